Source: an optimization exercise on an open RTL-to-GDS flow (aim: small area, a short achievable clock period and few clock cycles). Production flows keep margins and buffers that such runs may drop.
Where RTL was checked, it was by simulation tests only, not by an equivalence proof against the original.
The runs stand in the order in which they began. Some may have run side by side, so a run need not build on the results above it, and the first need not be the original design.
Some runs may be left out. An edit can pass the tests and still lose a function that they never use.
No functional check of the RTL was part of runs 2 to 7, 9, 11, 14 and 16 to 20.

## flow/constraint.sdc

```tcl
create_clock -name core_clock -period 6.5 [get_ports {clk}]
set_input_delay 1.3000 -clock core_clock [delete_from_list [all_inputs] [get_ports {clk}]]
set_output_delay 1.3000 -clock core_clock [all_outputs]
set_load 0.01 [all_outputs]
```

## flow/design.v

```verilog
module pred_expand (
    input  wire        clk,
    input  wire        rst,
    input  wire        cmd_valid,
    output wire        cmd_ready,
    input  wire [14:0] cmd_size,
    input  wire        in_valid,
    output wire        in_ready,
    input  wire [7:0]  in_data,
    input  wire        in_last,
    output wire        out_valid,
    input  wire        out_ready,
    output wire [7:0]  out_data,
    output wire        done_valid,
    output wire        done_err
);
    localparam [3:0] S_IDLE  = 4'd0,
                     S_PRED  = 4'd1,
                     S_K0    = 4'd2,
                     S_UNARY = 4'd3,
                     S_REM   = 4'd4,
                     S_ESC   = 4'd5,
                     S_EMIT  = 4'd6,
                     S_ZERO  = 4'd7,
                     S_DRAIN = 4'd8,
                     S_DONE  = 4'd9;
    reg [3:0]  state;
    reg [14:0] remain;       
    reg [5:0]  opos;         
    reg [2:0]  pred;
    reg [2:0]  k;
    reg        c;
    reg [4:0]  q;
    reg [10:0] u;
    reg [7:0]  hist [0:7];   
    reg [15:0] bbuf;         
    reg [4:0]  bcnt;         
    reg        seen_last;    
    reg        err;
    reg [3:0] need;
    always @(*) begin
        case (state)
            S_PRED, S_K0: need = 4'd3;
            S_UNARY:      need = 4'd1;
            S_REM:        need = {1'b0, k};
            S_ESC:        need = 4'd8;
            default:      need = 4'd0;
        endcase
    end
    wire decoding = (state == S_PRED) || (state == S_K0) || (state == S_UNARY) ||
                    (state == S_REM)  || (state == S_ESC);
    wire have     = (bcnt >= {1'b0, need});
    wire starved  = decoding && !have && seen_last;
    wire take     = decoding && have;
    assign in_ready = !seen_last &&
                      (((decoding || state == S_EMIT || state == S_ZERO) && bcnt <= 5'd8) ||
                       (state == S_DRAIN));
    wire in_fire  = in_valid && in_ready;
    wire [7:0] kmask = (8'd1 << k) - 8'd1;
    wire [7:0] h0 = hist[0];
    wire [7:0] h1 = hist[1];
    wire [7:0] h3 = hist[3];
    wire [7:0] h7 = hist[7];
    reg  [7:0] p;
    always @(*) begin
        case (pred)
            3'd0:    p = h0;
            3'd1:    p = h1;
            3'd2:    p = h3;
            3'd3:    p = h7;
            3'd4:    p = {h0[6:0], 1'b0} - h1;
            default: p = 8'd0;
        endcase
    end
    wire [7:0]  u_half  = u[8:1] + 8'd1;    
    wire [7:0]  r       = u[0] ? (8'd0 - u_half) : u[8:1];
    wire [7:0]  x_emit  = (pred == 3'd5) ? (u[7:0] ^ h7) : (p + r);
    assign out_valid  = (state == S_EMIT) || (state == S_ZERO);
    assign out_data   = (state == S_EMIT) ? x_emit : 8'd0;
    wire   out_fire   = out_valid && out_ready;
    assign cmd_ready  = (state == S_IDLE);
    assign done_valid = (state == S_DONE);
    assign done_err   = err;
    wire [10:0] u_shk   = u >> k;
    wire [10:0] k_half  = (k == 3'd0) ? 11'd0 : (11'd1 << (k - 3'd1));
    reg  [2:0]  k_next;
    reg         c_next;
    always @(*) begin
        k_next = k;
        c_next = 1'b0;
        if (u_shk >= 11'd2) begin
            k_next = (k == 3'd7) ? 3'd7 : k + 3'd1;
        end else if (k != 3'd0 && u < k_half) begin
            if (c) k_next = k - 3'd1;
            else   c_next = 1'b1;
        end
    end
    reg [3:0] used;
    always @(*) begin
        used = 4'd0;
        if (take) used = need;
    end
    wire [15:0] bbuf_shr = bbuf >> used;
    wire [4:0]  bcnt_sub = bcnt - {1'b0, used};
    integer n;
    always @(posedge clk) begin
        if (rst) begin
            state     <= S_IDLE;
            remain    <= 15'd0;
            opos      <= 6'd0;
            pred      <= 3'd0;
            k         <= 3'd0;
            c         <= 1'b0;
            q         <= 5'd0;
            u         <= 11'd0;
            bbuf      <= 16'd0;
            bcnt      <= 5'd0;
            seen_last <= 1'b0;
            err       <= 1'b0;
            for (n = 0; n < 8; n = n + 1) hist[n] <= 8'd0;
        end else begin
            if (in_fire && state != S_DRAIN) begin
                bbuf <= bbuf_shr | ({8'd0, in_data} << bcnt_sub);
                bcnt <= bcnt_sub + 5'd8;
            end else begin
                bbuf <= bbuf_shr;
                bcnt <= bcnt_sub;
            end
            if (in_fire && in_last) seen_last <= 1'b1;
            case (state)
                S_IDLE: begin
                    if (cmd_valid) begin
                        state     <= S_PRED;
                        remain    <= cmd_size;
                        opos      <= 6'd0;
                        bbuf      <= 16'd0;
                        bcnt      <= 5'd0;
                        seen_last <= 1'b0;
                        err       <= 1'b0;
                        for (n = 0; n < 8; n = n + 1) hist[n] <= 8'd0;
                    end
                end
                S_PRED: begin
                    if (take) begin
                        pred  <= bbuf[2:0];
                        state <= (bbuf[2:0] == 3'd7) ? S_ZERO : S_K0;
                    end
                end
                S_K0: begin
                    if (take) begin
                        k     <= bbuf[2:0];
                        c     <= 1'b0;
                        q     <= 5'd0;
                        state <= S_UNARY;
                    end
                end
                S_UNARY: begin
                    if (take) begin
                        if (bbuf[0]) begin
                            q <= q + 5'd1;
                            if (q == 5'd15) state <= S_ESC;
                        end else begin
                            state <= S_REM;
                        end
                    end
                end
                S_REM: begin
                    if (take) begin
                        u     <= ({6'd0, q} << k) | {3'd0, bbuf[7:0] & kmask};
                        state <= S_EMIT;
                    end
                end
                S_ESC: begin
                    if (take) begin
                        u     <= {3'd0, bbuf[7:0]};
                        state <= S_EMIT;
                    end
                end
                S_EMIT, S_ZERO: begin
                    if (out_fire) begin
                        hist[0] <= out_data;
                        for (n = 1; n < 8; n = n + 1) hist[n] <= hist[n-1];
                        if (state == S_EMIT) begin
                            k <= k_next;
                            c <= c_next;
                        end
                        q      <= 5'd0;
                        remain <= remain - 15'd1;
                        opos   <= opos + 6'd1;
                        if (remain == 15'd1)
                            state <= S_DRAIN;
                        else if (opos == 6'd63)
                            state <= S_PRED;
                        else if (state == S_EMIT)
                            state <= S_UNARY;
                    end
                end
                S_DRAIN: begin
                    if (seen_last) state <= S_DONE;
                end
                S_DONE: begin
                    state <= S_IDLE;
                end
                default: state <= S_IDLE;
            endcase
            if (starved) begin
                err   <= 1'b1;
                state <= S_DONE;
            end
        end
    end
endmodule
```

## flow/config.mk

```make
export PLATFORM = sky130hd
export DESIGN_NAME = pred_expand
export DESIGN_NICKNAME = pred_expand
export VERILOG_FILES = /design/flow/design.v
export SDC_FILE = /design/flow/constraint.sdc
export NUM_CORES = 4
export LEC_CHECK = 0
export CAP_MARGIN = 20
export CORE_MARGIN = 2
export CORE_UTILIZATION = 40
export PLACE_DENSITY = 0.6
export SLEW_MARGIN = 20
```

## flow/run.sh

```bash
#!/bin/bash
# synth_recipe.tcl (not shown) runs the flow's synth.tcl, then flattens the netlist and writes it again
# the make line also repeats each setting of config.mk as NAME=value (left out here)
make -C /OpenROAD-flow-scripts/flow DESIGN_CONFIG=/design/flow/config.mk WORK_HOME=/design/flow/orfs CLKGATE_MAP_FILE= SYNTH_SCRIPT=/design/flow/synth_recipe.tcl finish
```

==> results of run 1 <==
## path summary, 6_finish.rpt
path                                 from                 endpoint  cells after the start
setup reg to reg    state[0]$_SDFFE_PP0P_       bbuf[7]$_SDFF_PP0_                     13
setup / recovery  hist[1][2]$_SDFFE_PP0P_              out_data[7]                     17
hold / removal    hist[6][7]$_SDFFE_PP0P_  hist[6][7]$_SDFFE_PP0P_                      2
hold reg to reg   hist[6][7]$_SDFFE_PP0P_  hist[6][7]$_SDFFE_PP0P_                      2
## synthesized netlist by cell type (24+ instances only)
cell        n
nand2_1   161
dfxtp_1   135
a21oi_1   132
nor2_1     95
nand3_1    91
clkbuf_1   65
o21ai_0    52
ha_1       40
nor3_1     31
a211oi_1   29
inv_1      29
mux2i_1    25
xor2_1     24
## stage by stage
| stage | util (%) | cells |
|---|---|---|
| finish | 45.58 | 1506 |
| global route | 45.58 | 1506 |
| CTS | 45.58 | 1506 |
| detailed placement | 43.09 | 1474 |
| global placement | 43.09 | 1474 |
| floorplan | - | 1227 |
## flip-flops by register name, summed over array words and instances (netlist names)
signal and cells:
bbuf 16, bcnt 5, c 1, err 1
hist 64, k 3, opos 6, pred 3
q 5, remain 15, seen_last 1, state 4
u 11
## final cells by class
class | count | area, sq um | share of cell area (%)
multi-input combinational | 964 | 6098 | 58.91
sequential | 135 | 2703 | 26.11
timing repair buffer | 50 | 475.5 | 4.593
clock buffer | 20 | 446.7 | 4.315
tap | 285 | 356.6 | 3.445
inverter | 40 | 152.6 | 1.475
clock inverter | 12 | 118.9 | 1.148
## layer usage
layer  vias up  part of all wire (%)
li1       4454                     -
met1      4211                    48
met2       328                    44
met3        42                   5.8
met4         0                   2.5
met5         -                     0
## kinds of logic after synthesis
family,count (synthesis)
adders and majority gates,43
AOI/OAI and AO/OA,344
xor gates and xnor gates,42
buffers and inverters,128
muxes,44
DFF,135
and+or+nand+nor,491
## worst max-delay path: cells and delay by family (launching register included)
family / cells / cell delay (ps)
fa+ha+maj: 2 / 570
compound gates: 5 / 720
buf+inv: 2 / 620
flops: 1 / 370
simple gates: 6 / 1150
xor+xnor: 2 / 330
==> key figures, run 1 <==
Critical path
  • Required time of the critical path: around 5200 ps
  • Critical Path Fanout Max: 4
  • Crit path launch type: register
  • Critical-path top delay cell: clkdlybuf4s50_1
  • Flop-to-flop setup slack: between 1000 and 1500 ps
  • Crit Path Class: register to output port
  • Crit-path max cell delay: 560 ps
  • Crit path DAT: about 4200 ps
  • CP Capture Type: output port
  • CP Cell Sequence: inv_1 > ha_1 > nor2b_1 > o21ai_0 > nand2b_1 > a21o_1 > a21oi_1 > xor2_1 > o21ai_0 > ha_1 > or3_1 > o211ai_1 > xnor2_1 > nor3b_1 > nor3_1 > nor2_1 > clkdlybuf4s50_1

STA
  • Slew HR: a little over a quarter
  • Worst Tran Pin Value: around 1100 ps
  • Max frequency: 181.7 MHz
  • Setup_tns: 0 ps
  • Final setup fails: 0
  • Skew final: 14.84 ps
  • Count of final hold-check violations: 0
  • Hold slack: roughly 450 ps
  • RSZ-0062 raised after global routing: no
  • Fin. max-slew vios: 0
  • Final critical-path share of the clock period: 84.68%
  • Tmin final: 5504 ps
  • Setup ws final: roughly 1000 ps

Hold path
  • Hold WC Path Type: register to register

Final layout
  • Inserted Diodes: 0
  • Finished Cell Area: ~10000 sq um
  • Layout cell share with drive strength beyond 1: between 6 and 7%
  • Fillers: ~2300
  • Commonest non-fill, non-tap cell in the layout: nand2_1
  • Nets: roughly 1300
  • Layout overhead on the synthesized area: 11.33%
  • Commonest cells after routing, fill and taps aside: nand2_1 (161), dfxtp_1 (135), a21oi_1 (132)

Logic synthesis
  • Synth Instances: 1227
  • Seq/Total Area, Yosys: just under 30%
  • Async SR Flop Fraction: 0%
  • Adder-cell area share of the yosys netlist: 6.029%
  • Top FF cell, synth: dfxtp_1
  • EDFF count, synth: 0
  • Synth area leader: dfxtp_1
  • Net Count, Synth: 1299
  • Synthesized area: around 9300 sq um
  • XOR/XNOR share of the synthesized area: under 10%
  • Synth unique cells: 84
  • Simple-Gate Fraction of Synth Area: about a quarter
  • Ys Warns: 2
  • Syn avg cell area: ~7.6 sq um
  • Area contributors post-synth: dfxtp_1 (29%), a21oi_1 (7.1%), nand2_1 (6.5%), ha_1 (5.4%), nand3_1 (4.9%)
  • FF+latch count, synth: 135
  • Post-synthesis mux area share: around 6.2%
  • Yosys top cell area share: slightly below 30%
  • Compound-gate portion of the synthesized area: about a quarter
  • Largest family of logic cells by synthesized area: simple AND/OR/NAND/NOR gates

Die
  • Core area: between 20000 and 25000 sq um
  • Starting Density: between 40% and 50%
  • I/O pin cnt: 42
  • Chip height: between 150 and 200 microns
  • Die ar.: between 20000 and 25000 sq um
  • # rows: 55
  • Die width: 156.5 microns

Route
  • Routed wire length: between 20000 and 30000 microns
  • Post-route DRC violation count: 0
  • Detail Route Antenna Nets: 0
  • DR pass1 iterations: 5
  • Vias post-DR: 9035
  • WL/cell: 18.01 microns
  • Via/cell ratio: roughly 6.0
  • Initial DRC count: about 800

Clock tree
  • CTS Root Cell: clkbuf_16
  • CTS Buf Count: 17
  • CTS resizes: 0
  • CTS tree: built
  • CTS clk-pin slew, worst paths: 60 ps
  • Clock Path Buffers: 2
  • Post-CTS Setup Bufs: 0
  • H-tree depth: 4
  • Worst skew pair latency: about 430 ps
  • Total clock sinks: 135
  • Hold bufs inserted after CTS: 0

Global routing
  • Largest net degree at the start of global routing: 81
  • GR Overflow Total: 0
  • Vias in the first global route: 7953
  • First-pass GRT wire length: around 43000 microns
  • GR peak layer: met2
  • Met1 Track Usage GR: between 30% and 40%
  • Met2 Track Usage GR: approximately 33%
  • GRT Overall Usage: a little over a fifth
  • Antenna violations before repair: 0
  • Met3 Resource Use GR: under 10%

Place
  • Placed Area: about 9800 sq um
  • Worst slack, placed: approximately 1100 ps
  • Final GP Congestion: roughly 0.94
  • DP HPWL: about 19000 microns
  • I/O Buffers: 41

Run
  • Max cap viols: 0

Status
  • Status: finished clean
Testbench counts, summed over its fixed seeds: cycles 1,589,074.
Power of run 1 is not shown: the default activity estimate is doubtful for this run.
==> run 2: changes to the inputs <==
==> flow/design.v (replaced) <==
module pred_expand (
    input  wire        clk,
    input  wire        rst,
    input  wire        cmd_valid,
    output wire        cmd_ready,
    input  wire [14:0] cmd_size,
    input  wire        in_valid,
    output wire        in_ready,
    input  wire [7:0]  in_data,
    input  wire        in_last,
    output wire        out_valid,
    input  wire        out_ready,
    output wire [7:0]  out_data,
    output wire        done_valid,
    output wire        done_err
);
    localparam [2:0] S_IDLE = 3'd0,
                     S_HDR  = 3'd1,
                     S_RES  = 3'd2,
                     S_ZERO = 3'd3,
                     S_END  = 3'd4,
                     S_DONE = 3'd5;
    reg [2:0]  state;
    reg [14:0] remain;       
    reg [5:0]  opos;         
    reg [2:0]  pred;
    reg [2:0]  k;
    reg        c;
    reg        seen_last;
    reg        err;
    reg [31:0] bbuf;         
    reg [4:0]  rp;           
    reg [1:0]  wp;           
    reg [5:0]  bcnt;         
    reg        t_valid;
    reg [8:0]  t_u;
    reg        o_valid;
    reg [7:0]  o_data;
    reg [7:0]  hist [1:7];
    wire o_free  = !o_valid || out_ready;
    wire x_take  = t_valid && o_free;
    wire t_free  = !t_valid || o_free;
    wire [63:0] bb2 = {bbuf, bbuf};
    wire [23:0] w   = bb2 >> rp;
    reg  [4:0] z;            
    integer i;
    always @(*) begin
        z = 5'd16;
        for (i = 15; i >= 0; i = i - 1)
            if (!w[i]) z = i[4:0];
    end
    wire        esc    = z[4];
    wire [22:0] wz     = w[23:1] >> z[3:0];      
    wire [7:0]  kmask  = (8'd1 << k) - 8'd1;
    wire [6:0]  field  = wz[6:0] & kmask[6:0];
    wire [10:0] u_n    = ({7'd0, z[3:0]} << k) | {4'd0, field};
    wire [7:0]  u_e    = w[23:16];
    wire [8:0]  u9     = esc ? {1'b0, u_e} : u_n[8:0];
    wire [4:0]  len_n  = {1'b0, z[3:0]} + 5'd1 + {2'b0, k};
    wire [4:0]  len    = esc ? 5'd24 : len_n;
    wire        have_r = (bcnt >= {1'b0, len});
    wire        fbit_km1 = wz[k - 3'd1];         
    reg  [2:0]  k_next;
    reg         c_next;
    always @(*) begin
        k_next = k;
        c_next = 1'b0;
        if (esc ? ((u_e >> k) >= 8'd2) : (z[3:0] >= 4'd2)) begin
            k_next = (k == 3'd7) ? 3'd7 : k + 3'd1;
        end else if (k != 3'd0 && (esc ? ({3'd0, u_e} < (11'd1 << (k - 3'd1)))
                                       : (z[3:0] == 4'd0 && !fbit_km1))) begin
            if (c) k_next = k - 3'd1;
            else   c_next = 1'b1;
        end
    end
    wire        hdr_zero = (w[2:0] == 3'd7);
    wire        have_h   = hdr_zero ? (bcnt >= 6'd3) : (bcnt >= 6'd6);
    wire act_hdr = (state == S_HDR) && t_free;
    wire act_res = (state == S_RES) && t_free;
    wire act_zer = (state == S_ZERO) && t_free;
    wire take_h  = act_hdr && have_h;
    wire take_r  = act_res && have_r;
    wire starved = ((act_hdr && !have_h) || (act_res && !have_r)) && seen_last;
    wire emit    = take_r || act_zer;
    reg [4:0] used;
    always @(*) begin
        used = 5'd0;
        if (take_h)      used = hdr_zero ? 5'd3 : 5'd6;
        else if (take_r) used = len;
    end
    wire active  = (state == S_HDR) || (state == S_RES) || (state == S_ZERO);
    assign in_ready = !seen_last && ((active && bcnt <= 6'd24) || (state == S_END));
    wire in_fire = in_valid && in_ready;
    reg [7:0] p;
    always @(*) begin
        case (pred)
            3'd0:    p = o_data;
            3'd1:    p = hist[1];
            3'd2:    p = hist[3];
            3'd3:    p = hist[7];
            3'd4:    p = {o_data[6:0], 1'b0} - hist[1];
            default: p = 8'd0;
        endcase
    end
    wire [7:0] r = t_u[8:1] ^ {8{t_u[0]}};
    reg  [7:0] x;
    always @(*) begin
        case (pred)
            3'd5:    x = t_u[7:0] ^ hist[7];
            3'd7:    x = 8'd0;
            default: x = p + r;
        endcase
    end
    assign out_valid  = o_valid;
    assign out_data   = o_data;
    assign cmd_ready  = (state == S_IDLE);
    assign done_valid = (state == S_DONE);
    assign done_err   = err;
    integer n;
    always @(posedge clk) begin
        if (in_fire) begin
            case (wp)
                2'd0: bbuf[7:0]   <= in_data;
                2'd1: bbuf[15:8]  <= in_data;
                2'd2: bbuf[23:16] <= in_data;
                default: bbuf[31:24] <= in_data;
            endcase
        end
        if (emit) t_u <= u9;
        if (x_take) begin
            o_data  <= x;
            hist[1] <= o_data;
            for (n = 2; n < 8; n = n + 1) hist[n] <= hist[n-1];
        end
        if (rst) begin
            state     <= S_IDLE;
            remain    <= 15'd0;
            opos      <= 6'd0;
            pred      <= 3'd0;
            k         <= 3'd0;
            c         <= 1'b0;
            seen_last <= 1'b0;
            err       <= 1'b0;
            rp        <= 5'd0;
            wp        <= 2'd0;
            bcnt      <= 6'd0;
            t_valid   <= 1'b0;
            o_valid   <= 1'b0;
        end else begin
            rp   <= rp + used;
            wp   <= wp + {1'b0, in_fire};
            bcnt <= bcnt + (in_fire ? 6'd8 : 6'd0) - {1'b0, used};
            if (in_fire && in_last) seen_last <= 1'b1;
            if (emit)        t_valid <= 1'b1;
            else if (x_take) t_valid <= 1'b0;
            if (x_take)         o_valid <= 1'b1;
            else if (out_ready) o_valid <= 1'b0;
            if (take_h) begin
                pred <= w[2:0];
                k    <= w[5:3];
                c    <= 1'b0;
            end
            if (take_r) begin
                k <= k_next;
                c <= c_next;
            end
            case (state)
                S_IDLE: begin
                    if (cmd_valid) begin
                        state     <= S_HDR;
                        remain    <= cmd_size;
                        opos      <= 6'd0;
                        rp        <= 5'd0;
                        wp        <= 2'd0;
                        bcnt      <= 6'd0;
                        seen_last <= 1'b0;
                        err       <= 1'b0;
                    end
                end
                S_HDR: begin
                    if (take_h) state <= hdr_zero ? S_ZERO : S_RES;
                end
                S_RES, S_ZERO: begin
                    if (emit) begin
                        remain <= remain - 15'd1;
                        opos   <= opos + 6'd1;
                        if (remain == 15'd1)   state <= S_END;
                        else if (opos == 6'd63) state <= S_HDR;
                    end
                end
                S_END: begin
                    if (seen_last && !t_valid && o_free) state <= S_DONE;
                end
                S_DONE: begin
                    state <= S_IDLE;
                end
                default: state <= S_IDLE;
            endcase
            if (starved) begin
                err   <= 1'b1;
                state <= S_END;
            end
        end
        if (rst || (state == S_IDLE && cmd_valid)) begin
            o_data <= 8'd0;
            for (n = 1; n < 8; n = n + 1) hist[n] <= 8'd0;
        end
    end
endmodule
==> key figures, run 2 <==
Route
  • Routed wl met3: 2840 microns (+80%)
  • Detail Route Antenna Nets: 0 (unchanged)
  • Vias post-DR: 12290 (+36%)
  • Metal-1 WL: 18210 microns (+41%)
  • Via/cell ratio: 6.068 (+1.1%)
  • WL/cell: 20.92 microns (+16%)
  • DR pass1 iterations: 5 (unchanged)
  • Post-route DRC violation count: 0 (unchanged)
  • WL met2: 19650 microns (+64%)
  • Initial DRC count: 1168 (+45%)
  • Routed wire length: 42370 microns (+56%)
  • Top sig layer: met4

Global routing
  • Vias in the first global route: 11710 (+47%)
  • First-pass GRT wire length: 66720 microns (+55%)
  • Antenna violations before repair: 0 (unchanged)
  • GR Overflow Total: 0 (unchanged)
  • GRT Overall Usage: 25.08% (+3.1 points)
  • Largest net degree at the start of global routing: 67 (-17%)

Clock tree
  • CTS Buf Count: 17 (unchanged)
  • Worst skew pair latency: 430 ps (about the same)
  • H-tree depth: 4 (unchanged)
  • CTS Root Cell: clkbuf_16
  • CTS clk-pin slew, worst paths: 60 ps (about the same)
  • Clock Path Buffers: 2 (unchanged)
  • Hold bufs inserted after CTS: 0 (unchanged)
  • Total clock sinks: 153 (+13%)
  • CTS tree: built

Place
  • DP HPWL: 30980 microns (+64%)
  • Final GP Congestion: 0.9731 (+3.6%)
  • Worst slack, placed: 140.9 ps (-985.9 ps)
  • I/O Buffers: 41 (unchanged)
  • Placed Area: 14470 sq um (+48%)

Hold path
  • Hold path start: hist[5][5]$_SDFFE_PP0P_
  • Hold Path Sink: hist[6][5]$_SDFFE_PP0P_
  • Hold path depth: 2 (unchanged)
  • Hold WC Path Type: register to register

Final layout
  • Layout overhead on the synthesized area: 16.60%
  • Finished Core Util: 47.07% (+1.5 points)
  • Layout cell share with drive strength beyond 1: 20.33% (+13 points)
  • Commonest cells after routing, fill and taps aside: nand2_1 (216), buf_4 (127), a21oi_1 (110)
  • Number of flip-flops in the largest register: 56 (-13%)
  • Largest Register: hist
  • Fillers: 3129 (+37%)
  • Nets: 1657 (+29%)
  • Inserted Diodes: 0 (unchanged)
  • Largest regs: hist x56, bbuf x32, remain x15
  • Finished Cell Area: 15240 sq um (+47%)
  • Commonest non-fill, non-tap cell in the layout: nand2_1

Logic synthesis
  • Synth unique cells: 87 (+3.6%)
  • Yosys top cell area share: 17.16% (-12 points)
  • Area contributors post-synth: dfxtp_1 (17%), mux4_2 (11%), edfxtp_1 (9.4%), nand2_1 (6.2%), mux2i_1 (5.2%)
  • Seq/Total Area, Yosys: 26.58% (-2.5 points)
  • Syn avg cell area: 8.734 sq um (+15%)
  • Most numerous cell in the Yosys netlist: nand2_1
  • FF+latch count, synth: 153 (+13%)
  • EDFF count, synth: 41 (+41)
  • Most frequent cells after synthesis: nand2_1 (217), a21oi_1 (113), dfxtp_1 (112)
  • Synthesized area: 13070 sq um (+41%)
  • Ys Warns: 2 (unchanged)
  • Net Count, Synth: 1582 (+22%)
  • Synth Instances: 1496 (+22%)
  • Async SR Flop Fraction: 0% (unchanged)
  • Synth area leader: dfxtp_1
  • Top FF cell, synth: dfxtp_1

Critical path
  • FF-to-FF path depth: 30 (+17)
  • RR Startpoint: rp[2]$_SDFF_PP0_
  • Crit Path Class: register to register
  • Critical-path top delay cell: mux4_2
  • CP Capture Type: register
  • Crit path launch type: register
  • Reg2reg end: rp[4]$_SDFF_PP0_
  • Flop-to-flop setup slack: 270 ps (-750 ps)
  • Critical Path Fanout Max: 8 (+4)
  • Required time of the critical path: 6800 ps (+1600 ps)
  • Crit path DAT: 6530 ps (+2330 ps)
  • Crit-path max cell delay: 530 ps (-30 ps)

STA
  • Setup ws final: 268.5 ps (-727.4 ps)
  • Tmin final: 6232 ps (+727.4 ps)
  • Worst Tran Pin Value: 849.2 ps (-244.0 ps)
  • Count of final hold-check violations: 0 (unchanged)
  • Skew final: 12.83 ps (-2.004 ps)
  • Max frequency: 160.5 MHz (-12%)
  • Slew HR: 43.38% (+17 points)
  • Final critical-path share of the clock period: 95.87% (+11 points)
  • Fin. max-slew vios: 0 (unchanged)
  • Hold slack: 450.9 ps (-0.9890 ps)
  • Final setup fails: 0 (unchanged)

Die
  • Die width: 184.7 microns (+18%)
  • # rows: 66 (+20%)
  • Core area: 32370 sq um (+43%)
  • Starting Density: 40.36% (-0.58 points)
  • I/O pin cnt: 42 (unchanged)
  • Die ar.: 34130 sq um (+39%)
  • Chip height: 184.7 microns (+18%)

Run
  • Max cap viols: 0 (unchanged)

Status
  • Status: finished clean
run 2: cell types whose count changed after synthesis, moves of 20 or more:
cell      change
o22ai_1      +24
edfxtp_1     +41
dfxtp_1      -23
mux4_2       +54
a21o_1       +24
a22oi_1      +20
mux2_2       +44
mux2i_1      +43
nand3_1      -48
nand2_1      +56
run 2: what timing repair did:
action / 4_1_cts / 5_1_grt
endpoints found under the hold margin: 0 / 0
endpoints found under the setup margin: 0 / 5
gates resized for setup: 0 / 13
setup buffers: 0 / 8
run 2: per-stage QoR:
stage,instances,TNS (ps)
4_1_cts,2018,0
3_5_place_dp,1986,0
6_report,2026,0
2_1_floorplan,1496,0
5_1_grt,2026,-35.29
3_3_place_gp,1986,0
run 2: cell type report:
type | instances | area, sq um | area share (%)
well taps | 442 | 553.0 | 3.630
clock inverters | 10 | 136.4 | 0.8951
clock buffers | 22 | 495.5 | 3.252
multi-input cells | 1177 | 8940 | 58.68
inverters | 50 | 190.2 | 1.248
flip-flops and latches | 153 | 3486 | 22.88
repair buffers | 172 | 1435 | 9.419
run 2: how the worst max path moves through the flow:
stage / slack (ps) / end / cells after the start / from
4_1_cts: 130 / bcnt[5]$_SDFF_PP0_ / 32 / rp[2]$_SDFF_PP0_
3_5_place_dp: 140 / bcnt[5]$_SDFF_PP0_ / 31 / rp[2]$_SDFF_PP0_
5_1_grt: -30 / rp[4]$_SDFF_PP0_ / 30 / rp[2]$_SDFF_PP0_
2_1_floorplan: 40 / remain[3]$_SDFFE_PP0P_ / 28 / rp[1]$_SDFF_PP0_
6_report: 270 / rp[4]$_SDFF_PP0_ / 30 / rp[2]$_SDFF_PP0_
3_3_place_gp: 230 / bcnt[5]$_SDFF_PP0_ / 33 / rp[1]$_SDFF_PP0_
run 2: logic make-up after synthesis:
family	count (synthesis)	share of synthesized area, %
muxes	185	20.92
xor gates and xnor gates	48	3.217
AOI/OAI and AO/OA	393	20.29
adders and majority gates	57	5.803
buffers and inverters	166	5.554
and+or+nand+nor	494	17.63
DFF	153	26.58
run 2: critical path, delay by kind of cell (launching register included):
kind / cells / cell delay, ps
buffers and inverters: 5 / 480
muxes: 3 / 1300
DFF: 1 / 450
and+or+nand+nor: 7 / 810
AOI/OAI and AO/OA: 8 / 1350
xor gates and xnor gates: 2 / 290
adders and majority gates: 5 / 1410
run 2: routing by layer:
metal	vias to the layer above	global-route usage [%]
met5	-	0
met1	5879	33.29
li1	5736	-
met3	128	3.715
met2	550	41.22
met4	0	9.683
Power of run 2 is not shown: the default activity estimate is doubtful for this run.
==> run 3: changes to the inputs <==
==> flow/design.v (replaced) <==
module pred_expand (
    input  wire        clk,
    input  wire        rst,
    input  wire        cmd_valid,
    output wire        cmd_ready,
    input  wire [14:0] cmd_size,
    input  wire        in_valid,
    output wire        in_ready,
    input  wire [7:0]  in_data,
    input  wire        in_last,
    output wire        out_valid,
    input  wire        out_ready,
    output wire [7:0]  out_data,
    output wire        done_valid,
    output wire        done_err
);
    reg st_idle, st_hdr, st_res, st_zero, st_end, st_done;
    reg [14:0] remain;       
    reg [5:0]  opos;         
    reg [2:0]  pred;
    reg [2:0]  k;
    reg        c;
    reg        seen_last;
    reg        err;
    reg [31:0] bbuf;         
    reg [5:0]  rp;           
    reg [2:0]  wp;           
    wire [5:0] bcnt = {wp, 3'd0} - rp;    
    reg        t_valid;
    reg [8:0]  t_u;
    reg        o_valid;
    reg [7:0]  o_data;
    reg [7:0]  hist [1:7];
    wire o_free  = !o_valid || out_ready;
    wire x_take  = t_valid && o_free;
    wire t_free  = !t_valid || o_free;
    wire active  = st_hdr || st_res || st_zero;
    assign in_ready = !seen_last && ((active && bcnt <= 6'd24) || st_end);
    wire in_fire = in_valid && in_ready;
    wire [31:0] r1 = rp[0] ? {bbuf[0],    bbuf[31:1]}  : bbuf;
    wire [31:0] r2 = rp[1] ? {r1[1:0],    r1[31:2]}    : r1;
    wire [31:0] r3 = rp[2] ? {r2[3:0],    r2[31:4]}    : r2;
    wire [31:0] r4 = rp[3] ? {r3[7:0],    r3[31:8]}    : r3;
    wire [23:0] w  = rp[4] ? {r4[7:0],    r4[31:16]}   : r4[23:0];
    wire [15:0] nz  = ~w[15:0];
    wire        a8  = |nz[7:0];
    wire [7:0]  h8  = a8 ? nz[7:0] : nz[15:8];
    wire        a4  = |h8[3:0];
    wire [3:0]  h4  = a4 ? h8[3:0] : h8[7:4];
    wire        a2  = |h4[1:0];
    wire [1:0]  h2  = a2 ? h4[1:0] : h4[3:2];
    wire [3:0]  z   = {!a8, !a4, !a2, !h2[0]};
    wire        esc = ~|nz;
    wire [22:0] wz     = w[23:1] >> z;           
    wire [7:0]  kmask  = (8'd1 << k) - 8'd1;
    wire [6:0]  field  = wz[6:0] & kmask[6:0];
    wire [10:0] u_n    = ({7'd0, z} << k) | {4'd0, field};
    wire [7:0]  u_e    = w[23:16];
    wire [8:0]  u9     = esc ? {1'b0, u_e} : u_n[8:0];
    reg  [23:0] bthermo;     
    integer j;
    always @(*) begin
        for (j = 0; j < 24; j = j + 1)
            bthermo[j] = (bcnt > j[5:0]);
    end
    wire [15:0] zmask  = bthermo >> k;          
    wire        have_n = |(nz & zmask);
    wire        have_e = (bcnt >= 6'd24);
    wire        have_r = have_n || (esc && have_e);
    wire        grow   = esc ? ({3'd0, u_e} >= (11'd2 << k)) : (z >= 4'd2);
    wire        shrink  = (k != 3'd0) &&
                         (esc ? ({3'd0, u_e} < (11'd1 << (k - 3'd1))) : (z == 4'd0 && !w[k]));
    wire [2:0]  k_next = grow  ? ((k == 3'd7) ? 3'd7 : k + 3'd1) :
                         (shrink && c) ? k - 3'd1 : k;
    wire        c_next = shrink && !c && !grow;
    wire        hdr_zero = (w[2:0] == 3'd7);
    wire        have_h   = hdr_zero ? (bcnt >= 6'd3) : (bcnt >= 6'd6);
    wire act_hdr = st_hdr  && t_free;
    wire act_res = st_res  && t_free;
    wire act_zer = st_zero && t_free;
    wire take_h  = act_hdr && have_h;
    wire take_r  = act_res && have_r;
    wire starved = ((act_hdr && !have_h) || (act_res && !have_r)) && seen_last;
    wire emit    = take_r || act_zer;
    wire [5:0] rpk    = rp + 6'd1 + {3'd0, k};
    wire [5:0] rz3    = z[3] ? rpk + 6'd8 : rpk;
    wire [5:0] rz2    = z[2] ? rz3 + 6'd4 : rz3;
    wire [5:0] rz1    = z[1] ? rz2 + 6'd2 : rz2;
    wire [5:0] rz0    = z[0] ? rz1 + 6'd1 : rz1;
    wire [5:0] rp_res = esc ? {rp[5:3] + 3'd3, rp[2:0]} : rz0;
    wire [5:0] rp_hdr = rp + (hdr_zero ? 6'd3 : 6'd6);
    reg [7:0] p;
    always @(*) begin
        case (pred)
            3'd0:    p = o_data;
            3'd1:    p = hist[1];
            3'd2:    p = hist[3];
            3'd3:    p = hist[7];
            3'd4:    p = {o_data[6:0], 1'b0} - hist[1];
            default: p = 8'd0;
        endcase
    end
    wire [7:0] r = t_u[8:1] ^ {8{t_u[0]}};
    reg  [7:0] x;
    always @(*) begin
        case (pred)
            3'd5:    x = t_u[7:0] ^ hist[7];
            3'd7:    x = 8'd0;
            default: x = p + r;
        endcase
    end
    assign out_valid  = o_valid;
    assign out_data   = o_data;
    assign cmd_ready  = st_idle;
    assign done_valid = st_done;
    assign done_err   = err;
    wire start = st_idle && cmd_valid;
    integer n;
    always @(posedge clk) begin
        if (in_fire) begin
            case (wp[1:0])
                2'd0: bbuf[7:0]   <= in_data;
                2'd1: bbuf[15:8]  <= in_data;
                2'd2: bbuf[23:16] <= in_data;
                default: bbuf[31:24] <= in_data;
            endcase
        end
        if (emit) t_u <= u9;
        if (x_take) begin
            o_data  <= x;
            hist[1] <= o_data;
            for (n = 2; n < 8; n = n + 1) hist[n] <= hist[n-1];
        end
        if (rst) begin
            st_idle   <= 1'b1;
            st_hdr    <= 1'b0;
            st_res    <= 1'b0;
            st_zero   <= 1'b0;
            st_end    <= 1'b0;
            st_done   <= 1'b0;
            remain    <= 15'd0;
            opos      <= 6'd0;
            pred      <= 3'd0;
            k         <= 3'd0;
            c         <= 1'b0;
            seen_last <= 1'b0;
            err       <= 1'b0;
            rp        <= 6'd0;
            wp        <= 3'd0;
            t_valid   <= 1'b0;
            o_valid   <= 1'b0;
        end else begin
            if (take_r)      rp <= rp_res;
            else if (take_h) rp <= rp_hdr;
            wp   <= wp + {2'b0, in_fire};
            if (in_fire && in_last) seen_last <= 1'b1;
            if (emit)        t_valid <= 1'b1;
            else if (x_take) t_valid <= 1'b0;
            if (x_take)         o_valid <= 1'b1;
            else if (out_ready) o_valid <= 1'b0;
            if (take_h) begin
                pred <= w[2:0];
                k    <= w[5:3];
                c    <= 1'b0;
            end
            if (take_r) begin
                k <= k_next;
                c <= c_next;
            end
            if (emit) begin
                remain <= remain - 15'd1;
                opos   <= opos + 6'd1;
            end
            if (start) begin
                st_idle   <= 1'b0;
                st_hdr    <= 1'b1;
                remain    <= cmd_size;
                opos      <= 6'd0;
                rp        <= 6'd0;
                wp        <= 3'd0;
                seen_last <= 1'b0;
                err       <= 1'b0;
            end
            if (take_h) begin
                st_hdr  <= 1'b0;
                st_zero <= hdr_zero;
                st_res  <= !hdr_zero;
            end
            if (emit && (remain == 15'd1 || opos == 6'd63)) begin
                st_res  <= 1'b0;
                st_zero <= 1'b0;
                st_end  <= (remain == 15'd1);
                st_hdr  <= (remain != 15'd1);
            end
            if (starved) begin
                err     <= 1'b1;
                st_hdr  <= 1'b0;
                st_res  <= 1'b0;
                st_end  <= 1'b1;
            end
            if (st_end && seen_last && !t_valid && o_free) begin
                st_end  <= 1'b0;
                st_done <= 1'b1;
            end
            if (st_done) begin
                st_done <= 1'b0;
                st_idle <= 1'b1;
            end
        end
        if (rst || start) begin
            o_data <= 8'd0;
            for (n = 1; n < 8; n = n + 1) hist[n] <= 8'd0;
        end
    end
endmodule
--- a/flow/config.mk
+++ b/flow/config.mk
@@ -6,4 +6,5 @@
 export NUM_CORES = 4
 export LEC_CHECK = 0
+export ABC_AREA = 1
 export CAP_MARGIN = 20
 export CORE_MARGIN = 2
==> key figures, run 3 <==
STA
  • Count of final hold-check violations: 0 (unchanged)
  • Skew final: 19.46 ps (+6.627 ps)
  • Max frequency: 202.8 MHz (+26%)
  • Tmin final: 4931 ps (-1301 ps)
  • Worst Tran Pin Value: 1023 ps (+173.7 ps)
  • Final critical-path share of the clock period: 75.86% (-20 points)
  • Hold slack: 458.0 ps (+7.153 ps)
  • Setup ws final: 1569 ps (+1301 ps)
  • RSZ-0062 raised after global routing: no
  • Slew HR: 31.28% (-12 points)
  • Setup_tns: 0 ps (unchanged)
  • Final setup fails: 0 (unchanged)
  • Fin. max-slew vios: 0 (unchanged)

Hold path
  • Hold WC Path Type: register to register
  • Hold path start: st_done$_SDFF_PP0_

Clock tree
  • CTS tree: built
  • Post-CTS Setup Bufs: 0 (unchanged)
  • Worst skew pair latency: 460 ps (+30 ps)
  • CTS resizes: 0 (unchanged)
  • Clock Path Buffers: 2 (unchanged)
  • Hold bufs inserted after CTS: 0 (unchanged)
  • H-tree depth: 4 (unchanged)
  • Total clock sinks: 152 (-0.65%)
  • CTS Buf Count: 17 (unchanged)
  • CTS Root Cell: clkbuf_16
  • CTS clk-pin slew, worst paths: 80 ps (+20 ps)

Critical path
  • Required time of the critical path: 5200 ps (-1600 ps)
  • Critical Path Fanout Max: 40 (+32)
  • Critical-path top delay cell: clkdlybuf4s50_1
  • CP Cell Sequence: inv_2 > ha_1 > nand2_1 > o21ai_1 > xnor2_1 > inv_2 > nand3_1 > o311ai_0 > nand2_1 > nand2_1 > inv_1 > clkdlybuf4s50_1
  • Crit. Startpoint: rp[0]$_SDFFE_PP0P_
  • Cell mode on critical path: nand2_1
  • Crit path DAT: 3630 ps (-2900 ps)
  • Crit-path max cell delay: 530 ps (about the same)
  • RR Startpoint: rp[0]$_SDFFE_PP0P_
  • Crit Path Class: register to output port
  • Crit path launch type: register
  • CP Capture Type: output port

Global routing
  • Antenna violations before repair: 0 (unchanged)
  • Met2 Track Usage GR: 37.44% (-3.8 points)
  • Largest net degree at the start of global routing: 68 (+1.5%)
  • First-pass GRT wire length: 62330 microns (-6.6%)
  • GRT Overall Usage: 23.66% (-1.4 points)
  • GR peak layer: met2
  • GR Overflow Total: 0 (unchanged)
  • Met3 Resource Use GR: 3.557% (-0.16 points)
  • Met1 Track Usage GR: 32.79% (-0.50 points)
  • Vias in the first global route: 11740 (+0.29%)

Logic synthesis
  • Net Count, Synth: 2022 (+28%)
  • Synth Instances: 1932 (+29%)
  • Async SR Flop Fraction: 0% (unchanged)
  • Seq/Total Area, Yosys: 27.79% (+1.2 points)
  • Most frequent cells after synthesis: nand2_1 (436), nand3_1 (314), nor2_1 (211)
  • FF+latch count, synth: 152 (-0.65%)
  • Synthesized area: 12430 sq um (-4.9%)
  • Most numerous cell in the Yosys netlist: nand2_1
  • Synth area leader: dfxtp_1
  • Ys Warns: 2 (unchanged)
  • Top FF cell, synth: dfxtp_1
  • Syn avg cell area: 6.432 sq um (-26%)
  • Synth unique cells: 65 (-25%)
  • EDFF count, synth: 41 (unchanged)
  • Area contributors post-synth: dfxtp_1 (18%), nand2_1 (13%), nand3_1 (13%), edfxtp_1 (9.9%), nor2_1 (6.4%)
  • Yosys top cell area share: 17.88% (+0.72 points)

Final layout
  • Largest Register: hist
  • Layout cell share with drive strength beyond 1: 5.904% (-14 points)
  • Inserted Diodes: 0 (unchanged)
  • Nets: 2008 (+21%)
  • Commonest cells after routing, fill and taps aside: nand2_1 (436), nand3_1 (314), nor2_1 (209)
  • Largest regs: hist x56, bbuf x32, remain x15
  • Fillers: 3192 (+2.0%)
  • Commonest non-fill, non-tap cell in the layout: nand2_1
  • Layout overhead on the synthesized area: 9.837%
  • Number of flip-flops in the largest register: 56 (unchanged)

Route
  • Vias post-DR: 12910 (+5.0%)
  • Routed wire length: 39010 microns (-8.0%)
  • DR pass1 iterations: 5 (unchanged)
  • Initial DRC count: 1209 (+3.5%)
  • WL/cell: 16.76 microns (-20%)
  • Post-route DRC violation count: 0 (unchanged)
  • Via/cell ratio: 5.546 (-8.6%)
  • Detail Route Antenna Nets: 0 (unchanged)

Die
  • Chip height: 180.3 microns (-2.4%)
  • Die width: 180.3 microns (-2.4%)
  • Starting Density: 40.62% (+0.26 points)
  • Core area: 30590 sq um (-5.5%)
  • Die ar.: 32490 sq um (-4.8%)
  • # rows: 64 (-3.0%)
  • I/O pin cnt: 42 (unchanged)

Place
  • DP HPWL: 28620 microns (-7.6%)
  • Worst slack, placed: 1686 ps (+1545 ps)
  • I/O Buffers: 41 (unchanged)
  • Final GP Congestion: 0.9310 (-4.3%)

Run
  • Max cap viols: 0 (unchanged)

Status
  • Status: finished clean
[run 3: cell count changes in the layout (fill, tap and decap cells not counted), sizes merged, moves of 31 or more]
cell / before / now
nand3: 43 / 316
nand2: 217 / 458
nor2: 87 / 217
inv: 50 / 173
o21ai: 53 / 173
buf: 131 / 18
mux2i: 68 / 3
mux4: 65 / 0
mux2: 52 / 0
o22ai: 34 / 3
[run 3: cell families after synthesis]
family / synth area share, %
and+or+nand+nor: 37.32
DFF: 27.79
adders and majority gates: 6.323
muxes: 0.2417
xor gates and xnor gates: 3.101
buffers and inverters: 8.991
AOI/OAI and AO/OA: 16.23
[run 3: critical path: cells and delay by family (launching register included)]
family / cells / cell delay [ps]
buffers and inverters: 4 / 1250
adder cells (fa/ha/maj): 1 / 370
AO/OA/AOI/OAI: 2 / 380
XOR/XNOR: 1 / 260
AND/OR/NAND/NOR: 4 / 570
flip-flops: 1 / 320
[run 3: area by class of cell]
class / instances / area (sq um) / share of cell area (%)
Multi-Input combinational cell: 1516 / 7876 / 57.70
Sequential cell: 152 / 3453 / 25.30
Inverter: 171 / 644.4 / 4.721
Timing Repair Buffer: 60 / 550.5 / 4.033
Tap cell: 396 / 495.5 / 3.630
Clock buffer: 20 / 478.0 / 3.502
Clock inverter: 12 / 151.4 / 1.109
[run 3: final timing paths]
path,endpoint,slack (ps),cells past startpoint
min,st_done$_SDFF_PP0_,460,1
max,in_ready,1570,12
max reg2reg,remain[12]$_SDFFE_PP0P_,1610,22
min reg2reg,st_done$_SDFF_PP0_,460,1
[run 3: stage by stage]
step                instances  util [%]  area (sq um)
floorplan                1932         -         12430
global placement         2294     42.53         13010
detailed placement       2294     42.53         13010
CTS                      2326     44.59         13640
global route             2327     44.62         13650
finish                   2327     44.62         13650
[run 3: routing by layer]
layer	vias up	part of all wire [%]
li1	6473	-
met5	-	0
met3	64	7.1
met2	505	45
met4	0	2.4
met1	5863	46
Power of run 3 is left out: the tool's default activity adds up to more than one toggle a clock period on the data nets, which glitch-free logic cannot reach.
==> run 4: changes to the inputs <==
--- a/flow/design.v
+++ b/flow/design.v
@@ -24,7 +24,7 @@
     reg        err;
     reg [31:0] bbuf;         
-    reg [5:0]  rp;           
-    reg [2:0]  wp;           
-    wire [5:0] bcnt = {wp, 3'd0} - rp;    
+    reg [4:0]  rp;           
+    reg [1:0]  wp;           
+    reg [5:0]  bcnt;         
     reg        t_valid;
     reg [8:0]  t_u;
@@ -58,11 +58,11 @@
     wire [7:0]  u_e    = w[23:16];
     wire [8:0]  u9     = esc ? {1'b0, u_e} : u_n[8:0];
-    reg  [23:0] bthermo;     
+    wire [6:0]  bck    = {1'b0, bcnt} - 7'd1 - {4'd0, k};
+    reg  [15:0] zmask;
     integer j;
     always @(*) begin
-        for (j = 0; j < 24; j = j + 1)
-            bthermo[j] = (bcnt > j[5:0]);
-    end
-    wire [15:0] zmask  = bthermo >> k;          
+        for (j = 0; j < 16; j = j + 1)
+            zmask[j] = !bck[6] && (bck[5:0] >= j[5:0]);
+    end
     wire        have_n = |(nz & zmask);
     wire        have_e = (bcnt >= 6'd24);
@@ -83,11 +83,12 @@
     wire starved = ((act_hdr && !have_h) || (act_res && !have_r)) && seen_last;
     wire emit    = take_r || act_zer;
-    wire [5:0] rpk    = rp + 6'd1 + {3'd0, k};
-    wire [5:0] rz3    = z[3] ? rpk + 6'd8 : rpk;
-    wire [5:0] rz2    = z[2] ? rz3 + 6'd4 : rz3;
-    wire [5:0] rz1    = z[1] ? rz2 + 6'd2 : rz2;
-    wire [5:0] rz0    = z[0] ? rz1 + 6'd1 : rz1;
-    wire [5:0] rp_res = esc ? {rp[5:3] + 3'd3, rp[2:0]} : rz0;
-    wire [5:0] rp_hdr = rp + (hdr_zero ? 6'd3 : 6'd6);
+    wire [4:0] rpk    = rp + 5'd1 + {2'd0, k};
+    wire [4:0] rp_res = esc ? {rp[4:3] + 2'd3, rp[2:0]} : rpk + {1'b0, z};
+    wire [4:0] rp_hdr = rp + (hdr_zero ? 5'd3 : 5'd6);
+    wire [5:0] bc_in  = bcnt + {in_fire, 3'd0};
+    wire [5:0] bck_in = bc_in - 6'd1 - {3'd0, k};
+    wire [5:0] bc_res = esc ? bc_in - 6'd24 : bck_in - {2'b0, z};
+    wire [5:0] bc_hdr = bc_in - (hdr_zero ? 6'd3 : 6'd6);
+    wire [5:0] bc_dec = take_r ? bc_res : take_h ? bc_hdr : bc_in;
     reg [7:0] p;
     always @(*) begin
@@ -119,5 +120,5 @@
     always @(posedge clk) begin
         if (in_fire) begin
-            case (wp[1:0])
+            case (wp)
                 2'd0: bbuf[7:0]   <= in_data;
                 2'd1: bbuf[15:8]  <= in_data;
@@ -146,6 +147,7 @@
             seen_last <= 1'b0;
             err       <= 1'b0;
-            rp        <= 6'd0;
-            wp        <= 3'd0;
+            rp        <= 5'd0;
+            wp        <= 2'd0;
+            bcnt      <= 6'd0;
             t_valid   <= 1'b0;
             o_valid   <= 1'b0;
@@ -153,5 +155,6 @@
             if (take_r)      rp <= rp_res;
             else if (take_h) rp <= rp_hdr;
-            wp   <= wp + {2'b0, in_fire};
+            wp   <= wp + {1'b0, in_fire};
+            bcnt <= bc_dec;
             if (in_fire && in_last) seen_last <= 1'b1;
             if (emit)        t_valid <= 1'b1;
@@ -177,6 +180,7 @@
                 remain    <= cmd_size;
                 opos      <= 6'd0;
-                rp        <= 6'd0;
-                wp        <= 3'd0;
+                rp        <= 5'd0;
+                wp        <= 2'd0;
+                bcnt      <= 6'd0;
                 seen_last <= 1'b0;
                 err       <= 1'b0;
==> key figures, run 4 <==
Status
  • Status: finished clean

Logic synthesis
  • Async SR Flop Fraction: 0% (unchanged)
  • EDFF count, synth: 41 (unchanged)
  • Ys Warns: 2 (unchanged)
  • FF+latch count, synth: 156 (+2.6%)
  • Net Count, Synth: 1885 (-6.8%)
  • Most frequent cells after synthesis: nand2_1 (365), nand3_1 (305), nor2_1 (200)
  • Seq/Total Area, Yosys: 29.82% (+2.0 points)
  • Synthesized area: 11850 sq um (-4.7%)
  • Area contributors post-synth: dfxtp_1 (19%), nand3_1 (13%), nand2_1 (12%), edfxtp_1 (10%), ha_1 (7.0%)
  • Synth unique cells: 55 (-15%)
  • Yosys top cell area share: 19.43% (+1.6 points)
  • Synth area leader: dfxtp_1
  • Most numerous cell in the Yosys netlist: nand2_1
  • Top FF cell, synth: dfxtp_1
  • Synth Instances: 1781 (-7.8%)
  • Syn avg cell area: 6.652 sq um (+3.4%)

Clock tree
  • Worst skew pair latency: 460 ps (about the same)
  • CTS Root Cell: clkbuf_16
  • CTS clk-pin slew, worst paths: 70 ps (about the same)
  • CTS resizes: 0 (unchanged)
  • Post-CTS Setup Bufs: 0 (unchanged)
  • CTS tree: built
  • Clock Path Buffers: 2 (unchanged)
  • H-tree depth: 4 (unchanged)
  • Total clock sinks: 156 (+2.6%)
  • Hold bufs inserted after CTS: 0 (unchanged)
  • CTS Buf Count: 17 (unchanged)

STA
  • Slew HR: 30.72% (-0.55 points)
  • Max frequency: 191.6 MHz (-5.5%)
  • Fin. max-slew vios: 0 (unchanged)
  • Hold slack: 464.0 ps (+6.014 ps)
  • Final setup fails: 0 (unchanged)
  • Count of final hold-check violations: 0 (unchanged)
  • Final critical-path share of the clock period: 80.30% (+4.4 points)
  • Skew final: 23.38 ps (+3.925 ps)
  • RSZ-0062 raised after global routing: no
  • Worst Tran Pin Value: 1031 ps (+8.223 ps)
  • Setup_tns: 0 ps (unchanged)
  • Tmin final: 5220 ps (+288.9 ps)

Die
  • # rows: 63 (-1.6%)
  • Starting Density: 40.30% (-0.33 points)
  • Die ar.: 31010 sq um (-4.6%)
  • Die width: 176.1 microns (-2.3%)
  • I/O pin cnt: 42 (unchanged)
  • Core area: 29400 sq um (-3.9%)
  • Chip height: 176.1 microns (-2.3%)

Critical path
  • Flop-to-flop setup slack: 1280 ps (-330 ps)
  • Crit path DAT: 5540 ps (+1910 ps)
  • Cell mode on critical path: nand3_1
  • Critical Path Fanout Max: 36 (-10%)
  • Crit Path Class: register to register
  • Worst path top cell family by delay: simple AND/OR/NAND/NOR gates
  • Reg2reg end: rp[4]$_SDFFE_PP0P_
  • Critical-path top delay cell: a21oi_2
  • FF-to-FF path depth: 26 (+18%)
  • RR Startpoint: rp[1]$_SDFFE_PP0P_
  • Required time of the critical path: 6820 ps (+1620 ps)
  • Crit path launch type: register
  • CP Capture Type: register
  • WP buf/inv: 3 (-1)
  • Crit-path max cell delay: 550 ps (+20 ps)

Hold path
  • Hold Path Sink: hist[7][3]$_SDFFE_PP0P_
  • Hold path start: hist[6][3]$_SDFFE_PP0P_
  • Hold path depth: 2 (+1)
  • Hold WC Path Type: register to register

Route
  • Vias post-DR: 12060 (-6.5%)
  • DR pass1 iterations: 8 (+3)
  • Post-route DRC violation count: 0 (unchanged)
  • Detail Route Antenna Nets: 0 (unchanged)
  • Routed wire length: 35930 microns (-7.9%)
  • Initial DRC count: 1056 (-13%)
  • WL/cell: 16.40 microns (-2.2%)
  • Via/cell ratio: 5.504 (-0.75%)

Final layout
  • Inserted Diodes: 0 (unchanged)
  • Largest regs: hist x56, bbuf x32, remain x15
  • Fillers: 3040 (-4.8%)
  • Largest Register: hist
  • Nets: 1892 (-5.8%)
  • Register Area: 3533 sq um (+2.3%)
  • Finished Cell Area: 13200 sq um (-3.3%)
  • Multi-input gate area: 7311 sq um (-7.2%)
  • Layout overhead on the synthesized area: 11.38%
  • Layout cell share with drive strength beyond 1: 5.386% (-0.52 points)
  • Commonest cells after routing, fill and taps aside: nand2_1 (365), nand3_1 (305), nor2_1 (198)
  • Finished Core Util: 44.88% (+0.26 points)
  • Commonest non-fill, non-tap cell in the layout: nand2_1
  • Number of flip-flops in the largest register: 56 (unchanged)

Global routing
  • Antenna violations before repair: 0 (unchanged)
  • GR Overflow Total: 0 (unchanged)
  • GRT Overall Usage: 23.60% (-0.057 points)
  • Vias in the first global route: 11270 (-4.0%)
  • Largest net degree at the start of global routing: 76 (+12%)
  • First-pass GRT wire length: 58420 microns (-6.3%)

Place
  • DP HPWL: 26530 microns (-7.3%)
  • I/O Buffers: 41 (unchanged)
  • Final GP Congestion: 0.9427 (+1.3%)
  • Placed Area: 12540 sq um (-3.6%)

Run
  • Max cap viols: 0 (unchanged)
## run 4: final cells by class
cell class | count | area share, %
Clock buffer | 21 | 3.736
Sequential cell | 156 | 26.78
Tap cell | 390 | 3.698
Multi-Input combinational cell | 1380 | 55.40
Timing Repair Buffer | 62 | 4.305
Inverter | 171 | 4.911
Clock inverter | 11 | 1.176
## run 4: logic make-up (layout without fill, tap and decap cells)
kind of cell | count (synthesis) | after routing | share of synthesized area (%)
AO/OA/AOI/OAI | 317 | 317 | 14.87
XOR/XNOR | 44 | 44 | 3.253
adder cells (fa/ha/maj) | 75 | 75 | 8.491
buffers and inverters | 245 | 265 | 8.639
flip-flops | 156 | 156 | 29.82
AND/OR/NAND/NOR | 944 | 944 | 34.92
## run 4: worst max path at each step
stage                  startpoint                  to  slack [ps]  cells after the start
3_3_place_gp   rp[1]$_SDFFE_PP0P_  rp[4]$_SDFFE_PP0P_        1380                     26
4_1_cts        rp[1]$_SDFFE_PP0P_  rp[4]$_SDFFE_PP0P_        1350                     26
6_report       rp[1]$_SDFFE_PP0P_  rp[4]$_SDFFE_PP0P_        1280                     26
3_5_place_dp   rp[1]$_SDFFE_PP0P_  rp[4]$_SDFFE_PP0P_        1350                     26
5_1_grt        rp[1]$_SDFFE_PP0P_  rp[4]$_SDFFE_PP0P_         840                     26
2_1_floorplan  rp[2]$_SDFFE_PP0P_  bcnt[5]$_SDFF_PP0_        2390                     26
## run 4: through the flow
stage                     setup slack, ps  cells
after global routing                835.8   2191
final                                1280   2191
after detailed placement             1348   2159
after CTS                            1349   2191
after floorplan                      2391   1781
after global placement               1379   2159
## run 4: metal layers
layer	GRT usage, %	share of wire (%)	vias up
met4	7.920	2.4	0
met1	32.24	47	5568
li1	-	-	6025
met2	37.47	45	405
met5	0	0	-
met3	4.436	5.6	62
## run 4: worst register-to-register path, stage by stage, from the launching register on
cell     delay (ps)
dfxtp_1         310
buf_4           360
inv_2           360
nand3_1         220
nand3_1         120
nand3_1         160
nand3_1          90
nand2_1         280
nand2_1         150
nor2_4          200
nand2_4         130
nor2_1          140
nor2_2           90
a21oi_2         550
nand2_2         130
nand2_2         290
ha_1            180
inv_1            40
ha_1            200
fa_1            400
nand3_1         100
nand2_1          70
xnor2_1         120
a21oi_1         170
nor2_1           70
a21oi_1         130
a21oi_1          80
Power of run 4 is not shown: the default activity estimate is doubtful for this run.
==> run 5: changes to the inputs <==
--- a/flow/design.v
+++ b/flow/design.v
@@ -18,4 +18,5 @@
     reg [14:0] remain;       
     reg [5:0]  opos;         
+    reg        emit_d;
     reg [2:0]  pred;
     reg [2:0]  k;
@@ -52,22 +53,39 @@
     wire [3:0]  z   = {!a8, !a4, !a2, !h2[0]};
     wire        esc = ~|nz;
-    wire [22:0] wz     = w[23:1] >> z;           
-    wire [7:0]  kmask  = (8'd1 << k) - 8'd1;
-    wire [6:0]  field  = wz[6:0] & kmask[6:0];
-    wire [10:0] u_n    = ({7'd0, z} << k) | {4'd0, field};
+    reg  [15:0] zoh;
+    reg  [15:0] ones;        
+    reg  [6:0]  fw;          
+    integer i, j;
+    always @(*) begin
+        ones[0] = w[0];
+        for (j = 1; j < 16; j = j + 1)
+            ones[j] = ones[j-1] & w[j];
+        zoh[0] = nz[0];
+        for (j = 1; j < 16; j = j + 1)
+            zoh[j] = nz[j] & ones[j-1];
+        for (i = 0; i < 7; i = i + 1) begin
+            fw[i] = 1'b0;
+            for (j = 0; j < 16; j = j + 1)
+                fw[i] = fw[i] | (zoh[j] & w[j + 1 + i]);
+        end
+    end
+    reg  [8:0]  u_n;
+    always @(*) begin
+        for (i = 0; i < 9; i = i + 1)
+            u_n[i] = (i < k) ? fw[i] : (i - k < 4) ? z[i - k] : 1'b0;
+    end
     wire [7:0]  u_e    = w[23:16];
-    wire [8:0]  u9     = esc ? {1'b0, u_e} : u_n[8:0];
-    wire [6:0]  bck    = {1'b0, bcnt} - 7'd1 - {4'd0, k};
-    reg  [15:0] zmask;
-    integer j;
-    always @(*) begin
-        for (j = 0; j < 16; j = j + 1)
-            zmask[j] = !bck[6] && (bck[5:0] >= j[5:0]);
-    end
+    wire [8:0]  u9     = esc ? {1'b0, u_e} : u_n;
+    reg  [23:0] bthermo;     
+    always @(*) begin
+        for (j = 0; j < 24; j = j + 1)
+            bthermo[j] = (bcnt > j[5:0]);
+    end
+    wire [15:0] zmask  = bthermo >> k;          
     wire        have_n = |(nz & zmask);
-    wire        have_e = (bcnt >= 6'd24);
+    wire        have_e = bthermo[23];
     wire        have_r = have_n || (esc && have_e);
     wire        grow   = esc ? ({3'd0, u_e} >= (11'd2 << k)) : (z >= 4'd2);
-    wire        shrink  = (k != 3'd0) &&
+    wire        shrink = (k != 3'd0) &&
                          (esc ? ({3'd0, u_e} < (11'd1 << (k - 3'd1))) : (z == 4'd0 && !w[k]));
     wire [2:0]  k_next = grow  ? ((k == 3'd7) ? 3'd7 : k + 3'd1) :
@@ -75,5 +93,5 @@
     wire        c_next = shrink && !c && !grow;
     wire        hdr_zero = (w[2:0] == 3'd7);
-    wire        have_h   = hdr_zero ? (bcnt >= 6'd3) : (bcnt >= 6'd6);
+    wire        have_h   = hdr_zero ? bthermo[2] : bthermo[5];
     wire act_hdr = st_hdr  && t_free;
     wire act_res = st_res  && t_free;
@@ -83,12 +101,21 @@
     wire starved = ((act_hdr && !have_h) || (act_res && !have_r)) && seen_last;
     wire emit    = take_r || act_zer;
+    wire last_job    = emit_d ? (remain == 15'd2) : (remain == 15'd1);
+    wire last_stripe = emit_d ? (opos == 6'd62)   : (opos == 6'd63);
     wire [4:0] rpk    = rp + 5'd1 + {2'd0, k};
-    wire [4:0] rp_res = esc ? {rp[4:3] + 2'd3, rp[2:0]} : rpk + {1'b0, z};
+    wire [4:0] rz3    = z[3] ? rpk + 5'd8 : rpk;
+    wire [4:0] rz2    = z[2] ? rz3 + 5'd4 : rz3;
+    wire [4:0] rz1    = z[1] ? rz2 + 5'd2 : rz2;
+    wire [4:0] rz0    = z[0] ? rz1 + 5'd1 : rz1;
+    wire [4:0] rp_res = esc ? {rp[4:3] + 2'd3, rp[2:0]} : rz0;
     wire [4:0] rp_hdr = rp + (hdr_zero ? 5'd3 : 5'd6);
-    wire [5:0] bc_in  = bcnt + {in_fire, 3'd0};
-    wire [5:0] bck_in = bc_in - 6'd1 - {3'd0, k};
-    wire [5:0] bc_res = esc ? bc_in - 6'd24 : bck_in - {2'b0, z};
-    wire [5:0] bc_hdr = bc_in - (hdr_zero ? 6'd3 : 6'd6);
-    wire [5:0] bc_dec = take_r ? bc_res : take_h ? bc_hdr : bc_in;
+    wire [5:0] bck    = bcnt - 6'd1 - {3'd0, k};
+    wire [5:0] bz3    = z[3] ? bck - 6'd8 : bck;
+    wire [5:0] bz2    = z[2] ? bz3 - 6'd4 : bz3;
+    wire [5:0] bz1    = z[1] ? bz2 - 6'd2 : bz2;
+    wire [5:0] bz0    = z[0] ? bz1 - 6'd1 : bz1;
+    wire [5:0] bc_res = esc ? bcnt - 6'd24 : bz0;
+    wire [5:0] bc_hdr = bcnt - (hdr_zero ? 6'd3 : 6'd6);
+    wire [5:0] bc_dec = take_r ? bc_res : take_h ? bc_hdr : bcnt;
     reg [7:0] p;
     always @(*) begin
@@ -127,5 +154,5 @@
             endcase
         end
-        if (emit) t_u <= u9;
+        if (t_free) t_u <= u9;
         if (x_take) begin
             o_data  <= x;
@@ -142,4 +169,5 @@
             remain    <= 15'd0;
             opos      <= 6'd0;
+            emit_d    <= 1'b0;
             pred      <= 3'd0;
             k         <= 3'd0;
@@ -156,5 +184,5 @@
             else if (take_h) rp <= rp_hdr;
             wp   <= wp + {1'b0, in_fire};
-            bcnt <= bc_dec;
+            bcnt <= bc_dec + {in_fire, 3'd0};
             if (in_fire && in_last) seen_last <= 1'b1;
             if (emit)        t_valid <= 1'b1;
@@ -171,5 +199,6 @@
                 c <= c_next;
             end
-            if (emit) begin
+            emit_d <= emit;
+            if (emit_d) begin
                 remain <= remain - 15'd1;
                 opos   <= opos + 6'd1;
@@ -180,4 +209,5 @@
                 remain    <= cmd_size;
                 opos      <= 6'd0;
+                emit_d    <= 1'b0;
                 rp        <= 5'd0;
                 wp        <= 2'd0;
@@ -191,9 +221,9 @@
                 st_res  <= !hdr_zero;
             end
-            if (emit && (remain == 15'd1 || opos == 6'd63)) begin
+            if (emit && (last_job || last_stripe)) begin
                 st_res  <= 1'b0;
                 st_zero <= 1'b0;
-                st_end  <= (remain == 15'd1);
-                st_hdr  <= (remain != 15'd1);
+                st_end  <= last_job;
+                st_hdr  <= !last_job;
             end
             if (starved) begin
==> key figures, run 5 <==
Global routing
  • Antenna violations before repair: 0 (unchanged)
  • First-pass GRT wire length: 68140 microns (+17%)
  • Vias in the first global route: 12520 (+11%)
  • Largest net degree at the start of global routing: 71 (-6.6%)
  • GR Overflow Total: 0 (unchanged)
  • GRT Overall Usage: 25.49% (+1.9 points)

Die
  • Chip height: 184.3 microns (+4.7%)
  • Die width: 184.3 microns (+4.7%)
  • Core area: 32290 sq um (+9.8%)
  • Starting Density: 40.29% (about the same)
  • # rows: 66 (+4.8%)
  • I/O pin cnt: 42 (unchanged)
  • Die ar.: 33980 sq um (+9.6%)

Logic synthesis
  • XOR/XNOR share of the synthesized area: 2.828% (-0.42 points)
  • Net Count, Synth: 2077 (+10%)
  • Async SR Flop Fraction: 0% (unchanged)
  • Adder-cell area share of the yosys netlist: 7.637% (-0.85 points)
  • FF+latch count, synth: 157 (+0.64%)
  • Synth unique cells: 65 (+18%)
  • Area contributors post-synth: dfxtp_1 (18%), nand2_1 (11%), nand3_1 (9.6%), edfxtp_1 (9.5%), ha_1 (7.0%)
  • Most numerous cell in the Yosys netlist: nand2_1
  • Seq/Total Area, Yosys: 27.32% (-2.5 points)
  • Most frequent cells after synthesis: nand2_1 (385), nand3_1 (250), nor2_1 (208)
  • Largest family of logic cells by synthesized area: simple AND/OR/NAND/NOR gates
  • Syn avg cell area: 6.600 sq um (-0.78%)
  • Synthesized area: 13010 sq um (+9.8%)
  • Top FF cell, synth: dfxtp_1
  • Ys Warns: 4 (+2)
  • Compound-gate portion of the synthesized area: 19.64% (+4.8 points)
  • Synth area leader: dfxtp_1
  • Simple-Gate Fraction of Synth Area: 33.04% (-1.9 points)
  • Post-synthesis mux area share: 0% (unchanged)
  • Synth Instances: 1971 (+11%)
  • EDFF count, synth: 41 (unchanged)
  • Yosys top cell area share: 17.85% (-1.6 points)

STA
  • Count of final hold-check violations: 0 (unchanged)
  • Slew HR: 35.75% (+5.0 points)
  • Setup_tns: 0 ps (unchanged)
  • Final setup fails: 0 (unchanged)
  • Final critical-path share of the clock period: 74.82% (-5.5 points)
  • RSZ-0062 raised after global routing: no
  • Fin. max-slew vios: 0 (unchanged)
  • Max frequency: 205.6 MHz (+7.3%)
  • Skew final: 16.16 ps (-7.229 ps)
  • Tmin final: 4864 ps (-356.1 ps)
  • Worst Tran Pin Value: 956.4 ps (-74.81 ps)

Hold path
  • Hold WC Path Type: register to register

Clock tree
  • Hold bufs inserted after CTS: 0 (unchanged)
  • Total clock sinks: 157 (+0.64%)
  • CTS tree: built
  • CTS clk-pin slew, worst paths: 80 ps (about the same)
  • Clock Path Buffers: 2 (unchanged)
  • CTS Buf Count: 17 (unchanged)
  • Post-CTS Setup Bufs: 0 (unchanged)
  • H-tree depth: 4 (unchanged)
  • CTS resizes: 0 (unchanged)
  • Worst skew pair latency: 450 ps (about the same)
  • CTS Root Cell: clkbuf_16

Final layout
  • Nets: 2075 (+9.7%)
  • Layout cell share with drive strength beyond 1: 6.357% (+0.97 points)
  • Commonest cells after routing, fill and taps aside: nand2_1 (385), nand3_1 (250), nor2_1 (206)
  • Number of flip-flops in the largest register: 56 (unchanged)
  • Largest Register: hist
  • Layout overhead on the synthesized area: 10.57%
  • Commonest non-fill, non-tap cell in the layout: nand2_1
  • Fillers: 3332 (+9.6%)
  • Largest regs: hist x56, bbuf x32, remain x15
  • Inserted Diodes: 0 (unchanged)

Route
  • WL/cell: 17.73 microns (+8.1%)
  • Via/cell ratio: 5.650 (+2.6%)
  • Vias post-DR: 13700 (+14%)
  • Initial DRC count: 1481 (+40%)
  • Post-route DRC violation count: 0 (unchanged)
  • Routed wire length: 42970 microns (+20%)
  • Detail Route Antenna Nets: 0 (unchanged)
  • DR pass1 iterations: 6 (-2)

Critical path
  • Crit Path Class: register to register
  • Crit path launch type: register
  • Required time of the critical path: 6820 ps (about the same)
  • WP buf/inv: 5 (+2)
  • CP Capture Type: register
  • Critical Path Fanout Max: 34 (-5.6%)
  • Cell mode on critical path: nand2_1
  • Crit-path max cell delay: 420 ps (-130 ps)
  • Critical-path top delay cell: nand2_1
  • Crit path DAT: 5180 ps (-360 ps)
  • Worst path top cell family by delay: simple AND/OR/NAND/NOR gates

Run
  • Max cap viols: 0 (unchanged)

Status
  • Status: finished clean

Place
  • Final GP Congestion: 1.013 (+7.4%)
  • DP HPWL: 32100 microns (+21%)
  • I/O Buffers: 41 (unchanged)
## run 5: tightest hold or removal path, stage by stage (launching register included)
cell and delay (ps):
dfxtp_1 330, nand2_1 50, o21ai_0 50
## run 5: area by class of cell
cell class                      instances  area [sq um]  share of cell area, %
Multi-Input combinational cell       1511          8239                  57.28
Sequential cell                       157          3553                  24.70
Inverter                              216         820.8                  5.706
Timing Repair Buffer                   66         598.1                  4.158
Tap cell                              442         553.0                  3.845
Clock buffer                           17         425.4                  2.958
Clock inverter                         15         193.9                  1.348
## run 5: cells by family (layout without fill, tap and decap cells)
group	after synthesis	after routing
AND/OR/NAND/NOR	959	959
AO/OA/AOI/OAI	433	433
buffers and inverters	303	314
flip-flops	157	157
adder cells (fa/ha/maj)	77	77
XOR/XNOR	42	42
## run 5: metrics by stage
stage | instance area, sq um | utilization, % | worst slack, ps | instances | hold WS, ps
2_1_floorplan | 13010 | - | 2240 | 1971 | 444.2
3_3_place_gp | 13750 | 42.60 | 1780 | 2392 | 441.9
3_5_place_dp | 13750 | 42.60 | 1742 | 2392 | 458.2
4_1_cts | 14370 | 44.52 | 1715 | 2424 | 477.0
5_1_grt | 14380 | 44.55 | 1252 | 2424 | 494.4
6_report | 14380 | 44.55 | 1637 | 2424 | 468.5
## run 5: final timing paths
path,end,startpoint,slack (ps),cells past startpoint
max,bcnt[4]$_SDFF_PP0_,rp[0]$_SDFFE_PP0P_,1640,28
min,err$_SDFFE_PP0P_,err$_SDFFE_PP0P_,470,2
max reg2reg,bcnt[4]$_SDFF_PP0_,rp[0]$_SDFFE_PP0P_,1640,28
min reg2reg,err$_SDFFE_PP0P_,err$_SDFFE_PP0P_,470,2
## run 5: metal layers
metal,part of all wire (%),track usage [%],routed length (microns),vias to the layer above
li1,-,-,-,6728
met1,46,35.10,19680,6425
met2,46,40.72,19570,485
met3,6.7,4.307,2888,57
met4,1.9,7.712,831,0
met5,0,0,0,-
Power of run 5 is not shown: the default activity estimate is doubtful for this run.
==> run 6: changes to the inputs <==
--- a/flow/config.mk
+++ b/flow/config.mk
@@ -11,3 +11,4 @@
 export CORE_UTILIZATION = 40
 export PLACE_DENSITY = 0.6
+export SETUP_SLACK_MARGIN = 3
 export SLEW_MARGIN = 20
==> key figures, run 6 <==
Status
  • Status: finished clean

Critical path
  • Crit path launch type: register
  • RR Startpoint: rp[0]$_SDFFE_PP0P_
  • CP Capture Type: register
  • Cell mode on critical path: nand3_2
  • Crit-path max cell delay: 490 ps (+70 ps)
  • Critical Path Fanout Max: 7 (-79%)
  • Flop-to-flop setup slack: 2600 ps (+960 ps)
  • Crit Path Class: register to register
  • Crit path DAT: 4240 ps (-940 ps)
  • FF-to-FF path depth: 27 (-3.6%)
  • Critical-path top delay cell: dfxtp_4
  • Required time of the critical path: 6840 ps (+20 ps)
  • Reg2reg end: bcnt[5]$_SDFF_PP0_

Clock tree
  • H-tree depth: 4 (unchanged)
  • Clock Path Buffers: 2 (unchanged)
  • CTS tree: built
  • Total clock sinks: 157 (unchanged)
  • CTS clk-pin slew, worst paths: 70 ps (about the same)
  • Hold bufs inserted after CTS: 0 (unchanged)
  • CTS Buf Count: 17 (unchanged)
  • CTS Root Cell: clkbuf_16
  • Worst skew pair latency: 450 ps (about the same)

Logic synthesis
  • Seq/Total Area, Yosys: 27.32% (unchanged)
  • Syn avg cell area: 6.600 sq um (unchanged)
  • Most frequent cells after synthesis: nand2_1 (385), nand3_1 (250), nor2_1 (208)
  • Synth unique cells: 65 (unchanged)
  • Async SR Flop Fraction: 0% (unchanged)
  • Synth Instances: 1971 (unchanged)
  • Synth area leader: dfxtp_1
  • Most numerous cell in the Yosys netlist: nand2_1
  • Net Count, Synth: 2077 (unchanged)
  • FF+latch count, synth: 157 (unchanged)
  • Top FF cell, synth: dfxtp_1
  • Area contributors post-synth: dfxtp_1 (18%), nand2_1 (11%), nand3_1 (9.6%), edfxtp_1 (9.5%), ha_1 (7.0%)
  • Synthesized area: 13010 sq um (unchanged)
  • Yosys top cell area share: 17.85% (unchanged)
  • EDFF count, synth: 41 (unchanged)
  • Ys Warns: 4 (unchanged)

Die
  • Die ar.: 33980 sq um (unchanged)
  • Die width: 184.3 microns (unchanged)
  • I/O pin cnt: 42 (unchanged)
  • Chip height: 184.3 microns (unchanged)
  • Starting Density: 40.29% (unchanged)
  • Core area: 32290 sq um (unchanged)
  • # rows: 66 (unchanged)

STA
  • Final setup fails: 0 (unchanged)
  • RSZ-0062 raised after global routing: yes
  • Max frequency: 256.4 MHz (+25%)
  • Final critical-path share of the clock period: 60.01% (-15 points)
  • Tmin final: 3900 ps (-963.1 ps)
  • Slew HR: 45.94% (+10 points)
  • Count of final hold-check violations: 0 (unchanged)
  • Worst Tran Pin Value: 805.5 ps (-150.9 ps)
  • Fin. max-slew vios: 0 (unchanged)
  • Setup_tns: 0 ps (unchanged)
  • Skew final: 13.40 ps (-2.759 ps)

Global routing
  • Largest net degree at the start of global routing: 71 (unchanged)
  • First-pass GRT wire length: 72510 microns (+6.4%)
  • GR Overflow Total: 0 (unchanged)
  • Antenna violations before repair: 0 (unchanged)
  • GRT Overall Usage: 27.15% (+1.7 points)
  • Vias in the first global route: 13320 (+6.4%)

Route
  • DR pass1 iterations: 7 (+1)
  • Initial DRC count: 1720 (+16%)
  • WL/cell: 19.14 microns (+8.0%)
  • Vias post-DR: 14790 (+8.0%)
  • Detail Route Antenna Nets: 0 (unchanged)
  • Routed wire length: 48760 microns (+13%)
  • Via/cell ratio: 5.806 (+2.8%)
  • Post-route DRC violation count: 0 (unchanged)

Place
  • Placed Cells incl. Taps: 2388 (-0.17%)
  • DP HPWL: 32350 microns (+0.77%)
  • Final GP Congestion: 0.9906 (-2.2%)
  • I/O Buffers: 41 (unchanged)

Final layout
  • Number of flip-flops in the largest register: 56 (unchanged)
  • Layout overhead on the synthesized area: 35.44%
  • Largest regs: hist x56, bbuf x32, remain x15
  • Nets: 2198 (+5.9%)
  • Finished Core Util: 54.57% (+10 points)
  • Layout cell share with drive strength beyond 1: 28.60% (+22 points)
  • Largest Register: hist
  • Inserted Diodes: 0 (unchanged)
  • Commonest cells after routing, fill and taps aside: nand2_1 (328), nor2_1 (181), inv_1 (169)
  • Commonest non-fill, non-tap cell in the layout: nand2_1
  • Non-Filler Instances: 2547 (+5.1%)

Hold path
  • Hold path depth: 1 (-1)
  • Hold path start: st_done$_SDFF_PP0_
  • Hold Path Sink: st_done$_SDFF_PP0_
  • Hold WC Path Type: register to register

Run
  • Max cap viols: 0 (unchanged)
[run 6: cell counts after synthesis]
No cell type changed its count.
[run 6: cell families after synthesis]
| family | Yosys count | synth area share [%] |
|---|---|---|
| simple gates | 959 | 33.04 |
| compound gates | 433 | 19.64 |
| buf+inv | 303 | 9.541 |
| flops | 157 | 27.32 |
| fa+ha+maj | 77 | 7.637 |
| xor+xnor | 42 | 2.828 |
[run 6: per-layer routing]
layer | global-route usage [%] | wire length, microns | up-vias | share of wire [%]
met5 | 0 | 0 | - | 0
met4 | 8.960 | 1539 | 0 | 3.2
met3 | 4.920 | 3571 | 119 | 7.3
met2 | 43.79 | 22660 | 641 | 46
met1 | 36.55 | 20990 | 7019 | 43
li1 | - | - | 7008 | -
[run 6: layout make-up]
cell class	instances	area [sq um]
repair inverters	2	27.53
repair buffers	187	1793
inverters	216	929.6
well taps	442	553.0
fillers	3010	14670
clock buffers	22	454.2
multi-input cells	1511	10210
clock inverters	10	66.31
flip-flops and latches	157	3586
[run 6: stage by stage]
step	hold WS, ps	setup WS (ps)	area (sq um)
final	455.6	2600	17620
after global routing	471.6	2455	17620
after CTS	457.9	2754	15740
after detailed placement	445.2	1613	13740
after global placement	444.4	1655	13740
after floorplan	444.2	3016	13070
[run 6: critical path: cells and delay by family, from the launching register on]
kind                       cells  cell delay (ps)
AOI/OAI and AO/OA              2              380
DFF                            1              490
and+or+nand+nor               19             2090
buffers and inverters          3              350
xor gates and xnor gates       1              100
adders and majority gates      2              360
[run 6: repair_timing]
action,4_1_cts,5_1_grt
gates resized for setup,218,309
endpoints found under the setup margin,113,59
setup buffers,53,67
gates cloned,6,1
pin swaps,33,132
[run 6: worst max path at each step]
| stage | from | end | slack [ps] |
|---|---|---|---|
| floorplan | k[0]$_SDFFE_PP0P_ | bcnt[4]$_SDFF_PP0_ | 3020 |
| global placement | rp[0]$_SDFFE_PP0P_ | bcnt[4]$_SDFF_PP0_ | 1660 |
| detailed placement | rp[0]$_SDFFE_PP0P_ | bcnt[4]$_SDFF_PP0_ | 1610 |
| CTS | rp[0]$_SDFFE_PP0P_ | bcnt[4]$_SDFF_PP0_ | 2750 |
| global route | rp[0]$_SDFFE_PP0P_ | bcnt[5]$_SDFF_PP0_ | 2460 |
| finish | rp[0]$_SDFFE_PP0P_ | bcnt[5]$_SDFF_PP0_ | 2600 |
Power of run 6 is left out: the tool's default activity adds up to more than one toggle a clock period on the data nets, which glitch-free logic cannot reach.
==> run 7: changes to the inputs <==
--- a/flow/config.mk
+++ b/flow/config.mk
@@ -11,4 +11,4 @@
 export CORE_UTILIZATION = 40
 export PLACE_DENSITY = 0.6
-export SETUP_SLACK_MARGIN = 3
+export SETUP_SLACK_MARGIN = 2
 export SLEW_MARGIN = 20
==> key figures, run 7 <==
Status
  • Status: finished clean

Clock tree
  • CTS Root Cell: clkbuf_16
  • CTS clk-pin slew, worst paths: 80 ps (about the same)
  • CTS Buf Count: 17 (unchanged)
  • Clock Path Buffers: 2 (unchanged)
  • Total clock sinks: 157 (unchanged)
  • CTS tree: built
  • H-tree depth: 4 (unchanged)
  • Worst skew pair latency: 450 ps (about the same)

Route
  • Routed wl met3: 3025 microns (-15%)
  • DR pass1 iterations: 9 (+2)
  • Detail Route Antenna Nets: 0 (unchanged)
  • Vias post-DR: 13730 (-7.2%)
  • Metal-1 WL: 19770 microns (-5.8%)
  • WL/cell: 17.81 microns (-7.0%)
  • Post-route DRC violation count: 0 (unchanged)
  • Top sig layer: met4
  • WL met2: 19680 microns (-13%)
  • Routed wire length: 43440 microns (-11%)
  • Via/cell ratio: 5.629 (-3.0%)
  • Initial DRC count: 1400 (-19%)

STA
  • Worst Tran Pin Value: 972.1 ps (+166.6 ps)
  • RSZ-0062 raised after global routing: no
  • Skew final: 15.81 ps (+2.414 ps)
  • Final critical-path share of the clock period: 64.90% (+4.9 points)
  • Setup_tns: 0 ps (unchanged)
  • Slew HR: 34.69% (-11 points)
  • Fin. max-slew vios: 0 (unchanged)
  • Max frequency: 237.0 MHz (-7.5%)
  • Tmin final: 4219 ps (+318.3 ps)
  • Count of final hold-check violations: 0 (unchanged)
  • Setup ws final: 2281 ps (-318.3 ps)
  • Final setup fails: 0 (unchanged)

Final layout
  • Commonest non-fill, non-tap cell in the layout: nand2_1
  • Nets: 2090 (-4.9%)
  • Largest Register: hist
  • Fillers: 3323 (+10%)
  • Multi-input gate area: 8325 sq um (-18%)
  • Layout cell share with drive strength beyond 1: 8.062% (-21 points)
  • Layout overhead on the synthesized area: 12.51%
  • Number of flip-flops in the largest register: 56 (unchanged)
  • Register Area: 3555 sq um (-0.87%)
  • Inserted Diodes: 0 (unchanged)
  • Largest regs: hist x56, bbuf x32, remain x15
  • Commonest cells after routing, fill and taps aside: nand2_1 (382), nand3_1 (250), nor2_1 (200)

Critical path
  • FF-to-FF path depth: 22 (-19%)
  • CP Capture Type: register
  • Flop-to-flop setup slack: 2280 ps (-320 ps)
  • WP buf/inv: 6 (+3)
  • Crit-path max cell delay: 480 ps (about the same)
  • Critical-path top delay cell: nor2_1
  • Cell mode on critical path: nand3_1
  • Crit path DAT: 4540 ps (+300 ps)
  • RR Startpoint: rp[0]$_SDFFE_PP0P_
  • CP Cell Sequence: buf_12 > clkinv_8 > nand2_1 > nand3_1 > nand3_1 > nand3_1 > nand3_1 > nand2_4 > inv_1 > nor2_2 > inv_1 > nor2_2 > o21ai_0 > nor2_1 > buf_4 > nand3_1 > xor2_1 > nand2_1 > o211ai_1 > ha_1 > inv_1 > nor2_1
  • Reg2reg end: bcnt[4]$_SDFF_PP0_
  • Critical Path Fanout Max: 33 (+26)
  • Crit Path Class: register to register
  • Required time of the critical path: 6820 ps (-20 ps)
  • Crit path launch type: register
  • Worst path top cell family by delay: simple AND/OR/NAND/NOR gates

Logic synthesis
  • Top FF cell, synth: dfxtp_1
  • Synthesized area: 13010 sq um (unchanged)
  • Synth Instances: 1971 (unchanged)
  • Synth unique cells: 65 (unchanged)
  • Most frequent cells after synthesis: nand2_1 (385), nand3_1 (250), nor2_1 (208)
  • EDFF count, synth: 41 (unchanged)
  • Ys Warns: 4 (unchanged)
  • Yosys top cell area share: 17.85% (unchanged)
  • Synth area leader: dfxtp_1
  • FF+latch count, synth: 157 (unchanged)
  • Most numerous cell in the Yosys netlist: nand2_1
  • Net Count, Synth: 2077 (unchanged)
  • Seq/Total Area, Yosys: 27.32% (unchanged)
  • Syn avg cell area: 6.600 sq um (unchanged)
  • Area contributors post-synth: dfxtp_1 (18%), nand2_1 (11%), nand3_1 (9.6%), edfxtp_1 (9.5%), ha_1 (7.0%)
  • Async SR Flop Fraction: 0% (unchanged)

Hold path
  • Hold path start: err$_SDFFE_PP0P_
  • Hold WC Path Type: register to register
  • Hold path depth: 2 (+1)
  • Hold Path Sink: err$_SDFFE_PP0P_

Run
  • Max cap viols: 0 (unchanged)

Global routing
  • Vias in the first global route: 12560 (-5.7%)
  • First-pass GRT wire length: 68220 microns (-5.9%)
  • Antenna violations before repair: 0 (unchanged)
  • GRT Overall Usage: 25.52% (-1.6 points)
  • Largest net degree at the start of global routing: 71 (unchanged)
  • GR Overflow Total: 0 (unchanged)

Die
  • I/O pin cnt: 42 (unchanged)
  • Core area: 32290 sq um (unchanged)
  • Starting Density: 40.29% (unchanged)
  • Chip height: 184.3 microns (unchanged)
  • Die width: 184.3 microns (unchanged)
  • # rows: 66 (unchanged)
  • Die ar.: 33980 sq um (unchanged)

Place
  • DP HPWL: 32100 microns (-0.77%)
  • Final GP Congestion: 1.013 (+2.2%)
  • I/O Buffers: 41 (unchanged)
  • Worst slack, placed: 1742 ps (+128.5 ps)
[run 7: cell count changes in the layout (fill, tap and decap cells not counted), moves of 12 or more]
cell	change
inv_1	+24
dfxtp_1	+15
buf_4	-74
nand2_1	+54
clkinvlp_4	-12
nand2_2	-39
nand3_4	-38
nand3_1	+172
o21ai_0	+18
buf_6	-20
nand3_2	-134
nor2_1	+19
[run 7: cell type report]
type / instances / share of cell area (%)
Inverter: 216 / 5.753
Timing Repair Buffer: 80 / 5.035
Tap cell: 442 / 3.778
Multi-Input combinational cell: 1511 / 56.88
Sequential cell: 157 / 24.29
Clock inverter: 15 / 1.325
Timing Repair inverter: 1 / 0.03419
Clock buffer: 17 / 2.906
[run 7: stage by stage]
stage	utilization (%)	hold WS (ps)	cell area (sq um)	cells
4_1_cts	44.59	477.0	14400	2425
3_3_place_gp	42.60	441.9	13750	2392
5_1_grt	45.33	494.4	14640	2439
2_1_floorplan	-	444.2	13010	1971
6_report	45.33	468.8	14640	2439
3_5_place_dp	42.60	458.2	13750	2392
[run 7: worst reg2reg max path: cells and delay by family (launching register included)]
| family | cells | cell delay (ps) |
|---|---|---|
| adders and majority gates | 1 | 310 |
| xor gates and xnor gates | 1 | 150 |
| and+or+nand+nor | 12 | 2060 |
| buffers and inverters | 6 | 870 |
| DFF | 1 | 380 |
| AOI/OAI and AO/OA | 2 | 330 |
[run 7: what timing repair did]
action	CTS	global route
gates resized for setup	6	29
hold buffers	0	0
pin swaps	0	8
cloned	0	2
setup buffers	1	12
setup endpoints to repair	3	14
[run 7: how the worst max path moves through the flow]
stage	end	slack, ps	start	cells past startpoint
after CTS	bcnt[4]$_SDFF_PP0_	2040	rp[0]$_SDFFE_PP0P_	27
final	bcnt[4]$_SDFF_PP0_	2280	rp[0]$_SDFFE_PP0P_	22
after floorplan	bcnt[4]$_SDFF_PP0_	2240	k[0]$_SDFFE_PP0P_	23
after global placement	bcnt[4]$_SDFF_PP0_	1780	rp[2]$_SDFFE_PP0P_	24
after detailed placement	bcnt[4]$_SDFF_PP0_	1740	rp[0]$_SDFFE_PP0P_	28
after global routing	bcnt[5]$_SDFF_PP0_	2000	rp[0]$_SDFFE_PP0P_	28
[run 7: cells by family after synthesis]
| group | after synthesis | synth area share (%) |
|---|---|---|
| AND/OR/NAND/NOR | 959 | 33.04 |
| AO/OA/AOI/OAI | 433 | 19.64 |
| buffers and inverters | 303 | 9.541 |
| flip-flops | 157 | 27.32 |
| adder cells (fa/ha/maj) | 77 | 7.637 |
| XOR/XNOR | 42 | 2.828 |
[run 7: per-layer routing]
metal  GRT usage, %  vias to the layer above
li1               -                     6763
met1          34.94                     6383
met2          40.72                      514
met3          4.446                       69
met4          8.128                        0
met5              0                        -
Power of run 7 is not shown: the default activity estimate is doubtful for this run.
==> run 8: changes to the inputs <==
--- a/flow/design.v
+++ b/flow/design.v
@@ -110,12 +110,13 @@
     wire [4:0] rp_res = esc ? {rp[4:3] + 2'd3, rp[2:0]} : rz0;
     wire [4:0] rp_hdr = rp + (hdr_zero ? 5'd3 : 5'd6);
-    wire [5:0] bck    = bcnt - 6'd1 - {3'd0, k};
+    wire [5:0] bc_in  = bcnt + {in_fire, 3'd0};
+    wire [5:0] bck    = bc_in - 6'd1 - {3'd0, k};
     wire [5:0] bz3    = z[3] ? bck - 6'd8 : bck;
     wire [5:0] bz2    = z[2] ? bz3 - 6'd4 : bz3;
     wire [5:0] bz1    = z[1] ? bz2 - 6'd2 : bz2;
     wire [5:0] bz0    = z[0] ? bz1 - 6'd1 : bz1;
-    wire [5:0] bc_res = esc ? bcnt - 6'd24 : bz0;
-    wire [5:0] bc_hdr = bcnt - (hdr_zero ? 6'd3 : 6'd6);
-    wire [5:0] bc_dec = take_r ? bc_res : take_h ? bc_hdr : bcnt;
+    wire [5:0] bc_res = esc ? bc_in - 6'd24 : bz0;
+    wire [5:0] bc_hdr = bc_in - (hdr_zero ? 6'd3 : 6'd6);
+    wire [5:0] bc_dec = take_r ? bc_res : take_h ? bc_hdr : bc_in;
     reg [7:0] p;
     always @(*) begin
@@ -184,5 +185,5 @@
             else if (take_h) rp <= rp_hdr;
             wp   <= wp + {1'b0, in_fire};
-            bcnt <= bc_dec + {in_fire, 3'd0};
+            bcnt <= bc_dec;
             if (in_fire && in_last) seen_last <= 1'b1;
             if (emit)        t_valid <= 1'b1;
--- a/flow/config.mk
+++ b/flow/config.mk
@@ -9,6 +9,6 @@
 export CAP_MARGIN = 20
 export CORE_MARGIN = 2
-export CORE_UTILIZATION = 40
-export PLACE_DENSITY = 0.6
+export CORE_UTILIZATION = 65
+export PLACE_DENSITY = 0.75
 export SETUP_SLACK_MARGIN = 2
 export SLEW_MARGIN = 20
==> key figures, run 8 <==
Route
  • Detail Route Antenna Nets: 0 (unchanged)
  • WL/cell: 17.65 microns (-0.87%)
  • Via/cell ratio: 6.235 (+11%)
  • Initial DRC count: 1914 (+37%)
  • DR pass1 iterations: 7 (-2)
  • Vias post-DR: 14480 (+5.5%)
  • Routed wire length: 40990 microns (-5.6%)
  • Post-route DRC violation count: 0 (unchanged)

Clock tree
  • CTS tree: built
  • Total clock sinks: 157 (unchanged)
  • CTS Root Cell: clkbuf_16
  • Hold bufs inserted after CTS: 0 (unchanged)
  • CTS Buf Count: 17 (unchanged)
  • Clock Path Buffers: 2 (unchanged)
  • H-tree depth: 4 (unchanged)
  • Worst skew pair latency: 440 ps (about the same)
  • CTS clk-pin slew, worst paths: 70 ps (about the same)

Logic synthesis
  • Seq/Total Area, Yosys: 26.75% (-0.57 points)
  • Most frequent cells after synthesis: nand2_1 (467), nand3_1 (244), nor2_1 (222)
  • Synthesized area: 13290 sq um (+2.1%)
  • Top FF cell, synth: dfxtp_1
  • Yosys top cell area share: 17.48% (-0.37 points)
  • Net Count, Synth: 2143 (+3.2%)
  • FF+latch count, synth: 157 (unchanged)
  • Ys Warns: 4 (unchanged)
  • Area contributors post-synth: dfxtp_1 (17%), nand2_1 (13%), edfxtp_1 (9.3%), nand3_1 (9.2%), ha_1 (6.8%)
  • Synth unique cells: 63 (-3.1%)
  • Most numerous cell in the Yosys netlist: nand2_1
  • Syn avg cell area: 6.519 sq um (-1.2%)
  • Synth area leader: dfxtp_1
  • Synth Instances: 2038 (+3.4%)
  • EDFF count, synth: 41 (unchanged)
  • Async SR Flop Fraction: 0% (unchanged)

Hold path
  • Hold path start: st_done$_SDFF_PP0_
  • Hold WC Path Type: register to register
  • Hold Path Sink: st_done$_SDFF_PP0_
  • Hold path depth: 1 (-1)

Final layout
  • Nets: 2145 (+2.6%)
  • Number of flip-flops in the largest register: 56 (unchanged)
  • Inserted Diodes: 0 (unchanged)
  • Commonest non-fill, non-tap cell in the layout: nand2_1
  • Layout overhead on the synthesized area: 8.495%
  • Largest Register: hist
  • Layout cell share with drive strength beyond 1: 7.943% (-0.12 points)
  • Commonest cells after routing, fill and taps aside: nand2_1 (465), nand3_1 (244), nor2_1 (220)
  • Largest regs: hist x56, bbuf x32, remain x15

STA
  • Max frequency: 241.0 MHz (+1.7%)
  • RSZ-0062 raised after global routing: no
  • Tmin final: 4149 ps (-69.97 ps)
  • Fin. max-slew vios: 0 (unchanged)
  • Setup_tns: 0 ps (unchanged)
  • Final critical-path share of the clock period: 63.83% (-1.1 points)
  • Skew final: 12.01 ps (-3.804 ps)
  • Final setup fails: 0 (unchanged)
  • Slew HR: 34.06% (-0.64 points)
  • Count of final hold-check violations: 0 (unchanged)
  • Worst Tran Pin Value: 978.8 ps (+6.671 ps)

Global routing
  • First-pass GRT wire length: 66430 microns (-2.6%)
  • Antenna violations before repair: 0 (unchanged)
  • Vias in the first global route: 13230 (+5.3%)
  • GRT Overall Usage: 37.78% (+12 points)
  • GR Overflow Total: 0 (unchanged)
  • Largest net degree at the start of global routing: 72 (+1.4%)

Critical path
  • Crit Path Class: register to register
  • Crit path launch type: register
  • RR Startpoint: rp[0]$_SDFFE_PP0P_
  • Cell mode on critical path: nand2_1
  • Worst path top cell family by delay: simple AND/OR/NAND/NOR gates
  • Reg2reg end: rp[0]$_SDFFE_PP0P_
  • Critical-path top delay cell: dfxtp_4
  • CP Capture Type: register
  • Flop-to-flop setup slack: 2350 ps (+70 ps)
  • Required time of the critical path: 6780 ps (-40 ps)
  • CP Cell Sequence: inv_6 > nand2_1 > nand3_1 > nand3_1 > nand3_1 > nand3_1 > nand2_2 > nand2_4 > nor2_8 > nand2_4 > clkinv_1 > nand2_2 > inv_2 > nand2_1 > nand2_1 > nand2_2 > nand2_1 > nand2_1 > o21ai_0 > a21oi_1
  • Critical Path Fanout Max: 33 (unchanged)
  • Stages on worst setup path: 20 (-9.1%)
  • Crit path DAT: 4430 ps (-110 ps)
  • WP buf/inv: 3 (-3)
  • FF-to-FF path depth: 20 (-9.1%)
  • Crit-path max cell delay: 580 ps (+100 ps)

Place
  • I/O Buffers: 41 (unchanged)
  • DP HPWL: 30190 microns (-6.0%)
  • Final GP Congestion: 1.050 (+3.7%)

Die
  • Chip height: 147.0 microns (-20%)
  • I/O pin cnt: 42 (unchanged)
  • Die width: 147.0 microns (-20%)
  • Core area: 20170 sq um (-38%)
  • Die ar.: 21600 sq um (-36%)
  • Starting Density: 65.87% (+26 points)
  • # rows: 52 (-21%)

Run
  • Max cap viols: 0 (unchanged)

Status
  • Status: finished clean
## run 8: cell count changes after synthesis, sizes merged, moves of 8 or more
cell	change
nand2	+88
o211ai	+10
clkbuf	-8
inv	-8
nor3	-11
o21ai	-11
nor2	+22
a221oi	-9
## run 8: worst max path at each step
| stage | start | end | slack (ps) |
|---|---|---|---|
| after floorplan | in_valid | bcnt[4]$_SDFF_PP0_ | 2930 |
| after global placement | rp[0]$_SDFFE_PP0P_ | k[0]$_SDFFE_PP0P_ | 1840 |
| after detailed placement | rp[0]$_SDFFE_PP0P_ | rp[0]$_SDFFE_PP0P_ | 1790 |
| after CTS | bcnt[1]$_SDFFE_PP0P_ | bcnt[4]$_SDFF_PP0_ | 2030 |
| after global routing | rp[0]$_SDFFE_PP0P_ | k[2]$_SDFFE_PP0P_ | 2010 |
| final | rp[0]$_SDFFE_PP0P_ | rp[0]$_SDFFE_PP0P_ | 2350 |
## run 8: timing repair
| item | 4_1_cts | 5_1_grt |
|---|---|---|
| gates resized for setup | 3 | 19 |
| setup buffers | 0 | 3 |
| endpoints found under the hold margin | 0 | 0 |
| setup endpoints to repair | 8 | 15 |
## run 8: layout make-up
cell class              count  area (sq um)
inverters                 207         793.3
repair buffers             68         613.1
clock buffers              19         454.2
well taps                 270         337.8
clock inverters            12         117.6
multi-input cells        1589          8536
fillers                  1762          5756
flip-flops and latches    157          3562
## run 8: per-stage QoR
stage               utilization, %  hold WS [ps]  setup slack (ps)  instance area [sq um]  cells
CTS                          71.18         473.9              2030                  14360   2319
global placement             68.26         443.7              1842                  13770   2288
floorplan                        -         437.2              2931                  13290   2038
global route                 71.46         495.0              2014                  14410   2322
finish                       71.46         469.8              2351                  14410   2322
detailed placement           68.31         464.5              1794                  13780   2288
## run 8: cells by family (layout without fill, tap and decap cells)
| group | Yosys count | count (layout) | share of synthesized area (%) |
|---|---|---|---|
| xor gates and xnor gates | 40 | 40 | 2.637 |
| DFF | 157 | 157 | 26.75 |
| and+or+nand+nor | 1060 | 1060 | 35.64 |
| muxes | 4 | 4 | 0.3014 |
| AOI/OAI and AO/OA | 409 | 409 | 17.94 |
| buffers and inverters | 292 | 306 | 9.352 |
| adders and majority gates | 76 | 76 | 7.384 |
## run 8: layer usage
layer / track usage [%] / wire (microns)
met1: 50.15 / 16650
met2: 59.60 / 17850
met3: 7.826 / 4592
met4: 17.12 / 1894
met5: 0 / 0
Testbench counts for the RTL of run 8, summed over its fixed seeds: cycles 416,914.
Power of run 8 is not shown: the default activity estimate is doubtful for this run.
==> run 9: changes to the inputs <==
--- a/flow/design.v
+++ b/flow/design.v
@@ -25,9 +25,12 @@
     reg        err;
     reg [31:0] bbuf;         
-    reg [4:0]  rp;           
-    reg [1:0]  wp;           
-    reg [5:0]  bcnt;         
+    reg [5:0]  rp;           
+    reg [2:0]  wp;           
+    wire [5:0] bcnt = {wp, 3'd0} - rp;    
     reg        t_valid;
-    reg [8:0]  t_u;
+    reg        t_esc;
+    reg [3:0]  t_z;
+    reg [2:0]  t_k;
+    reg [7:0]  t_f;
     reg        o_valid;
     reg [7:0]  o_data;
@@ -36,6 +39,7 @@
     wire x_take  = t_valid && o_free;
     wire t_free  = !t_valid || o_free;
+    wire [2:0] slots = wp - rp[5:3];
     wire active  = st_hdr || st_res || st_zero;
-    assign in_ready = !seen_last && ((active && bcnt <= 6'd24) || st_end);
+    assign in_ready = !seen_last && ((active && !slots[2]) || st_end);
     wire in_fire = in_valid && in_ready;
     wire [31:0] r1 = rp[0] ? {bbuf[0],    bbuf[31:1]}  : bbuf;
@@ -55,5 +59,5 @@
     reg  [15:0] zoh;
     reg  [15:0] ones;        
-    reg  [6:0]  fw;          
+    reg  [6:0]  fw;
     integer i, j;
     always @(*) begin
@@ -70,11 +74,26 @@
         end
     end
-    reg  [8:0]  u_n;
-    always @(*) begin
-        for (i = 0; i < 9; i = i + 1)
-            u_n[i] = (i < k) ? fw[i] : (i - k < 4) ? z[i - k] : 1'b0;
-    end
-    wire [7:0]  u_e    = w[23:16];
-    wire [8:0]  u9     = esc ? {1'b0, u_e} : u_n;
+    wire [7:0]  kmask = (8'd1 << k) - 8'd1;
+    wire [7:0]  u_e   = w[23:16];
+    wire [7:0]  f8    = esc ? u_e : {1'b0, fw & kmask[6:0]};
+    function [5:0] pe32;     
+        input [31:0] v;
+        integer b;
+        begin
+            pe32 = 6'd0;
+            for (b = 31; b >= 0; b = b - 1)
+                if (v[b]) pe32 = {1'b1, b[4:0]};
+        end
+    endfunction
+    reg  [31:0] ge;          
+    always @(*) begin
+        for (j = 0; j < 32; j = j + 1)
+            ge[j] = (j[4:0] >= rp[4:0]);
+    end
+    wire [5:0]  pa    = pe32(~bbuf & ge);
+    wire [5:0]  pb    = pe32(~bbuf);
+    wire [4:0]  zpos  = pa[5] ? pa[4:0] : pb[4:0];
+    wire [5:0]  zp1k  = {1'b0, zpos} + 6'd1 + {3'd0, k};
+    wire [5:0]  rp_res = esc ? rp + 6'd24 : {rp[5] ^ (!pa[5] || zp1k[5]), zp1k[4:0]};
     reg  [23:0] bthermo;     
     always @(*) begin
@@ -86,7 +105,7 @@
     wire        have_e = bthermo[23];
     wire        have_r = have_n || (esc && have_e);
-    wire        grow   = esc ? ({3'd0, u_e} >= (11'd2 << k)) : (z >= 4'd2);
+    wire        grow   = esc ? ((u_e >> k) >= 8'd2) : (w[0] && w[1]);
     wire        shrink = (k != 3'd0) &&
-                         (esc ? ({3'd0, u_e} < (11'd1 << (k - 3'd1))) : (z == 4'd0 && !w[k]));
+                         (esc ? ({3'd0, u_e} < (11'd1 << (k - 3'd1))) : (!w[0] && !w[k]));
     wire [2:0]  k_next = grow  ? ((k == 3'd7) ? 3'd7 : k + 3'd1) :
                          (shrink && c) ? k - 3'd1 : k;
@@ -94,4 +113,5 @@
     wire        hdr_zero = (w[2:0] == 3'd7);
     wire        have_h   = hdr_zero ? bthermo[2] : bthermo[5];
+    wire [5:0]  rp_hdr   = rp + (hdr_zero ? 6'd3 : 6'd6);
     wire act_hdr = st_hdr  && t_free;
     wire act_res = st_res  && t_free;
@@ -103,20 +123,6 @@
     wire last_job    = emit_d ? (remain == 15'd2) : (remain == 15'd1);
     wire last_stripe = emit_d ? (opos == 6'd62)   : (opos == 6'd63);
-    wire [4:0] rpk    = rp + 5'd1 + {2'd0, k};
-    wire [4:0] rz3    = z[3] ? rpk + 5'd8 : rpk;
-    wire [4:0] rz2    = z[2] ? rz3 + 5'd4 : rz3;
-    wire [4:0] rz1    = z[1] ? rz2 + 5'd2 : rz2;
-    wire [4:0] rz0    = z[0] ? rz1 + 5'd1 : rz1;
-    wire [4:0] rp_res = esc ? {rp[4:3] + 2'd3, rp[2:0]} : rz0;
-    wire [4:0] rp_hdr = rp + (hdr_zero ? 5'd3 : 5'd6);
-    wire [5:0] bc_in  = bcnt + {in_fire, 3'd0};
-    wire [5:0] bck    = bc_in - 6'd1 - {3'd0, k};
-    wire [5:0] bz3    = z[3] ? bck - 6'd8 : bck;
-    wire [5:0] bz2    = z[2] ? bz3 - 6'd4 : bz3;
-    wire [5:0] bz1    = z[1] ? bz2 - 6'd2 : bz2;
-    wire [5:0] bz0    = z[0] ? bz1 - 6'd1 : bz1;
-    wire [5:0] bc_res = esc ? bc_in - 6'd24 : bz0;
-    wire [5:0] bc_hdr = bc_in - (hdr_zero ? 6'd3 : 6'd6);
-    wire [5:0] bc_dec = take_r ? bc_res : take_h ? bc_hdr : bc_in;
+    wire [10:0] zk = {7'd0, t_z} << t_k;
+    wire [8:0]  u9 = t_esc ? {1'b0, t_f} : (zk[8:0] | {1'b0, t_f});
     reg [7:0] p;
     always @(*) begin
@@ -130,9 +136,9 @@
         endcase
     end
-    wire [7:0] r = t_u[8:1] ^ {8{t_u[0]}};
+    wire [7:0] r = u9[8:1] ^ {8{u9[0]}};
     reg  [7:0] x;
     always @(*) begin
         case (pred)
-            3'd5:    x = t_u[7:0] ^ hist[7];
+            3'd5:    x = u9[7:0] ^ hist[7];
             3'd7:    x = 8'd0;
             default: x = p + r;
@@ -144,9 +150,8 @@
     assign done_valid = st_done;
     assign done_err   = err;
-    wire start = st_idle && cmd_valid;
     integer n;
     always @(posedge clk) begin
         if (in_fire) begin
-            case (wp)
+            case (wp[1:0])
                 2'd0: bbuf[7:0]   <= in_data;
                 2'd1: bbuf[15:8]  <= in_data;
@@ -155,5 +160,10 @@
             endcase
         end
-        if (t_free) t_u <= u9;
+        if (t_free) begin
+            t_esc <= esc;
+            t_z   <= z;
+            t_k   <= k;
+            t_f   <= f8;
+        end
         if (x_take) begin
             o_data  <= x;
@@ -168,15 +178,7 @@
             st_end    <= 1'b0;
             st_done   <= 1'b0;
-            remain    <= 15'd0;
-            opos      <= 6'd0;
-            emit_d    <= 1'b0;
             pred      <= 3'd0;
             k         <= 3'd0;
             c         <= 1'b0;
-            seen_last <= 1'b0;
-            err       <= 1'b0;
-            rp        <= 5'd0;
-            wp        <= 2'd0;
-            bcnt      <= 6'd0;
             t_valid   <= 1'b0;
             o_valid   <= 1'b0;
@@ -184,6 +186,5 @@
             if (take_r)      rp <= rp_res;
             else if (take_h) rp <= rp_hdr;
-            wp   <= wp + {1'b0, in_fire};
-            bcnt <= bc_dec;
+            wp <= wp + {2'b0, in_fire};
             if (in_fire && in_last) seen_last <= 1'b1;
             if (emit)        t_valid <= 1'b1;
@@ -205,15 +206,8 @@
                 opos   <= opos + 6'd1;
             end
-            if (start) begin
-                st_idle   <= 1'b0;
-                st_hdr    <= 1'b1;
-                remain    <= cmd_size;
-                opos      <= 6'd0;
-                emit_d    <= 1'b0;
-                rp        <= 5'd0;
-                wp        <= 2'd0;
-                bcnt      <= 6'd0;
-                seen_last <= 1'b0;
-                err       <= 1'b0;
+            if (st_idle && cmd_valid) begin
+                st_idle <= 1'b0;
+                st_hdr  <= 1'b1;
+                remain  <= cmd_size;
             end
             if (take_h) begin
@@ -243,6 +237,12 @@
             end
         end
-        if (rst || start) begin
-            o_data <= 8'd0;
+        if (rst || st_idle) begin
+            opos      <= 6'd0;
+            emit_d    <= 1'b0;
+            rp        <= 6'd0;
+            wp        <= 3'd0;
+            seen_last <= 1'b0;
+            err       <= 1'b0;
+            o_data    <= 8'd0;
             for (n = 1; n < 8; n = n + 1) hist[n] <= 8'd0;
         end
--- a/flow/config.mk
+++ b/flow/config.mk
@@ -9,6 +9,6 @@
 export CAP_MARGIN = 20
 export CORE_MARGIN = 2
-export CORE_UTILIZATION = 65
-export PLACE_DENSITY = 0.75
+export CORE_UTILIZATION = 40
+export PLACE_DENSITY = 0.6
 export SETUP_SLACK_MARGIN = 2
 export SLEW_MARGIN = 20
==> key figures, run 9 <==
Status
  • Status: finished clean

Route
  • Post-route DRC violation count: 0 (unchanged)
  • WL/cell: 16.99 microns (-3.8%)
  • DR pass1 iterations: 6 (-1)
  • Initial DRC count: 1311 (-32%)
  • Via/cell ratio: 5.486 (-12%)
  • Detail Route Antenna Nets: 0 (unchanged)
  • Routed wire length: 43600 microns (+6.4%)
  • Vias post-DR: 14080 (-2.8%)

Final layout
  • Commonest non-fill, non-tap cell in the layout: nand2_1
  • Multi-input gate area: 8368 sq um (-2.0%)
  • Number of flip-flops in the largest register: 56 (unchanged)
  • Fillers: 3504 (+99%)
  • Largest Register: hist
  • Commonest cells after routing, fill and taps aside: nand2_1 (539), nor2_1 (235), inv_1 (224)
  • Finished Core Util: 45.59% (-26 points)
  • Layout overhead on the synthesized area: 12.95%
  • Register Area: 3852 sq um (+8.1%)
  • Largest regs: hist x56, bbuf x32, remain x15
  • Layout cell share with drive strength beyond 1: 7.696% (-0.25 points)
  • Inserted Diodes: 0 (unchanged)
  • Nets: 2191 (+2.1%)

Critical path
  • Reg2reg end: t_f[0]$_DFFE_PN_
  • CP Capture Type: output port
  • FF-to-FF path depth: 23 (+15%)
  • RR Startpoint: rp[0]$_SDFFE_PP0P_
  • Flop-to-flop setup slack: 2300 ps (-50 ps)
  • Worst path top cell family by delay: buffers and inverters
  • Critical Path Fanout Max: 38 (+15%)
  • Crit path DAT: 2910 ps (-1520 ps)
  • CP Cell Sequence: inv_2 > clkbuf_8 > ha_1 > inv_1 > nor2_1 > o21ai_0 > o31ai_1 > o21ai_1 > nand2_1 > inv_1 > clkdlybuf4s50_1
  • Critical-path top delay cell: clkdlybuf4s50_1
  • Crit path launch type: register
  • Required time of the critical path: 5200 ps (-1580 ps)
  • WP buf/inv: 5 (+2)
  • Crit Path Class: register to output port
  • Crit-path max cell delay: 540 ps (-40 ps)
  • Cell mode on critical path: inv_1

Logic synthesis
  • Async SR Flop Fraction: 0% (unchanged)
  • FF+latch count, synth: 160 (+1.9%)
  • Most frequent cells after synthesis: nand2_1 (540), nor2_1 (238), inv_1 (227)
  • Synth unique cells: 62 (-1.6%)
  • Synth area leader: nand2_1
  • Area contributors post-synth: nand2_1 (15%), dfxtp_1 (14%), edfxtp_1 (14%), o21ai_0 (7.7%), nor2_1 (6.6%)
  • Syn avg cell area: 6.455 sq um (-0.98%)
  • Seq/Total Area, Yosys: 28.47% (+1.7 points)
  • Most numerous cell in the Yosys netlist: nand2_1
  • Synthesized area: 13470 sq um (+1.4%)
  • Synth Instances: 2086 (+2.4%)
  • Net Count, Synth: 2172 (+1.4%)
  • EDFF count, synth: 63 (+54%)
  • Ys Warns: 2 (-2)
  • Top FF cell, synth: dfxtp_1
  • Yosys top cell area share: 15.05% (-2.4 points)

Die
  • # rows: 67 (+29%)
  • Starting Density: 40.36% (-26 points)
  • I/O pin cnt: 42 (unchanged)
  • Die width: 187.5 microns (+28%)
  • Die ar.: 35150 sq um (+63%)
  • Core area: 33360 sq um (+65%)
  • Chip height: 187.5 microns (+28%)

Clock tree
  • Hold bufs inserted after CTS: 0 (unchanged)
  • H-tree depth: 4 (unchanged)
  • CTS Root Cell: clkbuf_16
  • Worst skew pair latency: 450 ps (about the same)
  • Clock Path Buffers: 2 (unchanged)
  • Total clock sinks: 160 (+1.9%)
  • CTS clk-pin slew, worst paths: 70 ps (about the same)
  • CTS tree: built
  • CTS Buf Count: 17 (unchanged)

Global routing
  • Vias in the first global route: 12930 (-2.2%)
  • First-pass GRT wire length: 68440 microns (+3.0%)
  • Antenna violations before repair: 0 (unchanged)
  • GRT Overall Usage: 24.19% (-14 points)
  • GR Overflow Total: 0 (unchanged)
  • Largest net degree at the start of global routing: 73 (+1.4%)

STA
  • Worst Tran Pin Value: 998.8 ps (+20.02 ps)
  • Tmin final: 4208 ps (+58.85 ps)
  • Fin. max-slew vios: 0 (unchanged)
  • Final setup fails: 0 (unchanged)
  • Slew HR: 33.31% (-0.74 points)
  • Count of final hold-check violations: 0 (unchanged)
  • Final critical-path share of the clock period: 64.73% (+0.91 points)
  • Skew final: 13.55 ps (+1.546 ps)
  • Hold slack: 472.7 ps (+2.921 ps)
  • RSZ-0062 raised after global routing: yes
  • Setup_tns: 0 ps (unchanged)
  • Max frequency: 237.7 MHz (-1.4%)

Hold path
  • Hold WC Path Type: register to register
  • Hold path depth: 1 (unchanged)
  • Hold path start: st_done$_SDFF_PP0_
  • Hold Path Sink: st_done$_SDFF_PP0_

Run
  • Max cap viols: 0 (unchanged)

Place
  • Final GP Congestion: 0.9342 (-11%)
  • I/O Buffers: 41 (unchanged)
  • DP HPWL: 32240 microns (+6.8%)
## run 9: cell count changes after synthesis, sizes merged, moves of 15 or more
cell    delta
o21ai    +104
inv       +42
nand3    -171
a31oi     +15
ha        -18
edfxtp    +22
dfxtp     -19
nand2     +55
mux2i     +17
## run 9: area by class of cell
| type | instances | area share [%] |
|---|---|---|
| clock inverters | 14 | 0.7733 |
| multi-input cells | 1594 | 55.02 |
| repair inverters | 1 | 0.05758 |
| well taps | 448 | 3.685 |
| repair buffers | 84 | 5.857 |
| flip-flops and latches | 160 | 25.33 |
| inverters | 247 | 6.318 |
| clock buffers | 18 | 2.961 |
## run 9: how the worst max path moves through the flow
stage / slack, ps / from / to / cells past startpoint
finish: 2290 / rp[4]$_SDFFE_PP0P_ / in_ready / 11
global placement: 1600 / rp[1]$_SDFFE_PP0P_ / rp[5]$_SDFFE_PP0P_ / 25
floorplan: 2290 / rp[3]$_SDFFE_PP0P_ / rp[5]$_SDFFE_PP0P_ / 26
detailed placement: 1460 / rp[1]$_SDFFE_PP0P_ / rp[5]$_SDFFE_PP0P_ / 25
global route: 1960 / rp[2]$_SDFFE_PP0P_ / rp[4]$_SDFFE_PP0P_ / 45
CTS: 2020 / rp[3]$_SDFFE_PP0P_ / rp[5]$_SDFFE_PP0P_ / 25
## run 9: what timing repair did
item | CTS | global route
cloned | 0 | 6
endpoints found under the hold margin | 0 | 0
gates resized for setup | 12 | 59
setup buffers | 0 | 16
setup endpoints to repair | 28 | 28
pin swaps | 0 | 2
## run 9: routing by layer
layer	vias to the layer above	routed length (microns)	GRT usage, %
met5	-	0	0
met4	0	1396	8.116
met3	91	2502	3.734
met2	490	19490	38.40
met1	6493	20210	33.57
li1	7004	-	-
## run 9: metrics by stage
step	instances	cell area (sq um)	setup slack, ps
floorplan	2086	13470	2288
global placement	2512	14150	1603
detailed placement	2512	14150	1463
CTS	2544	14750	2018
global route	2566	15210	1956
finish	2566	15210	2292
## run 9: logic make-up (layout without fill, tap and decap cells)
family                     after synthesis  count (layout)  synth area share [%]
AOI/OAI and AO/OA                      525             525                 22.33
xor gates and xnor gates                37              37                 2.407
buffers and inverters                  332             364                 10.37
adders and majority gates               57              57                 5.464
and+or+nand+nor                        954             954                 29.40
DFF                                    160             160                 28.47
muxes                                   21              21                 1.561
Power of run 9 is not shown: the default activity estimate is doubtful for this run.
==> run 10: changes to the inputs <==
==> flow/design.v: back to that of run 8 <==
--- a/flow/config.mk
+++ b/flow/config.mk
@@ -11,4 +11,4 @@
 export CORE_UTILIZATION = 40
 export PLACE_DENSITY = 0.6
-export SETUP_SLACK_MARGIN = 2
+export SETUP_SLACK_MARGIN = 2.5
 export SLEW_MARGIN = 20
==> key figures, run 10 <==
Status
  • Status: finished clean

Place
  • DP HPWL: 32160 microns (-0.23%)
  • Final GP Congestion: 0.9706 (+3.9%)
  • I/O Buffers: 41 (unchanged)

Final layout
  • Commonest cells after routing, fill and taps aside: nand2_1 (457), nand3_1 (243), nor2_1 (215)
  • Inserted Diodes: 0 (unchanged)
  • Fillers: 3376 (-3.7%)
  • Nets: 2177 (-0.64%)
  • Layout cell share with drive strength beyond 1: 10.89% (+3.2 points)
  • Register Area: 3572 sq um (-7.3%)
  • Commonest non-fill, non-tap cell in the layout: nand2_1
  • Largest Register: hist
  • Largest regs: hist x56, bbuf x32, remain x15
  • Number of flip-flops in the largest register: 56 (unchanged)
  • Multi-input gate area: 8728 sq um (+4.3%)
  • Layout overhead on the synthesized area: 13.68%

Critical path
  • Cell mode on critical path: nand3_1
  • WP buf/inv: 3 (-2)
  • CP Capture Type: register
  • CP Cell Sequence: buf_12 > nand2_1 > nand3_1 > nand3_1 > nand3_1 > nand3_1 > nand2_4 > nand2_2 > nor2_8 > nand3_2 > nand3_2 > nor2_2 > buf_4 > a21oi_2 > nand2_2 > nor2_1 > inv_1 > nor2_1 > nand3_1 > nand2_1 > nand3_1 > a21oi_2
  • Required time of the critical path: 6880 ps (+1680 ps)
  • Worst path top cell family by delay: simple AND/OR/NAND/NOR gates
  • Crit-path max cell delay: 360 ps (-180 ps)
  • Critical-path top delay cell: dfxtp_1
  • Crit Path Class: register to register
  • Crit path launch type: register
  • Critical Path Fanout Max: 35 (-7.9%)
  • Crit path DAT: 4200 ps (+1290 ps)

Global routing
  • First-pass GRT wire length: 68730 microns (+0.42%)
  • GR Overflow Total: 0 (unchanged)
  • Vias in the first global route: 13060 (+1.0%)
  • Largest net degree at the start of global routing: 71 (-2.7%)
  • Antenna violations before repair: 0 (unchanged)
  • GRT Overall Usage: 25.24% (+1.0 points)

Logic synthesis
  • Synth unique cells: 63 (+1.6%)
  • Net Count, Synth: 2143 (-1.3%)
  • EDFF count, synth: 41 (-35%)
  • Syn avg cell area: 6.519 sq um (+0.99%)
  • Ys Warns: 4 (+2)
  • Area contributors post-synth: dfxtp_1 (17%), nand2_1 (13%), edfxtp_1 (9.3%), nand3_1 (9.2%), ha_1 (6.8%)
  • Async SR Flop Fraction: 0% (unchanged)
  • Top FF cell, synth: dfxtp_1
  • Most frequent cells after synthesis: nand2_1 (467), nand3_1 (244), nor2_1 (222)
  • Yosys top cell area share: 17.48% (+2.4 points)
  • Most numerous cell in the Yosys netlist: nand2_1
  • Seq/Total Area, Yosys: 26.75% (-1.7 points)
  • Synthesized area: 13290 sq um (-1.3%)
  • FF+latch count, synth: 157 (-1.9%)
  • Synth area leader: dfxtp_1
  • Synth Instances: 2038 (-2.3%)

STA
  • Skew final: 14.95 ps (+1.402 ps)
  • Tmin final: 3815 ps (-393.1 ps)
  • Slew HR: 51.78% (+18 points)
  • Setup_tns: 0 ps (unchanged)
  • Count of final hold-check violations: 0 (unchanged)
  • Final critical-path share of the clock period: 58.68% (-6.0 points)
  • Worst Tran Pin Value: 722.5 ps (-276.3 ps)
  • RSZ-0062 raised after global routing: yes
  • Max frequency: 262.2 MHz (+10%)
  • Final setup fails: 0 (unchanged)
  • Fin. max-slew vios: 0 (unchanged)

Route
  • Initial DRC count: 1531 (+17%)
  • Detail Route Antenna Nets: 0 (unchanged)
  • Vias post-DR: 14300 (+1.5%)
  • Via/cell ratio: 5.657 (+3.1%)
  • Routed wire length: 43740 microns (+0.33%)
  • Post-route DRC violation count: 0 (unchanged)
  • WL/cell: 17.31 microns (+1.9%)
  • DR pass1 iterations: 7 (+1)

Clock tree
  • Worst skew pair latency: 450 ps (about the same)
  • CTS Buf Count: 17 (unchanged)
  • CTS Root Cell: clkbuf_16
  • Hold bufs inserted after CTS: 0 (unchanged)
  • H-tree depth: 4 (unchanged)
  • CTS clk-pin slew, worst paths: 80 ps (about the same)
  • CTS tree: built
  • Clock Path Buffers: 2 (unchanged)
  • Total clock sinks: 157 (-1.9%)

Run
  • Max cap viols: 0 (unchanged)

Die
  • # rows: 66 (-1.5%)
  • Starting Density: 40.73% (+0.37 points)
  • Chip height: 186.2 microns (-0.66%)
  • Die ar.: 34690 sq um (-1.3%)
  • I/O pin cnt: 42 (unchanged)
  • Die width: 186.2 microns (-0.66%)
  • Core area: 32620 sq um (-2.2%)

Hold path
  • Hold WC Path Type: register to register
[run 10: kinds of logic (layout without fill, tap and decap cells)]
group | Yosys count | count (layout) | synth area share [%]
fa+ha+maj | 76 | 76 | 7.384
flops | 157 | 157 | 26.75
mux | 4 | 4 | 0.3014
simple gates | 1060 | 1061 | 35.64
xor+xnor | 40 | 40 | 2.637
buf+inv | 292 | 338 | 9.352
compound gates | 409 | 409 | 17.94
[run 10: path summary, 6_finish.rpt]
kind,to,from,slack (ps),cells after the start
worst max-delay path,bcnt[5]$_SDFF_PP0_,rp[0]$_SDFFE_PP0P_,2690,22
worst max register to register,bcnt[5]$_SDFF_PP0_,rp[0]$_SDFFE_PP0P_,2690,22
worst min-delay path,st_done$_SDFF_PP0_,st_done$_SDFF_PP0_,470,1
worst min register to register,st_done$_SDFF_PP0_,st_done$_SDFF_PP0_,470,1
[run 10: layout make-up]
cell class / instances / share of cell area (%)
clock buffer: 17 / 2.817
timing repair inverter: 1 / 0.03314
timing repair buffer: 98 / 5.766
tap: 442 / 3.662
multi-input combinational: 1590 / 57.80
clock inverter: 15 / 0.8368
sequential: 157 / 23.65
inverter: 207 / 5.435
[run 10: metrics by stage]
step	setup slack, ps	area, sq um	utilization [%]	hold slack [ps]	std cells
after floorplan	2931	13290	-	437.2	2038
after global placement	1837	13990	42.89	455.0	2461
after detailed placement	1876	13990	42.89	457.7	2461
after CTS	2508	14660	44.95	475.0	2495
after global routing	2445	15100	46.30	491.8	2527
final	2685	15100	46.30	474.3	2527
[run 10: what timing repair did]
| action | CTS | global route |
|---|---|---|
| setup buffers | 1 | 31 |
| endpoints found under the hold margin | 0 | 0 |
| gates resized for setup | 35 | 58 |
| setup endpoints to repair | 29 | 27 |
| cloned | 1 | 1 |
| pin swaps | 1 | 11 |
[run 10: layer usage]
layer	vias up	share of wire [%]	global-route usage [%]	wire length, microns
met3	94	8.2	5.841	3596
met4	0	2.5	8.913	1090
met1	6623	45	33.61	19470
met2	623	45	40.03	19580
met5	-	0	0	0
li1	6955	-	-	-
Testbench counts for the RTL of run 10, summed over its fixed seeds: cycles 416,914.
Power of run 10 is not shown: the default activity estimate is doubtful for this run.
==> run 11: changes to the inputs <==
==> flow/design.v: back to that of run 9 <==
--- a/flow/config.mk
+++ b/flow/config.mk
@@ -11,4 +11,4 @@
 export CORE_UTILIZATION = 40
 export PLACE_DENSITY = 0.6
-export SETUP_SLACK_MARGIN = 2.5
+export SETUP_SLACK_MARGIN = 3
 export SLEW_MARGIN = 20
==> key figures, run 11 <==
Status
  • Status: finished clean

Logic synthesis
  • Area contributors post-synth: nand2_1 (15%), dfxtp_1 (14%), edfxtp_1 (14%), o21ai_0 (7.7%), nor2_1 (6.6%)
  • Synth area leader: nand2_1
  • Async SR Flop Fraction: 0% (unchanged)
  • Synth Instances: 2086 (+2.4%)
  • Synthesized area: 13470 sq um (+1.4%)
  • Yosys top cell area share: 15.05% (-2.4 points)
  • Ys Warns: 2 (-2)
  • Net Count, Synth: 2172 (+1.4%)
  • Synth unique cells: 62 (-1.6%)
  • FF+latch count, synth: 160 (+1.9%)
  • Most numerous cell in the Yosys netlist: nand2_1
  • EDFF count, synth: 63 (+54%)
  • Most frequent cells after synthesis: nand2_1 (540), nor2_1 (238), inv_1 (227)
  • Top FF cell, synth: dfxtp_1
  • Syn avg cell area: 6.455 sq um (-0.98%)
  • Seq/Total Area, Yosys: 28.47% (+1.7 points)

Route
  • Detail Route Antenna Nets: 0 (unchanged)
  • Post-route DRC violation count: 0 (unchanged)
  • DR pass1 iterations: 5 (-2)
  • WL/cell: 17.10 microns (-1.2%)
  • Initial DRC count: 1543 (+0.78%)
  • Routed wire length: 45760 microns (+4.6%)
  • Via/cell ratio: 5.562 (-1.7%)
  • Vias post-DR: 14880 (+4.1%)

STA
  • Count of final hold-check violations: 0 (unchanged)
  • Setup_tns: 0 ps (unchanged)
  • Tmin final: 3974 ps (+159.2 ps)
  • RSZ-0062 raised after global routing: yes
  • Hold slack: 469.3 ps (-4.991 ps)
  • Final critical-path share of the clock period: 61.13% (+2.4 points)
  • Max frequency: 251.7 MHz (-4.0%)
  • Setup ws final: 2526 ps (-159.2 ps)
  • Slew HR: 29.88% (-22 points)
  • Skew final: 15.37 ps (+0.4172 ps)
  • Fin. max-slew vios: 0 (unchanged)
  • Worst Tran Pin Value: 1044 ps (+321.3 ps)
  • Final setup fails: 0 (unchanged)

Final layout
  • Largest Register: hist
  • Layout overhead on the synthesized area: 25.97%
  • Non-Filler Instances: 2676 (+5.9%)
  • Nets: 2301 (+5.7%)
  • Largest regs: hist x56, bbuf x32, remain x15
  • Number of flip-flops in the largest register: 56 (unchanged)
  • Commonest non-fill, non-tap cell in the layout: nand2_1
  • Commonest cells after routing, fill and taps aside: nand2_1 (520), nor2_1 (214), inv_1 (208)
  • Layout cell share with drive strength beyond 1: 18.76% (+7.9 points)
  • Inserted Diodes: 0 (unchanged)
  • Fillers: 3335 (-1.2%)

Clock tree
  • Clock Path Buffers: 2 (unchanged)
  • Total clock sinks: 160 (+1.9%)
  • CTS clk-pin slew, worst paths: 70 ps (about the same)
  • CTS Buf Count: 17 (unchanged)
  • Hold bufs inserted after CTS: 0 (unchanged)
  • CTS tree: built
  • CTS Root Cell: clkbuf_16
  • Worst skew pair latency: 440 ps (about the same)
  • H-tree depth: 4 (unchanged)

Global routing
  • GR Overflow Total: 0 (unchanged)
  • Largest net degree at the start of global routing: 72 (+1.4%)
  • GRT Overall Usage: 25.52% (+0.28 points)
  • Vias in the first global route: 13920 (+6.6%)
  • Antenna violations before repair: 0 (unchanged)
  • First-pass GRT wire length: 73020 microns (+6.2%)

Die
  • # rows: 67 (+1.5%)
  • Die ar.: 35150 sq um (+1.3%)
  • I/O pin cnt: 42 (unchanged)
  • Die width: 187.5 microns (+0.66%)
  • Chip height: 187.5 microns (+0.66%)
  • Core area: 33360 sq um (+2.3%)
  • Starting Density: 40.36% (-0.37 points)

Hold path
  • Hold WC Path Type: register to register

Place
  • Worst slack, placed: 1846 ps (-30.36 ps)
  • Final GP Congestion: 0.9136 (-5.9%)
  • DP HPWL: 31420 microns (-2.3%)
  • I/O Buffers: 41 (unchanged)
  • Placed Cells incl. Taps: 2507 (+1.9%)

Critical path
  • Crit Path Class: register to register
  • Critical Path Fanout Max: 8 (-77%)
  • Crit-path max cell delay: 480 ps (+120 ps)
  • Crit path DAT: 4340 ps (+140 ps)
  • Cell mode on critical path: nand2_1
  • CP Capture Type: register
  • Critical-path top delay cell: dfxtp_4
  • Required time of the critical path: 6870 ps (about the same)
  • Crit path launch type: register

Run
  • Max cap viols: 0 (unchanged)
run 11: cell types whose count changed after synthesis, moves of 16 or more:
cell      delta
nor2_1      +16
ha_1        -18
dfxtp_1     -19
o21ai_0     +48
mux2i_1     +17
nand3_1    -161
nand2_1     +73
edfxtp_1    +22
inv_1       +42
o21ai_1     +52
run 11: logic make-up (layout without fill, tap and decap cells):
family / after synthesis / count (layout) / share of synthesized area (%)
muxes: 21 / 21 / 1.561
DFF: 160 / 160 / 28.47
xor gates and xnor gates: 37 / 37 / 2.407
buffers and inverters: 332 / 474 / 10.37
AOI/OAI and AO/OA: 525 / 525 / 22.33
and+or+nand+nor: 954 / 954 / 29.40
adders and majority gates: 57 / 57 / 5.464
run 11: final cells by class:
| class | count | area [sq um] | area share (%) |
|---|---|---|---|
| Clock buffer | 25 | 554.3 | 3.268 |
| Clock inverter | 7 | 80.08 | 0.4721 |
| Inverter | 247 | 1007 | 5.938 |
| Multi-Input combinational cell | 1594 | 9096 | 53.63 |
| Sequential cell | 160 | 3860 | 22.76 |
| Tap cell | 448 | 560.5 | 3.305 |
| Timing Repair Buffer | 190 | 1763 | 10.39 |
| Timing Repair inverter | 5 | 41.29 | 0.2434 |
run 11: timing repair:
| action | CTS | global route |
|---|---|---|
| gates cloned | 10 | 1 |
| endpoints found under the setup margin | 34 | 32 |
| setup buffers | 96 | 30 |
| gates resized for setup | 197 | 74 |
| pin swaps | 43 | 35 |
run 11: stage by stage:
| step | instance area (sq um) | util (%) |
|---|---|---|
| 3_5_place_dp | 14230 | 42.65 |
| 2_1_floorplan | 13650 | - |
| 6_report | 16960 | 50.84 |
| 4_1_cts | 16490 | 49.43 |
| 5_1_grt | 16960 | 50.84 |
| 3_3_place_gp | 14230 | 42.65 |
run 11: path summary, 6_finish.rpt:
path	slack, ps	cells past startpoint	start	end
worst min register to register	470	2	hist[4][0]$_SDFFE_PP0P_	hist[5][0]$_SDFFE_PP0P_
worst max-delay path	2530	31	rp[2]$_SDFFE_PP0P_	rp[5]$_SDFFE_PP0P_
worst min-delay path	470	2	hist[4][0]$_SDFFE_PP0P_	hist[5][0]$_SDFFE_PP0P_
worst max register to register	2530	31	rp[2]$_SDFFE_PP0P_	rp[5]$_SDFFE_PP0P_
run 11: worst max-delay path, delay by kind of cell (launching register included):
kind            cells  cell delay (ps)
buf+inv             5              670
simple gates       15             1220
flops               1              480
compound gates      9             1050
fa+ha+maj           1              310
xor+xnor            1              170
run 11: metal layers:
| metal | wire length (microns) | up-vias | part of all wire (%) | track usage (%) |
|---|---|---|---|---|
| met5 | 0 | - | 0 | 0 |
| li1 | - | 7232 | - | - |
| met4 | 1501 | 0 | 3.3 | 9.449 |
| met2 | 20810 | 575 | 45 | 41.79 |
| met3 | 2756 | 102 | 6.0 | 3.114 |
| met1 | 20690 | 6974 | 45 | 34.54 |
Power of run 11 is not shown: the default activity estimate is doubtful for this run.
==> run 12: changes to the inputs <==
==> flow/design.v: back to that of run 8 <==
--- a/flow/config.mk
+++ b/flow/config.mk
@@ -11,4 +11,4 @@
 export CORE_UTILIZATION = 40
 export PLACE_DENSITY = 0.6
-export SETUP_SLACK_MARGIN = 3
+export SETUP_SLACK_MARGIN = 2
 export SLEW_MARGIN = 20
==> key figures, run 12 <==
Status
  • Status: finished clean

Place
  • I/O Buffers: 41 (unchanged)
  • Final GP Congestion: 0.9706 (+6.2%)
  • Placed Cells incl. Taps: 2461 (-1.8%)
  • DP HPWL: 32160 microns (+2.4%)

Route
  • Post-route DRC violation count: 0 (unchanged)
  • WL/cell: 17.26 microns (+0.90%)
  • Routed wire length: 43090 microns (-5.8%)
  • Vias post-DR: 14040 (-5.7%)
  • Detail Route Antenna Nets: 0 (unchanged)
  • Via/cell ratio: 5.623 (+1.1%)
  • Initial DRC count: 1426 (-7.6%)
  • DR pass1 iterations: 5 (unchanged)

STA
  • Fin. max-slew vios: 0 (unchanged)
  • Tmin final: 4187 ps (+212.8 ps)
  • Skew final: 15.85 ps (+0.4779 ps)
  • Count of final hold-check violations: 0 (unchanged)
  • Final critical-path share of the clock period: 64.41% (+3.3 points)
  • RSZ-0062 raised after global routing: no
  • Final setup fails: 0 (unchanged)
  • Max frequency: 238.9 MHz (-5.1%)
  • Setup_tns: 0 ps (unchanged)
  • Worst Tran Pin Value: 1020 ps (-23.77 ps)
  • Slew HR: 31.47% (+1.6 points)

Die
  • Starting Density: 40.73% (+0.37 points)
  • Core area: 32620 sq um (-2.2%)
  • # rows: 66 (-1.5%)
  • Chip height: 186.2 microns (-0.66%)
  • Die width: 186.2 microns (-0.66%)
  • Die ar.: 34690 sq um (-1.3%)
  • I/O pin cnt: 42 (unchanged)

Global routing
  • Vias in the first global route: 12940 (-7.0%)
  • First-pass GRT wire length: 68180 microns (-6.6%)
  • Largest net degree at the start of global routing: 71 (-1.4%)
  • GR Overflow Total: 0 (unchanged)
  • Antenna violations before repair: 0 (unchanged)
  • GRT Overall Usage: 25.01% (-0.51 points)

Clock tree
  • CTS clk-pin slew, worst paths: 80 ps (about the same)
  • CTS Root Cell: clkbuf_16
  • Worst skew pair latency: 450 ps (about the same)
  • H-tree depth: 4 (unchanged)
  • Clock Path Buffers: 2 (unchanged)
  • CTS tree: built
  • CTS Buf Count: 17 (unchanged)
  • Total clock sinks: 157 (-1.9%)

Final layout
  • Largest regs: hist x56, bbuf x32, remain x15
  • Inserted Diodes: 0 (unchanged)
  • Layout cell share with drive strength beyond 1: 8.175% (-11 points)
  • Number of flip-flops in the largest register: 56 (unchanged)
  • Nets: 2147 (-6.7%)
  • Largest Register: hist
  • Commonest non-fill, non-tap cell in the layout: nand2_1
  • Commonest cells after routing, fill and taps aside: nand2_1 (465), nand3_1 (244), nor2_1 (218)
  • Non-Filler Instances: 2497 (-6.7%)
  • Layout overhead on the synthesized area: 10.26%

Logic synthesis
  • Most frequent cells after synthesis: nand2_1 (467), nand3_1 (244), nor2_1 (222)
  • Async SR Flop Fraction: 0% (unchanged)
  • Synth Instances: 2038 (-2.3%)
  • Syn avg cell area: 6.519 sq um (+0.99%)
  • Synth area leader: dfxtp_1
  • EDFF count, synth: 41 (-35%)
  • Most numerous cell in the Yosys netlist: nand2_1
  • Seq/Total Area, Yosys: 26.75% (-1.7 points)
  • Synth unique cells: 63 (+1.6%)
  • Area contributors post-synth: dfxtp_1 (17%), nand2_1 (13%), edfxtp_1 (9.3%), nand3_1 (9.2%), ha_1 (6.8%)
  • Synthesized area: 13290 sq um (-1.3%)
  • Top FF cell, synth: dfxtp_1
  • FF+latch count, synth: 157 (-1.9%)
  • Net Count, Synth: 2143 (-1.3%)
  • Yosys top cell area share: 17.48% (+2.4 points)
  • Ys Warns: 4 (+2)

Critical path
  • Crit path launch type: register
  • CP Capture Type: register
  • Critical Path Fanout Max: 35 (+27)
  • Required time of the critical path: 6840 ps (-30 ps)
  • Crit Path Class: register to register
  • Crit path DAT: 4530 ps (+190 ps)

Run
  • Max cap viols: 0 (unchanged)

Hold path
  • Hold WC Path Type: register to register
[run 12: worst max-delay path, stage by stage, from the launching register on]
cell      delay, ps
dfxtp_1         310
buf_4           370
inv_8           160
nand2_1         120
nand3_1         130
nand3_1         200
nand2_1          80
nand2_1          70
nand4_1         330
inv_2           330
nand3_2         160
inv_2            80
nor2_2           60
nand2_2         220
nand2_1          80
nand2_1         140
inv_1            60
ha_1            280
nand3b_1        160
nand2_2         100
nor2_1           50
nand2_1          90
nand2_1          60
nand2_1          60
o21ai_1          60
a21oi_1         270
[run 12: layout make-up]
cell class,instances,area [sq um]
Tap cell,442,553.0
Sequential cell,157,3560
Inverter,207,793.3
Timing Repair Buffer,70,631.9
Fill cell,3392,17970
Clock inverter,15,126.4
Multi-Input combinational cell,1589,8558
Clock buffer,17,425.4
[run 12: worst paths after layout]
check                           from                  to  slack (ps)  depth (start not counted)
hold / removal    st_done$_SDFF_PP0_  st_done$_SDFF_PP0_         470                          1
setup reg to reg  rp[0]$_SDFFE_PP0P_  rp[3]$_SDFFE_PP0P_        2310                         25
setup / recovery  rp[0]$_SDFFE_PP0P_  rp[3]$_SDFFE_PP0P_        2310                         25
hold reg to reg   st_done$_SDFF_PP0_  st_done$_SDFF_PP0_         470                          1
[run 12: stage by stage]
step | setup WS, ps | hold slack [ps] | utilization, % | instance area [sq um]
final | 2313 | 473.7 | 44.91 | 14650
after global routing | 1975 | 491.8 | 44.91 | 14650
after CTS | 1999 | 475.0 | 44.61 | 14550
after detailed placement | 1876 | 457.7 | 42.89 | 13990
after global placement | 1837 | 455.0 | 42.89 | 13990
after floorplan | 2931 | 437.2 | - | 13290
[run 12: layer usage]
layer	vias to the layer above	part of all wire, %	track usage, %
met1	6510	45	33.72
met3	90	7.5	5.432
met4	0	2.4	8.598
li1	6885	-	-
met5	-	0	0
met2	555	45	39.55
[run 12: cell families after synthesis]
family / synth area share [%]
compound gates: 17.94
xor+xnor: 2.637
fa+ha+maj: 7.384
buf+inv: 9.352
flops: 26.75
mux: 0.3014
simple gates: 35.64
[run 12: what timing repair did]
item	4_1_cts	5_1_grt
setup endpoints to repair	8	22
endpoints found under the hold margin	0	0
setup buffers	0	4
resized for setup	4	24
gates cloned	0	0
hold buffers	0	0
Testbench counts for the RTL of run 12, summed over its fixed seeds: cycles 416,914.
Power of run 12 is not shown: the default activity estimate is doubtful for this run.
==> run 13: changes to the inputs <==
--- a/flow/config.mk
+++ b/flow/config.mk
@@ -9,6 +9,6 @@
 export CAP_MARGIN = 20
 export CORE_MARGIN = 2
-export CORE_UTILIZATION = 40
-export PLACE_DENSITY = 0.6
-export SETUP_SLACK_MARGIN = 2
+export CORE_UTILIZATION = 60
+export PLACE_DENSITY = 0.7
+export SETUP_SLACK_MARGIN = 2.5
 export SLEW_MARGIN = 20
==> key figures, run 13 <==
Final layout
  • Nets: 2165 (+0.84%)
  • Layout cell share with drive strength beyond 1: 10.03% (+1.9 points)
  • Commonest cells after routing, fill and taps aside: nand2_1 (462), nand3_1 (243), nor2_1 (214)
  • Largest regs: hist x56, bbuf x32, remain x15
  • Commonest non-fill, non-tap cell in the layout: nand2_1
  • Largest Register: hist
  • Fillers: 1941 (-43%)
  • Number of flip-flops in the largest register: 56 (unchanged)
  • Layout overhead on the synthesized area: 11.33%
  • Finished Cell Area: 14790 sq um (+0.97%)
  • Finished Core Util: 67.98% (+23 points)

Logic synthesis
  • Ys Warns: 4 (unchanged)
  • Most numerous cell in the Yosys netlist: nand2_1
  • Area contributors post-synth: dfxtp_1 (17%), nand2_1 (13%), edfxtp_1 (9.3%), nand3_1 (9.2%), ha_1 (6.8%)
  • Synth Instances: 2038 (unchanged)
  • FF+latch count, synth: 157 (unchanged)
  • Syn avg cell area: 6.519 sq um (unchanged)
  • Yosys top cell area share: 17.48% (unchanged)
  • Net Count, Synth: 2143 (unchanged)
  • Top FF cell, synth: dfxtp_1
  • Synth area leader: dfxtp_1
  • Async SR Flop Fraction: 0% (unchanged)
  • Synthesized area: 13290 sq um (unchanged)
  • Most frequent cells after synthesis: nand2_1 (467), nand3_1 (244), nor2_1 (222)
  • Seq/Total Area, Yosys: 26.75% (unchanged)
  • Synth unique cells: 63 (unchanged)
  • EDFF count, synth: 41 (unchanged)

STA
  • Setup ws final: 2561 ps (+247.4 ps)
  • Final setup fails: 0 (unchanged)
  • Fin. max-slew vios: 0 (unchanged)
  • Count of final hold-check violations: 0 (unchanged)
  • Max frequency: 253.9 MHz (+6.3%)
  • Slew HR: 50.33% (+19 points)
  • Skew final: 12.87 ps (-2.983 ps)
  • Worst Tran Pin Value: 744.2 ps (-275.9 ps)
  • Setup_tns: 0 ps (unchanged)
  • RSZ-0062 raised after global routing: yes
  • Final critical-path share of the clock period: 60.60% (-3.8 points)
  • Tmin final: 3939 ps (-247.4 ps)

Place
  • Placed Area: 13770 sq um (-1.6%)
  • DP HPWL: 30800 microns (-4.2%)
  • Final GP Congestion: 1.007 (+3.7%)
  • Worst slack, placed: 2041 ps (+164.8 ps)
  • I/O Buffers: 41 (unchanged)

Die
  • Starting Density: 61.07% (+20 points)
  • # rows: 54 (-18%)
  • Die width: 152.8 microns (-18%)
  • Core area: 21760 sq um (-33%)
  • I/O pin cnt: 42 (unchanged)
  • Die ar.: 23350 sq um (-33%)
  • Chip height: 152.8 microns (-18%)

Critical path
  • CP Capture Type: register
  • Crit path launch type: register
  • Crit Path Class: register to register
  • Critical Path Fanout Max: 18 (-49%)
  • Crit path DAT: 4110 ps (-420 ps)
  • Required time of the critical path: 6670 ps (-170 ps)

Route
  • Post-route DRC violation count: 0 (unchanged)
  • Initial DRC count: 2097 (+47%)
  • Routed wl met3: 4704 microns (+46%)
  • DR pass1 iterations: 7 (+2)
  • Top sig layer: met4
  • Vias post-DR: 14650 (+4.3%)
  • Routed wire length: 42890 microns (-0.47%)
  • Via/cell ratio: 6.222 (+11%)
  • WL met2: 18270 microns (-5.0%)
  • Metal-1 WL: 18010 microns (-8.1%)
  • WL/cell: 18.22 microns (+5.6%)
  • Detail Route Antenna Nets: 0 (unchanged)

Clock tree
  • H-tree depth: 4 (unchanged)
  • CTS Root Cell: clkbuf_16
  • Hold bufs inserted after CTS: 0 (unchanged)
  • Worst skew pair latency: 440 ps (about the same)
  • CTS tree: built
  • Clock Path Buffers: 2 (unchanged)
  • CTS Buf Count: 17 (unchanged)
  • Total clock sinks: 157 (unchanged)
  • CTS clk-pin slew, worst paths: 70 ps (about the same)

Global routing
  • GR Overflow Total: 0 (unchanged)
  • Antenna violations before repair: 0 (unchanged)
  • GRT Overall Usage: 35.49% (+10 points)
  • Largest net degree at the start of global routing: 72 (+1.4%)
  • First-pass GRT wire length: 68170 microns (about the same)
  • Vias in the first global route: 13110 (+1.3%)

Status
  • Status: finished clean

Run
  • Max cap viols: 0 (unchanged)

Hold path
  • Hold WC Path Type: register to register
-- run 13: cell families after synthesis --
kind of cell / count (synthesis) / synth area share [%]
AOI/OAI and AO/OA: 409 / 17.94
xor gates and xnor gates: 40 / 2.637
adders and majority gates: 76 / 7.384
buffers and inverters: 292 / 9.352
DFF: 157 / 26.75
muxes: 4 / 0.3014
and+or+nand+nor: 1060 / 35.64
-- run 13: timing repair --
action | in CTS | in global routing
setup endpoints to repair | 27 | 31
setup buffers | 0 | 23
pin swaps | 0 | 10
gates cloned | 0 | 1
resized for setup | 19 | 57
-- run 13: area by class of cell --
type                       count  area (sq um)  share of cell area, %
antenna                        1         2.502                0.01692
tap                          280         350.3                  2.369
multi-input combinational   1590          8692                  58.77
clock buffer                  17         425.4                  2.876
inverter                     207         808.3                  5.465
clock inverter                15         153.9                  1.041
timing repair buffer          87         787.0                  5.321
sequential                   157          3571                  24.14
-- run 13: critical path, stage by stage (launching register included) --
cell and delay [ps]:
dfxtp_2 410, buf_4 260, nor2_2 470, nand2_1 150, nand4_1 370, inv_4 160
nand3_2 140, nand3_2 150, nor2_4 320, a21oi_2 100, nand2_1 450, o21ai_1 130
or2_1 240, nand4_1 80, nand2_1 60, nand2_1 60, nand2_1 90
-- run 13: path summary, 6_finish.rpt --
kind / from / end / slack, ps / cells after the start
setup / recovery: rp[3]$_SDFFE_PP0P_ / t_u[5]$_DFFE_PN_ / 2560 / 16
setup reg to reg: rp[3]$_SDFFE_PP0P_ / t_u[5]$_DFFE_PN_ / 2560 / 16
hold / removal: st_done$_SDFF_PP0_ / st_done$_SDFF_PP0_ / 460 / 1
hold reg to reg: st_done$_SDFF_PP0_ / st_done$_SDFF_PP0_ / 460 / 1
-- run 13: routing by layer --
layer / up-vias / GRT usage (%)
met3: 172 / 6.940
met1: 6642 / 49.37
met4: 0 / 14.68
met5: - / 0
met2: 906 / 54.03
li1: 6927 / -
-- run 13: per-stage QoR --
| stage | hold WS, ps | std cells |
|---|---|---|
| 6_report | 457.5 | 2354 |
| 2_1_floorplan | 437.2 | 2038 |
| 5_1_grt | 500.3 | 2353 |
| 4_1_cts | 459.8 | 2329 |
| 3_3_place_gp | 437.4 | 2297 |
| 3_5_place_dp | 449.0 | 2297 |
Power of run 13 is not shown: the default activity estimate is doubtful for this run.
==> run 14: changes to the inputs <==
--- a/flow/design.v
+++ b/flow/design.v
@@ -144,5 +144,4 @@
     assign done_valid = st_done;
     assign done_err   = err;
-    wire start = st_idle && cmd_valid;
     integer n;
     always @(posedge clk) begin
@@ -168,15 +167,7 @@
             st_end    <= 1'b0;
             st_done   <= 1'b0;
-            remain    <= 15'd0;
-            opos      <= 6'd0;
-            emit_d    <= 1'b0;
             pred      <= 3'd0;
             k         <= 3'd0;
             c         <= 1'b0;
-            seen_last <= 1'b0;
-            err       <= 1'b0;
-            rp        <= 5'd0;
-            wp        <= 2'd0;
-            bcnt      <= 6'd0;
             t_valid   <= 1'b0;
             o_valid   <= 1'b0;
@@ -205,15 +196,8 @@
                 opos   <= opos + 6'd1;
             end
-            if (start) begin
-                st_idle   <= 1'b0;
-                st_hdr    <= 1'b1;
-                remain    <= cmd_size;
-                opos      <= 6'd0;
-                emit_d    <= 1'b0;
-                rp        <= 5'd0;
-                wp        <= 2'd0;
-                bcnt      <= 6'd0;
-                seen_last <= 1'b0;
-                err       <= 1'b0;
+            if (st_idle && cmd_valid) begin
+                st_idle <= 1'b0;
+                st_hdr  <= 1'b1;
+                remain  <= cmd_size;
             end
             if (take_h) begin
@@ -243,6 +227,13 @@
             end
         end
-        if (rst || start) begin
-            o_data <= 8'd0;
+        if (rst || st_idle) begin
+            opos      <= 6'd0;
+            emit_d    <= 1'b0;
+            rp        <= 5'd0;
+            wp        <= 2'd0;
+            bcnt      <= 6'd0;
+            seen_last <= 1'b0;
+            err       <= 1'b0;
+            o_data    <= 8'd0;
             for (n = 1; n < 8; n = n + 1) hist[n] <= 8'd0;
         end
--- a/flow/config.mk
+++ b/flow/config.mk
@@ -9,6 +9,6 @@
 export CAP_MARGIN = 20
 export CORE_MARGIN = 2
-export CORE_UTILIZATION = 60
-export PLACE_DENSITY = 0.7
+export CORE_UTILIZATION = 40
+export PLACE_DENSITY = 0.6
 export SETUP_SLACK_MARGIN = 2.5
 export SLEW_MARGIN = 20
==> key figures, run 14 <==
Hold path
  • Hold path depth: 1 (unchanged)
  • Hold WC Path Type: register to register
  • Hold Path Sink: st_done$_SDFF_PP0_
  • Hold path start: st_done$_SDFF_PP0_

Clock tree
  • Total clock sinks: 157 (unchanged)
  • Clock Path Buffers: 2 (unchanged)
  • CTS Buf Count: 17 (unchanged)
  • CTS tree: built
  • Hold bufs inserted after CTS: 0 (unchanged)
  • Worst skew pair latency: 440 ps (about the same)
  • H-tree depth: 4 (unchanged)
  • CTS clk-pin slew, worst paths: 70 ps (about the same)
  • CTS Root Cell: clkbuf_16

Logic synthesis
  • Seq/Total Area, Yosys: 27.80% (+1.1 points)
  • Synth area leader: dfxtp_1
  • Top FF cell, synth: dfxtp_1
  • Yosys top cell area share: 15.18% (-2.3 points)
  • Most numerous cell in the Yosys netlist: nand2_1
  • Net Count, Synth: 2152 (+0.42%)
  • Area contributors post-synth: dfxtp_1 (15%), nand2_1 (14%), edfxtp_1 (13%), nand3_1 (10%), nor2_1 (6.8%)
  • Synth Instances: 2047 (+0.44%)
  • Most frequent cells after synthesis: nand2_1 (482), nand3_1 (271), nor2_1 (243)
  • Synthesized area: 13320 sq um (+0.26%)
  • EDFF count, synth: 56 (+37%)
  • Synth unique cells: 60 (-4.8%)
  • Ys Warns: 4 (unchanged)
  • Async SR Flop Fraction: 0% (unchanged)
  • FF+latch count, synth: 157 (unchanged)
  • Syn avg cell area: 6.507 sq um (-0.18%)

Route
  • Via/cell ratio: 5.582 (-10%)
  • Detail Route Antenna Nets: 0 (unchanged)
  • Routed wire length: 43970 microns (+2.5%)
  • Post-route DRC violation count: 0 (unchanged)
  • DR pass1 iterations: 6 (-1)
  • WL/cell: 17.43 microns (-4.3%)
  • Initial DRC count: 1502 (-28%)
  • Vias post-DR: 14080 (-3.8%)

Die
  • Die width: 186.5 microns (+22%)
  • # rows: 66 (+22%)
  • I/O pin cnt: 42 (unchanged)
  • Die ar.: 34780 sq um (+49%)
  • Core area: 32700 sq um (+50%)
  • Starting Density: 40.73% (-20 points)
  • Chip height: 186.5 microns (+22%)

Global routing
  • Largest net degree at the start of global routing: 73 (+1.4%)
  • GR Overflow Total: 0 (unchanged)
  • Vias in the first global route: 12850 (-2.0%)
  • Antenna violations before repair: 0 (unchanged)
  • First-pass GRT wire length: 70010 microns (+2.7%)
  • GRT Overall Usage: 24.78% (-11 points)

Critical path
  • Critical Path Fanout Max: 21 (+3)
  • Required time of the critical path: 6800 ps (+130 ps)
  • CP Capture Type: register
  • Crit Path Class: register to register
  • Crit path launch type: register
  • FF-to-FF path depth: 17 (+1)
  • Crit path DAT: 4090 ps (-20 ps)
  • Reg2reg end: k[0]$_SDFFE_PP0P_
  • Flop-to-flop setup slack: 2710 ps (+150 ps)
  • RR Startpoint: k[0]$_SDFFE_PP0P_

Place
  • DP HPWL: 32850 microns (+6.6%)
  • I/O Buffers: 41 (unchanged)
  • Final GP Congestion: 0.9740 (-3.3%)

STA
  • Skew final: 12.53 ps (-0.3343 ps)
  • Slew HR: 25.06% (-25 points)
  • Tmin final: 3794 ps (-145.1 ps)
  • Max frequency: 263.6 MHz (+3.8%)
  • Final critical-path share of the clock period: 58.37% (-2.2 points)
  • RSZ-0062 raised after global routing: yes
  • Count of final hold-check violations: 0 (unchanged)
  • Setup_tns: 0 ps (unchanged)
  • Fin. max-slew vios: 0 (unchanged)
  • Final setup fails: 0 (unchanged)
  • Worst Tran Pin Value: 1118 ps (+373.9 ps)

Final layout
  • Number of flip-flops in the largest register: 56 (unchanged)
  • Layout overhead on the synthesized area: 13.05%
  • Commonest cells after routing, fill and taps aside: nand2_1 (477), nand3_1 (269), nor2_1 (236)
  • Inserted Diodes: 0 (-1)
  • Layout cell share with drive strength beyond 1: 9.322% (-0.71 points)
  • Nets: 2173 (+0.37%)
  • Finished Core Util: 46.05% (-22 points)
  • Largest Register: hist
  • Fillers: 3422 (+76%)
  • Commonest non-fill, non-tap cell in the layout: nand2_1
  • Largest regs: hist x56, bbuf x32, remain x15

Run
  • Max cap viols: 0 (unchanged)

Status
  • Status: finished clean
run 14: changes by cell type in the layout (fill, tap and decap cells not counted), moves of 5 or more:
cell	delta
inv_1	-6
nor2_1	+22
o211ai_1	-17
nor2_2	-7
inv_2	-7
dfxtp_1	-14
a21oi_2	-5
edfxtp_1	+15
nand3_1	+26
nand2_1	+15
run 14: final cells by class:
class | instances | area [sq um] | share of cell area, %
clock buffer | 17 | 425.4 | 2.825
clock inverter | 15 | 130.1 | 0.8641
inverter | 193 | 764.5 | 5.077
multi-input combinational | 1615 | 8688 | 57.70
sequential | 157 | 3720 | 24.70
tap | 442 | 553.0 | 3.673
timing repair buffer | 82 | 764.5 | 5.077
timing repair inverter | 2 | 12.51 | 0.08309
run 14: how the worst max path moves through the flow:
stage | end | cells past startpoint | startpoint | slack, ps
finish | k[0]$_SDFFE_PP0P_ | 17 | k[0]$_SDFFE_PP0P_ | 2710
global route | bcnt[5]$_SDFFE_PP0N_ | 20 | in_valid | 2460
CTS | bcnt[5]$_SDFFE_PP0N_ | 26 | bcnt[0]$_SDFFE_PP0P_ | 2470
detailed placement | bcnt[5]$_SDFFE_PP0N_ | 20 | in_valid | 1920
global placement | bcnt[5]$_SDFFE_PP0N_ | 23 | in_valid | 2000
floorplan | bcnt[5]$_SDFFE_PP0N_ | 23 | k[0]$_SDFFE_PP0P_ | 2530
run 14: cells by family after synthesis:
| kind of cell | after synthesis | synth area share, % |
|---|---|---|
| mux | 3 | 0.2254 |
| compound gates | 373 | 15.89 |
| buf+inv | 275 | 8.576 |
| xor+xnor | 43 | 2.827 |
| fa+ha+maj | 76 | 7.364 |
| flops | 157 | 27.80 |
| simple gates | 1120 | 37.31 |
run 14: metal layers:
layer | GRT usage [%] | part of all wire [%] | up-vias
met2 | 39.62 | 45 | 575
met5 | 0 | 0 | -
met3 | 2.182 | 7.3 | 36
met1 | 35.81 | 46 | 6520
li1 | - | - | 6953
met4 | 6.624 | 1.7 | 0
run 14: repair_timing:
| action | CTS | global route |
|---|---|---|
| resized for setup | 23 | 54 |
| setup buffers | 3 | 14 |
| pin swaps | 1 | 8 |
| gates cloned | 1 | 2 |
| setup endpoints to repair | 24 | 27 |
run 14: critical path, stage by stage, from the launching register on:
cell and delay, ps:
dfxtp_1 310, buf_4 270, clkinvlp_4 400, ha_1 390, ha_1 420, inv_1 250, nand2_1 100, ha_1 300
a21oi_1 140, o21ai_0 100, a21oi_1 140, nand2_1 80, nor2_1 100, o21ai_1 110, o21ai_2 200, nand2_1 110
a21oi_1 190, nor3_2 50
run 14: per-stage QoR:
| stage | worst slack, ps | instance area, sq um | cells | hold slack (ps) |
|---|---|---|---|---|
| after floorplan | 2533 | 13320 | 2047 | 445.7 |
| after global placement | 1997 | 14080 | 2471 | 441.4 |
| after detailed placement | 1924 | 14080 | 2471 | 446.6 |
| after CTS | 2475 | 14740 | 2507 | 461.4 |
| after global routing | 2465 | 15060 | 2523 | 485.7 |
| final | 2706 | 15060 | 2523 | 450.6 |
Power of run 14 is not shown: the default activity estimate is doubtful for this run.
==> run 15: changes to the inputs <==
--- a/flow/design.v
+++ b/flow/design.v
@@ -144,4 +144,5 @@
     assign done_valid = st_done;
     assign done_err   = err;
+    wire start = st_idle && cmd_valid;
     integer n;
     always @(posedge clk) begin
@@ -167,7 +168,15 @@
             st_end    <= 1'b0;
             st_done   <= 1'b0;
+            remain    <= 15'd0;
+            opos      <= 6'd0;
+            emit_d    <= 1'b0;
             pred      <= 3'd0;
             k         <= 3'd0;
             c         <= 1'b0;
+            seen_last <= 1'b0;
+            err       <= 1'b0;
+            rp        <= 5'd0;
+            wp        <= 2'd0;
+            bcnt      <= 6'd0;
             t_valid   <= 1'b0;
             o_valid   <= 1'b0;
@@ -196,8 +205,15 @@
                 opos   <= opos + 6'd1;
             end
-            if (st_idle && cmd_valid) begin
-                st_idle <= 1'b0;
-                st_hdr  <= 1'b1;
-                remain  <= cmd_size;
+            if (start) begin
+                st_idle   <= 1'b0;
+                st_hdr    <= 1'b1;
+                remain    <= cmd_size;
+                opos      <= 6'd0;
+                emit_d    <= 1'b0;
+                rp        <= 5'd0;
+                wp        <= 2'd0;
+                bcnt      <= 6'd0;
+                seen_last <= 1'b0;
+                err       <= 1'b0;
             end
             if (take_h) begin
@@ -227,13 +243,6 @@
             end
         end
-        if (rst || st_idle) begin
-            opos      <= 6'd0;
-            emit_d    <= 1'b0;
-            rp        <= 5'd0;
-            wp        <= 2'd0;
-            bcnt      <= 6'd0;
-            seen_last <= 1'b0;
-            err       <= 1'b0;
-            o_data    <= 8'd0;
+        if (rst || start) begin
+            o_data <= 8'd0;
             for (n = 1; n < 8; n = n + 1) hist[n] <= 8'd0;
         end
--- a/flow/config.mk
+++ b/flow/config.mk
@@ -11,4 +11,4 @@
 export CORE_UTILIZATION = 40
 export PLACE_DENSITY = 0.6
-export SETUP_SLACK_MARGIN = 2.5
+export SETUP_SLACK_MARGIN = 2.75
 export SLEW_MARGIN = 20
==> key figures, run 15 <==
Logic synthesis
  • Net Count, Synth: 2143 (-0.42%)
  • Most numerous cell in the Yosys netlist: nand2_1
  • Ys Warns: 4 (unchanged)
  • Synth unique cells: 63 (+5.0%)
  • EDFF count, synth: 41 (-27%)
  • Synth area leader: dfxtp_1
  • Most frequent cells after synthesis: nand2_1 (467), nand3_1 (244), nor2_1 (222)
  • Yosys top cell area share: 17.48% (+2.3 points)
  • Async SR Flop Fraction: 0% (unchanged)
  • FF+latch count, synth: 157 (unchanged)
  • Syn avg cell area: 6.519 sq um (+0.18%)
  • Top FF cell, synth: dfxtp_1
  • Seq/Total Area, Yosys: 26.75% (-1.1 points)
  • Synth Instances: 2038 (-0.44%)
  • Area contributors post-synth: dfxtp_1 (17%), nand2_1 (13%), edfxtp_1 (9.3%), nand3_1 (9.2%), ha_1 (6.8%)
  • Synthesized area: 13290 sq um (-0.26%)

Die
  • Core area: 32620 sq um (-0.25%)
  • Starting Density: 40.73% (about the same)
  • Die width: 186.2 microns (-0.13%)
  • I/O pin cnt: 42 (unchanged)
  • Chip height: 186.2 microns (-0.13%)
  • # rows: 66 (unchanged)
  • Die ar.: 34690 sq um (-0.26%)

Critical path
  • Crit path DAT: 4080 ps (about the same)
  • Crit path launch type: register
  • RR Startpoint: rp[0]$_SDFFE_PP0P_
  • Flop-to-flop setup slack: 2770 ps (+70 ps)
  • End point of the critical path: rp[2]$_SDFFE_PP0P_
  • Required time of the critical path: 6850 ps (+50 ps)
  • CP Capture Type: register
  • Crit Path Class: register to register
  • Reg2reg end: rp[2]$_SDFFE_PP0P_
  • FF-to-FF path depth: 23 (+6)
  • Critical Path Fanout Max: 33 (+57%)
  • Crit. Startpoint: rp[0]$_SDFFE_PP0P_

Clock tree
  • CTS Root Cell: clkbuf_16
  • Worst skew pair latency: 460 ps (+20 ps)
  • Total clock sinks: 157 (unchanged)
  • CTS Buf Count: 17 (unchanged)
  • CTS tree: built
  • H-tree depth: 4 (unchanged)
  • Hold bufs inserted after CTS: 0 (unchanged)
  • CTS clk-pin slew, worst paths: 80 ps (about the same)
  • Clock Path Buffers: 2 (unchanged)

Global routing
  • Antenna violations before repair: 0 (unchanged)
  • GR Overflow Total: 0 (unchanged)
  • First-pass GRT wire length: 69220 microns (-1.1%)
  • Vias in the first global route: 13130 (+2.2%)
  • Largest net degree at the start of global routing: 71 (-2.7%)
  • GRT Overall Usage: 25.45% (+0.67 points)

Route
  • WL/cell: 17.75 microns (+1.8%)
  • Vias post-DR: 14500 (+2.9%)
  • Via/cell ratio: 5.671 (+1.6%)
  • Routed wire length: 45370 microns (+3.2%)
  • Initial DRC count: 1499 (-0.20%)
  • Detail Route Antenna Nets: 0 (unchanged)
  • Post-route DRC violation count: 0 (unchanged)
  • DR pass1 iterations: 6 (unchanged)

STA
  • Final setup fails: 0 (unchanged)
  • Setup_tns: 0 ps (unchanged)
  • Skew final: 17.13 ps (+4.595 ps)
  • Slew HR: 50.15% (+25 points)
  • Count of final hold-check violations: 0 (unchanged)
  • Worst Tran Pin Value: 746.9 ps (-371.1 ps)
  • RSZ-0062 raised after global routing: yes
  • Fin. max-slew vios: 0 (unchanged)
  • Final critical-path share of the clock period: 57.35% (-1.0 points)
  • Tmin final: 3728 ps (-65.97 ps)
  • Hold slack: 473.7 ps (+23.01 ps)
  • Max frequency: 268.2 MHz (+1.8%)

Final layout
  • Largest regs: hist x56, bbuf x32, remain x15
  • Inserted Diodes: 0 (unchanged)
  • Nets: 2206 (+1.5%)
  • Commonest non-fill, non-tap cell in the layout: nand2_1
  • Commonest cells after routing, fill and taps aside: nand2_1 (447), nand3_1 (212), nor2_1 (209)
  • Finished Core Util: 48.56% (+2.5 points)
  • Layout cell share with drive strength beyond 1: 15.23% (+5.9 points)
  • Layout overhead on the synthesized area: 19.22%
  • Largest Register: hist
  • Finished Cell Area: 15840 sq um (+5.2%)
  • Number of flip-flops in the largest register: 56 (unchanged)

Status
  • Status: finished clean

Place
  • Final GP Congestion: 0.9706 (-0.35%)
  • DP HPWL: 32160 microns (-2.1%)
  • I/O Buffers: 41 (unchanged)
  • Placed Area: 13990 sq um (-0.62%)

Hold path
  • Hold WC Path Type: register to register

Run
  • Max cap viols: 0 (unchanged)
[run 15: cell types whose count changed after synthesis, sizes merged, moves of 4 or more]
cell	previous run	this run
nor3	32	28
clkinv	3	7
nand4	23	18
inv	190	200
buf	35	41
o211ai	14	31
a21oi	105	112
nand3b	7	3
nand3	278	257
nor2	258	239
dfxtp	101	116
nor4	3	7
edfxtp	56	41
nand2	508	493
[run 15: metal layers]
metal,track usage [%],wire length [microns],up-vias
met1,34.17,19980,6724
met3,5.257,3568,110
met4,9.512,1460,0
met5,0,0,-
li1,-,-,7016
met2,40.27,20360,646
[run 15: final cells by class]
cell class / count / area [sq um]
Multi-Input combinational cell: 1590 / 9086
Timing Repair Buffer: 127 / 1214
Timing Repair inverter: 1 / 5.005
Inverter: 207 / 845.8
Fill cell: 3286 / 16780
Tap cell: 442 / 553.0
Sequential cell: 157 / 3583
Clock inverter: 15 / 126.4
Clock buffer: 17 / 425.4
[run 15: logic make-up after synthesis]
kind of cell               Yosys count  synth area share (%)
buffers and inverters              292                 9.352
DFF                                157                 26.75
adders and majority gates           76                 7.384
AOI/OAI and AO/OA                  409                 17.94
xor gates and xnor gates            40                 2.637
and+or+nand+nor                   1060                 35.64
muxes                                4                0.3014
[run 15: worst min-delay path by stage]
stage | startpoint | end | cells past startpoint
5_1_grt | st_done$_SDFF_PP0_ | st_done$_SDFF_PP0_ | 1
6_report | st_done$_SDFF_PP0_ | st_done$_SDFF_PP0_ | 1
2_1_floorplan | c$_SDFFE_PP0P_ | c$_SDFFE_PP0P_ | 1
3_3_place_gp | c$_SDFFE_PP0P_ | c$_SDFFE_PP0P_ | 1
4_1_cts | st_done$_SDFF_PP0_ | st_done$_SDFF_PP0_ | 1
3_5_place_dp | c$_SDFFE_PP0P_ | c$_SDFFE_PP0P_ | 1
[run 15: worst max-delay path, cell delays in order (launching register included)]
cell and delay, ps:
dfxtp_4 410, buf_12 180, clkinv_16 130, nand2_1 140, nand3_1 140, nand3_1 160, nand2_1 80, nand2_1 60
nand2_1 60, nor2_2 410, inv_2 190, nand4_1 180, nor4_2 70, nand2_1 60, buf_4 220, inv_2 120
nand2_1 70, nand2_1 100, nand2_4 200, nand2_1 130, nand2_1 180, inv_2 80, a21oi_1 120, a21oi_1 70
[run 15: timing repair]
item / in CTS / in global routing
setup buffers: 13 / 45
pin swaps: 5 / 35
cloned: 2 / 3
gates resized for setup: 64 / 131
endpoints found under the hold margin: 0 / 0
setup endpoints to repair: 32 / 29
[run 15: stage by stage]
| step | std cells | setup WS, ps |
|---|---|---|
| 5_1_grt | 2556 | 2687 |
| 2_1_floorplan | 2038 | 2931 |
| 6_report | 2556 | 2772 |
| 3_5_place_dp | 2461 | 1876 |
| 4_1_cts | 2508 | 2732 |
| 3_3_place_gp | 2461 | 1837 |
Testbench counts for the RTL of run 15, summed over its fixed seeds: cycles 416,914.
Power of run 15 is not shown: the default activity estimate is doubtful for this run.
==> run 16: changes to the inputs <==
--- a/flow/design.v
+++ b/flow/design.v
@@ -82,6 +82,6 @@
             bthermo[j] = (bcnt > j[5:0]);
     end
-    wire [15:0] zmask  = bthermo >> k;          
-    wire        have_n = |(nz & zmask);
+    wire [6:0]  bck1   = {1'b0, bcnt} - 7'd1 - {4'd0, k};
+    wire        have_n = !esc && !bck1[6] && ({2'b0, z} <= bck1[5:0]);
     wire        have_e = bthermo[23];
     wire        have_r = have_n || (esc && have_e);
@@ -144,5 +144,4 @@
     assign done_valid = st_done;
     assign done_err   = err;
-    wire start = st_idle && cmd_valid;
     integer n;
     always @(posedge clk) begin
@@ -168,15 +167,7 @@
             st_end    <= 1'b0;
             st_done   <= 1'b0;
-            remain    <= 15'd0;
-            opos      <= 6'd0;
-            emit_d    <= 1'b0;
             pred      <= 3'd0;
             k         <= 3'd0;
             c         <= 1'b0;
-            seen_last <= 1'b0;
-            err       <= 1'b0;
-            rp        <= 5'd0;
-            wp        <= 2'd0;
-            bcnt      <= 6'd0;
             t_valid   <= 1'b0;
             o_valid   <= 1'b0;
@@ -205,15 +196,8 @@
                 opos   <= opos + 6'd1;
             end
-            if (start) begin
-                st_idle   <= 1'b0;
-                st_hdr    <= 1'b1;
-                remain    <= cmd_size;
-                opos      <= 6'd0;
-                emit_d    <= 1'b0;
-                rp        <= 5'd0;
-                wp        <= 2'd0;
-                bcnt      <= 6'd0;
-                seen_last <= 1'b0;
-                err       <= 1'b0;
+            if (st_idle && cmd_valid) begin
+                st_idle <= 1'b0;
+                st_hdr  <= 1'b1;
+                remain  <= cmd_size;
             end
             if (take_h) begin
@@ -243,6 +227,13 @@
             end
         end
-        if (rst || start) begin
-            o_data <= 8'd0;
+        if (rst || st_idle) begin
+            opos      <= 6'd0;
+            emit_d    <= 1'b0;
+            rp        <= 5'd0;
+            wp        <= 2'd0;
+            bcnt      <= 6'd0;
+            seen_last <= 1'b0;
+            err       <= 1'b0;
+            o_data    <= 8'd0;
             for (n = 1; n < 8; n = n + 1) hist[n] <= 8'd0;
         end
--- a/flow/config.mk
+++ b/flow/config.mk
@@ -11,4 +11,4 @@
 export CORE_UTILIZATION = 40
 export PLACE_DENSITY = 0.6
-export SETUP_SLACK_MARGIN = 2.75
+export SETUP_SLACK_MARGIN = 2.25
 export SLEW_MARGIN = 20
==> key figures, run 16 <==
Die
  • I/O pin cnt: 42 (unchanged)
  • Core area: 29800 sq um (-8.7%)
  • # rows: 63 (-4.5%)
  • Starting Density: 40.77% (+0.041 points)
  • Chip height: 178.3 microns (-4.3%)
  • Die width: 178.3 microns (-4.3%)
  • Die ar.: 31780 sq um (-8.4%)

STA
  • RSZ-0062 raised after global routing: yes
  • Worst Tran Pin Value: 962.2 ps (+215.3 ps)
  • Final critical-path share of the clock period: 62.33% (+5.0 points)
  • Final setup fails: 0 (unchanged)
  • Tmin final: 4051 ps (+323.2 ps)
  • Skew final: 8.843 ps (-8.284 ps)
  • Slew HR: 35.17% (-15 points)
  • Fin. max-slew vios: 0 (unchanged)
  • Count of final hold-check violations: 0 (unchanged)
  • Setup_tns: 0 ps (unchanged)
  • Max frequency: 246.8 MHz (-8.0%)

Place
  • Final GP Congestion: 0.9628 (-0.80%)
  • I/O Buffers: 41 (unchanged)
  • DP HPWL: 27570 microns (-14%)

Clock tree
  • Clock Path Buffers: 2 (unchanged)
  • H-tree depth: 4 (unchanged)
  • CTS tree: built
  • CTS Buf Count: 17 (unchanged)
  • CTS clk-pin slew, worst paths: 60 ps (-20 ps)
  • CTS Root Cell: clkbuf_16
  • Hold bufs inserted after CTS: 0 (unchanged)
  • Total clock sinks: 157 (unchanged)
  • Worst skew pair latency: 440 ps (-20 ps)

Logic synthesis
  • Synth Instances: 1764 (-13%)
  • EDFF count, synth: 56 (+37%)
  • FF+latch count, synth: 157 (unchanged)
  • Most numerous cell in the Yosys netlist: nand2_1
  • Ys Warns: 4 (unchanged)
  • Syn avg cell area: 6.887 sq um (+5.6%)
  • Synth unique cells: 54 (-14%)
  • Area contributors post-synth: dfxtp_1 (17%), edfxtp_1 (14%), nand2_1 (11%), nand3_1 (9.9%), ha_1 (7.6%)
  • Most frequent cells after synthesis: nand2_1 (343), nand3_1 (240), nor2_1 (221)
  • Yosys top cell area share: 16.64% (-0.84 points)
  • Async SR Flop Fraction: 0% (unchanged)
  • Top FF cell, synth: dfxtp_1
  • Synth area leader: dfxtp_1
  • Synthesized area: 12150 sq um (-8.6%)
  • Net Count, Synth: 1871 (-13%)
  • Seq/Total Area, Yosys: 30.49% (+3.7 points)

Global routing
  • Vias in the first global route: 10880 (-17%)
  • GRT Overall Usage: 23.39% (-2.1 points)
  • Antenna violations before repair: 0 (unchanged)
  • Largest net degree at the start of global routing: 75 (+5.6%)
  • First-pass GRT wire length: 58620 microns (-15%)
  • GR Overflow Total: 0 (unchanged)

Critical path
  • Crit. Startpoint: rp[1]$_SDFFE_PP0P_
  • Crit Path Class: register to register
  • FF-to-FF path depth: 27 (+17%)
  • Crit path launch type: register
  • Flop-to-flop setup slack: 2450 ps (-320 ps)
  • End point of the critical path: st_res$_SDFFE_PP0P_
  • Crit path DAT: 4380 ps (+300 ps)
  • Critical Path Fanout Max: 35 (+6.1%)
  • RR Startpoint: rp[1]$_SDFFE_PP0P_
  • Reg2reg end: st_res$_SDFFE_PP0P_
  • CP Capture Type: register
  • Required time of the critical path: 6830 ps (-20 ps)

Final layout
  • Commonest cells after routing, fill and taps aside: nand2_1 (334), nand3_1 (226), nor2_1 (216)
  • Inserted Diodes: 0 (unchanged)
  • Layout overhead on the synthesized area: 15.12%
  • Number of flip-flops in the largest register: 56 (unchanged)
  • Commonest non-fill, non-tap cell in the layout: nand2_1
  • Nets: 1906 (-14%)
  • Largest Register: hist
  • Layout cell share with drive strength beyond 1: 9.327% (-5.9 points)
  • Largest regs: hist x56, bbuf x32, remain x15

Route
  • WL/cell: 16.99 microns (-4.3%)
  • Detail Route Antenna Nets: 0 (unchanged)
  • Initial DRC count: 1283 (-14%)
  • Routed wire length: 37410 microns (-18%)
  • Post-route DRC violation count: 0 (unchanged)
  • Via/cell ratio: 5.608 (-1.1%)
  • DR pass1 iterations: 8 (+2)
  • Vias post-DR: 12350 (-15%)

Hold path
  • Hold WC Path Type: register to register

Run
  • Max cap viols: 0 (unchanged)

Status
  • Status: finished clean
-- run 16: repair_timing --
action,in CTS,in global routing
cloned,0,3
setup buffers,3,19
resized for setup,13,55
setup endpoints to repair,31,21
pin swaps,1,7
-- run 16: worst min path at each step --
stage / slack [ps] / startpoint / cells past startpoint / endpoint
global route: 470 / err$_SDFFE_PP0P_ / 2 / err$_SDFFE_PP0P_
finish: 450 / err$_SDFFE_PP0P_ / 2 / err$_SDFFE_PP0P_
floorplan: 450 / opos[5]$_SDFFE_PP0P_ / 2 / opos[5]$_SDFFE_PP0P_
global placement: 440 / err$_SDFFE_PP0P_ / 2 / err$_SDFFE_PP0P_
CTS: 460 / err$_SDFFE_PP0P_ / 2 / err$_SDFFE_PP0P_
detailed placement: 450 / err$_SDFFE_PP0P_ / 2 / err$_SDFFE_PP0P_
-- run 16: metrics by stage --
| step | cell area [sq um] | std cells | util, % | hold slack (ps) | worst slack (ps) |
|---|---|---|---|---|---|
| global route | 13980 | 2202 | 46.93 | 474.0 | 2221 |
| finish | 13980 | 2202 | 46.93 | 452.1 | 2449 |
| floorplan | 12150 | 1764 | - | 446.6 | 2784 |
| CTS | 13560 | 2180 | 45.51 | 458.4 | 2264 |
| global placement | 12840 | 2145 | 43.09 | 443.1 | 1500 |
| detailed placement | 12850 | 2145 | 43.12 | 446.5 | 1368 |
-- run 16: critical path: stages (launching register included) --
cell and delay, ps:
dfxtp_2 400, buf_12 190, inv_8 110, nand3_1 180
nand3_1 110, nand3_1 120, nand3_1 120, nand2_4 150
nand2_1 100, nor2_4 230, nand2_4 140, inv_6 130
nand2_2 70, nand2_1 70, nand3_1 90, nand2_2 110
inv_2 60, nand2_1 100, nand2_2 110, ha_1 330
nand4_1 100, nand2_1 70, nand2_2 110, nand2_4 90
o21ai_0 300, nand2_1 180, nand3_1 100, a21oi_1 50
-- run 16: cell families after synthesis --
logic type      after synthesis  synth area share [%]
simple gates                904                 32.85
compound gates              317                 15.25
buf+inv                     242                 8.374
flops                       157                 30.49
fa+ha+maj                    78                 8.281
xor+xnor                     66                 4.758
-- run 16: area by class of cell --
class	count	area, sq um
Clock inverter	12	183.9
Clock buffer	20	457.9
Sequential cell	157	3711
Fill cell	3015	15810
Timing Repair Buffer	82	778.2
Multi-Input combinational cell	1366	7671
Inverter	175	694.4
Tap cell	390	488.0
-- run 16: per-layer routing --
metal,global-route usage [%],vias to the layer above,wire length (microns)
li1,-,6057,-
met1,34.00,5708,17800
met2,35.34,502,16240
met3,3.325,81,2362
met4,7.995,0,1010
met5,0,-,0
Power of run 16 is not shown: the default activity estimate is doubtful for this run.
==> run 17: changes to the inputs <==
--- a/flow/config.mk
+++ b/flow/config.mk
@@ -11,4 +11,4 @@
 export CORE_UTILIZATION = 40
 export PLACE_DENSITY = 0.6
-export SETUP_SLACK_MARGIN = 2.25
+export SETUP_SLACK_MARGIN = 2.5
 export SLEW_MARGIN = 20
==> key figures, run 17 <==
Logic synthesis
  • Top FF cell, synth: dfxtp_1
  • Most frequent cells after synthesis: nand2_1 (343), nand3_1 (240), nor2_1 (221)
  • Seq/Total Area, Yosys: 30.49% (unchanged)
  • Area contributors post-synth: dfxtp_1 (17%), edfxtp_1 (14%), nand2_1 (11%), nand3_1 (9.9%), ha_1 (7.6%)
  • Synthesized area: 12150 sq um (unchanged)
  • EDFF count, synth: 56 (unchanged)
  • Syn avg cell area: 6.887 sq um (unchanged)
  • FF+latch count, synth: 157 (unchanged)
  • Most numerous cell in the Yosys netlist: nand2_1
  • Synth area leader: dfxtp_1
  • Async SR Flop Fraction: 0% (unchanged)
  • Synth Instances: 1764 (unchanged)
  • Ys Warns: 4 (unchanged)
  • Synth unique cells: 54 (unchanged)
  • Net Count, Synth: 1871 (unchanged)
  • Yosys top cell area share: 16.64% (unchanged)

Final layout
  • Multi-input gate area: 8348 sq um (+8.8%)
  • Layout cell share with drive strength beyond 1: 18.00% (+8.7 points)
  • Inserted Diodes: 0 (unchanged)
  • Fillers: 2938 (-2.6%)
  • Largest regs: hist x56, bbuf x32, remain x15
  • Register Area: 3712 sq um (about the same)
  • Commonest cells after routing, fill and taps aside: nand2_1 (325), nor2_1 (214), inv_1 (160)
  • Number of flip-flops in the largest register: 56 (unchanged)
  • Layout overhead on the synthesized area: 23.15%
  • Nets: 1933 (+1.4%)
  • Commonest non-fill, non-tap cell in the layout: nand2_1
  • Largest Register: hist

Critical path
  • Crit-path max cell delay: 370 ps (-30 ps)
  • Critical Path Fanout Max: 14 (-60%)
  • Cell mode on critical path: nand2_4
  • Critical-path top delay cell: dfxtp_4
  • Flop-to-flop setup slack: 2630 ps (+180 ps)
  • Crit Path Class: register to register
  • Required time of the critical path: 6830 ps (about the same)
  • Crit path DAT: 4200 ps (-180 ps)
  • Crit path launch type: register
  • CP Capture Type: register

Place
  • Final GP Congestion: 0.9628 (unchanged)
  • I/O Buffers: 41 (unchanged)
  • DP HPWL: 27570 microns (unchanged)

STA
  • Slew HR: 34.88% (-0.30 points)
  • RSZ-0062 raised after global routing: yes
  • Final critical-path share of the clock period: 59.55% (-2.8 points)
  • Final setup fails: 0 (unchanged)
  • Fin. max-slew vios: 0 (unchanged)
  • Count of final hold-check violations: 0 (unchanged)
  • Max frequency: 258.3 MHz (+4.7%)
  • Setup_tns: 0 ps (unchanged)
  • Skew final: 10.18 ps (+1.334 ps)
  • Tmin final: 3871 ps (-180.4 ps)
  • Worst Tran Pin Value: 966.6 ps (+4.393 ps)

Clock tree
  • Clock Path Buffers: 2 (unchanged)
  • Hold bufs inserted after CTS: 0 (unchanged)
  • CTS Buf Count: 17 (unchanged)
  • CTS Root Cell: clkbuf_16
  • CTS tree: built
  • H-tree depth: 4 (unchanged)
  • CTS clk-pin slew, worst paths: 60 ps (about the same)
  • Total clock sinks: 157 (unchanged)
  • Worst skew pair latency: 440 ps (about the same)

Route
  • WL/cell: 17.21 microns (+1.3%)
  • Detail Route Antenna Nets: 0 (unchanged)
  • Top sig layer: met4
  • DR pass1 iterations: 6 (-2)
  • Routed wl met3: 2189 microns (-7.3%)
  • Metal-1 WL: 18040 microns (+1.3%)
  • Initial DRC count: 1260 (-1.8%)
  • Via/cell ratio: 5.588 (-0.35%)
  • Routed wire length: 38360 microns (+2.6%)
  • Vias post-DR: 12460 (+0.87%)
  • WL met2: 16940 microns (+4.3%)
  • Post-route DRC violation count: 0 (unchanged)

Global routing
  • GR Overflow Total: 0 (unchanged)
  • GRT Overall Usage: 23.79% (+0.40 points)
  • First-pass GRT wire length: 59570 microns (+1.6%)
  • Antenna violations before repair: 0 (unchanged)
  • Vias in the first global route: 11060 (+1.7%)
  • Largest net degree at the start of global routing: 75 (unchanged)

Status
  • Status: finished clean

Hold path
  • Hold WC Path Type: register to register

Die
  • I/O pin cnt: 42 (unchanged)
  • Die ar.: 31780 sq um (unchanged)
  • Chip height: 178.3 microns (unchanged)
  • Starting Density: 40.77% (unchanged)
  • # rows: 63 (unchanged)
  • Core area: 29800 sq um (unchanged)
  • Die width: 178.3 microns (unchanged)

Run
  • Max cap viols: 0 (unchanged)
## run 17: cell counts after synthesis
Identical to the previous run, type by type.
## run 17: logic make-up after synthesis
| group | share of synthesized area [%] |
|---|---|
| and+or+nand+nor | 32.85 |
| DFF | 30.49 |
| buffers and inverters | 8.374 |
| xor gates and xnor gates | 4.758 |
| AOI/OAI and AO/OA | 15.25 |
| adders and majority gates | 8.281 |
## run 17: cell type report
type	instances	share of cell area (%)
clock inverters	12	1.229
inverters	175	4.926
repair inverters	1	0.03345
flip-flops and latches	157	24.81
repair buffers	108	6.875
well taps	390	3.262
clock buffers	20	3.061
multi-input cells	1366	55.80
## run 17: repair_timing
item                                    in CTS  in global routing
endpoints found under the setup margin      34                 24
cloned                                       2                  2
resized for setup                           47                181
setup buffers                               13                 35
pin swaps                                   10                 28
## run 17: worst paths after layout
kind	from	end	cells past startpoint
max	rp[0]$_SDFFE_PP0P_	rp[3]$_SDFFE_PP0P_	28
min	err$_SDFFE_PP0P_	err$_SDFFE_PP0P_	2
max reg2reg	rp[0]$_SDFFE_PP0P_	rp[3]$_SDFFE_PP0P_	28
min reg2reg	err$_SDFFE_PP0P_	err$_SDFFE_PP0P_	2
## run 17: routing by layer
layer,GRT usage [%],vias up
met4,8.977,0
met1,33.95,5808
met3,3.474,87
met5,0,-
met2,36.24,446
li1,-,6115
## run 17: critical path: cells and delay by family, from the launching register on
family | cells | cell delay, ps
buffers and inverters | 4 | 650
AND/OR/NAND/NOR | 22 | 2260
AO/OA/AOI/OAI | 1 | 140
adder cells (fa/ha/maj) | 1 | 300
flip-flops | 1 | 370
## run 17: metrics by stage
step	cells	hold WS [ps]	setup WS (ps)	utilization, %	cell area [sq um]
final	2229	451.9	2629	50.21	14960
after CTS	2192	458.4	2500	46.52	13860
after global routing	2229	474.0	2422	50.21	14960
after floorplan	1764	446.6	2784	-	12150
after global placement	2145	443.1	1500	43.09	12840
after detailed placement	2145	446.5	1368	43.12	12850
Power of run 17 is not shown: the default activity estimate is doubtful for this run.
==> run 18: changes to the inputs <==
--- a/flow/design.v
+++ b/flow/design.v
@@ -37,5 +37,8 @@
     wire t_free  = !t_valid || o_free;
     wire active  = st_hdr || st_res || st_zero;
-    assign in_ready = !seen_last && ((active && bcnt <= 6'd24) || st_end);
+    wire room    = (bcnt <= 6'd24) ||
+                   (st_res && t_free && (bcnt <= 6'd25 + {3'd0, k})) ||
+                   (st_hdr && t_free && (bcnt <= 6'd27));
+    assign in_ready = !seen_last && ((active && room) || st_end);
     wire in_fire = in_valid && in_ready;
     wire [31:0] r1 = rp[0] ? {bbuf[0],    bbuf[31:1]}  : bbuf;
@@ -86,9 +89,16 @@
     wire        have_e = bthermo[23];
     wire        have_r = have_n || (esc && have_e);
-    wire        grow   = esc ? ({3'd0, u_e} >= (11'd2 << k)) : (z >= 4'd2);
-    wire        shrink = (k != 3'd0) &&
-                         (esc ? ({3'd0, u_e} < (11'd1 << (k - 3'd1))) : (z == 4'd0 && !w[k]));
-    wire [2:0]  k_next = grow  ? ((k == 3'd7) ? 3'd7 : k + 3'd1) :
-                         (shrink && c) ? k - 3'd1 : k;
+    reg  [7:0]  above_k, from_km1;
+    always @(*) begin
+        for (j = 0; j < 8; j = j + 1) begin
+            above_k[j]  = (j > k);
+            from_km1[j] = (j + 1 >= k);
+        end
+    end
+    wire        grow   = esc ? |(u_e & above_k) : (w[0] && w[1]);
+    wire        shrink = (k != 3'd0) && (esc ? !(|(u_e & from_km1)) : (!w[0] && !w[k]));
+    wire [2:0]  k_inc  = (k == 3'd7) ? 3'd7 : k + 3'd1;
+    wire [2:0]  k_dec  = k - 3'd1;
+    wire [2:0]  k_next = grow ? k_inc : (shrink && c) ? k_dec : k;
     wire        c_next = shrink && !c && !grow;
     wire        hdr_zero = (w[2:0] == 3'd7);
@@ -110,13 +120,13 @@
     wire [4:0] rp_res = esc ? {rp[4:3] + 2'd3, rp[2:0]} : rz0;
     wire [4:0] rp_hdr = rp + (hdr_zero ? 5'd3 : 5'd6);
-    wire [5:0] bc_in  = bcnt + {in_fire, 3'd0};
-    wire [5:0] bck    = bc_in - 6'd1 - {3'd0, k};
+    wire [5:0] bck    = bcnt - 6'd1 - {3'd0, k};
     wire [5:0] bz3    = z[3] ? bck - 6'd8 : bck;
     wire [5:0] bz2    = z[2] ? bz3 - 6'd4 : bz3;
     wire [5:0] bz1    = z[1] ? bz2 - 6'd2 : bz2;
     wire [5:0] bz0    = z[0] ? bz1 - 6'd1 : bz1;
-    wire [5:0] bc_res = esc ? bc_in - 6'd24 : bz0;
-    wire [5:0] bc_hdr = bc_in - (hdr_zero ? 6'd3 : 6'd6);
-    wire [5:0] bc_dec = take_r ? bc_res : take_h ? bc_hdr : bc_in;
+    wire [5:0] bc_res = esc ? bcnt - 6'd24 : bz0;
+    wire [5:0] bc_hdr = bcnt - (hdr_zero ? 6'd3 : 6'd6);
+    wire [5:0] bc_dec = take_r ? bc_res : take_h ? bc_hdr : bcnt;
+    wire [5:0] bc_nxt = {bc_dec[5:3] + {2'b0, in_fire}, bc_dec[2:0]};
     reg [7:0] p;
     always @(*) begin
@@ -176,5 +186,5 @@
             else if (take_h) rp <= rp_hdr;
             wp   <= wp + {1'b0, in_fire};
-            bcnt <= bc_dec;
+            bcnt <= bc_nxt;
             if (in_fire && in_last) seen_last <= 1'b1;
             if (emit)        t_valid <= 1'b1;
==> key figures, run 18 <==
Die
  • Starting Density: 40.56% (-0.21 points)
  • I/O pin cnt: 42 (unchanged)
  • Die width: 177.4 microns (-0.50%)
  • Die ar.: 31460 sq um (-1.0%)
  • # rows: 63 (unchanged)
  • Chip height: 177.4 microns (-0.50%)
  • Core area: 29640 sq um (-0.53%)

Place
  • I/O Buffers: 41 (unchanged)
  • DP HPWL: 27960 microns (+1.4%)
  • Final GP Congestion: 0.9358 (-2.8%)
  • Placed Cells incl. Taps: 2153 (+0.37%)

Hold path
  • Hold path depth: 1 (-1)
  • Hold path start: st_done$_SDFF_PP0_
  • Hold WC Path Type: register to register
  • Hold Path Sink: st_done$_SDFF_PP0_

Critical path
  • Reg2reg end: bcnt[5]$_SDFFE_PP0N_
  • Flop-to-flop setup slack: 2250 ps (-380 ps)
  • Required time of the critical path: 6830 ps (about the same)
  • Crit Path Class: register to register
  • Crit path launch type: register
  • Cell mode on critical path: nand2_2
  • Crit-path max cell delay: 450 ps (+80 ps)
  • RR Startpoint: rp[0]$_SDFFE_PP0P_
  • Critical Path Fanout Max: 9 (-5)
  • Crit path DAT: 4580 ps (+380 ps)
  • FF-to-FF path depth: 38 (+36%)
  • Critical-path top delay cell: dfxtp_4
  • CP Capture Type: register

Clock tree
  • Total clock sinks: 157 (unchanged)
  • CTS Root Cell: clkbuf_16
  • Hold bufs inserted after CTS: 0 (unchanged)
  • CTS Buf Count: 17 (unchanged)
  • CTS clk-pin slew, worst paths: 70 ps (about the same)
  • CTS tree: built
  • H-tree depth: 4 (unchanged)
  • Clock Path Buffers: 2 (unchanged)
  • Worst skew pair latency: 450 ps (about the same)

Logic synthesis
  • Synth area leader: dfxtp_1
  • Net Count, Synth: 1869 (-0.11%)
  • Area contributors post-synth: dfxtp_1 (17%), edfxtp_1 (14%), nand2_1 (11%), nand3_1 (9.7%), nor2_1 (7.2%)
  • Most frequent cells after synthesis: nand2_1 (365), nand3_1 (232), nor2_1 (231)
  • Yosys top cell area share: 16.82% (+0.17 points)
  • Synth Instances: 1771 (+0.40%)
  • Seq/Total Area, Yosys: 30.80% (+0.32 points)
  • Top FF cell, synth: dfxtp_1
  • Syn avg cell area: 6.789 sq um (-1.4%)
  • Most numerous cell in the Yosys netlist: nand2_1
  • FF+latch count, synth: 157 (unchanged)
  • Async SR Flop Fraction: 0% (unchanged)
  • Synth unique cells: 57 (+5.6%)
  • Ys Warns: 4 (unchanged)
  • EDFF count, synth: 56 (unchanged)
  • Synthesized area: 12020 sq um (-1.0%)

STA
  • RSZ-0062 raised after global routing: yes
  • Final critical-path share of the clock period: 65.34% (+5.8 points)
  • Final setup fails: 0 (unchanged)
  • Setup_tns: 0 ps (unchanged)
  • Slew HR: 30.40% (-4.5 points)
  • Fin. max-slew vios: 0 (unchanged)
  • Tmin final: 4247 ps (+376.3 ps)
  • Worst Tran Pin Value: 1036 ps (+69.44 ps)
  • Max frequency: 235.5 MHz (-8.9%)
  • Count of final hold-check violations: 0 (unchanged)
  • Skew final: 11.18 ps (+1.005 ps)

Run
  • Max cap viols: 0 (unchanged)

Final layout
  • Inserted Diodes: 0 (unchanged)
  • Nets: 1961 (+1.4%)
  • Non-Filler Instances: 2266 (+1.7%)
  • Largest Register: hist
  • Commonest cells after routing, fill and taps aside: nand2_1 (307), nor2_1 (221), inv_1 (151)
  • Layout cell share with drive strength beyond 1: 24.47% (+6.5 points)
  • Layout overhead on the synthesized area: 30.92%
  • Commonest non-fill, non-tap cell in the layout: nand2_1
  • Largest regs: hist x56, bbuf x32, remain x15
  • Finished Core Util: 53.11% (+2.9 points)
  • Number of flip-flops in the largest register: 56 (unchanged)

Route
  • DR pass1 iterations: 6 (unchanged)
  • Routed wl met3: 2699 microns (+23%)
  • Initial DRC count: 1198 (-4.9%)
  • WL met2: 19180 microns (+13%)
  • Vias post-DR: 12930 (+3.8%)
  • Detail Route Antenna Nets: 0 (unchanged)
  • Post-route DRC violation count: 0 (unchanged)
  • WL/cell: 18.23 microns (+5.9%)
  • Routed wire length: 41300 microns (+7.7%)
  • Via/cell ratio: 5.705 (+2.1%)
  • Metal-1 WL: 17950 microns (-0.52%)
  • Top sig layer: met4

Global routing
  • GR Overflow Total: 0 (unchanged)
  • Vias in the first global route: 12090 (+9.3%)
  • GRT Overall Usage: 25.86% (+2.1 points)
  • Antenna violations before repair: 0 (unchanged)
  • Largest net degree at the start of global routing: 72 (-4.0%)
  • First-pass GRT wire length: 64250 microns (+7.9%)

Status
  • Status: finished clean
## run 18: cell count changes in the layout (fill, tap and decap cells not counted), sizes merged, moves of 5 or more
cell     before  now
ha           74   65
o22ai        23   15
nand2       366  387
a221oi       19   14
nor2        227  239
nand4        21   15
inv         171  179
xor2         50   38
o2111ai       5   11
o21ai       126  134
nand3       246  234
buf          66   94
## run 18: logic make-up after synthesis
family / Yosys count / synth area share, %
AOI/OAI and AO/OA: 327 / 16.03
xor gates and xnor gates: 51 / 3.715
adders and majority gates: 69 / 7.431
buffers and inverters: 244 / 8.325
DFF: 157 / 30.80
and+or+nand+nor: 923 / 33.70
## run 18: what timing repair did
item | in CTS | in global routing
pin swaps | 53 | 60
endpoints found under the hold margin | 0 | 0
setup buffers | 46 | 27
gates cloned | 6 | 2
gates resized for setup | 256 | 109
endpoints found under the setup margin | 44 | 24
## run 18: layer usage
metal	up-vias	global-route usage, %
met4	0	10.55
met3	117	5.398
met5	-	0
li1	6194	-
met1	6066	33.71
met2	551	41.68
## run 18: how the worst max path moves through the flow
stage,start,to,slack (ps),cells past startpoint
final,rp[0]$_SDFFE_PP0P_,bcnt[5]$_SDFFE_PP0N_,2250,38
after global routing,rp[0]$_SDFFE_PP0P_,bcnt[5]$_SDFFE_PP0N_,1980,40
after CTS,rp[0]$_SDFFE_PP0P_,bcnt[5]$_SDFFE_PP0N_,2420,32
after global placement,out_ready,in_ready,1450,12
after detailed placement,rp[3]$_SDFFE_PP0P_,bcnt[5]$_SDFFE_PP0N_,1380,29
after floorplan,rp[0]$_SDFFE_PP0P_,bcnt[5]$_SDFFE_PP0N_,2520,34
## run 18: cell type report
class                           instances  area (sq um)
Timing Repair inverter                  3         62.56
Fill cell                            2800         13900
Sequential cell                       157          3725
Clock inverter                         11         152.6
Inverter                              178         737.0
Timing Repair Buffer                  136          1316
Tap cell                              390         488.0
Multi-Input combinational cell       1370          8787
Clock buffer                           21         471.7
## run 18: worst max-delay path: cells and delay by family (launching register included)
kind	cells	cell delay, ps
DFF	1	450
buffers and inverters	8	860
AOI/OAI and AO/OA	1	90
and+or+nand+nor	26	2150
adders and majority gates	3	530
## run 18: metrics by stage
| step | hold WS, ps | worst slack, ps | instance area (sq um) |
|---|---|---|---|
| after floorplan | 446.6 | 2523 | 12030 |
| after CTS | 465.5 | 2419 | 14960 |
| after global placement | 455.3 | 1453 | 12740 |
| after global routing | 492.6 | 1983 | 15740 |
| after detailed placement | 455.6 | 1383 | 12740 |
| final | 466.2 | 2253 | 15740 |
Power of run 18 is not shown: the default activity estimate is doubtful for this run.
==> run 19: changes to the inputs <==
--- a/flow/config.mk
+++ b/flow/config.mk
@@ -6,5 +6,5 @@
 export NUM_CORES = 4
 export LEC_CHECK = 0
-export ABC_AREA = 1
+export ABC_AREA = 0
 export CAP_MARGIN = 20
 export CORE_MARGIN = 2
==> key figures, run 19 <==
Status
  • Status: finished clean

Logic synthesis
  • Seq/Total Area, Yosys: 30.10% (-0.70 points)
  • Synth area leader: dfxtp_1
  • Async SR Flop Fraction: 0% (unchanged)
  • FF+latch count, synth: 157 (unchanged)
  • Synth unique cells: 89 (+56%)
  • Yosys top cell area share: 16.43% (-0.38 points)
  • Ys Warns: 4 (unchanged)
  • Syn avg cell area: 8.954 sq um (+32%)
  • Most numerous cell in the Yosys netlist: nand2_1
  • Area contributors post-synth: dfxtp_1 (16%), edfxtp_1 (14%), mux4_2 (11%), nand2_1 (6.7%), ha_1 (6.6%)
  • Most frequent cells after synthesis: nand2_1 (218), a21oi_1 (115), dfxtp_1 (101)
  • Net Count, Synth: 1472 (-21%)
  • Top FF cell, synth: dfxtp_1
  • Synth Instances: 1374 (-22%)
  • Synthesized area: 12300 sq um (+2.3%)
  • EDFF count, synth: 56 (unchanged)

Global routing
  • GR Overflow Total: 0 (unchanged)
  • First-pass GRT wire length: 57480 microns (-11%)
  • Antenna violations before repair: 0 (unchanged)
  • Largest net degree at the start of global routing: 79 (+9.7%)
  • GRT Overall Usage: 22.82% (-3.0 points)
  • Vias in the first global route: 10480 (-13%)

Critical path
  • Crit path launch type: register
  • Required time of the critical path: 6840 ps (about the same)
  • Worst path top cell family by delay: compound AO/OA/AOI/OAI gates
  • Crit path DAT: 5400 ps (+820 ps)
  • WP buf/inv: 4 (-4)
  • Crit-path max cell delay: 540 ps (+90 ps)
  • Crit Path Class: register to register
  • CP Cell Sequence: buf_12 > clkbuf_16 > mux4_2 > mux4_2 > mux2i_4 > buf_6 > nor2_4 > nand3_2 > a31o_4 > o221a_4 > o21a_4 > inv_6 > ha_4 > or3_4 > o311a_4 > o21ai_4 > nand2_4 > o32a_1 > o21ai_1 > ha_2 > ha_4 > and2_1
  • Crit. Startpoint: rp[1]$_SDFFE_PP0P_
  • Critical Path Fanout Max: 4 (-5)
  • CP Capture Type: register
  • Critical-path top delay cell: mux4_2
  • RR Startpoint: rp[1]$_SDFFE_PP0P_

Hold path
  • Hold WC Path Type: register to register
  • Hold path start: hist[6][1]$_SDFFE_PP0P_

Final layout
  • Finished Cell Area: 15270 sq um (-3.0%)
  • Layout cell share with drive strength beyond 1: 24.37% (-0.093 points)
  • Inserted Diodes: 0 (unchanged)
  • Number of flip-flops in the largest register: 56 (unchanged)
  • Layout overhead on the synthesized area: 24.09%
  • Commonest cells after routing, fill and taps aside: nand2_1 (214), a21oi_1 (106), dfxtp_1 (95)
  • Commonest non-fill, non-tap cell in the layout: nand2_1
  • Nets: 1562 (-20%)
  • Largest regs: hist x56, bbuf x32, remain x15
  • Fillers: 2800 (unchanged)
  • Non-Filler Instances: 1873 (-17%)
  • Largest Register: hist
  • Finished Core Util: 50.17% (-2.9 points)

Clock tree
  • Hold bufs inserted after CTS: 0 (unchanged)
  • Total clock sinks: 157 (unchanged)
  • CTS Buf Count: 17 (unchanged)
  • Worst skew pair latency: 450 ps (about the same)
  • CTS clk-pin slew, worst paths: 70 ps (about the same)
  • CTS tree: built
  • H-tree depth: 4 (unchanged)
  • Clock Path Buffers: 2 (unchanged)
  • CTS Root Cell: clkbuf_16

STA
  • Skew final: 15.14 ps (+3.959 ps)
  • Final setup fails: 0 (unchanged)
  • Slew HR: 32.02% (+1.6 points)
  • Worst Tran Pin Value: 1016 ps (-20.12 ps)
  • Tmin final: 5064 ps (+816.7 ps)
  • Count of final hold-check violations: 0 (unchanged)
  • Max frequency: 197.5 MHz (-16%)
  • Final critical-path share of the clock period: 77.91% (+13 points)
  • Fin. max-slew vios: 0 (unchanged)
  • RSZ-0062 raised after global routing: yes
  • Setup_tns: 0 ps (unchanged)

Route
  • Routed wire length: 37060 microns (-10%)
  • Detail Route Antenna Nets: 0 (unchanged)
  • Post-route DRC violation count: 0 (unchanged)
  • Vias post-DR: 11320 (-12%)
  • DR pass1 iterations: 6 (unchanged)
  • WL/cell: 19.78 microns (+8.6%)
  • Via/cell ratio: 6.044 (+5.9%)
  • Initial DRC count: 1132 (-5.5%)

Die
  • Die width: 179.4 microns (+1.1%)
  • Starting Density: 40.43% (-0.13 points)
  • Core area: 30430 sq um (+2.7%)
  • # rows: 64 (+1.6%)
  • Chip height: 179.4 microns (+1.1%)
  • Die ar.: 32180 sq um (+2.3%)
  • I/O pin cnt: 42 (unchanged)

Place
  • I/O Buffers: 41 (unchanged)
  • Placed Cells incl. Taps: 1757 (-18%)
  • Placed Area: 13240 sq um (+4.0%)
  • Final GP Congestion: 1.008 (+7.7%)
  • DP HPWL: 25450 microns (-9.0%)

Run
  • Max cap viols: 0 (unchanged)
## run 19: cell types whose count changed after synthesis, sizes merged, moves of 60 or more
| cell | delta |
|---|---|
| nor2 | -152 |
| inv | -119 |
| nand2 | -166 |
| mux4 | +60 |
| o21ai | -75 |
| nand3 | -201 |
## run 19: cell type report
| class | instances | area, sq um | area share (%) |
|---|---|---|---|
| Clock buffer | 20 | 467.9 | 3.065 |
| Clock inverter | 12 | 98.84 | 0.6474 |
| Inverter | 56 | 250.2 | 1.639 |
| Multi-Input combinational cell | 1076 | 8690 | 56.92 |
| Sequential cell | 157 | 3719 | 24.36 |
| Tap cell | 396 | 495.5 | 3.245 |
| Timing Repair Buffer | 156 | 1546 | 10.13 |
## run 19: path summary, 6_finish.rpt
check	endpoint	cells after the start	slack (ps)
worst max-delay path	bcnt[4]$_SDFFE_PP0N_	22	1440
worst max register to register	bcnt[4]$_SDFFE_PP0N_	22	1440
worst min-delay path	hist[7][1]$_SDFFE_PP0P_	2	440
worst min register to register	hist[7][1]$_SDFFE_PP0P_	2	440
## run 19: worst reg2reg max path, cell delays in order (launching register included)
cell	delay [ps]
dfxtp_4	390
buf_12	120
clkbuf_16	140
mux4_2	540
mux4_2	540
mux2i_4	250
buf_6	150
nor2_4	50
nand3_2	120
a31o_4	160
o221a_4	240
o21a_4	170
inv_6	50
ha_4	140
or3_4	330
o311a_4	330
o21ai_4	210
nand2_4	90
o32a_1	330
o21ai_1	90
ha_2	210
ha_4	190
and2_1	120
## run 19: what timing repair did
action / CTS / global route
endpoints found under the setup margin: 67 / 67
gates cloned: 3 / 3
setup buffers: 36 / 42
pin swaps: 17 / 48
gates resized for setup: 56 / 109
## run 19: cells by family after synthesis
group	count (synthesis)	share of synthesized area, %
AOI/OAI and AO/OA	339	18.25
xor gates and xnor gates	73	5.197
muxes	126	17.14
buffers and inverters	141	4.821
adders and majority gates	69	7.261
and+or+nand+nor	469	17.23
DFF	157	30.10
## run 19: stage by stage
stage / hold WS (ps) / setup slack (ps)
after detailed placement: 445.1 / 817.6
after CTS: 447.6 / 1416
final: 441.0 / 1436
after global placement: 436.7 / 957.9
after floorplan: 432.1 / 1483
after global routing: 467.0 / 1300
## run 19: per-layer routing
metal	wire length, microns	vias to the layer above	GRT usage, %	part of all wire, %
met4	1655	0	10.52	4.5
li1	-	5269	-	-
met2	17030	486	35.46	46
met1	15950	5431	31.13	43
met5	0	-	0	0
met3	2422	135	3.797	6.5
Power of run 19 is not shown: the default activity estimate is doubtful for this run.
==> run 20: changes to the inputs <==
--- a/flow/config.mk
+++ b/flow/config.mk
@@ -6,5 +6,5 @@
 export NUM_CORES = 4
 export LEC_CHECK = 0
-export ABC_AREA = 0
+export ABC_AREA = 1
 export CAP_MARGIN = 20
 export CORE_MARGIN = 2
@@ -13,2 +13,3 @@
 export SETUP_SLACK_MARGIN = 2.5
 export SLEW_MARGIN = 20
+export TNS_END_PERCENT = 10
==> key figures, run 20 <==
Route
  • Vias post-DR: 12890 (+14%)
  • WL/cell: 18.22 microns (-7.9%)
  • Routed wire length: 41110 microns (+11%)
  • Detail Route Antenna Nets: 0 (unchanged)
  • DR pass1 iterations: 6 (unchanged)
  • Post-route DRC violation count: 0 (unchanged)
  • Initial DRC count: 1172 (+3.5%)
  • Via/cell ratio: 5.712 (-5.5%)

Global routing
  • GRT Overall Usage: 25.86% (+3.0 points)
  • GR Overflow Total: 0 (unchanged)
  • First-pass GRT wire length: 64250 microns (+12%)
  • Vias in the first global route: 12090 (+15%)
  • Antenna violations before repair: 0 (unchanged)
  • Largest net degree at the start of global routing: 72 (-8.9%)

Logic synthesis
  • Synthesized area: 12020 sq um (-2.3%)
  • Top FF cell, synth: dfxtp_1
  • Most frequent cells after synthesis: nand2_1 (365), nand3_1 (232), nor2_1 (231)
  • FF+latch count, synth: 157 (unchanged)
  • Seq/Total Area, Yosys: 30.80% (+0.70 points)
  • Yosys top cell area share: 16.82% (+0.38 points)
  • Synth Instances: 1771 (+29%)
  • Net Count, Synth: 1869 (+27%)
  • Area contributors post-synth: dfxtp_1 (17%), edfxtp_1 (14%), nand2_1 (11%), nand3_1 (9.7%), nor2_1 (7.2%)
  • EDFF count, synth: 56 (unchanged)
  • Synth area leader: dfxtp_1
  • Most numerous cell in the Yosys netlist: nand2_1
  • Synth unique cells: 57 (-36%)
  • Async SR Flop Fraction: 0% (unchanged)
  • Syn avg cell area: 6.789 sq um (-24%)
  • Ys Warns: 4 (unchanged)

Clock tree
  • CTS Buf Count: 17 (unchanged)
  • Worst skew pair latency: 450 ps (about the same)
  • Total clock sinks: 157 (unchanged)
  • CTS clk-pin slew, worst paths: 70 ps (about the same)
  • Clock Path Buffers: 2 (unchanged)
  • H-tree depth: 4 (unchanged)
  • CTS tree: built
  • Hold bufs inserted after CTS: 0 (unchanged)
  • CTS Root Cell: clkbuf_16

Final layout
  • Largest regs: hist x56, bbuf x32, remain x15
  • Largest Register: hist
  • Inserted Diodes: 0 (unchanged)
  • Layout cell share with drive strength beyond 1: 23.42% (-0.95 points)
  • Number of flip-flops in the largest register: 56 (unchanged)
  • Fillers: 2813 (+0.46%)
  • Layout overhead on the synthesized area: 29.72%
  • Commonest non-fill, non-tap cell in the layout: nand2_1
  • Commonest cells after routing, fill and taps aside: nand2_1 (309), nor2_1 (223), inv_1 (154)
  • Nets: 1951 (+25%)
  • Finished Core Util: 52.62% (+2.4 points)

Die
  • I/O pin cnt: 42 (unchanged)
  • # rows: 63 (-1.6%)
  • Die ar.: 31460 sq um (-2.2%)
  • Core area: 29640 sq um (-2.6%)
  • Starting Density: 40.56% (+0.13 points)
  • Chip height: 177.4 microns (-1.1%)
  • Die width: 177.4 microns (-1.1%)

STA
  • Final setup fails: 0 (unchanged)
  • Slew HR: 30.53% (-1.5 points)
  • Skew final: 13.40 ps (-1.740 ps)
  • Setup ws final: 2257 ps (+820.5 ps)
  • Max frequency: 235.7 MHz (+19%)
  • RSZ-0062 raised after global routing: yes
  • Worst Tran Pin Value: 1034 ps (+18.19 ps)
  • Final critical-path share of the clock period: 65.28% (-13 points)
  • Count of final hold-check violations: 0 (unchanged)
  • Setup_tns: 0 ps (unchanged)
  • Fin. max-slew vios: 0 (unchanged)
  • Tmin final: 4243 ps (-820.5 ps)

Status
  • Status: finished clean

Critical path
  • Crit-path max cell delay: 470 ps (-70 ps)
  • Critical Path Fanout Max: 8 (+4)
  • RR Startpoint: rp[0]$_SDFFE_PP0P_
  • Cell mode on critical path: nand2_1
  • Worst path top cell family by delay: simple AND/OR/NAND/NOR gates
  • CP Capture Type: register
  • Crit path launch type: register
  • Required time of the critical path: 6830 ps (about the same)
  • Reg2reg end: bcnt[5]$_SDFFE_PP0N_
  • Crit path DAT: 4580 ps (-820 ps)
  • Critical-path top delay cell: nand4_1
  • WP buf/inv: 6 (+2)
  • Flop-to-flop setup slack: 2260 ps (+820 ps)
  • Crit Path Class: register to register
  • FF-to-FF path depth: 34 (+55%)

Place
  • DP HPWL: 27960 microns (+9.9%)
  • Worst slack, placed: 1383 ps (+565.8 ps)
  • I/O Buffers: 41 (unchanged)
  • Final GP Congestion: 0.9358 (-7.1%)

Hold path
  • Hold path start: st_done$_SDFF_PP0_
  • Hold path depth: 1 (-1)
  • Hold WC Path Type: register to register
  • Hold Path Sink: st_done$_SDFF_PP0_

Run
  • Max cap viols: 0 (unchanged)
run 20: changes by cell type in the layout (fill, tap and decap cells not counted), sizes merged, moves of 27 or more:
cell / previous run / this run
inv: 59 / 179
nand3: 33 / 234
buf: 113 / 84
mux2i: 39 / 0
mux2: 27 / 0
nor2: 87 / 239
nand2: 221 / 387
mux4: 60 / 0
o21ai: 59 / 134
run 20: final cells by class:
class	count	area, sq um	share of cell area [%]
Clock buffer	21	471.7	3.024
Clock inverter	11	152.6	0.9787
Inverter	178	734.5	4.709
Multi-Input combinational cell	1370	8736	56.01
Sequential cell	157	3724	23.87
Tap cell	390	488.0	3.129
Timing Repair Buffer	126	1227	7.870
Timing Repair inverter	3	62.56	0.4011
run 20: worst register-to-register path, delay by kind of cell, from the launching register on:
family	cells	cell delay (ps)
AO/OA/AOI/OAI	1	90
adder cells (fa/ha/maj)	3	490
buffers and inverters	6	640
flip-flops	1	460
AND/OR/NAND/NOR	24	2470
run 20: metrics by stage:
stage          area (sq um)  hold WS [ps]  cells
5_1_grt               15600         492.6   2256
4_1_cts               14960         465.5   2237
3_5_place_dp          12740         455.6   2153
3_3_place_gp          12740         455.3   2153
6_report              15600         465.0   2256
2_1_floorplan         12030         446.6   1771
run 20: cell families (layout without fill, tap and decap cells):
kind of cell / count (synthesis) / in the layout / share of synthesized area, %
AND/OR/NAND/NOR: 923 / 923 / 33.70
XOR/XNOR: 51 / 51 / 3.715
flip-flops: 157 / 157 / 30.80
adder cells (fa/ha/maj): 69 / 69 / 7.431
AO/OA/AOI/OAI: 327 / 327 / 16.03
buffers and inverters: 244 / 339 / 8.325
run 20: layer usage:
| metal | global-route usage (%) | part of all wire [%] | vias up |
|---|---|---|---|
| met1 | 33.71 | 43 | 6039 |
| met3 | 5.398 | 6.7 | 122 |
| met2 | 41.68 | 47 | 548 |
| met5 | 0 | 0 | - |
| li1 | - | - | 6177 |
| met4 | 10.55 | 3.6 | 0 |
run 20: how the worst max path moves through the flow:
stage               slack [ps]               start              endpoint  cells past startpoint
global placement          1450           out_ready              in_ready                     12
finish                    2260  rp[0]$_SDFFE_PP0P_  bcnt[5]$_SDFFE_PP0N_                     34
global route              1990  rp[0]$_SDFFE_PP0P_  bcnt[5]$_SDFFE_PP0N_                     33
detailed placement        1380  rp[3]$_SDFFE_PP0P_  bcnt[5]$_SDFFE_PP0N_                     29
CTS                       2420  rp[0]$_SDFFE_PP0P_  bcnt[5]$_SDFFE_PP0N_                     32
floorplan                 2520  rp[0]$_SDFFE_PP0P_  bcnt[5]$_SDFFE_PP0N_                     34
run 20: what timing repair did:
action | 4_1_cts | 5_1_grt
gates cloned | 6 | 2
resized for setup | 256 | 93
endpoints found under the setup margin | 44 | 24
pin swaps | 53 | 44
setup buffers | 46 | 17
endpoints found under the hold margin | 0 | 0
Power of run 20 is not shown: the default activity estimate is doubtful for this run.
==> run 21: changes to the inputs <==
--- a/flow/design.v
+++ b/flow/design.v
@@ -25,7 +25,7 @@
     reg        err;
     reg [31:0] bbuf;         
-    reg [4:0]  rp;           
-    reg [1:0]  wp;           
-    reg [5:0]  bcnt;         
+    reg [5:0]  rp;           
+    reg [2:0]  wp;           
+    wire [5:0] bcnt = {wp, 3'd0} - rp;    
     reg        t_valid;
     reg [8:0]  t_u;
@@ -37,7 +37,9 @@
     wire t_free  = !t_valid || o_free;
     wire active  = st_hdr || st_res || st_zero;
-    wire room    = (bcnt <= 6'd24) ||
-                   (st_res && t_free && (bcnt <= 6'd25 + {3'd0, k})) ||
-                   (st_hdr && t_free && (bcnt <= 6'd27));
+    wire [2:0] slots = wp - rp[5:3];
+    wire [3:0] rpk7  = {1'b0, rp[2:0]} + {1'b0, k};
+    wire room    = !slots[2] ||
+                   (st_res && t_free && (rpk7 >= 4'd7)) ||
+                   (st_hdr && t_free && (rp[2:0] >= 3'd5));
     assign in_ready = !seen_last && ((active && room) || st_end);
     wire in_fire = in_valid && in_ready;
@@ -47,24 +49,14 @@
     wire [31:0] r4 = rp[3] ? {r3[7:0],    r3[31:8]}    : r3;
     wire [23:0] w  = rp[4] ? {r4[7:0],    r4[31:16]}   : r4[23:0];
-    wire [15:0] nz  = ~w[15:0];
-    wire        a8  = |nz[7:0];
-    wire [7:0]  h8  = a8 ? nz[7:0] : nz[15:8];
-    wire        a4  = |h8[3:0];
-    wire [3:0]  h4  = a4 ? h8[3:0] : h8[7:4];
-    wire        a2  = |h4[1:0];
-    wire [1:0]  h2  = a2 ? h4[1:0] : h4[3:2];
-    wire [3:0]  z   = {!a8, !a4, !a2, !h2[0]};
-    wire        esc = ~|nz;
-    reg  [15:0] zoh;
     reg  [15:0] ones;        
+    reg  [15:0] zoh;         
     reg  [6:0]  fw;          
     integer i, j;
     always @(*) begin
-        ones[0] = w[0];
+        for (j = 0; j < 16; j = j + 1)
+            ones[j] = &(w[15:0] | ~({16{1'b1}} >> (15 - j)));
+        zoh[0] = !w[0];
         for (j = 1; j < 16; j = j + 1)
-            ones[j] = ones[j-1] & w[j];
-        zoh[0] = nz[0];
-        for (j = 1; j < 16; j = j + 1)
-            zoh[j] = nz[j] & ones[j-1];
+            zoh[j] = !w[j] && ones[j-1];
         for (i = 0; i < 7; i = i + 1) begin
             fw[i] = 1'b0;
@@ -73,4 +65,14 @@
         end
     end
+    wire        esc = ones[15];
+    wire [3:0]  z;
+    assign z[3] = ones[7];
+    assign z[2] = (ones[3] && !ones[7]) || ones[11];
+    assign z[1] = (ones[1] && !ones[3]) || (ones[5] && !ones[7]) ||
+                  (ones[9] && !ones[11]) || ones[13];
+    assign z[0] = (ones[0] && !ones[1]) || (ones[2] && !ones[3]) ||
+                  (ones[4] && !ones[5]) || (ones[6] && !ones[7]) ||
+                  (ones[8] && !ones[9]) || (ones[10] && !ones[11]) ||
+                  (ones[12] && !ones[13]) || ones[14];
     reg  [8:0]  u_n;
     always @(*) begin
@@ -80,12 +82,12 @@
     wire [7:0]  u_e    = w[23:16];
     wire [8:0]  u9     = esc ? {1'b0, u_e} : u_n;
-    reg  [23:0] bthermo;     
-    always @(*) begin
-        for (j = 0; j < 24; j = j + 1)
-            bthermo[j] = (bcnt > j[5:0]);
-    end
-    wire [6:0]  bck1   = {1'b0, bcnt} - 7'd1 - {4'd0, k};
-    wire        have_n = !esc && !bck1[6] && ({2'b0, z} <= bck1[5:0]);
-    wire        have_e = bthermo[23];
+    wire [6:0]  bck    = {1'b0, bcnt} - 7'd1 - {4'd0, k};
+    reg  [15:0] zm;          
+    always @(*) begin
+        for (j = 0; j < 16; j = j + 1)
+            zm[j] = !bck[6] && (bck[5:0] >= j[5:0]);
+    end
+    wire        have_n = |(~w[15:0] & zm);
+    wire        have_e = (bcnt >= 6'd24);
     wire        have_r = have_n || (esc && have_e);
     reg  [7:0]  above_k, from_km1;
@@ -103,5 +105,5 @@
     wire        c_next = shrink && !c && !grow;
     wire        hdr_zero = (w[2:0] == 3'd7);
-    wire        have_h   = hdr_zero ? bthermo[2] : bthermo[5];
+    wire        have_h   = hdr_zero ? (bcnt >= 6'd3) : (bcnt >= 6'd6);
     wire act_hdr = st_hdr  && t_free;
     wire act_res = st_res  && t_free;
@@ -113,32 +115,32 @@
     wire last_job    = emit_d ? (remain == 15'd2) : (remain == 15'd1);
     wire last_stripe = emit_d ? (opos == 6'd62)   : (opos == 6'd63);
-    wire [4:0] rpk    = rp + 5'd1 + {2'd0, k};
-    wire [4:0] rz3    = z[3] ? rpk + 5'd8 : rpk;
-    wire [4:0] rz2    = z[2] ? rz3 + 5'd4 : rz3;
-    wire [4:0] rz1    = z[1] ? rz2 + 5'd2 : rz2;
-    wire [4:0] rz0    = z[0] ? rz1 + 5'd1 : rz1;
-    wire [4:0] rp_res = esc ? {rp[4:3] + 2'd3, rp[2:0]} : rz0;
-    wire [4:0] rp_hdr = rp + (hdr_zero ? 5'd3 : 5'd6);
-    wire [5:0] bck    = bcnt - 6'd1 - {3'd0, k};
-    wire [5:0] bz3    = z[3] ? bck - 6'd8 : bck;
-    wire [5:0] bz2    = z[2] ? bz3 - 6'd4 : bz3;
-    wire [5:0] bz1    = z[1] ? bz2 - 6'd2 : bz2;
-    wire [5:0] bz0    = z[0] ? bz1 - 6'd1 : bz1;
-    wire [5:0] bc_res = esc ? bcnt - 6'd24 : bz0;
-    wire [5:0] bc_hdr = bcnt - (hdr_zero ? 6'd3 : 6'd6);
-    wire [5:0] bc_dec = take_r ? bc_res : take_h ? bc_hdr : bcnt;
-    wire [5:0] bc_nxt = {bc_dec[5:3] + {2'b0, in_fire}, bc_dec[2:0]};
-    reg [7:0] p;
+    wire [5:0] rpk    = rp + 6'd1 + {3'd0, k};
+    wire [5:0] rz3    = z[3] ? rpk + 6'd8 : rpk;
+    wire [5:0] rz2    = z[2] ? rz3 + 6'd4 : rz3;
+    wire [5:0] rz1    = z[1] ? rz2 + 6'd2 : rz2;
+    wire [5:0] rz0    = z[0] ? rz1 + 6'd1 : rz1;
+    wire [5:0] rp_res = esc ? rp + 6'd24 : rz0;
+    wire [5:0] rp_hdr = rp + (hdr_zero ? 6'd3 : 6'd6);
+    reg [7:0] pa;
     always @(*) begin
         case (pred)
-            3'd0:    p = o_data;
-            3'd1:    p = hist[1];
-            3'd2:    p = hist[3];
-            3'd3:    p = hist[7];
-            3'd4:    p = {o_data[6:0], 1'b0} - hist[1];
-            default: p = 8'd0;
+            3'd0:    pa = o_data;
+            3'd1:    pa = hist[1];
+            3'd2:    pa = hist[3];
+            3'd3:    pa = hist[7];
+            3'd4:    pa = {o_data[6:0], 1'b0};
+            default: pa = 8'd0;
         endcase
     end
-    wire [7:0] r = t_u[8:1] ^ {8{t_u[0]}};
+    wire       p4  = (pred == 3'd4);
+    wire [7:0] pb  = p4 ? ~hist[1] : 8'd0;
+    wire [7:0] r   = t_u[8:1] ^ {8{t_u[0]}};
+    wire [7:0] cs  = pa ^ pb ^ r;
+    wire [7:0] cc  = (pa & pb) | (pa & r) | (pb & r);
+    wire [7:0] cb  = {cc[6:0], p4};
+    wire [4:0] slo = {1'b0, cs[3:0]} + {1'b0, cb[3:0]};
+    wire [3:0] sh0 = cs[7:4] + cb[7:4];
+    wire [3:0] sh1 = cs[7:4] + cb[7:4] + 4'd1;
+    wire [7:0] sum = {slo[4] ? sh1 : sh0, slo[3:0]};
     reg  [7:0] x;
     always @(*) begin
@@ -146,5 +148,5 @@
             3'd5:    x = t_u[7:0] ^ hist[7];
             3'd7:    x = 8'd0;
-            default: x = p + r;
+            default: x = sum;
         endcase
     end
@@ -157,5 +159,5 @@
     always @(posedge clk) begin
         if (in_fire) begin
-            case (wp)
+            case (wp[1:0])
                 2'd0: bbuf[7:0]   <= in_data;
                 2'd1: bbuf[15:8]  <= in_data;
@@ -185,6 +187,5 @@
             if (take_r)      rp <= rp_res;
             else if (take_h) rp <= rp_hdr;
-            wp   <= wp + {1'b0, in_fire};
-            bcnt <= bc_nxt;
+            wp <= wp + {2'b0, in_fire};
             if (in_fire && in_last) seen_last <= 1'b1;
             if (emit)        t_valid <= 1'b1;
@@ -240,7 +241,6 @@
             opos      <= 6'd0;
             emit_d    <= 1'b0;
-            rp        <= 5'd0;
-            wp        <= 2'd0;
-            bcnt      <= 6'd0;
+            rp        <= 6'd0;
+            wp        <= 3'd0;
             seen_last <= 1'b0;
             err       <= 1'b0;
--- a/flow/config.mk
+++ b/flow/config.mk
@@ -11,5 +11,4 @@
 export CORE_UTILIZATION = 40
 export PLACE_DENSITY = 0.6
-export SETUP_SLACK_MARGIN = 2.5
+export SETUP_SLACK_MARGIN = 2.25
 export SLEW_MARGIN = 20
-export TNS_END_PERCENT = 10
==> key figures, run 21 <==
Critical path
  • Cell mode on critical path: nand2_1
  • Critical-path top delay cell: clkdlybuf4s50_1
  • CP Capture Type: output port
  • Crit path launch type: input pin
  • Critical Path Fanout Max: 4 (-4)
  • Required time of the critical path: 5200 ps (-1630 ps)
  • Crit Path Class: input pin to output port
  • Crit path DAT: 2750 ps (-1830 ps)
  • Crit-path max cell delay: 410 ps (-60 ps)
  • CP Cell Sequence: clkdlybuf4s50_1 > nor2_2 > inv_2 > nor2_4 > inv_2 > nand2_1 > nor3_1 > o32ai_1 > nand2_1 > nand2_1 > inv_1 > clkbuf_2

Clock tree
  • Clock Path Buffers: 2 (unchanged)
  • H-tree depth: 4 (unchanged)
  • CTS Root Cell: clkbuf_16
  • CTS Buf Count: 17 (unchanged)
  • Worst skew pair latency: 440 ps (about the same)
  • CTS tree: built
  • Hold bufs inserted after CTS: 0 (unchanged)
  • Total clock sinks: 153 (-2.5%)
  • CTS clk-pin slew, worst paths: 60 ps (about the same)

STA
  • RSZ-0062 raised after global routing: yes
  • Setup ws final: 2446 ps (+189.8 ps)
  • Max frequency: 246.7 MHz (+4.7%)
  • Slew HR: 33.27% (+2.7 points)
  • Final setup fails: 0 (unchanged)
  • Count of final hold-check violations: 0 (unchanged)
  • Fin. max-slew vios: 0 (unchanged)
  • Tmin final: 4054 ps (-189.8 ps)
  • Final critical-path share of the clock period: 62.36% (-2.9 points)
  • Worst Tran Pin Value: 993.3 ps (-40.86 ps)
  • Setup_tns: 0 ps (unchanged)
  • Skew final: 14.69 ps (+1.288 ps)

Final layout
  • Layout cell share with drive strength beyond 1: 11.37% (-12 points)
  • Largest regs: hist x56, bbuf x32, remain x15
  • Number of flip-flops in the largest register: 56 (unchanged)
  • Inserted Diodes: 0 (unchanged)
  • Commonest non-fill, non-tap cell in the layout: nand2_1
  • Commonest cells after routing, fill and taps aside: nand2_1 (312), nand3_1 (280), nor2_1 (168)
  • Finished Cell Area: 13770 sq um (-12%)
  • Layout overhead on the synthesized area: 10.44%
  • Nets: 1857 (-4.8%)
  • Largest Register: hist

Place
  • Worst slack, placed: 1554 ps (+171.1 ps)
  • I/O Buffers: 41 (unchanged)
  • DP HPWL: 27800 microns (-0.58%)
  • Placed Area: 13070 sq um (+2.6%)
  • Final GP Congestion: 0.9348 (-0.11%)

Route
  • Detail Route Antenna Nets: 0 (unchanged)
  • Routed wire length: 37250 microns (-9.4%)
  • Initial DRC count: 1231 (+5.0%)
  • DR pass1 iterations: 7 (+1)
  • Vias post-DR: 12180 (-5.5%)
  • Post-route DRC violation count: 0 (unchanged)
  • WL/cell: 17.15 microns (-5.9%)
  • Via/cell ratio: 5.609 (-1.8%)

Die
  • Die ar.: 32590 sq um (+3.6%)
  • I/O pin cnt: 42 (unchanged)
  • Starting Density: 40.65% (+0.085 points)
  • # rows: 64 (+1.6%)
  • Die width: 180.5 microns (+1.8%)
  • Chip height: 180.5 microns (+1.8%)
  • Core area: 30670 sq um (+3.5%)

Global routing
  • First-pass GRT wire length: 59800 microns (-6.9%)
  • Vias in the first global route: 11160 (-7.7%)
  • Largest net degree at the start of global routing: 69 (-4.2%)
  • GR Overflow Total: 0 (unchanged)
  • Antenna violations before repair: 0 (unchanged)
  • GRT Overall Usage: 22.77% (-3.1 points)

Logic synthesis
  • Synthesized area: 12470 sq um (+3.7%)
  • Yosys top cell area share: 15.58% (-1.2 points)
  • EDFF count, synth: 56 (unchanged)
  • Ys Warns: 4 (unchanged)
  • Top FF cell, synth: dfxtp_1
  • Synth area leader: dfxtp_1
  • Most frequent cells after synthesis: nand2_1 (314), nand3_1 (280), nor2_1 (173)
  • Seq/Total Area, Yosys: 29.06% (-1.7 points)
  • FF+latch count, synth: 153 (-2.5%)
  • Net Count, Synth: 1851 (-0.96%)
  • Synth unique cells: 67 (+18%)
  • Syn avg cell area: 7.092 sq um (+4.5%)
  • Synth Instances: 1758 (-0.73%)
  • Most numerous cell in the Yosys netlist: nand2_1
  • Area contributors post-synth: dfxtp_1 (16%), edfxtp_1 (13%), nand3_1 (11%), nand2_1 (9.5%), ha_1 (5.2%)
  • Async SR Flop Fraction: 0% (unchanged)

Status
  • Status: finished clean

Run
  • Max cap viols: 0 (unchanged)

Hold path
  • Hold WC Path Type: register to register
run 21: layout make-up:
cell class              count  area (sq um)
fillers                  3115         16900
inverters                 153         593.1
flip-flops and latches    153          3628
clock buffers              24         501.7
multi-input cells        1378          7905
repair buffers             61         578.1
clock inverters             7         66.31
well taps                 396         495.5
run 21: metrics by stage:
| step | cells | utilization [%] | hold slack, ps |
|---|---|---|---|
| 2_1_floorplan | 1758 | - | 439.2 |
| 3_3_place_gp | 2133 | 42.58 | 443.1 |
| 3_5_place_dp | 2134 | 42.61 | 453.5 |
| 4_1_cts | 2168 | 44.59 | 464.0 |
| 5_1_grt | 2172 | 44.89 | 485.8 |
| 6_report | 2172 | 44.89 | 455.3 |
run 21: what timing repair did:
action / in CTS / in global routing
resized for setup: 9 / 22
pin swaps: 1 / 4
setup endpoints to repair: 18 / 21
setup buffers: 3 / 4
run 21: path summary, 6_finish.rpt:
path / slack (ps) / start / end / depth (start not counted)
max: 2450 / out_ready / in_ready / 12
min: 460 / st_done$_SDFF_PP0_ / st_done$_SDFF_PP0_ / 1
max reg2reg: 2550 / rp[0]$_SDFFE_PP0P_ / rp[5]$_SDFFE_PP0P_ / 25
min reg2reg: 460 / st_done$_SDFF_PP0_ / st_done$_SDFF_PP0_ / 1
run 21: worst max-delay path, delay by kind of cell:
kind	cells	cell delay, ps
buffers and inverters	5	730
AND/OR/NAND/NOR	6	590
AO/OA/AOI/OAI	1	130
run 21: routing by layer:
| layer | vias to the layer above | global-route usage (%) | share of wire (%) |
|---|---|---|---|
| li1 | 6060 | - | - |
| met1 | 5677 | 32.26 | 47 |
| met2 | 388 | 34.52 | 44 |
| met3 | 58 | 4.608 | 6.5 |
| met4 | 0 | 7.613 | 2.4 |
| met5 | - | 0 | 0 |
run 21: kinds of logic after synthesis:
logic type	Yosys count	share of synthesized area, %
xor gates and xnor gates	48	3.884
AOI/OAI and AO/OA	337	15.99
and+or+nand+nor	929	35.86
DFF	153	29.06
buffers and inverters	227	8.059
adders and majority gates	64	7.146
Testbench counts for the RTL of run 21, summed over its fixed seeds: cycles 409,183.
Power of run 21 is not shown: the default activity estimate is doubtful for this run.
==> run 22: changes to the inputs <==
--- a/flow/config.mk
+++ b/flow/config.mk
@@ -11,4 +11,4 @@
 export CORE_UTILIZATION = 40
 export PLACE_DENSITY = 0.6
-export SETUP_SLACK_MARGIN = 2.25
+export SETUP_SLACK_MARGIN = 2
 export SLEW_MARGIN = 20
==> key figures, run 22 <==
Clock tree
  • H-tree depth: 4 (unchanged)
  • CTS Root Cell: clkbuf_16
  • CTS tree: built
  • Worst skew pair latency: 440 ps (about the same)
  • Clock Path Buffers: 2 (unchanged)
  • CTS Buf Count: 17 (unchanged)
  • Total clock sinks: 153 (unchanged)
  • CTS clk-pin slew, worst paths: 60 ps (about the same)
  • Hold bufs inserted after CTS: 0 (unchanged)

STA
  • Slew HR: 33.09% (-0.18 points)
  • Skew final: 12.68 ps (-2.008 ps)
  • Count of final hold-check violations: 0 (unchanged)
  • Tmin final: 4178 ps (+124.8 ps)
  • Setup_tns: 0 ps (unchanged)
  • Fin. max-slew vios: 0 (unchanged)
  • Final setup fails: 0 (unchanged)
  • RSZ-0062 raised after global routing: yes
  • Max frequency: 239.3 MHz (-3.0%)
  • Worst Tran Pin Value: 996.0 ps (+2.748 ps)
  • Final critical-path share of the clock period: 64.28% (+1.9 points)

Die
  • Die width: 180.5 microns (unchanged)
  • Core area: 30670 sq um (unchanged)
  • # rows: 64 (unchanged)
  • Starting Density: 40.65% (unchanged)
  • Die ar.: 32590 sq um (unchanged)
  • I/O pin cnt: 42 (unchanged)
  • Chip height: 180.5 microns (unchanged)

Final layout
  • Layout overhead on the synthesized area: 9.915%
  • Multi-input gate area: 7880 sq um (-0.32%)
  • Nets: 1852 (-0.27%)
  • Fillers: 3124 (+0.29%)
  • Commonest non-fill, non-tap cell in the layout: nand2_1
  • Largest Register: hist
  • Commonest cells after routing, fill and taps aside: nand2_1 (314), nand3_1 (280), nor2_1 (169)
  • Inserted Diodes: 0 (unchanged)
  • Largest regs: hist x56, bbuf x32, remain x15
  • Finished Cell Area: 13700 sq um (-0.47%)
  • Register Area: 3625 sq um (-0.10%)
  • Layout cell share with drive strength beyond 1: 10.67% (-0.70 points)
  • Number of flip-flops in the largest register: 56 (unchanged)

Logic synthesis
  • Area contributors post-synth: dfxtp_1 (16%), edfxtp_1 (13%), nand3_1 (11%), nand2_1 (9.5%), ha_1 (5.2%)
  • Synthesized area: 12470 sq um (unchanged)
  • Yosys top cell area share: 15.58% (unchanged)
  • Synth area leader: dfxtp_1
  • Synth Instances: 1758 (unchanged)
  • Most numerous cell in the Yosys netlist: nand2_1
  • Syn avg cell area: 7.092 sq um (unchanged)
  • Compound-gate portion of the synthesized area: 15.99% (unchanged)
  • FF+latch count, synth: 153 (unchanged)
  • Ys Warns: 4 (unchanged)
  • XOR/XNOR share of the synthesized area: 3.884% (unchanged)
  • Net Count, Synth: 1851 (unchanged)
  • Seq/Total Area, Yosys: 29.06% (unchanged)
  • Post-synthesis mux area share: 0% (unchanged)
  • Most frequent cells after synthesis: nand2_1 (314), nand3_1 (280), nor2_1 (173)
  • Async SR Flop Fraction: 0% (unchanged)
  • Top FF cell, synth: dfxtp_1
  • Adder-cell area share of the yosys netlist: 7.146% (unchanged)
  • Synth unique cells: 67 (unchanged)
  • Largest family of logic cells by synthesized area: simple AND/OR/NAND/NOR gates
  • Simple-Gate Fraction of Synth Area: 35.86% (unchanged)
  • EDFF count, synth: 56 (unchanged)

Critical path
  • Cell mode on critical path: nand2_1
  • CP Cell Sequence: inv_1 > ha_1 > nand2_1 > nand2_1 > a31oi_1 > nand2_2 > xnor2_2 > and2_2 > o21ai_0 > nand3_1 > nand2_1 > inv_2 > nand2_2 > nor2_4 > nand3_4 > nand2_4 > nand2_4 > nand2_1 > nor2_1 > nand2_1 > a21oi_2
  • Crit Path Class: register to register
  • WP buf/inv: 2 (-3)
  • CP Capture Type: register
  • Worst path top cell family by delay: simple AND/OR/NAND/NOR gates
  • Crit path launch type: register
  • Required time of the critical path: 6790 ps (+1590 ps)
  • Flop-to-flop setup slack: 2320 ps (-230 ps)
  • Critical Path Fanout Max: 19 (+15)
  • Crit-path max cell delay: 820 ps (+410 ps)
  • Crit path DAT: 4470 ps (+1720 ps)
  • Critical-path top delay cell: dfxtp_1

Route
  • Detail Route Antenna Nets: 0 (unchanged)
  • DR pass1 iterations: 6 (-1)
  • Vias post-DR: 12150 (-0.24%)
  • Routed wire length: 37150 microns (-0.26%)
  • Via/cell ratio: 5.609 (about the same)
  • Post-route DRC violation count: 0 (unchanged)
  • Initial DRC count: 1271 (+3.2%)
  • WL/cell: 17.14 microns (about the same)

Global routing
  • GRT Overall Usage: 22.77% (about the same)
  • Vias in the first global route: 11150 (-0.054%)
  • Antenna violations before repair: 0 (unchanged)
  • Largest net degree at the start of global routing: 69 (unchanged)
  • GR Overflow Total: 0 (unchanged)
  • First-pass GRT wire length: 59770 microns (about the same)

Place
  • Placed Area: 13070 sq um (unchanged)
  • DP HPWL: 27800 microns (unchanged)
  • Final GP Congestion: 0.9348 (unchanged)
  • I/O Buffers: 41 (unchanged)

Run
  • Max cap viols: 0 (unchanged)

Hold path
  • Hold WC Path Type: register to register

Status
  • Status: finished clean
run 22: cell counts after synthesis:
No cell type changed its count.
run 22: worst paths after layout:
| check | from | to | cells past startpoint |
|---|---|---|---|
| min | st_done$_SDFF_PP0_ | st_done$_SDFF_PP0_ | 1 |
| max reg2reg | k[2]$_SDFFE_PP0P_ | rp[5]$_SDFFE_PP0P_ | 21 |
| max | k[2]$_SDFFE_PP0P_ | rp[5]$_SDFFE_PP0P_ | 21 |
| min reg2reg | st_done$_SDFF_PP0_ | st_done$_SDFF_PP0_ | 1 |
run 22: kinds of logic after synthesis:
kind of cell,after synthesis
buf+inv,227
xor+xnor,48
flops,153
compound gates,337
simple gates,929
fa+ha+maj,64
run 22: final cells by class:
type,count,share of cell area (%)
inverter,153,4.328
multi-input combinational,1378,57.51
timing repair buffer,56,3.954
sequential,153,26.45
clock inverter,7,0.4839
clock buffer,24,3.661
tap,396,3.616
run 22: through the flow:
step / utilization [%] / cells / hold slack (ps) / setup slack, ps
global placement: 42.58 / 2133 / 443.1 / 1635
finish: 44.68 / 2167 / 455.1 / 2322
global route: 44.68 / 2167 / 485.8 / 1975
detailed placement: 42.61 / 2134 / 453.5 / 1554
CTS: 44.54 / 2167 / 464.0 / 1926
floorplan: - / 1758 / 439.2 / 2935
run 22: metal layers:
| layer | vias to the layer above | global-route usage [%] | wire (microns) |
|---|---|---|---|
| met5 | - | 0 | 0 |
| met4 | 0 | 7.613 | 937 |
| met3 | 58 | 4.608 | 2456 |
| met2 | 378 | 34.56 | 16210 |
| met1 | 5665 | 32.20 | 17550 |
| li1 | 6053 | - | - |
run 22: worst reg2reg max path, cell delays in order, from the launching register on:
cell and delay, ps:
dfxtp_1 820, inv_1 480, ha_1 470, nand2_1 80
nand2_1 40, a31oi_1 240, nand2_2 100, xnor2_2 240
and2_2 310, o21ai_0 120, nand3_1 80, nand2_1 80
inv_2 50, nand2_2 50, nor2_4 120, nand3_4 110
nand2_4 200, nand2_4 100, nand2_1 130, nor2_1 60
nand2_1 70, a21oi_2 50
run 22: timing repair:
| action | in CTS | in global routing |
|---|---|---|
| gates cloned | 0 | 0 |
| setup buffers | 2 | 0 |
| setup endpoints to repair | 13 | 20 |
| gates resized for setup | 4 | 14 |
Power of run 22 is not shown: the default activity estimate is doubtful for this run.
==> run 23: changes to the inputs <==
--- a/flow/design.v
+++ b/flow/design.v
@@ -39,8 +39,10 @@
     wire [2:0] slots = wp - rp[5:3];
     wire [3:0] rpk7  = {1'b0, rp[2:0]} + {1'b0, k};
-    wire room    = !slots[2] ||
-                   (st_res && t_free && (rpk7 >= 4'd7)) ||
-                   (st_hdr && t_free && (rp[2:0] >= 3'd5));
-    assign in_ready = !seen_last && ((active && room) || st_end);
+    wire room_ext    = (st_res && (rpk7 >= 4'd7)) || (st_hdr && (rp[2:0] >= 3'd5));
+    wire t_free_reg  = !t_valid || !o_valid;
+    wire rdy_base    = !seen_last && ((active && !slots[2]) || st_end);
+    wire rdy_if_free = !seen_last && active && room_ext;
+    wire rdy_now     = rdy_base || (rdy_if_free && t_free_reg);
+    assign in_ready  = rdy_now || (rdy_if_free && out_ready);
     wire in_fire = in_valid && in_ready;
     wire [31:0] r1 = rp[0] ? {bbuf[0],    bbuf[31:1]}  : bbuf;
--- a/flow/config.mk
+++ b/flow/config.mk
@@ -11,4 +11,4 @@
 export CORE_UTILIZATION = 40
 export PLACE_DENSITY = 0.6
-export SETUP_SLACK_MARGIN = 2
+export SETUP_SLACK_MARGIN = 2.25
 export SLEW_MARGIN = 20
==> key figures, run 23 <==
Logic synthesis
  • FF+latch count, synth: 153 (unchanged)
  • Synthesized area: 11920 sq um (-4.4%)
  • Most numerous cell in the Yosys netlist: nand2_1
  • Synth unique cells: 59 (-12%)
  • Async SR Flop Fraction: 0% (unchanged)
  • Top FF cell, synth: dfxtp_1
  • Area contributors post-synth: dfxtp_1 (16%), edfxtp_1 (14%), nand3_1 (12%), nand2_1 (10%), nor2_1 (5.6%)
  • Net Count, Synth: 1820 (-1.7%)
  • Syn avg cell area: 6.902 sq um (-2.7%)
  • Yosys top cell area share: 16.29% (+0.72 points)
  • EDFF count, synth: 56 (unchanged)
  • Ys Warns: 4 (unchanged)
  • Synth area leader: dfxtp_1
  • Seq/Total Area, Yosys: 30.40% (+1.3 points)
  • Most frequent cells after synthesis: nand2_1 (325), nand3_1 (280), nor2_1 (177)
  • Synth Instances: 1727 (-1.8%)

Critical path
  • Flop-to-flop setup slack: 2420 ps (+100 ps)
  • Required time of the critical path: 6890 ps (+100 ps)
  • Crit Path Class: register to register
  • Critical Path Fanout Max: 39 (+20)
  • CP Capture Type: register
  • Crit path DAT: 4470 ps (about the same)
  • Cell mode on critical path: nand2_1
  • Critical-path top delay cell: dfxtp_1
  • Crit path launch type: register
  • Crit-path max cell delay: 440 ps (-380 ps)

Final layout
  • Inserted Diodes: 0 (unchanged)
  • Commonest non-fill, non-tap cell in the layout: nand2_1
  • Number of flip-flops in the largest register: 56 (unchanged)
  • Nets: 1830 (-1.2%)
  • Largest Register: hist
  • Largest regs: hist x56, bbuf x32, remain x15
  • Layout cell share with drive strength beyond 1: 7.714% (-3.0 points)
  • Layout overhead on the synthesized area: 11.64%
  • Commonest cells after routing, fill and taps aside: nand2_1 (321), nand3_1 (280), nor2_1 (171)
  • Finished Cell Area: 13310 sq um (-2.9%)

Place
  • I/O Buffers: 41 (unchanged)
  • Final GP Congestion: 0.9718 (+4.0%)
  • Worst slack, placed: 1560 ps (+5.560 ps)
  • Placed Area: 12550 sq um (-3.9%)
  • DP HPWL: 26010 microns (-6.4%)

STA
  • RSZ-0062 raised after global routing: yes
  • Worst Tran Pin Value: 1024 ps (+27.65 ps)
  • Setup ws final: 2420 ps (+98.43 ps)
  • Slew HR: 31.23% (-1.9 points)
  • Setup_tns: 0 ps (unchanged)
  • Fin. max-slew vios: 0 (unchanged)
  • Tmin final: 4080 ps (-98.43 ps)
  • Count of final hold-check violations: 0 (unchanged)
  • Max frequency: 245.1 MHz (+2.4%)
  • Final setup fails: 0 (unchanged)
  • Skew final: 18.46 ps (+5.777 ps)
  • Final critical-path share of the clock period: 62.77% (-1.5 points)

Global routing
  • GRT Overall Usage: 22.85% (+0.088 points)
  • Largest net degree at the start of global routing: 68 (-1.4%)
  • Antenna violations before repair: 0 (unchanged)
  • Vias in the first global route: 10800 (-3.1%)
  • First-pass GRT wire length: 57030 microns (-4.6%)
  • GR Overflow Total: 0 (unchanged)

Clock tree
  • Clock Path Buffers: 2 (unchanged)
  • Total clock sinks: 153 (unchanged)
  • Worst skew pair latency: 450 ps (about the same)
  • H-tree depth: 4 (unchanged)
  • Hold bufs inserted after CTS: 0 (unchanged)
  • CTS Buf Count: 17 (unchanged)
  • CTS tree: built
  • CTS Root Cell: clkbuf_16
  • CTS clk-pin slew, worst paths: 70 ps (about the same)

Run
  • Max cap viols: 0 (unchanged)

Route
  • Post-route DRC violation count: 0 (unchanged)
  • Via/cell ratio: 5.598 (-0.20%)
  • Initial DRC count: 1114 (-12%)
  • DR pass1 iterations: 5 (-1)
  • Routed wire length: 35280 microns (-5.0%)
  • Detail Route Antenna Nets: 0 (unchanged)
  • Vias post-DR: 11980 (-1.4%)
  • WL/cell: 16.49 microns (-3.8%)

Die
  • Die ar.: 31190 sq um (-4.3%)
  • # rows: 63 (-1.6%)
  • I/O pin cnt: 42 (unchanged)
  • Chip height: 176.6 microns (-2.2%)
  • Starting Density: 40.43% (-0.22 points)
  • Die width: 176.6 microns (-2.2%)
  • Core area: 29480 sq um (-3.9%)

Hold path
  • Hold WC Path Type: register to register

Status
  • Status: finished clean
-- run 23: changes by cell type after synthesis, sizes merged, moves of 4 or more --
cell	delta
inv	+22
nand2	-22
nand3	-20
a31oi	-9
nand4	+5
nor3	-5
buf	+4
o211ai	-4
or2	-4
-- run 23: area by class of cell --
type / instances / area (sq um)
Clock buffer: 17 / 425.4
Inverter: 176 / 678.2
Fill cell: 3055 / 16170
Clock inverter: 15 / 150.1
Timing Repair inverter: 1 / 7.507
Tap cell: 390 / 488.0
Timing Repair Buffer: 66 / 621.8
Sequential cell: 153 / 3627
Multi-Input combinational cell: 1322 / 7308
-- run 23: critical path: cells and delay by family (launching register included) --
family / cells / cell delay [ps]
xor gates and xnor gates: 1 / 220
buffers and inverters: 4 / 580
DFF: 1 / 440
adders and majority gates: 2 / 560
and+or+nand+nor: 17 / 1880
AOI/OAI and AO/OA: 2 / 320
-- run 23: what timing repair did --
item	CTS	global route
setup buffers	4	6
pin swaps	2	2
cloned	1	0
hold endpoints to repair	0	0
endpoints found under the setup margin	10	28
gates resized for setup	8	24
-- run 23: per-layer routing --
layer / part of all wire [%] / wire [microns] / global-route usage (%)
met5: 0 / 0 / 0
met4: 2.6 / 901 / 8.368
met3: 5.5 / 1944 / 3.522
met2: 44 / 15370 / 34.81
met1: 48 / 17060 / 32.63
-- run 23: logic make-up after synthesis --
logic type	after synthesis	share of synthesized area [%]
xor gates and xnor gates	46	3.506
muxes	2	0.1680
AOI/OAI and AO/OA	329	16.08
adders and majority gates	64	7.474
DFF	153	30.40
buffers and inverters	252	8.923
and+or+nand+nor	881	33.45
-- run 23: final timing paths --
| path | startpoint | to | depth (start not counted) |
|---|---|---|---|
| worst max-delay path | rp[0]$_SDFFE_PP0P_ | rp[2]$_SDFFE_PP0P_ | 26 |
| worst min-delay path | opos[5]$_SDFFE_PP0P_ | opos[5]$_SDFFE_PP0P_ | 1 |
| worst max register to register | rp[0]$_SDFFE_PP0P_ | rp[2]$_SDFFE_PP0P_ | 26 |
| worst min register to register | opos[5]$_SDFFE_PP0P_ | opos[5]$_SDFFE_PP0P_ | 1 |
-- run 23: metrics by stage --
stage | hold slack, ps | instances | utilization, %
global placement | 437.3 | 2096 | 42.55
global route | 492.6 | 2140 | 45.14
finish | 455.1 | 2140 | 45.14
CTS | 453.9 | 2134 | 44.71
floorplan | 420.4 | 1727 | -
detailed placement | 438.5 | 2097 | 42.59
Testbench counts for the RTL of run 23, summed over its fixed seeds: cycles 409,183.
Power of run 23 is not shown: the default activity estimate is doubtful for this run.
==> run 24: changes to the inputs <==
--- a/flow/design.v
+++ b/flow/design.v
@@ -39,10 +39,8 @@
     wire [2:0] slots = wp - rp[5:3];
     wire [3:0] rpk7  = {1'b0, rp[2:0]} + {1'b0, k};
-    wire room_ext    = (st_res && (rpk7 >= 4'd7)) || (st_hdr && (rp[2:0] >= 3'd5));
-    wire t_free_reg  = !t_valid || !o_valid;
-    wire rdy_base    = !seen_last && ((active && !slots[2]) || st_end);
-    wire rdy_if_free = !seen_last && active && room_ext;
-    wire rdy_now     = rdy_base || (rdy_if_free && t_free_reg);
-    assign in_ready  = rdy_now || (rdy_if_free && out_ready);
+    wire room    = !slots[2] ||
+                   (st_res && t_free && (rpk7 >= 4'd7)) ||
+                   (st_hdr && t_free && (rp[2:0] >= 3'd5));
+    assign in_ready = !seen_last && ((active && room) || st_end);
     wire in_fire = in_valid && in_ready;
     wire [31:0] r1 = rp[0] ? {bbuf[0],    bbuf[31:1]}  : bbuf;
--- a/flow/config.mk
+++ b/flow/config.mk
@@ -11,4 +11,4 @@
 export CORE_UTILIZATION = 40
 export PLACE_DENSITY = 0.6
-export SETUP_SLACK_MARGIN = 2.25
+export SETUP_SLACK_MARGIN = 2.5
 export SLEW_MARGIN = 20
==> key figures, run 24 <==
Final layout
  • Commonest non-fill, non-tap cell in the layout: nand2_1
  • Layout cell share with drive strength beyond 1: 13.02% (+5.3 points)
  • Commonest cells after routing, fill and taps aside: nand2_1 (310), nand3_1 (278), nor2_1 (168)
  • Layout overhead on the synthesized area: 13.25%
  • Non-Filler Instances: 2193 (+2.5%)
  • Number of flip-flops in the largest register: 56 (unchanged)
  • Largest Register: hist
  • Fillers: 3102 (+1.5%)
  • Inserted Diodes: 0 (unchanged)
  • Finished Cell Area: 14120 sq um (+6.1%)
  • Nets: 1878 (+2.6%)
  • Largest regs: hist x56, bbuf x32, remain x15

Logic synthesis
  • Seq/Total Area, Yosys: 29.06% (-1.3 points)
  • XOR/XNOR share of the synthesized area: 3.884% (+0.38 points)
  • Ys Warns: 4 (unchanged)
  • Most numerous cell in the Yosys netlist: nand2_1
  • Largest family of logic cells by synthesized area: simple AND/OR/NAND/NOR gates
  • Area contributors post-synth: dfxtp_1 (16%), edfxtp_1 (13%), nand3_1 (11%), nand2_1 (9.5%), ha_1 (5.2%)
  • Post-synthesis mux area share: 0% (-0.17 points)
  • Adder-cell area share of the yosys netlist: 7.146% (-0.33 points)
  • Yosys top cell area share: 15.58% (-0.72 points)
  • Simple-Gate Fraction of Synth Area: 35.86% (+2.4 points)
  • Synth Instances: 1758 (+1.8%)
  • Net Count, Synth: 1851 (+1.7%)
  • EDFF count, synth: 56 (unchanged)
  • Synth area leader: dfxtp_1
  • Compound-gate portion of the synthesized area: 15.99% (-0.095 points)
  • Syn avg cell area: 7.092 sq um (+2.8%)
  • Async SR Flop Fraction: 0% (unchanged)
  • Most frequent cells after synthesis: nand2_1 (314), nand3_1 (280), nor2_1 (173)
  • Synthesized area: 12470 sq um (+4.6%)
  • FF+latch count, synth: 153 (unchanged)
  • Synth unique cells: 67 (+14%)
  • Top FF cell, synth: dfxtp_1

Route
  • Initial DRC count: 1218 (+9.3%)
  • Vias post-DR: 12380 (+3.4%)
  • Post-route DRC violation count: 0 (unchanged)
  • DR pass1 iterations: 7 (+2)
  • WL/cell: 17.58 microns (+6.6%)
  • Via/cell ratio: 5.646 (+0.86%)
  • Detail Route Antenna Nets: 0 (unchanged)
  • Routed wire length: 38550 microns (+9.3%)

Global routing
  • GR Overflow Total: 0 (unchanged)
  • GRT Overall Usage: 22.88% (+0.028 points)
  • Largest net degree at the start of global routing: 69 (+1.5%)
  • Antenna violations before repair: 0 (unchanged)
  • First-pass GRT wire length: 60070 microns (+5.3%)
  • Vias in the first global route: 11220 (+3.8%)

Clock tree
  • Total clock sinks: 153 (unchanged)
  • CTS Root Cell: clkbuf_16
  • CTS tree: built
  • CTS Buf Count: 17 (unchanged)
  • CTS clk-pin slew, worst paths: 60 ps (about the same)
  • Clock Path Buffers: 2 (unchanged)
  • Worst skew pair latency: 440 ps (about the same)
  • H-tree depth: 4 (unchanged)

Die
  • I/O pin cnt: 42 (unchanged)
  • Core area: 30670 sq um (+4.0%)
  • Die ar.: 32590 sq um (+4.5%)
  • # rows: 64 (+1.6%)
  • Starting Density: 40.65% (+0.22 points)
  • Die width: 180.5 microns (+2.2%)
  • Chip height: 180.5 microns (+2.2%)

Place
  • DP HPWL: 27800 microns (+6.9%)
  • Final GP Congestion: 0.9348 (-3.8%)
  • Placed Cells incl. Taps: 2134 (+1.8%)
  • I/O Buffers: 41 (unchanged)
  • Placed Area: 13070 sq um (+4.1%)

STA
  • Setup_tns: 0 ps (unchanged)
  • RSZ-0062 raised after global routing: no
  • Tmin final: 3797 ps (-283.1 ps)
  • Slew HR: 33.79% (+2.6 points)
  • Final critical-path share of the clock period: 58.41% (-4.4 points)
  • Count of final hold-check violations: 0 (unchanged)
  • Max frequency: 263.4 MHz (+7.5%)
  • Worst Tran Pin Value: 985.5 ps (-38.11 ps)
  • Fin. max-slew vios: 0 (unchanged)
  • Skew final: 14.29 ps (-4.171 ps)
  • Final setup fails: 0 (unchanged)

Hold path
  • Hold path depth: 1 (unchanged)
  • Hold WC Path Type: register to register
  • Hold Path Sink: st_done$_SDFF_PP0_
  • Hold path start: st_done$_SDFF_PP0_

Critical path
  • Reg2reg end: rp[5]$_SDFFE_PP0P_
  • Flop-to-flop setup slack: 2700 ps (+280 ps)
  • Crit path DAT: 4090 ps (-380 ps)
  • CP Capture Type: register
  • Critical Path Fanout Max: 37 (-5.1%)
  • Crit Path Class: register to register
  • RR Startpoint: rp[2]$_SDFFE_PP0P_
  • FF-to-FF path depth: 23 (-12%)
  • Required time of the critical path: 6790 ps (-100 ps)
  • Crit path launch type: register

Status
  • Status: finished clean

Run
  • Max cap viols: 0 (unchanged)
[run 24: cell types whose count changed after synthesis, sizes merged, moves of 3 or more]
cell and delta:
nand4 -5, o2111ai +3, or2 +4, nor3 +5
nor2 +3, o22ai -3, nand3 +20, o211ai +4
buf -4, a31oi +9, inv -22, nand2 +22
[run 24: worst max-delay path, cell delays in order (launching register included)]
cell      delay [ps]
dfxtp_1          300
clkbuf_8         240
inv_4            360
nand3_1          220
nand3_1          180
nand3_1           90
nand2_1          220
nand2_2          130
nor2_8           220
nand2_4          120
nand2_1          110
nand2_1          110
ha_1             290
inv_1             40
nand2_1           60
nand2_2           90
xnor2_2          290
inv_1            100
nand3_1           90
nand2_1           50
nand3_1           90
nand2_1           70
nand2_1           70
a21oi_2           50
[run 24: how the worst max path moves through the flow]
stage / startpoint / end / slack (ps)
after global routing: rp[1]$_SDFFE_PP0P_ / rp[5]$_SDFFE_PP0P_ / 2460
after floorplan: out_ready / in_ready / 2940
final: rp[2]$_SDFFE_PP0P_ / rp[5]$_SDFFE_PP0P_ / 2700
after CTS: out_ready / in_ready / 2450
after detailed placement: out_ready / in_ready / 1550
after global placement: out_ready / in_ready / 1630
[run 24: area by class of cell]
cell class              instances  area (sq um)  share of cell area, %
flip-flops and latches        153          3636                  25.75
well taps                     396         495.5                  3.509
multi-input cells            1379          7994                  56.62
clock buffers                  24         501.7                  3.554
repair buffers                 81         822.0                  5.822
inverters                     153         603.1                  4.272
clock inverters                 7         66.31                 0.4697
[run 24: logic make-up (layout without fill, tap and decap cells)]
group / Yosys count / count (layout)
buf+inv: 227 / 265
flops: 153 / 153
compound gates: 337 / 337
xor+xnor: 48 / 48
simple gates: 929 / 930
fa+ha+maj: 64 / 64
[run 24: metrics by stage]
stage	util, %	hold WS (ps)	worst slack [ps]
final	46.03	455.2	2703
after global routing	46.03	485.8	2460
after CTS	44.81	464.0	2454
after detailed placement	42.61	453.5	1554
after global placement	42.58	443.1	1635
after floorplan	-	439.2	2935
[run 24: metal layers]
layer,GRT usage [%],part of all wire (%),vias to the layer above
li1,-,-,6106
met5,0,0,-
met1,32.31,46,5775
met2,34.72,44,437
met4,7.806,2.6,0
met3,4.648,6.5,63
[run 24: repair_timing]
action	in CTS	in global routing
pin swaps	3	8
endpoints found under the setup margin	35	24
gates resized for setup	27	36
gates cloned	0	4
setup buffers	7	17
hold buffers	0	0
Testbench counts for the RTL of run 24, summed over its fixed seeds: cycles 409,183.
Power of run 24 is not shown: the default activity estimate is doubtful for this run.
==> run 25: changes to the inputs <==
--- a/flow/design.v
+++ b/flow/design.v
@@ -39,8 +39,10 @@
     wire [2:0] slots = wp - rp[5:3];
     wire [3:0] rpk7  = {1'b0, rp[2:0]} + {1'b0, k};
-    wire room    = !slots[2] ||
-                   (st_res && t_free && (rpk7 >= 4'd7)) ||
-                   (st_hdr && t_free && (rp[2:0] >= 3'd5));
-    assign in_ready = !seen_last && ((active && room) || st_end);
+    wire room_ext    = (st_res && (rpk7 >= 4'd7)) || (st_hdr && (rp[2:0] >= 3'd5));
+    wire t_free_reg  = !t_valid || !o_valid;
+    wire rdy_base    = !seen_last && ((active && !slots[2]) || st_end);
+    wire rdy_if_free = !seen_last && active && room_ext;
+    wire rdy_now     = rdy_base || (rdy_if_free && t_free_reg);
+    assign in_ready  = rdy_now || (rdy_if_free && out_ready);
     wire in_fire = in_valid && in_ready;
     wire [31:0] r1 = rp[0] ? {bbuf[0],    bbuf[31:1]}  : bbuf;
==> key figures, run 25 <==
Clock tree
  • CTS tree: built
  • H-tree depth: 4 (unchanged)
  • Total clock sinks: 153 (unchanged)
  • CTS clk-pin slew, worst paths: 70 ps (about the same)
  • Worst skew pair latency: 440 ps (about the same)
  • Clock Path Buffers: 2 (unchanged)
  • CTS Buf Count: 17 (unchanged)
  • CTS Root Cell: clkbuf_16
  • Hold bufs inserted after CTS: 0 (unchanged)

Critical path
  • Flop-to-flop setup slack: 2710 ps (about the same)
  • Required time of the critical path: 5200 ps (-1590 ps)
  • Critical Path Fanout Max: 4 (-89%)
  • Cell mode on critical path: inv_2
  • End point of the critical path: in_ready
  • Crit path DAT: 2520 ps (-1570 ps)
  • Crit-path max cell delay: 260 ps (-100 ps)
  • Crit. Startpoint: out_ready
  • RR Startpoint: rp[0]$_SDFFE_PP0P_
  • CP Capture Type: output port
  • CP Cell Sequence: dlygate4sd2_1 > nor2_4 > inv_2 > nor2_4 > inv_2 > nand2_2 > inv_2 > a21oi_2 > o21ai_2 > nand2_1 > inv_1 > clkbuf_2
  • Critical-path top delay cell: dlygate4sd2_1
  • Crit path launch type: input pin
  • Crit Path Class: input pin to output port
  • FF-to-FF path depth: 22 (-4.3%)
  • Reg2reg end: t_u[4]$_DFFE_PN_

Logic synthesis
  • Top FF cell, synth: dfxtp_1
  • Synth area leader: dfxtp_1
  • XOR/XNOR share of the synthesized area: 3.506% (-0.38 points)
  • Yosys top cell area share: 16.29% (+0.72 points)
  • Area contributors post-synth: dfxtp_1 (16%), edfxtp_1 (14%), nand3_1 (12%), nand2_1 (10%), nor2_1 (5.6%)
  • EDFF count, synth: 56 (unchanged)
  • FF+latch count, synth: 153 (unchanged)
  • Largest family of logic cells by synthesized area: simple AND/OR/NAND/NOR gates
  • Simple-Gate Fraction of Synth Area: 33.45% (-2.4 points)
  • Syn avg cell area: 6.902 sq um (-2.7%)
  • Most numerous cell in the Yosys netlist: nand2_1
  • Synth Instances: 1727 (-1.8%)
  • Ys Warns: 4 (unchanged)
  • Synthesized area: 11920 sq um (-4.4%)
  • Seq/Total Area, Yosys: 30.40% (+1.3 points)
  • Compound-gate portion of the synthesized area: 16.08% (+0.095 points)
  • Net Count, Synth: 1820 (-1.7%)
  • Post-synthesis mux area share: 0.1680% (+0.17 points)
  • Most frequent cells after synthesis: nand2_1 (325), nand3_1 (280), nor2_1 (177)
  • Async SR Flop Fraction: 0% (unchanged)
  • Adder-cell area share of the yosys netlist: 7.474% (+0.33 points)
  • Synth unique cells: 59 (-12%)

STA
  • Slew HR: 31.79% (-2.0 points)
  • Final critical-path share of the clock period: 58.78% (+0.37 points)
  • Max frequency: 261.7 MHz (-0.63%)
  • Skew final: 14.61 ps (+0.3192 ps)
  • Fin. max-slew vios: 0 (unchanged)
  • Tmin final: 3821 ps (+24.12 ps)
  • Count of final hold-check violations: 0 (unchanged)
  • Worst Tran Pin Value: 1015 ps (+29.77 ps)
  • Final setup fails: 0 (unchanged)
  • Setup_tns: 0 ps (unchanged)
  • RSZ-0062 raised after global routing: no

Die
  • # rows: 63 (-1.6%)
  • Core area: 29480 sq um (-3.9%)
  • I/O pin cnt: 42 (unchanged)
  • Die ar.: 31190 sq um (-4.3%)
  • Starting Density: 40.43% (-0.22 points)
  • Die width: 176.6 microns (-2.2%)
  • Chip height: 176.6 microns (-2.2%)

Final layout
  • Largest regs: hist x56, bbuf x32, remain x15
  • Inserted Diodes: 0 (unchanged)
  • Nets: 1842 (-1.9%)
  • Layout cell share with drive strength beyond 1: 9.591% (-3.4 points)
  • Largest Register: hist
  • Commonest non-fill, non-tap cell in the layout: nand2_1
  • Layout overhead on the synthesized area: 14.52%
  • Number of flip-flops in the largest register: 56 (unchanged)
  • Commonest cells after routing, fill and taps aside: nand2_1 (317), nand3_1 (279), nor2_1 (170)

Place
  • I/O Buffers: 41 (unchanged)
  • Final GP Congestion: 0.9718 (+4.0%)
  • DP HPWL: 26010 microns (-6.4%)

Global routing
  • Antenna violations before repair: 0 (unchanged)
  • GR Overflow Total: 0 (unchanged)
  • Vias in the first global route: 10870 (-3.1%)
  • First-pass GRT wire length: 57250 microns (-4.7%)
  • Largest net degree at the start of global routing: 68 (-1.4%)
  • GRT Overall Usage: 22.96% (+0.078 points)

Route
  • WL/cell: 16.97 microns (-3.5%)
  • DR pass1 iterations: 6 (-1)
  • Initial DRC count: 1142 (-6.2%)
  • Detail Route Antenna Nets: 0 (unchanged)
  • Routed wire length: 36510 microns (-5.3%)
  • Post-route DRC violation count: 0 (unchanged)
  • Vias post-DR: 12140 (-2.0%)
  • Via/cell ratio: 5.641 (about the same)

Run
  • Max cap viols: 0 (unchanged)

Status
  • Status: finished clean

Hold path
  • Hold WC Path Type: register to register
==> run 25: changes by cell type in the layout (fill, tap and decap cells not counted), sizes merged, moves of 7 or more <==
cell	before	now
inv	150	179
nand2	365	343
nand3	303	283
a31oi	21	12
clkbuf	28	21
==> run 25: final cells by class <==
cell class | instances | area, sq um
clock buffers | 17 | 425.4
clock inverters | 15 | 150.1
fillers | 3011 | 15830
inverters | 176 | 699.4
multi-input cells | 1323 | 7453
flip-flops and latches | 153 | 3640
well taps | 390 | 488.0
repair buffers | 77 | 785.8
repair inverters | 1 | 7.507
==> run 25: kinds of logic (layout without fill, tap and decap cells) <==
family / Yosys count / in the layout
AO/OA/AOI/OAI: 329 / 329
XOR/XNOR: 46 / 46
adder cells (fa/ha/maj): 64 / 64
buffers and inverters: 252 / 286
flip-flops: 153 / 153
multiplexers: 2 / 2
AND/OR/NAND/NOR: 881 / 882
==> run 25: how the worst min path moves through the flow <==
| stage | start | cells after the start | endpoint | slack [ps] |
|---|---|---|---|---|
| 3_3_place_gp | opos[5]$_SDFFE_PP0P_ | 1 | opos[5]$_SDFFE_PP0P_ | 440 |
| 5_1_grt | hist[2][1]$_SDFFE_PP0P_ | 2 | hist[3][1]$_SDFFE_PP0P_ | 490 |
| 3_5_place_dp | opos[5]$_SDFFE_PP0P_ | 1 | opos[5]$_SDFFE_PP0P_ | 440 |
| 6_report | opos[5]$_SDFFE_PP0P_ | 1 | opos[5]$_SDFFE_PP0P_ | 450 |
| 2_1_floorplan | opos[5]$_SDFFE_PP0P_ | 1 | opos[5]$_SDFFE_PP0P_ | 420 |
| 4_1_cts | opos[5]$_SDFFE_PP0P_ | 1 | opos[5]$_SDFFE_PP0P_ | 450 |
==> run 25: worst max-delay path, delay by kind of cell <==
family	cells	cell delay, ps
AOI/OAI and AO/OA	2	230
buffers and inverters	6	620
and+or+nand+nor	4	390
==> run 25: metal layers <==
layer / share of wire, % / wire (microns) / GRT usage, %
met1: 47 / 17050 / 32.62
met2: 44 / 16110 / 34.93
met3: 6.4 / 2335 / 3.522
met4: 2.8 / 1014 / 8.953
met5: 0 / 0 / 0
==> run 25: what timing repair did <==
action / in CTS / in global routing
cloned: 1 / 4
pin swaps: 4 / 8
setup buffers: 10 / 8
setup endpoints to repair: 29 / 28
resized for setup: 26 / 61
==> run 25: metrics by stage <==
| step | instances | worst slack, ps | util (%) | hold WS (ps) | instance area (sq um) |
|---|---|---|---|---|---|
| finish | 2152 | 2679 | 46.30 | 451.8 | 13650 |
| detailed placement | 2097 | 1560 | 42.59 | 438.5 | 12550 |
| global placement | 2096 | 1574 | 42.55 | 437.3 | 12540 |
| CTS | 2140 | 2444 | 45.04 | 453.9 | 13280 |
| floorplan | 1727 | 2933 | - | 420.4 | 11920 |
| global route | 2152 | 2495 | 46.30 | 492.6 | 13650 |
Testbench counts for the RTL of run 25, summed over its fixed seeds: cycles 409,183.
Power of run 25 is not shown: the default activity estimate is doubtful for this run.
==> run 26: changes to the inputs <==
--- a/flow/design.v
+++ b/flow/design.v
@@ -39,10 +39,8 @@
     wire [2:0] slots = wp - rp[5:3];
     wire [3:0] rpk7  = {1'b0, rp[2:0]} + {1'b0, k};
-    wire room_ext    = (st_res && (rpk7 >= 4'd7)) || (st_hdr && (rp[2:0] >= 3'd5));
-    wire t_free_reg  = !t_valid || !o_valid;
-    wire rdy_base    = !seen_last && ((active && !slots[2]) || st_end);
-    wire rdy_if_free = !seen_last && active && room_ext;
-    wire rdy_now     = rdy_base || (rdy_if_free && t_free_reg);
-    assign in_ready  = rdy_now || (rdy_if_free && out_ready);
+    wire room    = !slots[2] ||
+                   (st_res && t_free && (rpk7 >= 4'd7)) ||
+                   (st_hdr && t_free && (rp[2:0] >= 3'd5));
+    assign in_ready = !seen_last && ((active && room) || st_end);
     wire in_fire = in_valid && in_ready;
     wire [31:0] r1 = rp[0] ? {bbuf[0],    bbuf[31:1]}  : bbuf;
--- a/flow/config.mk
+++ b/flow/config.mk
@@ -11,4 +11,4 @@
 export CORE_UTILIZATION = 40
 export PLACE_DENSITY = 0.6
-export SETUP_SLACK_MARGIN = 2.5
+export SETUP_SLACK_MARGIN = 2.75
 export SLEW_MARGIN = 20
==> key figures, run 26 <==
Status
  • Status: finished clean

Final layout
  • Commonest cells after routing, fill and taps aside: nand2_1 (306), nand3_1 (263), nor2_1 (164)
  • Commonest non-fill, non-tap cell in the layout: nand2_1
  • Fillers: 3030 (+0.63%)
  • Nets: 1921 (+4.3%)
  • Number of flip-flops in the largest register: 56 (unchanged)
  • Largest regs: hist x56, bbuf x32, remain x15
  • Layout overhead on the synthesized area: 18.88%
  • Register Area: 3646 sq um (+0.17%)
  • Largest Register: hist
  • Multi-input gate area: 8243 sq um (+11%)
  • Inserted Diodes: 0 (unchanged)
  • Finished Core Util: 48.32% (+2.0 points)
  • Layout cell share with drive strength beyond 1: 17.45% (+7.9 points)

Hold path
  • Hold WC Path Type: register to register
  • Hold path start: st_done$_SDFF_PP0_

Global routing
  • GRT Overall Usage: 23.60% (+0.64 points)
  • Antenna violations before repair: 0 (unchanged)
  • GR Overflow Total: 0 (unchanged)
  • First-pass GRT wire length: 61760 microns (+7.9%)
  • Largest net degree at the start of global routing: 69 (+1.5%)
  • Vias in the first global route: 11510 (+5.9%)

Logic synthesis
  • Compound-gate portion of the synthesized area: 15.99% (-0.095 points)
  • Most numerous cell in the Yosys netlist: nand2_1
  • Top FF cell, synth: dfxtp_1
  • Synth Instances: 1758 (+1.8%)
  • Area contributors post-synth: dfxtp_1 (16%), edfxtp_1 (13%), nand3_1 (11%), nand2_1 (9.5%), ha_1 (5.2%)
  • EDFF count, synth: 56 (unchanged)
  • Adder-cell area share of the yosys netlist: 7.146% (-0.33 points)
  • Ys Warns: 4 (unchanged)
  • Yosys top cell area share: 15.58% (-0.72 points)
  • Most frequent cells after synthesis: nand2_1 (314), nand3_1 (280), nor2_1 (173)
  • Largest family of logic cells by synthesized area: simple AND/OR/NAND/NOR gates
  • FF+latch count, synth: 153 (unchanged)
  • Synth unique cells: 67 (+14%)
  • Synth area leader: dfxtp_1
  • Async SR Flop Fraction: 0% (unchanged)
  • Net Count, Synth: 1851 (+1.7%)
  • Synthesized area: 12470 sq um (+4.6%)
  • Seq/Total Area, Yosys: 29.06% (-1.3 points)
  • Syn avg cell area: 7.092 sq um (+2.8%)
  • Simple-Gate Fraction of Synth Area: 35.86% (+2.4 points)
  • XOR/XNOR share of the synthesized area: 3.884% (+0.38 points)
  • Post-synthesis mux area share: 0% (-0.17 points)

STA
  • Max frequency: 269.5 MHz (+3.0%)
  • Worst Tran Pin Value: 1044 ps (+28.19 ps)
  • Hold slack: 459.4 ps (+7.623 ps)
  • Fin. max-slew vios: 0 (unchanged)
  • Skew final: 14.76 ps (+0.1582 ps)
  • Final critical-path share of the clock period: 57.08% (-1.7 points)
  • Setup ws final: 2790 ps (+110.9 ps)
  • Final setup fails: 0 (unchanged)
  • RSZ-0062 raised after global routing: yes
  • Slew HR: 29.90% (-1.9 points)
  • Count of final hold-check violations: 0 (unchanged)
  • Setup_tns: 0 ps (unchanged)
  • Tmin final: 3710 ps (-110.9 ps)

Die
  • Starting Density: 40.65% (+0.22 points)
  • I/O pin cnt: 42 (unchanged)
  • Die ar.: 32590 sq um (+4.5%)
  • # rows: 64 (+1.6%)
  • Die width: 180.5 microns (+2.2%)
  • Core area: 30670 sq um (+4.0%)
  • Chip height: 180.5 microns (+2.2%)

Place
  • I/O Buffers: 41 (unchanged)
  • Worst slack, placed: 1554 ps (-5.560 ps)
  • Final GP Congestion: 0.9348 (-3.8%)
  • DP HPWL: 27800 microns (+6.9%)

Critical path
  • Crit path DAT: 2410 ps (-110 ps)
  • Critical Path Fanout Max: 4 (unchanged)
  • Crit Path Class: input pin to output port
  • Required time of the critical path: 5200 ps (about the same)
  • Crit. Startpoint: out_ready
  • CP Capture Type: output port
  • RR Startpoint: rp[0]$_SDFFE_PP0P_
  • Crit path launch type: input pin

Route
  • Via/cell ratio: 5.669 (+0.50%)
  • DR pass1 iterations: 6 (unchanged)
  • Detail Route Antenna Nets: 0 (unchanged)
  • Routed wire length: 39850 microns (+9.1%)
  • Post-route DRC violation count: 0 (unchanged)
  • WL/cell: 17.82 microns (+5.0%)
  • Vias post-DR: 12680 (+4.4%)
  • Initial DRC count: 1375 (+20%)

Clock tree
  • Worst skew pair latency: 440 ps (about the same)
  • Clock Path Buffers: 2 (unchanged)
  • CTS clk-pin slew, worst paths: 60 ps (about the same)
  • CTS Root Cell: clkbuf_16
  • CTS tree: built
  • H-tree depth: 4 (unchanged)
  • Hold bufs inserted after CTS: 0 (unchanged)
  • Total clock sinks: 153 (unchanged)
  • CTS Buf Count: 17 (unchanged)

Run
  • Max cap viols: 0 (unchanged)
run 26: cell types whose count changed in the layout (fill, tap and decap cells not counted), sizes merged, moves of 4 or more:
cell,before,now
or2,6,10
nand2,343,366
inv,179,147
buf,33,76
clkbuf,21,28
a31oi,12,21
nand4,21,16
nand3,283,303
nor3,26,31
o211ai,7,11
run 26: through the flow:
stage	area, sq um	cells
global route	14820	2236
floorplan	12470	1758
finish	14820	2236
CTS	14120	2198
detailed placement	13070	2134
global placement	13060	2133
run 26: cell families after synthesis:
| logic type | Yosys count |
|---|---|
| AO/OA/AOI/OAI | 337 |
| XOR/XNOR | 48 |
| adder cells (fa/ha/maj) | 64 |
| flip-flops | 153 |
| buffers and inverters | 227 |
| AND/OR/NAND/NOR | 929 |
run 26: final timing paths:
path	end	slack, ps	cells after the start
worst max-delay path	in_ready	2790	12
worst min-delay path	st_done$_SDFF_PP0_	460	1
worst max register to register	rp[5]$_SDFFE_PP0P_	2870	25
worst min register to register	st_done$_SDFF_PP0_	460	1
run 26: layer usage:
metal | track usage (%) | routed length (microns)
met1 | 32.64 | 17960
met2 | 36.50 | 17920
met3 | 4.790 | 2791
met4 | 8.387 | 1174
met5 | 0 | 0
run 26: repair_timing:
item / CTS / global route
pin swaps: 9 / 21
cloned: 3 / 6
resized for setup: 56 / 81
setup buffers: 30 / 32
endpoints found under the setup margin: 53 / 35
run 26: cell type report:
type                    instances  area share [%]
multi-input cells            1380           55.62
flip-flops and latches        153           24.60
repair buffers                122           8.206
inverters                     153           4.322
clock buffers                  24           3.385
well taps                     396           3.343
clock inverters                 7          0.4474
repair inverters                1         0.07598
run 26: critical path: stages:
cell	delay [ps]
clkbuf_2	90
nor2_2	140
inv_2	80
nor2_4	120
inv_4	70
nand2_4	60
o21ai_2	80
o32ai_2	130
nand2_1	100
nand2_1	70
inv_1	40
buf_2	130
Testbench counts for the RTL of run 26, summed over its fixed seeds: cycles 409,183.
Power of run 26 is not shown: the default activity estimate is doubtful for this run.
==> run 27: changes to the inputs <==
--- a/flow/design.v
+++ b/flow/design.v
@@ -39,8 +39,10 @@
     wire [2:0] slots = wp - rp[5:3];
     wire [3:0] rpk7  = {1'b0, rp[2:0]} + {1'b0, k};
-    wire room    = !slots[2] ||
-                   (st_res && t_free && (rpk7 >= 4'd7)) ||
-                   (st_hdr && t_free && (rp[2:0] >= 3'd5));
-    assign in_ready = !seen_last && ((active && room) || st_end);
+    wire room_ext    = (st_res && (rpk7 >= 4'd7)) || (st_hdr && (rp[2:0] >= 3'd5));
+    wire t_free_reg  = !t_valid || !o_valid;
+    wire rdy_base    = !seen_last && ((active && !slots[2]) || st_end);
+    wire rdy_if_free = !seen_last && active && room_ext;
+    wire rdy_now     = rdy_base || (rdy_if_free && t_free_reg);
+    assign in_ready  = rdy_now || (rdy_if_free && out_ready);
     wire in_fire = in_valid && in_ready;
     wire [31:0] r1 = rp[0] ? {bbuf[0],    bbuf[31:1]}  : bbuf;
==> key figures, run 27 <==
Critical path
  • Crit Path Class: input pin to output port
  • Crit path launch type: input pin
  • Cell mode on critical path: inv_2
  • CP Capture Type: output port
  • Crit-path max cell delay: 150 ps (about the same)
  • Crit path DAT: 2370 ps (-40 ps)
  • Required time of the critical path: 5200 ps (about the same)
  • CP Cell Sequence: buf_2 > nor2_4 > inv_2 > nor2_4 > inv_2 > nand2_2 > o21ai_2 > a21oi_2 > o21ai_2 > nand2_1 > inv_2 > buf_6
  • Critical-path top delay cell: nor2_4
  • Critical Path Fanout Max: 4 (unchanged)
  • FF-to-FF path depth: 20 (-20%)
  • Flop-to-flop setup slack: 2860 ps (about the same)

Die
  • Die ar.: 31190 sq um (-4.3%)
  • I/O pin cnt: 42 (unchanged)
  • Die width: 176.6 microns (-2.2%)
  • Chip height: 176.6 microns (-2.2%)
  • Core area: 29480 sq um (-3.9%)
  • Starting Density: 40.43% (-0.22 points)
  • # rows: 63 (-1.6%)

Route
  • Routed wire length: 37990 microns (-4.7%)
  • Initial DRC count: 1113 (-19%)
  • DR pass1 iterations: 6 (unchanged)
  • Detail Route Antenna Nets: 0 (unchanged)
  • Post-route DRC violation count: 0 (unchanged)
  • WL/cell: 17.40 microns (-2.3%)
  • Via/cell ratio: 5.709 (+0.70%)
  • Vias post-DR: 12460 (-1.7%)

Logic synthesis
  • EDFF count, synth: 56 (unchanged)
  • Synth area leader: dfxtp_1
  • Top FF cell, synth: dfxtp_1
  • Most numerous cell in the Yosys netlist: nand2_1
  • Syn avg cell area: 6.902 sq um (-2.7%)
  • Synthesized area: 11920 sq um (-4.4%)
  • Most frequent cells after synthesis: nand2_1 (325), nand3_1 (280), nor2_1 (177)
  • Seq/Total Area, Yosys: 30.40% (+1.3 points)
  • Yosys top cell area share: 16.29% (+0.72 points)
  • Area contributors post-synth: dfxtp_1 (16%), edfxtp_1 (14%), nand3_1 (12%), nand2_1 (10%), nor2_1 (5.6%)
  • Ys Warns: 4 (unchanged)
  • Synth unique cells: 59 (-12%)
  • Synth Instances: 1727 (-1.8%)
  • FF+latch count, synth: 153 (unchanged)
  • Async SR Flop Fraction: 0% (unchanged)
  • Net Count, Synth: 1820 (-1.7%)

Clock tree
  • Hold bufs inserted after CTS: 0 (unchanged)
  • Worst skew pair latency: 450 ps (about the same)
  • CTS Root Cell: clkbuf_16
  • CTS clk-pin slew, worst paths: 70 ps (about the same)
  • Clock Path Buffers: 2 (unchanged)
  • H-tree depth: 4 (unchanged)
  • CTS Buf Count: 17 (unchanged)
  • Total clock sinks: 153 (unchanged)
  • CTS tree: built

STA
  • Tmin final: 3668 ps (-42.10 ps)
  • Count of final hold-check violations: 0 (unchanged)
  • Skew final: 18.65 ps (+3.891 ps)
  • Worst Tran Pin Value: 1048 ps (+4.196 ps)
  • Final setup fails: 0 (unchanged)
  • Setup_tns: 0 ps (unchanged)
  • Slew HR: 29.62% (-0.28 points)
  • Max frequency: 272.6 MHz (+1.1%)
  • Final critical-path share of the clock period: 56.43% (-0.65 points)
  • Setup ws final: 2832 ps (+42.10 ps)
  • Fin. max-slew vios: 0 (unchanged)
  • RSZ-0062 raised after global routing: yes

Place
  • Placed Cells incl. Taps: 2097 (-1.7%)
  • Worst slack, placed: 1560 ps (+5.560 ps)
  • DP HPWL: 26010 microns (-6.4%)
  • Final GP Congestion: 0.9718 (+4.0%)
  • I/O Buffers: 41 (unchanged)

Final layout
  • Commonest non-fill, non-tap cell in the layout: nand2_1
  • Inserted Diodes: 0 (unchanged)
  • Number of flip-flops in the largest register: 56 (unchanged)
  • Layout cell share with drive strength beyond 1: 16.62% (-0.83 points)
  • Commonest cells after routing, fill and taps aside: nand2_1 (300), nand3_1 (223), nor2_1 (166)
  • Largest Register: hist
  • Non-Filler Instances: 2183 (-2.4%)
  • Largest regs: hist x56, bbuf x32, remain x15
  • Layout overhead on the synthesized area: 21.63%
  • Nets: 1873 (-2.5%)

Run
  • Max cap viols: 0 (unchanged)

Global routing
  • Antenna violations before repair: 0 (unchanged)
  • GR Overflow Total: 0 (unchanged)
  • First-pass GRT wire length: 58040 microns (-6.0%)
  • Largest net degree at the start of global routing: 68 (-1.4%)
  • Vias in the first global route: 11020 (-4.2%)
  • GRT Overall Usage: 23.36% (-0.24 points)

Hold path
  • Hold WC Path Type: register to register
  • Hold path depth: 1 (unchanged)

Status
  • Status: finished clean
-- run 27: cell types whose count changed after synthesis, moves of 9 or more --
cell | previous run | this run
nand2_1 | 314 | 325
nand2_2 | 38 | 11
inv_1 | 136 | 164
nand3_2 | 20 | 3
a31oi_1 | 21 | 12
-- run 27: final timing paths --
path / from / to
hold reg to reg: opos[5]$_SDFFE_PP0P_ / opos[5]$_SDFFE_PP0P_
hold / removal: opos[5]$_SDFFE_PP0P_ / opos[5]$_SDFFE_PP0P_
setup / recovery: out_ready / in_ready
setup reg to reg: rp[0]$_SDFFE_PP0P_ / k[0]$_SDFFE_PP0P_
-- run 27: metal layers --
layer,track usage [%],vias up,wire [microns]
li1,-,6021,-
met5,0,-,0
met2,35.51,567,17040
met1,32.68,5794,17210
met4,9.986,0,1164
met3,3.887,80,2574
-- run 27: cell type report --
type                       instances  area [sq um]
clock buffer                      17         425.4
clock inverter                    15         150.1
fill                            2953         14980
inverter                         176         721.9
multi-input combinational       1322          7935
sequential                       153          3655
tap                              390         488.0
timing repair buffer             107          1091
timing repair inverter             3         30.03
-- run 27: critical path, delay by kind of cell --
kind / cells / cell delay (ps)
buffers and inverters: 5 / 400
AOI/OAI and AO/OA: 3 / 270
and+or+nand+nor: 4 / 390
-- run 27: cells by family (layout without fill, tap and decap cells) --
family          count (synthesis)  in the layout  synth area share [%]
simple gates                  881            881                 33.45
compound gates                329            329                 16.08
buf+inv                       252            318                 8.923
flops                         153            153                 30.40
fa+ha+maj                      64             64                 7.474
xor+xnor                       46             46                 3.506
mux                             2              2                0.1680
-- run 27: stage by stage --
stage,utilization [%],hold slack [ps],cell area [sq um]
after floorplan,-,420.4,11920
after global placement,42.55,437.3,12540
after detailed placement,42.59,438.5,12550
after CTS,45.68,453.9,13470
after global routing,49.17,492.6,14500
final,49.17,452.7,14500
-- run 27: repair_timing --
action | 4_1_cts | 5_1_grt
endpoints found under the hold margin | 0 | 0
setup buffers | 15 | 31
gates resized for setup | 60 | 158
gates cloned | 3 | 5
setup endpoints to repair | 38 | 29
pin swaps | 8 | 35
Testbench counts for the RTL of run 27, summed over its fixed seeds: cycles 409,183.
Power of run 27 is not shown: the default activity estimate is doubtful for this run.
==> run 28: changes to the inputs <==
--- a/flow/config.mk
+++ b/flow/config.mk
@@ -10,5 +10,5 @@
 export CORE_MARGIN = 2
 export CORE_UTILIZATION = 40
-export PLACE_DENSITY = 0.6
-export SETUP_SLACK_MARGIN = 2.75
+export PLACE_DENSITY = 0.7
+export SETUP_SLACK_MARGIN = 2.5
 export SLEW_MARGIN = 20
==> key figures, run 28 <==
Logic synthesis
  • Synthesized area: 11920 sq um (unchanged)
  • Async SR Flop Fraction: 0% (unchanged)
  • FF+latch count, synth: 153 (unchanged)
  • Net Count, Synth: 1820 (unchanged)
  • Synth unique cells: 59 (unchanged)
  • Most frequent cells after synthesis: nand2_1 (325), nand3_1 (280), nor2_1 (177)
  • Synth area leader: dfxtp_1
  • Ys Warns: 4 (unchanged)
  • Syn avg cell area: 6.902 sq um (unchanged)
  • Most numerous cell in the Yosys netlist: nand2_1
  • Seq/Total Area, Yosys: 30.40% (unchanged)
  • Top FF cell, synth: dfxtp_1
  • Synth Instances: 1727 (unchanged)
  • Area contributors post-synth: dfxtp_1 (16%), edfxtp_1 (14%), nand3_1 (12%), nand2_1 (10%), nor2_1 (5.6%)
  • Yosys top cell area share: 16.29% (unchanged)
  • EDFF count, synth: 56 (unchanged)

Final layout
  • Fillers: 2878 (-2.5%)
  • Layout overhead on the synthesized area: 14.56%
  • Multi-input gate area: 7377 sq um (-7.0%)
  • Commonest cells after routing, fill and taps aside: nand2_1 (322), nand3_1 (279), nor2_1 (170)
  • Inserted Diodes: 0 (unchanged)
  • Nets: 1850 (-1.2%)
  • Number of flip-flops in the largest register: 56 (unchanged)
  • Non-Filler Instances: 2160 (-1.1%)
  • Largest Register: hist
  • Register Area: 3637 sq um (-0.48%)
  • Commonest non-fill, non-tap cell in the layout: nand2_1
  • Largest regs: hist x56, bbuf x32, remain x15
  • Layout cell share with drive strength beyond 1: 9.435% (-7.2 points)

STA
  • RSZ-0062 raised after global routing: yes
  • Final critical-path share of the clock period: 59.19% (+2.8 points)
  • Max frequency: 259.9 MHz (-4.7%)
  • Setup_tns: 0 ps (unchanged)
  • Count of final hold-check violations: 0 (unchanged)
  • Tmin final: 3847 ps (+179.5 ps)
  • Worst Tran Pin Value: 842.8 ps (-204.9 ps)
  • Fin. max-slew vios: 0 (unchanged)
  • Slew HR: 43.75% (+14 points)
  • Final setup fails: 0 (unchanged)
  • Skew final: 14.74 ps (-3.918 ps)

Critical path
  • Crit path launch type: input pin
  • Crit path DAT: 2550 ps (+180 ps)
  • Critical Path Fanout Max: 3 (-1)
  • Crit Path Class: input pin to output port
  • Flop-to-flop setup slack: 2710 ps (-150 ps)
  • FF-to-FF path depth: 22 (+10%)
  • RR Startpoint: k[0]$_SDFFE_PP0P_
  • Required time of the critical path: 5200 ps (about the same)
  • CP Capture Type: output port
  • Reg2reg end: rp[5]$_SDFFE_PP0P_

Place
  • Final GP Congestion: 0.9623 (-0.98%)
  • Placed Cells incl. Taps: 2097 (unchanged)
  • DP HPWL: 25340 microns (-2.6%)
  • I/O Buffers: 41 (unchanged)

Route
  • Initial DRC count: 1281 (+15%)
  • Routed wire length: 35480 microns (-6.6%)
  • Detail Route Antenna Nets: 0 (unchanged)
  • DR pass1 iterations: 8 (+2)
  • WL/cell: 16.43 microns (-5.6%)
  • Post-route DRC violation count: 0 (unchanged)
  • Via/cell ratio: 5.724 (+0.27%)
  • Vias post-DR: 12360 (-0.79%)

Global routing
  • Antenna violations before repair: 0 (unchanged)
  • Largest net degree at the start of global routing: 69 (+1.5%)
  • Vias in the first global route: 11030 (+0.082%)
  • GRT Overall Usage: 22.01% (-1.3 points)
  • GR Overflow Total: 0 (unchanged)
  • First-pass GRT wire length: 55830 microns (-3.8%)

Clock tree
  • CTS Root Cell: clkbuf_16
  • CTS Buf Count: 17 (unchanged)
  • CTS clk-pin slew, worst paths: 70 ps (about the same)
  • Worst skew pair latency: 440 ps (about the same)
  • H-tree depth: 4 (unchanged)
  • Clock Path Buffers: 2 (unchanged)
  • CTS tree: built
  • Total clock sinks: 153 (unchanged)
  • Hold bufs inserted after CTS: 0 (unchanged)

Die
  • # rows: 63 (unchanged)
  • I/O pin cnt: 42 (unchanged)
  • Chip height: 176.6 microns (unchanged)
  • Starting Density: 40.43% (unchanged)
  • Core area: 29480 sq um (unchanged)
  • Die ar.: 31190 sq um (unchanged)
  • Die width: 176.6 microns (unchanged)

Hold path
  • Hold Path Sink: st_done$_SDFF_PP0_
  • Hold WC Path Type: register to register
  • Hold path start: st_done$_SDFF_PP0_
  • Hold path depth: 1 (unchanged)

Run
  • Max cap viols: 0 (unchanged)

Status
  • Status: finished clean
run 28: cell type report:
| class | instances | area share, % |
|---|---|---|
| flip-flops and latches | 153 | 26.64 |
| clock buffers | 18 | 3.143 |
| well taps | 390 | 3.574 |
| inverters | 176 | 5.168 |
| multi-input cells | 1322 | 54.03 |
| repair buffers | 87 | 6.167 |
| clock inverters | 14 | 1.283 |
run 28: metal layers:
layer	global-route usage, %	vias up	wire (microns)
met5	0	-	0
li1	-	5964	-
met2	34.20	596	16010
met1	30.51	5703	15680
met4	9.745	0	1351
met3	2.942	101	2444
run 28: how the worst max path moves through the flow:
stage,start,depth (start not counted),end,slack [ps]
after floorplan,out_ready,10,in_ready,2930
after global routing,rp[0]$_SDFFE_PP0P_,28,rp[2]$_SDFFE_PP0P_,2470
final,out_ready,12,in_ready,2650
after global placement,out_ready,12,in_ready,1620
after CTS,out_ready,12,in_ready,2480
after detailed placement,out_ready,12,in_ready,1610
run 28: critical path, cell delays in order:
cell	delay [ps]
dlygate4sd2_1	260
nor2_4	130
inv_2	70
nor2_4	90
inv_2	50
nand2_1	70
inv_1	70
a21oi_1	150
o21ai_1	100
nand2_1	70
inv_1	50
clkbuf_2	120
run 28: metrics by stage:
step / hold slack (ps) / area [sq um] / setup slack, ps / utilization (%)
after floorplan: 420.4 / 11920 / 2933 / -
after global placement: 431.9 / 12550 / 1622 / 42.58
after detailed placement: 443.0 / 12560 / 1606 / 42.61
after CTS: 457.3 / 13290 / 2476 / 45.08
after global routing: 465.0 / 13650 / 2473 / 46.32
final: 461.5 / 13650 / 2653 / 46.32
run 28: cell families after synthesis:
logic type / Yosys count / share of synthesized area [%]
multiplexers: 2 / 0.1680
buffers and inverters: 252 / 8.923
flip-flops: 153 / 30.40
adder cells (fa/ha/maj): 64 / 7.474
AO/OA/AOI/OAI: 329 / 16.08
AND/OR/NAND/NOR: 881 / 33.45
XOR/XNOR: 46 / 3.506
run 28: timing repair:
action | CTS | global route
setup buffers | 7 | 22
gates resized for setup | 26 | 36
pin swaps | 2 | 8
setup endpoints to repair | 35 | 28
gates cloned | 0 | 2
Power of run 28 is not shown: the default activity estimate is doubtful for this run.

afterwards: timing with drivers on the ports:
The flow's constraints put no driver on any port. The routed layouts listed below were extracted and timed again, unchanged, in two steps.
Step 1 (the two cells are an assumption about what drives the block):
set clk [get_ports {clk}]
set_driving_cell -lib_cell sky130_fd_sc_hd__clkbuf_16 $clk
set_driving_cell -lib_cell sky130_fd_sc_hd__buf_2 [delete_from_list [all_inputs] $clk]
Step 2, shift: input delay + t, output delay - t, t = (earliest + latest rising clock arrival at the registers) / 2. This alone moves slack from input paths to output paths.
a / b / c = ideal / step 1 / step 2; a / b = the first two.
run	shift t [ns]	slack for setup (ns)	worst register clock-pin slew, ns	worst slew at a driven data input, ns
run 1	0.474	0.996 / 0.949 / 1.019	0.07 / 0.07	0.04
run 2	0.474	0.268 / 0.268 / 0.268	0.07 / 0.07	0.04
run 3	0.493	1.569 / 1.520 / 1.610	0.08 / 0.08	0.04
run 4	0.497	1.280 / 1.280 / 1.280	0.07 / 0.07	0.03
run 5	0.487	1.636 / 1.636 / 1.636	0.08 / 0.08	0.04
run 6	0.493	2.600 / 2.600 / 2.434	0.07 / 0.07	0.04
run 7	0.492	2.281 / 2.281 / 2.219	0.08 / 0.08	0.04
run 8	0.483	2.351 / 2.351 / 1.997	0.07 / 0.07	0.04
run 9	0.504	2.292 / 2.235 / 2.176	0.08 / 0.08	0.04
run 10	0.494	2.685 / 2.685 / 2.234	0.08 / 0.08	0.04
run 11	0.485	2.526 / 2.526 / 2.526	0.07 / 0.07	0.05
run 12	0.497	2.313 / 2.313 / 2.030	0.08 / 0.08	0.04
run 13	0.486	2.561 / 2.561 / 2.254	0.08 / 0.08	0.04
run 14	0.475	2.706 / 2.706 / 2.276	0.07 / 0.07	0.04
run 15	0.497	2.772 / 2.772 / 2.453	0.08 / 0.08	0.04
run 16	0.481	2.449 / 2.449 / 2.048	0.07 / 0.07	0.04
run 17	0.483	2.629 / 2.629 / 2.188	0.07 / 0.07	0.04
run 18	0.493	2.253 / 2.253 / 2.253	0.07 / 0.07	0.05
run 19	0.493	1.436 / 1.436 / 1.436	0.07 / 0.07	0.04
run 20	0.495	2.257 / 2.257 / 2.257	0.07 / 0.07	0.05
run 21	0.487	2.446 / 2.425 / 2.425	0.06 / 0.06	0.03
run 22	0.487	2.322 / 2.317 / 2.317	0.06 / 0.06	0.03
run 23	0.491	2.420 / 2.420 / 2.420	0.07 / 0.07	0.04
run 24	0.489	2.703 / 2.676 / 2.628	0.06 / 0.06	0.03
run 25	0.488	2.679 / 2.654 / 2.654	0.07 / 0.07	0.04
run 26	0.491	2.790 / 2.769 / 2.362	0.07 / 0.07	0.03
run 27	0.492	2.832 / 2.804 / 2.804	0.07 / 0.07	0.04
run 28	0.484	2.653 / 2.634 / 2.634	0.08 / 0.08	0.04
After both steps setup and hold are still met in every run listed. For run 10, which loses most, drivers alone change the setup slack by 0.000 ns; drivers and shift together by -0.451 ns.
